Background: an optimization exercise with open tools, aiming at small area, a short achievable clock period and few clock cycles. Do not read the settings as production practice. Where RTL was checked, it was by simulation tests only, not by an equivalence proof against the original. The runs stand in the order in which they began. Some may have run side by side, so a run need not build on the results above it, and the first need not be the original design. Some runs may be left out. An edit can pass the tests and still lose a function that they never use. No functional check of the RTL was part of runs 2 to 5. Power and IR drop assume default switching activity.

--- design/flow/design.v ---
module polder_lanes (
    input  wire         clk,
    input  wire         rst,           
    input  wire         in_valid,
    output wire         in_ready,
    input  wire         in_mode,       
    input  wire         in_last,       
    input  wire [31:0]  in_row,        
    input  wire [63:0]  in_col,        
    input  wire [1:0]   in_row_pres,
    input  wire [3:0]   in_col_pres,
    output wire         sh_valid,
    input  wire         sh_release,
    input  wire [2:0]   rd_lane,       
    output wire [33:0]  rd_re,
    output wire [33:0]  rd_im
);
    localparam ROWS = 2;
    localparam COLS = 4;
    localparam LANES = ROWS * COLS;
    function [15:0] unpack;   
        input [15:0] s;
        input        mode;
        begin
            if (mode)
                unpack = s;
            else
                unpack = {{4{s[3]}}, s[3:0], {4{s[7]}}, s[7:4]};
        end
    endfunction
    wire fire = in_valid & in_ready;
    reg sh_full;
    assign in_ready = ~(sh_full & in_last);
    assign sh_valid = sh_full;
    reg signed [33:0] act_re [0:LANES-1];
    reg signed [33:0] act_im [0:LANES-1];
    reg signed [33:0] sh_re  [0:LANES-1];
    reg signed [33:0] sh_im  [0:LANES-1];
    genvar r, c;
    generate
        for (r = 0; r < ROWS; r = r + 1) begin : g_row
            for (c = 0; c < COLS; c = c + 1) begin : g_col
                localparam L = r * COLS + c;
                wire [15:0] a = unpack(in_row[16*r +: 16], in_mode);
                wire [15:0] b = unpack(in_col[16*c +: 16], in_mode);
                wire signed [7:0] ar = a[7:0];
                wire signed [7:0] ai = a[15:8];
                wire signed [7:0] br = b[7:0];
                wire signed [7:0] bi = b[15:8];
                wire signed [16:0] p_re = ar * br + ai * bi;
                wire signed [16:0] p_im = ai * br - ar * bi;
                wire present = in_row_pres[r] & in_col_pres[c];
                wire signed [33:0] sum_re = act_re[L] + (present ? {{17{p_re[16]}}, p_re} : 34'sd0);
                wire signed [33:0] sum_im = act_im[L] + (present ? {{17{p_im[16]}}, p_im} : 34'sd0);
                always @(posedge clk) begin
                    if (rst) begin
                        act_re[L] <= 34'sd0;
                        act_im[L] <= 34'sd0;
                    end else if (fire) begin
                        if (in_last) begin
                            sh_re[L]  <= sum_re;
                            sh_im[L]  <= sum_im;
                            act_re[L] <= 34'sd0;
                            act_im[L] <= 34'sd0;
                        end else begin
                            act_re[L] <= sum_re;
                            act_im[L] <= sum_im;
                        end
                    end
                end
            end
        end
    endgenerate
    always @(posedge clk) begin
        if (rst)
            sh_full <= 1'b0;
        else if (fire & in_last)
            sh_full <= 1'b1;
        else if (sh_release)
            sh_full <= 1'b0;
    end
    assign rd_re = sh_re[rd_lane];
    assign rd_im = sh_im[rd_lane];
endmodule
--- design/flow/run.sh ---
#!/bin/bash
# synth_recipe.tcl (not shown) runs the flow's synth.tcl, then flattens the netlist and writes it again
# the make line also repeats each setting of config.mk as NAME=value (left out here)
make -C /OpenROAD-flow-scripts/flow DESIGN_CONFIG=/design/flow/config.mk WORK_HOME=/design/flow/orfs CLKGATE_MAP_FILE= SYNTH_SCRIPT=/design/flow/synth_recipe.tcl finish
--- design/flow/config.mk ---
export PLATFORM = sky130hd
export DESIGN_NAME = polder_lanes
export DESIGN_NICKNAME = polder_lanes
export VERILOG_FILES = /design/flow/design.v
export SDC_FILE = /design/flow/constraint.sdc
export NUM_CORES = 4
export LEC_CHECK = 0
export CAP_MARGIN = 20
export CORE_MARGIN = 2
export CORE_UTILIZATION = 30
export SLEW_MARGIN = 20
--- design/flow/constraint.sdc ---
create_clock -name core_clock -period 12.5 [get_ports {clk}]
set_input_delay 2.5000 -clock core_clock [delete_from_list [all_inputs] [get_ports {clk}]]
set_output_delay 2.5000 -clock core_clock [all_outputs]
set_load 0.01 [all_outputs]
==> results of run 1 <==
## through the flow
step	area [um^2]	worst slack (ps)	hold WS, ps	TNS [ps]	std cells
after detailed placement	163000	-323	450	-2630	22881
after global routing	167000	35.4	472	0	23113
after CTS	167000	447	459	0	23111
final	167000	377	458	0	23120
after floorplan	148000	-3650	427	-1986360	16179
after global placement	163000	-279	442	-2110	22881
## cell type report
type,count,area (um^2)
Fill cell,50715,326000
Timing Repair Buffer,917,8340
Clock buffer,168,3370
Inverter,2680,10100
Sequential cell,1089,27200
Antenna cell,9,22.5
Multi-Input combinational cell,11695,109000
Clock inverter,62,617
Tap cell,6500,8130
## routing by layer
layer	up-vias	global-route usage	part of all wire
li1	52983	-	-
met1	59593	0.317	0.43
met2	6058	0.324	0.41
met3	912	0.0599	0.11
met4	22	0.0842	0.046
met5	-	0.000961	0.00039
## worst max path at each step
stage                                            end  cells past startpoint
final                         sh_re[1][33]$_DFFE_PP_                     32
after global routing      act_im[1][32]$_SDFFE_PP0P_                     36
after CTS                 act_re[0][32]$_SDFFE_PP0P_                     36
after detailed placement  act_re[0][32]$_SDFFE_PP0P_                     36
after global placement    act_re[0][32]$_SDFFE_PP0P_                     36
after floorplan                sh_im[0][0]$_DFFE_PP_                      4
## registers in the layout, summed over array words and instances (netlist names)
signal   flops
act_im     272
act_re     272
sh_im      272
sh_re      272
sh_full      1
## cell usage in the layout (no fill, tap or decap), types with 135 or more instances in the layout
cell	count
nor2_1	2333
dfxtp_1	545
nor2b_1	135
o21ai_0	312
inv_1	2670
nand2_1	1152
ha_1	1355
nand3_1	156
a22oi_1	346
xnor2_1	627
nor3_1	160
xor2_1	244
buf_4	658
edfxtp_1	544
clkdlybuf4s50_1	171
a21oi_1	628
a21o_1	275
fa_1	2248
## cells by family after synthesis
kind of cell,after synthesis,share of synthesized area
AOI/OAI and AO/OA,2449,0.110
xor gates and xnor gates,875,0.0519
adders and majority gates,3603,0.417
buffers and inverters,3395,0.0861
DFF,1089,0.184
muxes,226,0.0192
and+or+nand+nor,4542,0.131
## repair_timing
item	CTS	global route
gates resized for setup	0	2
setup endpoints to repair	0	10
hold buffers	0	0
## critical path: cells and delay by family
family / cells / cell delay [ps]
AO/OA/AOI/OAI: 8 / 2580
XOR/XNOR: 3 / 460
buffers and inverters: 6 / 1470
AND/OR/NAND/NOR: 7 / 1840
adder cells (fa/ha/maj): 8 / 3780
==> flow_summary.ini, run 1 <==
[run_status]
run_status = no timing/DRC/antenna violations

[critical_path]
register_to_register_setup_slack_ps = 8360
crit_path_max_incr_delay_ps = 780
timing.critical_path.arrival_ps = 12630
path_class = input pin to flop
critPathRequiredTime_ps = 13010
path_max_fanout = 12
path_common_cell = fa_1
timing.reg2reg.worst_path_depth = 14
regToRegStartpoint = act_re[6][0]$_SDFFE_PP0P_
cp-startpoint = in_row[3]
slowest_stage_cell_on_the_critical_path = nor2_1
cp-end-kind = flop
timing.critical_path.from_type = input pin
rr_endpoint = act_re[6][22]$_SDFFE_PP0P_

[finish]
finalNetCount = 20218
fraction_of_layout_instances_using_a_drive_strength_above_1 = 0.0746
layout.core_utilization = 0.338
areaGrowthSynthToFinish_pct = 12.5

[hold_path]
hold_end = act_im[2][0]$_SDFFE_PP0P_
timing.hold.worst.class = flop to flop
hold_path.startpoint = act_im[2][0]$_SDFFE_PP0P_
min_delay_path_depth = 2

[clock_network]
htree_levels = 3
cts_buffer_depth = 3
clock_tree.root_cell = clkbuf_16
clkLatencyLatePin_ps = 780
numCtsBuffers = 121
clock_sinks = 1089
tritoncts_clock_tree = done
post_cts_repair_setup_buffers = 0
cts.clk_slew.worst_paths_ps = 60

[yosys]
synthFlopType = dfxtp_1
synth.cells.most_frequent = inv_1, nor2_1, fa_1, ha_1, nand2_1
synth_enable_flop_cells = 544
postSynthAreaPerCell_um2 = 9.17
number_of_cells_produced_by_synthesis = 16179
post-synth-top-area-cell = fa_1
postSynthRegisterBits = 1089
ys_seq_area_frac = 0.184
synth.cell_area_um2 = 148000
synth-async-reset-ratio = 0
yosys.cell_types.count = 106
synthTopCellsByArea = fa_1, ha_1, edfxtp_1, dfxtp_1, inv_1
synth_largest_type_area_fraction = 0.303
yosysWarnings = 5
synth.most_common_cell = inv_1

[sta]
fin_worst_skew_ps = 33.4
setup-violations-final = 0
unrepaired_setup_endpoints_after_global_routing = false
max_freq_ghz = 0.0825
fin_crit_sh = 0.970
report.final.slew_viol_count = 0
timing.final.crit_period_ps = 12120
max_slew.worst_pin.slew_ps = 1260
hold_violations = 0
timing.max_slew.rel_slack = 0.155

[floorplanning]
initial_utilization = 0.301
area_of_the_die_um2 = 500000
num_io_pins = 181
die_height_um = 707
coreArea_um2 = 493000
core.rowCount = 258
dieWidth_um = 707

[global_route]
first_global_vias = 117666
globalRouteTotalUtil = 0.224
globalRoute.totalOverflow = 0
antenna_found_initial = 58
wire_length_of_the_first_global_routing_pass_mm = 822
grt_max_degree = 196

[drt]
num_vias = 119568
routed_wirelength_mm = 568
wl_per_cell_um = 24.6
dr.first_iter.drc_count = 12540
drt_drc_violations_left = 0
firstDrtPassIters = 8
detail_route.vias_per_cell = 5.17
route.antenna.remaining_nets = 0

[placed_design]
port_buffers = 180
globalplace.congestion = 0.985
post-dp-hpwl_mm = 452

[run]
cap_viol_max_count = 0
Testbench counts, summed over its fixed seeds: cycles 9,394.
Power of run 1 is not shown: default switching activity piles up to over one toggle a cycle in this logic, so the estimate is an artifact.
==> inputs of run 2 (changes only) <==
==> design/flow/design.v (replaced) <==
module polder_lanes (
    input  wire         clk,
    input  wire         rst,           
    input  wire         in_valid,
    output wire         in_ready,
    input  wire         in_mode,       
    input  wire         in_last,       
    input  wire [31:0]  in_row,        
    input  wire [63:0]  in_col,        
    input  wire [1:0]   in_row_pres,
    input  wire [3:0]   in_col_pres,
    output wire         sh_valid,
    input  wire         sh_release,
    input  wire [2:0]   rd_lane,       
    output wire [33:0]  rd_re,
    output wire [33:0]  rd_im
);
    localparam ROWS = 2;
    localparam COLS = 4;
    localparam LANES = ROWS * COLS;
    function [15:0] unpack;   
        input [15:0] s;
        input        mode;
        begin
            if (mode)
                unpack = s;
            else
                unpack = {{4{s[3]}}, s[3:0], {4{s[7]}}, s[7:4]};
        end
    endfunction
    reg sh_full;    
    reg q_last;     
    reg clr;        
    reg ld;         
    wire busy = sh_full | q_last | ld;
    assign in_ready = ~(in_last & busy);
    assign sh_valid = sh_full;
    wire fire = in_valid & in_ready & ~rst;
    reg [15:0] q_row [0:ROWS-1];
    reg [15:0] q_col [0:COLS-1];
    genvar r, c;
    generate
        for (r = 0; r < ROWS; r = r + 1) begin : g_in_row
            always @(posedge clk)
                q_row[r] <= (fire & in_row_pres[r]) ? unpack(in_row[16*r +: 16], in_mode) : 16'd0;
        end
        for (c = 0; c < COLS; c = c + 1) begin : g_in_col
            always @(posedge clk)
                q_col[c] <= in_col_pres[c] ? unpack(in_col[16*c +: 16], in_mode) : 16'd0;
        end
    endgenerate
    always @(posedge clk) begin
        if (rst) begin
            q_last  <= 1'b0;
            clr     <= 1'b1;
            ld      <= 1'b0;
            sh_full <= 1'b0;
        end else begin
            q_last <= fire & in_last;
            clr    <= q_last;
            ld     <= q_last;
            if (ld)
                sh_full <= 1'b1;
            else if (sh_release)
                sh_full <= 1'b0;
        end
    end
    reg [33:0] act_re [0:LANES-1];
    reg [33:0] act_im [0:LANES-1];
    reg [33:0] sh_re  [0:LANES-1];
    reg [33:0] sh_im  [0:LANES-1];
    generate
        for (r = 0; r < ROWS; r = r + 1) begin : g_row
            for (c = 0; c < COLS; c = c + 1) begin : g_col
                localparam L = r * COLS + c;
                wire [33:0] base_re = clr ? 34'd0 : act_re[L];
                wire [33:0] base_im = clr ? 34'd0 : act_im[L];
                wire [16:0] lo_re, lo_im;
                wire inc_re, dec_re, inc_im, dec_im;
                pl_mac_re u_re (.xr(q_row[r][7:0]), .xi(q_row[r][15:8]),
                                .yr(q_col[c][7:0]), .yi(q_col[c][15:8]),
                                .a(base_re[16:0]), .s(lo_re), .inc(inc_re), .dec(dec_re));
                pl_mac_im u_im (.xr(q_row[r][7:0]), .xi(q_row[r][15:8]),
                                .yr(q_col[c][7:0]), .yi(q_col[c][15:8]),
                                .a(base_im[16:0]), .s(lo_im), .inc(inc_im), .dec(dec_im));
                always @(posedge clk) begin
                    act_re[L] <= {updown(base_re[33:17], inc_re, dec_re), lo_re};
                    act_im[L] <= {updown(base_im[33:17], inc_im, dec_im), lo_im};
                    if (ld) begin
                        sh_re[L] <= act_re[L];
                        sh_im[L] <= act_im[L];
                    end
                end
            end
        end
    endgenerate
    function [16:0] updown;
        input [16:0] h;
        input        up;
        input        down;
        integer i;
        reg ones, zeros;
        begin
            ones = 1'b1;
            zeros = 1'b1;
            for (i = 0; i < 17; i = i + 1) begin
                updown[i] = h[i] ^ ((up & ones) | (down & zeros));
                ones = ones & h[i];
                zeros = zeros & ~h[i];
            end
        end
    endfunction
    assign rd_re = sh_re[rd_lane];
    assign rd_im = sh_im[rd_lane];
endmodule
module pl_mac_re (
    input  wire [7:0] xr, xi, yr, yi,
    input  wire [16:0] a,
    output wire [16:0] s,
    output wire inc,
    output wire dec
);
    wire t1, t2;
    pl_fa ut1 (.a((xr[1] & yr[6])), .b((xr[2] & yr[5])), .c((xr[3] & yr[4])), .s(t1), .co(t2));
    wire t3, t4;
    pl_fa ut3 (.a((xr[0] & yr[6])), .b((xr[1] & yr[5])), .c((xr[2] & yr[4])), .s(t3), .co(t4));
    wire t5, t6;
    pl_fa ut5 (.a((xr[4] & yr[3])), .b((xr[5] & yr[2])), .c((xr[6] & yr[1])), .s(t5), .co(t6));
    wire t7, t8;
    pl_fa ut7 (.a((xr[7] & ~yr[0])), .b((~xr[0] & yr[7])), .c(xr[7]), .s(t7), .co(t8));
    wire t9, t10;
    pl_fa ut9 (.a(yr[7]), .b((xi[1] & yi[6])), .c((xi[2] & yi[5])), .s(t9), .co(t10));
    wire t11, t12;
    pl_ha ut11 (.a((xi[3] & yi[4])), .b((xi[4] & yi[3])), .s(t11), .co(t12));
    wire t13, t14;
    pl_fa ut13 (.a((xr[2] & yr[6])), .b((xr[3] & yr[5])), .c((xr[4] & yr[4])), .s(t13), .co(t14));
    wire t15, t16;
    pl_fa ut15 (.a((xr[5] & yr[3])), .b((xr[6] & yr[2])), .c((xr[7] & ~yr[1])), .s(t15), .co(t16));
    wire t17, t18;
    pl_fa ut17 (.a((~xr[1] & yr[7])), .b((xi[2] & yi[6])), .c((xi[3] & yi[5])), .s(t17), .co(t18));
    wire t19, t20;
    pl_ha ut19 (.a((xi[4] & yi[4])), .b((xi[5] & yi[3])), .s(t19), .co(t20));
    wire t21, t22;
    pl_fa ut21 (.a((xr[3] & yr[6])), .b((xr[4] & yr[5])), .c((xr[5] & yr[4])), .s(t21), .co(t22));
    wire t23, t24;
    pl_fa ut23 (.a((xr[6] & yr[3])), .b((xr[7] & ~yr[2])), .c((~xr[2] & yr[7])), .s(t23), .co(t24));
    wire t25, t26;
    pl_fa ut25 (.a((xr[0] & yr[4])), .b((xr[1] & yr[3])), .c((xr[2] & yr[2])), .s(t25), .co(t26));
    wire t27, t28;
    pl_fa ut27 (.a((xr[0] & yr[5])), .b((xr[1] & yr[4])), .c((xr[2] & yr[3])), .s(t27), .co(t28));
    wire t29, t30;
    pl_fa ut29 (.a((xr[3] & yr[2])), .b((xr[4] & yr[1])), .c((xr[5] & yr[0])), .s(t29), .co(t30));
    wire t31, t32;
    pl_ha ut31 (.a((xi[0] & yi[5])), .b((xi[1] & yi[4])), .s(t31), .co(t32));
    wire t33, t34;
    pl_fa ut33 (.a((xr[3] & yr[3])), .b((xr[4] & yr[2])), .c((xr[5] & yr[1])), .s(t33), .co(t34));
    wire t35, t36;
    pl_fa ut35 (.a((xr[6] & yr[0])), .b((xi[0] & yi[6])), .c((xi[1] & yi[5])), .s(t35), .co(t36));
    wire t37, t38;
    pl_fa ut37 (.a((xi[2] & yi[4])), .b((xi[3] & yi[3])), .c((xi[4] & yi[2])), .s(t37), .co(t38));
    wire t39, t40;
    pl_ha ut39 (.a((xi[5] & yi[1])), .b((xi[6] & yi[0])), .s(t39), .co(t40));
    wire t41, t42;
    pl_fa ut41 (.a((xi[5] & yi[2])), .b((xi[6] & yi[1])), .c((xi[7] & ~yi[0])), .s(t41), .co(t42));
    wire t43, t44;
    pl_fa ut43 (.a((~xi[0] & yi[7])), .b(xi[7]), .c(yi[7]), .s(t43), .co(t44));
    wire t45, t46;
    pl_fa ut45 (.a(a[7]), .b(t4), .c(t5), .s(t45), .co(t46));
    wire t47, t48;
    pl_fa ut47 (.a(t7), .b(t9), .c(t11), .s(t47), .co(t48));
    wire t49, t50;
    pl_fa ut49 (.a((xi[6] & yi[2])), .b((xi[7] & ~yi[1])), .c((~xi[1] & yi[7])), .s(t49), .co(t50));
    wire t51, t52;
    pl_fa ut51 (.a(a[8]), .b(t6), .c(t8), .s(t51), .co(t52));
    wire t53, t54;
    pl_fa ut53 (.a(t10), .b(t12), .c(t13), .s(t53), .co(t54));
    wire t55, t56;
    pl_fa ut55 (.a(t15), .b(t17), .c(t19), .s(t55), .co(t56));
    wire t57, t58;
    pl_fa ut57 (.a((xi[3] & yi[6])), .b((xi[4] & yi[5])), .c((xi[5] & yi[4])), .s(t57), .co(t58));
    wire t59, t60;
    pl_fa ut59 (.a((xi[6] & yi[3])), .b((xi[7] & ~yi[2])), .c((~xi[2] & yi[7])), .s(t59), .co(t60));
    wire t61, t62;
    pl_fa ut61 (.a(a[9]), .b(t14), .c(t16), .s(t61), .co(t62));
    wire t63, t64;
    pl_fa ut63 (.a(t18), .b(t20), .c(t21), .s(t63), .co(t64));
    wire t65, t66;
    pl_fa ut65 (.a((xr[4] & yr[6])), .b((xr[5] & yr[5])), .c((xr[6] & yr[4])), .s(t65), .co(t66));
    wire t67, t68;
    pl_fa ut67 (.a((xr[7] & ~yr[3])), .b((~xr[3] & yr[7])), .c((xi[4] & yi[6])), .s(t67), .co(t68));
    wire t69, t70;
    pl_fa ut69 (.a((xi[5] & yi[5])), .b((xi[6] & yi[4])), .c((xi[7] & ~yi[3])), .s(t69), .co(t70));
    wire t71, t72;
    pl_fa ut71 (.a((~xi[3] & yi[7])), .b(a[10]), .c(t22), .s(t71), .co(t72));
    wire t73, t74;
    pl_fa ut73 (.a((xr[5] & yr[6])), .b((xr[6] & yr[5])), .c((xr[7] & ~yr[4])), .s(t73), .co(t74));
    wire t75, t76;
    pl_fa ut75 (.a((~xr[4] & yr[7])), .b((xi[5] & yi[6])), .c((xi[6] & yi[5])), .s(t75), .co(t76));
    wire t77, t78;
    pl_ha ut77 (.a((xr[0] & yr[2])), .b((xr[1] & yr[1])), .s(t77), .co(t78));
    wire t79, t80;
    pl_fa ut79 (.a((xr[0] & yr[3])), .b((xr[1] & yr[2])), .c((xr[2] & yr[1])), .s(t79), .co(t80));
    wire t81, t82;
    pl_fa ut81 (.a((xr[3] & yr[0])), .b((xi[0] & yi[3])), .c((xi[1] & yi[2])), .s(t81), .co(t82));
    wire t83, t84;
    pl_fa ut83 (.a((xr[3] & yr[1])), .b((xr[4] & yr[0])), .c((xi[0] & yi[4])), .s(t83), .co(t84));
    wire t85, t86;
    pl_fa ut85 (.a((xi[1] & yi[3])), .b((xi[2] & yi[2])), .c((xi[3] & yi[1])), .s(t85), .co(t86));
    wire t87, t88;
    pl_ha ut87 (.a((xi[4] & yi[0])), .b(a[4]), .s(t87), .co(t88));
    wire t89, t90;
    pl_fa ut89 (.a((xi[2] & yi[3])), .b((xi[3] & yi[2])), .c((xi[4] & yi[1])), .s(t89), .co(t90));
    wire t91, t92;
    pl_fa ut91 (.a((xi[5] & yi[0])), .b(a[5]), .c(t26), .s(t91), .co(t92));
    wire t93, t94;
    pl_fa ut93 (.a(t27), .b(t29), .c(t31), .s(t93), .co(t94));
    wire t95, t96;
    pl_fa ut95 (.a(a[6]), .b(t28), .c(t30), .s(t95), .co(t96));
    wire t97, t98;
    pl_fa ut97 (.a(t32), .b(t33), .c(t35), .s(t97), .co(t98));
    wire t99, t100;
    pl_fa ut99 (.a(t37), .b(t39), .c(t3), .s(t99), .co(t100));
    wire t101, t102;
    pl_fa ut101 (.a(t34), .b(t36), .c(t38), .s(t101), .co(t102));
    wire t103, t104;
    pl_fa ut103 (.a(t40), .b(t41), .c(t43), .s(t103), .co(t104));
    wire t105, t106;
    pl_fa ut105 (.a(t1), .b(t45), .c(t47), .s(t105), .co(t106));
    wire t107, t108;
    pl_fa ut107 (.a(t42), .b(t44), .c(t49), .s(t107), .co(t108));
    wire t109, t110;
    pl_fa ut109 (.a(t2), .b(t46), .c(t48), .s(t109), .co(t110));
    wire t111, t112;
    pl_fa ut111 (.a(t51), .b(t53), .c(t55), .s(t111), .co(t112));
    wire t113, t114;
    pl_fa ut113 (.a(t50), .b(t57), .c(t59), .s(t113), .co(t114));
    wire t115, t116;
    pl_fa ut115 (.a(t23), .b(t52), .c(t54), .s(t115), .co(t116));
    wire t117, t118;
    pl_fa ut117 (.a(t56), .b(t61), .c(t63), .s(t117), .co(t118));
    wire t119, t120;
    pl_fa ut119 (.a(t58), .b(t60), .c(t65), .s(t119), .co(t120));
    wire t121, t122;
    pl_fa ut121 (.a(t67), .b(t69), .c(t24), .s(t121), .co(t122));
    wire t123, t124;
    pl_fa ut123 (.a(t62), .b(t64), .c(t71), .s(t123), .co(t124));
    wire t125, t126;
    pl_fa ut125 (.a((xi[7] & ~yi[4])), .b((~xi[4] & yi[7])), .c(a[11]), .s(t125), .co(t126));
    wire t127, t128;
    pl_fa ut127 (.a(t66), .b(t68), .c(t70), .s(t127), .co(t128));
    wire t129, t130;
    pl_fa ut129 (.a(t73), .b(t75), .c(t72), .s(t129), .co(t130));
    wire t131, t132;
    pl_fa ut131 (.a((xr[6] & yr[6])), .b((xr[7] & ~yr[5])), .c((~xr[5] & yr[7])), .s(t131), .co(t132));
    wire t133, t134;
    pl_fa ut133 (.a((xi[6] & yi[6])), .b((xi[7] & ~yi[5])), .c((~xi[5] & yi[7])), .s(t133), .co(t134));
    wire t135, t136;
    pl_fa ut135 (.a(a[12]), .b(t74), .c(t76), .s(t135), .co(t136));
    wire t137, t138;
    pl_fa ut137 (.a((xr[7] & ~yr[6])), .b((~xr[6] & yr[7])), .c((xi[7] & ~yi[6])), .s(t137), .co(t138));
    wire t139, t140;
    pl_ha ut139 (.a((xr[0] & yr[1])), .b((xr[1] & yr[0])), .s(t139), .co(t140));
    wire t141, t142;
    pl_fa ut141 (.a((xr[2] & yr[0])), .b((xi[0] & yi[2])), .c((xi[1] & yi[1])), .s(t141), .co(t142));
    wire t143, t144;
    pl_ha ut143 (.a((xi[2] & yi[0])), .b(a[2]), .s(t143), .co(t144));
    wire t145, t146;
    pl_fa ut145 (.a((xi[2] & yi[1])), .b((xi[3] & yi[0])), .c(a[3]), .s(t145), .co(t146));
    wire t147, t148;
    pl_fa ut147 (.a(t78), .b(t79), .c(t81), .s(t147), .co(t148));
    wire t149, t150;
    pl_fa ut149 (.a(t80), .b(t82), .c(t83), .s(t149), .co(t150));
    wire t151, t152;
    pl_fa ut151 (.a(t85), .b(t87), .c(t25), .s(t151), .co(t152));
    wire t153, t154;
    pl_fa ut153 (.a(t84), .b(t86), .c(t88), .s(t153), .co(t154));
    wire t155, t156;
    pl_fa ut155 (.a(t89), .b(t91), .c(t93), .s(t155), .co(t156));
    wire t157, t158;
    pl_fa ut157 (.a(t90), .b(t92), .c(t94), .s(t157), .co(t158));
    wire t159, t160;
    pl_fa ut159 (.a(t95), .b(t97), .c(t99), .s(t159), .co(t160));
    wire t161, t162;
    pl_fa ut161 (.a(t96), .b(t98), .c(t100), .s(t161), .co(t162));
    wire t163, t164;
    pl_fa ut163 (.a(t101), .b(t103), .c(t105), .s(t163), .co(t164));
    wire t165, t166;
    pl_fa ut165 (.a(t102), .b(t104), .c(t107), .s(t165), .co(t166));
    wire t167, t168;
    pl_fa ut167 (.a(t106), .b(t109), .c(t111), .s(t167), .co(t168));
    wire t169, t170;
    pl_fa ut169 (.a(t108), .b(t113), .c(t110), .s(t169), .co(t170));
    wire t171, t172;
    pl_fa ut171 (.a(t112), .b(t115), .c(t117), .s(t171), .co(t172));
    wire t173, t174;
    pl_fa ut173 (.a(t114), .b(t119), .c(t121), .s(t173), .co(t174));
    wire t175, t176;
    pl_fa ut175 (.a(t116), .b(t118), .c(t123), .s(t175), .co(t176));
    wire t177, t178;
    pl_fa ut177 (.a(t125), .b(t120), .c(t122), .s(t177), .co(t178));
    wire t179, t180;
    pl_fa ut179 (.a(t127), .b(t124), .c(t129), .s(t179), .co(t180));
    wire t181, t182;
    pl_fa ut181 (.a(t126), .b(t131), .c(t133), .s(t181), .co(t182));
    wire t183, t184;
    pl_fa ut183 (.a(t128), .b(t135), .c(t130), .s(t183), .co(t184));
    wire t185, t186;
    pl_fa ut185 (.a((~xi[6] & yi[7])), .b(a[13]), .c(t132), .s(t185), .co(t186));
    wire t187, t188;
    pl_fa ut187 (.a(t134), .b(t137), .c(t136), .s(t187), .co(t188));
    wire t189, t190;
    pl_fa ut189 (.a((~xr[7] & ~yr[7])), .b((~xi[7] & ~yi[7])), .c(a[14]), .s(t189), .co(t190));
    wire t191, t192;
    pl_ha ut191 (.a((xi[0] & yi[1])), .b((xi[1] & yi[0])), .s(t191), .co(t192));
    wire t193, t194;
    pl_fa ut193 (.a(t140), .b(t141), .c(t143), .s(t193), .co(t194));
    wire t195, t196;
    pl_fa ut195 (.a(t142), .b(t144), .c(t145), .s(t195), .co(t196));
    wire t197, t198;
    pl_fa ut197 (.a(t146), .b(t148), .c(t149), .s(t197), .co(t198));
    wire t199, t200;
    pl_fa ut199 (.a(t150), .b(t152), .c(t153), .s(t199), .co(t200));
    wire t201, t202;
    pl_fa ut201 (.a(t154), .b(t156), .c(t157), .s(t201), .co(t202));
    wire t203, t204;
    pl_fa ut203 (.a(t158), .b(t160), .c(t161), .s(t203), .co(t204));
    wire t205, t206;
    pl_fa ut205 (.a(t162), .b(t165), .c(t164), .s(t205), .co(t206));
    wire t207, t208;
    pl_fa ut207 (.a(t166), .b(t168), .c(t169), .s(t207), .co(t208));
    wire t209, t210;
    pl_fa ut209 (.a(t173), .b(t170), .c(t172), .s(t209), .co(t210));
    wire t211, t212;
    pl_fa ut211 (.a(t174), .b(t177), .c(t176), .s(t211), .co(t212));
    wire t213, t214;
    pl_fa ut213 (.a(t181), .b(t178), .c(t180), .s(t213), .co(t214));
    wire t215, t216;
    pl_fa ut215 (.a(t182), .b(t185), .c(t187), .s(t215), .co(t216));
    wire t217, t218;
    pl_fa ut217 (.a(t189), .b(t138), .c(t186), .s(t217), .co(t218));
    wire t219 = ~a[15];
    wire t220 = a[15];
    wire t221, t222;
    pl_ha ut221 (.a((xr[0] & yr[0])), .b((xi[0] & yi[0])), .s(t221), .co(t222));
    wire t223, t224;
    pl_fa ut223 (.a(a[1]), .b(t191), .c(t139), .s(t223), .co(t224));
    wire t225, t226;
    pl_fa ut225 (.a(t192), .b(t77), .c(t193), .s(t225), .co(t226));
    wire t227, t228;
    pl_fa ut227 (.a(t194), .b(t195), .c(t147), .s(t227), .co(t228));
    wire t229, t230;
    pl_fa ut229 (.a(t196), .b(t151), .c(t197), .s(t229), .co(t230));
    wire t231, t232;
    pl_fa ut231 (.a(t198), .b(t199), .c(t155), .s(t231), .co(t232));
    wire t233, t234;
    pl_fa ut233 (.a(t200), .b(t159), .c(t201), .s(t233), .co(t234));
    wire t235, t236;
    pl_fa ut235 (.a(t202), .b(t203), .c(t163), .s(t235), .co(t236));
    wire t237, t238;
    pl_fa ut237 (.a(t204), .b(t167), .c(t205), .s(t237), .co(t238));
    wire t239, t240;
    pl_fa ut239 (.a(t171), .b(t206), .c(t207), .s(t239), .co(t240));
    wire t241, t242;
    pl_fa ut241 (.a(t175), .b(t208), .c(t209), .s(t241), .co(t242));
    wire t243, t244;
    pl_fa ut243 (.a(t179), .b(t210), .c(t211), .s(t243), .co(t244));
    wire t245, t246;
    pl_fa ut245 (.a(t183), .b(t212), .c(t213), .s(t245), .co(t246));
    wire t247, t248;
    pl_fa ut247 (.a(t215), .b(t184), .c(t214), .s(t247), .co(t248));
    wire t249, t250;
    pl_fa ut249 (.a(t217), .b(t188), .c(t216), .s(t249), .co(t250));
    wire t251, t252;
    pl_fa ut251 (.a(t219), .b(t190), .c(t218), .s(t251), .co(t252));
    wire t253 = ~(t220 ^ a[16]);
    wire t254 = t220 | a[16];
    wire [16:0] ra = {t252, t250, t248, t246, t244, t242, t240, t238, t236, t234, t232, t230, t228, t226, t224, t222, t221};
    wire [16:0] rb = {t253, t251, t249, t247, t245, t243, t241, t239, t237, t235, t233, t231, t229, t227, t225, t223, a[0]};
    wire [17:0] sum = {1'b0, ra} + {1'b0, rb};
    assign s = sum[16:0];
    assign inc = sum[17] & t254;
    assign dec = ~(sum[17] | t254);
endmodule
module pl_mac_im (
    input  wire [7:0] xr, xi, yr, yi,
    input  wire [16:0] a,
    output wire [16:0] s,
    output wire inc,
    output wire dec
);
    wire t1 = ~((xi[1] & yr[6]) ^ (xi[2] & yr[5]));
    wire t2 = (xi[1] & yr[6]) | (xi[2] & yr[5]);
    wire t3, t4;
    pl_fa ut3 (.a((xi[3] & yr[4])), .b((xi[4] & yr[3])), .c((xi[5] & yr[2])), .s(t3), .co(t4));
    wire t5, t6;
    pl_ha ut5 (.a((xi[0] & yr[5])), .b((xi[1] & yr[4])), .s(t5), .co(t6));
    wire t7, t8;
    pl_fa ut7 (.a((xi[0] & yr[6])), .b((xi[1] & yr[5])), .c((xi[2] & yr[4])), .s(t7), .co(t8));
    wire t9, t10;
    pl_fa ut9 (.a((xi[3] & yr[3])), .b((xi[4] & yr[2])), .c((xi[5] & yr[1])), .s(t9), .co(t10));
    wire t11, t12;
    pl_fa ut11 (.a((xi[6] & yr[1])), .b((xi[7] & ~yr[0])), .c((~xi[0] & yr[7])), .s(t11), .co(t12));
    wire t13, t14;
    pl_fa ut13 (.a(xi[7]), .b(yr[7]), .c((~xr[1] & yi[6])), .s(t13), .co(t14));
    wire t15, t16;
    pl_fa ut15 (.a((~xr[2] & yi[5])), .b((~xr[3] & yi[4])), .c((~xr[4] & yi[3])), .s(t15), .co(t16));
    wire t17, t18;
    pl_fa ut17 (.a((~xr[5] & yi[2])), .b((~xr[6] & yi[1])), .c((~xr[7] & ~yi[0])), .s(t17), .co(t18));
    wire t19 = ~((xi[2] & yr[6]) ^ (xi[3] & yr[5]));
    wire t20 = (xi[2] & yr[6]) | (xi[3] & yr[5]);
    wire t21, t22;
    pl_fa ut21 (.a((xi[4] & yr[4])), .b((xi[5] & yr[3])), .c((xi[6] & yr[2])), .s(t21), .co(t22));
    wire t23, t24;
    pl_fa ut23 (.a((xi[7] & ~yr[1])), .b((~xi[1] & yr[7])), .c((~xr[2] & yi[6])), .s(t23), .co(t24));
    wire t25, t26;
    pl_fa ut25 (.a((~xr[3] & yi[5])), .b((~xr[4] & yi[4])), .c((~xr[5] & yi[3])), .s(t25), .co(t26));
    wire t27, t28;
    pl_ha ut27 (.a((~xr[6] & yi[2])), .b((~xr[7] & ~yi[1])), .s(t27), .co(t28));
    wire t29 = ~((xi[3] & yr[6]) ^ (xi[4] & yr[5]));
    wire t30 = (xi[3] & yr[6]) | (xi[4] & yr[5]);
    wire t31, t32;
    pl_fa ut31 (.a((xi[5] & yr[4])), .b((xi[6] & yr[3])), .c((xi[7] & ~yr[2])), .s(t31), .co(t32));
    wire t33, t34;
    pl_fa ut33 (.a((~xi[2] & yr[7])), .b((~xr[3] & yi[6])), .c((~xr[4] & yi[5])), .s(t33), .co(t34));
    wire t35 = ~((xi[4] & yr[6]) ^ (xi[5] & yr[5]));
    wire t36 = (xi[4] & yr[6]) | (xi[5] & yr[5]);
    wire t37, t38;
    pl_ha ut37 (.a((xi[0] & yr[3])), .b((xi[1] & yr[2])), .s(t37), .co(t38));
    wire t39, t40;
    pl_fa ut39 (.a((xi[0] & yr[4])), .b((xi[1] & yr[3])), .c((xi[2] & yr[2])), .s(t39), .co(t40));
    wire t41, t42;
    pl_fa ut41 (.a((xi[3] & yr[1])), .b((xi[4] & yr[0])), .c((~xr[0] & yi[4])), .s(t41), .co(t42));
    wire t43, t44;
    pl_fa ut43 (.a((xi[2] & yr[3])), .b((xi[3] & yr[2])), .c((xi[4] & yr[1])), .s(t43), .co(t44));
    wire t45, t46;
    pl_fa ut45 (.a((xi[5] & yr[0])), .b((~xr[0] & yi[5])), .c((~xr[1] & yi[4])), .s(t45), .co(t46));
    wire t47, t48;
    pl_fa ut47 (.a((~xr[2] & yi[3])), .b((~xr[3] & yi[2])), .c((~xr[4] & yi[1])), .s(t47), .co(t48));
    wire t49, t50;
    pl_fa ut49 (.a((xi[6] & yr[0])), .b((~xr[0] & yi[6])), .c((~xr[1] & yi[5])), .s(t49), .co(t50));
    wire t51, t52;
    pl_fa ut51 (.a((~xr[2] & yi[4])), .b((~xr[3] & yi[3])), .c((~xr[4] & yi[2])), .s(t51), .co(t52));
    wire t53, t54;
    pl_fa ut53 (.a((~xr[5] & yi[1])), .b((~xr[6] & yi[0])), .c(yi[6]), .s(t53), .co(t54));
    wire t55, t56;
    pl_ha ut55 (.a(a[6]), .b(t6), .s(t55), .co(t56));
    wire t57, t58;
    pl_fa ut57 (.a((xr[0] & yi[7])), .b(~xr[7]), .c(yi[7]), .s(t57), .co(t58));
    wire t59, t60;
    pl_fa ut59 (.a(~yi[7]), .b(a[7]), .c(t8), .s(t59), .co(t60));
    wire t61, t62;
    pl_fa ut61 (.a(t10), .b(t11), .c(t13), .s(t61), .co(t62));
    wire t63, t64;
    pl_fa ut63 (.a(t15), .b(t17), .c(t1), .s(t63), .co(t64));
    wire t65, t66;
    pl_fa ut65 (.a((xr[1] & yi[7])), .b(a[8]), .c(t12), .s(t65), .co(t66));
    wire t67, t68;
    pl_fa ut67 (.a(t14), .b(t16), .c(t18), .s(t67), .co(t68));
    wire t69, t70;
    pl_fa ut69 (.a(t19), .b(t21), .c(t23), .s(t69), .co(t70));
    wire t71, t72;
    pl_fa ut71 (.a(t25), .b(t27), .c(t2), .s(t71), .co(t72));
    wire t73, t74;
    pl_fa ut73 (.a((~xr[5] & yi[4])), .b((~xr[6] & yi[3])), .c((~xr[7] & ~yi[2])), .s(t73), .co(t74));
    wire t75, t76;
    pl_fa ut75 (.a((xr[2] & yi[7])), .b(a[9]), .c(t20), .s(t75), .co(t76));
    wire t77, t78;
    pl_fa ut77 (.a(t22), .b(t24), .c(t26), .s(t77), .co(t78));
    wire t79, t80;
    pl_fa ut79 (.a(t28), .b(t29), .c(t31), .s(t79), .co(t80));
    wire t81, t82;
    pl_fa ut81 (.a((xi[6] & yr[4])), .b((xi[7] & ~yr[3])), .c((~xi[3] & yr[7])), .s(t81), .co(t82));
    wire t83, t84;
    pl_fa ut83 (.a((~xr[4] & yi[6])), .b((~xr[5] & yi[5])), .c((~xr[6] & yi[4])), .s(t83), .co(t84));
    wire t85, t86;
    pl_fa ut85 (.a((~xr[7] & ~yi[3])), .b((xr[3] & yi[7])), .c(a[10]), .s(t85), .co(t86));
    wire t87, t88;
    pl_fa ut87 (.a(t30), .b(t32), .c(t34), .s(t87), .co(t88));
    wire t89 = ~((xi[5] & yr[6]) ^ (xi[6] & yr[5]));
    wire t90 = (xi[5] & yr[6]) | (xi[6] & yr[5]);
    wire t91, t92;
    pl_fa ut91 (.a((xi[7] & ~yr[4])), .b((~xi[4] & yr[7])), .c((~xr[5] & yi[6])), .s(t91), .co(t92));
    wire t93, t94;
    pl_fa ut93 (.a((~xr[6] & yi[5])), .b((~xr[7] & ~yi[4])), .c((xr[4] & yi[7])), .s(t93), .co(t94));
    wire t95 = ~((xi[6] & yr[6]) ^ (xi[7] & ~yr[5]));
    wire t96 = (xi[6] & yr[6]) | (xi[7] & ~yr[5]);
    wire t97, t98;
    pl_fa ut97 (.a((xi[0] & yr[2])), .b((xi[1] & yr[1])), .c((xi[2] & yr[0])), .s(t97), .co(t98));
    wire t99, t100;
    pl_fa ut99 (.a((xi[2] & yr[1])), .b((xi[3] & yr[0])), .c((~xr[0] & yi[3])), .s(t99), .co(t100));
    wire t101, t102;
    pl_fa ut101 (.a((~xr[1] & yi[2])), .b((~xr[2] & yi[1])), .c((~xr[3] & yi[0])), .s(t101), .co(t102));
    wire t103, t104;
    pl_fa ut103 (.a((~xr[1] & yi[3])), .b((~xr[2] & yi[2])), .c((~xr[3] & yi[1])), .s(t103), .co(t104));
    wire t105, t106;
    pl_fa ut105 (.a((~xr[4] & yi[0])), .b(yi[4]), .c(a[4]), .s(t105), .co(t106));
    wire t107, t108;
    pl_ha ut107 (.a(t38), .b(t39), .s(t107), .co(t108));
    wire t109, t110;
    pl_fa ut109 (.a((~xr[5] & yi[0])), .b(yi[5]), .c(a[5]), .s(t109), .co(t110));
    wire t111, t112;
    pl_fa ut111 (.a(t40), .b(t42), .c(t43), .s(t111), .co(t112));
    wire t113, t114;
    pl_fa ut113 (.a(t45), .b(t47), .c(t5), .s(t113), .co(t114));
    wire t115, t116;
    pl_fa ut115 (.a(t44), .b(t46), .c(t48), .s(t115), .co(t116));
    wire t117, t118;
    pl_fa ut117 (.a(t49), .b(t51), .c(t53), .s(t117), .co(t118));
    wire t119, t120;
    pl_fa ut119 (.a(t7), .b(t9), .c(t55), .s(t119), .co(t120));
    wire t121, t122;
    pl_fa ut121 (.a(t50), .b(t52), .c(t54), .s(t121), .co(t122));
    wire t123, t124;
    pl_fa ut123 (.a(t57), .b(t3), .c(t56), .s(t123), .co(t124));
    wire t125, t126;
    pl_fa ut125 (.a(t59), .b(t61), .c(t63), .s(t125), .co(t126));
    wire t127, t128;
    pl_fa ut127 (.a(t58), .b(t4), .c(t60), .s(t127), .co(t128));
    wire t129, t130;
    pl_fa ut129 (.a(t62), .b(t64), .c(t65), .s(t129), .co(t130));
    wire t131, t132;
    pl_fa ut131 (.a(t67), .b(t69), .c(t71), .s(t131), .co(t132));
    wire t133, t134;
    pl_fa ut133 (.a(t73), .b(t33), .c(t66), .s(t133), .co(t134));
    wire t135, t136;
    pl_fa ut135 (.a(t68), .b(t70), .c(t72), .s(t135), .co(t136));
    wire t137, t138;
    pl_fa ut137 (.a(t75), .b(t77), .c(t79), .s(t137), .co(t138));
    wire t139, t140;
    pl_fa ut139 (.a(t74), .b(t81), .c(t83), .s(t139), .co(t140));
    wire t141, t142;
    pl_fa ut141 (.a(t85), .b(t35), .c(t76), .s(t141), .co(t142));
    wire t143, t144;
    pl_fa ut143 (.a(t78), .b(t80), .c(t87), .s(t143), .co(t144));
    wire t145, t146;
    pl_fa ut145 (.a(a[11]), .b(t82), .c(t84), .s(t145), .co(t146));
    wire t147, t148;
    pl_fa ut147 (.a(t86), .b(t89), .c(t91), .s(t147), .co(t148));
    wire t149, t150;
    pl_fa ut149 (.a(t93), .b(t36), .c(t88), .s(t149), .co(t150));
    wire t151, t152;
    pl_fa ut151 (.a((~xi[5] & yr[7])), .b((~xr[6] & yi[6])), .c((~xr[7] & ~yi[5])), .s(t151), .co(t152));
    wire t153, t154;
    pl_fa ut153 (.a((xr[5] & yi[7])), .b(a[12]), .c(t90), .s(t153), .co(t154));
    wire t155, t156;
    pl_fa ut155 (.a(t92), .b(t94), .c(t95), .s(t155), .co(t156));
    wire t157 = ~((xi[7] & ~yr[6]) ^ (~xi[6] & yr[7]));
    wire t158 = (xi[7] & ~yr[6]) | (~xi[6] & yr[7]);
    wire t159, t160;
    pl_fa ut159 (.a((~xr[7] & ~yi[6])), .b((xr[6] & yi[7])), .c(a[13]), .s(t159), .co(t160));
    wire t161, t162;
    pl_fa ut161 (.a((xi[0] & yr[1])), .b((xi[1] & yr[0])), .c((~xr[0] & yi[1])), .s(t161), .co(t162));
    wire t163, t164;
    pl_fa ut163 (.a((~xr[0] & yi[2])), .b((~xr[1] & yi[1])), .c((~xr[2] & yi[0])), .s(t163), .co(t164));
    wire t165, t166;
    pl_ha ut165 (.a(yi[2]), .b(a[2]), .s(t165), .co(t166));
    wire t167, t168;
    pl_fa ut167 (.a(yi[3]), .b(a[3]), .c(t98), .s(t167), .co(t168));
    wire t169, t170;
    pl_fa ut169 (.a(t99), .b(t101), .c(t37), .s(t169), .co(t170));
    wire t171, t172;
    pl_fa ut171 (.a(t100), .b(t102), .c(t103), .s(t171), .co(t172));
    wire t173, t174;
    pl_fa ut173 (.a(t105), .b(t41), .c(t107), .s(t173), .co(t174));
    wire t175, t176;
    pl_fa ut175 (.a(t104), .b(t106), .c(t109), .s(t175), .co(t176));
    wire t177, t178;
    pl_fa ut177 (.a(t108), .b(t111), .c(t113), .s(t177), .co(t178));
    wire t179, t180;
    pl_fa ut179 (.a(t110), .b(t112), .c(t114), .s(t179), .co(t180));
    wire t181, t182;
    pl_fa ut181 (.a(t115), .b(t117), .c(t119), .s(t181), .co(t182));
    wire t183, t184;
    pl_fa ut183 (.a(t116), .b(t118), .c(t121), .s(t183), .co(t184));
    wire t185, t186;
    pl_fa ut185 (.a(t120), .b(t123), .c(t125), .s(t185), .co(t186));
    wire t187, t188;
    pl_fa ut187 (.a(t122), .b(t124), .c(t126), .s(t187), .co(t188));
    wire t189, t190;
    pl_fa ut189 (.a(t127), .b(t129), .c(t131), .s(t189), .co(t190));
    wire t191, t192;
    pl_fa ut191 (.a(t128), .b(t130), .c(t132), .s(t191), .co(t192));
    wire t193, t194;
    pl_fa ut193 (.a(t133), .b(t135), .c(t137), .s(t193), .co(t194));
    wire t195, t196;
    pl_fa ut195 (.a(t139), .b(t134), .c(t136), .s(t195), .co(t196));
    wire t197, t198;
    pl_fa ut197 (.a(t138), .b(t141), .c(t143), .s(t197), .co(t198));
    wire t199, t200;
    pl_fa ut199 (.a(t140), .b(t145), .c(t147), .s(t199), .co(t200));
    wire t201, t202;
    pl_fa ut201 (.a(t142), .b(t144), .c(t149), .s(t201), .co(t202));
    wire t203, t204;
    pl_fa ut203 (.a(t151), .b(t146), .c(t148), .s(t203), .co(t204));
    wire t205, t206;
    pl_fa ut205 (.a(t153), .b(t155), .c(t150), .s(t205), .co(t206));
    wire t207, t208;
    pl_fa ut207 (.a(t152), .b(t157), .c(t159), .s(t207), .co(t208));
    wire t209, t210;
    pl_fa ut209 (.a(t96), .b(t154), .c(t156), .s(t209), .co(t210));
    wire t211 = ~((~xi[7] & ~yr[7]) ^ (xr[7] & ~yi[7]));
    wire t212 = (~xi[7] & ~yr[7]) | (xr[7] & ~yi[7]);
    wire t213, t214;
    pl_fa ut213 (.a(a[14]), .b(t158), .c(t160), .s(t213), .co(t214));
    wire t215, t216;
    pl_ha ut215 (.a((xi[0] & yr[0])), .b((~xr[0] & yi[0])), .s(t215), .co(t216));
    wire t217, t218;
    pl_fa ut217 (.a((~xr[1] & yi[0])), .b(yi[1]), .c(a[1]), .s(t217), .co(t218));
    wire t219, t220;
    pl_fa ut219 (.a(t162), .b(t163), .c(t165), .s(t219), .co(t220));
    wire t221, t222;
    pl_fa ut221 (.a(t164), .b(t166), .c(t167), .s(t221), .co(t222));
    wire t223, t224;
    pl_fa ut223 (.a(t168), .b(t170), .c(t171), .s(t223), .co(t224));
    wire t225, t226;
    pl_fa ut225 (.a(t172), .b(t175), .c(t174), .s(t225), .co(t226));
    wire t227, t228;
    pl_fa ut227 (.a(t176), .b(t178), .c(t179), .s(t227), .co(t228));
    wire t229, t230;
    pl_fa ut229 (.a(t180), .b(t183), .c(t182), .s(t229), .co(t230));
    wire t231, t232;
    pl_fa ut231 (.a(t184), .b(t186), .c(t187), .s(t231), .co(t232));
    wire t233, t234;
    pl_fa ut233 (.a(t188), .b(t190), .c(t191), .s(t233), .co(t234));
    wire t235, t236;
    pl_fa ut235 (.a(t192), .b(t194), .c(t195), .s(t235), .co(t236));
    wire t237, t238;
    pl_fa ut237 (.a(t199), .b(t196), .c(t198), .s(t237), .co(t238));
    wire t239, t240;
    pl_fa ut239 (.a(t200), .b(t203), .c(t202), .s(t239), .co(t240));
    wire t241, t242;
    pl_fa ut241 (.a(t207), .b(t204), .c(t209), .s(t241), .co(t242));
    wire t243, t244;
    pl_fa ut243 (.a(t211), .b(t208), .c(t213), .s(t243), .co(t244));
    wire t245, t246;
    pl_ha ut245 (.a(a[15]), .b(t212), .s(t245), .co(t246));
    wire t247, t248;
    pl_ha ut247 (.a(yi[0]), .b(a[0]), .s(t247), .co(t248));
    wire t249, t250;
    pl_fa ut249 (.a(t216), .b(t217), .c(t161), .s(t249), .co(t250));
    wire t251, t252;
    pl_fa ut251 (.a(t218), .b(t97), .c(t219), .s(t251), .co(t252));
    wire t253, t254;
    pl_fa ut253 (.a(t220), .b(t169), .c(t221), .s(t253), .co(t254));
    wire t255, t256;
    pl_fa ut255 (.a(t222), .b(t223), .c(t173), .s(t255), .co(t256));
    wire t257, t258;
    pl_fa ut257 (.a(t224), .b(t177), .c(t225), .s(t257), .co(t258));
    wire t259, t260;
    pl_fa ut259 (.a(t226), .b(t227), .c(t181), .s(t259), .co(t260));
    wire t261, t262;
    pl_fa ut261 (.a(t228), .b(t185), .c(t229), .s(t261), .co(t262));
    wire t263, t264;
    pl_fa ut263 (.a(t189), .b(t230), .c(t231), .s(t263), .co(t264));
    wire t265, t266;
    pl_fa ut265 (.a(t193), .b(t232), .c(t233), .s(t265), .co(t266));
    wire t267, t268;
    pl_fa ut267 (.a(t197), .b(t234), .c(t235), .s(t267), .co(t268));
    wire t269, t270;
    pl_fa ut269 (.a(t201), .b(t236), .c(t237), .s(t269), .co(t270));
    wire t271, t272;
    pl_fa ut271 (.a(t205), .b(t238), .c(t239), .s(t271), .co(t272));
    wire t273, t274;
    pl_fa ut273 (.a(t241), .b(t206), .c(t240), .s(t273), .co(t274));
    wire t275, t276;
    pl_fa ut275 (.a(t243), .b(t210), .c(t242), .s(t275), .co(t276));
    wire t277, t278;
    pl_fa ut277 (.a(t245), .b(t214), .c(t244), .s(t277), .co(t278));
    wire t279 = ~(a[16] ^ t246);
    wire t280 = a[16] | t246;
    wire [16:0] ra = {t278, t276, t274, t272, t270, t268, t266, t264, t262, t260, t258, t256, t254, t252, t250, t248, t247};
    wire [16:0] rb = {t279, t277, t275, t273, t271, t269, t267, t265, t263, t261, t259, t257, t255, t253, t251, t249, t215};
    wire [17:0] sum = {1'b0, ra} + {1'b0, rb};
    assign s = sum[16:0];
    assign inc = sum[17] & t280;
    assign dec = ~(sum[17] | t280);
endmodule
module pl_fa (input wire a, input wire b, input wire c, output wire s, output wire co);
    assign s = a ^ b ^ c;
    assign co = (a & b) | (a & c) | (b & c);
endmodule
module pl_ha (input wire a, input wire b, output wire s, output wire co);
    assign s = a ^ b;
    assign co = a & b;
endmodule
--- a/design/flow/config.mk
+++ b/design/flow/config.mk
@@ -7,5 +7,6 @@
 export LEC_CHECK = 0
 export CAP_MARGIN = 20
 export CORE_MARGIN = 2
-export CORE_UTILIZATION = 30
+export CORE_UTILIZATION = 50
 export SLEW_MARGIN = 20
+export SYNTH_HIERARCHICAL = 1
==> run 2 against run 1 <==
Fmax up 34%; still clean; synthesized cell count down 35%; worst hold slack worse by 41 ps; register-to-register slack worse by 4200 ps; via count down 29%; largest cell class unchanged; non-clock buffer count down 570; critical path depth down 23; die area down 53%; utilization up 21 points; synthesized area down 22%; routed wire length down 32%.
==> flow_summary.ini, run 2 <==
[run_status]
run_status = no timing/DRC/antenna violations

[clock_network]
clkLatencyLatePin_ps = 850
htree_levels = 4
cts_buffer_depth = 3
tritoncts_clock_tree = done
numCtsBuffers = 148
cts_hold_bufs = 0
post_cts_resize_count = 0
clock_sinks = 1188
cts.clk_slew.worst_paths_ps = 60
clock_tree.root_cell = clkbuf_16
post_cts_repair_setup_buffers = 0

[yosys]
synth.most_common_cell = fa_1
yosysWarnings = 19
number_of_cells_produced_by_synthesis = 10559
ys_seq_area_frac = 0.251
synthTopCellsByArea = fa_1, edfxtp_1, dfxtp_1, and2_1, nor2b_1
synth_enable_flop_cells = 544
postSynthAreaPerCell_um2 = 11.0
postSynthRegisterBits = 1188
post-synth-top-area-cell = fa_1
synthAdderAreaFrac = 0.383
yosys-mux-area-fraction = 0.0206
post_synth_and_or_nand_nor_area_fraction = 0.200
synth_compound_area_frac = 0.0984
synth.cells.most_frequent = fa_1, and2_1, nor2b_1, dfxtp_1, nand2_1
yosys.cell_types.count = 107
synth-async-reset-ratio = 0
synthXorXnorAreaFrac = 0.0252
synthFlopType = dfxtp_1
synth.cell_area_um2 = 116000
largest_family_of_logic_cells_by_synthesized_area = adder cells
synth_largest_type_area_fraction = 0.329

[drt]
wl_per_cell_um = 27.9
routed_wirelength_mm = 389
detail_route.vias_per_cell = 6.09
route.antenna.remaining_nets = 0
firstDrtPassIters = 9
dr.first_iter.drc_count = 7099
num_vias = 84792
drt_drc_violations_left = 0

[floorplanning]
die_height_um = 486
area_of_the_die_um2 = 236000
initial_utilization = 0.501
dieWidth_um = 486
core.rowCount = 177
coreArea_um2 = 232000
num_io_pins = 181

[hold_path]
timing.hold.worst.class = flop to flop
min_delay_path_depth = 0

[sta]
worst_slack_ps = 3450
hold_violations = 0
unrepaired_setup_endpoints_after_global_routing = false
fin_crit_sh = 0.724
holdWs_ps = 417
max_freq_ghz = 0.111
max_slew.worst_pin.slew_ps = 1180
setup-violations-final = 0
fin_tns_setup_ps = 0
timing.max_slew.rel_slack = 0.210
timing.final.crit_period_ps = 9050
report.final.slew_viol_count = 0
fin_worst_skew_ps = 53.9

[finish]
final_cell_mix = fa_1, and2_1, nor2b_1
fraction_of_layout_instances_using_a_drive_strength_above_1 = 0.0651
areaGrowthSynthToFinish_pct = 9.60
fillers = 20131
layout.core_utilization = 0.550
mostFrequentLayoutCell = fa_1
finalNetCount = 13278

[power_and_ir_drop]
clock_power_share = 0.158
switching_share = 0.468
power_dens_cells_nw_per_um2 = 236
vdd_drop_max_mv = 0.263
combPwrFrac = 0.610
power.share.sequential = 0.232
power_leakage_nw = 56.3
cell_internal_power_dissipation_mw = 16.0
power.switching_mw = 14.1

[placed_design]
post-dp-hpwl_mm = 274
preCtsSetupSlack_ps = 3520
port_buffers = 180
globalplace.congestion = 0.983

[global_route]
globalRoute.totalOverflow = 0
globalRouteTotalUtil = 0.334
wire_length_of_the_first_global_routing_pass_mm = 587
first_global_vias = 90474
antenna_found_initial = 33
grt_max_degree = 110

[critical_path]
timing.reg2reg.worst_path_depth = 19
path_max_fanout = 62
rr_endpoint = act_im[6][30]$_DFF_P_
worstSetupEndpoint = rd_re[15]
path_class = input pin to primary output
worstPathBufferInverterCount = 4
crit_path_max_incr_delay_ps = 780
timing.critical_path.arrival_ps = 6550
critPathRequiredTime_ps = 10000
critical-path-top-delay-family = buffers and inverters
crit_path_cell_trace = buf_6 -> buf_4 -> buf_4 -> nand2b_1 -> nor2_1 -> a211oi_1 -> a21oi_1 -> nor2_1 -> clkdlybuf4s50_1
crit_cells = 9
timing.critical_path.from_type = input pin
cp-startpoint = rd_lane[0]
slowest_stage_cell_on_the_critical_path = buf_4
regToRegStartpoint = q_row[1][15]$_SDFF_PN0_
register_to_register_setup_slack_ps = 4190
cp-end-kind = primary output

[run]
cap_viol_max_count = 0
-- run 2: worst reg2reg max path: stages, from the launching register on --
cell,delay [ps]
dfxtp_4,770
buf_4,710
nor2b_1,290
fa_1,460
fa_1,550
fa_1,430
fa_1,410
fa_1,560
fa_1,420
ha_1,400
nand4_1,180
a2111o_1,430
o2111a_1,130
a211oi_1,870
and4b_1,430
and2_2,220
nand4_1,170
or3_1,400
and3_1,200
a311oi_1,220
-- run 2: worst min-delay path by stage --
| stage | endpoint | from | slack [ps] |
|---|---|---|---|
| 2_1_floorplan | sh_im[0][0]$_DFFE_PP_ | act_im[0][0]$_DFF_P_ | 400 |
| 3_3_place_gp | sh_re[0][0]$_DFFE_PP_ | act_re[0][0]$_DFF_P_ | 400 |
| 3_5_place_dp | sh_re[6][14]$_DFFE_PP_ | act_re[6][14]$_DFF_P_ | 410 |
| 4_1_cts | sh_im[1][15]$_DFFE_PP_ | act_im[1][15]$_DFF_P_ | 420 |
| 5_1_grt | sh_re[4][2]$_DFFE_PP_ | act_re[4][2]$_DFF_P_ | 430 |
| 6_report | sh_im[5][0]$_DFFE_PP_ | act_im[5][0]$_DFF_P_ | 420 |
-- run 2: cell families (layout without fill, tap and decap cells) --
| kind of cell | after synthesis | in the layout |
|---|---|---|
| buffers and inverters | 615 | 935 |
| xor gates and xnor gates | 335 | 335 |
| and+or+nand+nor | 4159 | 4159 |
| other | 0 | 8 |
| adders and majority gates | 2416 | 2416 |
| AOI/OAI and AO/OA | 1650 | 1650 |
| muxes | 196 | 196 |
| DFF | 1188 | 1188 |
-- run 2: power by group through the flow --
| stage | Combinational (mW) | Sequential [mW] | Clock [mW] |
|---|---|---|---|
| 5_1_grt | 20.5 | 7.08 | 4.96 |
| 3_5_place_dp | 18.1 | 7.00 | 0 |
| 6_report | 18.3 | 6.97 | 4.75 |
| 3_3_place_gp | 17.7 | 6.99 | 0 |
| 4_1_cts | 18.2 | 6.94 | 4.82 |
| 2_1_floorplan | 14.2 | 6.16 | 0 |
-- run 2: layout make-up --
| class | instances | area [um^2] | share of cell area |
|---|---|---|---|
| multi-input combinational | 8756 | 84600 | 0.664 |
| clock inverter | 103 | 1430 | 0.0112 |
| sequential | 1188 | 29300 | 0.230 |
| clock buffer | 175 | 3960 | 0.0311 |
| inverter | 310 | 1170 | 0.00915 |
| timing repair buffer | 347 | 3150 | 0.0247 |
| antenna | 8 | 20.0 | 0.000157 |
| tap | 3043 | 3810 | 0.0299 |
-- run 2: routing by layer --
layer / share of wire / track usage / wire length (um)
met3: 0.077 / 0.0607 / 30100
met5: 0.00010 / 0 / 40
met2: 0.46 / 0.533 / 180000
met4: 0.061 / 0.172 / 23500
met1: 0.40 / 0.438 / 156000
-- run 2: stage by stage --
step / instance area [um^2] / total power [mW] / cells
floorplan: 116000 / 20.3 / 10559
global placement: 122000 / 24.7 / 13643
detailed placement: 122000 / 25.1 / 13643
CTS: 127000 / 30.0 / 13921
global route: 127000 / 32.5 / 13923
finish: 127000 / 30.0 / 13930
-- run 2: per-module statistics from Yosys (local to each module, per instance) --
| module | flops+latches | times used | cells |
|---|---|---|---|
| polder_lanes | 1188 | 1 | 4263 |
| pl_ha | 0 | 152 | 1 |
| pl_mac_re | 0 | 8 | 255 |
| pl_fa | 0 | 1896 | 1 |
| pl_mac_im | 0 | 8 | 276 |
==> inputs of run 3 (changes only) <==
==> design/flow/design.v (replaced) <==
module polder_lanes (
    input  wire         clk,
    input  wire         rst,           
    input  wire         in_valid,
    output wire         in_ready,
    input  wire         in_mode,       
    input  wire         in_last,       
    input  wire [31:0]  in_row,        
    input  wire [63:0]  in_col,        
    input  wire [1:0]   in_row_pres,
    input  wire [3:0]   in_col_pres,
    output wire         sh_valid,
    input  wire         sh_release,
    input  wire [2:0]   rd_lane,       
    output wire [33:0]  rd_re,
    output wire [33:0]  rd_im
);
    localparam ROWS = 2;
    localparam COLS = 4;
    localparam LANES = ROWS * COLS;
    function [15:0] unpack;   
        input [15:0] s;
        input        mode;
        begin
            if (mode)
                unpack = s;
            else
                unpack = {{4{s[3]}}, s[3:0], {4{s[7]}}, s[7:4]};
        end
    endfunction
    reg sh_full;    
    reg q_last;     
    reg clr;        
    reg ld;         
    reg clr_h;      
    reg ld_h;
    wire busy = sh_full | q_last | ld | ld_h;
    assign in_ready = ~(in_last & busy);
    assign sh_valid = sh_full;
    wire fire = in_valid & in_ready & ~rst;
    reg [15:0] q_row [0:ROWS-1];
    reg [15:0] q_col [0:COLS-1];
    genvar r, c;
    generate
        for (r = 0; r < ROWS; r = r + 1) begin : g_in_row
            always @(posedge clk)
                q_row[r] <= (fire & in_row_pres[r]) ? unpack(in_row[16*r +: 16], in_mode) : 16'd0;
        end
        for (c = 0; c < COLS; c = c + 1) begin : g_in_col
            always @(posedge clk)
                q_col[c] <= in_col_pres[c] ? unpack(in_col[16*c +: 16], in_mode) : 16'd0;
        end
    endgenerate
    always @(posedge clk) begin
        if (rst) begin
            q_last  <= 1'b0;
            clr     <= 1'b1;
            ld      <= 1'b0;
            clr_h   <= 1'b1;
            ld_h    <= 1'b0;
            sh_full <= 1'b0;
        end else begin
            q_last <= fire & in_last;
            clr    <= q_last;
            ld     <= q_last;
            clr_h  <= clr;
            ld_h   <= ld;
            if (ld_h)
                sh_full <= 1'b1;
            else if (sh_release)
                sh_full <= 1'b0;
        end
    end
    reg [16:0] lo_re [0:LANES-1];
    reg [16:0] lo_im [0:LANES-1];
    reg [16:0] hi_re [0:LANES-1];
    reg [16:0] hi_im [0:LANES-1];
    reg        up_re [0:LANES-1];
    reg        dn_re [0:LANES-1];
    reg        up_im [0:LANES-1];
    reg        dn_im [0:LANES-1];
    reg [33:0] sh_re [0:LANES-1];
    reg [33:0] sh_im [0:LANES-1];
    generate
        for (r = 0; r < ROWS; r = r + 1) begin : g_row
            for (c = 0; c < COLS; c = c + 1) begin : g_col
                localparam L = r * COLS + c;
                wire [7:0] xr = q_row[r][7:0];
                wire [7:0] xi = q_row[r][15:8];
                wire [7:0] yr = q_col[c][7:0];
                wire [7:0] yi = q_col[c][15:8];
                wire [16:0] s_re, s_im;
                wire inc_re, dec_re, inc_im, dec_im;
                pl_mac_re u_re (.xr(xr), .xi(xi), .yr(yr), .yi(yi),
                                .nxr(~xr), .nxi(~xi), .nyr(~yr), .nyi(~yi),
                                .na(~lo_re[L] | {17{clr}}),
                                .s(s_re), .inc(inc_re), .dec(dec_re));
                pl_mac_im u_im (.xr(xr), .xi(xi), .yr(yr), .yi(yi),
                                .nxr(~xr), .nxi(~xi), .nyr(~yr), .nyi(~yi),
                                .na(~lo_im[L] | {17{clr}}),
                                .s(s_im), .inc(inc_im), .dec(dec_im));
                wire [16:0] hb_re = clr_h ? 17'd0 : hi_re[L];
                wire [16:0] hb_im = clr_h ? 17'd0 : hi_im[L];
                always @(posedge clk) begin
                    lo_re[L] <= s_re;
                    lo_im[L] <= s_im;
                    up_re[L] <= inc_re;
                    dn_re[L] <= dec_re;
                    up_im[L] <= inc_im;
                    dn_im[L] <= dec_im;
                    hi_re[L] <= updown(hb_re, up_re[L], dn_re[L]);
                    hi_im[L] <= updown(hb_im, up_im[L], dn_im[L]);
                    if (ld) begin
                        sh_re[L][16:0] <= lo_re[L];
                        sh_im[L][16:0] <= lo_im[L];
                    end
                    if (ld_h) begin
                        sh_re[L][33:17] <= hi_re[L];
                        sh_im[L][33:17] <= hi_im[L];
                    end
                end
            end
        end
    endgenerate
    function [16:0] updown;
        input [16:0] h;
        input        up;
        input        down;
        integer i;
        reg ones, zeros;
        begin
            ones = 1'b1;
            zeros = 1'b1;
            for (i = 0; i < 17; i = i + 1) begin
                updown[i] = h[i] ^ ((up & ones) | (down & zeros));
                ones = ones & h[i];
                zeros = zeros & ~h[i];
            end
        end
    endfunction
    assign rd_re = sh_re[rd_lane];
    assign rd_im = sh_im[rd_lane];
endmodule
module pl_mac_re (
    input  wire [7:0] xr, xi, yr, yi,
    input  wire [7:0] nxr, nxi, nyr, nyi,   
    input  wire [16:0] na,                   
    output wire [16:0] s,
    output wire inc,
    output wire dec
);
    wire t1, t2;
    pl_fa u_t1 (.a(~(xr[0] & yr[6])), .b(~(xr[1] & yr[5])), .c(~(xr[2] & yr[4])), .s(t1), .co(t2));
    wire t3, t4;
    pl_fa u_t3 (.a(~(nxr[0] | nyr[7])), .b(~(xr[1] & yr[6])), .c(~(xr[2] & yr[5])), .s(t3), .co(t4));
    wire t5, t6;
    pl_fa u_t5 (.a(~(xr[3] & yr[4])), .b(~(xr[4] & yr[3])), .c(~(xr[5] & yr[2])), .s(t5), .co(t6));
    wire t7 = ~(~(xr[6] & yr[1]) ^ ~(nxr[7] | nyr[0]));
    wire t8 = ~(xr[6] & yr[1]) | ~(nxr[7] | nyr[0]);
    wire t9, t10;
    pl_fa u_t9 (.a(~(nxr[1] | nyr[7])), .b(~(xr[2] & yr[6])), .c(~(xr[3] & yr[5])), .s(t9), .co(t10));
    wire t11, t12;
    pl_fa u_t11 (.a(~(xr[4] & yr[4])), .b(~(xr[5] & yr[3])), .c(~(xr[6] & yr[2])), .s(t11), .co(t12));
    wire t13 = ~(~(nxr[7] | nyr[1]) ^ ~(nxi[1] | nyi[7]));
    wire t14 = ~(nxr[7] | nyr[1]) | ~(nxi[1] | nyi[7]);
    wire t15, t16;
    pl_ha u_t15 (.a(~(nxr[2] | nyr[7])), .b(~(xr[3] & yr[6])), .s(t15), .co(t16));
    wire t17, t18;
    pl_fa u_t17 (.a(~(xr[4] & yr[5])), .b(~(xr[5] & yr[4])), .c(~(xr[6] & yr[3])), .s(t17), .co(t18));
    wire t19, t20;
    pl_fa u_t19 (.a(~(xr[0] & yr[4])), .b(~(xr[1] & yr[3])), .c(~(xr[2] & yr[2])), .s(t19), .co(t20));
    wire t21, t22;
    pl_fa u_t21 (.a(~(xr[0] & yr[5])), .b(~(xr[1] & yr[4])), .c(~(xr[2] & yr[3])), .s(t21), .co(t22));
    wire t23, t24;
    pl_fa u_t23 (.a(~(xr[3] & yr[2])), .b(~(xr[4] & yr[1])), .c(~(xr[5] & yr[0])), .s(t23), .co(t24));
    wire t25 = ~(~(xi[0] & yi[5]) ^ ~(xi[1] & yi[4]));
    wire t26 = ~(xi[0] & yi[5]) | ~(xi[1] & yi[4]);
    wire t27, t28;
    pl_fa u_t27 (.a(~(xr[3] & yr[3])), .b(~(xr[4] & yr[2])), .c(~(xr[5] & yr[1])), .s(t27), .co(t28));
    wire t29, t30;
    pl_fa u_t29 (.a(~(xr[6] & yr[0])), .b(~(xi[0] & yi[6])), .c(~(xi[1] & yi[5])), .s(t29), .co(t30));
    wire t31, t32;
    pl_fa u_t31 (.a(~(xi[2] & yi[4])), .b(~(xi[3] & yi[3])), .c(~(xi[4] & yi[2])), .s(t31), .co(t32));
    wire t33 = ~(~(xi[5] & yi[1]) ^ ~(xi[6] & yi[0]));
    wire t34 = ~(xi[5] & yi[1]) | ~(xi[6] & yi[0]);
    wire t35, t36;
    pl_fa u_t35 (.a(~(nxi[0] | nyi[7])), .b(~(xi[1] & yi[6])), .c(~(xi[2] & yi[5])), .s(t35), .co(t36));
    wire t37, t38;
    pl_fa u_t37 (.a(~(xi[3] & yi[4])), .b(~(xi[4] & yi[3])), .c(~(xi[5] & yi[2])), .s(t37), .co(t38));
    wire t39, t40;
    pl_fa u_t39 (.a(~(xi[6] & yi[1])), .b(~(nxi[7] | nyi[0])), .c(na[7]), .s(t39), .co(t40));
    wire t41, t42;
    pl_fa u_t41 (.a(t2), .b(t3), .c(t5), .s(t41), .co(t42));
    wire t43, t44;
    pl_fa u_t43 (.a(~(xi[2] & yi[6])), .b(~(xi[3] & yi[5])), .c(~(xi[4] & yi[4])), .s(t43), .co(t44));
    wire t45, t46;
    pl_fa u_t45 (.a(~(xi[5] & yi[3])), .b(~(xi[6] & yi[2])), .c(~(nxi[7] | nyi[1])), .s(t45), .co(t46));
    wire t47, t48;
    pl_fa u_t47 (.a(na[8]), .b(t4), .c(t6), .s(t47), .co(t48));
    wire t49, t50;
    pl_fa u_t49 (.a(t8), .b(t9), .c(t11), .s(t49), .co(t50));
    wire t51, t52;
    pl_fa u_t51 (.a(~(nxr[7] | nyr[2])), .b(~(nxi[2] | nyi[7])), .c(~(xi[3] & yi[6])), .s(t51), .co(t52));
    wire t53, t54;
    pl_fa u_t53 (.a(~(xi[4] & yi[5])), .b(~(xi[5] & yi[4])), .c(~(xi[6] & yi[3])), .s(t53), .co(t54));
    wire t55, t56;
    pl_fa u_t55 (.a(~(nxi[7] | nyi[2])), .b(na[9]), .c(t10), .s(t55), .co(t56));
    wire t57, t58;
    pl_fa u_t57 (.a(t12), .b(t14), .c(t15), .s(t57), .co(t58));
    wire t59, t60;
    pl_fa u_t59 (.a(~(nxr[3] | nyr[7])), .b(~(xr[4] & yr[6])), .c(~(xr[5] & yr[5])), .s(t59), .co(t60));
    wire t61, t62;
    pl_fa u_t61 (.a(~(xr[6] & yr[4])), .b(~(nxr[7] | nyr[3])), .c(~(nxi[3] | nyi[7])), .s(t61), .co(t62));
    wire t63, t64;
    pl_fa u_t63 (.a(~(xi[4] & yi[6])), .b(~(xi[5] & yi[5])), .c(~(xi[6] & yi[4])), .s(t63), .co(t64));
    wire t65, t66;
    pl_fa u_t65 (.a(~(nxi[7] | nyi[3])), .b(na[10]), .c(t16), .s(t65), .co(t66));
    wire t67, t68;
    pl_fa u_t67 (.a(~(nxr[4] | nyr[7])), .b(~(xr[5] & yr[6])), .c(~(xr[6] & yr[5])), .s(t67), .co(t68));
    wire t69, t70;
    pl_fa u_t69 (.a(~(nxr[7] | nyr[4])), .b(~(nxi[4] | nyi[7])), .c(~(xi[5] & yi[6])), .s(t69), .co(t70));
    wire t71 = ~(~(xr[0] & yr[2]) ^ ~(xr[1] & yr[1]));
    wire t72 = ~(xr[0] & yr[2]) | ~(xr[1] & yr[1]);
    wire t73, t74;
    pl_fa u_t73 (.a(~(xr[0] & yr[3])), .b(~(xr[1] & yr[2])), .c(~(xr[2] & yr[1])), .s(t73), .co(t74));
    wire t75, t76;
    pl_fa u_t75 (.a(~(xr[3] & yr[0])), .b(~(xi[0] & yi[3])), .c(~(xi[1] & yi[2])), .s(t75), .co(t76));
    wire t77, t78;
    pl_fa u_t77 (.a(~(xr[3] & yr[1])), .b(~(xr[4] & yr[0])), .c(~(xi[0] & yi[4])), .s(t77), .co(t78));
    wire t79, t80;
    pl_fa u_t79 (.a(~(xi[1] & yi[3])), .b(~(xi[2] & yi[2])), .c(~(xi[3] & yi[1])), .s(t79), .co(t80));
    wire t81 = ~(~(xi[4] & yi[0]) ^ na[4]);
    wire t82 = ~(xi[4] & yi[0]) | na[4];
    wire t83, t84;
    pl_fa u_t83 (.a(~(xi[2] & yi[3])), .b(~(xi[3] & yi[2])), .c(~(xi[4] & yi[1])), .s(t83), .co(t84));
    wire t85, t86;
    pl_fa u_t85 (.a(~(xi[5] & yi[0])), .b(na[5]), .c(t20), .s(t85), .co(t86));
    wire t87, t88;
    pl_fa u_t87 (.a(t21), .b(t23), .c(t25), .s(t87), .co(t88));
    wire t89, t90;
    pl_fa u_t89 (.a(na[6]), .b(t22), .c(t24), .s(t89), .co(t90));
    wire t91, t92;
    pl_fa u_t91 (.a(t26), .b(t27), .c(t29), .s(t91), .co(t92));
    wire t93, t94;
    pl_fa u_t93 (.a(t31), .b(t33), .c(t1), .s(t93), .co(t94));
    wire t95, t96;
    pl_fa u_t95 (.a(t28), .b(t30), .c(t32), .s(t95), .co(t96));
    wire t97, t98;
    pl_fa u_t97 (.a(t34), .b(t35), .c(t37), .s(t97), .co(t98));
    wire t99, t100;
    pl_fa u_t99 (.a(t39), .b(t7), .c(t41), .s(t99), .co(t100));
    wire t101, t102;
    pl_fa u_t101 (.a(t36), .b(t38), .c(t40), .s(t101), .co(t102));
    wire t103, t104;
    pl_fa u_t103 (.a(t43), .b(t45), .c(t13), .s(t103), .co(t104));
    wire t105, t106;
    pl_fa u_t105 (.a(t42), .b(t47), .c(t49), .s(t105), .co(t106));
    wire t107, t108;
    pl_fa u_t107 (.a(t44), .b(t46), .c(t51), .s(t107), .co(t108));
    wire t109, t110;
    pl_fa u_t109 (.a(t53), .b(t17), .c(t48), .s(t109), .co(t110));
    wire t111, t112;
    pl_fa u_t111 (.a(t50), .b(t55), .c(t57), .s(t111), .co(t112));
    wire t113, t114;
    pl_fa u_t113 (.a(t52), .b(t54), .c(t59), .s(t113), .co(t114));
    wire t115, t116;
    pl_fa u_t115 (.a(t61), .b(t63), .c(t18), .s(t115), .co(t116));
    wire t117, t118;
    pl_fa u_t117 (.a(t56), .b(t58), .c(t65), .s(t117), .co(t118));
    wire t119, t120;
    pl_fa u_t119 (.a(~(xi[6] & yi[5])), .b(~(nxi[7] | nyi[4])), .c(na[11]), .s(t119), .co(t120));
    wire t121, t122;
    pl_fa u_t121 (.a(t60), .b(t62), .c(t64), .s(t121), .co(t122));
    wire t123, t124;
    pl_fa u_t123 (.a(t67), .b(t69), .c(t66), .s(t123), .co(t124));
    wire t125, t126;
    pl_fa u_t125 (.a(~(nxr[5] | nyr[7])), .b(~(xr[6] & yr[6])), .c(~(nxr[7] | nyr[5])), .s(t125), .co(t126));
    wire t127, t128;
    pl_fa u_t127 (.a(~(nxi[5] | nyi[7])), .b(~(xi[6] & yi[6])), .c(~(nxi[7] | nyi[5])), .s(t127), .co(t128));
    wire t129, t130;
    pl_fa u_t129 (.a(na[12]), .b(t68), .c(t70), .s(t129), .co(t130));
    wire t131, t132;
    pl_fa u_t131 (.a(~(nxr[6] | nyr[7])), .b(~(nxr[7] | nyr[6])), .c(~(nxi[6] | nyi[7])), .s(t131), .co(t132));
    wire t133 = ~(~(xr[0] & yr[1]) ^ ~(xr[1] & yr[0]));
    wire t134 = ~(xr[0] & yr[1]) | ~(xr[1] & yr[0]);
    wire t135, t136;
    pl_fa u_t135 (.a(~(xr[2] & yr[0])), .b(~(xi[0] & yi[2])), .c(~(xi[1] & yi[1])), .s(t135), .co(t136));
    wire t137 = ~(~(xi[2] & yi[0]) ^ na[2]);
    wire t138 = ~(xi[2] & yi[0]) | na[2];
    wire t139, t140;
    pl_fa u_t139 (.a(~(xi[2] & yi[1])), .b(~(xi[3] & yi[0])), .c(na[3]), .s(t139), .co(t140));
    wire t141, t142;
    pl_fa u_t141 (.a(t72), .b(t73), .c(t75), .s(t141), .co(t142));
    wire t143, t144;
    pl_fa u_t143 (.a(t74), .b(t76), .c(t77), .s(t143), .co(t144));
    wire t145, t146;
    pl_fa u_t145 (.a(t79), .b(t81), .c(t19), .s(t145), .co(t146));
    wire t147, t148;
    pl_fa u_t147 (.a(t78), .b(t80), .c(t82), .s(t147), .co(t148));
    wire t149, t150;
    pl_fa u_t149 (.a(t83), .b(t85), .c(t87), .s(t149), .co(t150));
    wire t151, t152;
    pl_fa u_t151 (.a(t84), .b(t86), .c(t88), .s(t151), .co(t152));
    wire t153, t154;
    pl_fa u_t153 (.a(t89), .b(t91), .c(t93), .s(t153), .co(t154));
    wire t155, t156;
    pl_fa u_t155 (.a(t90), .b(t92), .c(t94), .s(t155), .co(t156));
    wire t157, t158;
    pl_fa u_t157 (.a(t95), .b(t97), .c(t99), .s(t157), .co(t158));
    wire t159, t160;
    pl_fa u_t159 (.a(t96), .b(t98), .c(t101), .s(t159), .co(t160));
    wire t161, t162;
    pl_fa u_t161 (.a(t103), .b(t100), .c(t105), .s(t161), .co(t162));
    wire t163, t164;
    pl_fa u_t163 (.a(t102), .b(t104), .c(t107), .s(t163), .co(t164));
    wire t165, t166;
    pl_fa u_t165 (.a(t106), .b(t109), .c(t111), .s(t165), .co(t166));
    wire t167, t168;
    pl_fa u_t167 (.a(t108), .b(t113), .c(t115), .s(t167), .co(t168));
    wire t169, t170;
    pl_fa u_t169 (.a(t110), .b(t112), .c(t117), .s(t169), .co(t170));
    wire t171, t172;
    pl_fa u_t171 (.a(t119), .b(t114), .c(t116), .s(t171), .co(t172));
    wire t173, t174;
    pl_fa u_t173 (.a(t121), .b(t118), .c(t123), .s(t173), .co(t174));
    wire t175, t176;
    pl_fa u_t175 (.a(t120), .b(t125), .c(t127), .s(t175), .co(t176));
    wire t177, t178;
    pl_fa u_t177 (.a(t122), .b(t129), .c(t124), .s(t177), .co(t178));
    wire t179, t180;
    pl_fa u_t179 (.a(~(nxi[7] | nyi[6])), .b(na[13]), .c(t126), .s(t179), .co(t180));
    wire t181, t182;
    pl_fa u_t181 (.a(t128), .b(t131), .c(t130), .s(t181), .co(t182));
    wire t183, t184;
    pl_fa u_t183 (.a(~(xr[7] & yr[7])), .b(~(xi[7] & yi[7])), .c(na[14]), .s(t183), .co(t184));
    wire t185 = ~(~(xi[0] & yi[1]) ^ ~(xi[1] & yi[0]));
    wire t186 = ~(xi[0] & yi[1]) | ~(xi[1] & yi[0]);
    wire t187, t188;
    pl_fa u_t187 (.a(t134), .b(t135), .c(t137), .s(t187), .co(t188));
    wire t189, t190;
    pl_fa u_t189 (.a(t136), .b(t138), .c(t139), .s(t189), .co(t190));
    wire t191, t192;
    pl_fa u_t191 (.a(t140), .b(t142), .c(t143), .s(t191), .co(t192));
    wire t193, t194;
    pl_fa u_t193 (.a(t144), .b(t146), .c(t147), .s(t193), .co(t194));
    wire t195, t196;
    pl_fa u_t195 (.a(t148), .b(t150), .c(t151), .s(t195), .co(t196));
    wire t197, t198;
    pl_fa u_t197 (.a(t152), .b(t154), .c(t155), .s(t197), .co(t198));
    wire t199, t200;
    pl_fa u_t199 (.a(t156), .b(t159), .c(t158), .s(t199), .co(t200));
    wire t201, t202;
    pl_fa u_t201 (.a(t160), .b(t163), .c(t162), .s(t201), .co(t202));
    wire t203, t204;
    pl_fa u_t203 (.a(t164), .b(t167), .c(t166), .s(t203), .co(t204));
    wire t205, t206;
    pl_fa u_t205 (.a(t168), .b(t171), .c(t170), .s(t205), .co(t206));
    wire t207, t208;
    pl_fa u_t207 (.a(t175), .b(t172), .c(t174), .s(t207), .co(t208));
    wire t209, t210;
    pl_fa u_t209 (.a(t176), .b(t179), .c(t181), .s(t209), .co(t210));
    wire t211, t212;
    pl_fa u_t211 (.a(t183), .b(t132), .c(t180), .s(t211), .co(t212));
    wire t213 = ~(~(xr[0] & yr[0]) ^ ~(xi[0] & yi[0]));
    wire t214 = ~(xr[0] & yr[0]) | ~(xi[0] & yi[0]);
    wire t215, t216;
    pl_fa u_t215 (.a(na[1]), .b(t185), .c(t133), .s(t215), .co(t216));
    wire t217, t218;
    pl_fa u_t217 (.a(t186), .b(t71), .c(t187), .s(t217), .co(t218));
    wire t219, t220;
    pl_fa u_t219 (.a(t188), .b(t189), .c(t141), .s(t219), .co(t220));
    wire t221, t222;
    pl_fa u_t221 (.a(t190), .b(t145), .c(t191), .s(t221), .co(t222));
    wire t223, t224;
    pl_fa u_t223 (.a(t192), .b(t193), .c(t149), .s(t223), .co(t224));
    wire t225, t226;
    pl_fa u_t225 (.a(t194), .b(t153), .c(t195), .s(t225), .co(t226));
    wire t227, t228;
    pl_fa u_t227 (.a(t196), .b(t197), .c(t157), .s(t227), .co(t228));
    wire t229, t230;
    pl_fa u_t229 (.a(t198), .b(t161), .c(t199), .s(t229), .co(t230));
    wire t231, t232;
    pl_fa u_t231 (.a(t165), .b(t200), .c(t201), .s(t231), .co(t232));
    wire t233, t234;
    pl_fa u_t233 (.a(t169), .b(t202), .c(t203), .s(t233), .co(t234));
    wire t235, t236;
    pl_fa u_t235 (.a(t173), .b(t204), .c(t205), .s(t235), .co(t236));
    wire t237, t238;
    pl_fa u_t237 (.a(t177), .b(t206), .c(t207), .s(t237), .co(t238));
    wire t239, t240;
    pl_fa u_t239 (.a(t209), .b(t178), .c(t208), .s(t239), .co(t240));
    wire t241, t242;
    pl_fa u_t241 (.a(t211), .b(t182), .c(t210), .s(t241), .co(t242));
    wire t243, t244;
    pl_fa u_t243 (.a(na[15]), .b(t184), .c(t212), .s(t243), .co(t244));
    wire t245 = ~na[16];
    wire t246 = na[16];
    wire [16:0] nra = {t244, t242, t240, t238, t236, t234, t232, t230, t228, t226, t224, t222, t220, t218, t216, t214, t213};
    wire [16:0] nrb = {t245, t243, t241, t239, t237, t235, t233, t231, t229, t227, t225, t223, t221, t219, t217, t215, na[0]};
    wire [17:0] sum = {1'b0, ~nra} + {1'b0, ~nrb};
    assign s = sum[16:0];
    assign inc = sum[17] & ~t246;
    assign dec = ~(sum[17] | ~t246);
endmodule
module pl_mac_im (
    input  wire [7:0] xr, xi, yr, yi,
    input  wire [7:0] nxr, nxi, nyr, nyi,   
    input  wire [16:0] na,                   
    output wire [16:0] s,
    output wire inc,
    output wire dec
);
    wire t1, t2;
    pl_ha u_t1 (.a(~(xi[0] & yr[5])), .b(~(xi[1] & yr[4])), .s(t1), .co(t2));
    wire t3, t4;
    pl_ha u_t3 (.a(~(xi[0] & yr[6])), .b(~(xi[1] & yr[5])), .s(t3), .co(t4));
    wire t5, t6;
    pl_fa u_t5 (.a(~(xi[2] & yr[4])), .b(~(xi[3] & yr[3])), .c(~(xi[4] & yr[2])), .s(t5), .co(t6));
    wire t7, t8;
    pl_ha u_t7 (.a(~(nxi[0] | nyr[7])), .b(~(xi[1] & yr[6])), .s(t7), .co(t8));
    wire t9, t10;
    pl_fa u_t9 (.a(~(xi[2] & yr[5])), .b(~(xi[3] & yr[4])), .c(~(xi[4] & yr[3])), .s(t9), .co(t10));
    wire t11, t12;
    pl_fa u_t11 (.a(~(xi[5] & yr[2])), .b(~(xi[6] & yr[1])), .c(~(nxi[7] | nyr[0])), .s(t11), .co(t12));
    wire t13 = ~(~(xr[0] & yi[7]) ^ ~(nxr[1] | nyi[6]));
    wire t14 = ~(xr[0] & yi[7]) | ~(nxr[1] | nyi[6]);
    wire t15, t16;
    pl_ha u_t15 (.a(~(nxi[1] | nyr[7])), .b(~(xi[2] & yr[6])), .s(t15), .co(t16));
    wire t17, t18;
    pl_fa u_t17 (.a(~(xi[3] & yr[5])), .b(~(xi[4] & yr[4])), .c(~(xi[5] & yr[3])), .s(t17), .co(t18));
    wire t19, t20;
    pl_fa u_t19 (.a(~(xi[6] & yr[2])), .b(~(nxi[7] | nyr[1])), .c(~(xr[1] & yi[7])), .s(t19), .co(t20));
    wire t21 = ~(~(nxr[2] | nyi[6]) ^ ~(nxr[3] | nyi[5]));
    wire t22 = ~(nxr[2] | nyi[6]) | ~(nxr[3] | nyi[5]);
    wire t23, t24;
    pl_fa u_t23 (.a(~(nxi[2] | nyr[7])), .b(~(xi[3] & yr[6])), .c(~(xi[4] & yr[5])), .s(t23), .co(t24));
    wire t25, t26;
    pl_fa u_t25 (.a(~(xi[5] & yr[4])), .b(~(xi[6] & yr[3])), .c(~(nxi[7] | nyr[2])), .s(t25), .co(t26));
    wire t27, t28;
    pl_ha u_t27 (.a(~(xi[0] & yr[3])), .b(~(xi[1] & yr[2])), .s(t27), .co(t28));
    wire t29, t30;
    pl_ha u_t29 (.a(~(xi[0] & yr[4])), .b(~(xi[1] & yr[3])), .s(t29), .co(t30));
    wire t31, t32;
    pl_fa u_t31 (.a(~(xi[2] & yr[2])), .b(~(xi[3] & yr[1])), .c(~(xi[4] & yr[0])), .s(t31), .co(t32));
    wire t33, t34;
    pl_fa u_t33 (.a(~(xi[2] & yr[3])), .b(~(xi[3] & yr[2])), .c(~(xi[4] & yr[1])), .s(t33), .co(t34));
    wire t35, t36;
    pl_fa u_t35 (.a(~(xi[5] & yr[0])), .b(~(nxr[0] | nyi[5])), .c(~(nxr[1] | nyi[4])), .s(t35), .co(t36));
    wire t37 = ~(~(nxr[2] | nyi[3]) ^ ~(nxr[3] | nyi[2]));
    wire t38 = ~(nxr[2] | nyi[3]) | ~(nxr[3] | nyi[2]);
    wire t39, t40;
    pl_fa u_t39 (.a(~(xi[5] & yr[1])), .b(~(xi[6] & yr[0])), .c(~(nxr[0] | nyi[6])), .s(t39), .co(t40));
    wire t41, t42;
    pl_fa u_t41 (.a(~(nxr[1] | nyi[5])), .b(~(nxr[2] | nyi[4])), .c(~(nxr[3] | nyi[3])), .s(t41), .co(t42));
    wire t43, t44;
    pl_fa u_t43 (.a(~(nxr[4] | nyi[2])), .b(~(nxr[5] | nyi[1])), .c(~(nxr[6] | nyi[0])), .s(t43), .co(t44));
    wire t45 = ~(na[6] ^ t2);
    wire t46 = na[6] | t2;
    wire t47, t48;
    pl_fa u_t47 (.a(~(nxr[2] | nyi[5])), .b(~(nxr[3] | nyi[4])), .c(~(nxr[4] | nyi[3])), .s(t47), .co(t48));
    wire t49, t50;
    pl_fa u_t49 (.a(~(nxr[5] | nyi[2])), .b(~(nxr[6] | nyi[1])), .c(~(xr[7] & yi[0])), .s(t49), .co(t50));
    wire t51, t52;
    pl_fa u_t51 (.a(na[7]), .b(t4), .c(t6), .s(t51), .co(t52));
    wire t53, t54;
    pl_fa u_t53 (.a(t7), .b(t9), .c(t11), .s(t53), .co(t54));
    wire t55, t56;
    pl_fa u_t55 (.a(~(nxr[4] | nyi[4])), .b(~(nxr[5] | nyi[3])), .c(~(nxr[6] | nyi[2])), .s(t55), .co(t56));
    wire t57, t58;
    pl_fa u_t57 (.a(~(xr[7] & yi[1])), .b(na[8]), .c(t8), .s(t57), .co(t58));
    wire t59, t60;
    pl_fa u_t59 (.a(t10), .b(t12), .c(t14), .s(t59), .co(t60));
    wire t61, t62;
    pl_fa u_t61 (.a(t15), .b(t17), .c(t19), .s(t61), .co(t62));
    wire t63, t64;
    pl_fa u_t63 (.a(~(xr[2] & yi[7])), .b(~(nxr[3] | nyi[6])), .c(~(nxr[4] | nyi[5])), .s(t63), .co(t64));
    wire t65, t66;
    pl_fa u_t65 (.a(~(nxr[5] | nyi[4])), .b(~(nxr[6] | nyi[3])), .c(~(xr[7] & yi[2])), .s(t65), .co(t66));
    wire t67, t68;
    pl_fa u_t67 (.a(na[9]), .b(t16), .c(t18), .s(t67), .co(t68));
    wire t69, t70;
    pl_fa u_t69 (.a(t20), .b(t22), .c(t23), .s(t69), .co(t70));
    wire t71, t72;
    pl_fa u_t71 (.a(~(nxi[3] | nyr[7])), .b(~(xi[4] & yr[6])), .c(~(xi[5] & yr[5])), .s(t71), .co(t72));
    wire t73, t74;
    pl_fa u_t73 (.a(~(xi[6] & yr[4])), .b(~(nxi[7] | nyr[3])), .c(~(xr[3] & yi[7])), .s(t73), .co(t74));
    wire t75, t76;
    pl_fa u_t75 (.a(~(nxr[4] | nyi[6])), .b(~(nxr[5] | nyi[5])), .c(~(nxr[6] | nyi[4])), .s(t75), .co(t76));
    wire t77, t78;
    pl_fa u_t77 (.a(~(xr[7] & yi[3])), .b(na[10]), .c(t24), .s(t77), .co(t78));
    wire t79, t80;
    pl_fa u_t79 (.a(~(nxi[4] | nyr[7])), .b(~(xi[5] & yr[6])), .c(~(xi[6] & yr[5])), .s(t79), .co(t80));
    wire t81, t82;
    pl_fa u_t81 (.a(~(nxi[7] | nyr[4])), .b(~(xr[4] & yi[7])), .c(~(nxr[5] | nyi[6])), .s(t81), .co(t82));
    wire t83, t84;
    pl_ha u_t83 (.a(~(xi[0] & yr[2])), .b(~(xi[1] & yr[1])), .s(t83), .co(t84));
    wire t85, t86;
    pl_fa u_t85 (.a(~(xi[2] & yr[1])), .b(~(xi[3] & yr[0])), .c(~(nxr[0] | nyi[3])), .s(t85), .co(t86));
    wire t87 = ~(~(nxr[1] | nyi[2]) ^ ~(nxr[2] | nyi[1]));
    wire t88 = ~(nxr[1] | nyi[2]) | ~(nxr[2] | nyi[1]);
    wire t89, t90;
    pl_fa u_t89 (.a(~(nxr[0] | nyi[4])), .b(~(nxr[1] | nyi[3])), .c(~(nxr[2] | nyi[2])), .s(t89), .co(t90));
    wire t91, t92;
    pl_fa u_t91 (.a(~(nxr[3] | nyi[1])), .b(~(nxr[4] | nyi[0])), .c(na[4]), .s(t91), .co(t92));
    wire t93 = ~(t28 ^ t29);
    wire t94 = t28 | t29;
    wire t95, t96;
    pl_fa u_t95 (.a(~(nxr[4] | nyi[1])), .b(~(nxr[5] | nyi[0])), .c(na[5]), .s(t95), .co(t96));
    wire t97, t98;
    pl_fa u_t97 (.a(t30), .b(t32), .c(t33), .s(t97), .co(t98));
    wire t99, t100;
    pl_fa u_t99 (.a(t35), .b(t37), .c(t1), .s(t99), .co(t100));
    wire t101, t102;
    pl_fa u_t101 (.a(t34), .b(t36), .c(t38), .s(t101), .co(t102));
    wire t103, t104;
    pl_fa u_t103 (.a(t39), .b(t41), .c(t43), .s(t103), .co(t104));
    wire t105, t106;
    pl_fa u_t105 (.a(t3), .b(t5), .c(t45), .s(t105), .co(t106));
    wire t107, t108;
    pl_fa u_t107 (.a(t40), .b(t42), .c(t44), .s(t107), .co(t108));
    wire t109, t110;
    pl_fa u_t109 (.a(t47), .b(t49), .c(t13), .s(t109), .co(t110));
    wire t111, t112;
    pl_fa u_t111 (.a(t46), .b(t51), .c(t53), .s(t111), .co(t112));
    wire t113, t114;
    pl_fa u_t113 (.a(t48), .b(t50), .c(t55), .s(t113), .co(t114));
    wire t115, t116;
    pl_fa u_t115 (.a(t21), .b(t52), .c(t54), .s(t115), .co(t116));
    wire t117, t118;
    pl_fa u_t117 (.a(t57), .b(t59), .c(t61), .s(t117), .co(t118));
    wire t119, t120;
    pl_fa u_t119 (.a(t56), .b(t63), .c(t65), .s(t119), .co(t120));
    wire t121, t122;
    pl_fa u_t121 (.a(t25), .b(t58), .c(t60), .s(t121), .co(t122));
    wire t123, t124;
    pl_fa u_t123 (.a(t62), .b(t67), .c(t69), .s(t123), .co(t124));
    wire t125, t126;
    pl_fa u_t125 (.a(t64), .b(t66), .c(t71), .s(t125), .co(t126));
    wire t127, t128;
    pl_fa u_t127 (.a(t73), .b(t75), .c(t26), .s(t127), .co(t128));
    wire t129, t130;
    pl_fa u_t129 (.a(t68), .b(t70), .c(t77), .s(t129), .co(t130));
    wire t131, t132;
    pl_fa u_t131 (.a(~(nxr[6] | nyi[5])), .b(~(xr[7] & yi[4])), .c(na[11]), .s(t131), .co(t132));
    wire t133, t134;
    pl_fa u_t133 (.a(t72), .b(t74), .c(t76), .s(t133), .co(t134));
    wire t135, t136;
    pl_fa u_t135 (.a(t79), .b(t81), .c(t78), .s(t135), .co(t136));
    wire t137, t138;
    pl_fa u_t137 (.a(~(nxi[5] | nyr[7])), .b(~(xi[6] & yr[6])), .c(~(nxi[7] | nyr[5])), .s(t137), .co(t138));
    wire t139, t140;
    pl_fa u_t139 (.a(~(xr[5] & yi[7])), .b(~(nxr[6] | nyi[6])), .c(~(xr[7] & yi[5])), .s(t139), .co(t140));
    wire t141, t142;
    pl_fa u_t141 (.a(na[12]), .b(t80), .c(t82), .s(t141), .co(t142));
    wire t143, t144;
    pl_fa u_t143 (.a(~(nxi[6] | nyr[7])), .b(~(nxi[7] | nyr[6])), .c(~(xr[6] & yi[7])), .s(t143), .co(t144));
    wire t145, t146;
    pl_ha u_t145 (.a(~(xi[0] & yr[1])), .b(~(xi[1] & yr[0])), .s(t145), .co(t146));
    wire t147, t148;
    pl_fa u_t147 (.a(~(xi[2] & yr[0])), .b(~(nxr[0] | nyi[2])), .c(~(nxr[1] | nyi[1])), .s(t147), .co(t148));
    wire t149 = ~(~(nxr[2] | nyi[0]) ^ na[2]);
    wire t150 = ~(nxr[2] | nyi[0]) | na[2];
    wire t151, t152;
    pl_fa u_t151 (.a(~(nxr[3] | nyi[0])), .b(na[3]), .c(t84), .s(t151), .co(t152));
    wire t153, t154;
    pl_fa u_t153 (.a(t85), .b(t87), .c(t27), .s(t153), .co(t154));
    wire t155, t156;
    pl_fa u_t155 (.a(t86), .b(t88), .c(t89), .s(t155), .co(t156));
    wire t157, t158;
    pl_fa u_t157 (.a(t91), .b(t31), .c(t93), .s(t157), .co(t158));
    wire t159, t160;
    pl_fa u_t159 (.a(t90), .b(t92), .c(t95), .s(t159), .co(t160));
    wire t161, t162;
    pl_fa u_t161 (.a(t94), .b(t97), .c(t99), .s(t161), .co(t162));
    wire t163, t164;
    pl_fa u_t163 (.a(t96), .b(t98), .c(t100), .s(t163), .co(t164));
    wire t165, t166;
    pl_fa u_t165 (.a(t101), .b(t103), .c(t105), .s(t165), .co(t166));
    wire t167, t168;
    pl_fa u_t167 (.a(t102), .b(t104), .c(t107), .s(t167), .co(t168));
    wire t169, t170;
    pl_fa u_t169 (.a(t109), .b(t106), .c(t111), .s(t169), .co(t170));
    wire t171, t172;
    pl_fa u_t171 (.a(t108), .b(t110), .c(t113), .s(t171), .co(t172));
    wire t173, t174;
    pl_fa u_t173 (.a(t112), .b(t115), .c(t117), .s(t173), .co(t174));
    wire t175, t176;
    pl_fa u_t175 (.a(t114), .b(t119), .c(t116), .s(t175), .co(t176));
    wire t177, t178;
    pl_fa u_t177 (.a(t118), .b(t121), .c(t123), .s(t177), .co(t178));
    wire t179, t180;
    pl_fa u_t179 (.a(t120), .b(t125), .c(t127), .s(t179), .co(t180));
    wire t181, t182;
    pl_fa u_t181 (.a(t122), .b(t124), .c(t129), .s(t181), .co(t182));
    wire t183, t184;
    pl_fa u_t183 (.a(t131), .b(t126), .c(t128), .s(t183), .co(t184));
    wire t185, t186;
    pl_fa u_t185 (.a(t133), .b(t130), .c(t135), .s(t185), .co(t186));
    wire t187, t188;
    pl_fa u_t187 (.a(t132), .b(t137), .c(t139), .s(t187), .co(t188));
    wire t189, t190;
    pl_fa u_t189 (.a(t134), .b(t141), .c(t136), .s(t189), .co(t190));
    wire t191, t192;
    pl_fa u_t191 (.a(~(xr[7] & yi[6])), .b(na[13]), .c(t138), .s(t191), .co(t192));
    wire t193, t194;
    pl_fa u_t193 (.a(t140), .b(t143), .c(t142), .s(t193), .co(t194));
    wire t195, t196;
    pl_fa u_t195 (.a(~(xi[7] & yr[7])), .b(~(nxr[7] | nyi[7])), .c(na[14]), .s(t195), .co(t196));
    wire t197, t198;
    pl_ha u_t197 (.a(~(xi[0] & yr[0])), .b(~(nxr[0] | nyi[0])), .s(t197), .co(t198));
    wire t199, t200;
    pl_fa u_t199 (.a(~(nxr[0] | nyi[1])), .b(~(nxr[1] | nyi[0])), .c(na[1]), .s(t199), .co(t200));
    wire t201, t202;
    pl_fa u_t201 (.a(t146), .b(t147), .c(t149), .s(t201), .co(t202));
    wire t203, t204;
    pl_fa u_t203 (.a(t148), .b(t150), .c(t151), .s(t203), .co(t204));
    wire t205, t206;
    pl_fa u_t205 (.a(t152), .b(t154), .c(t155), .s(t205), .co(t206));
    wire t207, t208;
    pl_fa u_t207 (.a(t156), .b(t159), .c(t158), .s(t207), .co(t208));
    wire t209, t210;
    pl_fa u_t209 (.a(t160), .b(t162), .c(t163), .s(t209), .co(t210));
    wire t211, t212;
    pl_fa u_t211 (.a(t164), .b(t167), .c(t166), .s(t211), .co(t212));
    wire t213, t214;
    pl_fa u_t213 (.a(t168), .b(t171), .c(t170), .s(t213), .co(t214));
    wire t215, t216;
    pl_fa u_t215 (.a(t172), .b(t174), .c(t175), .s(t215), .co(t216));
    wire t217, t218;
    pl_fa u_t217 (.a(t179), .b(t176), .c(t178), .s(t217), .co(t218));
    wire t219, t220;
    pl_fa u_t219 (.a(t180), .b(t183), .c(t182), .s(t219), .co(t220));
    wire t221, t222;
    pl_fa u_t221 (.a(t187), .b(t184), .c(t186), .s(t221), .co(t222));
    wire t223, t224;
    pl_fa u_t223 (.a(t188), .b(t191), .c(t193), .s(t223), .co(t224));
    wire t225, t226;
    pl_fa u_t225 (.a(t195), .b(t144), .c(t192), .s(t225), .co(t226));
    wire t227 = ~(t198 ^ t199);
    wire t228 = t198 | t199;
    wire t229, t230;
    pl_fa u_t229 (.a(t200), .b(t83), .c(t201), .s(t229), .co(t230));
    wire t231, t232;
    pl_fa u_t231 (.a(t202), .b(t153), .c(t203), .s(t231), .co(t232));
    wire t233, t234;
    pl_fa u_t233 (.a(t204), .b(t205), .c(t157), .s(t233), .co(t234));
    wire t235, t236;
    pl_fa u_t235 (.a(t206), .b(t161), .c(t207), .s(t235), .co(t236));
    wire t237, t238;
    pl_fa u_t237 (.a(t208), .b(t209), .c(t165), .s(t237), .co(t238));
    wire t239, t240;
    pl_fa u_t239 (.a(t210), .b(t169), .c(t211), .s(t239), .co(t240));
    wire t241, t242;
    pl_fa u_t241 (.a(t173), .b(t212), .c(t213), .s(t241), .co(t242));
    wire t243, t244;
    pl_fa u_t243 (.a(t177), .b(t214), .c(t215), .s(t243), .co(t244));
    wire t245, t246;
    pl_fa u_t245 (.a(t181), .b(t216), .c(t217), .s(t245), .co(t246));
    wire t247, t248;
    pl_fa u_t247 (.a(t185), .b(t218), .c(t219), .s(t247), .co(t248));
    wire t249, t250;
    pl_fa u_t249 (.a(t189), .b(t220), .c(t221), .s(t249), .co(t250));
    wire t251, t252;
    pl_fa u_t251 (.a(t223), .b(t190), .c(t222), .s(t251), .co(t252));
    wire t253, t254;
    pl_fa u_t253 (.a(t225), .b(t194), .c(t224), .s(t253), .co(t254));
    wire t255, t256;
    pl_fa u_t255 (.a(na[15]), .b(t196), .c(t226), .s(t255), .co(t256));
    wire t257 = ~na[16];
    wire t258 = na[16];
    wire [16:0] nra = {t256, t254, t252, t250, t248, t246, t244, t242, t240, t238, t236, t234, t232, t230, t228, t227, na[0]};
    wire [16:0] nrb = {t257, t255, t253, t251, t249, t247, t245, t243, t241, t239, t237, t235, t233, t231, t229, t145, t197};
    wire [17:0] sum = {1'b0, ~nra} + {1'b0, ~nrb};
    assign s = sum[16:0];
    assign inc = sum[17] & ~t258;
    assign dec = ~(sum[17] | ~t258);
endmodule
module pl_fa (input wire a, input wire b, input wire c, output wire s, output wire co);
    assign s = a ^ b ^ c;
    assign co = (a & b) | (a & c) | (b & c);
endmodule
module pl_ha (input wire a, input wire b, output wire s, output wire co);
    assign s = a ^ b;
    assign co = a & b;
endmodule
--- a/design/flow/config.mk
+++ b/design/flow/config.mk
@@ -5,8 +5,10 @@
 export SDC_FILE = /design/flow/constraint.sdc
 export NUM_CORES = 4
 export LEC_CHECK = 0
+export ABC_CLOCK_PERIOD_IN_PS = 5000
 export CAP_MARGIN = 20
 export CORE_MARGIN = 2
 export CORE_UTILIZATION = 50
+export SETUP_SLACK_MARGIN = 5
 export SLEW_MARGIN = 20
 export SYNTH_HIERARCHICAL = 1
==> run 3 against run 2 <==
Still clean on timing, DRC and antenna; die area fell by 1.9%; synthesized area fell by 1.9%; routed wire length rose by 13%; critical path depth fell by 1; via count rose by 7.1%; sequential share of layout area rose by 0.83 points; fmax rose by 21%; clock-buffer cell count rose by 26; critical path type unchanged; largest cell class unchanged.
==> flow_summary.ini, run 3 <==
[critical_path]
path_max_fanout = 63
cp-end-kind = primary output
rr_endpoint = dn_re[4]$_DFF_P_
register_to_register_setup_slack_ps = 5460
crit_path_max_incr_delay_ps = 630
crit_path_cell_trace = buf_16 -> buf_16 -> and2_4 -> nand2_1 -> o211ai_1 -> o21ai_0 -> a21oi_2 -> clkdlybuf4s50_1
path_common_cell = buf_16
timing.reg2reg.worst_path_depth = 16
critPathRequiredTime_ps = 10000
regToRegStartpoint = q_row[1][12]$_SDFF_PN0_
path_class = input pin to primary output
timing.critical_path.from_type = input pin
critical-path-top-delay-family = buffers and inverters
worstPathBufferInverterCount = 3
slowest_stage_cell_on_the_critical_path = clkdlybuf4s50_1
timing.critical_path.arrival_ps = 4950

[finish]
finalNetCount = 13874
fraction_of_layout_instances_using_a_drive_strength_above_1 = 0.0851
layout.core_utilization = 0.554
biggest_regs = sh_im x272, sh_re x272
post_layout_cell_count = 14648
mostFrequentLayoutCell = fa_1
seq_area_um2 = 30000
multi_input_comb_area_um2 = 79000
areaGrowthSynthToFinish_pct = 10.2
final_cell_mix = fa_1, nand2_1, nor2_1
fillers = 19965

[placed_design]
globalplace.congestion = 1.00
post-place-cells = 14317
post-dp-hpwl_mm = 327
port_buffers = 180
preCtsSetupSlack_ps = 3640

[yosys]
ys_seq_area_frac = 0.262
synth_largest_type_area_fraction = 0.314
synthFlopType = dfxtp_1
synth.cell_area_um2 = 114000
postSynthRegisterBits = 1222
synth.cells.most_frequent = fa_1, nand2_1, nor2_1, inv_1, dfxtp_1
number_of_cells_produced_by_synthesis = 11245
post-synth-top-area-cell = fa_1
postSynthAreaPerCell_um2 = 10.1
yosys.cell_types.count = 111
synth.most_common_cell = fa_1
yosysWarnings = 19
synth-async-reset-ratio = 0
synth_enable_flop_cells = 544
synthTopCellsByArea = fa_1, edfxtp_1, dfxtp_1, ha_1, nand2_1

[hold_path]
hold_end = sh_re[4][16]$_DFFE_PP_
timing.hold.worst.class = flop to flop
min_delay_path_depth = 0
hold_path.startpoint = lo_re[4][16]$_DFF_P_

[global_route]
wire_length_of_the_first_global_routing_pass_mm = 638
globalRoute.totalOverflow = 0
grt_max_degree = 109
antenna_found_initial = 51
first_global_vias = 92590
globalRouteTotalUtil = 0.381

[sta]
max_freq_ghz = 0.134
fin_tns_setup_ps = 0
worst_slack_ps = 5050
timing.final.crit_period_ps = 7450
setup-violations-final = 0
timing.max_slew.rel_slack = 0.141
fin_crit_sh = 0.596
report.final.slew_viol_count = 0
max_slew.worst_pin.slew_ps = 1290
unrepaired_setup_endpoints_after_global_routing = true
fin_worst_skew_ps = 74.7
hold_violations = 0

[floorplanning]
coreArea_um2 = 227000
initial_utilization = 0.502
num_io_pins = 181
dieWidth_um = 482
core.rowCount = 175
area_of_the_die_um2 = 232000
die_height_um = 482

[clock_network]
clkLatencyLatePin_ps = 880
numCtsBuffers = 153
cts.clk_slew.worst_paths_ps = 70
cts_buffer_depth = 3
htree_levels = 4
clock_tree.root_cell = clkbuf_16
tritoncts_clock_tree = done
clock_sinks = 1222

[drt]
wirelength_met1_mm = 167
route.antenna.remaining_nets = 0
drt_drc_violations_left = 0
dr.first_iter.drc_count = 9912
met2_wirelength_mm = 183
detail_route.vias_per_cell = 6.20
met3RoutedLength_mm = 52.3
top_layer_used = met5
firstDrtPassIters = 7
wl_per_cell_um = 30.0
num_vias = 90801
routed_wirelength_mm = 440

[power_and_ir_drop]
vdd_drop_max_mv = 0.196
power_dens_cells_nw_per_um2 = 225
power_leakage_nw = 46.3
p_total_mw = 28.4

[run_status]
run_status = no timing/DRC/antenna violations

[run]
cap_viol_max_count = 0
-- run 3: cell count changes in the layout (fill, tap and decap cells not counted), sizes merged, moves of 120 or more --
cell	before	now
nand2	611	1642
and2	1202	178
nor2b	1046	143
inv	320	1055
nor2	594	1137
nand2b	90	339
fa	1912	1792
or2	15	135
-- run 3: worst max path at each step --
stage	start	end	slack [ps]	depth (start not counted)
4_1_cts	rd_lane[0]	rd_im[14]	4980	6
6_report	rd_lane[0]	rd_im[14]	5050	8
5_1_grt	rd_lane[0]	rd_im[26]	4930	7
2_1_floorplan	rd_lane[1]	rd_im[20]	5920	5
3_5_place_dp	rd_lane[2]	rd_im[13]	3640	9
3_3_place_gp	rd_lane[2]	rd_im[13]	3670	9
-- run 3: per-stage QoR --
| step | hold slack, ps | area, um^2 |
|---|---|---|
| 6_report | 391 | 126000 |
| 5_1_grt | 405 | 126000 |
| 4_1_cts | 392 | 126000 |
| 3_5_place_dp | 417 | 120000 |
| 3_3_place_gp | 413 | 120000 |
| 2_1_floorplan | 403 | 114000 |
-- run 3: area by class of cell --
| class | instances | share of cell area |
|---|---|---|
| multi-input combinational | 8666 | 0.629 |
| clock inverter | 83 | 0.00806 |
| antenna | 35 | 0.000696 |
| tap | 3009 | 0.0299 |
| inverter | 1052 | 0.0323 |
| timing repair buffer | 380 | 0.0282 |
| sequential | 1222 | 0.238 |
| clock buffer | 201 | 0.0340 |
-- run 3: cell families after synthesis --
family,count (synthesis),synth area share
and+or+nand+nor,4224,0.174
adders and majority gates,2288,0.369
AOI/OAI and AO/OA,1619,0.100
buffers and inverters,1358,0.0464
DFF,1222,0.262
xor gates and xnor gates,328,0.0252
muxes,206,0.0233
-- run 3: power breakdown --
part | internal (mW) | switching, mW | total [mW]
Sequential | 5.58 | 1.77 | 7.34
Combinational | 6.81 | 9.50 | 16.3
Clock | 2.68 | 2.02 | 4.70
-- run 3: worst register-to-register path: stages, from the launching register on --
cell and delay [ps]:
dfxtp_2 1140, buf_4 720, inv_1 200, buf_4 270, nor2_1 200, fa_1 490
fa_1 510, fa_1 400, fa_1 460, fa_1 510, inv_1 50, ha_1 340
a21oi_1 160, o21ai_0 180, a221o_1 350, a31oi_1 770, and2_1 230
-- run 3: timing repair --
action                     4_1_cts  5_1_grt
hold buffers                     0        0
pin swaps                        3        2
setup buffers                    4        3
resized for setup               54        9
gates cloned                     3        2
setup endpoints to repair       67       14
-- run 3: per-module statistics from Yosys, one instance, submodules excluded --
module,cells,flops+latches,times used,cell area [um^2]
pl_ha,1,0,80,12.5
pl_mac_im,320,0,8,1780
pl_fa,1,0,1776,20.0
pl_mac_re,301,0,8,1700
polder_lanes,4421,1222,1,49700
-- run 3: metal layers --
layer | vias to the layer above | track usage
met5 | - | 0
met4 | 32 | 0.264
met3 | 1270 | 0.119
met2 | 5553 | 0.544
met1 | 45819 | 0.494
li1 | 38127 | -
==> inputs of run 4 (changes only) <==
==> design/flow/design.v (replaced) <==
module polder_lanes (
    input  wire         clk,
    input  wire         rst,           
    input  wire         in_valid,
    output wire         in_ready,
    input  wire         in_mode,       
    input  wire         in_last,       
    input  wire [31:0]  in_row,        
    input  wire [63:0]  in_col,        
    input  wire [1:0]   in_row_pres,
    input  wire [3:0]   in_col_pres,
    output wire         sh_valid,
    input  wire         sh_release,
    input  wire [2:0]   rd_lane,       
    output wire [33:0]  rd_re,
    output wire [33:0]  rd_im
);
    localparam ROWS = 2;
    localparam COLS = 4;
    localparam LANES = ROWS * COLS;
    function [15:0] unpack;   
        input [15:0] s;
        input        mode;
        begin
            if (mode)
                unpack = s;
            else
                unpack = {{4{s[3]}}, s[3:0], {4{s[7]}}, s[7:4]};
        end
    endfunction
    reg sh_full;    
    reg q_last;     
    reg clr;        
    reg ld;         
    reg clr_h;      
    reg ld_h;
    wire busy = sh_full | q_last | ld | ld_h;
    assign in_ready = ~(in_last & busy);
    assign sh_valid = sh_full;
    wire fire = in_valid & in_ready & ~rst;
    reg [15:0] q_row [0:ROWS-1];
    reg [15:0] q_col [0:COLS-1];
    genvar r, c;
    generate
        for (r = 0; r < ROWS; r = r + 1) begin : g_in_row
            always @(posedge clk)
                q_row[r] <= (fire & in_row_pres[r]) ? unpack(in_row[16*r +: 16], in_mode) : 16'd0;
        end
        for (c = 0; c < COLS; c = c + 1) begin : g_in_col
            always @(posedge clk)
                q_col[c] <= in_col_pres[c] ? unpack(in_col[16*c +: 16], in_mode) : 16'd0;
        end
    endgenerate
    always @(posedge clk) begin
        if (rst) begin
            q_last  <= 1'b0;
            clr     <= 1'b1;
            ld      <= 1'b0;
            clr_h   <= 1'b1;
            ld_h    <= 1'b0;
            sh_full <= 1'b0;
        end else begin
            q_last <= fire & in_last;
            clr    <= q_last;
            ld     <= q_last;
            clr_h  <= clr;
            ld_h   <= ld;
            if (ld_h)
                sh_full <= 1'b1;
            else if (sh_release)
                sh_full <= 1'b0;
        end
    end
    reg [16:0] nlo_re [0:LANES-1];    
    reg [16:0] nlo_im [0:LANES-1];
    reg [16:0] hi_re [0:LANES-1];
    reg [16:0] hi_im [0:LANES-1];
    reg        up_re [0:LANES-1];
    reg        dn_re [0:LANES-1];
    reg        up_im [0:LANES-1];
    reg        dn_im [0:LANES-1];
    reg [16:0] sh_nlo_re [0:LANES-1];  
    reg [16:0] sh_nlo_im [0:LANES-1];
    reg [16:0] sh_hi_re  [0:LANES-1];
    reg [16:0] sh_hi_im  [0:LANES-1];
    generate
        for (r = 0; r < ROWS; r = r + 1) begin : g_row
            for (c = 0; c < COLS; c = c + 1) begin : g_col
                localparam L = r * COLS + c;
                wire [7:0] xr = q_row[r][7:0];
                wire [7:0] xi = q_row[r][15:8];
                wire [7:0] yr = q_col[c][7:0];
                wire [7:0] yi = q_col[c][15:8];
                wire [16:0] ns_re, ns_im;
                wire inc_re, dec_re, inc_im, dec_im;
                pl_mac_re u_re (.xr(xr), .xi(xi), .yr(yr), .yi(yi),
                                .nxr(~xr), .nxi(~xi), .nyr(~yr), .nyi(~yi),
                                .na(nlo_re[L] | {17{clr}}),
                                .ns(ns_re), .inc(inc_re), .dec(dec_re));
                pl_mac_im u_im (.xr(xr), .xi(xi), .yr(yr), .yi(yi),
                                .nxr(~xr), .nxi(~xi), .nyr(~yr), .nyi(~yi),
                                .na(nlo_im[L] | {17{clr}}),
                                .ns(ns_im), .inc(inc_im), .dec(dec_im));
                wire [16:0] hb_re = clr_h ? 17'd0 : hi_re[L];
                wire [16:0] hb_im = clr_h ? 17'd0 : hi_im[L];
                always @(posedge clk) begin
                    nlo_re[L] <= ns_re;
                    nlo_im[L] <= ns_im;
                    up_re[L] <= inc_re;
                    dn_re[L] <= dec_re;
                    up_im[L] <= inc_im;
                    dn_im[L] <= dec_im;
                    hi_re[L] <= updown(hb_re, up_re[L], dn_re[L]);
                    hi_im[L] <= updown(hb_im, up_im[L], dn_im[L]);
                    if (ld) begin
                        sh_nlo_re[L] <= nlo_re[L];
                        sh_nlo_im[L] <= nlo_im[L];
                    end
                    if (ld_h) begin
                        sh_hi_re[L] <= hi_re[L];
                        sh_hi_im[L] <= hi_im[L];
                    end
                end
            end
        end
    endgenerate
    function [16:0] updown;
        input [16:0] h;
        input        up;
        input        down;
        integer i;
        reg ones, zeros;
        begin
            ones = 1'b1;
            zeros = 1'b1;
            for (i = 0; i < 17; i = i + 1) begin
                updown[i] = h[i] ^ ((up & ones) | (down & zeros));
                ones = ones & h[i];
                zeros = zeros & ~h[i];
            end
        end
    endfunction
    assign rd_re = {sh_hi_re[rd_lane], ~sh_nlo_re[rd_lane]};
    assign rd_im = {sh_hi_im[rd_lane], ~sh_nlo_im[rd_lane]};
endmodule
module pl_mac_re (
    input  wire [7:0] xr, xi, yr, yi,
    input  wire [7:0] nxr, nxi, nyr, nyi,   
    input  wire [16:0] na,                   
    output wire [16:0] ns,
    output wire inc,
    output wire dec
);
    wire t1, t2;
    pl_ha u_t1 (.a(~(xr[0] & yr[5])), .b(~(xr[1] & yr[4])), .s(t1), .co(t2));
    wire t3, t4;
    pl_ha u_t3 (.a(~(xr[0] & yr[6])), .b(~(xr[1] & yr[5])), .s(t3), .co(t4));
    wire t5, t6;
    pl_fa u_t5 (.a(~(xr[2] & yr[4])), .b(~(xr[3] & yr[3])), .c(~(xr[4] & yr[2])), .s(t5), .co(t6));
    wire t7, t8;
    pl_ha u_t7 (.a(~(nxr[0] | nyr[7])), .b(~(xr[1] & yr[6])), .s(t7), .co(t8));
    wire t9, t10;
    pl_fa u_t9 (.a(~(xr[2] & yr[5])), .b(~(xr[3] & yr[4])), .c(~(xr[4] & yr[3])), .s(t9), .co(t10));
    wire t11, t12;
    pl_fa u_t11 (.a(~(xr[5] & yr[2])), .b(~(xr[6] & yr[1])), .c(~(nxr[7] | nyr[0])), .s(t11), .co(t12));
    wire t13 = ~(~(nxi[0] | nyi[7]) ^ ~(xi[1] & yi[6]));
    wire t14 = ~(nxi[0] | nyi[7]) | ~(xi[1] & yi[6]);
    wire t15, t16;
    pl_ha u_t15 (.a(~(nxr[1] | nyr[7])), .b(~(xr[2] & yr[6])), .s(t15), .co(t16));
    wire t17, t18;
    pl_fa u_t17 (.a(~(xr[3] & yr[5])), .b(~(xr[4] & yr[4])), .c(~(xr[5] & yr[3])), .s(t17), .co(t18));
    wire t19, t20;
    pl_fa u_t19 (.a(~(xr[6] & yr[2])), .b(~(nxr[7] | nyr[1])), .c(~(nxi[1] | nyi[7])), .s(t19), .co(t20));
    wire t21 = ~(~(xi[2] & yi[6]) ^ ~(xi[3] & yi[5]));
    wire t22 = ~(xi[2] & yi[6]) | ~(xi[3] & yi[5]);
    wire t23, t24;
    pl_fa u_t23 (.a(~(nxr[2] | nyr[7])), .b(~(xr[3] & yr[6])), .c(~(xr[4] & yr[5])), .s(t23), .co(t24));
    wire t25, t26;
    pl_fa u_t25 (.a(~(xr[5] & yr[4])), .b(~(xr[6] & yr[3])), .c(~(nxr[7] | nyr[2])), .s(t25), .co(t26));
    wire t27, t28;
    pl_ha u_t27 (.a(~(xr[0] & yr[3])), .b(~(xr[1] & yr[2])), .s(t27), .co(t28));
    wire t29, t30;
    pl_ha u_t29 (.a(~(xr[0] & yr[4])), .b(~(xr[1] & yr[3])), .s(t29), .co(t30));
    wire t31, t32;
    pl_fa u_t31 (.a(~(xr[2] & yr[2])), .b(~(xr[3] & yr[1])), .c(~(xr[4] & yr[0])), .s(t31), .co(t32));
    wire t33, t34;
    pl_fa u_t33 (.a(~(xr[2] & yr[3])), .b(~(xr[3] & yr[2])), .c(~(xr[4] & yr[1])), .s(t33), .co(t34));
    wire t35, t36;
    pl_fa u_t35 (.a(~(xr[5] & yr[0])), .b(~(xi[0] & yi[5])), .c(~(xi[1] & yi[4])), .s(t35), .co(t36));
    wire t37 = ~(~(xi[2] & yi[3]) ^ ~(xi[3] & yi[2]));
    wire t38 = ~(xi[2] & yi[3]) | ~(xi[3] & yi[2]);
    wire t39, t40;
    pl_fa u_t39 (.a(~(xr[5] & yr[1])), .b(~(xr[6] & yr[0])), .c(~(xi[0] & yi[6])), .s(t39), .co(t40));
    wire t41, t42;
    pl_fa u_t41 (.a(~(xi[1] & yi[5])), .b(~(xi[2] & yi[4])), .c(~(xi[3] & yi[3])), .s(t41), .co(t42));
    wire t43, t44;
    pl_fa u_t43 (.a(~(xi[4] & yi[2])), .b(~(xi[5] & yi[1])), .c(~(xi[6] & yi[0])), .s(t43), .co(t44));
    wire t45 = ~(na[6] ^ t2);
    wire t46 = na[6] | t2;
    wire t47, t48;
    pl_fa u_t47 (.a(~(xi[2] & yi[5])), .b(~(xi[3] & yi[4])), .c(~(xi[4] & yi[3])), .s(t47), .co(t48));
    wire t49, t50;
    pl_fa u_t49 (.a(~(xi[5] & yi[2])), .b(~(xi[6] & yi[1])), .c(~(nxi[7] | nyi[0])), .s(t49), .co(t50));
    wire t51, t52;
    pl_fa u_t51 (.a(na[7]), .b(t4), .c(t6), .s(t51), .co(t52));
    wire t53, t54;
    pl_fa u_t53 (.a(t7), .b(t9), .c(t11), .s(t53), .co(t54));
    wire t55, t56;
    pl_fa u_t55 (.a(~(xi[4] & yi[4])), .b(~(xi[5] & yi[3])), .c(~(xi[6] & yi[2])), .s(t55), .co(t56));
    wire t57, t58;
    pl_fa u_t57 (.a(~(nxi[7] | nyi[1])), .b(na[8]), .c(t8), .s(t57), .co(t58));
    wire t59, t60;
    pl_fa u_t59 (.a(t10), .b(t12), .c(t14), .s(t59), .co(t60));
    wire t61, t62;
    pl_fa u_t61 (.a(t15), .b(t17), .c(t19), .s(t61), .co(t62));
    wire t63, t64;
    pl_fa u_t63 (.a(~(nxi[2] | nyi[7])), .b(~(xi[3] & yi[6])), .c(~(xi[4] & yi[5])), .s(t63), .co(t64));
    wire t65, t66;
    pl_fa u_t65 (.a(~(xi[5] & yi[4])), .b(~(xi[6] & yi[3])), .c(~(nxi[7] | nyi[2])), .s(t65), .co(t66));
    wire t67, t68;
    pl_fa u_t67 (.a(na[9]), .b(t16), .c(t18), .s(t67), .co(t68));
    wire t69, t70;
    pl_fa u_t69 (.a(t20), .b(t22), .c(t23), .s(t69), .co(t70));
    wire t71, t72;
    pl_fa u_t71 (.a(~(nxr[3] | nyr[7])), .b(~(xr[4] & yr[6])), .c(~(xr[5] & yr[5])), .s(t71), .co(t72));
    wire t73, t74;
    pl_fa u_t73 (.a(~(xr[6] & yr[4])), .b(~(nxr[7] | nyr[3])), .c(~(nxi[3] | nyi[7])), .s(t73), .co(t74));
    wire t75, t76;
    pl_fa u_t75 (.a(~(xi[4] & yi[6])), .b(~(xi[5] & yi[5])), .c(~(xi[6] & yi[4])), .s(t75), .co(t76));
    wire t77, t78;
    pl_fa u_t77 (.a(~(nxi[7] | nyi[3])), .b(na[10]), .c(t24), .s(t77), .co(t78));
    wire t79, t80;
    pl_fa u_t79 (.a(~(nxr[4] | nyr[7])), .b(~(xr[5] & yr[6])), .c(~(xr[6] & yr[5])), .s(t79), .co(t80));
    wire t81, t82;
    pl_fa u_t81 (.a(~(nxr[7] | nyr[4])), .b(~(nxi[4] | nyi[7])), .c(~(xi[5] & yi[6])), .s(t81), .co(t82));
    wire t83, t84;
    pl_ha u_t83 (.a(~(xr[0] & yr[2])), .b(~(xr[1] & yr[1])), .s(t83), .co(t84));
    wire t85, t86;
    pl_fa u_t85 (.a(~(xr[2] & yr[1])), .b(~(xr[3] & yr[0])), .c(~(xi[0] & yi[3])), .s(t85), .co(t86));
    wire t87 = ~(~(xi[1] & yi[2]) ^ ~(xi[2] & yi[1]));
    wire t88 = ~(xi[1] & yi[2]) | ~(xi[2] & yi[1]);
    wire t89, t90;
    pl_fa u_t89 (.a(~(xi[0] & yi[4])), .b(~(xi[1] & yi[3])), .c(~(xi[2] & yi[2])), .s(t89), .co(t90));
    wire t91, t92;
    pl_fa u_t91 (.a(~(xi[3] & yi[1])), .b(~(xi[4] & yi[0])), .c(na[4]), .s(t91), .co(t92));
    wire t93 = ~(t28 ^ t29);
    wire t94 = t28 | t29;
    wire t95, t96;
    pl_fa u_t95 (.a(~(xi[4] & yi[1])), .b(~(xi[5] & yi[0])), .c(na[5]), .s(t95), .co(t96));
    wire t97, t98;
    pl_fa u_t97 (.a(t30), .b(t32), .c(t33), .s(t97), .co(t98));
    wire t99, t100;
    pl_fa u_t99 (.a(t35), .b(t37), .c(t1), .s(t99), .co(t100));
    wire t101, t102;
    pl_fa u_t101 (.a(t34), .b(t36), .c(t38), .s(t101), .co(t102));
    wire t103, t104;
    pl_fa u_t103 (.a(t39), .b(t41), .c(t43), .s(t103), .co(t104));
    wire t105, t106;
    pl_fa u_t105 (.a(t3), .b(t5), .c(t45), .s(t105), .co(t106));
    wire t107, t108;
    pl_fa u_t107 (.a(t40), .b(t42), .c(t44), .s(t107), .co(t108));
    wire t109, t110;
    pl_fa u_t109 (.a(t47), .b(t49), .c(t13), .s(t109), .co(t110));
    wire t111, t112;
    pl_fa u_t111 (.a(t46), .b(t51), .c(t53), .s(t111), .co(t112));
    wire t113, t114;
    pl_fa u_t113 (.a(t48), .b(t50), .c(t55), .s(t113), .co(t114));
    wire t115, t116;
    pl_fa u_t115 (.a(t21), .b(t52), .c(t54), .s(t115), .co(t116));
    wire t117, t118;
    pl_fa u_t117 (.a(t57), .b(t59), .c(t61), .s(t117), .co(t118));
    wire t119, t120;
    pl_fa u_t119 (.a(t56), .b(t63), .c(t65), .s(t119), .co(t120));
    wire t121, t122;
    pl_fa u_t121 (.a(t25), .b(t58), .c(t60), .s(t121), .co(t122));
    wire t123, t124;
    pl_fa u_t123 (.a(t62), .b(t67), .c(t69), .s(t123), .co(t124));
    wire t125, t126;
    pl_fa u_t125 (.a(t64), .b(t66), .c(t71), .s(t125), .co(t126));
    wire t127, t128;
    pl_fa u_t127 (.a(t73), .b(t75), .c(t26), .s(t127), .co(t128));
    wire t129, t130;
    pl_fa u_t129 (.a(t68), .b(t70), .c(t77), .s(t129), .co(t130));
    wire t131, t132;
    pl_fa u_t131 (.a(~(xi[6] & yi[5])), .b(~(nxi[7] | nyi[4])), .c(na[11]), .s(t131), .co(t132));
    wire t133, t134;
    pl_fa u_t133 (.a(t72), .b(t74), .c(t76), .s(t133), .co(t134));
    wire t135, t136;
    pl_fa u_t135 (.a(t79), .b(t81), .c(t78), .s(t135), .co(t136));
    wire t137, t138;
    pl_fa u_t137 (.a(~(nxr[5] | nyr[7])), .b(~(xr[6] & yr[6])), .c(~(nxr[7] | nyr[5])), .s(t137), .co(t138));
    wire t139, t140;
    pl_fa u_t139 (.a(~(nxi[5] | nyi[7])), .b(~(xi[6] & yi[6])), .c(~(nxi[7] | nyi[5])), .s(t139), .co(t140));
    wire t141, t142;
    pl_fa u_t141 (.a(na[12]), .b(t80), .c(t82), .s(t141), .co(t142));
    wire t143, t144;
    pl_fa u_t143 (.a(~(nxr[6] | nyr[7])), .b(~(nxr[7] | nyr[6])), .c(~(nxi[6] | nyi[7])), .s(t143), .co(t144));
    wire t145, t146;
    pl_ha u_t145 (.a(~(xr[0] & yr[1])), .b(~(xr[1] & yr[0])), .s(t145), .co(t146));
    wire t147, t148;
    pl_fa u_t147 (.a(~(xr[2] & yr[0])), .b(~(xi[0] & yi[2])), .c(~(xi[1] & yi[1])), .s(t147), .co(t148));
    wire t149 = ~(~(xi[2] & yi[0]) ^ na[2]);
    wire t150 = ~(xi[2] & yi[0]) | na[2];
    wire t151, t152;
    pl_fa u_t151 (.a(~(xi[3] & yi[0])), .b(na[3]), .c(t84), .s(t151), .co(t152));
    wire t153, t154;
    pl_fa u_t153 (.a(t85), .b(t87), .c(t27), .s(t153), .co(t154));
    wire t155, t156;
    pl_fa u_t155 (.a(t86), .b(t88), .c(t89), .s(t155), .co(t156));
    wire t157, t158;
    pl_fa u_t157 (.a(t91), .b(t31), .c(t93), .s(t157), .co(t158));
    wire t159, t160;
    pl_fa u_t159 (.a(t90), .b(t92), .c(t95), .s(t159), .co(t160));
    wire t161, t162;
    pl_fa u_t161 (.a(t94), .b(t97), .c(t99), .s(t161), .co(t162));
    wire t163, t164;
    pl_fa u_t163 (.a(t96), .b(t98), .c(t100), .s(t163), .co(t164));
    wire t165, t166;
    pl_fa u_t165 (.a(t101), .b(t103), .c(t105), .s(t165), .co(t166));
    wire t167, t168;
    pl_fa u_t167 (.a(t102), .b(t104), .c(t107), .s(t167), .co(t168));
    wire t169, t170;
    pl_fa u_t169 (.a(t109), .b(t106), .c(t111), .s(t169), .co(t170));
    wire t171, t172;
    pl_fa u_t171 (.a(t108), .b(t110), .c(t113), .s(t171), .co(t172));
    wire t173, t174;
    pl_fa u_t173 (.a(t112), .b(t115), .c(t117), .s(t173), .co(t174));
    wire t175, t176;
    pl_fa u_t175 (.a(t114), .b(t119), .c(t116), .s(t175), .co(t176));
    wire t177, t178;
    pl_fa u_t177 (.a(t118), .b(t121), .c(t123), .s(t177), .co(t178));
    wire t179, t180;
    pl_fa u_t179 (.a(t120), .b(t125), .c(t127), .s(t179), .co(t180));
    wire t181, t182;
    pl_fa u_t181 (.a(t122), .b(t124), .c(t129), .s(t181), .co(t182));
    wire t183, t184;
    pl_fa u_t183 (.a(t131), .b(t126), .c(t128), .s(t183), .co(t184));
    wire t185, t186;
    pl_fa u_t185 (.a(t133), .b(t130), .c(t135), .s(t185), .co(t186));
    wire t187, t188;
    pl_fa u_t187 (.a(t132), .b(t137), .c(t139), .s(t187), .co(t188));
    wire t189, t190;
    pl_fa u_t189 (.a(t134), .b(t141), .c(t136), .s(t189), .co(t190));
    wire t191, t192;
    pl_fa u_t191 (.a(~(nxi[7] | nyi[6])), .b(na[13]), .c(t138), .s(t191), .co(t192));
    wire t193, t194;
    pl_fa u_t193 (.a(t140), .b(t143), .c(t142), .s(t193), .co(t194));
    wire t195, t196;
    pl_fa u_t195 (.a(~(xr[7] & yr[7])), .b(~(xi[7] & yi[7])), .c(na[14]), .s(t195), .co(t196));
    wire t197, t198;
    pl_ha u_t197 (.a(~(xr[0] & yr[0])), .b(~(xi[0] & yi[0])), .s(t197), .co(t198));
    wire t199, t200;
    pl_fa u_t199 (.a(~(xi[0] & yi[1])), .b(~(xi[1] & yi[0])), .c(na[1]), .s(t199), .co(t200));
    wire t201, t202;
    pl_fa u_t201 (.a(t146), .b(t147), .c(t149), .s(t201), .co(t202));
    wire t203, t204;
    pl_fa u_t203 (.a(t148), .b(t150), .c(t151), .s(t203), .co(t204));
    wire t205, t206;
    pl_fa u_t205 (.a(t152), .b(t154), .c(t155), .s(t205), .co(t206));
    wire t207, t208;
    pl_fa u_t207 (.a(t156), .b(t159), .c(t158), .s(t207), .co(t208));
    wire t209, t210;
    pl_fa u_t209 (.a(t160), .b(t162), .c(t163), .s(t209), .co(t210));
    wire t211, t212;
    pl_fa u_t211 (.a(t164), .b(t167), .c(t166), .s(t211), .co(t212));
    wire t213, t214;
    pl_fa u_t213 (.a(t168), .b(t171), .c(t170), .s(t213), .co(t214));
    wire t215, t216;
    pl_fa u_t215 (.a(t172), .b(t174), .c(t175), .s(t215), .co(t216));
    wire t217, t218;
    pl_fa u_t217 (.a(t179), .b(t176), .c(t178), .s(t217), .co(t218));
    wire t219, t220;
    pl_fa u_t219 (.a(t180), .b(t183), .c(t182), .s(t219), .co(t220));
    wire t221, t222;
    pl_fa u_t221 (.a(t187), .b(t184), .c(t186), .s(t221), .co(t222));
    wire t223, t224;
    pl_fa u_t223 (.a(t188), .b(t191), .c(t193), .s(t223), .co(t224));
    wire t225, t226;
    pl_fa u_t225 (.a(t195), .b(t144), .c(t192), .s(t225), .co(t226));
    wire t227 = ~(t198 ^ t199);
    wire t228 = t198 | t199;
    wire t229, t230;
    pl_fa u_t229 (.a(t200), .b(t83), .c(t201), .s(t229), .co(t230));
    wire t231, t232;
    pl_fa u_t231 (.a(t202), .b(t153), .c(t203), .s(t231), .co(t232));
    wire t233, t234;
    pl_fa u_t233 (.a(t204), .b(t205), .c(t157), .s(t233), .co(t234));
    wire t235, t236;
    pl_fa u_t235 (.a(t206), .b(t161), .c(t207), .s(t235), .co(t236));
    wire t237, t238;
    pl_fa u_t237 (.a(t208), .b(t209), .c(t165), .s(t237), .co(t238));
    wire t239, t240;
    pl_fa u_t239 (.a(t210), .b(t169), .c(t211), .s(t239), .co(t240));
    wire t241, t242;
    pl_fa u_t241 (.a(t173), .b(t212), .c(t213), .s(t241), .co(t242));
    wire t243, t244;
    pl_fa u_t243 (.a(t177), .b(t214), .c(t215), .s(t243), .co(t244));
    wire t245, t246;
    pl_fa u_t245 (.a(t181), .b(t216), .c(t217), .s(t245), .co(t246));
    wire t247, t248;
    pl_fa u_t247 (.a(t185), .b(t218), .c(t219), .s(t247), .co(t248));
    wire t249, t250;
    pl_fa u_t249 (.a(t189), .b(t220), .c(t221), .s(t249), .co(t250));
    wire t251, t252;
    pl_fa u_t251 (.a(t223), .b(t190), .c(t222), .s(t251), .co(t252));
    wire t253, t254;
    pl_fa u_t253 (.a(t225), .b(t194), .c(t224), .s(t253), .co(t254));
    wire t255, t256;
    pl_fa u_t255 (.a(na[15]), .b(t196), .c(t226), .s(t255), .co(t256));
    wire t257 = ~na[16];
    wire t258 = na[16];
    wire [16:0] nra = {t256, t254, t252, t250, t248, t246, t244, t242, t240, t238, t236, t234, t232, t230, t228, t227, na[0]};
    wire [16:0] nrb = {t257, t255, t253, t251, t249, t247, t245, t243, t241, t239, t237, t235, t233, t231, t229, t145, t197};
    wire [17:0] t = {1'b0, nra} + {1'b0, nrb};
    assign ns = t[16:0];
    assign inc = ~(t[17] | t258);
    assign dec = t[17] & t258;
endmodule
module pl_mac_im (
    input  wire [7:0] xr, xi, yr, yi,
    input  wire [7:0] nxr, nxi, nyr, nyi,   
    input  wire [16:0] na,                   
    output wire [16:0] ns,
    output wire inc,
    output wire dec
);
    wire t1, t2;
    pl_ha u_t1 (.a(~(xi[0] & yr[5])), .b(~(xi[1] & yr[4])), .s(t1), .co(t2));
    wire t3, t4;
    pl_ha u_t3 (.a(~(xi[0] & yr[6])), .b(~(xi[1] & yr[5])), .s(t3), .co(t4));
    wire t5, t6;
    pl_fa u_t5 (.a(~(xi[2] & yr[4])), .b(~(xi[3] & yr[3])), .c(~(xi[4] & yr[2])), .s(t5), .co(t6));
    wire t7, t8;
    pl_ha u_t7 (.a(~(nxi[0] | nyr[7])), .b(~(xi[1] & yr[6])), .s(t7), .co(t8));
    wire t9, t10;
    pl_fa u_t9 (.a(~(xi[2] & yr[5])), .b(~(xi[3] & yr[4])), .c(~(xi[4] & yr[3])), .s(t9), .co(t10));
    wire t11, t12;
    pl_fa u_t11 (.a(~(xi[5] & yr[2])), .b(~(xi[6] & yr[1])), .c(~(nxi[7] | nyr[0])), .s(t11), .co(t12));
    wire t13 = ~(~(xr[0] & yi[7]) ^ ~(nxr[1] | nyi[6]));
    wire t14 = ~(xr[0] & yi[7]) | ~(nxr[1] | nyi[6]);
    wire t15, t16;
    pl_ha u_t15 (.a(~(nxi[1] | nyr[7])), .b(~(xi[2] & yr[6])), .s(t15), .co(t16));
    wire t17, t18;
    pl_fa u_t17 (.a(~(xi[3] & yr[5])), .b(~(xi[4] & yr[4])), .c(~(xi[5] & yr[3])), .s(t17), .co(t18));
    wire t19, t20;
    pl_fa u_t19 (.a(~(xi[6] & yr[2])), .b(~(nxi[7] | nyr[1])), .c(~(xr[1] & yi[7])), .s(t19), .co(t20));
    wire t21 = ~(~(nxr[2] | nyi[6]) ^ ~(nxr[3] | nyi[5]));
    wire t22 = ~(nxr[2] | nyi[6]) | ~(nxr[3] | nyi[5]);
    wire t23, t24;
    pl_fa u_t23 (.a(~(nxi[2] | nyr[7])), .b(~(xi[3] & yr[6])), .c(~(xi[4] & yr[5])), .s(t23), .co(t24));
    wire t25, t26;
    pl_fa u_t25 (.a(~(xi[5] & yr[4])), .b(~(xi[6] & yr[3])), .c(~(nxi[7] | nyr[2])), .s(t25), .co(t26));
    wire t27, t28;
    pl_ha u_t27 (.a(~(xi[0] & yr[3])), .b(~(xi[1] & yr[2])), .s(t27), .co(t28));
    wire t29, t30;
    pl_ha u_t29 (.a(~(xi[0] & yr[4])), .b(~(xi[1] & yr[3])), .s(t29), .co(t30));
    wire t31, t32;
    pl_fa u_t31 (.a(~(xi[2] & yr[2])), .b(~(xi[3] & yr[1])), .c(~(xi[4] & yr[0])), .s(t31), .co(t32));
    wire t33, t34;
    pl_fa u_t33 (.a(~(xi[2] & yr[3])), .b(~(xi[3] & yr[2])), .c(~(xi[4] & yr[1])), .s(t33), .co(t34));
    wire t35, t36;
    pl_fa u_t35 (.a(~(xi[5] & yr[0])), .b(~(nxr[0] | nyi[5])), .c(~(nxr[1] | nyi[4])), .s(t35), .co(t36));
    wire t37 = ~(~(nxr[2] | nyi[3]) ^ ~(nxr[3] | nyi[2]));
    wire t38 = ~(nxr[2] | nyi[3]) | ~(nxr[3] | nyi[2]);
    wire t39, t40;
    pl_fa u_t39 (.a(~(xi[5] & yr[1])), .b(~(xi[6] & yr[0])), .c(~(nxr[0] | nyi[6])), .s(t39), .co(t40));
    wire t41, t42;
    pl_fa u_t41 (.a(~(nxr[1] | nyi[5])), .b(~(nxr[2] | nyi[4])), .c(~(nxr[3] | nyi[3])), .s(t41), .co(t42));
    wire t43, t44;
    pl_fa u_t43 (.a(~(nxr[4] | nyi[2])), .b(~(nxr[5] | nyi[1])), .c(~(nxr[6] | nyi[0])), .s(t43), .co(t44));
    wire t45 = ~(na[6] ^ t2);
    wire t46 = na[6] | t2;
    wire t47, t48;
    pl_fa u_t47 (.a(~(nxr[2] | nyi[5])), .b(~(nxr[3] | nyi[4])), .c(~(nxr[4] | nyi[3])), .s(t47), .co(t48));
    wire t49, t50;
    pl_fa u_t49 (.a(~(nxr[5] | nyi[2])), .b(~(nxr[6] | nyi[1])), .c(~(xr[7] & yi[0])), .s(t49), .co(t50));
    wire t51, t52;
    pl_fa u_t51 (.a(na[7]), .b(t4), .c(t6), .s(t51), .co(t52));
    wire t53, t54;
    pl_fa u_t53 (.a(t7), .b(t9), .c(t11), .s(t53), .co(t54));
    wire t55, t56;
    pl_fa u_t55 (.a(~(nxr[4] | nyi[4])), .b(~(nxr[5] | nyi[3])), .c(~(nxr[6] | nyi[2])), .s(t55), .co(t56));
    wire t57, t58;
    pl_fa u_t57 (.a(~(xr[7] & yi[1])), .b(na[8]), .c(t8), .s(t57), .co(t58));
    wire t59, t60;
    pl_fa u_t59 (.a(t10), .b(t12), .c(t14), .s(t59), .co(t60));
    wire t61, t62;
    pl_fa u_t61 (.a(t15), .b(t17), .c(t19), .s(t61), .co(t62));
    wire t63, t64;
    pl_fa u_t63 (.a(~(xr[2] & yi[7])), .b(~(nxr[3] | nyi[6])), .c(~(nxr[4] | nyi[5])), .s(t63), .co(t64));
    wire t65, t66;
    pl_fa u_t65 (.a(~(nxr[5] | nyi[4])), .b(~(nxr[6] | nyi[3])), .c(~(xr[7] & yi[2])), .s(t65), .co(t66));
    wire t67, t68;
    pl_fa u_t67 (.a(na[9]), .b(t16), .c(t18), .s(t67), .co(t68));
    wire t69, t70;
    pl_fa u_t69 (.a(t20), .b(t22), .c(t23), .s(t69), .co(t70));
    wire t71, t72;
    pl_fa u_t71 (.a(~(nxi[3] | nyr[7])), .b(~(xi[4] & yr[6])), .c(~(xi[5] & yr[5])), .s(t71), .co(t72));
    wire t73, t74;
    pl_fa u_t73 (.a(~(xi[6] & yr[4])), .b(~(nxi[7] | nyr[3])), .c(~(xr[3] & yi[7])), .s(t73), .co(t74));
    wire t75, t76;
    pl_fa u_t75 (.a(~(nxr[4] | nyi[6])), .b(~(nxr[5] | nyi[5])), .c(~(nxr[6] | nyi[4])), .s(t75), .co(t76));
    wire t77, t78;
    pl_fa u_t77 (.a(~(xr[7] & yi[3])), .b(na[10]), .c(t24), .s(t77), .co(t78));
    wire t79, t80;
    pl_fa u_t79 (.a(~(nxi[4] | nyr[7])), .b(~(xi[5] & yr[6])), .c(~(xi[6] & yr[5])), .s(t79), .co(t80));
    wire t81, t82;
    pl_fa u_t81 (.a(~(nxi[7] | nyr[4])), .b(~(xr[4] & yi[7])), .c(~(nxr[5] | nyi[6])), .s(t81), .co(t82));
    wire t83, t84;
    pl_ha u_t83 (.a(~(xi[0] & yr[2])), .b(~(xi[1] & yr[1])), .s(t83), .co(t84));
    wire t85, t86;
    pl_fa u_t85 (.a(~(xi[2] & yr[1])), .b(~(xi[3] & yr[0])), .c(~(nxr[0] | nyi[3])), .s(t85), .co(t86));
    wire t87 = ~(~(nxr[1] | nyi[2]) ^ ~(nxr[2] | nyi[1]));
    wire t88 = ~(nxr[1] | nyi[2]) | ~(nxr[2] | nyi[1]);
    wire t89, t90;
    pl_fa u_t89 (.a(~(nxr[0] | nyi[4])), .b(~(nxr[1] | nyi[3])), .c(~(nxr[2] | nyi[2])), .s(t89), .co(t90));
    wire t91, t92;
    pl_fa u_t91 (.a(~(nxr[3] | nyi[1])), .b(~(nxr[4] | nyi[0])), .c(na[4]), .s(t91), .co(t92));
    wire t93 = ~(t28 ^ t29);
    wire t94 = t28 | t29;
    wire t95, t96;
    pl_fa u_t95 (.a(~(nxr[4] | nyi[1])), .b(~(nxr[5] | nyi[0])), .c(na[5]), .s(t95), .co(t96));
    wire t97, t98;
    pl_fa u_t97 (.a(t30), .b(t32), .c(t33), .s(t97), .co(t98));
    wire t99, t100;
    pl_fa u_t99 (.a(t35), .b(t37), .c(t1), .s(t99), .co(t100));
    wire t101, t102;
    pl_fa u_t101 (.a(t34), .b(t36), .c(t38), .s(t101), .co(t102));
    wire t103, t104;
    pl_fa u_t103 (.a(t39), .b(t41), .c(t43), .s(t103), .co(t104));
    wire t105, t106;
    pl_fa u_t105 (.a(t3), .b(t5), .c(t45), .s(t105), .co(t106));
    wire t107, t108;
    pl_fa u_t107 (.a(t40), .b(t42), .c(t44), .s(t107), .co(t108));
    wire t109, t110;
    pl_fa u_t109 (.a(t47), .b(t49), .c(t13), .s(t109), .co(t110));
    wire t111, t112;
    pl_fa u_t111 (.a(t46), .b(t51), .c(t53), .s(t111), .co(t112));
    wire t113, t114;
    pl_fa u_t113 (.a(t48), .b(t50), .c(t55), .s(t113), .co(t114));
    wire t115, t116;
    pl_fa u_t115 (.a(t21), .b(t52), .c(t54), .s(t115), .co(t116));
    wire t117, t118;
    pl_fa u_t117 (.a(t57), .b(t59), .c(t61), .s(t117), .co(t118));
    wire t119, t120;
    pl_fa u_t119 (.a(t56), .b(t63), .c(t65), .s(t119), .co(t120));
    wire t121, t122;
    pl_fa u_t121 (.a(t25), .b(t58), .c(t60), .s(t121), .co(t122));
    wire t123, t124;
    pl_fa u_t123 (.a(t62), .b(t67), .c(t69), .s(t123), .co(t124));
    wire t125, t126;
    pl_fa u_t125 (.a(t64), .b(t66), .c(t71), .s(t125), .co(t126));
    wire t127, t128;
    pl_fa u_t127 (.a(t73), .b(t75), .c(t26), .s(t127), .co(t128));
    wire t129, t130;
    pl_fa u_t129 (.a(t68), .b(t70), .c(t77), .s(t129), .co(t130));
    wire t131, t132;
    pl_fa u_t131 (.a(~(nxr[6] | nyi[5])), .b(~(xr[7] & yi[4])), .c(na[11]), .s(t131), .co(t132));
    wire t133, t134;
    pl_fa u_t133 (.a(t72), .b(t74), .c(t76), .s(t133), .co(t134));
    wire t135, t136;
    pl_fa u_t135 (.a(t79), .b(t81), .c(t78), .s(t135), .co(t136));
    wire t137, t138;
    pl_fa u_t137 (.a(~(nxi[5] | nyr[7])), .b(~(xi[6] & yr[6])), .c(~(nxi[7] | nyr[5])), .s(t137), .co(t138));
    wire t139, t140;
    pl_fa u_t139 (.a(~(xr[5] & yi[7])), .b(~(nxr[6] | nyi[6])), .c(~(xr[7] & yi[5])), .s(t139), .co(t140));
    wire t141, t142;
    pl_fa u_t141 (.a(na[12]), .b(t80), .c(t82), .s(t141), .co(t142));
    wire t143, t144;
    pl_fa u_t143 (.a(~(nxi[6] | nyr[7])), .b(~(nxi[7] | nyr[6])), .c(~(xr[6] & yi[7])), .s(t143), .co(t144));
    wire t145, t146;
    pl_ha u_t145 (.a(~(xi[0] & yr[1])), .b(~(xi[1] & yr[0])), .s(t145), .co(t146));
    wire t147, t148;
    pl_fa u_t147 (.a(~(xi[2] & yr[0])), .b(~(nxr[0] | nyi[2])), .c(~(nxr[1] | nyi[1])), .s(t147), .co(t148));
    wire t149 = ~(~(nxr[2] | nyi[0]) ^ na[2]);
    wire t150 = ~(nxr[2] | nyi[0]) | na[2];
    wire t151, t152;
    pl_fa u_t151 (.a(~(nxr[3] | nyi[0])), .b(na[3]), .c(t84), .s(t151), .co(t152));
    wire t153, t154;
    pl_fa u_t153 (.a(t85), .b(t87), .c(t27), .s(t153), .co(t154));
    wire t155, t156;
    pl_fa u_t155 (.a(t86), .b(t88), .c(t89), .s(t155), .co(t156));
    wire t157, t158;
    pl_fa u_t157 (.a(t91), .b(t31), .c(t93), .s(t157), .co(t158));
    wire t159, t160;
    pl_fa u_t159 (.a(t90), .b(t92), .c(t95), .s(t159), .co(t160));
    wire t161, t162;
    pl_fa u_t161 (.a(t94), .b(t97), .c(t99), .s(t161), .co(t162));
    wire t163, t164;
    pl_fa u_t163 (.a(t96), .b(t98), .c(t100), .s(t163), .co(t164));
    wire t165, t166;
    pl_fa u_t165 (.a(t101), .b(t103), .c(t105), .s(t165), .co(t166));
    wire t167, t168;
    pl_fa u_t167 (.a(t102), .b(t104), .c(t107), .s(t167), .co(t168));
    wire t169, t170;
    pl_fa u_t169 (.a(t109), .b(t106), .c(t111), .s(t169), .co(t170));
    wire t171, t172;
    pl_fa u_t171 (.a(t108), .b(t110), .c(t113), .s(t171), .co(t172));
    wire t173, t174;
    pl_fa u_t173 (.a(t112), .b(t115), .c(t117), .s(t173), .co(t174));
    wire t175, t176;
    pl_fa u_t175 (.a(t114), .b(t119), .c(t116), .s(t175), .co(t176));
    wire t177, t178;
    pl_fa u_t177 (.a(t118), .b(t121), .c(t123), .s(t177), .co(t178));
    wire t179, t180;
    pl_fa u_t179 (.a(t120), .b(t125), .c(t127), .s(t179), .co(t180));
    wire t181, t182;
    pl_fa u_t181 (.a(t122), .b(t124), .c(t129), .s(t181), .co(t182));
    wire t183, t184;
    pl_fa u_t183 (.a(t131), .b(t126), .c(t128), .s(t183), .co(t184));
    wire t185, t186;
    pl_fa u_t185 (.a(t133), .b(t130), .c(t135), .s(t185), .co(t186));
    wire t187, t188;
    pl_fa u_t187 (.a(t132), .b(t137), .c(t139), .s(t187), .co(t188));
    wire t189, t190;
    pl_fa u_t189 (.a(t134), .b(t141), .c(t136), .s(t189), .co(t190));
    wire t191, t192;
    pl_fa u_t191 (.a(~(xr[7] & yi[6])), .b(na[13]), .c(t138), .s(t191), .co(t192));
    wire t193, t194;
    pl_fa u_t193 (.a(t140), .b(t143), .c(t142), .s(t193), .co(t194));
    wire t195, t196;
    pl_fa u_t195 (.a(~(xi[7] & yr[7])), .b(~(nxr[7] | nyi[7])), .c(na[14]), .s(t195), .co(t196));
    wire t197 = ~(~(nxr[0] | nyi[1]) ^ ~(nxr[1] | nyi[0]));
    wire t198 = ~(nxr[0] | nyi[1]) | ~(nxr[1] | nyi[0]);
    wire t199, t200;
    pl_fa u_t199 (.a(t146), .b(t147), .c(t149), .s(t199), .co(t200));
    wire t201, t202;
    pl_fa u_t201 (.a(t148), .b(t150), .c(t151), .s(t201), .co(t202));
    wire t203, t204;
    pl_fa u_t203 (.a(t152), .b(t154), .c(t155), .s(t203), .co(t204));
    wire t205, t206;
    pl_fa u_t205 (.a(t156), .b(t159), .c(t158), .s(t205), .co(t206));
    wire t207, t208;
    pl_fa u_t207 (.a(t160), .b(t162), .c(t163), .s(t207), .co(t208));
    wire t209, t210;
    pl_fa u_t209 (.a(t164), .b(t167), .c(t166), .s(t209), .co(t210));
    wire t211, t212;
    pl_fa u_t211 (.a(t168), .b(t171), .c(t170), .s(t211), .co(t212));
    wire t213, t214;
    pl_fa u_t213 (.a(t172), .b(t174), .c(t175), .s(t213), .co(t214));
    wire t215, t216;
    pl_fa u_t215 (.a(t179), .b(t176), .c(t178), .s(t215), .co(t216));
    wire t217, t218;
    pl_fa u_t217 (.a(t180), .b(t183), .c(t182), .s(t217), .co(t218));
    wire t219, t220;
    pl_fa u_t219 (.a(t187), .b(t184), .c(t186), .s(t219), .co(t220));
    wire t221, t222;
    pl_fa u_t221 (.a(t188), .b(t191), .c(t193), .s(t221), .co(t222));
    wire t223, t224;
    pl_fa u_t223 (.a(t195), .b(t144), .c(t192), .s(t223), .co(t224));
    wire t225 = ~(~(xi[0] & yr[0]) ^ ~(nxr[0] | nyi[0]));
    wire t226 = ~(xi[0] & yr[0]) | ~(nxr[0] | nyi[0]);
    wire t227, t228;
    pl_fa u_t227 (.a(na[1]), .b(t197), .c(t145), .s(t227), .co(t228));
    wire t229, t230;
    pl_fa u_t229 (.a(t198), .b(t83), .c(t199), .s(t229), .co(t230));
    wire t231, t232;
    pl_fa u_t231 (.a(t200), .b(t153), .c(t201), .s(t231), .co(t232));
    wire t233, t234;
    pl_fa u_t233 (.a(t202), .b(t203), .c(t157), .s(t233), .co(t234));
    wire t235, t236;
    pl_fa u_t235 (.a(t204), .b(t161), .c(t205), .s(t235), .co(t236));
    wire t237, t238;
    pl_fa u_t237 (.a(t206), .b(t207), .c(t165), .s(t237), .co(t238));
    wire t239, t240;
    pl_fa u_t239 (.a(t208), .b(t169), .c(t209), .s(t239), .co(t240));
    wire t241, t242;
    pl_fa u_t241 (.a(t173), .b(t210), .c(t211), .s(t241), .co(t242));
    wire t243, t244;
    pl_fa u_t243 (.a(t177), .b(t212), .c(t213), .s(t243), .co(t244));
    wire t245, t246;
    pl_fa u_t245 (.a(t181), .b(t214), .c(t215), .s(t245), .co(t246));
    wire t247, t248;
    pl_fa u_t247 (.a(t185), .b(t216), .c(t217), .s(t247), .co(t248));
    wire t249, t250;
    pl_fa u_t249 (.a(t189), .b(t218), .c(t219), .s(t249), .co(t250));
    wire t251, t252;
    pl_fa u_t251 (.a(t221), .b(t190), .c(t220), .s(t251), .co(t252));
    wire t253, t254;
    pl_fa u_t253 (.a(t223), .b(t194), .c(t222), .s(t253), .co(t254));
    wire t255, t256;
    pl_fa u_t255 (.a(na[15]), .b(t196), .c(t224), .s(t255), .co(t256));
    wire t257 = ~na[16];
    wire t258 = na[16];
    wire [16:0] nra = {t256, t254, t252, t250, t248, t246, t244, t242, t240, t238, t236, t234, t232, t230, t228, t226, t225};
    wire [16:0] nrb = {t257, t255, t253, t251, t249, t247, t245, t243, t241, t239, t237, t235, t233, t231, t229, t227, na[0]};
    wire [17:0] t = {1'b0, nra} + {1'b0, nrb};
    assign ns = t[16:0];
    assign inc = ~(t[17] | t258);
    assign dec = t[17] & t258;
endmodule
module pl_fa (input wire a, input wire b, input wire c, output wire s, output wire co);
    assign s = a ^ b ^ c;
    assign co = (a & b) | (a & c) | (b & c);
endmodule
module pl_ha (input wire a, input wire b, output wire s, output wire co);
    assign s = a ^ b;
    assign co = a & b;
endmodule
==> design/flow/config.mk (replaced) <==
export PLATFORM = sky130hd
export DESIGN_NAME = polder_lanes
export DESIGN_NICKNAME = polder_lanes
export VERILOG_FILES = /design/flow/design.v
export SDC_FILE = /design/flow/constraint.sdc
export NUM_CORES = 4
export LEC_CHECK = 0
export CAP_MARGIN = 20
export CORE_MARGIN = 2
export CORE_UTILIZATION = 40
export SETUP_SLACK_MARGIN = 5
export SLEW_MARGIN = 20
export SYNTH_HIERARCHICAL = 1
==> run 4 against run 3 <==
Routed wire length fell by 5.3%; sequential share of layout area grew 0.32 points; first-iteration DRC count decreased by 11%; highest routed layer unchanged; power is 1.2% higher; still clean on timing, DRC and antenna; critical path type unchanged; worst hold slack improved by 26 ps; largest cell class unchanged; cell count rose by 1.4%; flip-flop and latch count stayed put; sequential power increased by 0.7%; utilization down 11 points.
==> flow_summary.ini, run 4 <==
[run_status]
run_status = no timing/DRC/antenna violations

[critical_path]
timing.reg2reg.worst_path_depth = 16
path_max_fanout = 19
timing.critical_path.from_type = input pin
register_to_register_setup_slack_ps = 5630
critPathRequiredTime_ps = 10000
rr_endpoint = dn_im[0]$_DFF_P_
path_class = input pin to primary output
cp-end-kind = primary output
regToRegStartpoint = q_row[0][8]$_SDFF_PN0_
timing.critical_path.arrival_ps = 5150

[yosys]
synth_largest_type_area_fraction = 0.321
synth.cells.most_frequent = fa_1, nand2_1, nor2_1, dfxtp_1, inv_1
synthFlopType = dfxtp_1
number_of_cells_produced_by_synthesis = 10766
synth-async-reset-ratio = 0
yosysWarnings = 21
synthTopCellsByArea = fa_1, edfxtp_1, dfxtp_1, ha_1, nand2_1
synth_enable_flop_cells = 544
yosys.cell_types.count = 103
postSynthAreaPerCell_um2 = 10.4
synth.most_common_cell = fa_1
postSynthRegisterBits = 1222
post-synth-top-area-cell = fa_1
ys_seq_area_frac = 0.267
synth.cell_area_um2 = 112000

[floorplanning]
area_of_the_die_um2 = 284000
dieWidth_um = 533
coreArea_um2 = 279000
num_io_pins = 181
die_height_um = 533
core.rowCount = 194
initial_utilization = 0.401

[sta]
setup-violations-final = 0
fin_crit_sh = 0.612
report.final.slew_viol_count = 0
worst_slack_ps = 4850
hold_violations = 0
fin_worst_skew_ps = 44.9
unrepaired_setup_endpoints_after_global_routing = true
max_freq_ghz = 0.131
max_slew.worst_pin.slew_ps = 1260
fin_tns_setup_ps = 0
holdWs_ps = 417
timing.max_slew.rel_slack = 0.159
timing.final.crit_period_ps = 7650

[drt]
met3RoutedLength_mm = 51.1
drt_drc_violations_left = 0
top_layer_used = met5
wirelength_met1_mm = 155
wl_per_cell_um = 28.0
num_vias = 88148
routed_wirelength_mm = 416
firstDrtPassIters = 8
dr.first_iter.drc_count = 8789
detail_route.vias_per_cell = 5.93
route.antenna.remaining_nets = 0
met2_wirelength_mm = 181

[hold_path]
hold_end = sh_nlo_im[4][15]$_DFFE_PP_
timing.hold.worst.class = flop to flop
min_delay_path_depth = 0
hold_path.startpoint = nlo_im[4][15]$_DFF_P_

[clock_network]
clkLatencyLatePin_ps = 860
cts_buffer_depth = 4
numCtsBuffers = 152
cts_hold_bufs = 0
tritoncts_clock_tree = done
cts.clk_slew.worst_paths_ps = 60
clock_sinks = 1222
htree_levels = 4
clock_tree.root_cell = clkbuf_16

[power_and_ir_drop]
p_total_mw = 28.7
vdd_drop_max_mv = 0.271
power_leakage_nw = 43.8
power_dens_cells_nw_per_um2 = 231

[placed_design]
globalplace.congestion = 0.980
port_buffers = 180
dpl-instance-area_um2 = 118000
post-dp-hpwl_mm = 307
post-place-cells = 14543
preCtsSetupSlack_ps = 3540

[finish]
final_cell_mix = fa_1, nand2_1, nor2_1
layout.core_utilization = 0.446
finish.instance_area_um2 = 124000
post_layout_cell_count = 14857
fraction_of_layout_instances_using_a_drive_strength_above_1 = 0.103
fillers = 26195
areaGrowthSynthToFinish_pct = 11.1
finalNetCount = 13438
mostFrequentLayoutCell = fa_1

[run]
cap_viol_max_count = 0

[global_route]
antenna_found_initial = 42
globalRoute.totalOverflow = 0
wire_length_of_the_first_global_routing_pass_mm = 608
grt_max_degree = 164
globalRouteTotalUtil = 0.291
first_global_vias = 91549
[run 4: kinds of logic after synthesis]
kind of cell	Yosys count	synth area share
multiplexers	201	0.0232
XOR/XNOR	358	0.0280
flip-flops	1222	0.267
AO/OA/AOI/OAI	1567	0.0970
buffers and inverters	933	0.0322
AND/OR/NAND/NOR	4149	0.170
adder cells (fa/ha/maj)	2336	0.382
[run 4: worst max-delay path by stage]
stage / from / end / cells after the start
4_1_cts: rd_lane[2] / rd_im[15] / 8
5_1_grt: rd_lane[2] / rd_im[8] / 7
3_5_place_dp: rd_lane[0] / rd_im[15] / 7
6_report: rd_lane[0] / rd_im[7] / 7
3_3_place_gp: rd_lane[0] / rd_im[15] / 7
2_1_floorplan: rd_lane[2] / rd_im[16] / 7
[run 4: repair_timing]
item / CTS / global route
pin swaps: 2 / 1
setup buffers: 6 / 0
cloned: 9 / 1
gates resized for setup: 61 / 20
endpoints found under the setup margin: 68 / 27
[run 4: area by class of cell]
type	instances	area, um^2	area share
flip-flops and latches	1222	30000	0.241
clock inverters	76	733	0.00590
multi-input cells	8611	78500	0.632
repair buffers	370	3690	0.0297
inverters	634	2380	0.0192
diodes	27	67.6	0.000544
well taps	3724	4660	0.0375
clock buffers	193	4190	0.0337
[run 4: per-module statistics from Yosys, one instance, submodules excluded]
| module | cell area, um^2 | copies in the design | cells |
|---|---|---|---|
| pl_fa | 20.0 | 1776 | 1 |
| pl_ha | 12.5 | 136 | 1 |
| pl_mac_im | 1520 | 8 | 271 |
| pl_mac_re | 1610 | 8 | 283 |
| polder_lanes | 49500 | 1 | 4422 |
[run 4: routing by layer]
metal  GRT usage  vias to the layer above
met4       0.174                       24
met2       0.438                     5013
met1       0.357                    44959
met5           0                        -
li1            -                    36930
met3       0.105                     1222
[run 4: worst max-delay path, stage by stage]
cell,delay [ps]
buf_16,170
buf_16,200
nor2b_2,770
a22o_1,240
a221o_1,290
o21ai_0,310
clkdlybuf4s50_1,580
[run 4: report_power, final]
| group | switching (mW) | total, mW | internal [mW] |
|---|---|---|---|
| combinational | 9.69 | 16.8 | 7.12 |
| sequential | 1.75 | 7.39 | 5.64 |
| clock | 1.88 | 4.48 | 2.60 |
| total | 13.3 | 28.7 | 15.4 |
==> inputs of run 5 (changes only) <==
==> design/flow/flow/run.sh (new file) <==
#!/bin/bash
set -e
export SETUP_SLACK_MARGIN=6.0
bash standard.sh > standard.log 2>&1
==> design/flow/standard.sh (new file) <==
#!/bin/bash
# synth_recipe.tcl (not shown) runs the flow's synth.tcl, then flattens the netlist and writes it again
# the make line also repeats each setting of config.mk as NAME=value (left out here)
make -C /OpenROAD-flow-scripts/flow DESIGN_CONFIG=/design/flow/config.mk WORK_HOME=/design/flow/orfs CLKGATE_MAP_FILE= SYNTH_SCRIPT=/design/flow/synth_recipe.tcl "${@:-finish}"
--- a/design/flow/config.mk
+++ b/design/flow/config.mk
@@ -8,6 +8,5 @@
 export CAP_MARGIN = 20
 export CORE_MARGIN = 2
 export CORE_UTILIZATION = 40
-export SETUP_SLACK_MARGIN = 5
 export SLEW_MARGIN = 20
 export SYNTH_HIERARCHICAL = 1
removed: design/flow/run.sh
==> run 5 against run 4 <==
Synthesized cell count is the same; first-iteration DRC count increased by 9.4%; clock power rose by 7.4%; critical endpoint is now rd_re[6]; largest power group unchanged.
==> flow_summary.ini, run 5 <==
[finish]
finalNetCount = 13534
layout.core_utilization = 0.454
fraction_of_layout_instances_using_a_drive_strength_above_1 = 0.126
areaGrowthSynthToFinish_pct = 13.2
mostFrequentLayoutCell = fa_1
post_layout_cell_count = 14956
final_cell_mix = fa_1, nand2_1, nor2_1

[floorplanning]
num_io_pins = 181
initial_utilization = 0.401
dieWidth_um = 533
area_of_the_die_um2 = 284000
die_height_um = 533
coreArea_um2 = 279000
core.rowCount = 194

[critical_path]
path_max_fanout = 10
crit_path_cell_trace = bufbuf_16 -> nor2b_4 -> a22o_1 -> a222oi_1 -> o21ai_2 -> o21ai_1 -> buf_2
slowest_stage_cell_on_the_critical_path = a222oi_1
path_class = input pin to primary output
timing.critical_path.from_type = input pin
cp-end-kind = primary output
crit_path_max_incr_delay_ps = 960
critPathRequiredTime_ps = 10000
timing.critical_path.arrival_ps = 4810
timing.reg2reg.worst_path_depth = 18

[yosys]
synth-async-reset-ratio = 0
postSynthAreaPerCell_um2 = 10.4
number_of_cells_produced_by_synthesis = 10766
synth.cell_area_um2 = 112000
synth.cells.most_frequent = fa_1, nand2_1, nor2_1, dfxtp_1, inv_1
yosys.cell_types.count = 103
synthFlopType = dfxtp_1
yosysWarnings = 21
post-synth-top-area-cell = fa_1
ys_seq_area_frac = 0.267
synthTopCellsByArea = fa_1, edfxtp_1, dfxtp_1, ha_1, nand2_1
synth_enable_flop_cells = 544
postSynthRegisterBits = 1222
synth.most_common_cell = fa_1
synth_largest_type_area_fraction = 0.321

[sta]
unrepaired_setup_endpoints_after_global_routing = true
setup-violations-final = 0
fin_crit_sh = 0.585
report.final.slew_viol_count = 0
timing.max_slew.rel_slack = 0.182
max_slew.worst_pin.slew_ps = 1230
fin_worst_skew_ps = 62.1
hold_violations = 0
max_freq_ghz = 0.137
fin_tns_setup_ps = 0
timing.final.crit_period_ps = 7310

[placed_design]
post-dp-hpwl_mm = 312
globalplace.congestion = 0.976
post-place-cells = 14548
port_buffers = 180

[power_and_ir_drop]
p_total_mw = 29.3
power_dens_cells_nw_per_um2 = 231
vdd_drop_max_mv = 0.344
power_leakage_nw = 45.0

[run_status]
run_status = no timing/DRC/antenna violations

[global_route]
grt_max_degree = 123
globalRouteTotalUtil = 0.302
globalRoute.totalOverflow = 0
first_global_vias = 92108
wire_length_of_the_first_global_routing_pass_mm = 627
antenna_found_initial = 44

[clock_network]
tritoncts_clock_tree = done
cts_hold_bufs = 0
clock_tree.root_cell = clkbuf_16
cts.clk_slew.worst_paths_ps = 60
htree_levels = 4
numCtsBuffers = 155
cts_buffer_depth = 4
clock_sinks = 1222
clkLatencyLatePin_ps = 880

[hold_path]
timing.hold.worst.class = flop to flop
min_delay_path_depth = 0

[drt]
route.antenna.remaining_nets = 0
routed_wirelength_mm = 432
detail_route.vias_per_cell = 5.96
drt_drc_violations_left = 0
dr.first_iter.drc_count = 9613
wl_per_cell_um = 28.9
firstDrtPassIters = 7
num_vias = 89078

[run]
cap_viol_max_count = 0
run 5: cell count changes in the layout (fill, tap and decap cells not counted), sizes merged, moves of 2 or more:
cell           change
buf              +149
dlygate4sd2        +6
bufinv             +8
clkbuf             +3
bufbuf             +2
clkdlybuf4s50     -64
clkinvlp          -11
clkinv             +6
run 5: path summary, 6_finish.rpt:
path	from	end	slack (ps)
min reg2reg	nlo_re[3][16]$_DFF_P_	sh_nlo_re[3][16]$_DFFE_PP_	420
max	rd_lane[1]	rd_re[6]	5190
max reg2reg	q_row[1][15]$_SDFF_PN0_	dn_im[4]$_DFF_P_	6070
min	nlo_re[3][16]$_DFF_P_	sh_nlo_re[3][16]$_DFFE_PP_	420
run 5: stage by stage:
stage | setup slack, ps | instance area [um^2] | hold WS (ps)
floorplan | 5960 | 112000 | 400
global placement | 3560 | 119000 | 406
detailed placement | 3530 | 119000 | 408
CTS | 5450 | 126000 | 412
global route | 5330 | 126000 | 412
finish | 5190 | 127000 | 418
run 5: layer usage:
layer / wire, um / vias to the layer above / share of wire / track usage
li1: - / 37130 / - / -
met1: 163000 / 45279 / 0.38 / 0.378
met2: 187000 / 5310 / 0.43 / 0.454
met3: 50900 / 1329 / 0.12 / 0.0996
met4: 31900 / 30 / 0.074 / 0.179
met5: 247 / - / 0.00057 / 0
run 5: area by class of cell:
| cell class | instances | area [um^2] |
|---|---|---|
| Tap cell | 3724 | 4660 |
| Multi-Input combinational cell | 8611 | 79200 |
| Fill cell | 25965 | 152000 |
| Antenna cell | 27 | 67.6 |
| Inverter | 634 | 2430 |
| Clock buffer | 197 | 4400 |
| Clock inverter | 78 | 941 |
| Sequential cell | 1222 | 30000 |
| Timing Repair Buffer | 463 | 4850 |
run 5: power breakdown:
part / switching [mW] / total (mW) / leakage [nW] / internal [mW]
clock: 1.92 / 4.81 / 2.64 / 2.89
combinational: 9.82 / 17.0 / 31.7 / 7.18
sequential: 1.79 / 7.43 / 10.6 / 5.64
run 5: modules after synthesis (local to each module, per instance):
module,flip-flops and latches,cells inside,area (um^2)
pl_fa,0,1,20.0
pl_ha,0,1,12.5
pl_mac_im,0,271,1520
pl_mac_re,0,283,1610
polder_lanes,1222,4422,49500
run 5: repair_timing:
item,CTS,global route
hold endpoints to repair,0,0
setup buffers,58,22
gates cloned,24,1
pin swaps,38,18
gates resized for setup,448,155
endpoints found under the setup margin,78,78
run 5: cell families (layout without fill, tap and decap cells):
| group | after synthesis | count (layout) | share of synthesized area |
|---|---|---|---|
| AND/OR/NAND/NOR | 4149 | 4149 | 0.170 |
| adder cells (fa/ha/maj) | 2336 | 2336 | 0.382 |
| AO/OA/AOI/OAI | 1567 | 1567 | 0.0970 |
| flip-flops | 1222 | 1222 | 0.267 |
| buffers and inverters | 933 | 1372 | 0.0322 |
| XOR/XNOR | 358 | 358 | 0.0280 |
| multiplexers | 201 | 201 | 0.0232 |
| other | 0 | 27 | 0 |
run 5: critical path, delay by kind of cell:
| kind | cells | cell delay (ps) |
|---|---|---|
| buf+inv | 2 | 460 |
| simple gates | 1 | 160 |
| compound gates | 4 | 1660 |
==> inputs of run 6 (changes only) <==
--- a/design/flow/design.v
+++ b/design/flow/design.v
@@ -32,9 +32,7 @@
     reg q_last;     
     reg clr;        
     reg ld;         
-    reg clr_h;      
-    reg ld_h;
-    wire busy = sh_full | q_last | ld | ld_h;
+    wire busy = sh_full | q_last | ld;
     assign in_ready = ~(in_last & busy);
     assign sh_valid = sh_full;
     wire fire = in_valid & in_ready & ~rst;
@@ -56,16 +54,12 @@
             q_last  <= 1'b0;
             clr     <= 1'b1;
             ld      <= 1'b0;
-            clr_h   <= 1'b1;
-            ld_h    <= 1'b0;
             sh_full <= 1'b0;
         end else begin
             q_last <= fire & in_last;
             clr    <= q_last;
             ld     <= q_last;
-            clr_h  <= clr;
-            ld_h   <= ld;
-            if (ld_h)
+            if (ld)
                 sh_full <= 1'b1;
             else if (sh_release)
                 sh_full <= 1'b0;
@@ -101,8 +95,8 @@
                                 .nxr(~xr), .nxi(~xi), .nyr(~yr), .nyi(~yi),
                                 .na(nlo_im[L] | {17{clr}}),
                                 .ns(ns_im), .inc(inc_im), .dec(dec_im));
-                wire [16:0] hb_re = clr_h ? 17'd0 : hi_re[L];
-                wire [16:0] hb_im = clr_h ? 17'd0 : hi_im[L];
+                wire [16:0] hn_re = updown(hi_re[L], up_re[L], dn_re[L]);
+                wire [16:0] hn_im = updown(hi_im[L], up_im[L], dn_im[L]);
                 always @(posedge clk) begin
                     nlo_re[L] <= ns_re;
                     nlo_im[L] <= ns_im;
@@ -110,15 +104,13 @@
                     dn_re[L] <= dec_re;
                     up_im[L] <= inc_im;
                     dn_im[L] <= dec_im;
-                    hi_re[L] <= updown(hb_re, up_re[L], dn_re[L]);
-                    hi_im[L] <= updown(hb_im, up_im[L], dn_im[L]);
+                    hi_re[L] <= clr ? 17'd0 : hn_re;
+                    hi_im[L] <= clr ? 17'd0 : hn_im;
                     if (ld) begin
                         sh_nlo_re[L] <= nlo_re[L];
                         sh_nlo_im[L] <= nlo_im[L];
-                    end
-                    if (ld_h) begin
-                        sh_hi_re[L] <= hi_re[L];
-                        sh_hi_im[L] <= hi_im[L];
+                        sh_hi_re[L]  <= hn_re;
+                        sh_hi_im[L]  <= hn_im;
                     end
                 end
             end
@@ -163,16 +155,16 @@
     pl_fa u_t9 (.a(~(xr[2] & yr[5])), .b(~(xr[3] & yr[4])), .c(~(xr[4] & yr[3])), .s(t9), .co(t10));
     wire t11, t12;
     pl_fa u_t11 (.a(~(xr[5] & yr[2])), .b(~(xr[6] & yr[1])), .c(~(nxr[7] | nyr[0])), .s(t11), .co(t12));
-    wire t13 = ~(~(nxi[0] | nyi[7]) ^ ~(xi[1] & yi[6]));
-    wire t14 = ~(nxi[0] | nyi[7]) | ~(xi[1] & yi[6]);
+    wire t13, t14;
+    pl_fa u_t13 (.a(~(nxi[0] | nyi[7])), .b(~(xi[1] & yi[6])), .c(1'b1), .s(t13), .co(t14));
     wire t15, t16;
     pl_ha u_t15 (.a(~(nxr[1] | nyr[7])), .b(~(xr[2] & yr[6])), .s(t15), .co(t16));
     wire t17, t18;
     pl_fa u_t17 (.a(~(xr[3] & yr[5])), .b(~(xr[4] & yr[4])), .c(~(xr[5] & yr[3])), .s(t17), .co(t18));
     wire t19, t20;
     pl_fa u_t19 (.a(~(xr[6] & yr[2])), .b(~(nxr[7] | nyr[1])), .c(~(nxi[1] | nyi[7])), .s(t19), .co(t20));
-    wire t21 = ~(~(xi[2] & yi[6]) ^ ~(xi[3] & yi[5]));
-    wire t22 = ~(xi[2] & yi[6]) | ~(xi[3] & yi[5]);
+    wire t21, t22;
+    pl_fa u_t21 (.a(~(xi[2] & yi[6])), .b(~(xi[3] & yi[5])), .c(1'b1), .s(t21), .co(t22));
     wire t23, t24;
     pl_fa u_t23 (.a(~(nxr[2] | nyr[7])), .b(~(xr[3] & yr[6])), .c(~(xr[4] & yr[5])), .s(t23), .co(t24));
     wire t25, t26;
@@ -187,16 +179,16 @@
     pl_fa u_t33 (.a(~(xr[2] & yr[3])), .b(~(xr[3] & yr[2])), .c(~(xr[4] & yr[1])), .s(t33), .co(t34));
     wire t35, t36;
     pl_fa u_t35 (.a(~(xr[5] & yr[0])), .b(~(xi[0] & yi[5])), .c(~(xi[1] & yi[4])), .s(t35), .co(t36));
-    wire t37 = ~(~(xi[2] & yi[3]) ^ ~(xi[3] & yi[2]));
-    wire t38 = ~(xi[2] & yi[3]) | ~(xi[3] & yi[2]);
+    wire t37, t38;
+    pl_fa u_t37 (.a(~(xi[2] & yi[3])), .b(~(xi[3] & yi[2])), .c(1'b1), .s(t37), .co(t38));
     wire t39, t40;
     pl_fa u_t39 (.a(~(xr[5] & yr[1])), .b(~(xr[6] & yr[0])), .c(~(xi[0] & yi[6])), .s(t39), .co(t40));
     wire t41, t42;
     pl_fa u_t41 (.a(~(xi[1] & yi[5])), .b(~(xi[2] & yi[4])), .c(~(xi[3] & yi[3])), .s(t41), .co(t42));
     wire t43, t44;
     pl_fa u_t43 (.a(~(xi[4] & yi[2])), .b(~(xi[5] & yi[1])), .c(~(xi[6] & yi[0])), .s(t43), .co(t44));
-    wire t45 = ~(na[6] ^ t2);
-    wire t46 = na[6] | t2;
+    wire t45, t46;
+    pl_fa u_t45 (.a(na[6]), .b(t2), .c(1'b1), .s(t45), .co(t46));
     wire t47, t48;
     pl_fa u_t47 (.a(~(xi[2] & yi[5])), .b(~(xi[3] & yi[4])), .c(~(xi[4] & yi[3])), .s(t47), .co(t48));
     wire t49, t50;
@@ -237,14 +229,14 @@
     pl_ha u_t83 (.a(~(xr[0] & yr[2])), .b(~(xr[1] & yr[1])), .s(t83), .co(t84));
     wire t85, t86;
     pl_fa u_t85 (.a(~(xr[2] & yr[1])), .b(~(xr[3] & yr[0])), .c(~(xi[0] & yi[3])), .s(t85), .co(t86));
-    wire t87 = ~(~(xi[1] & yi[2]) ^ ~(xi[2] & yi[1]));
-    wire t88 = ~(xi[1] & yi[2]) | ~(xi[2] & yi[1]);
+    wire t87, t88;
+    pl_fa u_t87 (.a(~(xi[1] & yi[2])), .b(~(xi[2] & yi[1])), .c(1'b1), .s(t87), .co(t88));
     wire t89, t90;
     pl_fa u_t89 (.a(~(xi[0] & yi[4])), .b(~(xi[1] & yi[3])), .c(~(xi[2] & yi[2])), .s(t89), .co(t90));
     wire t91, t92;
     pl_fa u_t91 (.a(~(xi[3] & yi[1])), .b(~(xi[4] & yi[0])), .c(na[4]), .s(t91), .co(t92));
-    wire t93 = ~(t28 ^ t29);
-    wire t94 = t28 | t29;
+    wire t93, t94;
+    pl_fa u_t93 (.a(t28), .b(t29), .c(1'b1), .s(t93), .co(t94));
     wire t95, t96;
     pl_fa u_t95 (.a(~(xi[4] & yi[1])), .b(~(xi[5] & yi[0])), .c(na[5]), .s(t95), .co(t96));
     wire t97, t98;
@@ -299,8 +291,8 @@
     pl_ha u_t145 (.a(~(xr[0] & yr[1])), .b(~(xr[1] & yr[0])), .s(t145), .co(t146));
     wire t147, t148;
     pl_fa u_t147 (.a(~(xr[2] & yr[0])), .b(~(xi[0] & yi[2])), .c(~(xi[1] & yi[1])), .s(t147), .co(t148));
-    wire t149 = ~(~(xi[2] & yi[0]) ^ na[2]);
-    wire t150 = ~(xi[2] & yi[0]) | na[2];
+    wire t149, t150;
+    pl_fa u_t149 (.a(~(xi[2] & yi[0])), .b(na[2]), .c(1'b1), .s(t149), .co(t150));
     wire t151, t152;
     pl_fa u_t151 (.a(~(xi[3] & yi[0])), .b(na[3]), .c(t84), .s(t151), .co(t152));
     wire t153, t154;
@@ -377,8 +369,8 @@
     pl_fa u_t223 (.a(t188), .b(t191), .c(t193), .s(t223), .co(t224));
     wire t225, t226;
     pl_fa u_t225 (.a(t195), .b(t144), .c(t192), .s(t225), .co(t226));
-    wire t227 = ~(t198 ^ t199);
-    wire t228 = t198 | t199;
+    wire t227, t228;
+    pl_fa u_t227 (.a(t198), .b(t199), .c(1'b1), .s(t227), .co(t228));
     wire t229, t230;
     pl_fa u_t229 (.a(t200), .b(t83), .c(t201), .s(t229), .co(t230));
     wire t231, t232;
@@ -436,16 +428,16 @@
     pl_fa u_t9 (.a(~(xi[2] & yr[5])), .b(~(xi[3] & yr[4])), .c(~(xi[4] & yr[3])), .s(t9), .co(t10));
     wire t11, t12;
     pl_fa u_t11 (.a(~(xi[5] & yr[2])), .b(~(xi[6] & yr[1])), .c(~(nxi[7] | nyr[0])), .s(t11), .co(t12));
-    wire t13 = ~(~(xr[0] & yi[7]) ^ ~(nxr[1] | nyi[6]));
-    wire t14 = ~(xr[0] & yi[7]) | ~(nxr[1] | nyi[6]);
+    wire t13, t14;
+    pl_fa u_t13 (.a(~(xr[0] & yi[7])), .b(~(nxr[1] | nyi[6])), .c(1'b1), .s(t13), .co(t14));
     wire t15, t16;
     pl_ha u_t15 (.a(~(nxi[1] | nyr[7])), .b(~(xi[2] & yr[6])), .s(t15), .co(t16));
     wire t17, t18;
     pl_fa u_t17 (.a(~(xi[3] & yr[5])), .b(~(xi[4] & yr[4])), .c(~(xi[5] & yr[3])), .s(t17), .co(t18));
     wire t19, t20;
     pl_fa u_t19 (.a(~(xi[6] & yr[2])), .b(~(nxi[7] | nyr[1])), .c(~(xr[1] & yi[7])), .s(t19), .co(t20));
-    wire t21 = ~(~(nxr[2] | nyi[6]) ^ ~(nxr[3] | nyi[5]));
-    wire t22 = ~(nxr[2] | nyi[6]) | ~(nxr[3] | nyi[5]);
+    wire t21, t22;
+    pl_fa u_t21 (.a(~(nxr[2] | nyi[6])), .b(~(nxr[3] | nyi[5])), .c(1'b1), .s(t21), .co(t22));
     wire t23, t24;
     pl_fa u_t23 (.a(~(nxi[2] | nyr[7])), .b(~(xi[3] & yr[6])), .c(~(xi[4] & yr[5])), .s(t23), .co(t24));
     wire t25, t26;
@@ -460,16 +452,16 @@
     pl_fa u_t33 (.a(~(xi[2] & yr[3])), .b(~(xi[3] & yr[2])), .c(~(xi[4] & yr[1])), .s(t33), .co(t34));
     wire t35, t36;
     pl_fa u_t35 (.a(~(xi[5] & yr[0])), .b(~(nxr[0] | nyi[5])), .c(~(nxr[1] | nyi[4])), .s(t35), .co(t36));
-    wire t37 = ~(~(nxr[2] | nyi[3]) ^ ~(nxr[3] | nyi[2]));
-    wire t38 = ~(nxr[2] | nyi[3]) | ~(nxr[3] | nyi[2]);
+    wire t37, t38;
+    pl_fa u_t37 (.a(~(nxr[2] | nyi[3])), .b(~(nxr[3] | nyi[2])), .c(1'b1), .s(t37), .co(t38));
     wire t39, t40;
     pl_fa u_t39 (.a(~(xi[5] & yr[1])), .b(~(xi[6] & yr[0])), .c(~(nxr[0] | nyi[6])), .s(t39), .co(t40));
     wire t41, t42;
     pl_fa u_t41 (.a(~(nxr[1] | nyi[5])), .b(~(nxr[2] | nyi[4])), .c(~(nxr[3] | nyi[3])), .s(t41), .co(t42));
     wire t43, t44;
     pl_fa u_t43 (.a(~(nxr[4] | nyi[2])), .b(~(nxr[5] | nyi[1])), .c(~(nxr[6] | nyi[0])), .s(t43), .co(t44));
-    wire t45 = ~(na[6] ^ t2);
-    wire t46 = na[6] | t2;
+    wire t45, t46;
+    pl_fa u_t45 (.a(na[6]), .b(t2), .c(1'b1), .s(t45), .co(t46));
     wire t47, t48;
     pl_fa u_t47 (.a(~(nxr[2] | nyi[5])), .b(~(nxr[3] | nyi[4])), .c(~(nxr[4] | nyi[3])), .s(t47), .co(t48));
     wire t49, t50;
@@ -510,14 +502,14 @@
     pl_ha u_t83 (.a(~(xi[0] & yr[2])), .b(~(xi[1] & yr[1])), .s(t83), .co(t84));
     wire t85, t86;
     pl_fa u_t85 (.a(~(xi[2] & yr[1])), .b(~(xi[3] & yr[0])), .c(~(nxr[0] | nyi[3])), .s(t85), .co(t86));
-    wire t87 = ~(~(nxr[1] | nyi[2]) ^ ~(nxr[2] | nyi[1]));
-    wire t88 = ~(nxr[1] | nyi[2]) | ~(nxr[2] | nyi[1]);
+    wire t87, t88;
+    pl_fa u_t87 (.a(~(nxr[1] | nyi[2])), .b(~(nxr[2] | nyi[1])), .c(1'b1), .s(t87), .co(t88));
     wire t89, t90;
     pl_fa u_t89 (.a(~(nxr[0] | nyi[4])), .b(~(nxr[1] | nyi[3])), .c(~(nxr[2] | nyi[2])), .s(t89), .co(t90));
     wire t91, t92;
     pl_fa u_t91 (.a(~(nxr[3] | nyi[1])), .b(~(nxr[4] | nyi[0])), .c(na[4]), .s(t91), .co(t92));
-    wire t93 = ~(t28 ^ t29);
-    wire t94 = t28 | t29;
+    wire t93, t94;
+    pl_fa u_t93 (.a(t28), .b(t29), .c(1'b1), .s(t93), .co(t94));
     wire t95, t96;
     pl_fa u_t95 (.a(~(nxr[4] | nyi[1])), .b(~(nxr[5] | nyi[0])), .c(na[5]), .s(t95), .co(t96));
     wire t97, t98;
@@ -572,8 +564,8 @@
     pl_ha u_t145 (.a(~(xi[0] & yr[1])), .b(~(xi[1] & yr[0])), .s(t145), .co(t146));
     wire t147, t148;
     pl_fa u_t147 (.a(~(xi[2] & yr[0])), .b(~(nxr[0] | nyi[2])), .c(~(nxr[1] | nyi[1])), .s(t147), .co(t148));
-    wire t149 = ~(~(nxr[2] | nyi[0]) ^ na[2]);
-    wire t150 = ~(nxr[2] | nyi[0]) | na[2];
+    wire t149, t150;
+    pl_fa u_t149 (.a(~(nxr[2] | nyi[0])), .b(na[2]), .c(1'b1), .s(t149), .co(t150));
     wire t151, t152;
     pl_fa u_t151 (.a(~(nxr[3] | nyi[0])), .b(na[3]), .c(t84), .s(t151), .co(t152));
     wire t153, t154;
@@ -620,8 +612,8 @@
     pl_fa u_t193 (.a(t140), .b(t143), .c(t142), .s(t193), .co(t194));
     wire t195, t196;
     pl_fa u_t195 (.a(~(xi[7] & yr[7])), .b(~(nxr[7] | nyi[7])), .c(na[14]), .s(t195), .co(t196));
-    wire t197 = ~(~(nxr[0] | nyi[1]) ^ ~(nxr[1] | nyi[0]));
-    wire t198 = ~(nxr[0] | nyi[1]) | ~(nxr[1] | nyi[0]);
+    wire t197, t198;
+    pl_fa u_t197 (.a(~(nxr[0] | nyi[1])), .b(~(nxr[1] | nyi[0])), .c(1'b1), .s(t197), .co(t198));
     wire t199, t200;
     pl_fa u_t199 (.a(t146), .b(t147), .c(t149), .s(t199), .co(t200));
     wire t201, t202;
@@ -648,8 +640,8 @@
     pl_fa u_t221 (.a(t188), .b(t191), .c(t193), .s(t221), .co(t222));
     wire t223, t224;
     pl_fa u_t223 (.a(t195), .b(t144), .c(t192), .s(t223), .co(t224));
-    wire t225 = ~(~(xi[0] & yr[0]) ^ ~(nxr[0] | nyi[0]));
-    wire t226 = ~(xi[0] & yr[0]) | ~(nxr[0] | nyi[0]);
+    wire t225, t226;
+    pl_fa u_t225 (.a(~(xi[0] & yr[0])), .b(~(nxr[0] | nyi[0])), .c(1'b1), .s(t225), .co(t226));
     wire t227, t228;
     pl_fa u_t227 (.a(na[1]), .b(t197), .c(t145), .s(t227), .co(t228));
     wire t229, t230;
==> design/flow/flow/run.sh (replaced) <==
#!/bin/bash
set -e
export SETUP_SLACK_MARGIN=6.2
bash standard.sh MATCH_CELL_FOOTPRINT=0 "BUFFER_PORTS_ARGS=-buffer_cell sky130_fd_sc_hd__buf_2" finish > standard.log 2>&1
==> run 6 against run 5 <==
Die area fell by 3.2%; register-to-register slack improved by 190 ps; sequential power fell by 3%; routed wire length fell by 6.2%; synthesized area fell by 3.2%; clock-buffer cell count rose by 2.
==> flow_summary.ini, run 6 <==
[run_status]
run_status = no timing/DRC/antenna violations

[yosys]
yosysWarnings = 21
number_of_cells_produced_by_synthesis = 9829
post-synth-top-area-cell = fa_1
synth.cell_area_um2 = 108000
synthFlopType = dfxtp_1
synth_compound_area_frac = 0.0784
postSynthRegisterBits = 1220
synthTopCellsByArea = fa_1, edfxtp_1, dfxtp_1, nand2_1, ha_1
post_synth_and_or_nand_nor_area_fraction = 0.163
largest_family_of_logic_cells_by_synthesized_area = adder cells
synthAdderAreaFrac = 0.404
synth_largest_type_area_fraction = 0.357
synthXorXnorAreaFrac = 0.0375
synth-async-reset-ratio = 0
yosys-mux-area-fraction = 0.0239
postSynthAreaPerCell_um2 = 11.0
synth.most_common_cell = fa_1
ys_seq_area_frac = 0.276
synth_enable_flop_cells = 544
synth.cells.most_frequent = fa_1, nand2_1, nor2_1, dfxtp_1, edfxtp_1
yosys.cell_types.count = 82

[floorplanning]
area_of_the_die_um2 = 275000
initial_utilization = 0.403
dieWidth_um = 524
num_io_pins = 181
coreArea_um2 = 269000
core.rowCount = 190
die_height_um = 524

[finish]
areaGrowthSynthToFinish_pct = 14.6
finish.instance_area_um2 = 124000
fillers = 24483
fraction_of_layout_instances_using_a_drive_strength_above_1 = 0.139
mostFrequentLayoutCell = fa_1
final_cell_mix = fa_1, nand2_1, nor2_1
finalNetCount = 12837

[drt]
detail_route.vias_per_cell = 5.93
dr.first_iter.drc_count = 9581
met2_wirelength_mm = 162
num_vias = 83456
wirelength_met1_mm = 157
wl_per_cell_um = 28.8
top_layer_used = met5
firstDrtPassIters = 7
met3RoutedLength_mm = 52.5
route.antenna.remaining_nets = 0
drt_drc_violations_left = 0
routed_wirelength_mm = 406

[sta]
fin_crit_sh = 0.529
report.final.slew_viol_count = 0
fin_worst_skew_ps = 45.0
setup-violations-final = 0
worst_slack_ps = 5890
max_slew.worst_pin.slew_ps = 1110
unrepaired_setup_endpoints_after_global_routing = true
timing.max_slew.rel_slack = 0.253
fin_tns_setup_ps = 0
timing.final.crit_period_ps = 6610
max_freq_ghz = 0.151
hold_violations = 0

[placed_design]
post-dp-hpwl_mm = 284
port_buffers = 180
preCtsSetupSlack_ps = 4480
globalplace.congestion = 0.996
dpl-instance-area_um2 = 115000

[power_and_ir_drop]
vdd_drop_max_mv = 0.188
power_dens_cells_nw_per_um2 = 254
power_leakage_nw = 43.3
p_total_mw = 31.5

[clock_network]
cts_buffer_depth = 3
cts.clk_slew.worst_paths_ps = 60
numCtsBuffers = 145
clkLatencyLatePin_ps = 860
clock_sinks = 1220
htree_levels = 4
clock_tree.root_cell = clkbuf_16
tritoncts_clock_tree = done
cts_hold_bufs = 0

[global_route]
globalRouteTotalUtil = 0.295
first_global_vias = 86353
globalRoute.totalOverflow = 0
wire_length_of_the_first_global_routing_pass_mm = 588
antenna_found_initial = 25
grt_max_degree = 124

[run]
cap_viol_max_count = 0

[critical_path]
path_class = input pin to primary output
timing.critical_path.arrival_ps = 4110
cp-end-kind = primary output
timing.critical_path.from_type = input pin
path_max_fanout = 5
critPathRequiredTime_ps = 10000

[hold_path]
timing.hold.worst.class = flop to flop
==> run 6: routing by layer <==
metal,track usage,vias up
met4,0.199,20
met1,0.388,42479
met3,0.105,1197
met5,0.00173,-
li1,-,34279
met2,0.407,5481
==> run 6: kinds of logic (layout without fill, tap and decap cells) <==
group	after synthesis	in the layout
adders and majority gates	2336	2336
and+or+nand+nor	3882	3883
other	16	143
DFF	1220	1220
xor gates and xnor gates	463	463
buffers and inverters	462	1027
AOI/OAI and AO/OA	1238	1238
muxes	212	212
==> run 6: worst paths after layout <==
check,from,to,slack (ps),depth (start not counted)
max,rd_lane[2],rd_re[11],5890,8
min,nlo_im[0][16]$_DFF_P_,sh_nlo_im[0][16]$_DFFE_PP_,420,0
max reg2reg,q_row[1][14]$_SDFF_PN0_,nlo_im[7][14]$_DFF_P_,6260,15
min reg2reg,nlo_im[0][16]$_DFF_P_,sh_nlo_im[0][16]$_DFFE_PP_,420,0
==> run 6: per-module statistics from Yosys (local to each module, per instance) <==
module | cells inside | times used | area, um^2
pl_mac_im | 241 | 8 | 1310
pl_mac_re | 252 | 8 | 1380
polder_lanes | 3837 | 1 | 46700
pl_ha | 1 | 136 | 12.5
pl_fa | 1 | 1912 | 20.0
==> run 6: cell type report <==
cell class | count | area, um^2 | area share
diodes | 7 | 17.5 | 0.000141
clock buffers | 199 | 4080 | 0.0329
clock inverters | 73 | 1040 | 0.00841
inverters | 232 | 976 | 0.00787
multi-input cells | 8268 | 78600 | 0.634
flip-flops and latches | 1220 | 29900 | 0.241
well taps | 3552 | 4440 | 0.0358
repair buffers | 523 | 4950 | 0.0399
==> run 6: through the flow <==
step	std cells	hold WS [ps]	utilization
6_report	14074	416	0.462
5_1_grt	14068	417	0.461
4_1_cts	14009	409	0.456
3_5_place_dp	13625	406	0.427
3_3_place_gp	13624	406	0.427
2_1_floorplan	9949	400	-
==> run 6: worst max-delay path, cell delays in order <==
cell and delay [ps]:
buf_16 140, clkbuf_16 180, nor2b_4 310, buf_4 230, a22o_1 140, a221o_2 340, o21ai_1 100, buf_2 150
==> run 6: timing repair <==
item	CTS	global route
setup buffers	80	52
pin swaps	60	75
hold endpoints to repair	0	0
resized for setup	300	192
endpoints found under the setup margin	139	133
cloned	32	6
==> run 6: power breakdown <==
| part | switching, mW | internal (mW) |
|---|---|---|
| logic | 11.3 | 8.35 |
| registers | 1.31 | 5.92 |
| clock network | 1.97 | 2.59 |
Testbench counts for the RTL of run 6, summed over its fixed seeds: cycles 9,410.
==> inputs of run 7 (changes only) <==
--- a/design/flow/config.mk
+++ b/design/flow/config.mk
@@ -8,5 +8,7 @@
 export CAP_MARGIN = 20
 export CORE_MARGIN = 2
 export CORE_UTILIZATION = 40
+export CTS_BUF_LIST = sky130_fd_sc_hd__clkbuf_8
+export PLACE_DENSITY = 0.45
 export SLEW_MARGIN = 20
 export SYNTH_HIERARCHICAL = 1
==> run 7 against run 6 <==
Power hardly changed; non-clock buffer count is 15 lower; final area hardly changed; clock-buffer cell count is 73 higher; flip-flop and latch count stayed put; worst setup slack better by 33 ps; highest routed layer unchanged; synthesized cell count stayed put; still clean; critical path type unchanged.
==> flow_summary.ini, run 7 <==
[run]
cap_viol_max_count = 0

[sta]
max_slew.worst_pin.slew_ps = 1160
setup-violations-final = 0
report.final.slew_viol_count = 0
fin_crit_sh = 0.526
unrepaired_setup_endpoints_after_global_routing = true
max_freq_ghz = 0.152
timing.max_slew.rel_slack = 0.227
hold_violations = 0
fin_worst_skew_ps = 118
fin_tns_setup_ps = 0
timing.final.crit_period_ps = 6580
worst_slack_ps = 5920

[power_and_ir_drop]
cell_internal_power_dissipation_mw = 16.8
clock_power_share = 0.145
power_dens_cells_nw_per_um2 = 253
combPwrFrac = 0.625
power.switching_mw = 14.6
power.share.sequential = 0.230
switching_share = 0.465
power_leakage_nw = 43.9
vdd_drop_max_mv = 0.182

[yosys]
synthFlopType = dfxtp_1
yosys.cell_types.count = 82
post-synth-top-area-cell = fa_1
ys_seq_area_frac = 0.276
synth_largest_type_area_fraction = 0.357
synth.cell_area_um2 = 108000
synth-async-reset-ratio = 0
number_of_cells_produced_by_synthesis = 9829
synthTopCellsByArea = fa_1, edfxtp_1, dfxtp_1, nand2_1, ha_1
postSynthAreaPerCell_um2 = 11.0
synth_enable_flop_cells = 544
synth.most_common_cell = fa_1
postSynthRegisterBits = 1220
yosysWarnings = 21
synth.cells.most_frequent = fa_1, nand2_1, nor2_1, dfxtp_1, edfxtp_1

[global_route]
wire_length_of_the_first_global_routing_pass_mm = 621
globalRouteTotalUtil = 0.318
antenna_found_initial = 28
grt_max_degree = 147
first_global_vias = 85214
globalRoute.totalOverflow = 0

[drt]
wl_per_cell_um = 30.7
drt_drc_violations_left = 0
routed_wirelength_mm = 437
route.antenna.remaining_nets = 0
dr.first_iter.drc_count = 7538
detail_route.vias_per_cell = 5.74
firstDrtPassIters = 5
num_vias = 81719

[finish]
final_cell_mix = fa_1, nand2_1, nor2_1
mostFrequentLayoutCell = fa_1
fraction_of_layout_instances_using_a_drive_strength_above_1 = 0.145
finalNetCount = 12912
multi_input_comb_area_um2 = 78400
seq_area_um2 = 29900
fillers = 25238
finish.instance_area_um2 = 124000
areaGrowthSynthToFinish_pct = 14.7

[floorplanning]
dieWidth_um = 524
area_of_the_die_um2 = 275000
die_height_um = 524
coreArea_um2 = 269000
num_io_pins = 181
core.rowCount = 190
initial_utilization = 0.403

[placed_design]
preCtsSetupSlack_ps = 4000
post-dp-hpwl_mm = 305
dpl-instance-area_um2 = 115000
globalplace.congestion = 0.916
port_buffers = 180

[clock_network]
cts.clk_slew.worst_paths_ps = 60
clkLatencyLatePin_ps = 1110
clock_sinks = 1220
htree_levels = 4
numCtsBuffers = 234
clock_tree.root_cell = clkbuf_8
cts_buffer_depth = 4
cts_hold_bufs = 0
tritoncts_clock_tree = done

[critical_path]
cp-startpoint = rd_lane[2]
timing.reg2reg.worst_path_depth = 15
worstSetupEndpoint = rd_re[2]
regToRegStartpoint = q_row[1][9]$_SDFF_PN0_
path_class = input pin to primary output
critPathRequiredTime_ps = 10000
path_max_fanout = 10
timing.critical_path.arrival_ps = 4080
rr_endpoint = up_re[6]$_DFF_P_
register_to_register_setup_slack_ps = 6310
timing.critical_path.from_type = input pin
cp-end-kind = primary output

[run_status]
run_status = no timing/DRC/antenna violations

[hold_path]
timing.hold.worst.class = flop to flop
## run 7: cell families after synthesis
| kind of cell | Yosys count | share of synthesized area |
|---|---|---|
| adders and majority gates | 2336 | 0.404 |
| other | 16 | 0.000555 |
| DFF | 1220 | 0.276 |
| and+or+nand+nor | 3882 | 0.163 |
| AOI/OAI and AO/OA | 1238 | 0.0784 |
| buffers and inverters | 462 | 0.0165 |
| xor gates and xnor gates | 463 | 0.0375 |
| muxes | 212 | 0.0239 |
## run 7: layout make-up
| cell class | count | share of cell area |
|---|---|---|
| Inverter | 232 | 0.00759 |
| Clock inverter | 170 | 0.0122 |
| Clock buffer | 272 | 0.0302 |
| Sequential cell | 1220 | 0.241 |
| Timing Repair inverter | 1 | 0.0000908 |
| Multi-Input combinational cell | 8268 | 0.632 |
| Antenna cell | 6 | 0.000121 |
| Timing Repair Buffer | 508 | 0.0405 |
| Tap cell | 3552 | 0.0358 |
## run 7: metrics by stage
step | cells | power (mW) | hold slack [ps] | utilization
2_1_floorplan | 9949 | 21.1 | 400 | -
3_3_place_gp | 13630 | 26.2 | 405 | 0.427
3_5_place_dp | 13630 | 26.3 | 407 | 0.427
4_1_cts | 14184 | 31.3 | 396 | 0.458
5_1_grt | 14224 | 33.9 | 401 | 0.462
6_report | 14229 | 31.4 | 395 | 0.462
## run 7: layer usage
layer	GRT usage	wire [um]	vias to the layer above	share of wire
met2	0.476	189000	3934	0.43
met1	0.435	182000	42458	0.42
met4	0.153	25100	10	0.057
li1	-	-	34490	-
met3	0.0738	40400	827	0.092
met5	0.00485	241	-	0.00055
## run 7: repair_timing
action,4_1_cts,5_1_grt
endpoints found under the setup margin,132,136
cloned,35,6
pin swaps,94,64
setup buffers,77,33
resized for setup,349,153
## run 7: worst min-delay path by stage
stage          slack [ps]                  from  cells after the start                   endpoint
6_report              400  nlo_re[0][6]$_DFF_P_                      0  sh_nlo_re[0][6]$_DFFE_PP_
3_5_place_dp          410  nlo_im[2][0]$_DFF_P_                      0  sh_nlo_im[2][0]$_DFFE_PP_
2_1_floorplan         400  nlo_im[0][0]$_DFF_P_                      0  sh_nlo_im[0][0]$_DFFE_PP_
4_1_cts               400  nlo_re[0][6]$_DFF_P_                      0  sh_nlo_re[0][6]$_DFFE_PP_
3_3_place_gp          400  nlo_re[5][0]$_DFF_P_                      0  sh_nlo_re[5][0]$_DFFE_PP_
5_1_grt               400  nlo_re[0][6]$_DFF_P_                      0  sh_nlo_re[0][6]$_DFFE_PP_
## run 7: critical path, stage by stage
cell and delay [ps]:
buf_16 130, buf_16 150, buf_16 150, nor2b_4 130
buf_12 140, o2bb2ai_1 140, nand2_1 110, o221ai_4 210
o21ai_4 170, buf_2 170
## run 7: power groups by stage
stage          combinational, mW  clock, mW  sequential (mW)
2_1_floorplan               14.5          0             6.59
3_3_place_gp                19.0          0             7.29
3_5_place_dp                19.0          0             7.31
4_1_cts                     19.4       4.66             7.25
5_1_grt                     21.8       4.82             7.35
6_report                    19.7       4.55             7.25
## run 7: Yosys stat by module, one instance, submodules excluded
module	cell area, um^2	times used
polder_lanes	46700	1
pl_fa	20.0	1912
pl_mac_im	1310	8
pl_ha	12.5	136
pl_mac_re	1380	8
==> inputs of run 8 (changes only) <==
--- a/design/flow/design.v
+++ b/design/flow/design.v
@@ -132,8 +132,24 @@
             end
         end
     endfunction
-    assign rd_re = {sh_hi_re[rd_lane], ~sh_nlo_re[rd_lane]};
-    assign rd_im = {sh_hi_im[rd_lane], ~sh_nlo_im[rd_lane]};
+    genvar k;
+    generate
+        for (k = 0; k < 17; k = k + 1) begin : g_rd
+            wire re_l0, re_l1, im_l0, im_l1, re_h0, re_h1, im_h0, im_h1;
+            pl_mux4 u_re_l0 (.d({sh_nlo_re[3][k], sh_nlo_re[2][k], sh_nlo_re[1][k], sh_nlo_re[0][k]}), .s(rd_lane[1:0]), .y(re_l0));
+            pl_mux4 u_re_l1 (.d({sh_nlo_re[7][k], sh_nlo_re[6][k], sh_nlo_re[5][k], sh_nlo_re[4][k]}), .s(rd_lane[1:0]), .y(re_l1));
+            pl_mux2i u_re_l (.a(re_l0), .b(re_l1), .s(rd_lane[2]), .y(rd_re[k]));
+            pl_mux4 u_im_l0 (.d({sh_nlo_im[3][k], sh_nlo_im[2][k], sh_nlo_im[1][k], sh_nlo_im[0][k]}), .s(rd_lane[1:0]), .y(im_l0));
+            pl_mux4 u_im_l1 (.d({sh_nlo_im[7][k], sh_nlo_im[6][k], sh_nlo_im[5][k], sh_nlo_im[4][k]}), .s(rd_lane[1:0]), .y(im_l1));
+            pl_mux2i u_im_l (.a(im_l0), .b(im_l1), .s(rd_lane[2]), .y(rd_im[k]));
+            pl_mux4 u_re_h0 (.d({sh_hi_re[3][k], sh_hi_re[2][k], sh_hi_re[1][k], sh_hi_re[0][k]}), .s(rd_lane[1:0]), .y(re_h0));
+            pl_mux4 u_re_h1 (.d({sh_hi_re[7][k], sh_hi_re[6][k], sh_hi_re[5][k], sh_hi_re[4][k]}), .s(rd_lane[1:0]), .y(re_h1));
+            pl_mux2 u_re_h (.a(re_h0), .b(re_h1), .s(rd_lane[2]), .y(rd_re[17 + k]));
+            pl_mux4 u_im_h0 (.d({sh_hi_im[3][k], sh_hi_im[2][k], sh_hi_im[1][k], sh_hi_im[0][k]}), .s(rd_lane[1:0]), .y(im_h0));
+            pl_mux4 u_im_h1 (.d({sh_hi_im[7][k], sh_hi_im[6][k], sh_hi_im[5][k], sh_hi_im[4][k]}), .s(rd_lane[1:0]), .y(im_h1));
+            pl_mux2 u_im_h (.a(im_h0), .b(im_h1), .s(rd_lane[2]), .y(rd_im[17 + k]));
+        end
+    endgenerate
 endmodule
 module pl_mac_re (
     input  wire [7:0] xr, xi, yr, yi,
@@ -689,3 +705,12 @@
     assign s = a ^ b;
     assign co = a & b;
 endmodule
+module pl_mux4 (input wire [3:0] d, input wire [1:0] s, output wire y);
+    assign y = d[s];
+endmodule
+module pl_mux2 (input wire a, input wire b, input wire s, output wire y);
+    assign y = s ? b : a;
+endmodule
+module pl_mux2i (input wire a, input wire b, input wire s, output wire y);
+    assign y = ~(s ? b : a);
+endmodule
==> run 8 against run 7 <==
Still clean; critical path depth shrank 5; worst setup slack gained 45 ps; utilization down 1.4 points; register-to-register slack got worse by 40 ps; flip-flop and latch count did not move; routed wire length fell by 5.2%; combinational power rose by 4%; largest cell class unchanged; highest routed layer unchanged.
==> flow_summary.ini, run 8 <==
[run_status]
run_status = no timing/DRC/antenna violations

[yosys]
post-synth-top-area-cell = fa_1
number_of_cells_produced_by_synthesis = 9652
postSynthAreaPerCell_um2 = 11.4
synth-async-reset-ratio = 0
postSynthRegisterBits = 1220
ys_seq_area_frac = 0.272
synth_largest_type_area_fraction = 0.352
synth.most_common_cell = fa_1
yosys.cell_types.count = 88
synth.cell_area_um2 = 110000
yosysWarnings = 21
synthTopCellsByArea = fa_1, edfxtp_1, dfxtp_1, nand2_1, ha_1
synth_enable_flop_cells = 544
synthFlopType = dfxtp_1
synth.cells.most_frequent = fa_1, nand2_1, nor2_1, dfxtp_1, edfxtp_1

[global_route]
wire_length_of_the_first_global_routing_pass_mm = 597
globalRouteTotalUtil = 0.298
antenna_found_initial = 13
globalRoute.totalOverflow = 0
first_global_vias = 83233
grt_max_degree = 126

[critical_path]
critical-path-top-delay-family = multiplexers
timing.critical_path.arrival_ps = 4030
critPathRequiredTime_ps = 10000
worstPathBufferInverterCount = 3
timing.reg2reg.worst_path_depth = 16
path_class = input pin to primary output
slowest_stage_cell_on_the_critical_path = mux4_2
path_max_fanout = 6
crit_path_cell_trace = buf_16 -> clkbuf_16 -> mux4_2 -> mux2i_4 -> buf_2
register_to_register_setup_slack_ps = 6270
regToRegStartpoint = q_row[1][1]$_SDFF_PN0_
rr_endpoint = up_im[4]$_DFF_P_
crit_path_max_incr_delay_ps = 530
cp-end-kind = primary output
timing.critical_path.from_type = input pin

[power_and_ir_drop]
vdd_drop_max_mv = 0.186
switching_share = 0.470
power.share.sequential = 0.228
power.switching_mw = 15.0
combPwrFrac = 0.640
clock_power_share = 0.132
cell_internal_power_dissipation_mw = 16.9
power_leakage_nw = 43.1
power_dens_cells_nw_per_um2 = 261

[sta]
fin_crit_sh = 0.523
max_slew.worst_pin.slew_ps = 1120
timing.max_slew.rel_slack = 0.256
report.final.slew_viol_count = 0
unrepaired_setup_endpoints_after_global_routing = true
hold_violations = 0
max_freq_ghz = 0.153
setup-violations-final = 0
fin_worst_skew_ps = 119
timing.final.crit_period_ps = 6530
fin_tns_setup_ps = 0

[placed_design]
post-dp-hpwl_mm = 299
globalplace.congestion = 0.902
dpl-instance-area_um2 = 116000
port_buffers = 180

[clock_network]
cts.clk_slew.worst_paths_ps = 60
clock_tree.root_cell = clkbuf_8
tritoncts_clock_tree = done
htree_levels = 4
clock_sinks = 1220
clkLatencyLatePin_ps = 1070
numCtsBuffers = 239
cts_buffer_depth = 4

[drt]
drt_drc_violations_left = 0
num_vias = 79232
routed_wirelength_mm = 414
firstDrtPassIters = 8
dr.first_iter.drc_count = 7397
wl_per_cell_um = 29.6
detail_route.vias_per_cell = 5.66
route.antenna.remaining_nets = 0

[finish]
fillers = 25630
fraction_of_layout_instances_using_a_drive_strength_above_1 = 0.138
areaGrowthSynthToFinish_pct = 11.6
mostFrequentLayoutCell = fa_1
finalNetCount = 12659
final_cell_mix = fa_1, nand2_1, nor2_1
finish.instance_area_um2 = 122000

[floorplanning]
area_of_the_die_um2 = 278000
core.rowCount = 192
dieWidth_um = 527
num_io_pins = 181
coreArea_um2 = 273000
initial_utilization = 0.401
die_height_um = 527

[hold_path]
timing.hold.worst.class = flop to flop
min_delay_path_depth = 0
hold_end = sh_nlo_im[6][0]$_DFFE_PP_
hold_path.startpoint = nlo_im[6][0]$_DFF_P_

[run]
cap_viol_max_count = 0
==> run 8: cell types whose count changed after synthesis, moves of 34 or more <==
| cell | change |
|---|---|
| a211oi_1 | -47 |
| a21oi_1 | -89 |
| a221oi_1 | -38 |
| clkbuf_1 | -59 |
| mux2_4 | +34 |
| mux4_2 | +102 |
| nor2_1 | -88 |
| o21ai_0 | -45 |
| xnor2_1 | -37 |
==> run 8: worst max-delay path by stage <==
stage | slack, ps | startpoint | depth (start not counted) | end
floorplan | 5620 | ld$_SDFF_PP0_ | 1 | in_ready
global placement | 4310 | rd_lane[0] | 5 | rd_im[10]
detailed placement | 4290 | rd_lane[0] | 5 | rd_im[10]
CTS | 5980 | rd_lane[0] | 5 | rd_im[10]
global route | 5990 | rd_lane[0] | 5 | rd_re[11]
finish | 5970 | rd_lane[0] | 5 | rd_im[14]
==> run 8: cell families after synthesis <==
kind of cell    after synthesis  synth area share
buf+inv                     402            0.0158
other cells                  16          0.000548
mux                         295            0.0441
xor+xnor                    431            0.0344
compound gates             1014            0.0658
flops                      1220             0.272
fa+ha+maj                  2336             0.399
simple gates               3938             0.168
==> run 8: repair_timing <==
| item | in CTS | in global routing |
|---|---|---|
| endpoints found under the setup margin | 86 | 126 |
| resized for setup | 113 | 59 |
| hold buffers | 0 | 0 |
| cloned | 23 | 1 |
| setup buffers | 8 | 7 |
| endpoints found under the hold margin | 0 | 0 |
==> run 8: cell type report <==
type                       count  area (um^2)  area share
sequential                  1220        29900       0.245
clock inverter               160         1000     0.00822
antenna                        4         10.0   0.0000819
timing repair buffer         393         3430      0.0281
multi-input combinational   8150        78700       0.644
inverter                     208          803     0.00657
tap                         3589         4490      0.0367
clock buffer                 280         3850      0.0315
==> run 8: layer usage <==
layer	track usage	vias to the layer above	share of wire
met2	0.446	3475	0.43
li1	-	33864	-
met1	0.415	41193	0.43
met3	0.0627	698	0.081
met5	0	-	0.000024
met4	0.137	2	0.055
==> run 8: power groups by stage <==
stage	Sequential, mW	Combinational, mW	Clock [mW]
finish	7.26	20.4	4.21
global route	7.36	22.6	4.50
CTS	7.26	20.2	4.35
detailed placement	7.33	19.9	0
global placement	7.32	19.8	0
floorplan	6.57	15.6	0
==> run 8: modules after synthesis (local to each module, per instance) <==
module	cell area, um^2	flops+latches	times used	cells
pl_fa	20.0	0	1912	1
pl_mux4	22.5	0	136	1
pl_mac_re	1500	0	8	269
pl_mux2	15.0	0	34	1
polder_lanes	42400	1220	1	3232
pl_ha	12.5	0	136	1
pl_mux2i	10.0	0	34	1
pl_mac_im	1410	0	8	252
==> run 8: metrics by stage <==
| stage | std cells | setup slack, ps | power (mW) | hold WS, ps | util |
|---|---|---|---|---|---|
| floorplan | 9772 | 5620 | 22.2 | 400 | - |
| CTS | 13992 | 5980 | 31.8 | 385 | 0.446 |
| finish | 14004 | 5970 | 31.9 | 381 | 0.448 |
| detailed placement | 13521 | 4290 | 27.2 | 407 | 0.425 |
| global placement | 13519 | 4310 | 27.1 | 406 | 0.424 |
| global route | 14002 | 5990 | 34.5 | 386 | 0.448 |
==> run 8: worst reg2reg max path, stage by stage (launching register included) <==
cell	delay (ps)
dfxtp_2	440
inv_2	360
buf_4	480
buf_4	470
nor2_1	130
fa_1	450
fa_1	530
fa_1	450
fa_1	400
fa_1	530
fa_1	430
ha_1	440
and4_1	280
nand3_1	90
a21oi_1	290
o21ai_0	150
and3_1	200
Testbench counts for the RTL of run 8, summed over its fixed seeds: cycles 9,410.
==> inputs of run 9 (changes only) <==
--- a/design/flow/design.v
+++ b/design/flow/design.v
@@ -32,7 +32,9 @@
     reg q_last;     
     reg clr;        
     reg ld;         
-    wire busy = sh_full | q_last | ld;
+    reg clr2;       
+    reg ld2;
+    wire busy = sh_full | q_last | ld | ld2;
     assign in_ready = ~(in_last & busy);
     assign sh_valid = sh_full;
     wire fire = in_valid & in_ready & ~rst;
@@ -54,12 +56,16 @@
             q_last  <= 1'b0;
             clr     <= 1'b1;
             ld      <= 1'b0;
+            clr2    <= 1'b1;
+            ld2     <= 1'b0;
             sh_full <= 1'b0;
         end else begin
             q_last <= fire & in_last;
             clr    <= q_last;
             ld     <= q_last;
-            if (ld)
+            clr2   <= clr;
+            ld2    <= ld;
+            if (ld2)
                 sh_full <= 1'b1;
             else if (sh_release)
                 sh_full <= 1'b0;
@@ -67,15 +73,21 @@
     end
     reg [16:0] nlo_re [0:LANES-1];    
     reg [16:0] nlo_im [0:LANES-1];
-    reg [16:0] hi_re [0:LANES-1];
-    reg [16:0] hi_im [0:LANES-1];
-    reg        up_re [0:LANES-1];
-    reg        dn_re [0:LANES-1];
-    reg        up_im [0:LANES-1];
-    reg        dn_im [0:LANES-1];
+    reg [8:0]  mid_re [0:LANES-1];
+    reg [8:0]  mid_im [0:LANES-1];
+    reg [7:0]  top_re [0:LANES-1];
+    reg [7:0]  top_im [0:LANES-1];
+    reg        up_re  [0:LANES-1];    
+    reg        dn_re  [0:LANES-1];
+    reg        up_im  [0:LANES-1];
+    reg        dn_im  [0:LANES-1];
+    reg        tc_re  [0:LANES-1];    
+    reg        td_re  [0:LANES-1];
+    reg        tc_im  [0:LANES-1];
+    reg        td_im  [0:LANES-1];
     reg [16:0] sh_nlo_re [0:LANES-1];  
     reg [16:0] sh_nlo_im [0:LANES-1];
-    reg [16:0] sh_hi_re  [0:LANES-1];
+    reg [16:0] sh_hi_re  [0:LANES-1];  
     reg [16:0] sh_hi_im  [0:LANES-1];
     generate
         for (r = 0; r < ROWS; r = r + 1) begin : g_row
@@ -95,43 +107,42 @@
                                 .nxr(~xr), .nxi(~xi), .nyr(~yr), .nyi(~yi),
                                 .na(nlo_im[L] | {17{clr}}),
                                 .ns(ns_im), .inc(inc_im), .dec(dec_im));
-                wire [16:0] hn_re = updown(hi_re[L], up_re[L], dn_re[L]);
-                wire [16:0] hn_im = updown(hi_im[L], up_im[L], dn_im[L]);
+                wire [8:0] mn_re, mn_im;
+                wire [7:0] tn_re, tn_im;
+                wire mc_re, mc_im;
+                pl_mid u_mid_re (.h(mid_re[L]), .up(up_re[L]), .dn(dn_re[L]), .s(mn_re), .co(mc_re));
+                pl_mid u_mid_im (.h(mid_im[L]), .up(up_im[L]), .dn(dn_im[L]), .s(mn_im), .co(mc_im));
+                pl_top u_top_re (.h(top_re[L]), .ci(tc_re[L]), .dn(td_re[L]), .s(tn_re));
+                pl_top u_top_im (.h(top_im[L]), .ci(tc_im[L]), .dn(td_im[L]), .s(tn_im));
                 always @(posedge clk) begin
                     nlo_re[L] <= ns_re;
                     nlo_im[L] <= ns_im;
-                    up_re[L] <= inc_re;
-                    dn_re[L] <= dec_re;
-                    up_im[L] <= inc_im;
-                    dn_im[L] <= dec_im;
-                    hi_re[L] <= clr ? 17'd0 : hn_re;
-                    hi_im[L] <= clr ? 17'd0 : hn_im;
+                    up_re[L]  <= inc_re;
+                    dn_re[L]  <= dec_re;
+                    up_im[L]  <= inc_im;
+                    dn_im[L]  <= dec_im;
+                    tc_re[L]  <= mc_re;
+                    td_re[L]  <= dn_re[L];
+                    tc_im[L]  <= mc_im;
+                    td_im[L]  <= dn_im[L];
+                    mid_re[L] <= clr ? 9'd0 : mn_re;
+                    mid_im[L] <= clr ? 9'd0 : mn_im;
+                    top_re[L] <= clr2 ? 8'd0 : tn_re;
+                    top_im[L] <= clr2 ? 8'd0 : tn_im;
                     if (ld) begin
-                        sh_nlo_re[L] <= nlo_re[L];
-                        sh_nlo_im[L] <= nlo_im[L];
-                        sh_hi_re[L]  <= hn_re;
-                        sh_hi_im[L]  <= hn_im;
+                        sh_nlo_re[L]      <= nlo_re[L];
+                        sh_nlo_im[L]      <= nlo_im[L];
+                        sh_hi_re[L][8:0]  <= mn_re;
+                        sh_hi_im[L][8:0]  <= mn_im;
+                    end
+                    if (ld2) begin
+                        sh_hi_re[L][16:9] <= tn_re;
+                        sh_hi_im[L][16:9] <= tn_im;
                     end
                 end
             end
         end
     endgenerate
-    function [16:0] updown;
-        input [16:0] h;
-        input        up;
-        input        down;
-        integer i;
-        reg ones, zeros;
-        begin
-            ones = 1'b1;
-            zeros = 1'b1;
-            for (i = 0; i < 17; i = i + 1) begin
-                updown[i] = h[i] ^ ((up & ones) | (down & zeros));
-                ones = ones & h[i];
-                zeros = zeros & ~h[i];
-            end
-        end
-    endfunction
     genvar k;
     generate
         for (k = 0; k < 17; k = k + 1) begin : g_rd
@@ -705,6 +716,27 @@
     assign s = a ^ b;
     assign co = a & b;
 endmodule
+module pl_mid (input wire [8:0] h, input wire up, input wire dn, output wire [8:0] s, output wire co);
+    wire [9:1] k;
+    pl_ha u_0 (.a(h[0]), .b(up | dn), .s(s[0]), .co(k[1]));
+    genvar i;
+    generate
+        for (i = 1; i < 9; i = i + 1) begin : g
+            pl_fa u (.a(h[i]), .b(dn), .c(k[i]), .s(s[i]), .co(k[i + 1]));
+        end
+    endgenerate
+    assign co = k[9];
+endmodule
+module pl_top (input wire [7:0] h, input wire ci, input wire dn, output wire [7:0] s);
+    wire [8:0] k;
+    assign k[0] = ci;
+    genvar i;
+    generate
+        for (i = 0; i < 8; i = i + 1) begin : g
+            pl_fa u (.a(h[i]), .b(dn), .c(k[i]), .s(s[i]), .co(k[i + 1]));
+        end
+    endgenerate
+endmodule
 module pl_mux4 (input wire [3:0] d, input wire [1:0] s, output wire y);
     assign y = d[s];
 endmodule
--- a/design/flow/config.mk
+++ b/design/flow/config.mk
@@ -8,7 +8,9 @@
 export CAP_MARGIN = 20
 export CORE_MARGIN = 2
 export CORE_UTILIZATION = 40
-export CTS_BUF_LIST = sky130_fd_sc_hd__clkbuf_8
+export CTS_BUF_LIST = sky130_fd_sc_hd__clkbuf_8 sky130_fd_sc_hd__clkbuf_16
+export CTS_CLUSTER_DIAMETER = 100
+export CTS_CLUSTER_SIZE = 30
 export PLACE_DENSITY = 0.45
 export SLEW_MARGIN = 20
 export SYNTH_HIERARCHICAL = 1
==> run 9 against run 8 <==
Worst setup slack worse by 47 ps; power is 5.6% lower; routed wire length is 0.70% lower; synthesized area is 1.1% lower; die area is 1.1% lower; flip-flop and latch count is 34 higher; final area is 1.5% lower; clock skew is 37 ps lower; fmax is 0.71% lower; critical path type unchanged.
==> flow_summary.ini, run 9 <==
[run_status]
run_status = no timing/DRC/antenna violations

[placed_design]
post-place-cells = 12824
globalplace.congestion = 0.908
dpl-instance-area_um2 = 115000
post-dp-hpwl_mm = 302
port_buffers = 180
preCtsSetupSlack_ps = 4450

[sta]
fin_tns_setup_ps = 0
holdWs_ps = 413
timing.max_slew.rel_slack = 0.176
worst_slack_ps = 5920
report.final.slew_viol_count = 0
unrepaired_setup_endpoints_after_global_routing = true
setup-violations-final = 0
max_freq_ghz = 0.152
timing.final.crit_period_ps = 6580
hold_violations = 0
fin_worst_skew_ps = 82.6
max_slew.worst_pin.slew_ps = 1230
fin_crit_sh = 0.526

[drt]
firstDrtPassIters = 6
route.antenna.remaining_nets = 0
drt_drc_violations_left = 0
wl_per_cell_um = 31.5
routed_wirelength_mm = 411
dr.first_iter.drc_count = 6204
num_vias = 74268
detail_route.vias_per_cell = 5.68

[yosys]
largest_family_of_logic_cells_by_synthesized_area = adder cells
post-synth-top-area-cell = fa_1
synthTopCellsByArea = fa_1, edfxtp_1, dfxtp_1, nand2_1, ha_1
yosysWarnings = 47
yosys-mux-area-fraction = 0.0418
synthXorXnorAreaFrac = 0.0129
synthFlopType = dfxtp_1
synth.cells.most_frequent = fa_1, nand2_1, nor2_1, dfxtp_1, edfxtp_1
postSynthAreaPerCell_um2 = 12.2
synth_enable_flop_cells = 544
ys_seq_area_frac = 0.282
synthAdderAreaFrac = 0.452
synth-async-reset-ratio = 0
yosys.cell_types.count = 68
postSynthRegisterBits = 1254
synth_largest_type_area_fraction = 0.403
synth.most_common_cell = fa_1
synth_compound_area_frac = 0.0581
number_of_cells_produced_by_synthesis = 8900
post_synth_and_or_nand_nor_area_fraction = 0.142
synth.cell_area_um2 = 108000

[critical_path]
crit_path_cell_trace = buf_16 -> buf_16 -> mux4_2 -> mux2i_4 -> buf_2
path_common_cell = buf_16
path_max_fanout = 7
slowest_stage_cell_on_the_critical_path = mux4_2
path_class = input pin to primary output
timing.critical_path.from_type = input pin
cp-end-kind = primary output
crit_path_max_incr_delay_ps = 530
timing.critical_path.arrival_ps = 4080
critical-path-top-delay-family = multiplexers
worstPathBufferInverterCount = 3
register_to_register_setup_slack_ps = 6270
critPathRequiredTime_ps = 10000

[floorplanning]
dieWidth_um = 525
num_io_pins = 181
die_height_um = 525
area_of_the_die_um2 = 275000
core.rowCount = 191
coreArea_um2 = 270000
initial_utilization = 0.401

[power_and_ir_drop]
vdd_drop_max_mv = 0.142
power_leakage_nw = 42.9
switching_share = 0.481
cell_internal_power_dissipation_mw = 15.6
power.share.sequential = 0.231
clock_power_share = 0.118
power_dens_cells_nw_per_um2 = 250
power.switching_mw = 14.5
combPwrFrac = 0.651
p_total_mw = 30.1

[global_route]
globalRoute.totalOverflow = 0
wire_length_of_the_first_global_routing_pass_mm = 590
first_global_vias = 81394
antenna_found_initial = 66
grt_max_degree = 104
globalRouteTotalUtil = 0.301

[clock_network]
cts.clk_slew.worst_paths_ps = 100
clock_sinks = 1254
htree_levels = 3
clock_tree.root_cell = clkbuf_16
tritoncts_clock_tree = done
cts_buffer_depth = 3
cts_hold_bufs = 0
clkLatencyLatePin_ps = 830
numCtsBuffers = 89

[finish]
mostFrequentLayoutCell = fa_1
finish.instance_area_um2 = 120000
finalNetCount = 12124
fillers = 24882
post_layout_cell_count = 13072
layout.core_utilization = 0.446
areaGrowthSynthToFinish_pct = 11.1
final_cell_mix = fa_1, nand2_1, nor2_1
fraction_of_layout_instances_using_a_drive_strength_above_1 = 0.129

[hold_path]
timing.hold.worst.class = flop to flop

[run]
cap_viol_max_count = 0
## run 9: area by class of cell
cell class                 instances  area (um^2)  share of cell area
multi-input combinational       7483        77400               0.642
sequential                      1254        30600               0.254
tap                             3570         4470              0.0371
timing repair buffer             423         3800              0.0315
clock buffer                      94         2340              0.0194
clock inverter                    74         1180             0.00978
inverter                         154          604             0.00502
antenna                           20         50.0            0.000416
## run 9: cell families after synthesis
group / Yosys count
AO/OA/AOI/OAI: 918
multiplexers: 266
AND/OR/NAND/NOR: 3395
flip-flops: 1254
buffers and inverters: 283
adder cells (fa/ha/maj): 2608
other: 16
XOR/XNOR: 160
## run 9: path summary, 6_finish.rpt
check                                                  to  cells past startpoint               startpoint
worst max-delay path                             rd_re[6]                      5               rd_lane[0]
worst max register to register           dn_im[7]$_DFF_P_                     16  q_row[1][15]$_SDFF_PN0_
worst min-delay path            sh_nlo_re[5][2]$_DFFE_PP_                      0     nlo_re[5][2]$_DFF_P_
worst min register to register  sh_nlo_re[5][2]$_DFFE_PP_                      0     nlo_re[5][2]$_DFF_P_
## run 9: power groups by stage
stage	Combinational [mW]	Sequential, mW	Clock [mW]
2_1_floorplan	14.4	6.47	0
3_3_place_gp	19.1	7.05	0
3_5_place_dp	19.2	7.04	0
4_1_cts	19.5	6.97	3.66
5_1_grt	21.9	7.07	3.79
6_report	19.6	6.96	3.54
## run 9: repair_timing
item | 4_1_cts | 5_1_grt
setup endpoints to repair | 99 | 132
setup buffers | 18 | 14
hold endpoints to repair | 0 | 0
resized for setup | 146 | 28
cloned | 27 | 1
## run 9: per-module statistics from Yosys (local to each module, per instance), a selection
module        cells inside  cell area [um^2]  times used  flops+latches
pl_mux2                  1              15.0          34              0
pl_mac_im              265              1460           8              0
pl_mid                   1              6.26          16              0
pl_fa                    1              20.0        2168              0
pl_mux4                  1              22.5         136              0
pl_mac_re              257              1410           8              0
polder_lanes          2184             36100           1           1254
pl_ha                    1              12.5         152              0
pl_mux2i                 1              10.0          34              0
## run 9: routing by layer
metal  up-vias  GRT usage  wire [um]
met5         -    0.00866        727
met4        34      0.149      23900
met3       920     0.0608      31100
met2      3165      0.491     195000
met1     39464      0.382     161000
li1      30685          -          -
Testbench counts for the RTL of run 9, summed over its fixed seeds: cycles 9,418.
==> inputs of run 10 (changes only) <==
==> design/flow/flow/run.sh (replaced) <==
#!/bin/bash
set -e
export SETUP_SLACK_MARGIN=5.9
bash standard.sh MATCH_CELL_FOOTPRINT=0 "BUFFER_PORTS_ARGS=-buffer_cell sky130_fd_sc_hd__buf_2" finish > standard.log 2>&1
--- a/design/flow/config.mk
+++ b/design/flow/config.mk
@@ -7,10 +7,10 @@
 export LEC_CHECK = 0
 export CAP_MARGIN = 20
 export CORE_MARGIN = 2
-export CORE_UTILIZATION = 40
+export CORE_UTILIZATION = 50
 export CTS_BUF_LIST = sky130_fd_sc_hd__clkbuf_8 sky130_fd_sc_hd__clkbuf_16
 export CTS_CLUSTER_DIAMETER = 100
 export CTS_CLUSTER_SIZE = 30
-export PLACE_DENSITY = 0.45
+export PLACE_DENSITY = 0.5
 export SLEW_MARGIN = 20
 export SYNTH_HIERARCHICAL = 1
==> run 10 against run 9 <==
Worst hold slack gained 2.0 ps; largest cell class unchanged; cell count shrank 6.1%; fmax shrank 2.0%; sequential share of layout area grew 0.60 points; combinational power is essentially flat; highest routed layer unchanged; critical path type unchanged; critical endpoint is now rd_re[4].
==> flow_summary.ini, run 10 <==
[floorplanning]
coreArea_um2 = 215000
area_of_the_die_um2 = 221000
initial_utilization = 0.504
num_io_pins = 181
dieWidth_um = 470
core.rowCount = 170
die_height_um = 470

[finish]
layout.core_utilization = 0.547
areaGrowthSynthToFinish_pct = 8.47
final_cell_mix = fa_1, nand2_1, nor2_1
mostFrequentLayoutCell = fa_1
fraction_of_layout_instances_using_a_drive_strength_above_1 = 0.117
finalNetCount = 12062

[power_and_ir_drop]
power_dens_cells_nw_per_um2 = 250
p_total_mw = 29.4
power_leakage_nw = 42.1
vdd_drop_max_mv = 0.310

[drt]
detail_route.vias_per_cell = 6.09
firstDrtPassIters = 6
route.antenna.remaining_nets = 0
drt_drc_violations_left = 0
num_vias = 74810
dr.first_iter.drc_count = 6580
routed_wirelength_mm = 391
wl_per_cell_um = 31.8

[yosys]
synth_largest_type_area_fraction = 0.403
synth-async-reset-ratio = 0
synth.cells.most_frequent = fa_1, nand2_1, nor2_1, dfxtp_1, edfxtp_1
postSynthAreaPerCell_um2 = 12.2
synth_compound_area_frac = 0.0581
yosys.cell_types.count = 68
yosysWarnings = 47
yosys-mux-area-fraction = 0.0418
number_of_cells_produced_by_synthesis = 8900
synth_enable_flop_cells = 544
ys_seq_area_frac = 0.282
largest_family_of_logic_cells_by_synthesized_area = adder cells
postSynthRegisterBits = 1254
post-synth-top-area-cell = fa_1
synthFlopType = dfxtp_1
post_synth_and_or_nand_nor_area_fraction = 0.142
synthTopCellsByArea = fa_1, edfxtp_1, dfxtp_1, nand2_1, ha_1
synthXorXnorAreaFrac = 0.0129
synth.most_common_cell = fa_1
synth.cell_area_um2 = 108000
synthAdderAreaFrac = 0.452

[sta]
max_freq_ghz = 0.149
report.final.slew_viol_count = 0
unrepaired_setup_endpoints_after_global_routing = true
max_slew.worst_pin.slew_ps = 1190
setup-violations-final = 0
fin_tns_setup_ps = 0
fin_crit_sh = 0.537
timing.max_slew.rel_slack = 0.203
hold_violations = 0
timing.final.crit_period_ps = 6710
fin_worst_skew_ps = 45.8

[hold_path]
timing.hold.worst.class = flop to flop
min_delay_path_depth = 0

[clock_network]
clock_sinks = 1254
htree_levels = 3
cts_buffer_depth = 3
tritoncts_clock_tree = done
clock_tree.root_cell = clkbuf_16
numCtsBuffers = 71
clkLatencyLatePin_ps = 780
cts.clk_slew.worst_paths_ps = 110
cts_hold_bufs = 0

[global_route]
globalRouteTotalUtil = 0.359
antenna_found_initial = 60
grt_max_degree = 143
globalRoute.totalOverflow = 0
wire_length_of_the_first_global_routing_pass_mm = 564
first_global_vias = 80566

[critical_path]
critPathRequiredTime_ps = 10000
timing.critical_path.arrival_ps = 4210
timing.critical_path.from_type = input pin
cp-end-kind = primary output
path_max_fanout = 11
path_class = input pin to primary output
timing.reg2reg.worst_path_depth = 14

[placed_design]
post-dp-hpwl_mm = 290
port_buffers = 180
globalplace.congestion = 0.953

[run_status]
run_status = no timing/DRC/antenna violations

[run]
cap_viol_max_count = 0
[run 10: through the flow]
stage | instances | worst slack (ps) | hold WS (ps) | instance area, um^2
after global routing | 12254 | 5900 | 416 | 118000
after detailed placement | 12092 | 4470 | 407 | 114000
after CTS | 12234 | 5870 | 412 | 117000
after global placement | 12092 | 4410 | 403 | 114000
after floorplan | 9020 | 6130 | 400 | 109000
final | 12275 | 5790 | 415 | 118000
[run 10: per-layer routing]
layer	track usage	share of wire	routed length, um
met4	0.211	0.070	27200
met1	0.440	0.37	143000
met5	0.0125	0.0016	635
met3	0.0848	0.089	34900
met2	0.580	0.47	185000
[run 10: cells by family after synthesis]
group,after synthesis
other cells,16
compound gates,918
mux,266
flops,1254
fa+ha+maj,2608
simple gates,3395
buf+inv,283
xor+xnor,160
[run 10: layout make-up]
class / instances / area, um^2
fillers: 18437 / 97500
multi-input cells: 7483 / 77200
flip-flops and latches: 1254 / 30600
well taps: 2838 / 3550
repair buffers: 379 / 2800
clock buffers: 72 / 1790
clock inverters: 60 / 926
inverters: 154 / 589
diodes: 35 / 87.6
[run 10: modules after synthesis, one instance, submodules excluded, excerpt]
module	cells	area [um^2]	copies in the design
pl_mux2	1	15.0	34
pl_fa	1	20.0	2168
polder_lanes	2184	36100	1
pl_mux4	1	22.5	136
pl_mac_re	257	1410	8
pl_mac_im	265	1460	8
pl_mux2i	1	10.0	34
pl_ha	1	12.5	152
pl_mid	1	6.26	16
[run 10: final timing paths]
check | from | to | slack, ps
max | rd_lane[0] | rd_re[4] | 5790
min | nlo_im[1][1]$_DFF_P_ | sh_nlo_im[1][1]$_DFFE_PP_ | 420
max reg2reg | q_row[1][12]$_SDFF_PN0_ | nlo_re[4][14]$_DFF_P_ | 5900
min reg2reg | nlo_im[1][1]$_DFF_P_ | sh_nlo_im[1][1]$_DFFE_PP_ | 420
[run 10: repair_timing]
item | 4_1_cts | 5_1_grt
gates cloned | 8 | 1
resized for setup | 59 | 12
setup endpoints to repair | 116 | 58
setup buffers | 2 | 5
[run 10: critical path, stage by stage]
cell and delay (ps):
buf_16 190, buf_4 190, mux4_2 540, mux2i_4 460
buf_2 240
[run 10: where the power goes]
part	switching [mW]	total, mW	leakage (nW)	internal, mW
clock	1.75	3.02	1.34	1.26
combinational	11.3	19.4	29.9	8.14
sequential	1.15	7.01	10.9	5.86
==> inputs of run 11 (changes only) <==
--- a/design/flow/design.v
+++ b/design/flow/design.v
@@ -430,7 +430,15 @@
     wire t258 = na[16];
     wire [16:0] nra = {t256, t254, t252, t250, t248, t246, t244, t242, t240, t238, t236, t234, t232, t230, t228, t227, na[0]};
     wire [16:0] nrb = {t257, t255, t253, t251, t249, t247, t245, t243, t241, t239, t237, t235, t233, t231, t229, t145, t197};
-    wire [17:0] t = {1'b0, nra} + {1'b0, nrb};
+    wire [17:0] t;
+    wire [5:0] k;
+    assign k[0] = 1'b0;
+    pl_ha u_cpa0 (.a(nra[0]), .b(nrb[0]), .s(t[0]), .co(k[1]));
+    pl_fa u_cpa1 (.a(nra[1]), .b(nrb[1]), .c(k[1]), .s(t[1]), .co(k[2]));
+    pl_fa u_cpa2 (.a(nra[2]), .b(nrb[2]), .c(k[2]), .s(t[2]), .co(k[3]));
+    pl_fa u_cpa3 (.a(nra[3]), .b(nrb[3]), .c(k[3]), .s(t[3]), .co(k[4]));
+    pl_fa u_cpa4 (.a(nra[4]), .b(nrb[4]), .c(k[4]), .s(t[4]), .co(k[5]));
+    assign t[17:5] = {1'b0, nra[16:5]} + {1'b0, nrb[16:5]} + k[5];
     assign ns = t[16:0];
     assign inc = ~(t[17] | t258);
     assign dec = t[17] & t258;
@@ -703,7 +711,15 @@
     wire t258 = na[16];
     wire [16:0] nra = {t256, t254, t252, t250, t248, t246, t244, t242, t240, t238, t236, t234, t232, t230, t228, t226, t225};
     wire [16:0] nrb = {t257, t255, t253, t251, t249, t247, t245, t243, t241, t239, t237, t235, t233, t231, t229, t227, na[0]};
-    wire [17:0] t = {1'b0, nra} + {1'b0, nrb};
+    wire [17:0] t;
+    wire [5:0] k;
+    assign k[0] = 1'b0;
+    pl_ha u_cpa0 (.a(nra[0]), .b(nrb[0]), .s(t[0]), .co(k[1]));
+    pl_fa u_cpa1 (.a(nra[1]), .b(nrb[1]), .c(k[1]), .s(t[1]), .co(k[2]));
+    pl_fa u_cpa2 (.a(nra[2]), .b(nrb[2]), .c(k[2]), .s(t[2]), .co(k[3]));
+    pl_fa u_cpa3 (.a(nra[3]), .b(nrb[3]), .c(k[3]), .s(t[3]), .co(k[4]));
+    pl_fa u_cpa4 (.a(nra[4]), .b(nrb[4]), .c(k[4]), .s(t[4]), .co(k[5]));
+    assign t[17:5] = {1'b0, nra[16:5]} + {1'b0, nrb[16:5]} + k[5];
     assign ns = t[16:0];
     assign inc = ~(t[17] | t258);
     assign dec = t[17] & t258;
==> design/flow/flow/run.sh (replaced) <==
#!/bin/bash
set -e
export SETUP_SLACK_MARGIN=6.2
bash standard.sh MATCH_CELL_FOOTPRINT=0 "BUFFER_PORTS_ARGS=-buffer_cell sky130_fd_sc_hd__buf_2" finish > standard.log 2>&1
--- a/design/flow/config.mk
+++ b/design/flow/config.mk
@@ -7,10 +7,10 @@
 export LEC_CHECK = 0
 export CAP_MARGIN = 20
 export CORE_MARGIN = 2
-export CORE_UTILIZATION = 50
+export CORE_UTILIZATION = 40
 export CTS_BUF_LIST = sky130_fd_sc_hd__clkbuf_8 sky130_fd_sc_hd__clkbuf_16
 export CTS_CLUSTER_DIAMETER = 100
 export CTS_CLUSTER_SIZE = 30
-export PLACE_DENSITY = 0.5
+export PLACE_DENSITY = 0.45
 export SLEW_MARGIN = 20
 export SYNTH_HIERARCHICAL = 1
==> run 11 against run 10 <==
Highest routed layer unchanged; routed wire length down 2.5%; largest power group unchanged; cell count down 0.24%; die area up 20%; critical path type unchanged; critical endpoint is now rd_re[9].
==> flow_summary.ini, run 11 <==
[run_status]
run_status = no timing/DRC/antenna violations

[yosys]
synthXorXnorAreaFrac = 0.0114
synth_largest_type_area_fraction = 0.433
yosys.cell_types.count = 62
synthAdderAreaFrac = 0.475
synth.cell_area_um2 = 105000
post-synth-top-area-cell = fa_1
postSynthAreaPerCell_um2 = 12.7
yosys-mux-area-fraction = 0.0426
synth_compound_area_frac = 0.0305
ys_seq_area_frac = 0.292
number_of_cells_produced_by_synthesis = 8220
yosysWarnings = 47
largest_family_of_logic_cells_by_synthesized_area = adder cells
synthTopCellsByArea = fa_1, edfxtp_1, dfxtp_1, nand2_1, ha_1
synthFlopType = dfxtp_1
post_synth_and_or_nand_nor_area_fraction = 0.135
synth-async-reset-ratio = 0
postSynthRegisterBits = 1254
synth_enable_flop_cells = 544
synth.most_common_cell = fa_1
synth.cells.most_frequent = fa_1, nand2_1, nor2_1, dfxtp_1, edfxtp_1

[finish]
final_cell_mix = fa_1, nand2_1, nor2_1
fillers = 23844
fraction_of_layout_instances_using_a_drive_strength_above_1 = 0.139
finalNetCount = 11469
mostFrequentLayoutCell = fa_1
finish.instance_area_um2 = 117000
areaGrowthSynthToFinish_pct = 11.4

[sta]
fin_tns_setup_ps = 0
max_slew.worst_pin.slew_ps = 1200
setup-violations-final = 0
fin_worst_skew_ps = 56.0
timing.final.crit_period_ps = 6530
report.final.slew_viol_count = 0
hold_violations = 0
max_freq_ghz = 0.153
worst_slack_ps = 5970
unrepaired_setup_endpoints_after_global_routing = true
timing.max_slew.rel_slack = 0.201
fin_crit_sh = 0.522

[power_and_ir_drop]
p_total_mw = 27.5
combPwrFrac = 0.610
power.switching_mw = 12.7
cell_internal_power_dissipation_mw = 14.9
power_leakage_nw = 41.1
clock_power_share = 0.130
power.share.sequential = 0.260
power_dens_cells_nw_per_um2 = 236
vdd_drop_max_mv = 0.174
switching_share = 0.460

[critical_path]
rr_endpoint = up_im[2]$_DFF_P_
timing.reg2reg.worst_path_depth = 15
path_max_fanout = 7
regToRegStartpoint = q_row[0][4]$_SDFF_PN0_
path_class = input pin to primary output
cp-startpoint = rd_lane[0]
timing.critical_path.from_type = input pin
timing.critical_path.arrival_ps = 4030
cp-end-kind = primary output
critPathRequiredTime_ps = 10000
register_to_register_setup_slack_ps = 6350
worstSetupEndpoint = rd_re[9]

[global_route]
globalRoute.totalOverflow = 0
globalRouteTotalUtil = 0.295
wire_length_of_the_first_global_routing_pass_mm = 551
antenna_found_initial = 27
first_global_vias = 75280
grt_max_degree = 160

[placed_design]
globalplace.congestion = 0.943
dpl-instance-area_um2 = 111000
post-dp-hpwl_mm = 274
port_buffers = 180
preCtsSetupSlack_ps = 5080

[run]
cap_viol_max_count = 0

[drt]
met3RoutedLength_mm = 30.1
drt_drc_violations_left = 0
firstDrtPassIters = 6
wirelength_met1_mm = 154
met2_wirelength_mm = 169
detail_route.vias_per_cell = 5.50
routed_wirelength_mm = 381
num_vias = 67353
dr.first_iter.drc_count = 5798
wl_per_cell_um = 31.1
top_layer_used = met5
route.antenna.remaining_nets = 0

[clock_network]
tritoncts_clock_tree = done
cts_hold_bufs = 0
cts.clk_slew.worst_paths_ps = 90
numCtsBuffers = 90
clkLatencyLatePin_ps = 800
clock_sinks = 1254
clock_tree.root_cell = clkbuf_16
cts_buffer_depth = 3
htree_levels = 3

[floorplanning]
dieWidth_um = 515
num_io_pins = 181
initial_utilization = 0.403
coreArea_um2 = 260000
area_of_the_die_um2 = 266000
die_height_um = 515
core.rowCount = 187

[hold_path]
timing.hold.worst.class = flop to flop
-- run 11: timing repair --
action | 4_1_cts | 5_1_grt
resized for setup | 123 | 42
setup buffers | 11 | 9
gates cloned | 20 | 2
setup endpoints to repair | 105 | 130
-- run 11: kinds of logic (layout without fill, tap and decap cells) --
family                   Yosys count  in the layout
other                             16            151
AO/OA/AOI/OAI                    422            422
buffers and inverters            355            843
flip-flops                      1254           1254
XOR/XNOR                         136            136
multiplexers                     258            258
adder cells (fa/ha/maj)         2608           2608
AND/OR/NAND/NOR                 3171           3171
-- run 11: power groups by stage --
stage | Sequential (mW) | Clock [mW] | Combinational [mW]
finish | 7.16 | 3.59 | 16.8
global route | 7.23 | 3.85 | 18.9
CTS | 7.18 | 3.71 | 16.8
detailed placement | 7.28 | 0 | 16.5
global placement | 7.27 | 0 | 16.3
floorplan | 6.60 | 0 | 12.4
-- run 11: Yosys stat by module, one instance, submodules excluded, excerpt --
module | cells | flip-flops and latches
pl_mac_re | 217 | 0
pl_mux4 | 1 | 0
polder_lanes | 2184 | 1254
pl_mux2 | 1 | 0
pl_ha | 1 | 0
pl_fa | 1 | 0
pl_mac_im | 210 | 0
pl_mid | 1 | 0
pl_mux2i | 1 | 0
-- run 11: final cells by class --
class,count,area (um^2),area share
diodes,15,37.5,0.000322
repair buffers,415,3580,0.0307
multi-input cells,6731,73400,0.630
flip-flops and latches,1254,30600,0.263
inverters,258,987,0.00847
well taps,3402,4260,0.0365
clock buffers,91,2270,0.0194
clock inverters,79,1380,0.0118
-- run 11: how the worst min path moves through the flow --
| stage | startpoint | end | slack [ps] | depth (start not counted) |
|---|---|---|---|---|
| floorplan | nlo_im[0][0]$_DFF_P_ | sh_nlo_im[0][0]$_DFFE_PP_ | 400 | 0 |
| global placement | nlo_re[2][3]$_DFF_P_ | sh_nlo_re[2][3]$_DFFE_PP_ | 410 | 0 |
| detailed placement | nlo_im[0][5]$_DFF_P_ | sh_nlo_im[0][5]$_DFFE_PP_ | 400 | 0 |
| CTS | nlo_im[7][3]$_DFF_P_ | sh_nlo_im[7][3]$_DFFE_PP_ | 420 | 0 |
| global route | nlo_im[4][12]$_DFF_P_ | sh_nlo_im[4][12]$_DFFE_PP_ | 430 | 0 |
| finish | nlo_re[3][9]$_DFF_P_ | sh_nlo_re[3][9]$_DFFE_PP_ | 410 | 0 |
-- run 11: worst max-delay path: stages --
cell and delay (ps):
buf_16 130, buf_16 170, clkbuf_16 200, mux4_2 530, mux2i_4 250, buf_2 190
-- run 11: routing by layer --
metal	vias to the layer above	track usage
met5	-	0
met4	4	0.179
met1	36163	0.390
met2	2824	0.448
met3	572	0.0590
li1	27790	-
-- run 11: stage by stage --
stage                     hold slack [ps]  std cells  utilization
after global placement                408      12017        0.429
after detailed placement              404      12017        0.429
after global routing                  427      12236        0.449
after floorplan                       400       8340            -
after CTS                             422      12218        0.447
final                                 413      12245        0.449
Testbench counts for the RTL of run 11, summed over its fixed seeds: cycles 9,418.
==> inputs of run 12 (changes only) <==
==> design/flow/flow/run.sh (replaced) <==
#!/bin/bash
set -e
export SETUP_SLACK_MARGIN=6.3
bash standard.sh MATCH_CELL_FOOTPRINT=0 "BUFFER_PORTS_ARGS=-buffer_cell sky130_fd_sc_hd__buf_2" finish > standard.log 2>&1
--- a/design/flow/config.mk
+++ b/design/flow/config.mk
@@ -9,8 +9,8 @@
 export CORE_MARGIN = 2
 export CORE_UTILIZATION = 40
 export CTS_BUF_LIST = sky130_fd_sc_hd__clkbuf_8 sky130_fd_sc_hd__clkbuf_16
-export CTS_CLUSTER_DIAMETER = 100
-export CTS_CLUSTER_SIZE = 30
+export CTS_CLUSTER_DIAMETER = 80
+export CTS_CLUSTER_SIZE = 20
 export PLACE_DENSITY = 0.45
 export SLEW_MARGIN = 20
 export SYNTH_HIERARCHICAL = 1
==> run 12 against run 11 <==
Die area is the same; utilization up 0.24 points; critical path depth is the same; clock-buffer cell count is 28 higher; sequential power hardly changed; via count increased by 0.16%; worst setup slack gained 11 ps; routed wire length increased by 0.64%; highest routed layer unchanged.
==> flow_summary.ini, run 12 <==
[yosys]
synth-async-reset-ratio = 0
post-synth-top-area-cell = fa_1
yosysWarnings = 47
synth.most_common_cell = fa_1
synth.cell_area_um2 = 105000
postSynthRegisterBits = 1254
ys_seq_area_frac = 0.292
yosys.cell_types.count = 62
synthTopCellsByArea = fa_1, edfxtp_1, dfxtp_1, nand2_1, ha_1
number_of_cells_produced_by_synthesis = 8220
synth_largest_type_area_fraction = 0.433
synthFlopType = dfxtp_1
synth_enable_flop_cells = 544
postSynthAreaPerCell_um2 = 12.7
synth.cells.most_frequent = fa_1, nand2_1, nor2_1, dfxtp_1, edfxtp_1

[power_and_ir_drop]
power.share.sequential = 0.257
power_leakage_nw = 41.4
switching_share = 0.453
combPwrFrac = 0.603
clock_power_share = 0.141
power_dens_cells_nw_per_um2 = 238
power.switching_mw = 12.6
cell_internal_power_dissipation_mw = 15.2
vdd_drop_max_mv = 0.157

[global_route]
globalRoute.totalOverflow = 0
wire_length_of_the_first_global_routing_pass_mm = 552
grt_max_degree = 160
globalRouteTotalUtil = 0.295
first_global_vias = 75349
antenna_found_initial = 25

[sta]
timing.final.crit_period_ps = 6520
max_slew.worst_pin.slew_ps = 1210
fin_worst_skew_ps = 40.6
unrepaired_setup_endpoints_after_global_routing = true
max_freq_ghz = 0.153
fin_tns_setup_ps = 0
fin_crit_sh = 0.521
setup-violations-final = 0
hold_violations = 0
timing.max_slew.rel_slack = 0.193
worst_slack_ps = 5980
report.final.slew_viol_count = 0

[floorplanning]
area_of_the_die_um2 = 266000
num_io_pins = 181
coreArea_um2 = 260000
core.rowCount = 187
dieWidth_um = 515
die_height_um = 515
initial_utilization = 0.403

[placed_design]
preCtsSetupSlack_ps = 5080
post-dp-hpwl_mm = 274
globalplace.congestion = 0.943
port_buffers = 180

[finish]
areaGrowthSynthToFinish_pct = 12.0
finalNetCount = 11497
multi_input_comb_area_um2 = 73400
final_cell_mix = fa_1, nand2_1, nor2_1
seq_area_um2 = 30600
fraction_of_layout_instances_using_a_drive_strength_above_1 = 0.142
mostFrequentLayoutCell = fa_1
fillers = 23782

[clock_network]
clock_sinks = 1254
numCtsBuffers = 113
tritoncts_clock_tree = done
htree_levels = 3
clock_tree.root_cell = clkbuf_16
clkLatencyLatePin_ps = 830
cts.clk_slew.worst_paths_ps = 80
cts_buffer_depth = 3
cts_hold_bufs = 0

[critical_path]
path_max_fanout = 7
critPathRequiredTime_ps = 10000
cp-end-kind = primary output
worstPathBufferInverterCount = 4
path_class = input pin to primary output
crit_path_max_incr_delay_ps = 530
timing.critical_path.arrival_ps = 4020
path_common_cell = buf_16
crit_path_cell_trace = buf_16 -> buf_16 -> clkbuf_16 -> mux4_2 -> mux2_4 -> buf_6
register_to_register_setup_slack_ps = 6420
slowest_stage_cell_on_the_critical_path = mux4_2
timing.critical_path.from_type = input pin
critical-path-top-delay-family = multiplexers

[drt]
firstDrtPassIters = 6
drt_drc_violations_left = 0
route.antenna.remaining_nets = 0
dr.first_iter.drc_count = 6090
wl_per_cell_um = 31.2
routed_wirelength_mm = 384
num_vias = 67459
detail_route.vias_per_cell = 5.48

[hold_path]
timing.hold.worst.class = flop to flop

[run_status]
run_status = no timing/DRC/antenna violations

[run]
cap_viol_max_count = 0
run 12: cell counts after synthesis:
No cell type changed its count.
run 12: cell families (layout without fill, tap and decap cells):
kind of cell / count (synthesis) / count (layout) / synth area share
compound gates: 422 / 422 / 0.0305
fa+ha+maj: 2608 / 2608 / 0.475
xor+xnor: 136 / 136 / 0.0114
buf+inv: 355 / 892 / 0.0134
flops: 1254 / 1254 / 0.292
simple gates: 3171 / 3171 / 0.135
other cells: 16 / 156 / 0.000574
mux: 258 / 258 / 0.0426
run 12: worst register-to-register path, stage by stage (launching register included):
cell      delay [ps]
dfxtp_4          620
buf_4            800
nand2_1          260
fa_1             520
fa_1             550
fa_1             440
fa_1             400
fa_1             530
fa_1             420
ha_1             390
a21o_2           210
nor2_2            50
a211oi_2         370
o31ai_2          130
a41o_1           270
run 12: final cells by class:
type,count,share of cell area
Multi-Input combinational cell,6731,0.626
Sequential cell,1254,0.262
Tap cell,3402,0.0363
Timing Repair Buffer,420,0.0317
Clock buffer,119,0.0253
Clock inverter,95,0.00973
Inverter,258,0.00850
Antenna cell,20,0.000427
run 12: stage by stage:
| stage | hold slack (ps) | std cells | cell area (um^2) | utilization | total power [mW] |
|---|---|---|---|---|---|
| after floorplan | 400 | 8340 | 105000 | - | 19.0 |
| after global placement | 408 | 12017 | 111000 | 0.429 | 23.6 |
| after detailed placement | 404 | 12017 | 111000 | 0.429 | 23.8 |
| after CTS | 407 | 12264 | 117000 | 0.449 | 28.0 |
| after global routing | 406 | 12286 | 117000 | 0.451 | 30.3 |
| final | 415 | 12299 | 117000 | 0.451 | 27.9 |
run 12: path summary, 6_finish.rpt:
path                            from                    endpoint  cells after the start
max reg2reg  q_row[1][12]$_SDFF_PN0_            up_im[6]$_DFF_P_                     14
min reg2reg    nlo_im[1][11]$_DFF_P_  sh_nlo_im[1][11]$_DFFE_PP_                      0
min            nlo_im[1][11]$_DFF_P_  sh_nlo_im[1][11]$_DFFE_PP_                      0
max                       rd_lane[0]                   rd_im[24]                      6
run 12: timing repair:
action / 4_1_cts / 5_1_grt
resized for setup: 131 / 58
endpoints found under the setup margin: 148 / 152
cloned: 22 / 2
setup buffers: 11 / 12
run 12: power groups by stage:
stage	Combinational [mW]	Clock (mW)	Sequential [mW]
after floorplan	12.4	0	6.60
after CTS	16.8	4.04	7.19
final	16.8	3.93	7.16
after detailed placement	16.5	0	7.28
after global placement	16.3	0	7.27
after global routing	18.9	4.18	7.23
run 12: per-module statistics from Yosys, one instance, submodules excluded, excerpt:
module / times used / flops+latches
pl_mux2: 34 / 0
pl_fa: 2232 / 0
pl_mid: 16 / 0
pl_mux4: 136 / 0
pl_ha: 168 / 0
polder_lanes: 1 / 1254
pl_mac_im: 8 / 0
run 12: per-layer routing:
| layer | vias up | global-route usage | wire (um) |
|---|---|---|---|
| met2 | 2970 | 0.450 | 170000 |
| met5 | - | 0 | 29 |
| li1 | 27897 | - | - |
| met3 | 616 | 0.0603 | 30800 |
| met1 | 35972 | 0.390 | 153000 |
| met4 | 4 | 0.176 | 29400 |
==> inputs of run 13 (changes only) <==
==> design/flow/flow/run.sh (replaced) <==
#!/bin/bash
set -e
export SETUP_SLACK_MARGIN=6.2
bash standard.sh MATCH_CELL_FOOTPRINT=0 "BUFFER_PORTS_ARGS=-buffer_cell sky130_fd_sc_hd__buf_2" finish > standard.log 2>&1
==> design/flow/config.mk (replaced) <==
export PLATFORM = sky130hd
export DESIGN_NAME = polder_lanes
export DESIGN_NICKNAME = polder_lanes
export VERILOG_FILES = /design/flow/design.v
export SDC_FILE = /design/flow/constraint.sdc
export NUM_CORES = 4
export LEC_CHECK = 0
export ABC_AREA = 1
export CAP_MARGIN = 20
export CORE_MARGIN = 2
export CORE_UTILIZATION = 40
export CTS_BUF_LIST = sky130_fd_sc_hd__clkbuf_8 sky130_fd_sc_hd__clkbuf_16
export CTS_CLUSTER_DIAMETER = 100
export CTS_CLUSTER_SIZE = 30
export PLACE_DENSITY = 0.45
export SLEW_MARGIN = 20
export SYNTH_HIERARCHICAL = 1
==> run 13 against run 12 <==
Fmax rose by 3.7%; worst hold slack got worse by 4.1 ps; utilization decreased by 0.75 points; global-route usage up 0.87 points; largest cell class unchanged.
==> flow_summary.ini, run 13 <==
[run_status]
run_status = no timing/DRC/antenna violations

[clock_network]
cts_hold_bufs = 0
cts_buffer_depth = 3
clkLatencyLatePin_ps = 800
clock_sinks = 1254
tritoncts_clock_tree = done
numCtsBuffers = 85
cts.clk_slew.worst_paths_ps = 90
htree_levels = 3
clock_tree.root_cell = clkbuf_16

[drt]
firstDrtPassIters = 6
route.antenna.remaining_nets = 0
drt_drc_violations_left = 0
wl_per_cell_um = 27.1
detail_route.vias_per_cell = 5.11
routed_wirelength_mm = 426
dr.first_iter.drc_count = 6772
num_vias = 80412

[critical_path]
cp-startpoint = rd_lane[1]
crit_path_max_incr_delay_ps = 240
slowest_stage_cell_on_the_critical_path = nand2_1
regToRegStartpoint = q_row[1][9]$_SDFF_PN0_
timing.critical_path.arrival_ps = 3780
worstSetupEndpoint = rd_re[13]
path_max_fanout = 25
timing.reg2reg.worst_path_depth = 15
timing.critical_path.from_type = input pin
crit_path_cell_trace = buf_16 -> buf_16 -> inv_1 -> nand3_1 -> nand2_1 -> inv_1 -> nand2_1 -> nand2_1 -> buf_2
register_to_register_setup_slack_ps = 6320
path_common_cell = nand2_1
critical-path-top-delay-family = buffers and inverters
crit_cells = 9
critPathRequiredTime_ps = 10000
path_class = input pin to primary output
rr_endpoint = dn_re[5]$_DFF_P_
worstPathBufferInverterCount = 5
cp-end-kind = primary output

[finish]
mostFrequentLayoutCell = nand2_1
final_cell_mix = nand2_1, fa_1, inv_1
areaGrowthSynthToFinish_pct = 10.2
fraction_of_layout_instances_using_a_drive_strength_above_1 = 0.0820
layout.core_utilization = 0.444
finalNetCount = 14674

[yosys]
synth.cells.most_frequent = nand2_1, fa_1, inv_1, nor2_1, dfxtp_1
postSynthAreaPerCell_um2 = 9.75
synth-async-reset-ratio = 0
number_of_cells_produced_by_synthesis = 11411
synth.cell_area_um2 = 111000
yosys.cell_types.count = 30
synthTopCellsByArea = fa_1, edfxtp_1, dfxtp_1, nand2_1, inv_1
synth.most_common_cell = nand2_1
synth_largest_type_area_fraction = 0.407
yosysWarnings = 47
synth_enable_flop_cells = 544
postSynthRegisterBits = 1254
ys_seq_area_frac = 0.275
synthFlopType = dfxtp_1
post-synth-top-area-cell = fa_1

[sta]
timing.final.crit_period_ps = 6280
worst_slack_ps = 6220
fin_crit_sh = 0.503
holdWs_ps = 411
max_slew.worst_pin.slew_ps = 1160
max_freq_ghz = 0.159
hold_violations = 0
fin_tns_setup_ps = 0
timing.max_slew.rel_slack = 0.225
unrepaired_setup_endpoints_after_global_routing = false
fin_worst_skew_ps = 80.6
report.final.slew_viol_count = 0
setup-violations-final = 0

[placed_design]
post-dp-hpwl_mm = 304
globalplace.congestion = 0.930
port_buffers = 180
preCtsSetupSlack_ps = 5330

[power_and_ir_drop]
switching_share = 0.502
combPwrFrac = 0.635
power_leakage_nw = 52.4
clock_power_share = 0.119
vdd_drop_max_mv = 0.174
power.share.sequential = 0.246
power_dens_cells_nw_per_um2 = 232
power.switching_mw = 14.3
cell_internal_power_dissipation_mw = 14.1

[floorplanning]
area_of_the_die_um2 = 282000
dieWidth_um = 531
num_io_pins = 181
die_height_um = 531
core.rowCount = 193
initial_utilization = 0.402
coreArea_um2 = 276000

[global_route]
grt_max_degree = 130
first_global_vias = 87067
globalRoute.totalOverflow = 0
antenna_found_initial = 25
wire_length_of_the_first_global_routing_pass_mm = 617
globalRouteTotalUtil = 0.304

[hold_path]
timing.hold.worst.class = flop to flop

[run]
cap_viol_max_count = 0
-- run 13: cell count changes in the layout (fill, tap and decap cells not counted), moves of 136 or more --
cell / previous run / this run
nor2b_1: 306 / 0
mux4_2: 136 / 0
nor2_1: 800 / 1227
nand3_1: 56 / 439
nand2_1: 1470 / 3162
inv_1: 259 / 1910
-- run 13: logic make-up (layout without fill, tap and decap cells) --
family	Yosys count	in the layout	share of synthesized area
simple gates	5269	5269	0.194
fa+ha+maj	2608	2608	0.446
other cells	16	147	0.000540
mux	12	12	0.00108
compound gates	159	159	0.00751
buf+inv	2005	2498	0.0690
xor+xnor	88	88	0.00693
flops	1254	1254	0.275
-- run 13: modules after synthesis (local to each module, per instance), a selection --
module / flip-flops and latches / area (um^2) / copies in the design / cells
pl_ha: 0 / 12.5 / 168 / 1
pl_fa: 0 / 20.0 / 2232 / 1
pl_mux2: 0 / 15.0 / 34 / 4
pl_mux4: 0 / 51.3 / 136 / 13
pl_mid: 0 / 11.3 / 16 / 3
pl_mac_re: 0 / 1260 / 8 / 277
pl_mux2i: 0 / 22.5 / 34 / 6
pl_mac_im: 0 / 1210 / 8 / 268
polder_lanes: 1254 / 36300 / 1 / 2495
-- run 13: worst register-to-register path, stage by stage (launching register included) --
cell,delay [ps]
dfxtp_4,710
inv_1,530
nor2_1,280
fa_1,470
fa_1,550
fa_1,480
fa_1,410
fa_1,550
fa_1,430
ha_1,400
nand2_1,120
nor2_1,150
nand3_1,100
nand3_1,450
nand2_1,140
inv_1,290
-- run 13: timing repair --
item	CTS	global route
setup endpoints to repair	81	72
setup buffers	2	3
gates cloned	24	10
resized for setup	42	22
pin swaps	0	0
-- run 13: layout make-up --
| cell class | count | area [um^2] |
|---|---|---|
| fillers | 27005 | 154000 |
| flip-flops and latches | 1254 | 30600 |
| well taps | 3705 | 4640 |
| inverters | 1929 | 7260 |
| clock buffers | 87 | 2180 |
| repair buffers | 413 | 3380 |
| diodes | 11 | 27.5 |
| clock inverters | 69 | 1050 |
| multi-input cells | 8272 | 73500 |
-- run 13: how the worst min path moves through the flow --
| stage | start | to | slack [ps] | depth (start not counted) |
|---|---|---|---|---|
| 2_1_floorplan | nlo_im[0][0]$_DFF_P_ | sh_nlo_im[0][0]$_DFFE_PP_ | 400 | 0 |
| 3_3_place_gp | nlo_im[1][0]$_DFF_P_ | sh_nlo_im[1][0]$_DFFE_PP_ | 410 | 0 |
| 3_5_place_dp | nlo_im[7][5]$_DFF_P_ | sh_nlo_im[7][5]$_DFFE_PP_ | 410 | 0 |
| 4_1_cts | nlo_im[7][5]$_DFF_P_ | sh_nlo_im[7][5]$_DFFE_PP_ | 410 | 0 |
| 5_1_grt | nlo_im[7][5]$_DFF_P_ | sh_nlo_im[7][5]$_DFFE_PP_ | 420 | 0 |
| 6_report | nlo_im[7][5]$_DFF_P_ | sh_nlo_im[7][5]$_DFFE_PP_ | 410 | 0 |
-- run 13: power by group through the flow --
stage                     registers [mW]  clock network [mW]  logic (mW)
final                               6.99                3.38        18.0
after global routing                7.10                3.62        20.7
after CTS                           7.03                3.50        18.0
after detailed placement            7.11                   0        17.8
after global placement              7.10                   0        17.8
after floorplan                     6.61                   0        12.8
-- run 13: routing by layer --
metal,up-vias,GRT usage,routed length [um]
met2,3380,0.466,189000
li1,35097,-,-
met5,-,0,83
met4,10,0.157,25600
met1,41245,0.413,178000
met3,680,0.0549,33900
-- run 13: per-stage QoR --
step	total power, mW	cells	instance area, um^2
after floorplan	19.4	11531	112000
after global placement	24.9	15534	118000
after detailed placement	24.9	15534	118000
after CTS	28.6	15716	122000
after global routing	31.4	15731	123000
final	28.4	15740	123000
==> inputs of run 14 (changes only) <==
==> design/flow/flow/run.sh (replaced) <==
#!/bin/bash
set -e
export SETUP_SLACK_MARGIN=6.3
bash standard.sh MATCH_CELL_FOOTPRINT=0 "BUFFER_PORTS_ARGS=-buffer_cell sky130_fd_sc_hd__buf_2" finish > standard.log 2>&1
==> design/flow/config.mk (replaced) <==
export PLATFORM = sky130hd
export DESIGN_NAME = polder_lanes
export DESIGN_NICKNAME = polder_lanes
export VERILOG_FILES = /design/flow/design.v
export SDC_FILE = /design/flow/constraint.sdc
export NUM_CORES = 4
export LEC_CHECK = 0
export CAP_MARGIN = 20
export CORE_MARGIN = 2
export CORE_UTILIZATION = 55
export CTS_BUF_LIST = sky130_fd_sc_hd__clkbuf_8 sky130_fd_sc_hd__clkbuf_16
export CTS_CLUSTER_DIAMETER = 80
export CTS_CLUSTER_SIZE = 20
export PLACE_DENSITY = 0.58
export SLEW_MARGIN = 20
export SYNTH_HIERARCHICAL = 1
==> run 14 against run 13 <==
Synthesized area down 6.0%; first-iteration DRC count up 0.56%; cell count down 27%; non-clock buffer count up 19; clock power up 7.1%; via count down 14%; worst hold slack better by 5.7 ps; clock-buffer cell count up 23; power down 3.2%; critical endpoint is now rd_im[33]; largest power group unchanged.
==> flow_summary.ini, run 14 <==
[hold_path]
timing.hold.worst.class = flop to flop

[yosys]
post_synth_and_or_nand_nor_area_fraction = 0.135
synth_largest_type_area_fraction = 0.433
synth.cells.most_frequent = fa_1, nand2_1, nor2_1, dfxtp_1, edfxtp_1
synth-async-reset-ratio = 0
synthFlopType = dfxtp_1
synthTopCellsByArea = fa_1, edfxtp_1, dfxtp_1, nand2_1, ha_1
synth_compound_area_frac = 0.0305
postSynthAreaPerCell_um2 = 12.7
yosys.cell_types.count = 62
synth.cell_area_um2 = 105000
ys_seq_area_frac = 0.292
largest_family_of_logic_cells_by_synthesized_area = adder cells
synthAdderAreaFrac = 0.475
synthXorXnorAreaFrac = 0.0114
yosysWarnings = 47
postSynthRegisterBits = 1254
yosys-mux-area-fraction = 0.0426
number_of_cells_produced_by_synthesis = 8220
synth_enable_flop_cells = 544
synth.most_common_cell = fa_1
post-synth-top-area-cell = fa_1

[critical_path]
path_class = input pin to primary output
timing.critical_path.arrival_ps = 3910
path_max_fanout = 8
cp-end-kind = primary output
timing.critical_path.from_type = input pin
critPathRequiredTime_ps = 10000

[sta]
timing.max_slew.rel_slack = 0.187
max_freq_ghz = 0.156
hold_violations = 0
setup-violations-final = 0
fin_worst_skew_ps = 50.1
fin_crit_sh = 0.513
fin_tns_setup_ps = 0
report.final.slew_viol_count = 0
unrepaired_setup_endpoints_after_global_routing = true
max_slew.worst_pin.slew_ps = 1220
holdWs_ps = 416
timing.final.crit_period_ps = 6410

[clock_network]
clock_tree.root_cell = clkbuf_16
clkLatencyLatePin_ps = 820
clock_sinks = 1254
cts_buffer_depth = 3
tritoncts_clock_tree = done
cts_hold_bufs = 0
cts.clk_slew.worst_paths_ps = 90
numCtsBuffers = 106
htree_levels = 3

[drt]
met3RoutedLength_mm = 41.6
firstDrtPassIters = 6
drt_drc_violations_left = 0
dr.first_iter.drc_count = 6810
detail_route.vias_per_cell = 6.03
top_layer_used = met5
routed_wirelength_mm = 363
wirelength_met1_mm = 132
met2_wirelength_mm = 157
route.antenna.remaining_nets = 0
wl_per_cell_um = 31.8
num_vias = 68936

[floorplanning]
num_io_pins = 181
area_of_the_die_um2 = 194000
initial_utilization = 0.552
coreArea_um2 = 190000
dieWidth_um = 440
die_height_um = 440
core.rowCount = 160

[global_route]
first_global_vias = 74513
globalRoute.totalOverflow = 0
globalRouteTotalUtil = 0.385
wire_length_of_the_first_global_routing_pass_mm = 522
grt_max_degree = 137
antenna_found_initial = 31

[finish]
fraction_of_layout_instances_using_a_drive_strength_above_1 = 0.141
mostFrequentLayoutCell = fa_1
fillers = 15167
multi_input_comb_area_um2 = 73300
areaGrowthSynthToFinish_pct = 10.7
finish.instance_area_um2 = 116000
final_cell_mix = fa_1, nand2_1, nor2_1
seq_area_um2 = 30600
finalNetCount = 11502

[placed_design]
globalplace.congestion = 0.974
dpl-instance-area_um2 = 110000
port_buffers = 180
post-dp-hpwl_mm = 254

[power_and_ir_drop]
p_total_mw = 27.5
power_dens_cells_nw_per_um2 = 238
vdd_drop_max_mv = 0.213
power_leakage_nw = 41.4

[run_status]
run_status = no timing/DRC/antenna violations

[run]
cap_viol_max_count = 0
## run 14: layout make-up
cell class	count	share of cell area
Sequential cell	1254	0.264
Antenna cell	52	0.00112
Inverter	258	0.00881
Tap cell	2511	0.0271
Multi-Input combinational cell	6731	0.633
Timing Repair Buffer	432	0.0333
Clock buffer	110	0.0237
Clock inverter	91	0.00828
## run 14: through the flow
step / instances / setup slack, ps / util
CTS: 11358 / 6100 / 0.607
floorplan: 8340 / 6340 / -
detailed placement: 11114 / 4860 / 0.581
global placement: 11114 / 4880 / 0.581
global route: 11422 / 6100 / 0.611
finish: 11439 / 6090 / 0.611
## run 14: critical path: stages
cell       delay, ps
clkbuf_16        230
clkbuf_16        190
mux4_2           530
mux2_4           280
buf_6            120
## run 14: final timing paths
| kind | from | to | slack, ps | cells past startpoint |
|---|---|---|---|---|
| max | rd_lane[0] | rd_im[33] | 6090 | 5 |
| min | nlo_re[6][6]$_DFF_P_ | sh_nlo_re[6][6]$_DFFE_PP_ | 420 | 0 |
| max reg2reg | q_row[0][3]$_SDFF_PN0_ | dn_re[2]$_DFF_P_ | 6420 | 15 |
| min reg2reg | nlo_re[6][6]$_DFF_P_ | sh_nlo_re[6][6]$_DFFE_PP_ | 420 | 0 |
## run 14: logic make-up (layout without fill, tap and decap cells)
family                   Yosys count  after routing
AO/OA/AOI/OAI                    422            422
XOR/XNOR                         136            136
adder cells (fa/ha/maj)         2608           2608
buffers and inverters            355            891
flip-flops                      1254           1254
multiplexers                     258            258
other                             16            188
AND/OR/NAND/NOR                 3171           3171
## run 14: per-layer routing
layer / vias to the layer above / GRT usage
met2: 4103 / 0.564
li1: 27934 / -
met4: 12 / 0.268
met3: 832 / 0.108
met5: - / 0.00273
met1: 36055 / 0.498
## run 14: Yosys stat by module, one instance, submodules excluded, excerpt
module	cell area (um^2)	flip-flops and latches	cells
pl_fa	20.0	0	1
pl_ha	12.5	0	1
pl_mac_im	1100	0	210
pl_mac_re	1110	0	217
pl_mid	6.26	0	1
pl_mux2	15.0	0	1
pl_mux2i	10.0	0	1
pl_mux4	22.5	0	1
polder_lanes	36100	1254	2184
## run 14: what timing repair did
item,4_1_cts,5_1_grt
pin swaps,0,0
gates resized for setup,109,57
setup buffers,14,22
setup endpoints to repair,188,166
cloned,29,7
## run 14: report_power, final
part | leakage [nW] | switching [mW] | total [mW] | internal, mW
sequential | 10.9 | 1.22 | 7.17 | 5.95
clock | 1.89 | 1.91 | 3.62 | 1.72
combinational | 28.6 | 9.33 | 16.7 | 7.38
==> inputs of run 15 (changes only) <==
--- a/design/flow/design.v
+++ b/design/flow/design.v
@@ -143,22 +143,22 @@
             end
         end
     endgenerate
+    wire [7:0] rsel = 8'd1 << rd_lane;
     genvar k;
     generate
         for (k = 0; k < 17; k = k + 1) begin : g_rd
-            wire re_l0, re_l1, im_l0, im_l1, re_h0, re_h1, im_h0, im_h1;
-            pl_mux4 u_re_l0 (.d({sh_nlo_re[3][k], sh_nlo_re[2][k], sh_nlo_re[1][k], sh_nlo_re[0][k]}), .s(rd_lane[1:0]), .y(re_l0));
-            pl_mux4 u_re_l1 (.d({sh_nlo_re[7][k], sh_nlo_re[6][k], sh_nlo_re[5][k], sh_nlo_re[4][k]}), .s(rd_lane[1:0]), .y(re_l1));
-            pl_mux2i u_re_l (.a(re_l0), .b(re_l1), .s(rd_lane[2]), .y(rd_re[k]));
-            pl_mux4 u_im_l0 (.d({sh_nlo_im[3][k], sh_nlo_im[2][k], sh_nlo_im[1][k], sh_nlo_im[0][k]}), .s(rd_lane[1:0]), .y(im_l0));
-            pl_mux4 u_im_l1 (.d({sh_nlo_im[7][k], sh_nlo_im[6][k], sh_nlo_im[5][k], sh_nlo_im[4][k]}), .s(rd_lane[1:0]), .y(im_l1));
-            pl_mux2i u_im_l (.a(im_l0), .b(im_l1), .s(rd_lane[2]), .y(rd_im[k]));
-            pl_mux4 u_re_h0 (.d({sh_hi_re[3][k], sh_hi_re[2][k], sh_hi_re[1][k], sh_hi_re[0][k]}), .s(rd_lane[1:0]), .y(re_h0));
-            pl_mux4 u_re_h1 (.d({sh_hi_re[7][k], sh_hi_re[6][k], sh_hi_re[5][k], sh_hi_re[4][k]}), .s(rd_lane[1:0]), .y(re_h1));
-            pl_mux2 u_re_h (.a(re_h0), .b(re_h1), .s(rd_lane[2]), .y(rd_re[17 + k]));
-            pl_mux4 u_im_h0 (.d({sh_hi_im[3][k], sh_hi_im[2][k], sh_hi_im[1][k], sh_hi_im[0][k]}), .s(rd_lane[1:0]), .y(im_h0));
-            pl_mux4 u_im_h1 (.d({sh_hi_im[7][k], sh_hi_im[6][k], sh_hi_im[5][k], sh_hi_im[4][k]}), .s(rd_lane[1:0]), .y(im_h1));
-            pl_mux2 u_im_h (.a(im_h0), .b(im_h1), .s(rd_lane[2]), .y(rd_im[17 + k]));
+            pl_sel8n u_re_l (.d({sh_nlo_re[7][k], sh_nlo_re[6][k], sh_nlo_re[5][k], sh_nlo_re[4][k],
+                                 sh_nlo_re[3][k], sh_nlo_re[2][k], sh_nlo_re[1][k], sh_nlo_re[0][k]}),
+                             .s(rsel), .y(rd_re[k]));
+            pl_sel8n u_im_l (.d({sh_nlo_im[7][k], sh_nlo_im[6][k], sh_nlo_im[5][k], sh_nlo_im[4][k],
+                                 sh_nlo_im[3][k], sh_nlo_im[2][k], sh_nlo_im[1][k], sh_nlo_im[0][k]}),
+                             .s(rsel), .y(rd_im[k]));
+            pl_sel8 u_re_h (.d({sh_hi_re[7][k], sh_hi_re[6][k], sh_hi_re[5][k], sh_hi_re[4][k],
+                                sh_hi_re[3][k], sh_hi_re[2][k], sh_hi_re[1][k], sh_hi_re[0][k]}),
+                            .s(rsel), .y(rd_re[17 + k]));
+            pl_sel8 u_im_h (.d({sh_hi_im[7][k], sh_hi_im[6][k], sh_hi_im[5][k], sh_hi_im[4][k],
+                                sh_hi_im[3][k], sh_hi_im[2][k], sh_hi_im[1][k], sh_hi_im[0][k]}),
+                            .s(rsel), .y(rd_im[17 + k]));
         end
     endgenerate
 endmodule
@@ -753,12 +753,9 @@
         end
     endgenerate
 endmodule
-module pl_mux4 (input wire [3:0] d, input wire [1:0] s, output wire y);
-    assign y = d[s];
+module pl_sel8 (input wire [7:0] d, input wire [7:0] s, output wire y);
+    assign y = |(d & s);
 endmodule
-module pl_mux2 (input wire a, input wire b, input wire s, output wire y);
-    assign y = s ? b : a;
-endmodule
-module pl_mux2i (input wire a, input wire b, input wire s, output wire y);
-    assign y = ~(s ? b : a);
+module pl_sel8n (input wire [7:0] d, input wire [7:0] s, output wire y);
+    assign y = ~|(d & s);
 endmodule
--- a/design/flow/config.mk
+++ b/design/flow/config.mk
@@ -7,10 +7,10 @@
 export LEC_CHECK = 0
 export CAP_MARGIN = 20
 export CORE_MARGIN = 2
-export CORE_UTILIZATION = 55
+export CORE_UTILIZATION = 40
 export CTS_BUF_LIST = sky130_fd_sc_hd__clkbuf_8 sky130_fd_sc_hd__clkbuf_16
 export CTS_CLUSTER_DIAMETER = 80
 export CTS_CLUSTER_SIZE = 20
-export PLACE_DENSITY = 0.58
+export PLACE_DENSITY = 0.45
 export SLEW_MARGIN = 20
 export SYNTH_HIERARCHICAL = 1
==> run 15 against run 14 <==
Synthesized cell count up 1.3%; combinational power is 2% higher; sequential power down 3.5%; worst setup slack got worse by 100 ps; routed wire length up 11%; first-iteration DRC count is 2.8% lower; synthesized area down 1.2%.
==> flow_summary.ini, run 15 <==
[run_status]
run_status = no timing/DRC/antenna violations

[placed_design]
dpl-instance-area_um2 = 110000
post-dp-hpwl_mm = 282
globalplace.congestion = 0.941
port_buffers = 180

[clock_network]
cts.clk_slew.worst_paths_ps = 80
clock_tree.root_cell = clkbuf_16
cts_buffer_depth = 3
numCtsBuffers = 109
htree_levels = 3
cts_hold_bufs = 0
clkLatencyLatePin_ps = 820
tritoncts_clock_tree = done
clock_sinks = 1254

[yosys]
yosys.cell_types.count = 60
synthTopCellsByArea = fa_1, edfxtp_1, dfxtp_1, nand2_1, ha_1
post-synth-top-area-cell = fa_1
synth_enable_flop_cells = 544
postSynthRegisterBits = 1254
synth_largest_type_area_fraction = 0.439
synth.cells.most_frequent = fa_1, nand2_1, nor2_1, dfxtp_1, edfxtp_1
synth.most_common_cell = fa_1
ys_seq_area_frac = 0.296
postSynthAreaPerCell_um2 = 12.4
yosysWarnings = 47
synth.cell_area_um2 = 103000
synthFlopType = dfxtp_1
synth-async-reset-ratio = 0
number_of_cells_produced_by_synthesis = 8325

[power_and_ir_drop]
power.switching_mw = 12.7
cell_internal_power_dissipation_mw = 15.0
p_total_mw = 27.7
vdd_drop_max_mv = 0.211
power.share.sequential = 0.250
power_dens_cells_nw_per_um2 = 236
combPwrFrac = 0.615
switching_share = 0.457
clock_power_share = 0.135
power_leakage_nw = 40.9

[drt]
wl_per_cell_um = 32.5
route.antenna.remaining_nets = 0
detail_route.vias_per_cell = 5.63
routed_wirelength_mm = 405
firstDrtPassIters = 6
drt_drc_violations_left = 0
dr.first_iter.drc_count = 6617
num_vias = 70058

[sta]
unrepaired_setup_endpoints_after_global_routing = true
max_slew.worst_pin.slew_ps = 1020
timing.max_slew.rel_slack = 0.317
timing.final.crit_period_ps = 6520
hold_violations = 0
fin_tns_setup_ps = 0
fin_worst_skew_ps = 58.3
setup-violations-final = 0
max_freq_ghz = 0.153
fin_crit_sh = 0.521
report.final.slew_viol_count = 0

[finish]
final_cell_mix = fa_1, nand2_1, nor2_1
layout.core_utilization = 0.457
fillers = 23586
mostFrequentLayoutCell = fa_1
finish.instance_area_um2 = 117000
finalNetCount = 11686
fraction_of_layout_instances_using_a_drive_strength_above_1 = 0.143
areaGrowthSynthToFinish_pct = 13.6

[global_route]
wire_length_of_the_first_global_routing_pass_mm = 575
globalRouteTotalUtil = 0.310
globalRoute.totalOverflow = 0
antenna_found_initial = 29
first_global_vias = 76234
grt_max_degree = 97

[critical_path]
crit_path_max_incr_delay_ps = 270
path_class = input pin to primary output
timing.critical_path.arrival_ps = 4020
path_common_cell = buf_16
slowest_stage_cell_on_the_critical_path = nand4_1
cp-end-kind = primary output
timing.critical_path.from_type = input pin
cp-startpoint = rd_lane[1]
crit_path_cell_trace = buf_16 -> nor3b_4 -> buf_12 -> buf_16 -> buf_16 -> a22oi_2 -> nand4_1 -> buf_2
path_max_fanout = 8
critPathRequiredTime_ps = 10000
regToRegStartpoint = q_row[1][1]$_SDFF_PN0_

[floorplanning]
dieWidth_um = 512
core.rowCount = 186
area_of_the_die_um2 = 262000
coreArea_um2 = 257000
num_io_pins = 181
initial_utilization = 0.402
die_height_um = 512

[hold_path]
timing.hold.worst.class = flop to flop
hold_path.startpoint = nlo_re[1][16]$_DFF_P_

[run]
cap_viol_max_count = 0
run 15: cell type report:
| class | instances | area (um^2) | share of cell area |
|---|---|---|---|
| flip-flops and latches | 1254 | 30600 | 0.261 |
| inverters | 186 | 716 | 0.00610 |
| repair buffers | 512 | 5170 | 0.0440 |
| clock buffers | 115 | 2840 | 0.0242 |
| well taps | 3384 | 4230 | 0.0361 |
| clock inverters | 92 | 1010 | 0.00858 |
| diodes | 7 | 17.5 | 0.000149 |
| multi-input cells | 6904 | 72700 | 0.620 |
run 15: path summary, 6_finish.rpt:
check	end	slack [ps]	depth (start not counted)
setup reg to reg	dn_re[7]$_DFF_P_	6410	16
setup / recovery	rd_re[17]	5980	8
hold reg to reg	sh_nlo_re[1][16]$_DFFE_PP_	410	0
hold / removal	sh_nlo_re[1][16]$_DFFE_PP_	410	0
run 15: logic make-up (layout without fill, tap and decap cells):
logic type | count (synthesis) | count (layout) | share of synthesized area
adders and majority gates | 2608 | 2608 | 0.480
DFF | 1254 | 1254 | 0.296
other | 16 | 143 | 0.000581
buffers and inverters | 291 | 905 | 0.0113
muxes | 54 | 54 | 0.00523
xor gates and xnor gates | 112 | 112 | 0.00950
AOI/OAI and AO/OA | 734 | 734 | 0.0537
and+or+nand+nor | 3256 | 3260 | 0.144
run 15: per-layer routing:
| layer | part of all wire | routed length (um) | track usage | vias to the layer above |
|---|---|---|---|---|
| met4 | 0.064 | 26100 | 0.159 | 10 |
| met2 | 0.45 | 181000 | 0.474 | 3219 |
| met3 | 0.081 | 33000 | 0.0658 | 611 |
| met1 | 0.41 | 165000 | 0.417 | 37413 |
| met5 | 0.00016 | 66 | 0 | - |
| li1 | - | - | - | 28805 |
run 15: through the flow:
step / cells / setup slack [ps] / hold slack, ps
after global routing: 12448 / 6020 / 410
after floorplan: 8445 / 5730 / 400
after detailed placement: 12122 / 4730 / 408
after global placement: 12122 / 4810 / 405
after CTS: 12414 / 6050 / 404
final: 12454 / 5980 / 407
run 15: Yosys stat by module (local to each module, per instance), a selection:
module,copies in the design,cells,flops+latches,cell area (um^2)
pl_sel8n,34,5,0,38.8
pl_ha,168,1,0,12.5
pl_fa,2232,1,0,20.0
pl_mac_im,8,210,0,1100
polder_lanes,1,2193,1254,36200
pl_mid,16,1,0,6.26
pl_sel8,34,5,0,36.3
pl_mac_re,8,212,0,1110
run 15: critical path: cells and delay by family:
kind	cells	cell delay, ps
AOI/OAI and AO/OA	1	170
buffers and inverters	5	890
and+or+nand+nor	2	420
run 15: what timing repair did:
item | CTS | global route
setup buffers | 51 | 23
gates resized for setup | 280 | 109
cloned | 34 | 10
pin swaps | 36 | 38
endpoints found under the setup margin | 159 | 134
run 15: power groups by stage:
stage               clock network [mW]  logic [mW]  registers (mW)
global route                      3.99        19.1            7.02
detailed placement                   0        16.6            7.04
finish                            3.75        17.1            6.92
floorplan                            0        12.3            6.58
CTS                               3.84        16.9            6.95
global placement                     0        16.5            7.03
Testbench counts for the RTL of run 15, summed over its fixed seeds: cycles 9,418.
==> inputs of run 16 (changes only) <==
--- a/design/flow/config.mk
+++ b/design/flow/config.mk
@@ -7,10 +7,10 @@
 export LEC_CHECK = 0
 export CAP_MARGIN = 20
 export CORE_MARGIN = 2
-export CORE_UTILIZATION = 40
+export CORE_UTILIZATION = 55
 export CTS_BUF_LIST = sky130_fd_sc_hd__clkbuf_8 sky130_fd_sc_hd__clkbuf_16
 export CTS_CLUSTER_DIAMETER = 80
 export CTS_CLUSTER_SIZE = 20
-export PLACE_DENSITY = 0.45
+export PLACE_DENSITY = 0.58
 export SLEW_MARGIN = 20
 export SYNTH_HIERARCHICAL = 1
==> run 16 against run 15 <==
Register-to-register slack better by 40 ps; largest power group unchanged; critical endpoint is now rd_re[0]; non-clock buffer count down 21; clock power down 1%.
==> flow_summary.ini, run 16 <==
[hold_path]
min_delay_path_depth = 0
timing.hold.worst.class = flop to flop

[floorplanning]
initial_utilization = 0.552
area_of_the_die_um2 = 191000
core.rowCount = 159
die_height_um = 437
dieWidth_um = 437
coreArea_um2 = 187000
num_io_pins = 181

[clock_network]
numCtsBuffers = 107
clkLatencyLatePin_ps = 790
cts_hold_bufs = 0
cts_buffer_depth = 3
tritoncts_clock_tree = done
clock_tree.root_cell = clkbuf_16
htree_levels = 3
clock_sinks = 1254
cts.clk_slew.worst_paths_ps = 80

[critical_path]
regToRegStartpoint = q_row[0][5]$_SDFF_PN0_
cp-end-kind = primary output
timing.critical_path.arrival_ps = 3980
timing.critical_path.from_type = input pin
timing.reg2reg.worst_path_depth = 15
worstSetupEndpoint = rd_re[0]
register_to_register_setup_slack_ps = 6450
cp-startpoint = rd_lane[0]
path_class = input pin to primary output
critPathRequiredTime_ps = 10000
rr_endpoint = up_im[2]$_DFF_P_
path_max_fanout = 6

[finish]
layout.core_utilization = 0.619
finalNetCount = 11662
mostFrequentLayoutCell = fa_1
final_cell_mix = fa_1, nand2_1, nor2_1
fraction_of_layout_instances_using_a_drive_strength_above_1 = 0.140
areaGrowthSynthToFinish_pct = 12.1
fillers = 14831
finish.instance_area_um2 = 116000

[drt]
drt_drc_violations_left = 0
routed_wirelength_mm = 371
dr.first_iter.drc_count = 6938
num_vias = 71285
wl_per_cell_um = 32.1
detail_route.vias_per_cell = 6.17
route.antenna.remaining_nets = 0
firstDrtPassIters = 6

[global_route]
globalRoute.totalOverflow = 0
grt_max_degree = 170
wire_length_of_the_first_global_routing_pass_mm = 538
first_global_vias = 76788
globalRouteTotalUtil = 0.397
antenna_found_initial = 17

[run]
cap_viol_max_count = 0

[yosys]
yosysWarnings = 47
synthTopCellsByArea = fa_1, edfxtp_1, dfxtp_1, nand2_1, ha_1
synthFlopType = dfxtp_1
synth.cells.most_frequent = fa_1, nand2_1, nor2_1, dfxtp_1, edfxtp_1
synth-async-reset-ratio = 0
ys_seq_area_frac = 0.296
number_of_cells_produced_by_synthesis = 8325
postSynthRegisterBits = 1254
postSynthAreaPerCell_um2 = 12.4
synth_largest_type_area_fraction = 0.439
yosys.cell_types.count = 60
synth.cell_area_um2 = 103000
synth.most_common_cell = fa_1
synth_enable_flop_cells = 544
post-synth-top-area-cell = fa_1

[power_and_ir_drop]
power_dens_cells_nw_per_um2 = 237
power_leakage_nw = 40.7
vdd_drop_max_mv = 0.203

[run_status]
run_status = no timing/DRC/antenna violations

[sta]
fin_crit_sh = 0.519
hold_violations = 0
fin_worst_skew_ps = 36.9
timing.max_slew.rel_slack = 0.236
timing.final.crit_period_ps = 6480
unrepaired_setup_endpoints_after_global_routing = true
max_freq_ghz = 0.154
setup-violations-final = 0
report.final.slew_viol_count = 0
max_slew.worst_pin.slew_ps = 1150
fin_tns_setup_ps = 0

[placed_design]
port_buffers = 180
dpl-instance-area_um2 = 109000
post-dp-hpwl_mm = 256
globalplace.congestion = 0.976
run 16: final cells by class:
cell class	instances	area, um^2	share of cell area
Antenna cell	22	55.1	0.000475
Clock buffer	111	2770	0.0239
Clock inverter	93	1030	0.00890
Inverter	186	742	0.00641
Multi-Input combinational cell	6903	72600	0.627
Sequential cell	1254	30600	0.265
Tap cell	2495	3120	0.0270
Timing Repair Buffer	491	4820	0.0416
run 16: metal layers:
| metal | GRT usage | vias to the layer above | share of wire |
|---|---|---|---|
| met1 | 0.519 | 37371 | 0.37 |
| met4 | 0.267 | 12 | 0.085 |
| met5 | 0 | - | 0.00022 |
| met2 | 0.575 | 4281 | 0.43 |
| li1 | - | 28730 | - |
| met3 | 0.117 | 891 | 0.11 |
run 16: how the worst min path moves through the flow:
stage | startpoint | slack, ps | end
floorplan | nlo_im[0][0]$_DFF_P_ | 400 | sh_nlo_im[0][0]$_DFFE_PP_
global placement | nlo_re[5][1]$_DFF_P_ | 400 | sh_nlo_re[5][1]$_DFFE_PP_
detailed placement | nlo_im[6][1]$_DFF_P_ | 410 | sh_nlo_im[6][1]$_DFFE_PP_
CTS | nlo_re[5][1]$_DFF_P_ | 420 | sh_nlo_re[5][1]$_DFFE_PP_
global route | nlo_re[6][16]$_DFF_P_ | 430 | sh_nlo_re[6][16]$_DFFE_PP_
finish | nlo_re[7][2]$_DFF_P_ | 410 | sh_nlo_re[7][2]$_DFFE_PP_
run 16: cells by family (layout without fill, tap and decap cells):
group	count (synthesis)	count (layout)	share of synthesized area
AOI/OAI and AO/OA	734	734	0.0537
DFF	1254	1254	0.296
muxes	54	54	0.00523
and+or+nand+nor	3256	3259	0.144
adders and majority gates	2608	2608	0.480
other	16	158	0.000581
xor gates and xnor gates	112	112	0.00950
buffers and inverters	291	881	0.0113
run 16: power breakdown:
part / internal (mW) / total [mW] / leakage, nW / switching [mW]
registers: 5.93 / 6.92 / 10.9 / 0.995
clock network: 1.76 / 3.70 / 1.95 / 1.94
logic: 7.29 / 16.8 / 27.9 / 9.50
total: 15.0 / 27.4 / 40.7 / 12.4
run 16: metrics by stage:
stage	std cells	hold slack, ps	worst slack (ps)	total power [mW]
detailed placement	11208	406	5030	23.3
floorplan	8445	400	5730	18.9
CTS	11498	416	6100	27.2
finish	11555	411	6020	27.4
global route	11540	430	6000	29.6
global placement	11207	404	5080	23.0
run 16: worst max-delay path: stages:
cell       delay, ps
buf_16           110
nor3b_4          330
buf_12           210
clkbuf_16        180
buf_16           180
a22oi_2           90
and4_1           180
buf_2            150
run 16: per-module statistics from Yosys (local to each module, per instance), excerpt:
| module | area, um^2 | cells inside |
|---|---|---|
| pl_sel8n | 38.8 | 5 |
| pl_ha | 12.5 | 1 |
| pl_mac_im | 1100 | 210 |
| pl_fa | 20.0 | 1 |
| pl_sel8 | 36.3 | 5 |
| pl_mid | 6.26 | 1 |
| polder_lanes | 36200 | 2193 |
| pl_mac_re | 1110 | 212 |
run 16: timing repair:
item | 4_1_cts | 5_1_grt
pin swaps | 30 | 33
resized for setup | 272 | 73
setup buffers | 50 | 27
endpoints found under the setup margin | 192 | 151
hold endpoints to repair | 0 | 0
cloned | 36 | 7

-- separate check: timing with driven ports --
No port has a modelled driver above. Below, the same layouts with a new extraction and two added sets of constraints. Step 1, drivers: a clkbuf_16 drives clk and a buf_2 each remaining input, both assumed. Step 2 times the ports against the registers' clock, not the clock port: input delays grow and output delays shrink by t, the midpoint of the rising clock arrivals with the driver on. a / b / c = ideal ports / drivers / drivers and shift; a / b = the first two.
run | shift t [ns] | slack for setup (ns) | worst data-port slew with drivers (ns)
run 1 | 0.861 | 0.377 / 0.446 / -0.416 | 0.34
run 2 | 0.927 | 3.452 / 3.360 / 3.360 | 0.13
run 3 | 0.939 | 5.050 / 4.821 / 4.821 | 0.33
run 4 | 0.941 | 4.845 / 4.510 / 4.510 | 0.43
run 5 | 0.951 | 5.186 / 4.853 / 4.853 | 0.48
run 6 | 0.956 | 5.889 / 5.562 / 5.562 | 0.47
run 7 | 1.143 | 5.923 / 5.494 / 5.494 | 0.53
run 8 | 1.094 | 5.967 / 5.436 / 5.436 | 0.65
run 9 | 0.893 | 5.921 / 5.510 / 5.510 | 0.48
run 10 | 0.853 | 5.787 / 5.454 / 5.454 | 0.46
run 11 | 0.873 | 5.973 / 5.729 / 5.729 | 0.31
run 12 | 0.914 | 5.984 / 5.660 / 5.660 | 0.49
run 13 | 0.861 | 6.217 / 5.700 / 5.700 | 0.67
run 14 | 0.881 | 6.089 / 5.418 / 5.418 | 0.78
run 15 | 0.897 | 5.985 / 5.898 / 5.898 | 0.18
run 16 | 0.865 | 6.018 / 5.905 / 5.905 | 0.17
With both steps, setup timing fails in run 1, where it was met with ideal ports. For run 1, which loses most, drivers alone change the setup slack by +0.069 ns; drivers and shift together by -0.793 ns.
